Background: an optimization exercise with open tools, aiming at small area, a short achievable clock period and few clock cycles per item. Do not read the settings as production practice. At most, simulation tests tie the RTL to the original design; equivalence was not proved. Order is by start time. A run may have started before the one above it ended, and the first run may already hold edits. Not every run is shown, and edits may drop behaviour that the tests do not exercise. The RTL of runs 1 to 4, 6 to 9, 20, 22, 25 and 32 was laid out without a check of its function.

### config.mk
export PLATFORM = sky130hd
export DESIGN_NAME = aes_enc
export DESIGN_NICKNAME = aes_enc
export VERILOG_FILES = /design/flow/design.v
export SDC_FILE = /design/flow/constraint.sdc
export NUM_CORES = 8
export LEC_CHECK = 0
export CAP_MARGIN = 20
export CORE_MARGIN = 2
export CORE_UTILIZATION = 25
export PLACE_DENSITY = 0.45
export SLEW_MARGIN = 20
### constraint.sdc
create_clock -name core_clock -period 15.0 [get_ports {clk}]
set_input_delay 3.0000 -clock core_clock [delete_from_list [all_inputs] [get_ports {clk}]]
set_output_delay 3.0000 -clock core_clock [all_outputs]
set_load 0.01 [all_outputs]
### design.v
module aes_sbox (
    input  wire [7:0] x,
    output reg  [7:0] y
);
    always @(*) begin
        case (x)
            8'h00: y = 8'h63;
            8'h01: y = 8'h7c;
            8'h02: y = 8'h77;
            8'h03: y = 8'h7b;
            8'h04: y = 8'hf2;
            8'h05: y = 8'h6b;
            8'h06: y = 8'h6f;
            8'h07: y = 8'hc5;
            8'h08: y = 8'h30;
            8'h09: y = 8'h01;
            8'h0a: y = 8'h67;
            8'h0b: y = 8'h2b;
            8'h0c: y = 8'hfe;
            8'h0d: y = 8'hd7;
            8'h0e: y = 8'hab;
            8'h0f: y = 8'h76;
            8'h10: y = 8'hca;
            8'h11: y = 8'h82;
            8'h12: y = 8'hc9;
            8'h13: y = 8'h7d;
            8'h14: y = 8'hfa;
            8'h15: y = 8'h59;
            8'h16: y = 8'h47;
            8'h17: y = 8'hf0;
            8'h18: y = 8'had;
            8'h19: y = 8'hd4;
            8'h1a: y = 8'ha2;
            8'h1b: y = 8'haf;
            8'h1c: y = 8'h9c;
            8'h1d: y = 8'ha4;
            8'h1e: y = 8'h72;
            8'h1f: y = 8'hc0;
            8'h20: y = 8'hb7;
            8'h21: y = 8'hfd;
            8'h22: y = 8'h93;
            8'h23: y = 8'h26;
            8'h24: y = 8'h36;
            8'h25: y = 8'h3f;
            8'h26: y = 8'hf7;
            8'h27: y = 8'hcc;
            8'h28: y = 8'h34;
            8'h29: y = 8'ha5;
            8'h2a: y = 8'he5;
            8'h2b: y = 8'hf1;
            8'h2c: y = 8'h71;
            8'h2d: y = 8'hd8;
            8'h2e: y = 8'h31;
            8'h2f: y = 8'h15;
            8'h30: y = 8'h04;
            8'h31: y = 8'hc7;
            8'h32: y = 8'h23;
            8'h33: y = 8'hc3;
            8'h34: y = 8'h18;
            8'h35: y = 8'h96;
            8'h36: y = 8'h05;
            8'h37: y = 8'h9a;
            8'h38: y = 8'h07;
            8'h39: y = 8'h12;
            8'h3a: y = 8'h80;
            8'h3b: y = 8'he2;
            8'h3c: y = 8'heb;
            8'h3d: y = 8'h27;
            8'h3e: y = 8'hb2;
            8'h3f: y = 8'h75;
            8'h40: y = 8'h09;
            8'h41: y = 8'h83;
            8'h42: y = 8'h2c;
            8'h43: y = 8'h1a;
            8'h44: y = 8'h1b;
            8'h45: y = 8'h6e;
            8'h46: y = 8'h5a;
            8'h47: y = 8'ha0;
            8'h48: y = 8'h52;
            8'h49: y = 8'h3b;
            8'h4a: y = 8'hd6;
            8'h4b: y = 8'hb3;
            8'h4c: y = 8'h29;
            8'h4d: y = 8'he3;
            8'h4e: y = 8'h2f;
            8'h4f: y = 8'h84;
            8'h50: y = 8'h53;
            8'h51: y = 8'hd1;
            8'h52: y = 8'h00;
            8'h53: y = 8'hed;
            8'h54: y = 8'h20;
            8'h55: y = 8'hfc;
            8'h56: y = 8'hb1;
            8'h57: y = 8'h5b;
            8'h58: y = 8'h6a;
            8'h59: y = 8'hcb;
            8'h5a: y = 8'hbe;
            8'h5b: y = 8'h39;
            8'h5c: y = 8'h4a;
            8'h5d: y = 8'h4c;
            8'h5e: y = 8'h58;
            8'h5f: y = 8'hcf;
            8'h60: y = 8'hd0;
            8'h61: y = 8'hef;
            8'h62: y = 8'haa;
            8'h63: y = 8'hfb;
            8'h64: y = 8'h43;
            8'h65: y = 8'h4d;
            8'h66: y = 8'h33;
            8'h67: y = 8'h85;
            8'h68: y = 8'h45;
            8'h69: y = 8'hf9;
            8'h6a: y = 8'h02;
            8'h6b: y = 8'h7f;
            8'h6c: y = 8'h50;
            8'h6d: y = 8'h3c;
            8'h6e: y = 8'h9f;
            8'h6f: y = 8'ha8;
            8'h70: y = 8'h51;
            8'h71: y = 8'ha3;
            8'h72: y = 8'h40;
            8'h73: y = 8'h8f;
            8'h74: y = 8'h92;
            8'h75: y = 8'h9d;
            8'h76: y = 8'h38;
            8'h77: y = 8'hf5;
            8'h78: y = 8'hbc;
            8'h79: y = 8'hb6;
            8'h7a: y = 8'hda;
            8'h7b: y = 8'h21;
            8'h7c: y = 8'h10;
            8'h7d: y = 8'hff;
            8'h7e: y = 8'hf3;
            8'h7f: y = 8'hd2;
            8'h80: y = 8'hcd;
            8'h81: y = 8'h0c;
            8'h82: y = 8'h13;
            8'h83: y = 8'hec;
            8'h84: y = 8'h5f;
            8'h85: y = 8'h97;
            8'h86: y = 8'h44;
            8'h87: y = 8'h17;
            8'h88: y = 8'hc4;
            8'h89: y = 8'ha7;
            8'h8a: y = 8'h7e;
            8'h8b: y = 8'h3d;
            8'h8c: y = 8'h64;
            8'h8d: y = 8'h5d;
            8'h8e: y = 8'h19;
            8'h8f: y = 8'h73;
            8'h90: y = 8'h60;
            8'h91: y = 8'h81;
            8'h92: y = 8'h4f;
            8'h93: y = 8'hdc;
            8'h94: y = 8'h22;
            8'h95: y = 8'h2a;
            8'h96: y = 8'h90;
            8'h97: y = 8'h88;
            8'h98: y = 8'h46;
            8'h99: y = 8'hee;
            8'h9a: y = 8'hb8;
            8'h9b: y = 8'h14;
            8'h9c: y = 8'hde;
            8'h9d: y = 8'h5e;
            8'h9e: y = 8'h0b;
            8'h9f: y = 8'hdb;
            8'ha0: y = 8'he0;
            8'ha1: y = 8'h32;
            8'ha2: y = 8'h3a;
            8'ha3: y = 8'h0a;
            8'ha4: y = 8'h49;
            8'ha5: y = 8'h06;
            8'ha6: y = 8'h24;
            8'ha7: y = 8'h5c;
            8'ha8: y = 8'hc2;
            8'ha9: y = 8'hd3;
            8'haa: y = 8'hac;
            8'hab: y = 8'h62;
            8'hac: y = 8'h91;
            8'had: y = 8'h95;
            8'hae: y = 8'he4;
            8'haf: y = 8'h79;
            8'hb0: y = 8'he7;
            8'hb1: y = 8'hc8;
            8'hb2: y = 8'h37;
            8'hb3: y = 8'h6d;
            8'hb4: y = 8'h8d;
            8'hb5: y = 8'hd5;
            8'hb6: y = 8'h4e;
            8'hb7: y = 8'ha9;
            8'hb8: y = 8'h6c;
            8'hb9: y = 8'h56;
            8'hba: y = 8'hf4;
            8'hbb: y = 8'hea;
            8'hbc: y = 8'h65;
            8'hbd: y = 8'h7a;
            8'hbe: y = 8'hae;
            8'hbf: y = 8'h08;
            8'hc0: y = 8'hba;
            8'hc1: y = 8'h78;
            8'hc2: y = 8'h25;
            8'hc3: y = 8'h2e;
            8'hc4: y = 8'h1c;
            8'hc5: y = 8'ha6;
            8'hc6: y = 8'hb4;
            8'hc7: y = 8'hc6;
            8'hc8: y = 8'he8;
            8'hc9: y = 8'hdd;
            8'hca: y = 8'h74;
            8'hcb: y = 8'h1f;
            8'hcc: y = 8'h4b;
            8'hcd: y = 8'hbd;
            8'hce: y = 8'h8b;
            8'hcf: y = 8'h8a;
            8'hd0: y = 8'h70;
            8'hd1: y = 8'h3e;
            8'hd2: y = 8'hb5;
            8'hd3: y = 8'h66;
            8'hd4: y = 8'h48;
            8'hd5: y = 8'h03;
            8'hd6: y = 8'hf6;
            8'hd7: y = 8'h0e;
            8'hd8: y = 8'h61;
            8'hd9: y = 8'h35;
            8'hda: y = 8'h57;
            8'hdb: y = 8'hb9;
            8'hdc: y = 8'h86;
            8'hdd: y = 8'hc1;
            8'hde: y = 8'h1d;
            8'hdf: y = 8'h9e;
            8'he0: y = 8'he1;
            8'he1: y = 8'hf8;
            8'he2: y = 8'h98;
            8'he3: y = 8'h11;
            8'he4: y = 8'h69;
            8'he5: y = 8'hd9;
            8'he6: y = 8'h8e;
            8'he7: y = 8'h94;
            8'he8: y = 8'h9b;
            8'he9: y = 8'h1e;
            8'hea: y = 8'h87;
            8'heb: y = 8'he9;
            8'hec: y = 8'hce;
            8'hed: y = 8'h55;
            8'hee: y = 8'h28;
            8'hef: y = 8'hdf;
            8'hf0: y = 8'h8c;
            8'hf1: y = 8'ha1;
            8'hf2: y = 8'h89;
            8'hf3: y = 8'h0d;
            8'hf4: y = 8'hbf;
            8'hf5: y = 8'he6;
            8'hf6: y = 8'h42;
            8'hf7: y = 8'h68;
            8'hf8: y = 8'h41;
            8'hf9: y = 8'h99;
            8'hfa: y = 8'h2d;
            8'hfb: y = 8'h0f;
            8'hfc: y = 8'hb0;
            8'hfd: y = 8'h54;
            8'hfe: y = 8'hbb;
            8'hff: y = 8'h16;
            default: y = 8'h00;
        endcase
    end
endmodule
module aes_enc (
    input  wire         clk,
    input  wire         rst,         
    input  wire         start,       
    input  wire [1:0]   key_len,     
    input  wire [255:0] key,         
    input  wire [127:0] din,         
    output wire         ready,       
    output reg          done,        
    output reg  [127:0] dout
);
    reg        busy;
    reg  [3:0] round;        
    reg  [3:0] nr;           
    reg  [3:0] nk;           
    reg  [2:0] kc;           
    reg  [7:0] rcon;         
    assign ready = !busy;
    wire accept  = start && ready;
    wire last    = (round == nr);
    reg  [255:0] hist;           
    reg  [127:0] kx;             
    wire [31:0] wk [0:3];        
    wire [31:0] wprev [0:3];     
    wire [31:0] wold  [0:3];     
    wire [31:0] sub_w [0:3];     
    wire [2:0]  pos   [0:3];     
    wire        rot   [0:3];     
    wire        sub   [0:3];     
    wire        iskey [0:3];     
    genvar j;
    generate
        for (j = 0; j < 4; j = j + 1) begin : g_kw
            assign pos[j]   = (kc + j >= nk) ? (kc + j - nk) : (kc + j);
            assign rot[j]   = (pos[j] == 3'd0);
            assign sub[j]   = (nk == 4'd8) && (pos[j] == 3'd4);
            assign iskey[j] = (round == 4'd1) && (j + 4 < nk);
            assign wprev[j] = (j == 0) ? hist[31:0] : wk[j - 1];
            assign wold[j]  = (nk == 4'd4) ? hist[127 - 32*j -: 32] :
                              (nk == 4'd6) ? hist[191 - 32*j -: 32] : hist[255 - 32*j -: 32];
            if (j == 0 || j == 2) begin : g_sub
                wire [31:0] sin = rot[j] ? {wprev[j][23:0], wprev[j][31:24]} : wprev[j];
                aes_sbox u_ks0 (.x(sin[31:24]), .y(sub_w[j][31:24]));
                aes_sbox u_ks1 (.x(sin[23:16]), .y(sub_w[j][23:16]));
                aes_sbox u_ks2 (.x(sin[15:8]),  .y(sub_w[j][15:8]));
                aes_sbox u_ks3 (.x(sin[7:0]),   .y(sub_w[j][7:0]));
            end else begin : g_nosub
                assign sub_w[j] = wprev[j];
            end
            wire [31:0] f = rot[j] ? (sub_w[j] ^ {rcon, 24'd0}) :
                            sub[j] ? sub_w[j] : wprev[j];
            assign wk[j] = iskey[j] ? kx[127 - 32*j -: 32] : (wold[j] ^ f);
        end
    endgenerate
    wire        used_rcon = rot[0] || rot[1] || rot[2] || rot[3];
    wire [7:0]  rcon_next = {rcon[6:0], 1'b0} ^ (rcon[7] ? 8'h1b : 8'h00);
    wire [127:0] rkey     = {wk[0], wk[1], wk[2], wk[3]};
    reg  [127:0] state;
    wire [7:0] sb [0:15];        
    genvar n;
    generate
        for (n = 0; n < 16; n = n + 1) begin : g_sb
            aes_sbox u_sb (.x(state[127 - 8*n -: 8]), .y(sb[n]));
        end
    endgenerate
    wire [7:0] sr [0:15];
    generate
        for (n = 0; n < 16; n = n + 1) begin : g_sr
            assign sr[n] = sb[((n / 4 + n % 4) % 4) * 4 + n % 4];
        end
    endgenerate
    wire [127:0] mc;
    wire [127:0] srw;
    generate
        for (n = 0; n < 4; n = n + 1) begin : g_mc
            wire [7:0] s0 = sr[4*n];
            wire [7:0] s1 = sr[4*n + 1];
            wire [7:0] s2 = sr[4*n + 2];
            wire [7:0] s3 = sr[4*n + 3];
            wire [7:0] x0 = {s0[6:0], 1'b0} ^ (s0[7] ? 8'h1b : 8'h00);
            wire [7:0] x1 = {s1[6:0], 1'b0} ^ (s1[7] ? 8'h1b : 8'h00);
            wire [7:0] x2 = {s2[6:0], 1'b0} ^ (s2[7] ? 8'h1b : 8'h00);
            wire [7:0] x3 = {s3[6:0], 1'b0} ^ (s3[7] ? 8'h1b : 8'h00);
            assign mc[127 - 32*n -: 32] = {x0 ^ x1 ^ s1 ^ s2 ^ s3,
                                           s0 ^ x1 ^ x2 ^ s2 ^ s3,
                                           s0 ^ s1 ^ x2 ^ x3 ^ s3,
                                           x0 ^ s0 ^ s1 ^ s2 ^ x3};
            assign srw[127 - 32*n -: 32] = {s0, s1, s2, s3};
        end
    endgenerate
    wire [127:0] round_out = (last ? srw : mc) ^ rkey;
    always @(posedge clk) begin
        if (accept) begin
            state   <= din ^ key[255:128];
            hist[127:0] <= key[255:128];
            kx      <= key[127:0];
            nk      <= (key_len == 2'd0) ? 4'd4 : (key_len == 2'd1) ? 4'd6 : 4'd8;
            nr      <= (key_len == 2'd0) ? 4'd10 : (key_len == 2'd1) ? 4'd12 : 4'd14;
            kc      <= (key_len == 2'd1) ? 3'd4 : (key_len == 2'd2) ? 3'd4 : 3'd0;
            rcon    <= 8'h01;
            round   <= 4'd1;
        end else if (busy) begin
            state <= round_out;
            hist  <= {hist[127:0], rkey};
            kc    <= (kc + 3'd4 >= nk) ? (kc + 3'd4 - nk[2:0]) : (kc + 3'd4);
            if (used_rcon) rcon <= rcon_next;
            round <= round + 4'd1;
        end
    end
    always @(posedge clk) begin
        if (rst) begin
            busy <= 1'b0;
            done <= 1'b0;
        end else begin
            done <= busy && last;
            if (accept)
                busy <= 1'b1;
            else if (busy && last)
                busy <= 1'b0;
        end
    end
    always @(posedge clk) begin
        if (busy && last)
            dout <= round_out;
    end
endmodule
### run.sh
#!/bin/bash
# synth_recipe.tcl (not shown) runs the flow's synth.tcl, then flattens the netlist and writes it again
# the make line also repeats each setting of config.mk as NAME=value (left out here)
make -C /OpenROAD-flow-scripts/flow DESIGN_CONFIG=/design/flow/config.mk WORK_HOME=/design/flow/orfs CLKGATE_MAP_FILE= SYNTH_SCRIPT=/design/flow/synth_recipe.tcl finish
==> impl_metrics.py, run 1 <==
metrics = {
    "cts": {
        "cts_root_buf": "clkbuf_16",
        "cts_max_path_buffers": 4,
        "clk_latency_ns": 0.93,
        "cts-hold-fix-buffers": 0,
        "cts_tree": "built",
        "clk_pin_slew_worst_paths_ns": 0.07,
        "ctsResizeCount": 0,
        "cts_inserted_buffers": 114,
        "htreeDepth": 3,
        "clock_sinks": 790,
        "cts_setup_buffers": 0,
    },
    "worst_setup_path": {
        "worst_setup_path_end_kind": "flop",
        "critPathTopFamily": "compound AO/OA/AOI/OAI gates",
        "worst-path-buf-inv": 11,
        "critPathMostFrequentCell": "buf_4",
        "crit_arrival_ns": 15.16,
        "slowest_delay_ns": 0.78,
        "worstSetupStartpointType": "flop",
        "required_ns": 15.78,
        "path_max_fanout": 124,
        "critPathKind": "reg -> reg",
        "critPathSlowestCell": "a2111oi_0",
    },
    "synth": {
        "synth.distinct_cells": 140,
        "synth_area_leaders": "edfxtp_1 15%, a21oi_1 6.9%, o21ai_0 6.3%, nand2_1 6.1%, nor2_1 5.9%",
        "synth_seq_cells": 790,
        "synth_edf_count": 648,
        "synth-main-ff-cell": "edfxtp_1",
        "synth_top_area_frac": 0.151,
        "yosys_warnings": 2,
        "async_flop_share": 0,
        "synth_fp_nets": 19300,
        "ys_seq_area_frac": 0.173,
        "synth_area_um2": 129000,
        "postSynthCellCount": 18500,
        "synth_area_per_cell_um2": 6.97,
        "synth_top_area_cell": "edfxtp_1",
    },
    "timing": {
        "fin_crit_sh": 0.959,
        "setup-tns-final_ns": 0,
        "worstMarginPinSlew_ns": 1.38,
        "report.final.slew_viol_count": 0,
        "finalSetupViolCount": 0,
        "rsz0062_at_grt": "false",
        "hold_violations": 0,
        "max_freq_mhz": 69.5,
        "slew-limit-headroom": 0.0763,
        "min_period_ns": 14.38,
        "fin_skew_ns": 0.0858,
        "layout_setup_ws_ns": 0.621,
    },
    "placement": {
        "dp_slack_ns": 1.35,
        "hpwlAfterDp_um": 732000,
        "place_congestion": 1.08,
        "portBuffers": 518,
        "placed_area_um2": 151000,
    },
    "detailed_routing": {
        "via_per_inst": 6.54,
        "wl_per_cell_um": 36.7,
        "firstDrtPassIters": 10,
        "antenna_left": 0,
        "wirelength_um": 965000,
        "remaining_drc_errors": 0,
        "num_vias": 172000,
        "dr.first_iter.drc_count": 29900,
    },
    "floorplan": {
        "rows": 263,
        "ios": 519,
        "dieWidth_um": 722,
        "fp.dieH_um": 722,
        "initial_core_util": 0.251,
        "dieArea_um2": 522000,
        "core_area_um2": 514000,
    },
    "global_routing": {
        "grt_pass1_vias": 157000,
        "grtUsageMet1": 0.448,
        "grt_max_degree": 126,
        "grt_util_met3": 0.105,
        "grt_overflow_total": 0,
        "grt_usage": 0.349,
        "met2_usage": 0.506,
        "antenna_found_initial": 84,
        "grt_pass1_wl_um": 1320000,
        "grt_busiest_layer": "met2",
    },
    "cells_and_area": {
        "finish.utilization": 0.303,
        "area_growth_pct": 20.6,
        "fin_nets": 19900,
        "finish.instance_area_um2": 156000,
        "drive_gt1_frac": 0.142,
        "nFillCells": 56600,
    },
    "job": {
        "drv_cap": 0,
    },
    "outcome": {
        "outcome": "no timing/DRC/antenna violations",
    },
    "min_path": {
        "min-delay-path-class": "reg -> reg",
    },
}
## stage by stage
stage	hold slack, ns	instances
floorplan	0.424	18500
global placement	0.431	26000
detailed placement	0.438	26000
CTS	0.457	26200
global route	0.462	26300
finish	0.462	26300
## per-layer routing
| metal | routed length, um | part of all wire | vias to the layer above |
|---|---|---|---|
| met5 | 261 | 0.00027 | - |
| met1 | 374000 | 0.39 | 83700 |
| met3 | 120000 | 0.12 | 2827 |
| met2 | 394000 | 0.41 | 13500 |
| li1 | - | - | 71900 |
| met4 | 77800 | 0.081 | 42 |
## worst paths after layout
check | from | to | slack, ns | depth (start not counted)
worst max-delay path | kc[2] | g_mc[2].s0[1] | 0.62 | 46
worst min-delay path | hist[33] | hist[161] | 0.46 | 0
worst max register to register | kc[2] | g_mc[2].s0[1] | 0.62 | 46
worst min register to register | hist[33] | hist[161] | 0.46 | 0
## cells by family (layout without fill, tap and decap cells)
logic type      Yosys count  count (layout)  share of synthesized area
mux                     664             664                     0.0554
compound gates         7429            7429                      0.385
fa+ha+maj               367             367                     0.0356
xor+xnor                869             869                     0.0620
buf+inv                2153            2909                     0.0728
simple gates           6246            6246                      0.216
other cells               0             135                          0
flops                   790             790                      0.173
## flip-flops by register name, summed over array words and instances (netlist names)
| register | cells |
|---|---|
| hist | 256 |
| dout | 128 |
| kx | 128 |
| state | 128 |
| g_mc.s0 | 32 |
| g_mc.s1 | 32 |
| g_mc.s2 | 32 |
| g_mc.s3 | 32 |
| rcon | 8 |
| round | 4 |
| kc | 3 |
| nk | 3 |
| nr | 2 |
| busy | 1 |
| done | 1 |
## cell usage in the layout, fill, tap and decap left out, types with 185 or more instances in the layout
master,count
a31oi_1,327
nor2_1,2007
edfxtp_1,648
o211ai_1,517
o21ai_0,1617
nand2_1,2082
clkdlybuf4s50_1,517
o221ai_1,185
a311oi_1,223
ha_1,366
nand3_1,588
mux2i_1,428
a211oi_1,541
xnor2_1,649
buf_4,1840
o22ai_1,186
a21oi_1,1774
xor2_1,188
nor3_1,578
inv_1,186
## Yosys cell counts, drive strengths merged, types with 50 or more instances
library cell	number
nand2	2090
nor2	2038
a21oi	1811
o21ai	1711
clkbuf	1161
buf	747
xnor2	656
edfxtp	648
nor3	596
nand3	593
a211oi	570
o211ai	519
mux2i	502
ha	366
a31oi	337
a311oi	230
inv	223
o22ai	190
o311ai	189
o221ai	188
xor2	188
a221oi	185
o31ai	153
dfxtp	142
mux2	140
and2	116
nand2b	116
a211o	114
o2111ai	112
nor4	111
a2111oi	109
and3	107
or3	105
nand4	104
a21o	98
o21a	89
a22oi	77
a32oi	76
o32ai	65
a311o	61
nor3b	58
a221o	52
o311a	50
## layout make-up
cell class                 instances  area (um2)  area share
antenna                          135         338     0.00217
clock buffer                     136        3000      0.0193
multi-input combinational      15600       98600       0.634
sequential                       790       22300       0.143
clock inverter                    75         875     0.00562
timing repair buffer            2453       20900       0.134
inverter                         245         937     0.00602
tap                             6890        8620      0.0554
Power of run 1 is left out: the tool's default activity adds up to more than one toggle a clock period on the data nets, which glitch-free logic cannot reach.
==> run 2: changes to the inputs <==
==> design.v (replaced) <==
module aes_sbox (input wire [7:0] x, output wire [7:0] y);
    wire U0=x[7],U1=x[6],U2=x[5],U3=x[4],U4=x[3],U5=x[2],U6=x[1],U7=x[0];
    wire T1, T2, T3, T4, T5, T6, T7, T8, T9, T10, T11, T12, T13, T14, T15, T16, T17, T18, T19, T20, T21, T22, T23, T24, T25, T26, T27, M1, M2, M3, M4, M5, M6, M7, M8, M9, M10, M11, M12, M13, M14, M15, M16, M17, M18, M19, M20, M21, M22, M23, M24, M25, M26, M27, M28, M29, M30, M31, M32, M33, M34, M35, M36, M37, M38, M39, M40, M41, M42, M43, M44, M45, M46, M47, M48, M49, M50, M51, M52, M53, M54, M55, M56, M57, M58, M59, M60, M61, M62, M63, L0, L1, L2, L3, L4, L5, L6, L7, L8, L9, L10, L11, L12, L13, L14, L15, L16, L17, L18, L19, L20, L21, L22, L23, L24, L25, L26, L27, L28, L29, S0, S1, S2, S3, S4, S5, S6, S7;
    assign T1 = U0 ^ U3;
    assign T2 = U0 ^ U5;
    assign T3 = U0 ^ U6;
    assign T4 = U3 ^ U5;
    assign T5 = U4 ^ U6;
    assign T6 = T1 ^ T5;
    assign T7 = U1 ^ U2;
    assign T8 = U7 ^ T6;
    assign T9 = U7 ^ T7;
    assign T10 = T6 ^ T7;
    assign T11 = U1 ^ U5;
    assign T12 = U2 ^ U5;
    assign T13 = T3 ^ T4;
    assign T14 = T6 ^ T11;
    assign T15 = T5 ^ T11;
    assign T16 = T5 ^ T12;
    assign T17 = T9 ^ T16;
    assign T18 = U3 ^ U7;
    assign T19 = T7 ^ T18;
    assign T20 = T1 ^ T19;
    assign T21 = U6 ^ U7;
    assign T22 = T7 ^ T21;
    assign T23 = T2 ^ T22;
    assign T24 = T2 ^ T10;
    assign T25 = T20 ^ T17;
    assign T26 = T3 ^ T16;
    assign T27 = T1 ^ T12;
    assign M1 = T13 & T6;
    assign M2 = T23 & T8;
    assign M3 = T14 ^ M1;
    assign M4 = T19 & U7;
    assign M5 = M4 ^ M1;
    assign M6 = T3 & T16;
    assign M7 = T22 & T9;
    assign M8 = T26 ^ M6;
    assign M9 = T20 & T17;
    assign M10 = M9 ^ M6;
    assign M11 = T1 & T15;
    assign M12 = T4 & T27;
    assign M13 = M12 ^ M11;
    assign M14 = T2 & T10;
    assign M15 = M14 ^ M11;
    assign M16 = M3 ^ M2;
    assign M17 = M5 ^ T24;
    assign M18 = M8 ^ M7;
    assign M19 = M10 ^ M15;
    assign M20 = M16 ^ M13;
    assign M21 = M17 ^ M15;
    assign M22 = M18 ^ M13;
    assign M23 = M19 ^ T25;
    assign M24 = M22 ^ M23;
    assign M25 = M22 & M20;
    assign M26 = M21 ^ M25;
    assign M27 = M20 ^ M21;
    assign M28 = M23 ^ M25;
    assign M29 = M28 & M27;
    assign M30 = M26 & M24;
    assign M31 = M20 & M23;
    assign M32 = M27 & M31;
    assign M33 = M27 ^ M25;
    assign M34 = M21 & M22;
    assign M35 = M24 & M34;
    assign M36 = M24 ^ M25;
    assign M37 = M21 ^ M29;
    assign M38 = M32 ^ M33;
    assign M39 = M23 ^ M30;
    assign M40 = M35 ^ M36;
    assign M41 = M38 ^ M40;
    assign M42 = M37 ^ M39;
    assign M43 = M37 ^ M38;
    assign M44 = M39 ^ M40;
    assign M45 = M42 ^ M41;
    assign M46 = M44 & T6;
    assign M47 = M40 & T8;
    assign M48 = M39 & U7;
    assign M49 = M43 & T16;
    assign M50 = M38 & T9;
    assign M51 = M37 & T17;
    assign M52 = M42 & T15;
    assign M53 = M45 & T27;
    assign M54 = M41 & T10;
    assign M55 = M44 & T13;
    assign M56 = M40 & T23;
    assign M57 = M39 & T19;
    assign M58 = M43 & T3;
    assign M59 = M38 & T22;
    assign M60 = M37 & T20;
    assign M61 = M42 & T1;
    assign M62 = M45 & T4;
    assign M63 = M41 & T2;
    assign L0 = M61 ^ M62;
    assign L1 = M50 ^ M56;
    assign L2 = M46 ^ M48;
    assign L3 = M47 ^ M55;
    assign L4 = M54 ^ M58;
    assign L5 = M49 ^ M61;
    assign L6 = M62 ^ L5;
    assign L7 = M46 ^ L3;
    assign L8 = M51 ^ M59;
    assign L9 = M52 ^ M53;
    assign L10 = M53 ^ L4;
    assign L11 = M60 ^ L2;
    assign L12 = M48 ^ M51;
    assign L13 = M50 ^ L0;
    assign L14 = M52 ^ M61;
    assign L15 = M55 ^ L1;
    assign L16 = M56 ^ L0;
    assign L17 = M57 ^ L1;
    assign L18 = M58 ^ L8;
    assign L19 = M63 ^ L4;
    assign L20 = L0 ^ L1;
    assign L21 = L1 ^ L7;
    assign L22 = L3 ^ L12;
    assign L23 = L18 ^ L2;
    assign L24 = L15 ^ L9;
    assign L25 = L6 ^ L10;
    assign L26 = L7 ^ L9;
    assign L27 = L8 ^ L10;
    assign L28 = L11 ^ L14;
    assign L29 = L11 ^ L17;
    assign S0 = L6 ^ L24;
    assign S1 = ~(L16 ^ L26);
    assign S2 = ~(L19 ^ L28);
    assign S3 = L6 ^ L21;
    assign S4 = L20 ^ L22;
    assign S5 = L25 ^ L29;
    assign S6 = ~(L13 ^ L27);
    assign S7 = ~(L6 ^ L23);
    assign y = {S0,S1,S2,S3,S4,S5,S6,S7};
endmodule
module aes_enc (
    input  wire         clk,
    input  wire         rst,         
    input  wire         start,       
    input  wire [1:0]   key_len,     
    input  wire [255:0] key,         
    input  wire [127:0] din,         
    output wire         ready,       
    output reg          done,        
    output wire [127:0] dout
);
    reg        busy;
    reg        last;         
    reg        r1;           
    reg  [3:0] cnt;          
    reg        m192, m256;   
    reg  [2:0] kc;           
    reg  [7:0] rcon;         
    assign ready = !busy;
    reg  [255:0] hist;       
    wire [31:0] H [0:7];
    genvar k;
    generate
        for (k = 0; k < 8; k = k + 1) begin : g_h
            assign H[k] = hist[255 - 32*k -: 32];
        end
    endgenerate
    wire m128 = !m192 && !m256;
    wire p0   = (kc == 3'd0) || (m256 && kc == 3'd4 && !r1);   
    wire p2   = m192 && (kc == 3'd4);                           
    wire rotw = (kc == 3'd0) || p2;                             
    wire [31:0] wold [0:3];
    wire [31:0] A    [0:3];      
    wire        iskey[0:3];
    wire        mj   [0:3];      
    genvar j;
    generate
        for (j = 0; j < 4; j = j + 1) begin : g_kw
            assign iskey[j] = r1 && (m256 || (m192 && j < 2));
            if (j < 2) begin : g_lo
                assign wold[j] = (m256 || iskey[j]) ? H[j] : m192 ? H[j + 2] : H[j + 4];
            end else begin : g_hi
                assign wold[j] = m256 ? H[j] : m192 ? H[j + 2] : H[j + 4];
            end
            if (j == 0) begin : g_a0
                assign A[j]  = (p0 || iskey[j]) ? wold[j] : (wold[j] ^ H[7]);
                assign mj[j] = p0;
            end else if (j == 2) begin : g_a2
                assign A[j]  = (p2 || iskey[j]) ? wold[j] : (wold[j] ^ A[j - 1]);
                assign mj[j] = p0 || p2;
            end else begin : g_an
                assign A[j]  = iskey[j] ? wold[j] : (wold[j] ^ A[j - 1]);
                assign mj[j] = mj[j - 1];
            end
        end
    endgenerate
    wire [31:0] sin = p2   ? {A[1][23:0], A[1][31:24]} :
                      rotw ? {H[7][23:0], H[7][31:24]} : H[7];
    wire [31:0] sw;
    aes_sbox u_ks0 (.x(sin[31:24]), .y(sw[31:24]));
    aes_sbox u_ks1 (.x(sin[23:16]), .y(sw[23:16]));
    aes_sbox u_ks2 (.x(sin[15:8]),  .y(sw[15:8]));
    aes_sbox u_ks3 (.x(sin[7:0]),   .y(sw[7:0]));
    wire [31:0] g = sw ^ {(rotw ? rcon : 8'd0), 24'd0};
    wire [31:0] N [0:3];
    generate
        for (j = 0; j < 4; j = j + 1) begin : g_n
            assign N[j] = A[j] ^ (mj[j] ? g : 32'd0);
        end
    endgenerate
    wire [127:0] rkey = {N[0], N[1], N[2], N[3]};
    wire [7:0]   rcon_next = {rcon[6:0], 1'b0} ^ (rcon[7] ? 8'h1b : 8'h00);
    reg  [127:0] state;
    wire [7:0] sb [0:15];
    genvar n;
    generate
        for (n = 0; n < 16; n = n + 1) begin : g_sb
            aes_sbox u_sb (.x(state[127 - 8*n -: 8]), .y(sb[n]));
        end
    endgenerate
    wire [7:0] sr [0:15];
    generate
        for (n = 0; n < 16; n = n + 1) begin : g_sr
            assign sr[n] = sb[((n / 4 + n % 4) % 4) * 4 + n % 4];
        end
    endgenerate
    wire [127:0] mc;
    generate
        for (n = 0; n < 4; n = n + 1) begin : g_mc
            wire [7:0] s0 = sr[4*n];
            wire [7:0] s1 = sr[4*n + 1];
            wire [7:0] s2 = sr[4*n + 2];
            wire [7:0] s3 = sr[4*n + 3];
            wire [7:0] t  = s0 ^ s1 ^ s2 ^ s3;
            wire [7:0] a0 = s0 ^ s1, a1 = s1 ^ s2, a2 = s2 ^ s3, a3 = s3 ^ s0;
            wire [7:0] x0 = {a0[6:0], 1'b0} ^ (a0[7] ? 8'h1b : 8'h00);
            wire [7:0] x1 = {a1[6:0], 1'b0} ^ (a1[7] ? 8'h1b : 8'h00);
            wire [7:0] x2 = {a2[6:0], 1'b0} ^ (a2[7] ? 8'h1b : 8'h00);
            wire [7:0] x3 = {a3[6:0], 1'b0} ^ (a3[7] ? 8'h1b : 8'h00);
            wire [7:0] e  = {8{!last}};
            assign mc[127 - 32*n -: 32] = {s0 ^ (e & (x0 ^ t)),
                                           s1 ^ (e & (x1 ^ t)),
                                           s2 ^ (e & (x2 ^ t)),
                                           s3 ^ (e & (x3 ^ t))};
        end
    endgenerate
    wire [127:0] round_out = mc ^ rkey;
    assign dout = state;
    always @(posedge clk) begin
        if (ready) begin
            state <= din ^ key[255:128];
            hist  <= {key[127:0], key[255:128]};
            m192  <= (key_len == 2'd1);
            m256  <= (key_len == 2'd2);
            cnt   <= (key_len == 2'd0) ? 4'd9 : (key_len == 2'd1) ? 4'd11 : 4'd13;
            kc    <= (key_len == 2'd0) ? 3'd0 : 3'd4;
            rcon  <= 8'h01;
            r1    <= 1'b1;
            last  <= 1'b0;
        end else begin
            state <= round_out;
            hist  <= {hist[127:0], rkey};
            kc    <= (m192 && kc == 3'd4) ? 3'd2 : (m192 && kc == 3'd2) ? 3'd0 :
                     m128 ? 3'd0 : kc ^ 3'd4;
            if (rotw) rcon <= rcon_next;
            cnt   <= cnt - 4'd1;
            r1    <= 1'b0;
            last  <= (cnt == 4'd1);
        end
    end
    always @(posedge clk) begin
        if (rst) begin
            busy <= 1'b0;
            done <= 1'b0;
        end else begin
            done <= busy && last;
            if (ready)
                busy <= start;
            else if (last)
                busy <= 1'b0;
        end
    end
endmodule
==> run 2 against run 1 <==
  * First-iteration DRC count shrank 76%
  * Wire length down 65%
  * Non-clock buffer count shrank 1780
  * Sequential share of layout area is 3.5 points lower
  * Synthesized area shrank 50%
  * Final area fell by 52%
  * Die area down 50%
  * Cell count fell by 55%
  * Register-to-register slack improved by 4.1 ns
==> impl_metrics.py, run 2 <==
metrics = {
    "timing": {
        "min_period_ns": 10.24,
        "max_freq_mhz": 97.7,
        "setup-tns-final_ns": 0,
        "fin_crit_sh": 0.682,
        "rsz0062_at_grt": "false",
        "report.final.slew_viol_count": 0,
        "finalSetupViolCount": 0,
        "slew-limit-headroom": 0.163,
        "fin_skew_ns": 0.0464,
        "hold_violations": 0,
        "worstMarginPinSlew_ns": 1.25,
    },
    "worst_setup_path": {
        "critPathMostFrequentCell": "xnor2_1",
        "worstSetupStartpointType": "flop",
        "crit_arrival_ns": 10.75,
        "critPathTopFamily": "XOR/XNOR gates",
        "critPathSlowestCell": "dfxtp_2",
        "slowest_delay_ns": 0.90,
        "required_ns": 15.51,
        "worst-path-buf-inv": 3,
        "worst_setup_path_end_kind": "flop",
        "path_max_fanout": 35,
        "critPathKind": "reg -> reg",
    },
    "detailed_routing": {
        "via_per_inst": 5.41,
        "wirelength_um": 338000,
        "dr.first_iter.drc_count": 7316,
        "antenna_left": 0,
        "num_vias": 64200,
        "wl_per_cell_um": 28.4,
        "firstDrtPassIters": 6,
        "remaining_drc_errors": 0,
    },
    "placement": {
        "portBuffers": 518,
        "hpwlAfterDp_um": 273000,
        "placed_area_um2": 72600,
        "place_congestion": 0.997,
    },
    "synth": {
        "synth_xor_area_frac": 0.367,
        "yosys_warnings": 1,
        "synth_top_area_frac": 0.196,
        "synth_area_per_cell_um2": 7.81,
        "synth-compound-area-share": 0.207,
        "synth_seq_cells": 404,
        "synth-main-ff-cell": "dfxtp_1",
        "synth_edf_count": 3,
        "ys_seq_area_frac": 0.126,
        "synth_area_um2": 64200,
        "yosysMostFrequentCell": "xnor2_1",
        "synth_fa_ha_area_frac": 0.0104,
        "synth_comb_area_leader": "XOR/XNOR gates",
        "async_flop_share": 0,
        "synthTopCellsByCount": "1433 x xnor2_1, 814 x nand2_1, 705 x nor2_1",
        "synth_top_area_cell": "xnor2_1",
        "synth-simple-area-share": 0.168,
        "synth_area_leaders": "xnor2_1 20%, dfxtp_1 13%, xor2_1 9.0%, xnor3_1 4.9%, nand2_1 4.8%",
        "postSynthCellCount": 8222,
        "synth.distinct_cells": 130,
        "synth_fp_nets": 8653,
        "synthMuxAreaShare": 0.0790,
    },
    "cells_and_area": {
        "drive_gt1_frac": 0.0962,
        "finish.instance_area_um2": 74800,
        "largest-register": "hist",
        "area_growth_pct": 16.6,
        "mostFrequentLayoutCells": "1412 x xnor2_1, 814 x nand2_1, 701 x nor2_1, 655 x xor2_1, 518 x clkdlybuf4s50_1",
        "largest_reg_flops": 256,
        "fin_nets": 8857,
        "mostFrequentLayoutCell": "xnor2_1",
        "largestRegisters": "hist (256), state (128), rcon (8)",
    },
    "cts": {
        "cts_tree": "built",
        "cts_setup_buffers": 0,
        "cts_root_buf": "clkbuf_16",
        "cts-hold-fix-buffers": 0,
        "cts_inserted_buffers": 57,
        "ctsResizeCount": 0,
        "clk_pin_slew_worst_paths_ns": 0.06,
        "htreeDepth": 2,
        "clock_sinks": 404,
        "cts_max_path_buffers": 3,
        "clk_latency_ns": 0.72,
    },
    "global_routing": {
        "grt_pass1_vias": 60200,
        "grt_overflow_total": 0,
        "antenna_found_initial": 32,
        "grt_usage": 0.247,
        "grt_pass1_wl_um": 469000,
        "grt_max_degree": 197,
    },
    "floorplan": {
        "initial_core_util": 0.251,
        "dieWidth_um": 511,
        "ios": 519,
        "core_area_um2": 256000,
        "fp.dieH_um": 511,
        "rows": 186,
        "dieArea_um2": 261000,
    },
    "min_path": {
        "min-delay-path-class": "reg -> reg",
    },
    "job": {
        "drv_cap": 0,
    },
    "outcome": {
        "outcome": "no timing/DRC/antenna violations",
    },
}
run 2: cell count changes in the layout (fill, tap and decap cells not counted), moves of 419 or more:
cell / delta
xor2_1: +467
o21ai_0: -1163
xnor2_1: +763
edfxtp_1: -645
buf_4: -1689
o211ai_1: -439
nor3_1: -419
nand2_1: -1268
a21oi_1: -1335
nor2_1: -1306
a211oi_1: -457
run 2: metrics by stage:
step | hold slack [ns] | std cells | utilization | worst slack [ns]
floorplan | 0.389 | 8222 | - | 8.32
global placement | 0.410 | 11800 | 0.284 | 5.29
detailed placement | 0.405 | 11800 | 0.284 | 5.08
CTS | 0.424 | 11900 | 0.292 | 5.03
global route | 0.444 | 11900 | 0.292 | 4.35
finish | 0.419 | 11900 | 0.292 | 4.76
run 2: layout make-up:
cell class | count | area, um2
multi-input combinational | 7213 | 53700
inverter | 77 | 297
clock buffer | 70 | 1550
fill | 27500 | 181000
tap | 3384 | 4230
antenna | 16 | 40.0
timing repair buffer | 673 | 6390
sequential | 404 | 8130
clock inverter | 37 | 564
run 2: metal layers:
metal  global-route usage  up-vias  routed length [um]
li1                     -    29400                   -
met1                0.329    31400              143000
met2                0.377     3076              145000
met3               0.0377      453               26700
met4                0.142       10               23100
met5                    0        -                  72
run 2: kinds of logic after synthesis:
kind of cell             after synthesis
AO/OA/AOI/OAI                       1979
XOR/XNOR                            2344
adder cells (fa/ha/maj)               56
buffers and inverters                605
flip-flops                           404
multiplexers                         470
AND/OR/NAND/NOR                     2364
run 2: final timing paths:
kind | depth (start not counted) | start | end | slack, ns
worst max-delay path | 25 | r1 | state[40] | 4.76
worst min-delay path | 1 | cnt[0] | cnt[0] | 0.42
worst max register to register | 25 | r1 | state[40] | 4.76
worst min register to register | 1 | cnt[0] | cnt[0] | 0.42
run 2: worst reg2reg max path, stage by stage, from the launching register on:
cell       delay [ns]
dfxtp_2          0.90
buf_4            0.57
or2_1            0.40
buf_4            0.42
o32ai_1          0.17
a2111oi_0        0.51
o21ai_1          0.14
xor2_1           0.70
o21ai_4          0.33
xnor3_1          0.55
xnor2_1          0.47
xor2_1           0.35
inv_1            0.10
ha_1             0.32
xnor2_1          0.16
xnor2_2          0.27
xnor3_1          0.83
nand2_1          0.27
a21oi_1          0.32
a211o_1          0.28
xnor2_1          0.16
xnor2_1          0.35
nand2_1          0.17
xnor2_1          0.58
xnor2_1          0.15
o21ai_0          0.59
Power of run 2 is left out for the same reason.
==> run 3: changes to the inputs <==
==> design.v (replaced) <==
module aes_sbox (input wire [7:0] x, output wire [7:0] y);
    wire U0 = x[7], U1 = x[6], U2 = x[5], U3 = x[4], U4 = x[3], U5 = x[2], U6 = x[1], U7 = x[0];
    wire T1, T2, T3, T4, T5, T6, T7, T8, T9, T10, T11, T12, T13, T14, T15, T16;
    wire T17, T18, T19, T20, T21, T22, T23, T24, T25, T26, T27, M1, M2, M3, M4, M5;
    wire M6, M7, M8, M9, M10, M11, M12, M13, M14, M15, M16, M17, M18, M19, M20, M21;
    wire M22, M23, M24, M25, M26, M27, M28, M29, M30, M31, M32, M33, M34, M35, M36, M37;
    wire M38, M39, M40, M41, M42, M43, M44, M45, M46, M47, M48, M49, M50, M51, M52, M53;
    wire M54, M55, M56, M57, M58, M59, M60, M61, M62, M63, L0, L1, L2, L3, L4, L5;
    wire L6, L7, L8, L9, L10, L11, L12, L13, L14, L15, L16, L17, L18, L19, L20, L21;
    wire L22, L23, L24, L25, L26, L27, L28, L29, S0, S1, S2, S3, S4, S5, S6, S7;
    aes_xor2  g0   (.a(U0), .b(U3), .y(T1));
    aes_xor2  g1   (.a(U0), .b(U5), .y(T2));
    aes_xor2  g2   (.a(U0), .b(U6), .y(T3));
    aes_xor2  g3   (.a(U3), .b(U5), .y(T4));
    aes_xor2  g4   (.a(U4), .b(U6), .y(T5));
    aes_xor2  g5   (.a(T1), .b(T5), .y(T6));
    aes_xor2  g6   (.a(U1), .b(U2), .y(T7));
    aes_xor2  g7   (.a(U7), .b(T6), .y(T8));
    aes_xor2  g8   (.a(U7), .b(T7), .y(T9));
    aes_xor2  g9   (.a(T6), .b(T7), .y(T10));
    aes_xor2  g10  (.a(U1), .b(U5), .y(T11));
    aes_xor2  g11  (.a(U2), .b(U5), .y(T12));
    aes_xor2  g12  (.a(T3), .b(T4), .y(T13));
    aes_xor2  g13  (.a(T6), .b(T11), .y(T14));
    aes_xor2  g14  (.a(T5), .b(T11), .y(T15));
    aes_xor2  g15  (.a(T5), .b(T12), .y(T16));
    aes_xor2  g16  (.a(T9), .b(T16), .y(T17));
    aes_xor2  g17  (.a(U3), .b(U7), .y(T18));
    aes_xor2  g18  (.a(T7), .b(T18), .y(T19));
    aes_xor2  g19  (.a(T1), .b(T19), .y(T20));
    aes_xor2  g20  (.a(U6), .b(U7), .y(T21));
    aes_xor2  g21  (.a(T7), .b(T21), .y(T22));
    aes_xor2  g22  (.a(T2), .b(T22), .y(T23));
    aes_xor2  g23  (.a(T2), .b(T10), .y(T24));
    aes_xor2  g24  (.a(T20), .b(T17), .y(T25));
    aes_xor2  g25  (.a(T3), .b(T16), .y(T26));
    aes_xor2  g26  (.a(T1), .b(T12), .y(T27));
    aes_nand2 g27  (.a(T13), .b(T6), .y(M1));
    aes_nand2 g28  (.a(T23), .b(T8), .y(M2));
    aes_xnor2 g29  (.a(T14), .b(M1), .y(M3));
    aes_nand2 g30  (.a(T19), .b(U7), .y(M4));
    aes_xor2  g31  (.a(M4), .b(M1), .y(M5));
    aes_nand2 g32  (.a(T3), .b(T16), .y(M6));
    aes_nand2 g33  (.a(T22), .b(T9), .y(M7));
    aes_xnor2 g34  (.a(T26), .b(M6), .y(M8));
    aes_nand2 g35  (.a(T20), .b(T17), .y(M9));
    aes_xor2  g36  (.a(M9), .b(M6), .y(M10));
    aes_nand2 g37  (.a(T1), .b(T15), .y(M11));
    aes_nand2 g38  (.a(T4), .b(T27), .y(M12));
    aes_xor2  g39  (.a(M12), .b(M11), .y(M13));
    aes_nand2 g40  (.a(T2), .b(T10), .y(M14));
    aes_xor2  g41  (.a(M14), .b(M11), .y(M15));
    aes_xnor2 g42  (.a(M3), .b(M2), .y(M16));
    aes_xor2  g43  (.a(M5), .b(T24), .y(M17));
    aes_xnor2 g44  (.a(M8), .b(M7), .y(M18));
    aes_xor2  g45  (.a(M10), .b(M15), .y(M19));
    aes_xnor2 g46  (.a(M16), .b(M13), .y(M20));
    aes_xnor2 g47  (.a(M17), .b(M15), .y(M21));
    aes_xnor2 g48  (.a(M18), .b(M13), .y(M22));
    aes_xnor2 g49  (.a(M19), .b(T25), .y(M23));
    aes_xor2  g50  (.a(M22), .b(M23), .y(M24));
    aes_nor2  g51  (.a(M22), .b(M20), .y(M25));
    aes_xnor2 g52  (.a(M21), .b(M25), .y(M26));
    aes_xor2  g53  (.a(M20), .b(M21), .y(M27));
    aes_xnor2 g54  (.a(M23), .b(M25), .y(M28));
    aes_nand2 g55  (.a(M28), .b(M27), .y(M29));
    aes_nand2 g56  (.a(M26), .b(M24), .y(M30));
    aes_nor2  g57  (.a(M20), .b(M23), .y(M31));
    aes_nand2 g58  (.a(M27), .b(M31), .y(M32));
    aes_xor2  g59  (.a(M27), .b(M25), .y(M33));
    aes_nor2  g60  (.a(M21), .b(M22), .y(M34));
    aes_nand2 g61  (.a(M24), .b(M34), .y(M35));
    aes_xor2  g62  (.a(M24), .b(M25), .y(M36));
    aes_xor2  g63  (.a(M21), .b(M29), .y(M37));
    aes_xnor2 g64  (.a(M32), .b(M33), .y(M38));
    aes_xor2  g65  (.a(M23), .b(M30), .y(M39));
    aes_xnor2 g66  (.a(M35), .b(M36), .y(M40));
    aes_xor2  g67  (.a(M38), .b(M40), .y(M41));
    aes_xor2  g68  (.a(M37), .b(M39), .y(M42));
    aes_xor2  g69  (.a(M37), .b(M38), .y(M43));
    aes_xor2  g70  (.a(M39), .b(M40), .y(M44));
    aes_xor2  g71  (.a(M42), .b(M41), .y(M45));
    aes_nand2 g72  (.a(M44), .b(T6), .y(M46));
    aes_nand2 g73  (.a(M40), .b(T8), .y(M47));
    aes_nand2 g74  (.a(M39), .b(U7), .y(M48));
    aes_nand2 g75  (.a(M43), .b(T16), .y(M49));
    aes_nand2 g76  (.a(M38), .b(T9), .y(M50));
    aes_nand2 g77  (.a(M37), .b(T17), .y(M51));
    aes_nand2 g78  (.a(M42), .b(T15), .y(M52));
    aes_nand2 g79  (.a(M45), .b(T27), .y(M53));
    aes_nand2 g80  (.a(M41), .b(T10), .y(M54));
    aes_nand2 g81  (.a(M44), .b(T13), .y(M55));
    aes_nand2 g82  (.a(M40), .b(T23), .y(M56));
    aes_nand2 g83  (.a(M39), .b(T19), .y(M57));
    aes_nand2 g84  (.a(M43), .b(T3), .y(M58));
    aes_nand2 g85  (.a(M38), .b(T22), .y(M59));
    aes_nand2 g86  (.a(M37), .b(T20), .y(M60));
    aes_nand2 g87  (.a(M42), .b(T1), .y(M61));
    aes_nand2 g88  (.a(M45), .b(T4), .y(M62));
    aes_nand2 g89  (.a(M41), .b(T2), .y(M63));
    aes_xor2  g90  (.a(M61), .b(M62), .y(L0));
    aes_xor2  g91  (.a(M50), .b(M56), .y(L1));
    aes_xor2  g92  (.a(M46), .b(M48), .y(L2));
    aes_xor2  g93  (.a(M47), .b(M55), .y(L3));
    aes_xor2  g94  (.a(M54), .b(M58), .y(L4));
    aes_xor2  g95  (.a(M49), .b(M61), .y(L5));
    aes_xnor2 g96  (.a(M62), .b(L5), .y(L6));
    aes_xnor2 g97  (.a(M46), .b(L3), .y(L7));
    aes_xor2  g98  (.a(M51), .b(M59), .y(L8));
    aes_xor2  g99  (.a(M52), .b(M53), .y(L9));
    aes_xnor2 g100 (.a(M53), .b(L4), .y(L10));
    aes_xnor2 g101 (.a(M60), .b(L2), .y(L11));
    aes_xor2  g102 (.a(M48), .b(M51), .y(L12));
    aes_xnor2 g103 (.a(M50), .b(L0), .y(L13));
    aes_xor2  g104 (.a(M52), .b(M61), .y(L14));
    aes_xnor2 g105 (.a(M55), .b(L1), .y(L15));
    aes_xnor2 g106 (.a(M56), .b(L0), .y(L16));
    aes_xnor2 g107 (.a(M57), .b(L1), .y(L17));
    aes_xnor2 g108 (.a(M58), .b(L8), .y(L18));
    aes_xnor2 g109 (.a(M63), .b(L4), .y(L19));
    aes_xor2  g110 (.a(L0), .b(L1), .y(L20));
    aes_xor2  g111 (.a(L1), .b(L7), .y(L21));
    aes_xor2  g112 (.a(L3), .b(L12), .y(L22));
    aes_xor2  g113 (.a(L18), .b(L2), .y(L23));
    aes_xor2  g114 (.a(L15), .b(L9), .y(L24));
    aes_xor2  g115 (.a(L6), .b(L10), .y(L25));
    aes_xor2  g116 (.a(L7), .b(L9), .y(L26));
    aes_xor2  g117 (.a(L8), .b(L10), .y(L27));
    aes_xor2  g118 (.a(L11), .b(L14), .y(L28));
    aes_xor2  g119 (.a(L11), .b(L17), .y(L29));
    aes_xor2  g120 (.a(L6), .b(L24), .y(S0));
    aes_xnor2 g121 (.a(L16), .b(L26), .y(S1));
    aes_xnor2 g122 (.a(L19), .b(L28), .y(S2));
    aes_xor2  g123 (.a(L6), .b(L21), .y(S3));
    aes_xor2  g124 (.a(L20), .b(L22), .y(S4));
    aes_xor2  g125 (.a(L25), .b(L29), .y(S5));
    aes_xnor2 g126 (.a(L13), .b(L27), .y(S6));
    aes_xnor2 g127 (.a(L6), .b(L23), .y(S7));
    assign y = {S0, S1, S2, S3, S4, S5, S6, S7};
endmodule
module aes_xor2_b  (input wire a, input wire b, output wire y); assign y = a ^ b;    endmodule
module aes_xnor2_b (input wire a, input wire b, output wire y); assign y = ~(a ^ b); endmodule
module aes_nand2_b (input wire a, input wire b, output wire y); assign y = ~(a & b); endmodule
module aes_nor2_b  (input wire a, input wire b, output wire y); assign y = ~(a | b); endmodule
module aes_inv_b   (input wire a, output wire y);               assign y = ~a;       endmodule
module aes_o22ai_b (input wire a1, input wire a2, input wire b1, input wire b2, output wire y);
    assign y = ~((a1 | a2) & (b1 | b2));
endmodule
module aes_a222oi_b (input wire sa, input wire a, input wire sb, input wire b, input wire sc, input wire c,
                     output wire y);
    assign y = ~((sa & a) | (sb & b) | (sc & c));
endmodule
module aes_xor2 #(parameter W = 1) (input wire [W-1:0] a, input wire [W-1:0] b, output wire [W-1:0] y);
    genvar i;
    generate for (i = 0; i < W; i = i + 1) begin : g
        aes_xor2_b u (.a(a[i]), .b(b[i]), .y(y[i]));
    end endgenerate
endmodule
module aes_xnor2 #(parameter W = 1) (input wire [W-1:0] a, input wire [W-1:0] b, output wire [W-1:0] y);
    genvar i;
    generate for (i = 0; i < W; i = i + 1) begin : g
        aes_xnor2_b u (.a(a[i]), .b(b[i]), .y(y[i]));
    end endgenerate
endmodule
module aes_nand2 #(parameter W = 1) (input wire [W-1:0] a, input wire [W-1:0] b, output wire [W-1:0] y);
    genvar i;
    generate for (i = 0; i < W; i = i + 1) begin : g
        aes_nand2_b u (.a(a[i]), .b(b[i]), .y(y[i]));
    end endgenerate
endmodule
module aes_nor2 #(parameter W = 1) (input wire [W-1:0] a, input wire [W-1:0] b, output wire [W-1:0] y);
    genvar i;
    generate for (i = 0; i < W; i = i + 1) begin : g
        aes_nor2_b u (.a(a[i]), .b(b[i]), .y(y[i]));
    end endgenerate
endmodule
module aes_inv #(parameter W = 1) (input wire [W-1:0] a, output wire [W-1:0] y);
    genvar i;
    generate for (i = 0; i < W; i = i + 1) begin : g
        aes_inv_b u (.a(a[i]), .y(y[i]));
    end endgenerate
endmodule
module aes_o22ai #(parameter W = 1) (input wire [W-1:0] a, input wire sa, input wire [W-1:0] b, input wire sb,
                                     output wire [W-1:0] y);
    genvar i;
    generate for (i = 0; i < W; i = i + 1) begin : g
        aes_o22ai_b u (.a1(a[i]), .a2(sa), .b1(b[i]), .b2(sb), .y(y[i]));
    end endgenerate
endmodule
module aes_a222oi #(parameter W = 1) (input wire sa, input wire [W-1:0] a, input wire sb, input wire [W-1:0] b,
                                      input wire sc, input wire [W-1:0] c, output wire [W-1:0] y);
    genvar i;
    generate for (i = 0; i < W; i = i + 1) begin : g
        aes_a222oi_b u (.sa(sa), .a(a[i]), .sb(sb), .b(b[i]), .sc(sc), .c(c[i]), .y(y[i]));
    end endgenerate
endmodule
module aes_enc (
    input  wire         clk,
    input  wire         rst,         
    input  wire         start,       
    input  wire [1:0]   key_len,     
    input  wire [255:0] key,         
    input  wire [127:0] din,         
    output wire         ready,       
    output reg          done,        
    output wire [127:0] dout
);
    reg        busy;         
    reg        rdy;          
    reg        last;         
    reg        r1;           
    reg  [3:0] cnt;          
    reg        m192, m256;   
    reg  [2:0] kc;           
    reg  [7:0] rcon;         
    assign ready = rdy;
    wire m128 = !m192 && !m256;
    wire kc0  = (kc == 3'd0);
    wire kc4  = (kc == 3'd4);
    wire p0   = kc0 || (m256 && kc4 && !r1);     
    wire p2   = m192 && kc4;                     
    wire rotw = kc0 || p2;                       
    wire ik01 = r1 && (m256 || m192);            
    wire ik23 = r1 && m256;                      
    reg  [255:0] kw;
    wire [31:0]  K [0:7];
    genvar k;
    generate
        for (k = 0; k < 8; k = k + 1) begin : g_k
            assign K[k] = kw[255 - 32*k -: 32];
        end
    endgenerate
    wire [31:0] wold_n [0:3];
    aes_a222oi #(32) u_wo0 (.sa(m256 || ik01), .a(K[0]), .sb(m192 && !ik01), .b(K[2]), .sc(m128), .c(K[4]), .y(wold_n[0]));
    aes_a222oi #(32) u_wo1 (.sa(m256 || ik01), .a(K[1]), .sb(m192 && !ik01), .b(K[3]), .sc(m128), .c(K[5]), .y(wold_n[1]));
    aes_a222oi #(32) u_wo2 (.sa(m256), .a(K[2]), .sb(m192), .b(K[4]), .sc(m128), .c(K[6]), .y(wold_n[2]));
    aes_a222oi #(32) u_wo3 (.sa(m256), .a(K[3]), .sb(m192), .b(K[5]), .sc(m128), .c(K[7]), .y(wold_n[3]));
    wire c0 = !(p0 || ik01);
    wire c1 = !ik01;
    wire c2 = !(p2 || ik23);
    wire c3 = !ik23;
    wire [7:0] r0n = ~({8{kc0}} & rcon);
    wire [7:0] r2n = ~({8{p2}} & rcon);
    wire [31:0] A [0:3];
    wire [31:0] t0, t1, t2, t3;
    wire [7:0]  q0, q2;
    aes_nand2 #(32) u_t0  (.a({32{c0}}), .b(K[7]), .y(t0));
    aes_nand2 #(8)  u_q0  (.a(t0[31:24]), .b(r0n), .y(q0));
    aes_xnor2 #(8)  u_a0h (.a(wold_n[0][31:24]), .b(q0), .y(A[0][31:24]));
    aes_xor2  #(24) u_a0l (.a(wold_n[0][23:0]), .b(t0[23:0]), .y(A[0][23:0]));
    aes_nand2 #(32) u_t1  (.a({32{c1}}), .b(A[0]), .y(t1));
    aes_xor2  #(32) u_a1  (.a(wold_n[1]), .b(t1), .y(A[1]));
    aes_nand2 #(32) u_t2  (.a({32{c2}}), .b(A[1]), .y(t2));
    aes_nand2 #(8)  u_q2  (.a(t2[31:24]), .b(r2n), .y(q2));
    aes_xnor2 #(8)  u_a2h (.a(wold_n[2][31:24]), .b(q2), .y(A[2][31:24]));
    aes_xor2  #(24) u_a2l (.a(wold_n[2][23:0]), .b(t2[23:0]), .y(A[2][23:0]));
    aes_nand2 #(32) u_t3  (.a({32{c3}}), .b(A[2]), .y(t3));
    aes_xor2  #(32) u_a3  (.a(wold_n[3]), .b(t3), .y(A[3]));
    wire [31:0] x23, x237, sn1, sn2, sin, sw;
    aes_xor2  #(32) u_x23  (.a(K[2]), .b(K[3]), .y(x23));
    aes_xor2  #(32) u_x237 (.a(x23), .b(K[7]), .y(x237));
    aes_o22ai #(32) u_sn1  (.a({K[7][23:0], K[7][31:24]}), .sa(!kc0),
                            .b(K[7]), .sb(!(m256 && kc4 && !r1)), .y(sn1));
    aes_o22ai #(32) u_sn2  (.a({x237[23:0], x237[31:24]}), .sa(!(p2 && !r1)),
                            .b({K[1][23:0], K[1][31:24]}), .sb(!(p2 && r1)), .y(sn2));
    aes_nor2  #(32) u_sin  (.a(sn1), .b(sn2), .y(sin));
    aes_sbox u_ks0 (.x(sin[31:24]), .y(sw[31:24]));
    aes_sbox u_ks1 (.x(sin[23:16]), .y(sw[23:16]));
    aes_sbox u_ks2 (.x(sin[15:8]),  .y(sw[15:8]));
    aes_sbox u_ks3 (.x(sin[7:0]),   .y(sw[7:0]));
    wire m01 = p0;
    wire m23 = p0 || p2;
    wire [31:0] g0, g2;
    wire [127:0] nw;
    aes_nand2 #(32) u_g0 (.a({32{m01}}), .b(sw), .y(g0));
    aes_nand2 #(32) u_g2 (.a({32{m23}}), .b(sw), .y(g2));
    aes_xnor2 #(32) u_n0 (.a(A[0]), .b(g0), .y(nw[127:96]));
    aes_xnor2 #(32) u_n1 (.a(A[1]), .b(g0), .y(nw[95:64]));
    aes_xnor2 #(32) u_n2 (.a(A[2]), .b(g2), .y(nw[63:32]));
    aes_xnor2 #(32) u_n3 (.a(A[3]), .b(g2), .y(nw[31:0]));
    wire [255:0] kw_dn, kw_d;
    aes_o22ai #(128) u_kwh (.a(key[127:0]),   .sa(busy), .b(kw[127:0]), .sb(rdy), .y(kw_dn[255:128]));
    aes_o22ai #(128) u_kwl (.a(key[255:128]), .sa(busy), .b(nw),        .sb(rdy), .y(kw_dn[127:0]));
    aes_inv   #(256) u_kwi (.a(kw_dn), .y(kw_d));
    reg  [127:0] st_n;
    wire [127:0] x;                  
    aes_xnor2 #(128) u_ark (.a(st_n), .b(kw[127:0]), .y(x));
    assign dout = x;
    wire [7:0] sb [0:15];
    genvar n;
    generate
        for (n = 0; n < 16; n = n + 1) begin : g_sb
            aes_sbox u_sb (.x(x[127 - 8*n -: 8]), .y(sb[n]));
        end
    endgenerate
    wire [7:0] sr [0:15];
    generate
        for (n = 0; n < 16; n = n + 1) begin : g_sr
            assign sr[n] = sb[((n / 4 + n % 4) % 4) * 4 + n % 4];
        end
    endgenerate
    wire e = !last;
    wire [127:0] mo;
    generate
        for (n = 0; n < 4; n = n + 1) begin : g_mc
            wire [31:0] s = {sr[4*n], sr[4*n + 1], sr[4*n + 2], sr[4*n + 3]};
            wire [31:0] u;           
            wire [7:0]  tt;          
            wire [11:0] h;           
            wire [31:0] v, vg;
            aes_xor2 #(32) u_u (.a(s), .b({s[23:0], s[31:24]}), .y(u));
            aes_xor2 #(8)  u_t (.a(u[31:24]), .b(u[15:8]), .y(tt));
            genvar i;
            for (i = 0; i < 4; i = i + 1) begin : g_i
                wire [7:0] ui = u[31 - 8*i -: 8];
                aes_xor2 #(3) u_h (.a({ui[0], ui[2], ui[3]}), .b({3{ui[7]}}), .y(h[3*i +: 3]));
                aes_xor2 #(8) u_v (.a(tt),
                                   .b({ui[6:4], h[3*i], h[3*i + 1], ui[1], h[3*i + 2], ui[7]}),
                                   .y(v[31 - 8*i -: 8]));
            end
            aes_nand2 #(32) u_g (.a({32{e}}), .b(v), .y(vg));
            aes_xnor2 #(32) u_o (.a(s), .b(vg), .y(mo[127 - 32*n -: 32]));
        end
    endgenerate
    wire [127:0] st_d;
    aes_o22ai #(128) u_st (.a(din), .sa(busy), .b(mo), .sb(rdy), .y(st_d));
    always @(posedge clk) begin
        st_n <= st_d;
        kw   <= kw_d;
    end
    always @(posedge clk) begin
        if (rdy) begin
            m192  <= (key_len == 2'd1);
            m256  <= (key_len == 2'd2);
            cnt   <= (key_len == 2'd0) ? 4'd9 : (key_len == 2'd1) ? 4'd11 : 4'd13;
            kc    <= (key_len == 2'd0) ? 3'd0 : 3'd4;
            rcon  <= 8'h01;
            r1    <= 1'b1;
            last  <= 1'b0;
        end else begin
            kc    <= (m192 && kc4) ? 3'd2 : (m192 && kc == 3'd2) ? 3'd0 :
                     m128 ? 3'd0 : kc ^ 3'd4;
            if (rotw) rcon <= {rcon[6:0], 1'b0} ^ (rcon[7] ? 8'h1b : 8'h00);
            cnt   <= cnt - 4'd1;
            r1    <= 1'b0;
            last  <= (cnt == 4'd1);
        end
    end
    always @(posedge clk) begin
        if (rst) begin
            busy <= 1'b0;
            rdy  <= 1'b1;
            done <= 1'b0;
        end else begin
            done <= busy && last;
            if (rdy) begin
                busy <= start;
                rdy  <= !start;
            end else if (last) begin
                busy <= 1'b0;
                rdy  <= 1'b1;
            end
        end
    end
endmodule
--- a/config.mk
+++ b/config.mk
@@ -7,6 +7,7 @@
 export LEC_CHECK = 0
 export CAP_MARGIN = 20
 export CORE_MARGIN = 2
-export CORE_UTILIZATION = 25
-export PLACE_DENSITY = 0.45
+export CORE_UTILIZATION = 65
+export PLACE_DENSITY = 0.75
 export SLEW_MARGIN = 20
+export SYNTH_HIERARCHICAL = 1
==> run 3 against run 2 <==
  * Register-to-register slack better by 1.8 ns
  * Global-route usage up 21 points
  * Still clean on timing, DRC and antenna
  * Worst hold slack improved by 0.026 ns
  * Sequential cell count up 1
  * Core utilization grew 48 points
  * Setup slack improved by 1.8 ns
  * Critical path depth rose by 1
  * Wire length fell by 50%
  * Synthesized area shrank 32%
  * Sequential share of layout area rose by 5.2 points
==> impl_metrics.py, run 3 <==
metrics = {
    "outcome": {
        "outcome": "no timing/DRC/antenna violations",
    },
    "placement": {
        "hpwlAfterDp_um": 129000,
        "place_congestion": 1.06,
        "portBuffers": 518,
    },
    "cts": {
        "htreeDepth": 2,
        "clk_pin_slew_worst_paths_ns": 0.06,
        "ctsResizeCount": 0,
        "clk_latency_ns": 0.64,
        "cts_inserted_buffers": 48,
        "cts_tree": "built",
        "cts-hold-fix-buffers": 0,
        "cts_setup_buffers": 0,
        "clock_sinks": 405,
        "cts_max_path_buffers": 3,
        "cts_root_buf": "clkbuf_16",
    },
    "timing": {
        "fin_crit_sh": 0.563,
        "report.final.slew_viol_count": 0,
        "fin_skew_ns": 0.0471,
        "rsz0062_at_grt": "false",
        "hold_violations": 0,
        "worstMarginPinSlew_ns": 1.25,
        "slew-limit-headroom": 0.163,
        "setup-tns-final_ns": 0,
        "max_freq_mhz": 118,
        "finalSetupViolCount": 0,
        "min_period_ns": 8.45,
    },
    "worst_setup_path": {
        "r2r_end": "kw[58]",
        "crit_arrival_ns": 9.02,
        "critPathKind": "reg -> reg",
        "startpoint": "kc[1]",
        "reg2reg_slack_ns": 6.55,
        "path_max_fanout": 32,
        "r2r_cells": 26,
        "worst_setup_path_end_kind": "flop",
        "crit_end": "kw[58]",
        "worstSetupStartpointType": "flop",
        "rr_startpoint": "kc[1]",
        "required_ns": 15.58,
    },
    "global_routing": {
        "grt_usage": 0.459,
        "antenna_found_initial": 16,
        "grt_pass1_vias": 40300,
        "grt_max_degree": 161,
        "grt_pass1_wl_um": 244000,
        "grt_overflow_total": 0,
    },
    "detailed_routing": {
        "num_vias": 40900,
        "wl_per_cell_um": 24.9,
        "firstDrtPassIters": 13,
        "wirelength_um": 167000,
        "remaining_drc_errors": 0,
        "antenna_left": 0,
        "via_per_inst": 6.10,
        "dr.first_iter.drc_count": 6228,
    },
    "synth": {
        "synth_edf_count": 3,
        "synth_fp_nets": 5726,
        "synth-compound-area-share": 0.0984,
        "ys_seq_area_frac": 0.188,
        "synth_comb_area_leader": "XOR/XNOR gates",
        "postSynthCellCount": 5335,
        "synth_xor_area_frac": 0.565,
        "synth_seq_cells": 405,
        "synth_area_leaders": "xor2_1 38%, xnor2_1 19%, dfxtp_1 19%, nand2_1 8.5%, o22ai_1 6.5%",
        "async_flop_share": 0,
        "synth_fa_ha_area_frac": 0.000577,
        "synth-main-ff-cell": "dfxtp_1",
        "synth_top_area_frac": 0.378,
        "synth-simple-area-share": 0.0962,
        "synth_area_per_cell_um2": 8.13,
        "synth_area_um2": 43400,
        "yosysMostFrequentCell": "xor2_1",
        "synthMuxAreaShare": 0.000231,
        "synthTopCellsByCount": "1872 x xor2_1, 980 x nand2_1, 926 x xnor2_1",
        "synth_top_area_cell": "xor2_1",
        "synth.distinct_cells": 36,
        "yosys_warnings": 7,
    },
    "floorplan": {
        "dieWidth_um": 262,
        "core_area_um2": 65900,
        "dieArea_um2": 68800,
        "rows": 94,
        "initial_core_util": 0.658,
        "fp.dieH_um": 262,
        "ios": 519,
    },
    "cells_and_area": {
        "largest-register": "kw",
        "drive_gt1_frac": 0.0270,
        "mostFrequentLayoutCells": "1872 x xor2_1, 980 x nand2_1, 925 x xnor2_1, 518 x clkdlybuf4s50_1, 448 x o22ai_1",
        "largest_reg_flops": 256,
        "fin_nets": 6178,
        "mostFrequentLayoutCell": "xor2_1",
        "largestRegisters": "kw (256), st_n (128), rcon (8)",
        "area_growth_pct": 16.9,
    },
    "min_path": {
        "min-delay-path-class": "reg -> reg",
    },
    "job": {
        "drv_cap": 0,
    },
}
-- run 3: cell count changes after synthesis, moves of 205 or more --
| cell | before | now |
|---|---|---|
| xor2_1 | 660 | 1872 |
| nor2_1 | 705 | 92 |
| xnor2_1 | 1433 | 926 |
| o21ai_0 | 454 | 11 |
| a21oi_1 | 441 | 10 |
| o22ai_1 | 80 | 448 |
| clkbuf_1 | 299 | 1 |
| mux2_2 | 256 | 0 |
| mux2i_1 | 206 | 1 |
-- run 3: worst min path at each step --
stage	startpoint	endpoint	slack, ns	depth (start not counted)
2_1_floorplan	cnt[0]	cnt[0]	0.40	1
3_3_place_gp	cnt[0]	cnt[0]	0.43	1
3_5_place_dp	cnt[3]	last	0.44	1
4_1_cts	cnt[3]	last	0.44	1
5_1_grt	cnt[3]	last	0.46	1
6_report	cnt[3]	last	0.45	1
-- run 3: stage by stage --
| stage | hold slack [ns] | std cells | area [um2] | setup slack [ns] | utilization |
|---|---|---|---|---|---|
| 3_3_place_gp | 0.434 | 6601 | 48900 | 6.88 | 0.742 |
| 3_5_place_dp | 0.444 | 6601 | 48900 | 6.92 | 0.742 |
| 6_report | 0.445 | 6702 | 50700 | 6.55 | 0.769 |
| 2_1_floorplan | 0.400 | 5335 | 43400 | 5.37 | - |
| 4_1_cts | 0.443 | 6689 | 50600 | 6.88 | 0.769 |
| 5_1_grt | 0.464 | 6696 | 50600 | 6.18 | 0.769 |
-- run 3: cell families (layout without fill, tap and decap cells) --
family                   after synthesis  in the layout
XOR/XNOR                            2798           2798
AND/OR/NAND/NOR                     1094           1094
AO/OA/AOI/OAI                        604            604
buffers and inverters                431            921
flip-flops                           405            405
adder cells (fa/ha/maj)                2              2
multiplexers                           1              1
other                                  0             13
-- run 3: Yosys stat by module, one instance, submodules excluded, excerpt --
module | flip-flops and latches | cells inside | cell area, um2 | copies in the design
aes_xor2_b | 0 | 1 | 8.76 | 1872
aes_o22ai_b | 0 | 1 | 6.26 | 448
aes_inv_b | 0 | 1 | 3.75 | 256
aes_sbox | 0 | 8 | 60.1 | 20
aes_xnor2_b | 0 | 1 | 8.76 | 920
aes_nand2_b | 0 | 1 | 3.75 | 956
aes_enc | 405 | 503 | 8720 | 1
aes_nor2_b | 0 | 1 | 3.75 | 92
aes_a222oi_b | 0 | 1 | 10.0 | 128
-- run 3: area by class of cell --
type / count / area [um2]
Antenna cell: 13 / 32.5
Clock buffer: 61 / 1340
Fill cell: 4837 / 15200
Timing Repair Buffer: 570 / 5610
Clock inverter: 27 / 417
Sequential cell: 405 / 8150
Inverter: 263 / 991
Tap cell: 864 / 1080
Multi-Input combinational cell: 4499 / 33000
-- run 3: critical path, stage by stage (launching register included) --
cell and delay, ns:
edfxtp_1 0.73, inv_2 0.19, and3_1 0.44, nand2_1 0.16
buf_4 0.54, o22ai_1 0.33, nor2_1 0.41, xor2_1 0.51
xor2_1 0.54, xor2_1 0.42, nand2_1 0.12, xor2_1 0.28
xor2_1 0.12, xnor2_1 0.41, xor2_1 0.33, nand2_1 0.11
xor2_1 0.38, xor2_1 0.31, nand2_1 0.19, xor2_1 0.23
xnor2_1 0.52, xor2_1 0.22, xor2_1 0.23, nand2_1 0.15
xnor2_1 0.27, o22ai_1 0.12, inv_1 0.09
-- run 3: per-layer routing --
layer,global-route usage,up-vias,share of wire
li1,-,18100,-
met1,0.543,19200,0.36
met2,0.712,2854,0.43
met3,0.112,753,0.11
met4,0.362,6,0.093
met5,0,-,0.00025
Power of run 3 is left out for the same reason.
==> run 4: changes to the inputs <==
--- a/config.mk
+++ b/config.mk
@@ -7,7 +7,7 @@
 export LEC_CHECK = 0
 export CAP_MARGIN = 20
 export CORE_MARGIN = 2
-export CORE_UTILIZATION = 65
-export PLACE_DENSITY = 0.75
+export CORE_UTILIZATION = 50
+export PLACE_DENSITY = 0.6
 export SLEW_MARGIN = 20
 export SYNTH_HIERARCHICAL = 1
==> run 4 against run 3 <==
  * Critical path depth did not move
  * Worst hold slack lost 0.015 ns
  * Critical endpoint is now kw[26]
  * Largest cell class unchanged
  * Cell count increased by 4.1%
  * Sequential cell count unchanged
  * Final area is 0.73% higher
  * First-iteration DRC count is 38% lower
  * Register-to-register slack got worse by 0.14 ns
  * Via count is 4.8% lower
  * Non-clock buffer count is 1 lower
  * Highest routed layer unchanged
  * Critical path type unchanged
  * Clock-buffer cell count rose by 11
  * Setup slack got worse by 0.14 ns
==> impl_metrics.py, run 4 <==
metrics = {
    "outcome": {
        "outcome": "no timing/DRC/antenna violations",
    },
    "timing": {
        "setup-tns-final_ns": 0,
        "worstMarginPinSlew_ns": 1.15,
        "rsz0062_at_grt": "false",
        "layout_setup_ws_ns": 6.42,
        "report.final.slew_viol_count": 0,
        "slew-limit-headroom": 0.234,
        "min_period_ns": 8.58,
        "max_freq_mhz": 116,
        "finalSetupViolCount": 0,
        "fin_crit_sh": 0.572,
        "hold_violations": 0,
        "fin_skew_ns": 0.0356,
    },
    "floorplan": {
        "rows": 107,
        "core_area_um2": 85500,
        "dieArea_um2": 89100,
        "ios": 519,
        "dieWidth_um": 298,
        "initial_core_util": 0.507,
        "fp.dieH_um": 298,
    },
    "worst_setup_path": {
        "critPathSlowestCell": "nand2b_1",
        "worst-path-buf-inv": 3,
        "worstSetupStartpointType": "flop",
        "critPathTopFamily": "XOR/XNOR gates",
        "slowest_delay_ns": 0.90,
        "critPathKind": "reg -> reg",
        "rr_startpoint": "kc[1]",
        "path_max_fanout": 18,
        "r2r_end": "kw[26]",
        "reg2reg_slack_ns": 6.42,
        "crit_arrival_ns": 9.10,
        "r2r_cells": 26,
        "worst_setup_path_end_kind": "flop",
        "critPathMostFrequentCell": "xor2_1",
        "required_ns": 15.51,
    },
    "synth": {
        "synth_comb_area_leader": "XOR/XNOR gates",
        "synth_xor_area_frac": 0.565,
        "yosysMostFrequentCell": "xor2_1",
        "ys_seq_area_frac": 0.188,
        "synthTopCellsByCount": "1872 x xor2_1, 980 x nand2_1, 926 x xnor2_1",
        "synth_edf_count": 3,
        "synth_seq_cells": 405,
        "synth.distinct_cells": 36,
        "postSynthCellCount": 5335,
        "synth-compound-area-share": 0.0984,
        "synthMuxAreaShare": 0.000231,
        "synth_area_um2": 43400,
        "synth_top_area_frac": 0.378,
        "synth_area_per_cell_um2": 8.13,
        "synth_fa_ha_area_frac": 0.000577,
        "synth-main-ff-cell": "dfxtp_1",
        "synth_fp_nets": 5726,
        "synth-simple-area-share": 0.0962,
        "synth_area_leaders": "xor2_1 38%, xnor2_1 19%, dfxtp_1 19%, nand2_1 8.5%, o22ai_1 6.5%",
        "async_flop_share": 0,
        "synth_top_area_cell": "xor2_1",
        "yosys_warnings": 7,
    },
    "detailed_routing": {
        "antenna_left": 0,
        "wirelength_um": 170000,
        "num_vias": 38900,
        "remaining_drc_errors": 0,
        "wl_per_cell_um": 24.3,
        "via_per_inst": 5.58,
        "dr.first_iter.drc_count": 3891,
        "firstDrtPassIters": 10,
    },
    "placement": {
        "place_congestion": 1.00,
        "dp_slack_ns": 6.68,
        "portBuffers": 518,
        "hpwlAfterDp_um": 134000,
    },
    "global_routing": {
        "antenna_found_initial": 18,
        "grt_pass1_vias": 37700,
        "grt_max_degree": 172,
        "grt_pass1_wl_um": 245000,
        "grt_usage": 0.365,
        "grt_overflow_total": 0,
    },
    "cts": {
        "clock_sinks": 405,
        "cts_max_path_buffers": 3,
        "cts_tree": "built",
        "cts-hold-fix-buffers": 0,
        "cts_root_buf": "clkbuf_16",
        "ctsResizeCount": 0,
        "clk_latency_ns": 0.63,
        "cts_setup_buffers": 0,
        "clk_pin_slew_worst_paths_ns": 0.06,
        "htreeDepth": 2,
        "cts_inserted_buffers": 50,
    },
    "min_path": {
        "worstHoldEndpoint": "cnt[0]",
        "holdPathStages": 1,
        "hold_start": "cnt[0]",
        "min-delay-path-class": "reg -> reg",
    },
    "cells_and_area": {
        "area_growth_pct": 17.7,
        "largest-register": "kw",
        "fin_nets": 6179,
        "largest_reg_flops": 256,
        "mostFrequentLayoutCell": "xor2_1",
        "nFillCells": 8015,
        "largestRegisters": "kw (256), st_n (128), rcon (8)",
        "mostFrequentLayoutCells": "1872 x xor2_1, 980 x nand2_1, 926 x xnor2_1, 518 x clkdlybuf4s50_1, 448 x o22ai_1",
        "drive_gt1_frac": 0.0257,
    },
    "job": {
        "drv_cap": 0,
    },
}
run 4: logic make-up after synthesis:
kind of cell | Yosys count
xor gates and xnor gates | 2798
and+or+nand+nor | 1094
AOI/OAI and AO/OA | 604
buffers and inverters | 431
DFF | 405
adders and majority gates | 2
muxes | 1
run 4: through the flow:
step | util | cell area, um2 | hold WS (ns) | instances
final | 0.597 | 51000 | 0.431 | 6980
after global routing | 0.596 | 51000 | 0.451 | 6976
after CTS | 0.596 | 51000 | 0.433 | 6971
after detailed placement | 0.575 | 49200 | 0.419 | 6880
after global placement | 0.575 | 49200 | 0.416 | 6880
after floorplan | - | 43400 | 0.400 | 5335
run 4: layout make-up:
class                   instances  area, um2  share of cell area
multi-input cells            4499      33000               0.647
flip-flops and latches        405       8150               0.160
repair buffers                569       5590               0.110
clock buffers                  72       1460              0.0285
well taps                    1144       1430              0.0280
inverters                     263        992              0.0194
clock inverters                19        359             0.00704
diodes                          9       22.5            0.000441
run 4: worst max-delay path by stage:
| stage | end | cells past startpoint | slack (ns) | from |
|---|---|---|---|---|
| finish | kw[26] | 26 | 6.42 | kc[1] |
| global route | kw[26] | 26 | 5.89 | kc[1] |
| CTS | kw[26] | 26 | 6.68 | kc[1] |
| detailed placement | kw[90] | 26 | 6.68 | kc[1] |
| global placement | kw[90] | 26 | 6.71 | kc[1] |
| floorplan | ready | 0 | 5.37 | rdy |
run 4: metal layers:
layer / vias up / track usage / part of all wire
met5: - / 0 / 0.00048
met4: 12 / 0.180 / 0.054
met3: 322 / 0.0546 / 0.080
met2: 1823 / 0.580 / 0.45
met1: 18700 / 0.482 / 0.42
li1: 18100 / - / -
run 4: worst register-to-register path: cells and delay by family (launching register included):
family,cells,cell delay (ns)
XOR/XNOR,14,4.39
AND/OR/NAND/NOR,7,2.36
flip-flops,1,0.72
buffers and inverters,3,0.66
AO/OA/AOI/OAI,2,0.34
run 4: Yosys stat by module, one instance, submodules excluded, excerpt:
module / flip-flops and latches / times used / area [um2] / cells inside
aes_a222oi_b: 0 / 128 / 10.0 / 1
aes_enc: 405 / 1 / 8720 / 503
aes_inv_b: 0 / 256 / 3.75 / 1
aes_nand2_b: 0 / 956 / 3.75 / 1
aes_nor2_b: 0 / 92 / 3.75 / 1
aes_o22ai_b: 0 / 448 / 6.26 / 1
aes_sbox: 0 / 20 / 60.1 / 8
aes_xnor2_b: 0 / 920 / 8.76 / 1
aes_xor2_b: 0 / 1872 / 8.76 / 1
Power of run 4 is left out for the same reason.
==> run 5: changes to the inputs <==
--- a/design.v
+++ b/design.v
@@ -208,20 +208,49 @@
     reg        busy;         
     reg        rdy;          
     reg        last;         
-    reg        r1;           
     reg  [3:0] cnt;          
     reg        m192, m256;   
     reg  [2:0] kc;           
     reg  [7:0] rcon;         
     assign ready = rdy;
-    wire m128 = !m192 && !m256;
-    wire kc0  = (kc == 3'd0);
-    wire kc4  = (kc == 3'd4);
-    wire p0   = kc0 || (m256 && kc4 && !r1);     
-    wire p2   = m192 && kc4;                     
-    wire rotw = kc0 || p2;                       
-    wire ik01 = r1 && (m256 || m192);            
-    wire ik23 = r1 && m256;                      
+    wire       m192_d = rdy ? (key_len == 2'd1) : m192;
+    wire       m256_d = rdy ? (key_len == 2'd2) : m256;
+    wire       m128_d = !m192_d && !m256_d;
+    wire [2:0] kc_d   = rdy ? ((key_len == 2'd0) ? 3'd0 : 3'd4) :
+                        (m192 && kc == 3'd4) ? 3'd2 : (m192 && kc == 3'd2) ? 3'd0 :
+                        (!m192 && !m256) ? 3'd0 : kc ^ 3'd4;
+    wire       r1_d   = rdy;
+    wire       kc0_d  = (kc_d == 3'd0);
+    wire       kc4_d  = (kc_d == 3'd4);
+    wire       p0_d   = kc0_d || (m256_d && kc4_d && !r1_d);     
+    wire       p2_d   = m192_d && kc4_d;                         
+    wire       ik01_d = r1_d && (m256_d || m192_d);              
+    wire       ik23_d = r1_d && m256_d;                          
+    reg kc0, p2, rotw;
+    reg sa01, sb01, sa23, sb23, sc;      
+    reg c0, c1, c2, c3;                  
+    reg m01, m23;                        
+    reg sn1a, sn1b, sn2a, sn2b;          
+    always @(posedge clk) begin
+        kc0  <= kc0_d;
+        p2   <= p2_d;
+        rotw <= kc0_d || p2_d;
+        sa01 <= m256_d || ik01_d;
+        sb01 <= m192_d && !ik01_d;
+        sa23 <= m256_d;
+        sb23 <= m192_d;
+        sc   <= m128_d;
+        c0   <= !(p0_d || ik01_d);
+        c1   <= !ik01_d;
+        c2   <= !(p2_d || ik23_d);
+        c3   <= !ik23_d;
+        m01  <= p0_d;
+        m23  <= p0_d || p2_d;
+        sn1a <= !kc0_d;
+        sn1b <= !(m256_d && kc4_d && !r1_d);
+        sn2a <= !(p2_d && !r1_d);
+        sn2b <= !(p2_d && r1_d);
+    end
     reg  [255:0] kw;
     wire [31:0]  K [0:7];
     genvar k;
@@ -231,14 +260,10 @@
         end
     endgenerate
     wire [31:0] wold_n [0:3];
-    aes_a222oi #(32) u_wo0 (.sa(m256 || ik01), .a(K[0]), .sb(m192 && !ik01), .b(K[2]), .sc(m128), .c(K[4]), .y(wold_n[0]));
-    aes_a222oi #(32) u_wo1 (.sa(m256 || ik01), .a(K[1]), .sb(m192 && !ik01), .b(K[3]), .sc(m128), .c(K[5]), .y(wold_n[1]));
-    aes_a222oi #(32) u_wo2 (.sa(m256), .a(K[2]), .sb(m192), .b(K[4]), .sc(m128), .c(K[6]), .y(wold_n[2]));
-    aes_a222oi #(32) u_wo3 (.sa(m256), .a(K[3]), .sb(m192), .b(K[5]), .sc(m128), .c(K[7]), .y(wold_n[3]));
-    wire c0 = !(p0 || ik01);
-    wire c1 = !ik01;
-    wire c2 = !(p2 || ik23);
-    wire c3 = !ik23;
+    aes_a222oi #(32) u_wo0 (.sa(sa01), .a(K[0]), .sb(sb01), .b(K[2]), .sc(sc), .c(K[4]), .y(wold_n[0]));
+    aes_a222oi #(32) u_wo1 (.sa(sa01), .a(K[1]), .sb(sb01), .b(K[3]), .sc(sc), .c(K[5]), .y(wold_n[1]));
+    aes_a222oi #(32) u_wo2 (.sa(sa23), .a(K[2]), .sb(sb23), .b(K[4]), .sc(sc), .c(K[6]), .y(wold_n[2]));
+    aes_a222oi #(32) u_wo3 (.sa(sa23), .a(K[3]), .sb(sb23), .b(K[5]), .sc(sc), .c(K[7]), .y(wold_n[3]));
     wire [7:0] r0n = ~({8{kc0}} & rcon);
     wire [7:0] r2n = ~({8{p2}} & rcon);
     wire [31:0] A [0:3];
@@ -259,17 +284,15 @@
     wire [31:0] x23, x237, sn1, sn2, sin, sw;
     aes_xor2  #(32) u_x23  (.a(K[2]), .b(K[3]), .y(x23));
     aes_xor2  #(32) u_x237 (.a(x23), .b(K[7]), .y(x237));
-    aes_o22ai #(32) u_sn1  (.a({K[7][23:0], K[7][31:24]}), .sa(!kc0),
-                            .b(K[7]), .sb(!(m256 && kc4 && !r1)), .y(sn1));
-    aes_o22ai #(32) u_sn2  (.a({x237[23:0], x237[31:24]}), .sa(!(p2 && !r1)),
-                            .b({K[1][23:0], K[1][31:24]}), .sb(!(p2 && r1)), .y(sn2));
+    aes_o22ai #(32) u_sn1  (.a({K[7][23:0], K[7][31:24]}), .sa(sn1a),
+                            .b(K[7]), .sb(sn1b), .y(sn1));
+    aes_o22ai #(32) u_sn2  (.a({x237[23:0], x237[31:24]}), .sa(sn2a),
+                            .b({K[1][23:0], K[1][31:24]}), .sb(sn2b), .y(sn2));
     aes_nor2  #(32) u_sin  (.a(sn1), .b(sn2), .y(sin));
     aes_sbox u_ks0 (.x(sin[31:24]), .y(sw[31:24]));
     aes_sbox u_ks1 (.x(sin[23:16]), .y(sw[23:16]));
     aes_sbox u_ks2 (.x(sin[15:8]),  .y(sw[15:8]));
     aes_sbox u_ks3 (.x(sin[7:0]),   .y(sw[7:0]));
-    wire m01 = p0;
-    wire m23 = p0 || p2;
     wire [31:0] g0, g2;
     wire [127:0] nw;
     aes_nand2 #(32) u_g0 (.a({32{m01}}), .b(sw), .y(g0));
@@ -299,7 +322,7 @@
             assign sr[n] = sb[((n / 4 + n % 4) % 4) * 4 + n % 4];
         end
     endgenerate
-    wire e = !last;
+    reg  e;                          
     wire [127:0] mo;
     generate
         for (n = 0; n < 4; n = n + 1) begin : g_mc
@@ -329,21 +352,19 @@
         kw   <= kw_d;
     end
     always @(posedge clk) begin
+        m192 <= m192_d;
+        m256 <= m256_d;
+        kc   <= kc_d;
         if (rdy) begin
-            m192  <= (key_len == 2'd1);
-            m256  <= (key_len == 2'd2);
             cnt   <= (key_len == 2'd0) ? 4'd9 : (key_len == 2'd1) ? 4'd11 : 4'd13;
-            kc    <= (key_len == 2'd0) ? 3'd0 : 3'd4;
             rcon  <= 8'h01;
-            r1    <= 1'b1;
             last  <= 1'b0;
+            e     <= 1'b1;
         end else begin
-            kc    <= (m192 && kc4) ? 3'd2 : (m192 && kc == 3'd2) ? 3'd0 :
-                     m128 ? 3'd0 : kc ^ 3'd4;
             if (rotw) rcon <= {rcon[6:0], 1'b0} ^ (rcon[7] ? 8'h1b : 8'h00);
             cnt   <= cnt - 4'd1;
-            r1    <= 1'b0;
             last  <= (cnt == 4'd1);
+            e     <= (cnt != 4'd1);
         end
     end
     always @(posedge clk) begin
==> flow/run.sh (new file) <==
#!/bin/bash
# Layout flow: the standard flow (standard.sh, unchanged synthesis), with
# plain buf_1 cells as the port buffers instead of the flow's default choice.
set -euo pipefail
bash standard.sh "BUFFER_PORTS_ARGS=-buffer_cell sky130_fd_sc_hd__buf_1" finish > make_finish.log 2>&1
==> standard.sh (new file) <==
#!/bin/bash
# synth_recipe.tcl (not shown) runs the flow's synth.tcl, then flattens the netlist and writes it again
# the make line also repeats each setting of config.mk as NAME=value (left out here)
make -C /OpenROAD-flow-scripts/flow DESIGN_CONFIG=/design/flow/config.mk WORK_HOME=/design/flow/orfs CLKGATE_MAP_FILE= SYNTH_SCRIPT=/design/flow/synth_recipe.tcl "${@:-finish}"
--- a/config.mk
+++ b/config.mk
@@ -7,7 +7,7 @@
 export LEC_CHECK = 0
 export CAP_MARGIN = 20
 export CORE_MARGIN = 2
-export CORE_UTILIZATION = 50
-export PLACE_DENSITY = 0.6
+export CORE_UTILIZATION = 60
+export PLACE_DENSITY = 0.7
 export SLEW_MARGIN = 20
 export SYNTH_HIERARCHICAL = 1
removed: run.sh
==> run 5 against run 4 <==
  * Highest routed layer unchanged
  * Global-route usage up 5.4 points
  * Critical endpoint is now st_n[74]
  * Largest cell class unchanged
  * Setup slack better by 0.78 ns
  * Clock skew grew 0.0041 ns
==> impl_metrics.py, run 5 <==
metrics = {
    "global_routing": {
        "grt_usage": 0.419,
        "grt_max_degree": 178,
        "grt_overflow_total": 0,
        "grt_pass1_wl_um": 237000,
        "antenna_found_initial": 16,
        "grt_pass1_vias": 37800,
    },
    "synth": {
        "synth_edf_count": 0,
        "synth_comb_area_leader": "XOR/XNOR gates",
        "synth.distinct_cells": 38,
        "postSynthCellCount": 5360,
        "synth-main-ff-cell": "dfxtp_1",
        "synth-compound-area-share": 0.0969,
        "synthTopCellsByCount": "1873 x xor2_1, 983 x nand2_1, 925 x xnor2_1",
        "synth_area_per_cell_um2": 8.15,
        "ys_seq_area_frac": 0.193,
        "synthMuxAreaShare": 0.00166,
        "yosysMostFrequentCell": "xor2_1",
        "synth_top_area_cell": "xor2_1",
        "async_flop_share": 0,
        "synth_top_area_frac": 0.375,
        "synth_area_leaders": "xor2_1 38%, dfxtp_1 19%, xnor2_1 19%, nand2_1 8.4%, o22ai_1 6.4%",
        "synth_area_um2": 43700,
        "yosys_warnings": 7,
        "synth_xor_area_frac": 0.561,
        "synth-simple-area-share": 0.0960,
        "synth_seq_cells": 422,
        "synth_fa_ha_area_frac": 0.000573,
        "synth_fp_nets": 5751,
    },
    "cells_and_area": {
        "drive_gt1_frac": 0.0250,
        "mostFrequentLayoutCells": "1873 x xor2_1, 983 x nand2_1, 924 x xnor2_1, 518 x buf_1, 448 x o22ai_1",
        "finish.utilization": 0.665,
        "largest-register": "kw",
        "largest_reg_flops": 256,
        "area_growth_pct": 9.29,
        "finish.instance_area_um2": 47800,
        "mostFrequentLayoutCell": "xor2_1",
        "fin_nets": 6197,
        "nFillCells": 6506,
        "largestRegisters": "kw (256), st_n (128), rcon (8)",
    },
    "detailed_routing": {
        "antenna_left": 0,
        "wl_per_cell_um": 24.0,
        "num_vias": 39400,
        "dr.first_iter.drc_count": 4746,
        "via_per_inst": 5.78,
        "firstDrtPassIters": 13,
        "remaining_drc_errors": 0,
        "wirelength_um": 163000,
    },
    "floorplan": {
        "initial_core_util": 0.608,
        "rows": 98,
        "core_area_um2": 71900,
        "dieArea_um2": 75000,
        "dieWidth_um": 274,
        "fp.dieH_um": 274,
        "ios": 519,
    },
    "cts": {
        "cts_root_buf": "clkbuf_16",
        "ctsResizeCount": 0,
        "cts-hold-fix-buffers": 0,
        "cts_setup_buffers": 0,
        "clock_sinks": 422,
        "clk_pin_slew_worst_paths_ns": 0.06,
        "cts_tree": "built",
        "clk_latency_ns": 0.64,
        "cts_max_path_buffers": 3,
        "htreeDepth": 2,
        "cts_inserted_buffers": 50,
    },
    "worst_setup_path": {
        "required_ns": 15.46,
        "worst_setup_path_end_kind": "flop",
        "worstSetupStartpointType": "flop",
        "crit_arrival_ns": 8.26,
        "critPathKind": "reg -> reg",
        "path_max_fanout": 7,
    },
    "timing": {
        "finalSetupViolCount": 0,
        "fin_skew_ns": 0.0397,
        "timing.hold.ws_ns": 0.426,
        "min_period_ns": 7.81,
        "fin_crit_sh": 0.520,
        "slew-limit-headroom": 0.294,
        "max_freq_mhz": 128,
        "hold_violations": 0,
        "setup-tns-final_ns": 0,
        "worstMarginPinSlew_ns": 1.05,
        "rsz0062_at_grt": "false",
        "report.final.slew_viol_count": 0,
    },
    "outcome": {
        "outcome": "no timing/DRC/antenna violations",
    },
    "placement": {
        "portBuffers": 518,
        "place_congestion": 1.02,
        "placed_area_um2": 46000,
        "hpwlAfterDp_um": 128000,
    },
    "job": {
        "drv_cap": 0,
    },
    "min_path": {
        "min-delay-path-class": "reg -> reg",
    },
}
run 5: layout make-up:
| cell class | count | area (um2) | share of cell area |
|---|---|---|---|
| antenna | 10 | 25.0 | 0.000524 |
| tap | 950 | 1190 | 0.0249 |
| timing repair buffer | 561 | 2280 | 0.0477 |
| sequential | 422 | 8470 | 0.177 |
| inverter | 264 | 991 | 0.0207 |
| clock buffer | 63 | 1360 | 0.0285 |
| clock inverter | 31 | 413 | 0.00864 |
| multi-input combinational | 4507 | 33000 | 0.692 |
run 5: per-module statistics from Yosys (local to each module, per instance), a selection:
module	area, um2	flops+latches
aes_a222oi_b	10.0	0
aes_o22ai_b	6.26	0
aes_inv_b	3.75	0
aes_xnor2_b	8.76	0
aes_xor2_b	8.76	0
aes_nand2_b	3.75	0
aes_nor2_b	3.75	0
aes_enc	9080	422
aes_sbox	60.1	0
run 5: cell families after synthesis:
logic type / after synthesis
xor+xnor: 2798
simple gates: 1105
compound gates: 595
buf+inv: 431
flops: 422
mux: 7
fa+ha+maj: 2
run 5: worst paths after layout:
kind | startpoint | depth (start not counted) | to | slack, ns
worst max register to register | kw[10] | 23 | st_n[74] | 7.19
worst max-delay path | kw[10] | 23 | st_n[74] | 7.19
worst min register to register | cnt[0] | 1 | cnt[0] | 0.43
worst min-delay path | cnt[0] | 1 | cnt[0] | 0.43
run 5: layer usage:
| layer | part of all wire | global-route usage | routed length, um | vias to the layer above |
|---|---|---|---|---|
| met4 | 0.071 | 0.253 | 11600 | 6 |
| met1 | 0.40 | 0.543 | 65800 | 18500 |
| met3 | 0.10 | 0.0855 | 16300 | 445 |
| li1 | - | - | - | 18200 |
| met2 | 0.43 | 0.639 | 69800 | 2198 |
| met5 | 0.00022 | 0 | 36 | - |
run 5: through the flow:
stage / worst slack [ns] / instances
2_1_floorplan: 5.37 / 5360
3_3_place_gp: 7.34 / 6704
3_5_place_dp: 7.47 / 6704
4_1_cts: 7.38 / 6798
5_1_grt: 6.76 / 6805
6_report: 7.19 / 6808
run 5: worst max-delay path, cell delays in order (launching register included):
cell and delay [ns]:
dfxtp_1 0.49, xnor2_1 0.93, xor2_1 0.33, xor2_1 0.48, xor2_1 0.37, nand2_1 0.11
xor2_1 0.16, xor2_1 0.16, xnor2_1 0.41, xor2_1 0.30, nand2_1 0.11, xor2_1 0.42
xor2_1 0.30, nand2_1 0.19, xor2_1 0.24, xnor2_1 0.52, xor2_1 0.23, xor2_1 0.46
xor2_1 0.29, xor2_1 0.45, xor2_1 0.27, nand2_1 0.10, xnor2_1 0.19, o22ai_1 0.09
Testbench counts for the RTL of run 5, summed over its fixed seeds: cycles 30,128, blocks 2,400.
Power of run 5 is left out for the same reason.
==> run 6: changes to the inputs <==
--- a/design.v
+++ b/design.v
@@ -7,7 +7,7 @@
     wire M38, M39, M40, M41, M42, M43, M44, M45, M46, M47, M48, M49, M50, M51, M52, M53;
     wire M54, M55, M56, M57, M58, M59, M60, M61, M62, M63, L0, L1, L2, L3, L4, L5;
     wire L6, L7, L8, L9, L10, L11, L12, L13, L14, L15, L16, L17, L18, L19, L20, L21;
-    wire L22, L23, L24, L25, L26, L27, L28, L29, S0, S1, S2, S3, S4, S5, S6, S7;
+    wire L22, L23, L24, L25, L26, L27, L28, L29;
     aes_xor2  g0   (.a(U0), .b(U3), .y(T1));
     aes_xor2  g1   (.a(U0), .b(U5), .y(T2));
     aes_xor2  g2   (.a(U0), .b(U6), .y(T3));
@@ -128,15 +128,14 @@
     aes_xor2  g117 (.a(L8), .b(L10), .y(L27));
     aes_xor2  g118 (.a(L11), .b(L14), .y(L28));
     aes_xor2  g119 (.a(L11), .b(L17), .y(L29));
-    aes_xor2  g120 (.a(L6), .b(L24), .y(S0));
-    aes_xnor2 g121 (.a(L16), .b(L26), .y(S1));
-    aes_xnor2 g122 (.a(L19), .b(L28), .y(S2));
-    aes_xor2  g123 (.a(L6), .b(L21), .y(S3));
-    aes_xor2  g124 (.a(L20), .b(L22), .y(S4));
-    aes_xor2  g125 (.a(L25), .b(L29), .y(S5));
-    aes_xnor2 g126 (.a(L13), .b(L27), .y(S6));
-    aes_xnor2 g127 (.a(L6), .b(L23), .y(S7));
-    assign y = {S0, S1, S2, S3, S4, S5, S6, S7};
+    aes_xor2  g120 (.a(L6), .b(L24), .y(y[7]));
+    aes_xnor2 g121 (.a(L16), .b(L26), .y(y[6]));
+    aes_xnor2 g122 (.a(L19), .b(L28), .y(y[5]));
+    aes_xor2  g123 (.a(L6), .b(L21), .y(y[4]));
+    aes_xor2  g124 (.a(L20), .b(L22), .y(y[3]));
+    aes_xor2  g125 (.a(L25), .b(L29), .y(y[2]));
+    aes_xnor2 g126 (.a(L13), .b(L27), .y(y[1]));
+    aes_xnor2 g127 (.a(L6), .b(L23), .y(y[0]));
 endmodule
 module aes_xor2_b  (input wire a, input wire b, output wire y); assign y = a ^ b;    endmodule
 module aes_xnor2_b (input wire a, input wire b, output wire y); assign y = ~(a ^ b); endmodule
@@ -146,6 +145,12 @@
 module aes_o22ai_b (input wire a1, input wire a2, input wire b1, input wire b2, output wire y);
     assign y = ~((a1 | a2) & (b1 | b2));
 endmodule
+module aes_a22o_b  (input wire a1, input wire a2, input wire b1, input wire b2, output wire y);
+    assign y = (a1 & a2) | (b1 & b2);
+endmodule
+module aes_o21ai_b (input wire a1, input wire a2, input wire b1, output wire y);
+    assign y = ~((a1 | a2) & b1);
+endmodule
 module aes_a222oi_b (input wire sa, input wire a, input wire sb, input wire b, input wire sc, input wire c,
                      output wire y);
     assign y = ~((sa & a) | (sb & b) | (sc & c));
@@ -194,6 +199,19 @@
         aes_a222oi_b u (.sa(sa), .a(a[i]), .sb(sb), .b(b[i]), .sc(sc), .c(c[i]), .y(y[i]));
     end endgenerate
 endmodule
+module aes_a22o #(parameter W = 1) (input wire sa, input wire [W-1:0] a, input wire sb, input wire [W-1:0] b,
+                                    output wire [W-1:0] y);
+    genvar i;
+    generate for (i = 0; i < W; i = i + 1) begin : g
+        aes_a22o_b u (.a1(sa), .a2(a[i]), .b1(sb), .b2(b[i]), .y(y[i]));
+    end endgenerate
+endmodule
+module aes_o21ai #(parameter W = 1) (input wire s, input wire [W-1:0] a, input wire [W-1:0] b, output wire [W-1:0] y);
+    genvar i;
+    generate for (i = 0; i < W; i = i + 1) begin : g
+        aes_o21ai_b u (.a1(s), .a2(a[i]), .b1(b[i]), .y(y[i]));
+    end endgenerate
+endmodule
 module aes_enc (
     input  wire         clk,
     input  wire         rst,         
@@ -294,17 +312,18 @@
     aes_sbox u_ks2 (.x(sin[15:8]),  .y(sw[15:8]));
     aes_sbox u_ks3 (.x(sin[7:0]),   .y(sw[7:0]));
     wire [31:0] g0, g2;
-    wire [127:0] nw;
+    wire [127:0] nw_n;
     aes_nand2 #(32) u_g0 (.a({32{m01}}), .b(sw), .y(g0));
     aes_nand2 #(32) u_g2 (.a({32{m23}}), .b(sw), .y(g2));
-    aes_xnor2 #(32) u_n0 (.a(A[0]), .b(g0), .y(nw[127:96]));
-    aes_xnor2 #(32) u_n1 (.a(A[1]), .b(g0), .y(nw[95:64]));
-    aes_xnor2 #(32) u_n2 (.a(A[2]), .b(g2), .y(nw[63:32]));
-    aes_xnor2 #(32) u_n3 (.a(A[3]), .b(g2), .y(nw[31:0]));
-    wire [255:0] kw_dn, kw_d;
-    aes_o22ai #(128) u_kwh (.a(key[127:0]),   .sa(busy), .b(kw[127:0]), .sb(rdy), .y(kw_dn[255:128]));
-    aes_o22ai #(128) u_kwl (.a(key[255:128]), .sa(busy), .b(nw),        .sb(rdy), .y(kw_dn[127:0]));
-    aes_inv   #(256) u_kwi (.a(kw_dn), .y(kw_d));
+    aes_xor2  #(32) u_n0 (.a(A[0]), .b(g0), .y(nw_n[127:96]));
+    aes_xor2  #(32) u_n1 (.a(A[1]), .b(g0), .y(nw_n[95:64]));
+    aes_xor2  #(32) u_n2 (.a(A[2]), .b(g2), .y(nw_n[63:32]));
+    aes_xor2  #(32) u_n3 (.a(A[3]), .b(g2), .y(nw_n[31:0]));
+    wire [255:0] kw_d;
+    wire [127:0] kh_n;
+    aes_a22o  #(128) u_kwh (.sa(rdy), .a(key[127:0]), .sb(busy), .b(kw[127:0]), .y(kw_d[255:128]));
+    aes_nand2 #(128) u_khn (.a({128{rdy}}), .b(key[255:128]), .y(kh_n));
+    aes_o21ai #(128) u_kwl (.s(rdy), .a(nw_n), .b(kh_n), .y(kw_d[127:0]));
     reg  [127:0] st_n;
     wire [127:0] x;                  
     aes_xnor2 #(128) u_ark (.a(st_n), .b(kw[127:0]), .y(x));
@@ -322,31 +341,29 @@
             assign sr[n] = sb[((n / 4 + n % 4) % 4) * 4 + n % 4];
         end
     endgenerate
-    reg  e;                          
-    wire [127:0] mo;
+    reg  rsel, esel, lsel;           
+    wire [127:0] mc, srw;
     generate
         for (n = 0; n < 4; n = n + 1) begin : g_mc
             wire [31:0] s = {sr[4*n], sr[4*n + 1], sr[4*n + 2], sr[4*n + 3]};
             wire [31:0] u;           
-            wire [7:0]  tt;          
+            wire [31:0] w;           
             wire [11:0] h;           
-            wire [31:0] v, vg;
             aes_xor2 #(32) u_u (.a(s), .b({s[23:0], s[31:24]}), .y(u));
-            aes_xor2 #(8)  u_t (.a(u[31:24]), .b(u[15:8]), .y(tt));
+            aes_xor2 #(32) u_w (.a({s[23:0], s[31:24]}), .b({u[15:0], u[31:16]}), .y(w));
             genvar i;
             for (i = 0; i < 4; i = i + 1) begin : g_i
                 wire [7:0] ui = u[31 - 8*i -: 8];
                 aes_xor2 #(3) u_h (.a({ui[0], ui[2], ui[3]}), .b({3{ui[7]}}), .y(h[3*i +: 3]));
-                aes_xor2 #(8) u_v (.a(tt),
+                aes_xor2 #(8) u_m (.a(w[31 - 8*i -: 8]),
                                    .b({ui[6:4], h[3*i], h[3*i + 1], ui[1], h[3*i + 2], ui[7]}),
-                                   .y(v[31 - 8*i -: 8]));
+                                   .y(mc[127 - 32*n - 8*i -: 8]));
             end
-            aes_nand2 #(32) u_g (.a({32{e}}), .b(v), .y(vg));
-            aes_xnor2 #(32) u_o (.a(s), .b(vg), .y(mo[127 - 32*n -: 32]));
+            assign srw[127 - 32*n -: 32] = s;
         end
     endgenerate
     wire [127:0] st_d;
-    aes_o22ai #(128) u_st (.a(din), .sa(busy), .b(mo), .sb(rdy), .y(st_d));
+    aes_a222oi #(128) u_st (.sa(rsel), .a(din), .sb(esel), .b(mc), .sc(lsel), .c(srw), .y(st_d));
     always @(posedge clk) begin
         st_n <= st_d;
         kw   <= kw_d;
@@ -359,28 +376,20 @@
             cnt   <= (key_len == 2'd0) ? 4'd9 : (key_len == 2'd1) ? 4'd11 : 4'd13;
             rcon  <= 8'h01;
             last  <= 1'b0;
-            e     <= 1'b1;
         end else begin
             if (rotw) rcon <= {rcon[6:0], 1'b0} ^ (rcon[7] ? 8'h1b : 8'h00);
             cnt   <= cnt - 4'd1;
             last  <= (cnt == 4'd1);
-            e     <= (cnt != 4'd1);
         end
     end
+    wire busy_d = !rst && (rdy ? start : !last);
+    wire last_d = !rdy && (cnt == 4'd1);
     always @(posedge clk) begin
-        if (rst) begin
-            busy <= 1'b0;
-            rdy  <= 1'b1;
-            done <= 1'b0;
-        end else begin
-            done <= busy && last;
-            if (rdy) begin
-                busy <= start;
-                rdy  <= !start;
-            end else if (last) begin
-                busy <= 1'b0;
-                rdy  <= 1'b1;
-            end
-        end
+        busy <= busy_d;
+        rdy  <= !busy_d;
+        done <= !rst && busy && last;
+        rsel <= !busy_d;
+        esel <= busy_d && !last_d;
+        lsel <= busy_d && last_d;
     end
 endmodule
==> run 6 against run 5 <==
  * Still clean
  * Non-clock buffer count up 3
  * Sequential share of layout area up 0.31 points
  * Setup slack worse by 0.11 ns
  * Die area down 4.0%
  * Core utilization up 1.8 points
  * Critical path depth down 2
  * First-iteration DRC count up 25%
  * Cell count down 4.4%
  * Critical path type unchanged
  * Highest routed layer unchanged
==> impl_metrics.py, run 6 <==
metrics = {
    "timing": {
        "hold_violations": 0,
        "worstMarginPinSlew_ns": 1.26,
        "max_freq_mhz": 126,
        "fin_crit_sh": 0.528,
        "setup-tns-final_ns": 0,
        "report.final.slew_viol_count": 0,
        "fin_skew_ns": 0.0213,
        "rsz0062_at_grt": "false",
        "slew-limit-headroom": 0.161,
        "min_period_ns": 7.91,
        "finalSetupViolCount": 0,
    },
    "cts": {
        "clock_sinks": 423,
        "cts_max_path_buffers": 3,
        "htreeDepth": 2,
        "cts_setup_buffers": 0,
        "cts_tree": "built",
        "clk_pin_slew_worst_paths_ns": 0.06,
        "ctsResizeCount": 0,
        "cts_root_buf": "clkbuf_16",
        "cts-hold-fix-buffers": 0,
        "clk_latency_ns": 0.62,
        "cts_inserted_buffers": 49,
    },
    "synth": {
        "synth_comb_area_leader": "XOR/XNOR gates",
        "synthTopCellsByCount": "2097 x xor2_1, 981 x nand2_1, 669 x xnor2_1",
        "yosysMostFrequentCell": "xor2_1",
        "yosys_warnings": 7,
        "synth_top_area_cell": "xor2_1",
        "synth_fp_nets": 5303,
        "synth-main-ff-cell": "dfxtp_1",
        "synth_area_leaders": "xor2_1 44%, dfxtp_1 20%, xnor2_1 14%, nand2_1 8.8%, a222oi_1 6.1%",
        "postSynthCellCount": 4912,
        "synth_xor_area_frac": 0.578,
        "synth-compound-area-share": 0.116,
        "async_flop_share": 0,
        "synth_seq_cells": 423,
        "synth-simple-area-share": 0.100,
        "ys_seq_area_frac": 0.202,
        "synth_area_um2": 41900,
        "synth_area_per_cell_um2": 8.54,
        "synth_top_area_frac": 0.438,
        "synth_fa_ha_area_frac": 0.000597,
        "synth_edf_count": 0,
        "synthMuxAreaShare": 0.00173,
        "synth.distinct_cells": 40,
    },
    "cells_and_area": {
        "largest-register": "kw",
        "fin_nets": 5911,
        "largestRegisters": "kw (256), st_n (128), rcon (8)",
        "mostFrequentLayoutCells": "2097 x xor2_1, 981 x nand2_1, 667 x xnor2_1, 518 x buf_1, 413 x dfxtp_1",
        "largest_reg_flops": 256,
        "drive_gt1_frac": 0.0268,
        "area_growth_pct": 12.3,
        "final-instance-count-excl-fill": 6506,
        "nFillCells": 6105,
        "mostFrequentLayoutCell": "xor2_1",
    },
    "detailed_routing": {
        "via_per_inst": 6.03,
        "remaining_drc_errors": 0,
        "wirelength_um": 164000,
        "wl_per_cell_um": 25.2,
        "antenna_left": 0,
        "num_vias": 39200,
        "firstDrtPassIters": 10,
        "dr.first_iter.drc_count": 5945,
    },
    "worst_setup_path": {
        "r2r_cells": 21,
        "critPathKind": "reg -> reg",
        "critPathTopFamily": "XOR/XNOR gates",
        "r2r_end": "st_n[99]",
        "slowest_delay_ns": 0.96,
        "critPathSlowestCell": "a222oi_1",
        "path_max_fanout": 5,
        "required_ns": 15.39,
        "rr_startpoint": "kw[127]",
        "crit_arrival_ns": 8.30,
        "worst_setup_path_end_kind": "flop",
        "reg2reg_slack_ns": 7.09,
        "critPathMostFrequentCell": "xor2_1",
        "worstPathCellList": "xnor2_1 -> xor2_1 -> xor2_1 -> xor2_1 -> nand2_1 -> xor2_1 -> xor2_1 -> xnor2_1 -> xor2_1 -> xor2_1 -> xnor2_1 -> xor2_1 -> xor2_1 -> nand2_1 -> xor2_1 -> xor2_1 -> xor2_1 -> xor2_1 -> xor2_1 -> xor2_1 -> a222oi_1",
        "worst-path-buf-inv": 0,
        "worstSetupStartpointType": "flop",
    },
    "floorplan": {
        "core_area_um2": 68900,
        "dieArea_um2": 72000,
        "dieWidth_um": 268,
        "ios": 519,
        "fp.dieH_um": 268,
        "initial_core_util": 0.608,
        "rows": 96,
    },
    "placement": {
        "place_congestion": 1.02,
        "portBuffers": 518,
        "placed_cells": 6400,
        "hpwlAfterDp_um": 126000,
    },
    "global_routing": {
        "grt_usage": 0.436,
        "antenna_found_initial": 26,
        "grt_max_degree": 205,
        "grt_pass1_wl_um": 235000,
        "grt_overflow_total": 0,
        "grt_pass1_vias": 37500,
    },
    "outcome": {
        "outcome": "no timing/DRC/antenna violations",
    },
    "min_path": {
        "hold_start": "cnt[0]",
        "holdPathStages": 1,
        "worstHoldEndpoint": "cnt[0]",
        "min-delay-path-class": "reg -> reg",
    },
    "job": {
        "drv_cap": 0,
    },
}
-- run 6: how the worst max path moves through the flow --
stage | cells after the start | end | startpoint
after CTS | 21 | st_n[99] | kw[127]
after floorplan | 0 | ready | rsel
after global placement | 20 | st_n[100] | kw[4]
final | 21 | st_n[99] | kw[127]
after detailed placement | 20 | st_n[99] | kw[7]
after global routing | 21 | st_n[99] | kw[127]
-- run 6: layout make-up --
| class | instances | area [um2] | share of cell area |
|---|---|---|---|
| tap | 931 | 1160 | 0.0247 |
| antenna | 22 | 55.1 | 0.00117 |
| clock buffer | 64 | 1390 | 0.0296 |
| multi-input combinational | 4475 | 33400 | 0.710 |
| clock inverter | 20 | 241 | 0.00513 |
| sequential | 423 | 8500 | 0.180 |
| inverter | 7 | 26.3 | 0.000558 |
| timing repair buffer | 564 | 2290 | 0.0487 |
-- run 6: through the flow --
stage | setup slack (ns) | utilization | cell area [um2] | hold slack, ns
final | 7.09 | 0.683 | 47100 | 0.430
after CTS | 7.29 | 0.682 | 47000 | 0.435
after global placement | 6.67 | 0.658 | 45300 | 0.409
after global routing | 6.65 | 0.683 | 47100 | 0.445
after detailed placement | 7.33 | 0.658 | 45400 | 0.421
after floorplan | 3.43 | - | 41900 | 0.396
-- run 6: cell families after synthesis --
family	after synthesis
AO/OA/AOI/OAI	594
XOR/XNOR	2766
adder cells (fa/ha/maj)	2
buffers and inverters	14
flip-flops	423
multiplexers	7
AND/OR/NAND/NOR	1106
-- run 6: worst register-to-register path, delay by kind of cell (launching register included) --
kind | cells | cell delay [ns]
xor gates and xnor gates | 18 | 6.05
AOI/OAI and AO/OA | 1 | 0.96
DFF | 1 | 0.43
and+or+nand+nor | 2 | 0.25
-- run 6: routing by layer --
layer  track usage  up-vias  wire length [um]
met5             0        -                26
met4         0.335        4             14300
met3        0.0791      545             17300
met2         0.665     2401             69600
met1         0.546    18600             62700
li1              -    17700                 -
-- run 6: per-module statistics from Yosys, one instance, submodules excluded, a selection --
| module | area (um2) | times used | cells |
|---|---|---|---|
| aes_a222oi_b | 10.0 | 256 | 1 |
| aes_a22o_b | 8.76 | 128 | 1 |
| aes_enc | 9090 | 1 | 528 |
| aes_nand2_b | 3.75 | 956 | 1 |
| aes_nor2_b | 3.75 | 92 | 1 |
| aes_o21ai_b | 5.00 | 128 | 1 |
| aes_o22ai_b | 6.26 | 64 | 1 |
| aes_xnor2_b | 8.76 | 664 | 1 |
| aes_xor2_b | 8.76 | 2096 | 1 |
Power of run 6 is left out for the same reason.
==> run 7: changes to the inputs <==
==> flow/run.sh (replaced) <==
#!/bin/bash
# Layout flow: the standard flow (standard.sh, unchanged synthesis), with
# plain buf_1 cells as the port buffers instead of the flow's default choice,
# and timing repair asked for a setup margin (the SDC is unchanged).
set -euo pipefail
bash standard.sh "BUFFER_PORTS_ARGS=-buffer_cell sky130_fd_sc_hd__buf_1" "SETUP_SLACK_MARGIN=8" finish > make_finish.log 2>&1
--- a/config.mk
+++ b/config.mk
@@ -7,7 +7,7 @@
 export LEC_CHECK = 0
 export CAP_MARGIN = 20
 export CORE_MARGIN = 2
-export CORE_UTILIZATION = 60
-export PLACE_DENSITY = 0.7
+export CORE_UTILIZATION = 45
+export PLACE_DENSITY = 0.6
 export SLEW_MARGIN = 20
 export SYNTH_HIERARCHICAL = 1
==> run 7 against run 6 <==
  * Still clean
  * Clock-buffer cell count increased by 4
  * Non-clock buffer count increased by 2
  * Sequential share of layout area decreased by 1.0 points
  * Core utilization decreased by 14 points
  * Sequential cell count unchanged
  * Worst hold slack improved by 0.0019 ns
==> impl_metrics.py, run 7 <==
metrics = {
    "floorplan": {
        "dieWidth_um": 309,
        "rows": 111,
        "core_area_um2": 91900,
        "initial_core_util": 0.456,
        "fp.dieH_um": 309,
        "ios": 519,
        "dieArea_um2": 95600,
    },
    "synth": {
        "async_flop_share": 0,
        "synth_top_area_cell": "xor2_1",
        "synth_fp_nets": 5303,
        "synthTopCellsByCount": "2097 x xor2_1, 981 x nand2_1, 669 x xnor2_1",
        "yosys_warnings": 7,
        "synth_edf_count": 0,
        "synth_area_leaders": "xor2_1 44%, dfxtp_1 20%, xnor2_1 14%, nand2_1 8.8%, a222oi_1 6.1%",
        "synth_top_area_frac": 0.438,
        "synth-main-ff-cell": "dfxtp_1",
        "synth_seq_cells": 423,
        "synth_area_um2": 41900,
        "postSynthCellCount": 4912,
        "synth.distinct_cells": 40,
        "synth_area_per_cell_um2": 8.54,
        "ys_seq_area_frac": 0.202,
        "yosysMostFrequentCell": "xor2_1",
    },
    "min_path": {
        "min-delay-path-class": "reg -> reg",
        "hold_start": "cnt[0]",
    },
    "worst_setup_path": {
        "worst_setup_path_end_kind": "flop",
        "required_ns": 15.40,
        "crit_arrival_ns": 7.44,
        "reg2reg_slack_ns": 7.96,
        "startpoint": "kw[10]",
        "rr_startpoint": "kw[10]",
        "path_max_fanout": 7,
        "worstSetupStartpointType": "flop",
        "critPathKind": "reg -> reg",
    },
    "cells_and_area": {
        "largestRegisters": "kw (256), st_n (128), rcon (8)",
        "drive_gt1_frac": 0.0857,
        "mostFrequentLayoutCell": "xor2_1",
        "largest_reg_flops": 256,
        "largest-register": "kw",
        "area_growth_pct": 19.7,
        "fin_nets": 5917,
        "final-instance-count-excl-fill": 6817,
        "finish.utilization": 0.546,
        "mostFrequentLayoutCells": "1972 x xor2_1, 981 x nand2_1, 518 x buf_1, 513 x xnor2_1, 382 x dfxtp_1",
    },
    "timing": {
        "hold_violations": 0,
        "report.final.slew_viol_count": 0,
        "layout_setup_ws_ns": 7.96,
        "max_freq_mhz": 142,
        "worstMarginPinSlew_ns": 1.44,
        "fin_skew_ns": 0.0643,
        "fin_crit_sh": 0.469,
        "setup-tns-final_ns": 0,
        "finalSetupViolCount": 0,
        "min_period_ns": 7.04,
        "slew-limit-headroom": 0.0416,
        "rsz0062_at_grt": "true",
    },
    "cts": {
        "cts_root_buf": "clkbuf_16",
        "clock_sinks": 423,
        "cts_max_path_buffers": 3,
        "htreeDepth": 2,
        "cts_inserted_buffers": 53,
        "clk_pin_slew_worst_paths_ns": 0.07,
        "clk_latency_ns": 0.67,
        "cts_tree": "built",
    },
    "placement": {
        "place_congestion": 1.00,
        "dp_slack_ns": 7.15,
        "portBuffers": 518,
        "placed_cells": 6701,
        "hpwlAfterDp_um": 137000,
    },
    "global_routing": {
        "grt_pass1_wl_um": 246000,
        "grt_usage": 0.347,
        "grt_pass1_vias": 37400,
        "grt_max_degree": 178,
        "grt_overflow_total": 0,
        "antenna_found_initial": 11,
    },
    "detailed_routing": {
        "wirelength_um": 174000,
        "remaining_drc_errors": 0,
        "num_vias": 38300,
        "antenna_left": 0,
        "dr.first_iter.drc_count": 5283,
        "wl_per_cell_um": 25.5,
        "via_per_inst": 5.61,
        "firstDrtPassIters": 9,
    },
    "job": {
        "drv_cap": 0,
    },
    "outcome": {
        "outcome": "no timing/DRC/antenna violations",
    },
}
[run 7: changes by cell type in the layout (fill, tap and decap cells not counted), moves of 5 or more]
cell	delta
nor2_2	+5
xor2_4	+10
xnor2_4	+24
xnor2_2	+130
xor2_1	-125
xnor2_1	-154
dfxtp_1	-31
xor2_2	+115
nor2_1	-5
diode_2	-17
dfxtp_2	+30
[run 7: area by class of cell]
class / count / area, um2
flip-flops and latches: 423 / 8540
diodes: 5 / 12.5
repair buffers: 566 / 2340
clock buffers: 68 / 1460
clock inverters: 30 / 363
well taps: 1243 / 1560
inverters: 7 / 26.3
multi-input cells: 4475 / 35900
fillers: 8805 / 41700
[run 7: modules after synthesis, one instance, submodules excluded, a selection]
| module | copies in the design | cell area [um2] |
|---|---|---|
| aes_o21ai_b | 128 | 5.00 |
| aes_nor2_b | 92 | 3.75 |
| aes_nand2_b | 956 | 3.75 |
| aes_xor2_b | 2096 | 8.76 |
| aes_enc | 1 | 9090 |
| aes_a222oi_b | 256 | 10.0 |
| aes_o22ai_b | 64 | 6.26 |
| aes_xnor2_b | 664 | 8.76 |
| aes_a22o_b | 128 | 8.76 |
[run 7: cell families (layout without fill, tap and decap cells)]
logic type      count (synthesis)  count (layout)  synth area share
xor+xnor                     2766            2766             0.578
simple gates                 1106            1106             0.100
compound gates                594             594             0.116
flops                         423             423             0.202
buf+inv                        14             671           0.00143
mux                             7               7           0.00173
fa+ha+maj                       2               2          0.000597
other cells                     0               5                 0
[run 7: layer usage]
layer	global-route usage	part of all wire	vias up
met1	0.454	0.41	18600
met5	0	0.00034	-
li1	-	-	17600
met4	0.190	0.059	10
met2	0.552	0.45	1777
met3	0.0494	0.080	329
[run 7: stage by stage]
step | cell area (um2) | hold slack, ns
after floorplan | 41900 | 0.396
final | 50200 | 0.432
after global placement | 45700 | 0.412
after detailed placement | 45700 | 0.419
after CTS | 48100 | 0.436
after global routing | 50200 | 0.454
[run 7: timing repair]
action                                  in CTS  in global routing
endpoints found under the setup margin     151                239
setup buffers                                2                 11
pin swaps                                    4                 16
hold buffers                                 0                  0
gates resized for setup                     82                269
[run 7: worst max-delay path, stage by stage (launching register included)]
cell and delay [ns]:
dfxtp_2 0.44, xnor2_2 0.41, xor2_1 0.31, xor2_1 0.45
xor2_1 0.29, nand2_1 0.10, xor2_1 0.16, xor2_1 0.17
xnor2_2 0.33, xor2_1 0.31, nand2_1 0.11, xor2_1 0.38
xor2_1 0.29, xor2_1 0.21, nand2_1 0.18, xor2_2 0.33
xor2_1 0.28, xor2_2 0.34, xor2_1 0.30, xor2_1 0.12
xor2_1 0.17, a222oi_1 1.09
[run 7: path summary, 6_finish.rpt]
| check | to | cells after the start |
|---|---|---|
| max | st_n[84] | 21 |
| min | cnt[0] | 1 |
| max reg2reg | st_n[84] | 21 |
| min reg2reg | cnt[0] | 1 |
Power of run 7 is left out for the same reason.
==> run 8: changes to the inputs <==
==> flow/run.sh (replaced) <==
#!/bin/bash
# Layout flow: the standard flow (standard.sh, unchanged synthesis), with
# plain buf_1 cells as the port buffers instead of the flow's default choice,
# and timing repair asked for a setup margin (the SDC is unchanged).
set -euo pipefail
bash standard.sh "BUFFER_PORTS_ARGS=-buffer_cell sky130_fd_sc_hd__buf_1" "SETUP_SLACK_MARGIN=8.7" finish > make_finish.log 2>&1
==> run 8 against run 7 <==
  * Setup slack better by 0.77 ns
  * Clock-buffer cell count stayed put
  * Via count is 3.2% higher
  * Cell count is 2.6% higher
  * Critical path depth is 1 higher
  * Synthesized cell count stayed put
  * Worst hold slack better by 0.0040 ns
  * First-iteration DRC count is 0.81% higher
  * Synthesized area stayed put
  * Final area is 13% higher
  * Global-route usage is 0.55 points higher
  * Core utilization is 7.0 points higher
  * Largest cell class unchanged
==> impl_metrics.py, run 8 <==
metrics = {
    "detailed_routing": {
        "remaining_drc_errors": 0,
        "num_vias": 39500,
        "via_per_inst": 5.65,
        "firstDrtPassIters": 10,
        "dr.first_iter.drc_count": 5326,
        "antenna_left": 0,
        "wirelength_um": 180000,
        "wl_per_cell_um": 25.7,
    },
    "synth": {
        "synth_area_leaders": "xor2_1 44%, dfxtp_1 20%, xnor2_1 14%, nand2_1 8.8%, a222oi_1 6.1%",
        "synthTopCellsByCount": "2097 x xor2_1, 981 x nand2_1, 669 x xnor2_1",
        "async_flop_share": 0,
        "synth_edf_count": 0,
        "synth_fp_nets": 5303,
        "synth_seq_cells": 423,
        "yosysMostFrequentCell": "xor2_1",
        "synth_area_um2": 41900,
        "ys_seq_area_frac": 0.202,
        "synth_top_area_cell": "xor2_1",
        "synth.distinct_cells": 40,
        "postSynthCellCount": 4912,
        "synth_top_area_frac": 0.438,
        "yosys_warnings": 7,
        "synth-main-ff-cell": "dfxtp_1",
        "synth_area_per_cell_um2": 8.54,
    },
    "cts": {
        "cts-hold-fix-buffers": 0,
        "cts_max_path_buffers": 3,
        "clock_sinks": 423,
        "cts_inserted_buffers": 53,
        "clk_pin_slew_worst_paths_ns": 0.07,
        "htreeDepth": 2,
        "clk_latency_ns": 0.67,
        "cts_root_buf": "clkbuf_16",
        "cts_tree": "built",
    },
    "worst_setup_path": {
        "worstPathCellList": "xnor2_4 -> xor2_4 -> xor2_4 -> xor2_2 -> nand2_1 -> xor2_2 -> xor2_1 -> xnor2_2 -> xor2_2 -> nand2_1 -> xor2_4 -> xor2_2 -> nand2_1 -> xor2_2 -> xnor2_4 -> xor2_2 -> xor2_2 -> buf_4 -> xor2_1 -> xor2_1 -> xor2_1 -> a222oi_1",
        "worst-path-buf-inv": 1,
        "worstSetupStartpointType": "flop",
        "required_ns": 15.46,
        "critPathKind": "reg -> reg",
        "path_max_fanout": 5,
        "critPathMostFrequentCell": "xor2_2",
        "slowest_delay_ns": 0.53,
        "crit_arrival_ns": 6.73,
        "critPathTopFamily": "XOR/XNOR gates",
        "worst_setup_path_end_kind": "flop",
        "critPathSlowestCell": "a222oi_1",
    },
    "global_routing": {
        "grt_pass1_wl_um": 250000,
        "grt_usage": 0.353,
        "grt_pass1_vias": 38000,
        "grt_max_degree": 178,
        "grt_overflow_total": 0,
        "antenna_found_initial": 12,
    },
    "timing": {
        "setup-tns-final_ns": 0,
        "report.final.slew_viol_count": 0,
        "max_freq_mhz": 160,
        "worstMarginPinSlew_ns": 1.28,
        "slew-limit-headroom": 0.149,
        "fin_crit_sh": 0.418,
        "fin_skew_ns": 0.0627,
        "rsz0062_at_grt": "true",
        "hold_violations": 0,
        "min_period_ns": 6.27,
        "finalSetupViolCount": 0,
    },
    "cells_and_area": {
        "seq_area_um2": 8690,
        "nFillCells": 7916,
        "largest-register": "kw",
        "largestRegisters": "kw (256), st_n (128), rcon (8)",
        "multi_input_area_um2": 40600,
        "largest_reg_flops": 256,
        "mostFrequentLayoutCell": "xor2_1",
        "area_growth_pct": 35.2,
        "mostFrequentLayoutCells": "1708 x xor2_1, 979 x nand2_1, 518 x buf_1, 417 x xnor2_1, 319 x xor2_2",
        "drive_gt1_frac": 0.196,
        "fin_nets": 6095,
    },
    "floorplan": {
        "rows": 111,
        "fp.dieH_um": 309,
        "ios": 519,
        "dieArea_um2": 95600,
        "dieWidth_um": 309,
        "initial_core_util": 0.456,
        "core_area_um2": 91900,
    },
    "placement": {
        "hpwlAfterDp_um": 137000,
        "portBuffers": 518,
        "place_congestion": 1.00,
    },
    "outcome": {
        "outcome": "no timing/DRC/antenna violations",
    },
    "job": {
        "drv_cap": 0,
    },
    "min_path": {
        "min-delay-path-class": "reg -> reg",
    },
}
==> run 8: cell counts after synthesis <==
Identical to the previous run, type by type.
==> run 8: repair_timing <==
item                                    CTS  global route
pin swaps                                53           168
setup buffers                            50           141
gates resized for setup                 502           536
endpoints found under the setup margin  256           249
==> run 8: kinds of logic after synthesis <==
family / count (synthesis) / share of synthesized area
flip-flops: 423 / 0.202
AND/OR/NAND/NOR: 1106 / 0.100
buffers and inverters: 14 / 0.00143
AO/OA/AOI/OAI: 594 / 0.116
adder cells (fa/ha/maj): 2 / 0.000597
XOR/XNOR: 2766 / 0.578
multiplexers: 7 / 0.00173
==> run 8: final timing paths <==
kind / cells past startpoint / startpoint / endpoint / slack (ns)
setup / recovery: 22 / st_n[3] / st_n[114] / 8.73
hold / removal: 1 / cnt[0] / cnt[0] / 0.44
setup reg to reg: 22 / st_n[3] / st_n[114] / 8.73
hold reg to reg: 1 / cnt[0] / cnt[0] / 0.44
==> run 8: per-stage QoR <==
stage                     setup slack [ns]  cells  instance area [um2]  utilization  hold WS, ns
after global placement                7.12   6701                45700        0.497        0.412
final                                 8.73   6995                56700        0.616        0.436
after detailed placement              7.15   6701                45700        0.497        0.419
after global routing                  8.48   6994                56700        0.616        0.454
after floorplan                       9.16   4912                41900            -        0.396
after CTS                             8.57   6849                51400        0.559        0.436
==> run 8: metal layers <==
layer | wire length (um) | track usage | part of all wire
met1 | 71800 | 0.459 | 0.40
met2 | 82000 | 0.562 | 0.46
met3 | 14700 | 0.0516 | 0.082
met4 | 11400 | 0.195 | 0.063
met5 | 55 | 0 | 0.00031
==> run 8: modules after synthesis (local to each module, per instance), excerpt <==
module | flops+latches | area (um2) | times used
aes_o21ai_b | 0 | 5.00 | 128
aes_a222oi_b | 0 | 10.0 | 256
aes_xor2_b | 0 | 8.76 | 2096
aes_o22ai_b | 0 | 6.26 | 64
aes_nor2_b | 0 | 3.75 | 92
aes_enc | 423 | 9090 | 1
aes_xnor2_b | 0 | 8.76 | 664
aes_nand2_b | 0 | 3.75 | 956
aes_a22o_b | 0 | 8.76 | 128
==> run 8: final cells by class <==
class / count / share of cell area
tap: 1243 / 0.0274
inverter: 7 / 0.000464
clock buffer: 68 / 0.0258
antenna: 5 / 0.000221
multi-input combinational: 4475 / 0.717
sequential: 423 / 0.153
timing repair buffer: 744 / 0.0691
clock inverter: 30 / 0.00640
Power of run 8 is left out for the same reason.
==> run 9: changes to the inputs <==
--- a/design.v
+++ b/design.v
@@ -321,13 +321,12 @@
     aes_xor2  #(32) u_n3 (.a(A[3]), .b(g2), .y(nw_n[31:0]));
     wire [255:0] kw_d;
     wire [127:0] kh_n;
-    aes_a22o  #(128) u_kwh (.sa(rdy), .a(key[127:0]), .sb(busy), .b(kw[127:0]), .y(kw_d[255:128]));
+    aes_a22o  #(128) u_kwh (.sa(rsel), .a(key[127:0]), .sb(nrsel), .b(kw[127:0]), .y(kw_d[255:128]));
     aes_nand2 #(128) u_khn (.a({128{rdy}}), .b(key[255:128]), .y(kh_n));
     aes_o21ai #(128) u_kwl (.s(rdy), .a(nw_n), .b(kh_n), .y(kw_d[127:0]));
     reg  [127:0] st_n;
     wire [127:0] x;                  
     aes_xnor2 #(128) u_ark (.a(st_n), .b(kw[127:0]), .y(x));
-    assign dout = x;
     wire [7:0] sb [0:15];
     genvar n;
     generate
@@ -341,7 +340,7 @@
             assign sr[n] = sb[((n / 4 + n % 4) % 4) * 4 + n % 4];
         end
     endgenerate
-    reg  rsel, esel, lsel;           
+    reg  rsel, nrsel;                
     wire [127:0] mc, srw;
     generate
         for (n = 0; n < 4; n = n + 1) begin : g_mc
@@ -363,7 +362,12 @@
         end
     endgenerate
     wire [127:0] st_d;
-    aes_a222oi #(128) u_st (.sa(rsel), .a(din), .sb(esel), .b(mc), .sc(lsel), .c(srw), .y(st_d));
+    aes_o22ai #(128) u_st (.a(din), .sa(nrsel), .b(mc), .sb(rsel), .y(st_d));
+    reg  [127:0] dout_r;
+    wire [127:0] dout_d;
+    aes_xnor2 #(128) u_fin (.a(srw), .b(nw_n), .y(dout_d));
+    assign dout = dout_r;
+    always @(posedge clk) dout_r <= dout_d;
     always @(posedge clk) begin
         st_n <= st_d;
         kw   <= kw_d;
@@ -382,14 +386,14 @@
             last  <= (cnt == 4'd1);
         end
     end
-    wire busy_d = !rst && (rdy ? start : !last);
+    wire busy_d = !rst && ((rdy && start) || (busy && !last));
     wire last_d = !rdy && (cnt == 4'd1);
+    wire rdy_d  = !busy_d || last_d;
     always @(posedge clk) begin
-        busy <= busy_d;
-        rdy  <= !busy_d;
-        done <= !rst && busy && last;
-        rsel <= !busy_d;
-        esel <= busy_d && !last_d;
-        lsel <= busy_d && last_d;
+        busy  <= busy_d;
+        rdy   <= rdy_d;
+        done  <= !rst && busy && last;
+        rsel  <= rdy_d;
+        nrsel <= !rdy_d;
     end
 endmodule
==> flow/run.sh (replaced) <==
#!/bin/bash
# Layout flow: the standard flow (standard.sh, unchanged synthesis), with
# plain buf_1 cells as the port buffers instead of the flow's default choice,
# the pins of each state bit placed side by side (flow/io.tcl), and timing
# repair asked for a setup margin (the SDC is unchanged).
set -euo pipefail
bash standard.sh "BUFFER_PORTS_ARGS=-buffer_cell sky130_fd_sc_hd__buf_1" "SETUP_SLACK_MARGIN=8" \
  "IO_CONSTRAINTS=$(pwd)/flow/io.tcl" finish > make_finish.log 2>&1
==> flow/io.tcl (new file) <==
# Pin placement: for each state bit j, din[j], dout[j], key[128+j] (round key
# word bit j) and key[j] side by side; the four state columns (32 bits each)
# on the four edges. The remaining pins are placed by place_pins.
set edges {bottom right top left}
for {set c 0} {$c < 4} {incr c} {
  set pins {}
  for {set j [expr {127 - 32 * $c}]} {$j > 127 - 32 * ($c + 1)} {incr j -1} {
    lappend pins "din\[$j\]" "dout\[$j\]" "key\[[expr {128 + $j}]\]" "key\[$j\]"
  }
  set_io_pin_constraint -region [lindex $edges $c]:* -pin_names $pins -group -order
}
==> run 9 against run 8 <==
  * Highest routed layer unchanged
  * Via count up 5.4%
  * Cell count up 2.6%
  * Wire length up 25%
  * Core utilization down 6.5 points
  * Clock skew up 0.00054 ns
  * Non-clock buffer count down 164
  * Final area down 3.0%
  * Setup slack worse by 0.67 ns
  * First-iteration DRC count up 14%
  * Still clean on timing, DRC and antenna
  * Synthesized cell count up 5.2%
  * Global-route usage up 6.5 points
==> impl_metrics.py, run 9 <==
metrics = {
    "global_routing": {
        "grtUsageMet1": 0.561,
        "grt_overflow_total": 0,
        "grt_pass1_vias": 40100,
        "grt_util_met3": 0.115,
        "grt_busiest_layer": "met2",
        "antenna_found_initial": 24,
        "grt_max_degree": 158,
        "grt_pass1_wl_um": 305000,
        "grt_usage": 0.418,
        "met2_usage": 0.599,
    },
    "cells_and_area": {
        "fin_nets": 6202,
        "drive_gt1_frac": 0.102,
        "area_growth_pct": 21.9,
        "largest_reg_flops": 256,
        "largest-register": "kw",
        "mostFrequentLayoutCell": "xor2_1",
        "largestRegisters": "kw (256), dout_r (128), st_n (128)",
        "nFillCells": 9494,
        "mostFrequentLayoutCells": "1873 x xor2_1, 981 x nand2_1, 668 x xnor2_1, 518 x buf_1, 515 x dfxtp_1",
    },
    "synth": {
        "async_flop_share": 0,
        "synthTopCellsByCount": "2097 x xor2_1, 983 x nand2_1, 797 x xnor2_1",
        "synth_seq_cells": 550,
        "synth_area_per_cell_um2": 8.73,
        "synth-main-ff-cell": "dfxtp_1",
        "synth_fp_nets": 5559,
        "synth.distinct_cells": 38,
        "ys_seq_area_frac": 0.244,
        "synth_area_um2": 45100,
        "yosysMostFrequentCell": "xor2_1",
        "synth_top_area_frac": 0.407,
        "synth_area_leaders": "xor2_1 41%, dfxtp_1 24%, xnor2_1 15%, nand2_1 8.2%, a222oi_1 2.8%",
        "postSynthCellCount": 5168,
        "yosys_warnings": 7,
        "synth_top_area_cell": "xor2_1",
        "synth_edf_count": 0,
    },
    "timing": {
        "min_period_ns": 6.94,
        "setup-tns-final_ns": 0,
        "hold_violations": 0,
        "slew-limit-headroom": 0.267,
        "rsz0062_at_grt": "true",
        "max_freq_mhz": 144,
        "finalSetupViolCount": 0,
        "fin_crit_sh": 0.463,
        "report.final.slew_viol_count": 0,
        "worstMarginPinSlew_ns": 1.09,
        "fin_skew_ns": 0.0632,
    },
    "outcome": {
        "outcome": "no timing/DRC/antenna violations",
    },
    "min_path": {
        "min-delay-path-class": "reg -> reg",
    },
    "detailed_routing": {
        "dr.first_iter.drc_count": 6057,
        "num_vias": 41600,
        "wirelength_um": 224000,
        "antenna_left": 0,
        "via_per_inst": 5.80,
        "remaining_drc_errors": 0,
        "wl_per_cell_um": 31.2,
        "firstDrtPassIters": 9,
    },
    "cts": {
        "htreeDepth": 3,
        "cts_inserted_buffers": 68,
        "cts_max_path_buffers": 3,
        "cts_root_buf": "clkbuf_16",
        "cts-hold-fix-buffers": 0,
        "clk_pin_slew_worst_paths_ns": 0.06,
        "clk_latency_ns": 0.70,
        "cts_tree": "built",
        "clock_sinks": 550,
    },
    "worst_setup_path": {
        "required_ns": 15.49,
        "worstSetupStartpointType": "flop",
        "crit_arrival_ns": 7.43,
        "crit_end": "dout_r[112]",
        "startpoint": "kw[171]",
        "worst_setup_path_end_kind": "flop",
        "critPathKind": "reg -> reg",
        "reg2reg_slack_ns": 8.06,
        "r2r_cells": 23,
        "r2r_end": "dout_r[112]",
        "path_max_fanout": 4,
        "rr_startpoint": "kw[171]",
    },
    "floorplan": {
        "dieWidth_um": 321,
        "initial_core_util": 0.452,
        "ios": 519,
        "dieArea_um2": 103000,
        "fp.dieH_um": 321,
        "core_area_um2": 99700,
        "rows": 116,
    },
    "job": {
        "drv_cap": 0,
    },
    "placement": {
        "portBuffers": 518,
        "place_congestion": 1.10,
        "hpwlAfterDp_um": 184000,
    },
}
==> run 9: Yosys stat by module (local to each module, per instance), a selection <==
module	cells	flip-flops and latches
aes_nor2_b	1	0
aes_o21ai_b	1	0
aes_a222oi_b	1	0
aes_a22o_b	1	0
aes_o22ai_b	1	0
aes_nand2_b	1	0
==> run 9: per-stage QoR <==
stage	hold slack [ns]	util	cells	setup WS [ns]	area (um2)
after floorplan	0.396	-	5168	9.16	45100
after global placement	0.416	0.492	7022	7.54	49000
after detailed placement	0.421	0.492	7022	7.49	49000
after CTS	0.434	0.524	7147	7.99	52300
after global routing	0.461	0.551	7169	7.91	55000
final	0.430	0.551	7175	8.06	55000
==> run 9: logic make-up after synthesis <==
kind of cell | synth area share
XOR/XNOR | 0.562
AO/OA/AOI/OAI | 0.0971
buffers and inverters | 0.00122
flip-flops | 0.244
adder cells (fa/ha/maj) | 0.000555
AND/OR/NAND/NOR | 0.0935
multiplexers | 0.00161
==> run 9: critical path, cell delays in order, from the launching register on <==
cell     delay, ns
dfxtp_1       0.44
xor2_1        0.22
xor2_1        0.34
o22ai_1       0.13
nor2_1        0.32
xor2_2        0.30
buf_4         0.19
xor2_2        0.26
xor2_1        0.29
nand2_1       0.10
xor2_1        0.16
xor2_1        0.17
xnor2_2       0.32
xor2_1        0.28
nand2_1       0.14
xor2_2        0.31
xor2_1        0.32
nand2_1       0.21
xor2_1        0.42
xnor2_4       0.18
xnor2_1       0.65
nand2_1       0.27
xor2_1        0.52
xnor2_1       0.21
==> run 9: area by class of cell <==
class                      instances  area [um2]  area share
inverter                           6        22.5    0.000410
timing repair buffer             580        2510      0.0457
clock inverter                    38         551      0.0100
antenna                           11        27.5    0.000501
clock buffer                      87        1900      0.0346
sequential                       550       11100       0.201
multi-input combinational       4605       37300       0.678
tap                             1298        1620      0.0295
==> run 9: layer usage <==
| metal | share of wire | routed length, um |
|---|---|---|
| met1 | 0.41 | 91100 |
| met2 | 0.40 | 90600 |
| met3 | 0.12 | 26500 |
| met4 | 0.070 | 15800 |
| met5 | 0.00053 | 118 |
==> run 9: worst min-delay path by stage <==
stage	from	endpoint	cells after the start
3_5_place_dp	cnt[0]	cnt[0]	1
5_1_grt	cnt[0]	cnt[0]	1
3_3_place_gp	cnt[0]	cnt[0]	1
4_1_cts	busy	done	2
6_report	busy	done	2
2_1_floorplan	cnt[0]	cnt[0]	1
==> run 9: repair_timing <==
item                       4_1_cts  5_1_grt
gates resized for setup        105      334
setup buffers                    0       17
setup endpoints to repair      216      377
pin swaps                        0       18
Power of run 9 is left out for the same reason.
==> run 10: changes to the inputs <==
--- a/design.v
+++ b/design.v
@@ -137,6 +137,145 @@
     aes_xnor2 g126 (.a(L13), .b(L27), .y(y[1]));
     aes_xnor2 g127 (.a(L6), .b(L23), .y(y[0]));
 endmodule
+module aes_sbox_ni (input wire [7:0] x, output wire [7:0] y);
+    wire U0 = x[7], U1 = x[6], U2 = x[5], U3 = x[4], U4 = x[3], U5 = x[2], U6 = x[1], U7 = x[0];
+    wire T1, T2, T3, T4, T5, T6, T7, T8, T9, T10, T11, T12, T13, T14, T15, T16;
+    wire T17, T18, T19, T20, T21, T22, T23, T24, T25, T26, T27, M1, M2, M3, M4, M5;
+    wire M6, M7, M8, M9, M10, M11, M12, M13, M14, M15, M16, M17, M18, M19, M20, M21;
+    wire M22, M23, M24, M25, M26, M27, M28, M29, M30, M31, M32, M33, M34, M35, M36, M37;
+    wire M38, M39, M40, M41, M42, M43, M44, M45, M46, M47, M48, M49, M50, M51, M52, M53;
+    wire M54, M55, M56, M57, M58, M59, M60, M61, M62, M63, L0, L1, L2, L3, L4, L5;
+    wire L6, L7, L8, L9, L10, L11, L12, L13, L14, L15, L16, L17, L18, L19, L20, L21;
+    wire L22, L23, L24, L25, L26, L27, L28, L29;
+    aes_xor2  g0   (.a(U0), .b(U3), .y(T1));
+    aes_xor2  g1   (.a(U0), .b(U5), .y(T2));
+    aes_xor2  g2   (.a(U0), .b(U6), .y(T3));
+    aes_xor2  g3   (.a(U3), .b(U5), .y(T4));
+    aes_xor2  g4   (.a(U4), .b(U6), .y(T5));
+    aes_xor2  g5   (.a(T1), .b(T5), .y(T6));
+    aes_xor2  g6   (.a(U1), .b(U2), .y(T7));
+    aes_xnor2 g7   (.a(U7), .b(T6), .y(T8));
+    aes_xnor2 g8   (.a(U7), .b(T7), .y(T9));
+    aes_xor2  g9   (.a(T6), .b(T7), .y(T10));
+    aes_xor2  g10  (.a(U1), .b(U5), .y(T11));
+    aes_xor2  g11  (.a(U2), .b(U5), .y(T12));
+    aes_xor2  g12  (.a(T3), .b(T4), .y(T13));
+    aes_xor2  g13  (.a(T6), .b(T11), .y(T14));
+    aes_xor2  g14  (.a(T5), .b(T11), .y(T15));
+    aes_xor2  g15  (.a(T5), .b(T12), .y(T16));
+    aes_xor2  g16  (.a(T9), .b(T16), .y(T17));
+    aes_xor2  g17  (.a(U3), .b(U7), .y(T18));
+    aes_xnor2 g18  (.a(T7), .b(T18), .y(T19));
+    aes_xnor2 g19  (.a(T1), .b(T19), .y(T20));
+    aes_xor2  g20  (.a(U6), .b(U7), .y(T21));
+    aes_xor2  g21  (.a(T7), .b(T21), .y(T22));
+    aes_xor2  g22  (.a(T2), .b(T22), .y(T23));
+    aes_xor2  g23  (.a(T2), .b(T10), .y(T24));
+    aes_xor2  g24  (.a(T20), .b(T17), .y(T25));
+    aes_xor2  g25  (.a(T3), .b(T16), .y(T26));
+    aes_xor2  g26  (.a(T1), .b(T12), .y(T27));
+    aes_nand2 g27  (.a(T13), .b(T6), .y(M1));
+    aes_nand2 g28  (.a(T23), .b(T8), .y(M2));
+    aes_xnor2 g29  (.a(T14), .b(M1), .y(M3));
+    aes_nor2  g30  (.a(T19), .b(U7), .y(M4));
+    aes_xnor2 g31  (.a(M4), .b(M1), .y(M5));
+    aes_nand2 g32  (.a(T3), .b(T16), .y(M6));
+    aes_nand2 g33  (.a(T22), .b(T9), .y(M7));
+    aes_xnor2 g34  (.a(T26), .b(M6), .y(M8));
+    aes_nand2 g35  (.a(T20), .b(T17), .y(M9));
+    aes_xor2  g36  (.a(M9), .b(M6), .y(M10));
+    aes_nand2 g37  (.a(T1), .b(T15), .y(M11));
+    aes_nand2 g38  (.a(T4), .b(T27), .y(M12));
+    aes_xor2  g39  (.a(M12), .b(M11), .y(M13));
+    aes_nand2 g40  (.a(T2), .b(T10), .y(M14));
+    aes_xor2  g41  (.a(M14), .b(M11), .y(M15));
+    aes_xnor2 g42  (.a(M3), .b(M2), .y(M16));
+    aes_xor2  g43  (.a(M5), .b(T24), .y(M17));
+    aes_xnor2 g44  (.a(M8), .b(M7), .y(M18));
+    aes_xor2  g45  (.a(M10), .b(M15), .y(M19));
+    aes_xnor2 g46  (.a(M16), .b(M13), .y(M20));
+    aes_xnor2 g47  (.a(M17), .b(M15), .y(M21));
+    aes_xnor2 g48  (.a(M18), .b(M13), .y(M22));
+    aes_xnor2 g49  (.a(M19), .b(T25), .y(M23));
+    aes_xor2  g50  (.a(M22), .b(M23), .y(M24));
+    aes_nor2  g51  (.a(M22), .b(M20), .y(M25));
+    aes_xnor2 g52  (.a(M21), .b(M25), .y(M26));
+    aes_xor2  g53  (.a(M20), .b(M21), .y(M27));
+    aes_xnor2 g54  (.a(M23), .b(M25), .y(M28));
+    aes_nand2 g55  (.a(M28), .b(M27), .y(M29));
+    aes_nand2 g56  (.a(M26), .b(M24), .y(M30));
+    aes_nor2  g57  (.a(M20), .b(M23), .y(M31));
+    aes_nand2 g58  (.a(M27), .b(M31), .y(M32));
+    aes_xor2  g59  (.a(M27), .b(M25), .y(M33));
+    aes_nor2  g60  (.a(M21), .b(M22), .y(M34));
+    aes_nand2 g61  (.a(M24), .b(M34), .y(M35));
+    aes_xor2  g62  (.a(M24), .b(M25), .y(M36));
+    aes_xor2  g63  (.a(M21), .b(M29), .y(M37));
+    aes_xnor2 g64  (.a(M32), .b(M33), .y(M38));
+    aes_xnor2 g65  (.a(M23), .b(M30), .y(M39));
+    aes_xnor2 g66  (.a(M35), .b(M36), .y(M40));
+    aes_xor2  g67  (.a(M38), .b(M40), .y(M41));
+    aes_xnor2 g68  (.a(M37), .b(M39), .y(M42));
+    aes_xor2  g69  (.a(M37), .b(M38), .y(M43));
+    aes_xnor2 g70  (.a(M39), .b(M40), .y(M44));
+    aes_xor2  g71  (.a(M42), .b(M41), .y(M45));
+    aes_nand2 g72  (.a(M44), .b(T6), .y(M46));
+    aes_nand2 g73  (.a(M40), .b(T8), .y(M47));
+    aes_nor2  g74  (.a(M39), .b(U7), .y(M48));
+    aes_nand2 g75  (.a(M43), .b(T16), .y(M49));
+    aes_nand2 g76  (.a(M38), .b(T9), .y(M50));
+    aes_nand2 g77  (.a(M37), .b(T17), .y(M51));
+    aes_nand2 g78  (.a(M42), .b(T15), .y(M52));
+    aes_nand2 g79  (.a(M45), .b(T27), .y(M53));
+    aes_nand2 g80  (.a(M41), .b(T10), .y(M54));
+    aes_nand2 g81  (.a(M44), .b(T13), .y(M55));
+    aes_nand2 g82  (.a(M40), .b(T23), .y(M56));
+    aes_nor2  g83  (.a(M39), .b(T19), .y(M57));
+    aes_nand2 g84  (.a(M43), .b(T3), .y(M58));
+    aes_nand2 g85  (.a(M38), .b(T22), .y(M59));
+    aes_nand2 g86  (.a(M37), .b(T20), .y(M60));
+    aes_nand2 g87  (.a(M42), .b(T1), .y(M61));
+    aes_nand2 g88  (.a(M45), .b(T4), .y(M62));
+    aes_nand2 g89  (.a(M41), .b(T2), .y(M63));
+    aes_xor2  g90  (.a(M61), .b(M62), .y(L0));
+    aes_xor2  g91  (.a(M50), .b(M56), .y(L1));
+    aes_xnor2 g92  (.a(M46), .b(M48), .y(L2));
+    aes_xor2  g93  (.a(M47), .b(M55), .y(L3));
+    aes_xor2  g94  (.a(M54), .b(M58), .y(L4));
+    aes_xor2  g95  (.a(M49), .b(M61), .y(L5));
+    aes_xnor2 g96  (.a(M62), .b(L5), .y(L6));
+    aes_xnor2 g97  (.a(M46), .b(L3), .y(L7));
+    aes_xor2  g98  (.a(M51), .b(M59), .y(L8));
+    aes_xor2  g99  (.a(M52), .b(M53), .y(L9));
+    aes_xnor2 g100 (.a(M53), .b(L4), .y(L10));
+    aes_xnor2 g101 (.a(M60), .b(L2), .y(L11));
+    aes_xnor2 g102 (.a(M48), .b(M51), .y(L12));
+    aes_xnor2 g103 (.a(M50), .b(L0), .y(L13));
+    aes_xor2  g104 (.a(M52), .b(M61), .y(L14));
+    aes_xnor2 g105 (.a(M55), .b(L1), .y(L15));
+    aes_xnor2 g106 (.a(M56), .b(L0), .y(L16));
+    aes_xor2  g107 (.a(M57), .b(L1), .y(L17));
+    aes_xnor2 g108 (.a(M58), .b(L8), .y(L18));
+    aes_xnor2 g109 (.a(M63), .b(L4), .y(L19));
+    aes_xor2  g110 (.a(L0), .b(L1), .y(L20));
+    aes_xor2  g111 (.a(L1), .b(L7), .y(L21));
+    aes_xor2  g112 (.a(L3), .b(L12), .y(L22));
+    aes_xor2  g113 (.a(L18), .b(L2), .y(L23));
+    aes_xor2  g114 (.a(L15), .b(L9), .y(L24));
+    aes_xor2  g115 (.a(L6), .b(L10), .y(L25));
+    aes_xor2  g116 (.a(L7), .b(L9), .y(L26));
+    aes_xor2  g117 (.a(L8), .b(L10), .y(L27));
+    aes_xor2  g118 (.a(L11), .b(L14), .y(L28));
+    aes_xor2  g119 (.a(L11), .b(L17), .y(L29));
+    aes_xor2  g120 (.a(L6), .b(L24), .y(y[7]));
+    aes_xnor2 g121 (.a(L16), .b(L26), .y(y[6]));
+    aes_xnor2 g122 (.a(L19), .b(L28), .y(y[5]));
+    aes_xor2  g123 (.a(L6), .b(L21), .y(y[4]));
+    aes_xor2  g124 (.a(L20), .b(L22), .y(y[3]));
+    aes_xor2  g125 (.a(L25), .b(L29), .y(y[2]));
+    aes_xnor2 g126 (.a(L13), .b(L27), .y(y[1]));
+    aes_xnor2 g127 (.a(L6), .b(L23), .y(y[0]));
+endmodule
 module aes_xor2_b  (input wire a, input wire b, output wire y); assign y = a ^ b;    endmodule
 module aes_xnor2_b (input wire a, input wire b, output wire y); assign y = ~(a ^ b); endmodule
 module aes_nand2_b (input wire a, input wire b, output wire y); assign y = ~(a & b); endmodule
@@ -225,6 +364,7 @@
 );
     reg        busy;         
     reg        rdy;          
+    reg        rsel, nrsel;  
     reg        last;         
     reg  [3:0] cnt;          
     reg        m192, m256;   
@@ -248,7 +388,7 @@
     reg sa01, sb01, sa23, sb23, sc;      
     reg c0, c1, c2, c3;                  
     reg m01, m23;                        
-    reg sn1a, sn1b, sn2a, sn2b;          
+    reg sna, snb, snc;                   
     always @(posedge clk) begin
         kc0  <= kc0_d;
         p2   <= p2_d;
@@ -264,10 +404,9 @@
         c3   <= !ik23_d;
         m01  <= p0_d;
         m23  <= p0_d || p2_d;
-        sn1a <= !kc0_d;
-        sn1b <= !(m256_d && kc4_d && !r1_d);
-        sn2a <= !(p2_d && !r1_d);
-        sn2b <= !(p2_d && r1_d);
+        sna  <= kc0_d;
+        snb  <= m256_d && kc4_d && !r1_d;
+        snc  <= p2_d;
     end
     reg  [255:0] kw;
     wire [31:0]  K [0:7];
@@ -299,18 +438,19 @@
     aes_xor2  #(24) u_a2l (.a(wold_n[2][23:0]), .b(t2[23:0]), .y(A[2][23:0]));
     aes_nand2 #(32) u_t3  (.a({32{c3}}), .b(A[2]), .y(t3));
     aes_xor2  #(32) u_a3  (.a(wold_n[3]), .b(t3), .y(A[3]));
-    wire [31:0] x23, x237, sn1, sn2, sin, sw;
-    aes_xor2  #(32) u_x23  (.a(K[2]), .b(K[3]), .y(x23));
-    aes_xor2  #(32) u_x237 (.a(x23), .b(K[7]), .y(x237));
-    aes_o22ai #(32) u_sn1  (.a({K[7][23:0], K[7][31:24]}), .sa(sn1a),
-                            .b(K[7]), .sb(sn1b), .y(sn1));
-    aes_o22ai #(32) u_sn2  (.a({x237[23:0], x237[31:24]}), .sa(sn2a),
-                            .b({K[1][23:0], K[1][31:24]}), .sb(sn2b), .y(sn2));
-    aes_nor2  #(32) u_sin  (.a(sn1), .b(sn2), .y(sin));
-    aes_sbox u_ks0 (.x(sin[31:24]), .y(sw[31:24]));
-    aes_sbox u_ks1 (.x(sin[23:16]), .y(sw[23:16]));
-    aes_sbox u_ks2 (.x(sin[15:8]),  .y(sw[15:8]));
-    aes_sbox u_ks3 (.x(sin[7:0]),   .y(sw[7:0]));
+    reg  [31:0] kx;
+    wire [31:0] kx_d, k67, kk, x237, sin_n, sw;
+    aes_xor2  #(32) u_k67  (.a(K[6]), .b(K[7]), .y(k67));
+    aes_xor2  #(32) u_kk   (.a(key[95:64]), .b(key[159:128]), .y(kk));
+    aes_a22o  #(32) u_kxd  (.sa(rsel), .a(kk), .sb(nrsel), .b(k67), .y(kx_d));
+    always @(posedge clk) kx <= kx_d;
+    aes_xor2  #(32) u_x237 (.a(kx), .b(K[7]), .y(x237));
+    aes_a222oi #(32) u_sin (.sa(sna), .a({K[7][23:0], K[7][31:24]}), .sb(snb), .b(K[7]),
+                            .sc(snc), .c({x237[23:0], x237[31:24]}), .y(sin_n));
+    aes_sbox_ni u_ks0 (.x(sin_n[31:24]), .y(sw[31:24]));
+    aes_sbox_ni u_ks1 (.x(sin_n[23:16]), .y(sw[23:16]));
+    aes_sbox_ni u_ks2 (.x(sin_n[15:8]),  .y(sw[15:8]));
+    aes_sbox_ni u_ks3 (.x(sin_n[7:0]),   .y(sw[7:0]));
     wire [31:0] g0, g2;
     wire [127:0] nw_n;
     aes_nand2 #(32) u_g0 (.a({32{m01}}), .b(sw), .y(g0));
@@ -340,7 +480,6 @@
             assign sr[n] = sb[((n / 4 + n % 4) % 4) * 4 + n % 4];
         end
     endgenerate
-    reg  rsel, nrsel;                
     wire [127:0] mc, srw;
     generate
         for (n = 0; n < 4; n = n + 1) begin : g_mc
==> flow/run.sh (replaced) <==
#!/bin/bash
# Layout flow: the standard flow (standard.sh, unchanged synthesis), with
# plain buf_1 cells as the port buffers instead of the flow's default choice,
# and timing repair asked for a setup margin (the SDC is unchanged).
set -euo pipefail
bash standard.sh "BUFFER_PORTS_ARGS=-buffer_cell sky130_fd_sc_hd__buf_1" "SETUP_SLACK_MARGIN=8" finish > make_finish.log 2>&1
removed: flow/io.tcl
==> run 10 against run 9 <==
  * Clock skew is 0.029 ns lower
  * Sequential share of layout area is 0.92 points higher
  * Die area is 2.1% higher
  * Sequential cell count is 29 higher
  * Wire length is 12% lower
  * Clock-buffer cell count is 9 higher
  * Synthesized cell count is 0.56% higher
==> impl_metrics.py, run 10 <==
metrics = {
    "outcome": {
        "outcome": "no timing/DRC/antenna violations",
    },
    "cells_and_area": {
        "largest-register": "kw",
        "largestRegisters": "kw (256), dout_r (128), st_n (128)",
        "drive_gt1_frac": 0.0910,
        "finish.utilization": 0.544,
        "mostFrequentLayoutCell": "xor2_1",
        "mostFrequentLayoutCells": "1942 x xor2_1, 967 x nand2_1, 718 x xnor2_1, 543 x dfxtp_1, 518 x buf_1",
        "largest_reg_flops": 256,
        "fin_nets": 6280,
        "area_growth_pct": 20.1,
    },
    "timing": {
        "fin_skew_ns": 0.0341,
        "rsz0062_at_grt": "true",
        "hold_violations": 0,
        "slew-limit-headroom": 0.171,
        "timing.hold.ws_ns": 0.438,
        "setup-tns-final_ns": 0,
        "fin_crit_sh": 0.455,
        "max_freq_mhz": 147,
        "worstMarginPinSlew_ns": 1.24,
        "report.final.slew_viol_count": 0,
        "min_period_ns": 6.82,
        "finalSetupViolCount": 0,
    },
    "cts": {
        "cts_root_buf": "clkbuf_16",
        "cts-hold-fix-buffers": 0,
        "clock_sinks": 579,
        "cts_tree": "built",
        "cts_inserted_buffers": 73,
        "htreeDepth": 3,
        "clk_pin_slew_worst_paths_ns": 0.06,
        "clk_latency_ns": 0.66,
        "cts_max_path_buffers": 3,
    },
    "synth": {
        "ys_seq_area_frac": 0.252,
        "synth_seq_cells": 579,
        "synth_top_area_cell": "xor2_1",
        "synthTopCellsByCount": "2092 x xor2_1, 967 x nand2_1, 834 x xnor2_1",
        "synth_edf_count": 0,
        "synth_area_per_cell_um2": 8.86,
        "yosys_warnings": 7,
        "synth_top_area_frac": 0.398,
        "synth_fp_nets": 5588,
        "async_flop_share": 0,
        "synth_area_um2": 46100,
        "postSynthCellCount": 5197,
        "synth_area_leaders": "xor2_1 40%, dfxtp_1 25%, xnor2_1 16%, nand2_1 7.9%, a222oi_1 3.5%",
        "yosysMostFrequentCell": "xor2_1",
        "synth-main-ff-cell": "dfxtp_1",
        "synth.distinct_cells": 38,
    },
    "floorplan": {
        "core_area_um2": 102000,
        "rows": 117,
        "initial_core_util": 0.453,
        "fp.dieH_um": 324,
        "dieWidth_um": 324,
        "ios": 519,
        "dieArea_um2": 105000,
    },
    "worst_setup_path": {
        "path_max_fanout": 5,
        "worst-path-buf-inv": 0,
        "worstPathCellList": "xnor2_1 -> xor2_1 -> xor2_2 -> xor2_1 -> nand2_1 -> xor2_1 -> xor2_1 -> xnor2_1 -> xor2_1 -> xor2_1 -> xnor2_1 -> xor2_1 -> xor2_1 -> nand2_1 -> xor2_1 -> xnor2_1 -> xnor2_1 -> xor2_1 -> xor2_1 -> xor2_1 -> o22ai_1",
        "crit_arrival_ns": 7.31,
        "worst_setup_path_end_kind": "flop",
        "reg2reg_slack_ns": 8.18,
        "slowest_delay_ns": 0.74,
        "rr_startpoint": "kw[57]",
        "worstSetupStartpointType": "flop",
        "critPathTopFamily": "XOR/XNOR gates",
        "critPathSlowestCell": "xnor2_1",
        "required_ns": 15.49,
        "critPathKind": "reg -> reg",
        "startpoint": "kw[57]",
        "critPathMostFrequentCell": "xor2_1",
    },
    "global_routing": {
        "grt_overflow_total": 0,
        "grt_pass1_vias": 38900,
        "grt_usage": 0.360,
        "antenna_found_initial": 6,
        "grt_max_degree": 82,
        "grt_pass1_wl_um": 271000,
    },
    "detailed_routing": {
        "firstDrtPassIters": 10,
        "via_per_inst": 5.51,
        "wl_per_cell_um": 26.8,
        "antenna_left": 0,
        "remaining_drc_errors": 0,
        "num_vias": 40300,
        "wirelength_um": 196000,
        "dr.first_iter.drc_count": 4764,
    },
    "min_path": {
        "hold_start": "cnt[0]",
        "min-delay-path-class": "reg -> reg",
    },
    "job": {
        "drv_cap": 0,
    },
    "placement": {
        "hpwlAfterDp_um": 158000,
        "place_congestion": 1.03,
        "portBuffers": 518,
    },
}
run 10: changes by cell type after synthesis, sizes merged, moves of 19 or more:
| cell | delta |
|---|---|
| xnor2 | +37 |
| o22ai | -64 |
| a22o | +32 |
| nor2 | -19 |
| a222oi | +32 |
| dfxtp | +29 |
run 10: stage by stage:
stage | cells | setup WS (ns) | instance area, um2
floorplan | 5197 | 9.00 | 46100
global placement | 7129 | 7.52 | 50100
detailed placement | 7130 | 7.62 | 50100
CTS | 7272 | 7.93 | 53500
global route | 7315 | 7.90 | 55300
finish | 7316 | 8.18 | 55300
run 10: final timing paths:
check                                end  cells after the start
worst max register to register  st_n[46]                     21
worst min-delay path              cnt[0]                      1
worst max-delay path            st_n[46]                     21
worst min register to register    cnt[0]                      1
run 10: logic make-up after synthesis:
kind of cell | share of synthesized area
compound gates | 0.0998
fa+ha+maj | 0.000543
xor+xnor | 0.556
mux | 0.00160
buf+inv | 0.00133
simple gates | 0.0886
flops | 0.252
run 10: what timing repair did:
action | in CTS | in global routing
setup buffers | 9 | 42
gates resized for setup | 88 | 214
pin swaps | 6 | 24
endpoints found under the setup margin | 152 | 355
cloned | 0 | 0
endpoints found under the hold margin | 0 | 0
run 10: area by class of cell:
type	instances	area, um2
sequential	579	11600
tap	1368	1710
clock buffer	96	2100
clock inverter	37	519
antenna	1	2.50
timing repair buffer	626	2770
multi-input combinational	4604	36500
inverter	5	18.8
fill	9639	46300
run 10: layer usage:
layer | part of all wire | GRT usage
met1 | 0.40 | 0.462
met2 | 0.43 | 0.555
met3 | 0.095 | 0.0763
met4 | 0.071 | 0.213
met5 | 0.00023 | 0.00324
run 10: modules after synthesis (local to each module, per instance), excerpt:
module,times used,cells,area (um2)
aes_a22o_b,160,1,8.76
aes_o21ai_b,128,1,5.00
aes_nand2_b,944,1,3.75
aes_o22ai_b,128,1,6.26
aes_nor2_b,72,1,3.75
aes_enc,1,685,12200
Testbench counts for the RTL of run 10, summed over its fixed seeds: cycles 27,736, blocks 2,400.
Power of run 10 is left out for the same reason.
==> run 11: changes to the inputs <==
==> flow/run.sh (replaced) <==
#!/bin/bash
# Layout flow: the standard flow (standard.sh, unchanged synthesis), with
# plain buf_1 cells as the port buffers instead of the flow's default choice,
# a clock tree of clkbuf_8 cells without dummy loads, and timing repair asked
# for a setup margin (the SDC is unchanged).
set -euo pipefail
bash standard.sh "BUFFER_PORTS_ARGS=-buffer_cell sky130_fd_sc_hd__buf_1" "SETUP_SLACK_MARGIN=8" \
  "CTS_ARGS=-sink_clustering_enable -repair_clock_nets -dont_use_dummy_load -buf_list sky130_fd_sc_hd__clkbuf_8" \
  finish > make_finish.log 2>&1
==> run 11 against run 10 <==
  * Core utilization decreased by 1.1 points
  * Largest cell class unchanged
  * Non-clock buffer count shrank 5
  * Synthesized cell count stayed put
  * Worst hold slack lost 0.00055 ns
  * Sequential cell count is the same
  * Critical path depth unchanged
  * Via count is 0.38% higher
  * Die area is the same
  * Register-to-register slack lost 0.03 ns
==> impl_metrics.py, run 11 <==
metrics = {
    "outcome": {
        "outcome": "no timing/DRC/antenna violations",
    },
    "cells_and_area": {
        "largest_reg_flops": 256,
        "largest-register": "kw",
        "largestRegisters": "kw (256), dout_r (128), st_n (128)",
        "mostFrequentLayoutCells": "1939 x xor2_1, 967 x nand2_1, 719 x xnor2_1, 543 x dfxtp_1, 518 x buf_1",
        "area_growth_pct": 17.7,
        "fin_nets": 6312,
        "drive_gt1_frac": 0.0885,
        "mostFrequentLayoutCell": "xor2_1",
    },
    "synth": {
        "synth-main-ff-cell": "dfxtp_1",
        "synth_fp_nets": 5588,
        "synth_seq_cells": 579,
        "ys_seq_area_frac": 0.252,
        "synth_edf_count": 0,
        "postSynthCellCount": 5197,
        "synth_top_area_frac": 0.398,
        "synth.distinct_cells": 38,
        "synth_area_per_cell_um2": 8.86,
        "synth_area_leaders": "xor2_1 40%, dfxtp_1 25%, xnor2_1 16%, nand2_1 7.9%, a222oi_1 3.5%",
        "yosys_warnings": 7,
        "synth_area_um2": 46100,
        "async_flop_share": 0,
        "synth_top_area_cell": "xor2_1",
        "synthTopCellsByCount": "2092 x xor2_1, 967 x nand2_1, 834 x xnor2_1",
        "yosysMostFrequentCell": "xor2_1",
    },
    "detailed_routing": {
        "firstDrtPassIters": 12,
        "dr.first_iter.drc_count": 4826,
        "remaining_drc_errors": 0,
        "via_per_inst": 5.55,
        "num_vias": 40500,
        "wirelength_um": 197000,
        "wl_per_cell_um": 27.0,
        "antenna_left": 0,
    },
    "timing": {
        "rsz0062_at_grt": "true",
        "fin_skew_ns": 0.0973,
        "finalSetupViolCount": 0,
        "slew-limit-headroom": 0.187,
        "setup-tns-final_ns": 0,
        "min_period_ns": 6.85,
        "report.final.slew_viol_count": 0,
        "fin_crit_sh": 0.457,
        "hold_violations": 0,
        "worstMarginPinSlew_ns": 1.22,
        "layout_setup_ws_ns": 8.15,
        "max_freq_mhz": 146,
    },
    "global_routing": {
        "grt_pass1_wl_um": 272000,
        "grt_overflow_total": 0,
        "grt_max_degree": 82,
        "grt_usage": 0.360,
        "antenna_found_initial": 9,
        "grt_pass1_vias": 39100,
    },
    "cts": {
        "cts_root_buf": "clkbuf_8",
        "cts_inserted_buffers": 110,
        "cts_tree": "built",
        "htreeDepth": 3,
        "clk_latency_ns": 0.80,
        "cts_max_path_buffers": 3,
        "clk_pin_slew_worst_paths_ns": 0.07,
        "clock_sinks": 579,
    },
    "placement": {
        "dp_slack_ns": 7.62,
        "place_congestion": 1.03,
        "portBuffers": 518,
        "hpwlAfterDp_um": 158000,
    },
    "worst_setup_path": {
        "r2r_end": "kw[99]",
        "r2r_cells": 21,
        "critPathSlowestCell": "a222oi_1",
        "worstPathCellList": "buf_4 -> a222oi_1 -> xor2_1 -> xor2_1 -> xor2_1 -> nand2_1 -> xor2_1 -> xor2_1 -> xnor2_1 -> xor2_1 -> xor2_1 -> xnor2_1 -> xor2_1 -> xor2_1 -> nand2_1 -> xor2_1 -> xor2_1 -> xor2_1 -> nand2_1 -> xor2_1 -> o21ai_1",
        "worst_setup_path_end_kind": "flop",
        "slowest_delay_ns": 0.72,
        "critPathKind": "reg -> reg",
        "reg2reg_slack_ns": 8.15,
        "required_ns": 15.63,
        "path_max_fanout": 40,
        "rr_startpoint": "snc",
        "critPathMostFrequentCell": "xor2_1",
        "crit_arrival_ns": 7.48,
        "worstSetupStartpointType": "flop",
    },
    "min_path": {
        "worstHoldEndpoint": "cnt[0]",
        "min-delay-path-class": "reg -> reg",
        "hold_start": "cnt[0]",
        "holdPathStages": 1,
    },
    "floorplan": {
        "core_area_um2": 102000,
        "initial_core_util": 0.453,
        "dieWidth_um": 324,
        "ios": 519,
        "dieArea_um2": 105000,
        "rows": 117,
        "fp.dieH_um": 324,
    },
    "job": {
        "drv_cap": 0,
    },
}
run 11: cell count changes in the layout (fill, tap and decap cells not counted), sizes merged:
cell / change
buf: -5
bufinv: -11
clkbuf: +14
clkinv: -15
clkinvlp: -5
diode: +3
inv: -6
run 11: critical path: cells and delay by family (launching register included):
kind | cells | cell delay, ns
XOR/XNOR | 15 | 4.78
buffers and inverters | 1 | 0.29
AO/OA/AOI/OAI | 2 | 0.84
AND/OR/NAND/NOR | 3 | 0.44
flip-flops | 1 | 0.30
run 11: metrics by stage:
stage                     instances   util  cell area, um2  hold slack, ns
final                          7291  0.533           54200           0.438
after global routing           7289  0.533           54200           0.459
after global placement         7129  0.493           50100           0.418
after CTS                      7250  0.515           52300           0.441
after floorplan                5197      -           46100           0.400
after detailed placement       7130  0.494           50100           0.428
run 11: kinds of logic after synthesis:
kind of cell               after synthesis  synth area share
adders and majority gates                2          0.000543
AOI/OAI and AO/OA                      597            0.0998
and+or+nand+nor                       1072            0.0886
muxes                                    7           0.00160
buffers and inverters                   14           0.00133
xor gates and xnor gates              2926             0.556
DFF                                    579             0.252
run 11: layout make-up:
type / instances / area [um2]
flip-flops and latches: 579 / 11600
multi-input cells: 4604 / 36600
diodes: 4 / 10.0
inverters: 5 / 18.8
clock buffers: 110 / 1510
repair buffers: 621 / 2720
fillers: 9840 / 47400
well taps: 1368 / 1710
run 11: worst max path at each step:
stage,start,to,slack (ns),cells past startpoint
final,snc,kw[99],8.15,21
after global routing,sna,kw[99],7.90,21
after CTS,kw[127],st_n[118],7.92,21
after detailed placement,kw[4],st_n[108],7.62,20
after global placement,kw[4],st_n[118],7.52,21
after floorplan,rsel,ready,9.00,0
run 11: per-module statistics from Yosys, one instance, submodules excluded, excerpt:
module | area [um2] | flip-flops and latches
aes_enc | 12200 | 579
aes_a222oi_b | 10.0 | 0
aes_a22o_b | 8.76 | 0
aes_xnor2_b | 8.76 | 0
aes_xor2_b | 8.76 | 0
aes_o22ai_b | 6.26 | 0
aes_o21ai_b | 5.00 | 0
aes_nand2_b | 3.75 | 0
aes_nor2_b | 3.75 | 0
run 11: routing by layer:
layer / routed length, um / track usage / vias to the layer above
met5: 37 / 0 / -
met1: 79600 / 0.465 / 19400
met4: 13300 / 0.217 / 6
met3: 18400 / 0.0713 / 436
met2: 85300 / 0.554 / 2224
li1: - / - / 18400
run 11: repair_timing:
action / CTS / global route
pin swaps: 5 / 25
endpoints found under the setup margin: 156 / 356
resized for setup: 79 / 227
cloned: 0 / 0
setup buffers: 10 / 36
endpoints found under the hold margin: 0 / 0
hold buffers: 0 / 0
Power of run 11 is left out for the same reason.
==> run 12: changes to the inputs <==
--- a/flow/run.sh
+++ b/flow/run.sh
@@ -4,6 +4,6 @@
 # a clock tree of clkbuf_8 cells without dummy loads, and timing repair asked
 # for a setup margin (the SDC is unchanged).
 set -euo pipefail
-bash standard.sh "BUFFER_PORTS_ARGS=-buffer_cell sky130_fd_sc_hd__buf_1" "SETUP_SLACK_MARGIN=8" \
+bash standard.sh "BUFFER_PORTS_ARGS=-buffer_cell sky130_fd_sc_hd__buf_1" "SETUP_SLACK_MARGIN=8.5" \
   "CTS_ARGS=-sink_clustering_enable -repair_clock_nets -dont_use_dummy_load -buf_list sky130_fd_sc_hd__clkbuf_8" \
   finish > make_finish.log 2>&1
==> run 12 against run 11 <==
  * Still clean on timing, DRC and antenna
  * Clock-buffer cell count stayed put
  * Sequential share of layout area is 1.5 points lower
  * Setup slack better by 0.50 ns
  * Sequential cell count unchanged
  * Critical path type unchanged
  * Critical endpoint is now kw[92]
==> impl_metrics.py, run 12 <==
metrics = {
    "timing": {
        "fin_skew_ns": 0.0969,
        "slew-limit-headroom": 0.152,
        "min_period_ns": 6.36,
        "fin_crit_sh": 0.424,
        "hold_violations": 0,
        "worstMarginPinSlew_ns": 1.27,
        "rsz0062_at_grt": "true",
        "setup-tns-final_ns": 0,
        "max_freq_mhz": 157,
        "report.final.slew_viol_count": 0,
        "finalSetupViolCount": 0,
    },
    "cts": {
        "cts_root_buf": "clkbuf_8",
        "htreeDepth": 3,
        "clk_latency_ns": 0.80,
        "clock_sinks": 579,
        "cts-hold-fix-buffers": 0,
        "cts_max_path_buffers": 3,
        "cts_tree": "built",
        "clk_pin_slew_worst_paths_ns": 0.06,
        "cts_inserted_buffers": 110,
    },
    "cells_and_area": {
        "mostFrequentLayoutCells": "1788 x xor2_1, 962 x nand2_1, 601 x xnor2_1, 518 x buf_1, 498 x dfxtp_1",
        "seq_area_um2": 11700,
        "area_growth_pct": 27.1,
        "largestRegisters": "kw (256), dout_r (128), st_n (128)",
        "largest-register": "kw",
        "largest_reg_flops": 256,
        "drive_gt1_frac": 0.161,
        "nFillCells": 9289,
        "mostFrequentLayoutCell": "xor2_1",
        "fin_nets": 6437,
        "multi_input_area_um2": 39800,
    },
    "synth": {
        "postSynthCellCount": 5197,
        "synth.distinct_cells": 38,
        "synth_edf_count": 0,
        "synth_area_um2": 46100,
        "synthTopCellsByCount": "2092 x xor2_1, 967 x nand2_1, 834 x xnor2_1",
        "synth_top_area_frac": 0.398,
        "synth-main-ff-cell": "dfxtp_1",
        "async_flop_share": 0,
        "synth_area_per_cell_um2": 8.86,
        "synth_area_leaders": "xor2_1 40%, dfxtp_1 25%, xnor2_1 16%, nand2_1 7.9%, a222oi_1 3.5%",
        "yosysMostFrequentCell": "xor2_1",
        "synth_fp_nets": 5588,
        "synth_top_area_cell": "xor2_1",
        "ys_seq_area_frac": 0.252,
        "yosys_warnings": 7,
        "synth_seq_cells": 579,
    },
    "detailed_routing": {
        "wirelength_um": 200000,
        "via_per_inst": 5.54,
        "num_vias": 41100,
        "firstDrtPassIters": 8,
        "remaining_drc_errors": 0,
        "wl_per_cell_um": 27.0,
        "antenna_left": 0,
        "dr.first_iter.drc_count": 5198,
    },
    "floorplan": {
        "dieArea_um2": 105000,
        "ios": 519,
        "fp.dieH_um": 324,
        "rows": 117,
        "core_area_um2": 102000,
        "dieWidth_um": 324,
        "initial_core_util": 0.453,
    },
    "worst_setup_path": {
        "worstPathCellList": "buf_4 -> a222oi_1 -> xor2_1 -> xor2_2 -> xor2_1 -> nand2_1 -> xor2_1 -> xor2_1 -> xnor2_2 -> xor2_2 -> nand2_1 -> xnor2_4 -> xnor2_1 -> nand2_1 -> xor2_1 -> xnor2_1 -> xor2_1 -> xor2_1 -> nand2_1 -> xor2_2 -> o21ai_1",
        "worst_setup_path_end_kind": "flop",
        "worstSetupStartpointType": "flop",
        "required_ns": 15.62,
        "path_max_fanout": 40,
        "slowest_delay_ns": 0.65,
        "r2r_cells": 21,
        "startpoint": "sna",
        "critPathSlowestCell": "a222oi_1",
        "crit_end": "kw[92]",
        "crit_arrival_ns": 6.97,
        "rr_startpoint": "sna",
        "reg2reg_slack_ns": 8.64,
        "critPathMostFrequentCell": "xor2_1",
        "critPathKind": "reg -> reg",
        "r2r_end": "kw[92]",
    },
    "global_routing": {
        "grt_overflow_total": 0,
        "antenna_found_initial": 7,
        "grt_usage": 0.365,
        "grt_max_degree": 82,
        "grt_pass1_vias": 39600,
        "grt_pass1_wl_um": 275000,
    },
    "outcome": {
        "outcome": "no timing/DRC/antenna violations",
    },
    "placement": {
        "hpwlAfterDp_um": 158000,
        "place_congestion": 1.03,
        "portBuffers": 518,
    },
    "job": {
        "drv_cap": 0,
    },
    "min_path": {
        "min-delay-path-class": "reg -> reg",
    },
}
[run 12: stage by stage]
| step | utilization | setup slack (ns) | instance area (um2) | instances | hold slack [ns] |
|---|---|---|---|---|---|
| 4_1_cts | 0.535 | 8.45 | 54300 | 7288 | 0.441 |
| 2_1_floorplan | - | 9.00 | 46100 | 5197 | 0.400 |
| 5_1_grt | 0.576 | 8.34 | 58500 | 7413 | 0.459 |
| 3_5_place_dp | 0.494 | 7.62 | 50100 | 7130 | 0.428 |
| 6_report | 0.576 | 8.64 | 58600 | 7416 | 0.438 |
| 3_3_place_gp | 0.493 | 7.52 | 50100 | 7129 | 0.418 |
[run 12: kinds of logic after synthesis]
group                      after synthesis  synth area share
muxes                                    7           0.00160
AOI/OAI and AO/OA                      597            0.0998
adders and majority gates                2          0.000543
DFF                                    579             0.252
and+or+nand+nor                       1072            0.0886
buffers and inverters                   14           0.00133
xor gates and xnor gates              2926             0.556
[run 12: per-layer routing]
metal / track usage / part of all wire / vias to the layer above / routed length [um]
li1: - / - / 18500 / -
met1: 0.468 / 0.40 / 19900 / 79800
met2: 0.559 / 0.43 / 2179 / 86400
met3: 0.0772 / 0.094 / 440 / 18900
met4: 0.224 / 0.077 / 2 / 15400
met5: 0 / 0.000065 / - / 13
[run 12: area by class of cell]
class,instances,area share
repair buffers,746,0.0648
multi-input cells,4604,0.680
clock buffers,110,0.0259
well taps,1368,0.0292
diodes,4,0.000171
inverters,5,0.000321
flip-flops and latches,579,0.200
[run 12: repair_timing]
| item | CTS | global route |
|---|---|---|
| setup buffers | 48 | 124 |
| hold endpoints to repair | 0 | 0 |
| pin swaps | 31 | 71 |
| setup endpoints to repair | 365 | 376 |
| resized for setup | 322 | 415 |
[run 12: modules after synthesis (local to each module, per instance), excerpt]
module / cell area (um2) / cells / flops+latches
aes_o22ai_b: 6.26 / 1 / 0
aes_enc: 12200 / 685 / 579
aes_o21ai_b: 5.00 / 1 / 0
aes_nor2_b: 3.75 / 1 / 0
aes_a222oi_b: 10.0 / 1 / 0
aes_xnor2_b: 8.76 / 1 / 0
[run 12: worst min-delay path by stage]
stage	start	endpoint	slack, ns	depth (start not counted)
finish	cnt[0]	cnt[0]	0.44	1
detailed placement	cnt[0]	cnt[0]	0.43	1
global placement	cnt[0]	cnt[0]	0.42	1
floorplan	cnt[0]	cnt[0]	0.40	1
global route	cnt[0]	cnt[0]	0.46	1
CTS	cnt[0]	cnt[0]	0.44	1
[run 12: worst max-delay path: cells and delay by family, from the launching register on]
| kind | cells | cell delay, ns |
|---|---|---|
| compound gates | 2 | 0.78 |
| simple gates | 4 | 0.73 |
| flops | 1 | 0.29 |
| buf+inv | 1 | 0.28 |
| xor+xnor | 14 | 4.04 |
Power of run 12 is left out for the same reason.
==> run 13: changes to the inputs <==
--- a/flow/run.sh
+++ b/flow/run.sh
@@ -4,6 +4,6 @@
 # a clock tree of clkbuf_8 cells without dummy loads, and timing repair asked
 # for a setup margin (the SDC is unchanged).
 set -euo pipefail
-bash standard.sh "BUFFER_PORTS_ARGS=-buffer_cell sky130_fd_sc_hd__buf_1" "SETUP_SLACK_MARGIN=8.5" \
+bash standard.sh "BUFFER_PORTS_ARGS=-buffer_cell sky130_fd_sc_hd__buf_1" "SETUP_SLACK_MARGIN=8" \
   "CTS_ARGS=-sink_clustering_enable -repair_clock_nets -dont_use_dummy_load -buf_list sky130_fd_sc_hd__clkbuf_8" \
   finish > make_finish.log 2>&1
--- a/config.mk
+++ b/config.mk
@@ -7,7 +7,7 @@
 export LEC_CHECK = 0
 export CAP_MARGIN = 20
 export CORE_MARGIN = 2
-export CORE_UTILIZATION = 45
-export PLACE_DENSITY = 0.6
+export CORE_UTILIZATION = 55
+export PLACE_DENSITY = 0.68
 export SLEW_MARGIN = 20
 export SYNTH_HIERARCHICAL = 1
==> run 13 against run 12 <==
  * Final area fell by 8.3%
  * Critical path depth grew 1
  * Via count decreased by 1.2%
  * Still clean
  * Setup slack got worse by 0.49 ns
  * Maximum frequency is 7.2% lower
  * Cell count down 5.7%
  * Critical path type unchanged
  * Largest cell class unchanged
==> impl_metrics.py, run 13 <==
metrics = {
    "outcome": {
        "outcome": "no timing/DRC/antenna violations",
    },
    "cts": {
        "htreeDepth": 3,
        "clk_latency_ns": 0.79,
        "clock_sinks": 579,
        "cts_tree": "built",
        "cts_root_buf": "clkbuf_8",
        "cts_inserted_buffers": 104,
        "clk_pin_slew_worst_paths_ns": 0.06,
        "cts_max_path_buffers": 3,
    },
    "timing": {
        "fin_skew_ns": 0.0917,
        "finalSetupViolCount": 0,
        "min_period_ns": 6.85,
        "setup-tns-final_ns": 0,
        "slew-limit-headroom": 0.190,
        "max_freq_mhz": 146,
        "hold_violations": 0,
        "worstMarginPinSlew_ns": 1.21,
        "report.final.slew_viol_count": 0,
        "fin_crit_sh": 0.456,
        "rsz0062_at_grt": "true",
    },
    "worst_setup_path": {
        "r2r_end": "dout_r[76]",
        "critPathKind": "reg -> reg",
        "rr_startpoint": "kw[4]",
        "worstSetupStartpointType": "flop",
        "r2r_cells": 22,
        "path_max_fanout": 8,
        "required_ns": 15.49,
        "reg2reg_slack_ns": 8.15,
        "crit_arrival_ns": 7.34,
        "worst_setup_path_end_kind": "flop",
    },
    "detailed_routing": {
        "dr.first_iter.drc_count": 4914,
        "wl_per_cell_um": 27.0,
        "wirelength_um": 188000,
        "antenna_left": 0,
        "remaining_drc_errors": 0,
        "firstDrtPassIters": 13,
        "via_per_inst": 5.81,
        "num_vias": 40600,
    },
    "cells_and_area": {
        "area_growth_pct": 16.6,
        "drive_gt1_frac": 0.0827,
        "largestRegisters": "kw (256), dout_r (128), st_n (128)",
        "mostFrequentLayoutCells": "1941 x xor2_1, 967 x nand2_1, 734 x xnor2_1, 555 x dfxtp_1, 518 x buf_1",
        "largest-register": "kw",
        "nFillCells": 7421,
        "mostFrequentLayoutCell": "xor2_1",
        "fin_nets": 6305,
        "largest_reg_flops": 256,
    },
    "min_path": {
        "min-delay-path-class": "reg -> reg",
        "worstHoldEndpoint": "cnt[0]",
        "hold_start": "cnt[0]",
        "holdPathStages": 1,
    },
    "global_routing": {
        "antenna_found_initial": 13,
        "grt_pass1_wl_um": 262000,
        "grt_overflow_total": 0,
        "grt_max_degree": 161,
        "grtUsageMet1": 0.522,
        "grt_usage": 0.418,
        "grt_busiest_layer": "met2",
        "met2_usage": 0.639,
        "grt_util_met3": 0.0925,
        "grt_pass1_vias": 39200,
    },
    "placement": {
        "hpwlAfterDp_um": 150000,
        "portBuffers": 518,
        "place_congestion": 1.03,
    },
    "synth": {
        "synth_edf_count": 0,
        "synth_area_per_cell_um2": 8.86,
        "synthTopCellsByCount": "2092 x xor2_1, 967 x nand2_1, 834 x xnor2_1",
        "synth_area_leaders": "xor2_1 40%, dfxtp_1 25%, xnor2_1 16%, nand2_1 7.9%, a222oi_1 3.5%",
        "ys_seq_area_frac": 0.252,
        "synth_fp_nets": 5588,
        "synth.distinct_cells": 38,
        "synth_top_area_cell": "xor2_1",
        "synth_area_um2": 46100,
        "synth_seq_cells": 579,
        "yosys_warnings": 7,
        "synth_top_area_frac": 0.398,
        "synth-main-ff-cell": "dfxtp_1",
        "yosysMostFrequentCell": "xor2_1",
        "postSynthCellCount": 5197,
        "async_flop_share": 0,
    },
    "floorplan": {
        "rows": 106,
        "core_area_um2": 83300,
        "dieArea_um2": 86100,
        "fp.dieH_um": 293,
        "initial_core_util": 0.553,
        "ios": 519,
        "dieWidth_um": 293,
    },
    "job": {
        "drv_cap": 0,
    },
}
[run 13: cell counts after synthesis]
Identical to the previous run, type by type.
[run 13: how the worst max path moves through the flow]
stage                 from          to  slack [ns]  cells after the start
floorplan             rsel       ready        9.00                      0
global placement    kw[15]    st_n[76]        6.92                     21
detailed placement  kw[15]    st_n[76]        7.24                     20
CTS                 kw[12]    st_n[76]        7.93                     21
global route         kw[9]    st_n[76]        7.86                     21
finish               kw[4]  dout_r[76]        8.15                     22
[run 13: modules after synthesis, one instance, submodules excluded, excerpt]
module,times used,area [um2],flip-flops and latches,cells inside
aes_o21ai_b,128,5.00,0,1
aes_a222oi_b,160,10.0,0,1
aes_xor2_b,2092,8.76,0,1
aes_o22ai_b,128,6.26,0,1
aes_nor2_b,72,3.75,0,1
aes_nand2_b,944,3.75,0,1
[run 13: logic make-up after synthesis]
logic type	count (synthesis)	share of synthesized area
and+or+nand+nor	1072	0.0886
AOI/OAI and AO/OA	597	0.0998
DFF	579	0.252
buffers and inverters	14	0.00133
xor gates and xnor gates	2926	0.556
muxes	7	0.00160
adders and majority gates	2	0.000543
[run 13: routing by layer]
layer  part of all wire  up-vias
li1                   -    18400
met1               0.39    19400
met2               0.43     2269
met3              0.099      516
met4              0.081       20
met5            0.00073        -
[run 13: through the flow]
| step | worst slack (ns) | area (um2) | util | hold slack, ns | instances |
|---|---|---|---|---|---|
| after global routing | 7.86 | 53700 | 0.645 | 0.461 | 6992 |
| after CTS | 7.93 | 51800 | 0.622 | 0.433 | 6955 |
| after floorplan | 9.00 | 46100 | - | 0.400 | 5197 |
| after global placement | 6.92 | 49700 | 0.597 | 0.413 | 6837 |
| after detailed placement | 7.24 | 49800 | 0.598 | 0.419 | 6838 |
| final | 8.15 | 53700 | 0.645 | 0.430 | 6993 |
[run 13: final cells by class]
class                      instances  area (um2)  area share
clock buffer                     104        1430      0.0266
multi-input combinational       4604       36500       0.680
antenna                            1        2.50   0.0000466
timing repair buffer             620        2740      0.0509
sequential                       579       11600       0.217
inverter                           5        18.8    0.000349
tap                             1080        1350      0.0252
[run 13: what timing repair did]
| action | CTS | global route |
|---|---|---|
| cloned | 0 | 0 |
| pin swaps | 7 | 29 |
| setup buffers | 13 | 36 |
| endpoints found under the setup margin | 152 | 347 |
| hold buffers | 0 | 0 |
| resized for setup | 67 | 219 |
[run 13: worst max-delay path, cell delays in order (launching register included)]
cell and delay, ns:
dfxtp_1 0.63, xor2_1 0.13, a222oi_1 0.38, buf_4 0.22, xor2_2 0.34, xor2_2 0.35
xor2_1 0.33, nand2_1 0.12, xor2_1 0.28, xor2_1 0.13, xnor2_1 0.41, xor2_1 0.31
nand2_1 0.11, xnor2_1 0.42, xnor2_1 0.20, nand2_1 0.14, xor2_1 0.21, xnor2_1 0.29
xor2_1 0.28, xor2_1 0.29, nand2_1 0.15, xor2_1 0.53, xnor2_1 0.30
Power of run 13 is left out for the same reason.
==> run 14: changes to the inputs <==
--- a/flow/run.sh
+++ b/flow/run.sh
@@ -4,6 +4,6 @@
 # a clock tree of clkbuf_8 cells without dummy loads, and timing repair asked
 # for a setup margin (the SDC is unchanged).
 set -euo pipefail
-bash standard.sh "BUFFER_PORTS_ARGS=-buffer_cell sky130_fd_sc_hd__buf_1" "SETUP_SLACK_MARGIN=8" \
+bash standard.sh "BUFFER_PORTS_ARGS=-buffer_cell sky130_fd_sc_hd__buf_1" "SETUP_SLACK_MARGIN=7.5" \
   "CTS_ARGS=-sink_clustering_enable -repair_clock_nets -dont_use_dummy_load -buf_list sky130_fd_sc_hd__clkbuf_8" \
   finish > make_finish.log 2>&1
--- a/config.mk
+++ b/config.mk
@@ -7,7 +7,7 @@
 export LEC_CHECK = 0
 export CAP_MARGIN = 20
 export CORE_MARGIN = 2
-export CORE_UTILIZATION = 55
-export PLACE_DENSITY = 0.68
+export CORE_UTILIZATION = 45
+export PLACE_DENSITY = 0.6
 export SLEW_MARGIN = 20
 export SYNTH_HIERARCHICAL = 1
==> run 14 against run 13 <==
  * Cell count increased by 3.8%
  * Global-route usage decreased by 5.9 points
  * Final area is 2.3% lower
  * Synthesized area unchanged
  * First-iteration DRC count up 1.0%
  * Via count is 0.88% lower
  * Worst hold slack improved by 0.0071 ns
  * Non-clock buffer count fell by 33
  * Core utilization shrank 13 points
  * Critical path type unchanged
  * Critical endpoint is now dout_r[86]
==> impl_metrics.py, run 14 <==
metrics = {
    "synth": {
        "synth_top_area_cell": "xor2_1",
        "synth_area_um2": 46100,
        "postSynthCellCount": 5197,
        "synth_comb_area_leader": "XOR/XNOR gates",
        "synth_fp_nets": 5588,
        "yosys_warnings": 7,
        "synthTopCellsByCount": "2092 x xor2_1, 967 x nand2_1, 834 x xnor2_1",
        "synth_area_per_cell_um2": 8.86,
        "synth-simple-area-share": 0.0886,
        "yosysMostFrequentCell": "xor2_1",
        "ys_seq_area_frac": 0.252,
        "synth-compound-area-share": 0.0998,
        "synth_xor_area_frac": 0.556,
        "synth_edf_count": 0,
        "async_flop_share": 0,
        "synth-main-ff-cell": "dfxtp_1",
        "synth_seq_cells": 579,
        "synth_area_leaders": "xor2_1 40%, dfxtp_1 25%, xnor2_1 16%, nand2_1 7.9%, a222oi_1 3.5%",
        "synth_fa_ha_area_frac": 0.000543,
        "synthMuxAreaShare": 0.00160,
        "synth_top_area_frac": 0.398,
        "synth.distinct_cells": 38,
    },
    "timing": {
        "fin_skew_ns": 0.0977,
        "report.final.slew_viol_count": 0,
        "worstMarginPinSlew_ns": 1.24,
        "layout_setup_ws_ns": 7.65,
        "fin_crit_sh": 0.490,
        "setup-tns-final_ns": 0,
        "max_freq_mhz": 136,
        "finalSetupViolCount": 0,
        "min_period_ns": 7.35,
        "rsz0062_at_grt": "true",
        "slew-limit-headroom": 0.169,
        "hold_violations": 0,
    },
    "cts": {
        "cts_inserted_buffers": 110,
        "cts_tree": "built",
        "clock_sinks": 579,
        "cts_root_buf": "clkbuf_8",
        "clk_latency_ns": 0.81,
        "clk_pin_slew_worst_paths_ns": 0.05,
        "cts_max_path_buffers": 3,
        "htreeDepth": 3,
    },
    "detailed_routing": {
        "wirelength_um": 195000,
        "antenna_left": 0,
        "wl_per_cell_um": 26.9,
        "num_vias": 40200,
        "route.met2.wl_um": 84600,
        "firstDrtPassIters": 8,
        "top_layer_used": "met5",
        "via_per_inst": 5.54,
        "dr.first_iter.drc_count": 4964,
        "wl_met3_um": 17800,
        "remaining_drc_errors": 0,
        "wl_met1_um": 79900,
    },
    "floorplan": {
        "initial_core_util": 0.453,
        "core_area_um2": 102000,
        "dieArea_um2": 105000,
        "ios": 519,
        "dieWidth_um": 324,
        "fp.dieH_um": 324,
        "rows": 117,
    },
    "worst_setup_path": {
        "crit_arrival_ns": 7.95,
        "critPathKind": "reg -> reg",
        "worst_setup_path_end_kind": "flop",
        "worstSetupStartpointType": "flop",
        "path_max_fanout": 8,
        "required_ns": 15.60,
    },
    "cells_and_area": {
        "largest-register": "kw",
        "largest_reg_flops": 256,
        "largestRegisters": "kw (256), dout_r (128), st_n (128)",
        "mostFrequentLayoutCell": "xor2_1",
        "fin_nets": 6278,
        "drive_gt1_frac": 0.0500,
        "finish.utilization": 0.517,
        "final-instance-count-excl-fill": 7257,
        "area_growth_pct": 14.0,
        "mostFrequentLayoutCells": "2020 x xor2_1, 967 x nand2_1, 805 x xnor2_1, 572 x dfxtp_1, 518 x buf_1",
    },
    "placement": {
        "dp_slack_ns": 7.62,
        "placed_cells": 7130,
        "hpwlAfterDp_um": 158000,
        "place_congestion": 1.03,
        "portBuffers": 518,
    },
    "min_path": {
        "min-delay-path-class": "reg -> reg",
    },
    "job": {
        "drv_cap": 0,
    },
    "global_routing": {
        "antenna_found_initial": 7,
        "grt_pass1_vias": 38900,
        "grt_overflow_total": 0,
        "grt_max_degree": 82,
        "grt_usage": 0.359,
        "grt_pass1_wl_um": 271000,
    },
    "outcome": {
        "outcome": "no timing/DRC/antenna violations",
    },
}
==> run 14: changes by cell type in the layout (fill, tap and decap cells not counted), moves of 6 or more <==
cell | before | now
buf_4 | 98 | 68
clkbuf_8 | 104 | 110
dfxtp_1 | 555 | 572
dfxtp_2 | 21 | 4
xnor2_1 | 734 | 805
xnor2_2 | 96 | 29
xor2_1 | 1941 | 2020
xor2_2 | 133 | 72
xor2_4 | 18 | 0
==> run 14: kinds of logic after synthesis <==
logic type	Yosys count
flops	579
xor+xnor	2926
fa+ha+maj	2
mux	7
compound gates	597
buf+inv	14
simple gates	1072
==> run 14: metrics by stage <==
step | hold slack (ns) | area, um2
floorplan | 0.400 | 46100
detailed placement | 0.428 | 50100
global route | 0.459 | 52500
CTS | 0.441 | 51700
global placement | 0.418 | 50100
finish | 0.438 | 52500
==> run 14: layout make-up <==
type                       instances  area [um2]
tap                             1368        1710
sequential                       579       11600
timing repair buffer             587        2460
fill                            9985       49100
clock buffer                     110        1510
inverter                           5        18.8
multi-input combinational       4604       35200
antenna                            4        10.0
==> run 14: worst paths after layout <==
kind | startpoint | end | slack (ns) | depth (start not counted)
setup / recovery | kw[9] | dout_r[86] | 7.65 | 22
hold / removal | cnt[0] | cnt[0] | 0.44 | 1
setup reg to reg | kw[9] | dout_r[86] | 7.65 | 22
hold reg to reg | cnt[0] | cnt[0] | 0.44 | 1
==> run 14: repair_timing <==
item,4_1_cts,5_1_grt
setup endpoints to repair,0,182
gates resized for setup,0,95
setup buffers,0,12
hold buffers,0,0
==> run 14: layer usage <==
metal | vias up | global-route usage
li1 | 18400 | -
met1 | 19300 | 0.464
met2 | 2127 | 0.551
met3 | 402 | 0.0707
met4 | 2 | 0.217
met5 | - | 0
==> run 14: critical path, stage by stage (launching register included) <==
cell and delay [ns]:
dfxtp_1 0.69, xor2_1 0.17, a222oi_1 0.33, buf_4 0.18, xor2_1 0.33, xor2_1 0.49
xor2_1 0.35, nand2_1 0.11, xor2_1 0.19, xor2_1 0.18, xnor2_1 0.39, xor2_1 0.30
xor2_1 0.14, xnor2_1 0.48, xor2_1 0.33, xor2_1 0.23, nand2_1 0.12, xor2_1 0.37
xnor2_1 0.15, xnor2_1 0.36, nand2_1 0.17, xor2_1 0.89, xnor2_1 0.17
==> run 14: modules after synthesis (local to each module, per instance), excerpt <==
| module | flops+latches | cells inside | area (um2) | copies in the design |
|---|---|---|---|---|
| aes_o21ai_b | 0 | 1 | 5.00 | 128 |
| aes_xnor2_b | 0 | 1 | 8.76 | 828 |
| aes_nand2_b | 0 | 1 | 3.75 | 944 |
| aes_enc | 579 | 685 | 12200 | 1 |
| aes_a222oi_b | 0 | 1 | 10.0 | 160 |
| aes_nor2_b | 0 | 1 | 3.75 | 72 |
| aes_a22o_b | 0 | 1 | 8.76 | 160 |
| aes_o22ai_b | 0 | 1 | 6.26 | 128 |
| aes_xor2_b | 0 | 1 | 8.76 | 2092 |
Power of run 14 is left out for the same reason.
==> run 15: changes to the inputs <==
--- a/flow/run.sh
+++ b/flow/run.sh
@@ -4,6 +4,6 @@
 # a clock tree of clkbuf_8 cells without dummy loads, and timing repair asked
 # for a setup margin (the SDC is unchanged).
 set -euo pipefail
-bash standard.sh "BUFFER_PORTS_ARGS=-buffer_cell sky130_fd_sc_hd__buf_1" "SETUP_SLACK_MARGIN=7.5" \
+bash standard.sh "BUFFER_PORTS_ARGS=-buffer_cell sky130_fd_sc_hd__buf_1" "SETUP_SLACK_MARGIN=8" \
   "CTS_ARGS=-sink_clustering_enable -repair_clock_nets -dont_use_dummy_load -buf_list sky130_fd_sc_hd__clkbuf_8" \
   finish > make_finish.log 2>&1
--- a/config.mk
+++ b/config.mk
@@ -8,6 +8,6 @@
 export CAP_MARGIN = 20
 export CORE_MARGIN = 2
 export CORE_UTILIZATION = 45
-export PLACE_DENSITY = 0.6
+export PLACE_DENSITY = 0.75
 export SLEW_MARGIN = 20
 export SYNTH_HIERARCHICAL = 1
==> run 15 against run 14 <==
  * Setup slack better by 0.45 ns
  * Synthesized area unchanged
  * First-iteration DRC count rose by 12%
  * Maximum frequency up 6.6%
  * Worst hold slack got worse by 0.00055 ns
  * Cell count grew 0.21%
  * Clock-buffer cell count is 6 lower
  * Wire length is 0.42% lower
  * Via count increased by 2.6%
  * Sequential cell count unchanged
  * Final area increased by 3.3%
  * Register-to-register slack better by 0.45 ns
==> impl_metrics.py, run 15 <==
metrics = {
    "job": {
        "drv_cap": 0,
    },
    "synth": {
        "synth_seq_cells": 579,
        "synth-main-ff-cell": "dfxtp_1",
        "yosysMostFrequentCell": "xor2_1",
        "synthTopCellsByCount": "2092 x xor2_1, 967 x nand2_1, 834 x xnor2_1",
        "synth_area_per_cell_um2": 8.86,
        "synth_edf_count": 0,
        "ys_seq_area_frac": 0.252,
        "synth_area_leaders": "xor2_1 40%, dfxtp_1 25%, xnor2_1 16%, nand2_1 7.9%, a222oi_1 3.5%",
        "async_flop_share": 0,
        "synth.distinct_cells": 38,
        "synth_top_area_frac": 0.398,
        "synth_top_area_cell": "xor2_1",
        "yosys_warnings": 7,
        "synth_area_um2": 46100,
        "synth_fp_nets": 5588,
        "postSynthCellCount": 5197,
    },
    "worst_setup_path": {
        "worst_setup_path_end_kind": "flop",
        "crit_arrival_ns": 7.48,
        "required_ns": 15.59,
        "path_max_fanout": 8,
        "r2r_end": "dout_r[95]",
        "rr_startpoint": "kw[17]",
        "worstSetupStartpointType": "flop",
        "reg2reg_slack_ns": 8.10,
        "critPathKind": "reg -> reg",
        "r2r_cells": 22,
    },
    "timing": {
        "rsz0062_at_grt": "true",
        "slew-limit-headroom": 0.143,
        "finalSetupViolCount": 0,
        "report.final.slew_viol_count": 0,
        "fin_crit_sh": 0.460,
        "hold_violations": 0,
        "layout_setup_ws_ns": 8.10,
        "setup-tns-final_ns": 0,
        "worstMarginPinSlew_ns": 1.28,
        "max_freq_mhz": 145,
        "min_period_ns": 6.90,
        "fin_skew_ns": 0.112,
    },
    "cells_and_area": {
        "seq_area_um2": 11600,
        "drive_gt1_frac": 0.0858,
        "finish.instance_area_um2": 54200,
        "fin_nets": 6293,
        "area_growth_pct": 17.8,
        "multi_input_area_um2": 36800,
        "nFillCells": 9456,
        "largestRegisters": "kw (256), dout_r (128), st_n (128)",
        "largest-register": "kw",
        "largest_reg_flops": 256,
        "mostFrequentLayoutCell": "xor2_1",
        "mostFrequentLayoutCells": "1941 x xor2_1, 967 x nand2_1, 707 x xnor2_1, 552 x dfxtp_1, 518 x buf_1",
    },
    "placement": {
        "place_congestion": 1.05,
        "portBuffers": 518,
        "placed_area_um2": 50100,
        "hpwlAfterDp_um": 154000,
        "dp_slack_ns": 7.57,
    },
    "detailed_routing": {
        "wl_per_cell_um": 26.7,
        "remaining_drc_errors": 0,
        "num_vias": 41300,
        "firstDrtPassIters": 8,
        "via_per_inst": 5.68,
        "dr.first_iter.drc_count": 5583,
        "antenna_left": 0,
        "wirelength_um": 194000,
    },
    "floorplan": {
        "ios": 519,
        "dieWidth_um": 324,
        "initial_core_util": 0.453,
        "rows": 117,
        "core_area_um2": 102000,
        "fp.dieH_um": 324,
        "dieArea_um2": 105000,
    },
    "cts": {
        "cts-hold-fix-buffers": 0,
        "clock_sinks": 579,
        "clk_pin_slew_worst_paths_ns": 0.05,
        "cts_max_path_buffers": 3,
        "clk_latency_ns": 0.79,
        "cts_inserted_buffers": 104,
        "htreeDepth": 3,
        "cts_root_buf": "clkbuf_8",
        "cts_tree": "built",
    },
    "min_path": {
        "hold_start": "cnt[0]",
        "worstHoldEndpoint": "cnt[0]",
        "holdPathStages": 1,
        "min-delay-path-class": "reg -> reg",
    },
    "outcome": {
        "outcome": "no timing/DRC/antenna violations",
    },
    "global_routing": {
        "grt_pass1_wl_um": 268000,
        "grt_usage": 0.353,
        "grt_pass1_vias": 39500,
        "antenna_found_initial": 19,
        "grt_max_degree": 187,
        "grt_overflow_total": 0,
    },
}
## run 15: changes by cell type in the layout (fill, tap and decap cells not counted)
cell      delta
xor2_1      -79
xnor2_2     +91
xnor2_1     -98
buf_4       +20
clkbuf_4     -1
xor2_4      +19
xor2_2      +60
buf_12       +2
dfxtp_2     +20
clkbuf_8     -6
dfxtp_1     -20
xnor2_4      +7
## run 15: through the flow
stage / hold WS, ns / instances / utilization
after floorplan: 0.400 / 5197 / -
after global placement: 0.412 / 7119 / 0.493
after detailed placement: 0.420 / 7119 / 0.493
after CTS: 0.432 / 7236 / 0.514
after global routing: 0.466 / 7268 / 0.534
final: 0.437 / 7272 / 0.534
## run 15: cell families (layout without fill, tap and decap cells)
kind of cell               count (synthesis)  count (layout)  synth area share
and+or+nand+nor                         1072            1072            0.0886
buffers and inverters                     14             717           0.00133
muxes                                      7               7           0.00160
other                                      0               4                 0
AOI/OAI and AO/OA                        597             597            0.0998
DFF                                      579             579             0.252
xor gates and xnor gates                2926            2926             0.556
adders and majority gates                  2               2          0.000543
## run 15: worst max path at each step
stage	startpoint	end	slack (ns)
floorplan	rsel	ready	9.00
global placement	kw[12]	st_n[90]	7.44
detailed placement	kw[12]	st_n[95]	7.57
CTS	kw[100]	st_n[90]	7.97
global route	st_n[76]	st_n[3]	7.92
finish	kw[17]	dout_r[95]	8.10
## run 15: critical path: stages, from the launching register on
cell      delay (ns)
dfxtp_1         0.63
xor2_1          0.14
a222oi_1        0.34
buf_4           0.18
xor2_1          0.43
xor2_2          0.35
xor2_1          0.33
nand2_1         0.11
xor2_1          0.31
xor2_1          0.14
xnor2_1         0.43
xor2_1          0.33
xor2_1          0.13
xnor2_1         0.40
xor2_1          0.31
xor2_1          0.23
nand2_1         0.14
xor2_1          0.32
xor2_1          0.30
xor2_1          0.24
nand2_1         0.21
xor2_1          0.61
xnor2_1         0.19
## run 15: cell type report
type                            instances  share of cell area
Multi-Input combinational cell       4604               0.678
Sequential cell                       579               0.214
Timing Repair Buffer                  608              0.0488
Tap cell                             1368              0.0316
Clock buffer                          104              0.0264
Inverter                                5            0.000346
Antenna cell                            4            0.000185
## run 15: metal layers
metal,share of wire,up-vias,GRT usage
met5,0.00051,-,0
met4,0.086,14,0.252
met3,0.11,535,0.0837
met2,0.41,2660,0.521
met1,0.39,19700,0.450
li1,-,18400,-
## run 15: timing repair
item                                    in CTS  in global routing
setup buffers                               13                 32
hold endpoints to repair                     0                  0
pin swaps                                    8                 22
endpoints found under the setup margin     168                343
gates resized for setup                     76                241
## run 15: modules after synthesis, one instance, submodules excluded, excerpt
module,area [um2],cells
aes_enc,12200,685
aes_a222oi_b,10.0,1
aes_a22o_b,8.76,1
aes_xnor2_b,8.76,1
aes_xor2_b,8.76,1
aes_o22ai_b,6.26,1
aes_o21ai_b,5.00,1
aes_nand2_b,3.75,1
aes_nor2_b,3.75,1
Power of run 15 is left out for the same reason.
==> run 16: changes to the inputs <==
--- a/design.v
+++ b/design.v
@@ -362,67 +362,75 @@
     output reg          done,        
     output wire [127:0] dout
 );
-    reg        busy;         
     reg        rdy;          
     reg        rsel, nrsel;  
-    reg        last;         
-    reg  [3:0] cnt;          
-    reg        m192, m256;   
-    reg  [2:0] kc;           
-    reg  [7:0] rcon;         
+    reg        xv, xm192, xm256, xr1;
+    reg  [2:0] xkc;
+    reg  [3:0] xcnt;
+    reg  [7:0] xrcon;
+    reg        yv, ym192, ym256, ylast;
+    reg  [2:0] ykc;
+    reg  [3:0] ycnt;
+    reg  [7:0] yrcon;
     assign ready = rdy;
-    wire       m192_d = rdy ? (key_len == 2'd1) : m192;
-    wire       m256_d = rdy ? (key_len == 2'd2) : m256;
-    wire       m128_d = !m192_d && !m256_d;
-    wire [2:0] kc_d   = rdy ? ((key_len == 2'd0) ? 3'd0 : 3'd4) :
-                        (m192 && kc == 3'd4) ? 3'd2 : (m192 && kc == 3'd2) ? 3'd0 :
-                        (!m192 && !m256) ? 3'd0 : kc ^ 3'd4;
-    wire       r1_d   = rdy;
-    wire       kc0_d  = (kc_d == 3'd0);
-    wire       kc4_d  = (kc_d == 3'd4);
-    wire       p0_d   = kc0_d || (m256_d && kc4_d && !r1_d);     
-    wire       p2_d   = m192_d && kc4_d;                         
-    wire       ik01_d = r1_d && (m256_d || m192_d);              
-    wire       ik23_d = r1_d && m256_d;                          
+    function [2:0] kc_next;
+        input [2:0] kc;
+        input       m192, m256;
+        kc_next = m192 ? ((kc == 3'd4) ? 3'd2 : (kc == 3'd2) ? 3'd0 : 3'd4) :
+                  m256 ? (kc ^ 3'd4) : 3'd0;
+    endfunction
+    wire       kc0_s  = (xkc == 3'd0);
+    wire       kc4_s  = (xkc == 3'd4);
+    wire       p0_s   = kc0_s || (xm256 && kc4_s && !xr1);   
+    wire       p2_s   = xm192 && kc4_s;                      
+    wire       ik01_s = xr1 && (xm256 || xm192);             
+    wire       ik23_s = xr1 && xm256;                        
+    wire [2:0] nkc_s  = kc_next(xkc, xm192, xm256);          
     reg kc0, p2, rotw;
     reg sa01, sb01, sa23, sb23, sc;      
     reg c0, c1, c2, c3;                  
     reg m01, m23;                        
     reg sna, snb, snc;                   
     always @(posedge clk) begin
-        kc0  <= kc0_d;
-        p2   <= p2_d;
-        rotw <= kc0_d || p2_d;
-        sa01 <= m256_d || ik01_d;
-        sb01 <= m192_d && !ik01_d;
-        sa23 <= m256_d;
-        sb23 <= m192_d;
-        sc   <= m128_d;
-        c0   <= !(p0_d || ik01_d);
-        c1   <= !ik01_d;
-        c2   <= !(p2_d || ik23_d);
-        c3   <= !ik23_d;
-        m01  <= p0_d;
-        m23  <= p0_d || p2_d;
-        sna  <= kc0_d;
-        snb  <= m256_d && kc4_d && !r1_d;
-        snc  <= p2_d;
+        kc0  <= kc0_s;
+        p2   <= p2_s;
+        rotw <= kc0_s || p2_s;
+        sa01 <= xm256 || ik01_s;
+        sb01 <= xm192 && !ik01_s;
+        sa23 <= xm256;
+        sb23 <= xm192;
+        sc   <= !xm192 && !xm256;
+        c0   <= !(p0_s || ik01_s);
+        c1   <= !ik01_s;
+        c2   <= !(p2_s || ik23_s);
+        c3   <= !ik23_s;
+        m01  <= p0_s;
+        m23  <= p0_s || p2_s;
+        sna  <= (nkc_s == 3'd0);
+        snb  <= xm256 && (nkc_s == 3'd4);
+        snc  <= xm192 && (nkc_s == 3'd4);
     end
-    reg  [255:0] kw;
+    reg  [255:0] kw, km;
+    reg  [31:0]  sin, sw;
     wire [31:0]  K [0:7];
     genvar k;
     generate
         for (k = 0; k < 8; k = k + 1) begin : g_k
-            assign K[k] = kw[255 - 32*k -: 32];
+            assign K[k] = km[255 - 32*k -: 32];
         end
     endgenerate
+    wire [31:0] sw_d;
+    aes_sbox u_ks0 (.x(sin[31:24]), .y(sw_d[31:24]));
+    aes_sbox u_ks1 (.x(sin[23:16]), .y(sw_d[23:16]));
+    aes_sbox u_ks2 (.x(sin[15:8]),  .y(sw_d[15:8]));
+    aes_sbox u_ks3 (.x(sin[7:0]),   .y(sw_d[7:0]));
     wire [31:0] wold_n [0:3];
     aes_a222oi #(32) u_wo0 (.sa(sa01), .a(K[0]), .sb(sb01), .b(K[2]), .sc(sc), .c(K[4]), .y(wold_n[0]));
     aes_a222oi #(32) u_wo1 (.sa(sa01), .a(K[1]), .sb(sb01), .b(K[3]), .sc(sc), .c(K[5]), .y(wold_n[1]));
     aes_a222oi #(32) u_wo2 (.sa(sa23), .a(K[2]), .sb(sb23), .b(K[4]), .sc(sc), .c(K[6]), .y(wold_n[2]));
     aes_a222oi #(32) u_wo3 (.sa(sa23), .a(K[3]), .sb(sb23), .b(K[5]), .sc(sc), .c(K[7]), .y(wold_n[3]));
-    wire [7:0] r0n = ~({8{kc0}} & rcon);
-    wire [7:0] r2n = ~({8{p2}} & rcon);
+    wire [7:0] r0n = ~({8{kc0}} & yrcon);
+    wire [7:0] r2n = ~({8{p2}} & yrcon);
     wire [31:0] A [0:3];
     wire [31:0] t0, t1, t2, t3;
     wire [7:0]  q0, q2;
@@ -438,19 +446,6 @@
     aes_xor2  #(24) u_a2l (.a(wold_n[2][23:0]), .b(t2[23:0]), .y(A[2][23:0]));
     aes_nand2 #(32) u_t3  (.a({32{c3}}), .b(A[2]), .y(t3));
     aes_xor2  #(32) u_a3  (.a(wold_n[3]), .b(t3), .y(A[3]));
-    reg  [31:0] kx;
-    wire [31:0] kx_d, k67, kk, x237, sin_n, sw;
-    aes_xor2  #(32) u_k67  (.a(K[6]), .b(K[7]), .y(k67));
-    aes_xor2  #(32) u_kk   (.a(key[95:64]), .b(key[159:128]), .y(kk));
-    aes_a22o  #(32) u_kxd  (.sa(rsel), .a(kk), .sb(nrsel), .b(k67), .y(kx_d));
-    always @(posedge clk) kx <= kx_d;
-    aes_xor2  #(32) u_x237 (.a(kx), .b(K[7]), .y(x237));
-    aes_a222oi #(32) u_sin (.sa(sna), .a({K[7][23:0], K[7][31:24]}), .sb(snb), .b(K[7]),
-                            .sc(snc), .c({x237[23:0], x237[31:24]}), .y(sin_n));
-    aes_sbox_ni u_ks0 (.x(sin_n[31:24]), .y(sw[31:24]));
-    aes_sbox_ni u_ks1 (.x(sin_n[23:16]), .y(sw[23:16]));
-    aes_sbox_ni u_ks2 (.x(sin_n[15:8]),  .y(sw[15:8]));
-    aes_sbox_ni u_ks3 (.x(sin_n[7:0]),   .y(sw[7:0]));
     wire [31:0] g0, g2;
     wire [127:0] nw_n;
     aes_nand2 #(32) u_g0 (.a({32{m01}}), .b(sw), .y(g0));
@@ -461,23 +456,28 @@
     aes_xor2  #(32) u_n3 (.a(A[3]), .b(g2), .y(nw_n[31:0]));
     wire [255:0] kw_d;
     wire [127:0] kh_n;
-    aes_a22o  #(128) u_kwh (.sa(rsel), .a(key[127:0]), .sb(nrsel), .b(kw[127:0]), .y(kw_d[255:128]));
-    aes_nand2 #(128) u_khn (.a({128{rdy}}), .b(key[255:128]), .y(kh_n));
-    aes_o21ai #(128) u_kwl (.s(rdy), .a(nw_n), .b(kh_n), .y(kw_d[127:0]));
-    reg  [127:0] st_n;
-    wire [127:0] x;                  
-    aes_xnor2 #(128) u_ark (.a(st_n), .b(kw[127:0]), .y(x));
-    wire [7:0] sb [0:15];
+    aes_a22o  #(128) u_kwh (.sa(rsel), .a(key[127:0]), .sb(nrsel), .b(km[127:0]), .y(kw_d[255:128]));
+    aes_nand2 #(128) u_khn (.a({128{rsel}}), .b(key[255:128]), .y(kh_n));
+    aes_o21ai #(128) u_kwl (.s(rsel), .a(nw_n), .b(kh_n), .y(kw_d[127:0]));
+    wire [31:0] k67, x237_n, nsin;
+    aes_xor2  #(32) u_k67  (.a(K[6]), .b(K[7]), .y(k67));
+    aes_xor2  #(32) u_x237 (.a(k67), .b(nw_n[31:0]), .y(x237_n));
+    aes_a222oi #(32) u_nsin (.sa(sna), .a({nw_n[23:0], nw_n[31:24]}), .sb(snb), .b(nw_n[31:0]),
+                             .sc(snc), .c({x237_n[23:0], x237_n[31:24]}), .y(nsin));
+    wire [31:0] sin0 = (key_len == 2'd1) ? {key[87:64], key[95:88]} : {key[151:128], key[159:152]};
+    wire [31:0] sin_d = rsel ? sin0 : nsin;
+    reg  [127:0] xs_n, y;
+    wire [127:0] y_d;
     genvar n;
     generate
         for (n = 0; n < 16; n = n + 1) begin : g_sb
-            aes_sbox u_sb (.x(x[127 - 8*n -: 8]), .y(sb[n]));
+            aes_sbox_ni u_sb (.x(xs_n[127 - 8*n -: 8]), .y(y_d[127 - 8*n -: 8]));
         end
     endgenerate
     wire [7:0] sr [0:15];
     generate
         for (n = 0; n < 16; n = n + 1) begin : g_sr
-            assign sr[n] = sb[((n / 4 + n % 4) % 4) * 4 + n % 4];
+            assign sr[n] = y[127 - 8*(((n / 4 + n % 4) % 4) * 4 + n % 4) -: 8];
         end
     endgenerate
     wire [127:0] mc, srw;
@@ -500,39 +500,54 @@
             assign srw[127 - 32*n -: 32] = s;
         end
     endgenerate
-    wire [127:0] st_d;
-    aes_o22ai #(128) u_st (.a(din), .sa(nrsel), .b(mc), .sb(rsel), .y(st_d));
+    wire [127:0] xmc, dk, xs_d;
+    aes_xnor2 #(128) u_xmc (.a(mc), .b(nw_n), .y(xmc));
+    aes_xor2  #(128) u_dk  (.a(din), .b(key[255:128]), .y(dk));
+    aes_o22ai #(128) u_xs  (.a(dk), .sa(nrsel), .b(xmc), .sb(rsel), .y(xs_d));
     reg  [127:0] dout_r;
     wire [127:0] dout_d;
     aes_xnor2 #(128) u_fin (.a(srw), .b(nw_n), .y(dout_d));
     assign dout = dout_r;
-    always @(posedge clk) dout_r <= dout_d;
     always @(posedge clk) begin
-        st_n <= st_d;
-        kw   <= kw_d;
+        xs_n   <= xs_d;
+        y      <= y_d;
+        kw     <= kw_d;
+        km     <= kw;
+        sin    <= sin_d;
+        sw     <= sw_d;
+        dout_r <= dout_d;
     end
+    wire       load    = start && rdy;
+    wire       xv_d    = !rst && (load || (yv && !ylast));
+    wire [3:0] xcnt_d  = rdy ? ((key_len == 2'd0) ? 4'd10 : (key_len == 2'd1) ? 4'd12 : 4'd14) :
+                         ycnt - 4'd1;
+    wire       rdy_d   = rst || ((!xv || xcnt == 4'd1) && (!xv_d || xcnt_d <= 4'd10));
     always @(posedge clk) begin
-        m192 <= m192_d;
-        m256 <= m256_d;
-        kc   <= kc_d;
+        xv    <= xv_d;
+        xcnt  <= xcnt_d;
         if (rdy) begin
-            cnt   <= (key_len == 2'd0) ? 4'd9 : (key_len == 2'd1) ? 4'd11 : 4'd13;
-            rcon  <= 8'h01;
-            last  <= 1'b0;
+            xm192 <= (key_len == 2'd1);
+            xm256 <= (key_len == 2'd2);
+            xkc   <= (key_len == 2'd0) ? 3'd0 : 3'd4;
+            xrcon <= 8'h01;
+            xr1   <= 1'b1;
         end else begin
-            if (rotw) rcon <= {rcon[6:0], 1'b0} ^ (rcon[7] ? 8'h1b : 8'h00);
-            cnt   <= cnt - 4'd1;
-            last  <= (cnt == 4'd1);
+            xm192 <= ym192;
+            xm256 <= ym256;
+            xkc   <= kc_next(ykc, ym192, ym256);
+            xrcon <= rotw ? ({yrcon[6:0], 1'b0} ^ (yrcon[7] ? 8'h1b : 8'h00)) : yrcon;
+            xr1   <= 1'b0;
         end
-    end
-    wire busy_d = !rst && ((rdy && start) || (busy && !last));
-    wire last_d = !rdy && (cnt == 4'd1);
-    wire rdy_d  = !busy_d || last_d;
-    always @(posedge clk) begin
-        busy  <= busy_d;
+        yv    <= !rst && xv;
+        ym192 <= xm192;
+        ym256 <= xm256;
+        ykc   <= xkc;
+        ycnt  <= xcnt;
+        yrcon <= xrcon;
+        ylast <= (xcnt == 4'd1);
         rdy   <= rdy_d;
-        done  <= !rst && busy && last;
         rsel  <= rdy_d;
         nrsel <= !rdy_d;
+        done  <= !rst && yv && ylast;
     end
 endmodule
--- a/flow/run.sh
+++ b/flow/run.sh
@@ -4,6 +4,6 @@
 # a clock tree of clkbuf_8 cells without dummy loads, and timing repair asked
 # for a setup margin (the SDC is unchanged).
 set -euo pipefail
-bash standard.sh "BUFFER_PORTS_ARGS=-buffer_cell sky130_fd_sc_hd__buf_1" "SETUP_SLACK_MARGIN=8" \
+bash standard.sh "BUFFER_PORTS_ARGS=-buffer_cell sky130_fd_sc_hd__buf_1" "SETUP_SLACK_MARGIN=10" \
   "CTS_ARGS=-sink_clustering_enable -repair_clock_nets -dont_use_dummy_load -buf_list sky130_fd_sc_hd__clkbuf_8" \
   finish > make_finish.log 2>&1
--- a/config.mk
+++ b/config.mk
@@ -8,6 +8,6 @@
 export CAP_MARGIN = 20
 export CORE_MARGIN = 2
 export CORE_UTILIZATION = 45
-export PLACE_DENSITY = 0.75
+export PLACE_DENSITY = 0.6
 export SLEW_MARGIN = 20
 export SYNTH_HIERARCHICAL = 1
==> run 16 against run 15 <==
  * Highest routed layer unchanged
  * Maximum frequency grew 39%
  * First-iteration DRC count fell by 13%
  * Core utilization decreased by 1.7 points
  * Critical endpoint is now sin[1]
==> impl_metrics.py, run 16 <==
metrics = {
    "outcome": {
        "outcome": "no timing/DRC/antenna violations",
    },
    "timing": {
        "report.final.slew_viol_count": 0,
        "max_freq_mhz": 202,
        "rsz0062_at_grt": "false",
        "fin_skew_ns": 0.0735,
        "worstMarginPinSlew_ns": 1.28,
        "min_period_ns": 4.95,
        "setup-tns-final_ns": 0,
        "layout_setup_ws_ns": 10.05,
        "hold_violations": 0,
        "slew-limit-headroom": 0.146,
        "fin_crit_sh": 0.330,
        "finalSetupViolCount": 0,
    },
    "cells_and_area": {
        "mostFrequentLayoutCells": "1989 x xor2_1, 1007 x dfxtp_1, 929 x nand2_1, 888 x xnor2_1, 518 x buf_1",
        "drive_gt1_frac": 0.0590,
        "largestRegisters": "km (256), kw (256)",
        "final-instance-count-excl-fill": 8173,
        "fin_nets": 6922,
        "area_growth_pct": 14.0,
        "mostFrequentLayoutCell": "xor2_1",
    },
    "floorplan": {
        "dieArea_um2": 127000,
        "core_area_um2": 124000,
        "ios": 519,
        "fp.dieH_um": 357,
        "dieWidth_um": 357,
        "rows": 129,
        "initial_core_util": 0.454,
    },
    "placement": {
        "portBuffers": 518,
        "dp_slack_ns": 9.89,
        "placed_cells": 7991,
        "hpwlAfterDp_um": 174000,
        "place_congestion": 0.980,
    },
    "worst_setup_path": {
        "slowest_delay_ns": 0.60,
        "worst_setup_path_end_kind": "flop",
        "r2r_cells": 16,
        "r2r_end": "sin[1]",
        "worst-path-buf-inv": 2,
        "rr_startpoint": "sc",
        "path_max_fanout": 60,
        "reg2reg_slack_ns": 10.05,
        "worstSetupStartpointType": "flop",
        "required_ns": 15.71,
        "critPathSlowestCell": "buf_4",
        "critPathKind": "reg -> reg",
        "worstPathCellList": "buf_4 -> buf_6 -> a222oi_1 -> xnor2_1 -> nand2_1 -> xor2_1 -> nand2_1 -> nand2_1 -> xnor2_1 -> nand2_1 -> xor2_1 -> xor2_2 -> xor2_1 -> a222oi_1 -> nor2_1 -> a21oi_1",
        "critPathMostFrequentCell": "nand2_1",
        "crit_arrival_ns": 5.67,
        "critPathTopFamily": "XOR/XNOR gates",
        "startpoint": "sc",
    },
    "detailed_routing": {
        "via_per_inst": 5.40,
        "firstDrtPassIters": 9,
        "wirelength_um": 220000,
        "wl_per_cell_um": 26.9,
        "num_vias": 44100,
        "antenna_left": 0,
        "dr.first_iter.drc_count": 4842,
        "remaining_drc_errors": 0,
    },
    "synth": {
        "synth_area_leaders": "dfxtp_1 36%, xor2_1 33%, xnor2_1 15%, nand2_1 6.2%, a222oi_1 2.9%",
        "yosys_warnings": 7,
        "synth_area_per_cell_um2": 9.66,
        "synth_fp_nets": 6194,
        "async_flop_share": 0,
        "ys_seq_area_frac": 0.363,
        "synth_edf_count": 0,
        "synthTopCellsByCount": "2081 x xor2_1, 1016 x dfxtp_1, 941 x xnor2_1",
        "synth_seq_cells": 1016,
        "postSynthCellCount": 5804,
        "synth_top_area_cell": "dfxtp_1",
        "synth-main-ff-cell": "dfxtp_1",
        "synth_area_um2": 56100,
        "synth_top_area_frac": 0.363,
        "synth.distinct_cells": 39,
        "yosysMostFrequentCell": "xor2_1",
    },
    "min_path": {
        "worstHoldEndpoint": "km[232]",
        "holdPathStages": 0,
        "min-delay-path-class": "reg -> reg",
        "hold_start": "kw[232]",
    },
    "cts": {
        "htreeDepth": 4,
        "cts_inserted_buffers": 176,
        "clock_sinks": 1016,
        "cts_root_buf": "clkbuf_8",
        "cts_max_path_buffers": 3,
        "cts_setup_buffers": 0,
        "clk_pin_slew_worst_paths_ns": 0.06,
        "clk_latency_ns": 0.90,
        "cts_tree": "built",
    },
    "global_routing": {
        "met2_usage": 0.514,
        "grt_util_met3": 0.0658,
        "grt_usage": 0.334,
        "grtUsageMet1": 0.449,
        "grt_overflow_total": 0,
        "grt_busiest_layer": "met2",
        "antenna_found_initial": 10,
        "grt_pass1_vias": 43400,
        "grt_max_degree": 156,
        "grt_pass1_wl_um": 305000,
    },
    "job": {
        "drv_cap": 0,
    },
}
==> run 16: changes by cell type after synthesis, sizes merged, moves of 11 or more <==
cell,change
xor2,-11
a22o,-32
nor2,+69
nand2,-38
a21oi,+32
xnor2,+107
mux2i,+35
dfxtp,+437
==> run 16: kinds of logic after synthesis <==
logic type      synth area share
compound gates            0.0797
xor+xnor                   0.472
fa+ha+maj               0.000223
buf+inv                  0.00288
flops                      0.363
mux                      0.00716
simple gates              0.0753
==> run 16: how the worst max path moves through the flow <==
stage               to  slack, ns  cells after the start
2_1_floorplan    ready       9.17                      0
5_1_grt         y[106]       9.93                     16
3_3_place_gp   sin[30]       9.88                     14
6_report        sin[1]      10.05                     16
3_5_place_dp   sin[30]       9.89                     14
4_1_cts         y[114]       9.96                     16
==> run 16: metrics by stage <==
stage           util  instance area, um2  hold WS, ns
2_1_floorplan      -               56100        0.310
3_3_place_gp   0.488               60300        0.310
3_5_place_dp   0.488               60400        0.312
4_1_cts        0.509               62900        0.303
5_1_grt        0.517               63900        0.307
6_report       0.517               63900        0.300
==> run 16: Yosys stat by module (local to each module, per instance), excerpt <==
module | flip-flops and latches | area [um2]
aes_xnor2_b | 0 | 8.76
aes_o21ai_b | 0 | 5.00
aes_a22o_b | 0 | 8.76
aes_nand2_b | 0 | 3.75
aes_xor2_b | 0 | 8.76
aes_nor2_b | 0 | 3.75
==> run 16: cell type report <==
type	count	area [um2]
Multi-Input combinational cell	4764	36700
Fill cell	11800	59700
Antenna cell	6	15.0
Tap cell	1637	2050
Clock buffer	176	2420
Timing Repair Buffer	569	2360
Sequential cell	1016	20400
Inverter	5	18.8
==> run 16: per-layer routing <==
layer / wire length, um / vias up
li1: - / 20300
met1: 92700 / 21300
met2: 96900 / 2155
met3: 19000 / 368
met4: 11100 / 4
met5: 25 / -
==> run 16: repair_timing <==
action	CTS	global route
gates cloned	0	0
hold buffers	0	0
endpoints found under the setup margin	16	173
gates resized for setup	11	133
Testbench counts for the RTL of run 16, summed over its fixed seeds: cycles 28,456, blocks 2,400.
Power of run 16 is left out for the same reason.
==> run 17: changes to the inputs <==
--- a/flow/run.sh
+++ b/flow/run.sh
@@ -4,6 +4,6 @@
 # a clock tree of clkbuf_8 cells without dummy loads, and timing repair asked
 # for a setup margin (the SDC is unchanged).
 set -euo pipefail
-bash standard.sh "BUFFER_PORTS_ARGS=-buffer_cell sky130_fd_sc_hd__buf_1" "SETUP_SLACK_MARGIN=10" \
+bash standard.sh "BUFFER_PORTS_ARGS=-buffer_cell sky130_fd_sc_hd__buf_1" "SETUP_SLACK_MARGIN=8" \
   "CTS_ARGS=-sink_clustering_enable -repair_clock_nets -dont_use_dummy_load -buf_list sky130_fd_sc_hd__clkbuf_8" \
   finish > make_finish.log 2>&1
==> run 17 against run 16 <==
  * Worst hold slack worse by 0.0048 ns
  * Final area down 1.7%
  * Cell count about the same
  * Critical path depth unchanged
  * Critical endpoint is now y[98]
  * Sequential share of layout area up 0.53 points
==> impl_metrics.py, run 17 <==
metrics = {
    "synth": {
        "postSynthCellCount": 5804,
        "synth.distinct_cells": 39,
        "synth_edf_count": 0,
        "synth-main-ff-cell": "dfxtp_1",
        "yosysMostFrequentCell": "xor2_1",
        "synth_top_area_frac": 0.363,
        "yosys_warnings": 7,
        "async_flop_share": 0,
        "synth_seq_cells": 1016,
        "synth_top_area_cell": "dfxtp_1",
        "ys_seq_area_frac": 0.363,
        "synthTopCellsByCount": "2081 x xor2_1, 1016 x dfxtp_1, 941 x xnor2_1",
        "synth_area_um2": 56100,
        "synth_area_per_cell_um2": 9.66,
        "synth_area_leaders": "dfxtp_1 36%, xor2_1 33%, xnor2_1 15%, nand2_1 6.2%, a222oi_1 2.9%",
        "synth_fp_nets": 6194,
    },
    "placement": {
        "placed_cells": 7992,
        "portBuffers": 518,
        "dp_slack_ns": 9.89,
        "hpwlAfterDp_um": 172000,
        "place_congestion": 0.994,
    },
    "cts": {
        "ctsResizeCount": 0,
        "htreeDepth": 4,
        "cts_inserted_buffers": 171,
        "cts-hold-fix-buffers": 0,
        "cts_setup_buffers": 0,
        "cts_root_buf": "clkbuf_8",
        "cts_max_path_buffers": 3,
        "clock_sinks": 1016,
        "cts_tree": "built",
        "clk_pin_slew_worst_paths_ns": 0.06,
        "clk_latency_ns": 0.91,
    },
    "worst_setup_path": {
        "path_max_fanout": 5,
        "critPathKind": "reg -> reg",
        "crit_arrival_ns": 5.96,
        "worstSetupStartpointType": "flop",
        "worst_setup_path_end_kind": "flop",
        "required_ns": 15.77,
    },
    "detailed_routing": {
        "antenna_left": 0,
        "remaining_drc_errors": 0,
        "num_vias": 43900,
        "via_per_inst": 5.36,
        "wirelength_um": 216000,
        "firstDrtPassIters": 10,
        "wl_per_cell_um": 26.4,
        "dr.first_iter.drc_count": 5044,
    },
    "global_routing": {
        "grt_util_met3": 0.0598,
        "grt_usage": 0.330,
        "met2_usage": 0.505,
        "grt_overflow_total": 0,
        "grt_max_degree": 156,
        "grtUsageMet1": 0.443,
        "grt_pass1_vias": 43200,
        "grt_pass1_wl_um": 301000,
        "antenna_found_initial": 8,
        "grt_busiest_layer": "met2",
    },
    "timing": {
        "worstMarginPinSlew_ns": 1.33,
        "finalSetupViolCount": 0,
        "report.final.slew_viol_count": 0,
        "setup-tns-final_ns": 0,
        "fin_skew_ns": 0.0828,
        "rsz0062_at_grt": "false",
        "slew-limit-headroom": 0.108,
        "hold_violations": 0,
        "min_period_ns": 5.19,
        "layout_setup_ws_ns": 9.81,
        "fin_crit_sh": 0.346,
        "max_freq_mhz": 193,
    },
    "cells_and_area": {
        "area_growth_pct": 12.1,
        "finish.utilization": 0.508,
        "nFillCells": 11900,
        "fin_nets": 6918,
        "mostFrequentLayoutCells": "2069 x xor2_1, 1008 x dfxtp_1, 941 x xnor2_1, 929 x nand2_1, 518 x buf_1",
        "final-instance-count-excl-fill": 8177,
        "largestRegisters": "km (256), kw (256)",
        "mostFrequentLayoutCell": "xor2_1",
        "drive_gt1_frac": 0.0378,
    },
    "floorplan": {
        "fp.dieH_um": 357,
        "core_area_um2": 124000,
        "dieArea_um2": 127000,
        "initial_core_util": 0.454,
        "dieWidth_um": 357,
        "ios": 519,
        "rows": 129,
    },
    "outcome": {
        "outcome": "no timing/DRC/antenna violations",
    },
    "min_path": {
        "min-delay-path-class": "reg -> reg",
    },
    "job": {
        "drv_cap": 0,
    },
}
## run 17: cell counts after synthesis
Identical to the previous run, type by type.
## run 17: worst paths after layout
| path | to | cells after the start | slack [ns] | start |
|---|---|---|---|---|
| setup / recovery | y[98] | 16 | 9.81 | xs_n[97] |
| hold / removal | km[91] | 0 | 0.30 | kw[91] |
| setup reg to reg | y[98] | 16 | 9.81 | xs_n[97] |
| hold reg to reg | km[91] | 0 | 0.30 | kw[91] |
## run 17: final cells by class
class / instances / area, um2 / share of cell area
multi-input cells: 4764 / 35700 / 0.567
flip-flops and latches: 1016 / 20400 / 0.324
repair buffers: 570 / 2370 / 0.0377
clock buffers: 171 / 2350 / 0.0374
well taps: 1637 / 2050 / 0.0326
diodes: 14 / 35.0 / 0.000557
inverters: 5 / 18.8 / 0.000299
## run 17: worst max-delay path, cell delays in order (launching register included)
cell and delay [ns]:
dfxtp_1 0.46, xor2_1 0.46, xor2_1 0.50, xor2_1 0.33
nand2_1 0.11, xor2_1 0.27, xor2_1 0.13, xnor2_1 0.44
xor2_1 0.32, xor2_1 0.13, xnor2_1 0.39, xor2_1 0.33
xor2_1 0.24, nand2_1 0.14, xnor2_1 0.48, xor2_1 0.22
xor2_1 0.16
## run 17: cell families (layout without fill, tap and decap cells)
group / after synthesis / count (layout) / share of synthesized area
AO/OA/AOI/OAI: 596 / 596 / 0.0797
XOR/XNOR: 3022 / 3022 / 0.472
adder cells (fa/ha/maj): 1 / 1 / 0.000223
buffers and inverters: 24 / 746 / 0.00288
flip-flops: 1016 / 1016 / 0.363
multiplexers: 40 / 40 / 0.00716
other: 0 / 14 / 0
AND/OR/NAND/NOR: 1105 / 1105 / 0.0753
## run 17: stage by stage
stage,hold slack (ns),area (um2)
2_1_floorplan,0.310,56100
3_3_place_gp,0.310,60400
3_5_place_dp,0.312,60400
4_1_cts,0.297,62800
5_1_grt,0.298,62800
6_report,0.295,62800
## run 17: per-layer routing
metal	share of wire	wire length, um
met1	0.43	93300
met2	0.44	94100
met3	0.078	16900
met4	0.056	12000
met5	0.000046	10
## run 17: Yosys stat by module, one instance, submodules excluded, a selection
module	flops+latches	times used	cells
aes_a222oi_b	0	160	1
aes_enc	1016	1	1228
aes_nor2_b	0	108	1
aes_o22ai_b	0	128	1
aes_xnor2_b	0	936	1
aes_xor2_b	0	2080	1
Power of run 17 is left out for the same reason.
==> run 18: changes to the inputs <==
--- a/flow/run.sh
+++ b/flow/run.sh
@@ -4,6 +4,6 @@
 # a clock tree of clkbuf_8 cells without dummy loads, and timing repair asked
 # for a setup margin (the SDC is unchanged).
 set -euo pipefail
-bash standard.sh "BUFFER_PORTS_ARGS=-buffer_cell sky130_fd_sc_hd__buf_1" "SETUP_SLACK_MARGIN=8" \
+bash standard.sh "BUFFER_PORTS_ARGS=-buffer_cell sky130_fd_sc_hd__buf_1" "SETUP_SLACK_MARGIN=10" \
   "CTS_ARGS=-sink_clustering_enable -repair_clock_nets -dont_use_dummy_load -buf_list sky130_fd_sc_hd__clkbuf_8" \
   finish > make_finish.log 2>&1
--- a/config.mk
+++ b/config.mk
@@ -7,7 +7,7 @@
 export LEC_CHECK = 0
 export CAP_MARGIN = 20
 export CORE_MARGIN = 2
-export CORE_UTILIZATION = 45
-export PLACE_DENSITY = 0.6
+export CORE_UTILIZATION = 55
+export PLACE_DENSITY = 0.68
 export SLEW_MARGIN = 20
 export SYNTH_HIERARCHICAL = 1
==> run 18 against run 17 <==
  * Clock skew increased by 0.011 ns
  * Via count increased by 1.1%
  * Largest cell class unchanged
  * Synthesized area unchanged
  * Register-to-register slack improved by 0.22 ns
  * Final area increased by 0.99%
  * Highest routed layer unchanged
  * Clock-buffer cell count decreased by 2
==> impl_metrics.py, run 18 <==
metrics = {
    "outcome": {
        "outcome": "no timing/DRC/antenna violations",
    },
    "synth": {
        "synth-main-ff-cell": "dfxtp_1",
        "synth_seq_cells": 1016,
        "synth_top_area_frac": 0.363,
        "async_flop_share": 0,
        "synth_edf_count": 0,
        "ys_seq_area_frac": 0.363,
        "synth_area_per_cell_um2": 9.66,
        "synth_top_area_cell": "dfxtp_1",
        "synthTopCellsByCount": "2081 x xor2_1, 1016 x dfxtp_1, 941 x xnor2_1",
        "yosys_warnings": 7,
        "synth_area_um2": 56100,
        "yosysMostFrequentCell": "xor2_1",
        "synth_fp_nets": 6194,
        "postSynthCellCount": 5804,
        "synth_area_leaders": "dfxtp_1 36%, xor2_1 33%, xnor2_1 15%, nand2_1 6.2%, a222oi_1 2.9%",
        "synth.distinct_cells": 39,
    },
    "floorplan": {
        "initial_core_util": 0.553,
        "dieWidth_um": 323,
        "rows": 117,
        "ios": 519,
        "core_area_um2": 101000,
        "dieArea_um2": 105000,
        "fp.dieH_um": 323,
    },
    "placement": {
        "placed_cells": 7730,
        "hpwlAfterDp_um": 165000,
        "portBuffers": 518,
        "dp_slack_ns": 9.96,
        "place_congestion": 1.00,
    },
    "global_routing": {
        "antenna_found_initial": 11,
        "grt_pass1_vias": 42600,
        "grt_overflow_total": 0,
        "grt_usage": 0.387,
        "grt_max_degree": 80,
        "grt_pass1_wl_um": 290000,
    },
    "detailed_routing": {
        "wl_per_cell_um": 26.4,
        "num_vias": 44300,
        "remaining_drc_errors": 0,
        "antenna_left": 0,
        "wirelength_um": 209000,
        "firstDrtPassIters": 10,
        "dr.first_iter.drc_count": 5030,
        "via_per_inst": 5.61,
    },
    "timing": {
        "worstMarginPinSlew_ns": 1.31,
        "report.final.slew_viol_count": 0,
        "setup-tns-final_ns": 0,
        "max_freq_mhz": 201,
        "slew-limit-headroom": 0.121,
        "layout_setup_ws_ns": 10.03,
        "finalSetupViolCount": 0,
        "rsz0062_at_grt": "false",
        "fin_skew_ns": 0.0938,
        "fin_crit_sh": 0.331,
        "hold_violations": 0,
        "min_period_ns": 4.97,
    },
    "min_path": {
        "min-delay-path-class": "reg -> reg",
    },
    "job": {
        "drv_cap": 0,
    },
    "cts": {
        "cts_max_path_buffers": 3,
        "clk_latency_ns": 0.86,
        "cts_tree": "built",
        "htreeDepth": 4,
        "clock_sinks": 1016,
        "cts_inserted_buffers": 169,
        "cts-hold-fix-buffers": 0,
        "cts_root_buf": "clkbuf_8",
        "clk_pin_slew_worst_paths_ns": 0.06,
    },
    "cells_and_area": {
        "drive_gt1_frac": 0.0586,
        "fin_nets": 6924,
        "area_growth_pct": 13.2,
        "mostFrequentLayoutCell": "xor2_1",
        "largestRegisters": "km (256), kw (256)",
        "final-instance-count-excl-fill": 7903,
        "nFillCells": 8914,
        "mostFrequentLayoutCells": "1996 x xor2_1, 1008 x dfxtp_1, 929 x nand2_1, 884 x xnor2_1, 518 x buf_1",
    },
    "worst_setup_path": {
        "worstSetupStartpointType": "flop",
        "reg2reg_slack_ns": 10.03,
        "required_ns": 15.70,
        "path_max_fanout": 40,
        "crit_arrival_ns": 5.67,
        "worst_setup_path_end_kind": "flop",
        "critPathKind": "reg -> reg",
    },
}
run 18: cell types whose count changed in the layout (fill, tap and decap cells not counted), sizes merged:
cell    previous run  this run
diode             14         3
clkbuf           171       169
buf              570       578
run 18: kinds of logic (layout without fill, tap and decap cells):
group	Yosys count	in the layout	share of synthesized area
buf+inv	24	752	0.00288
compound gates	596	596	0.0797
simple gates	1105	1105	0.0753
flops	1016	1016	0.363
other cells	0	3	0
fa+ha+maj	1	1	0.000223
mux	40	40	0.00716
xor+xnor	3022	3022	0.472
run 18: timing repair:
action                     CTS  global route
gates cloned                 0             0
setup endpoints to repair   11           165
setup buffers                1             0
hold endpoints to repair     0             0
gates resized for setup      8           131
run 18: cell type report:
type	count	area, um2	share of cell area
multi-input cells	4764	36600	0.577
well taps	1368	1710	0.0270
inverters	5	18.8	0.000296
clock buffers	169	2330	0.0366
diodes	3	7.51	0.000118
repair buffers	578	2410	0.0379
flip-flops and latches	1016	20400	0.321
run 18: final timing paths:
check                             start      end  cells past startpoint
worst max register to register     sb01  sin[28]                     14
worst min-delay path            kw[204]  km[204]                      0
worst max-delay path               sb01  sin[28]                     14
worst min register to register  kw[204]  km[204]                      0
run 18: stage by stage:
stage | hold slack, ns | instance area (um2) | utilization
detailed placement | 0.312 | 60100 | 0.592
finish | 0.250 | 63500 | 0.626
global route | 0.269 | 63500 | 0.626
global placement | 0.310 | 60100 | 0.592
floorplan | 0.310 | 56100 | -
CTS | 0.263 | 62500 | 0.616
run 18: layer usage:
metal / share of wire / vias up / GRT usage
met1: 0.41 / 21200 / 0.514
met4: 0.059 / 6 / 0.202
met2: 0.44 / 2361 / 0.598
met5: 0.00018 / - / 0
li1: - / 20300 / -
met3: 0.090 / 446 / 0.0738
run 18: per-module statistics from Yosys, one instance, submodules excluded, excerpt:
| module | flip-flops and latches | cell area (um2) | times used |
|---|---|---|---|
| aes_a222oi_b | 0 | 10.0 | 160 |
| aes_a22o_b | 0 | 8.76 | 128 |
| aes_enc | 1016 | 21700 | 1 |
| aes_nand2_b | 0 | 3.75 | 908 |
| aes_nor2_b | 0 | 3.75 | 108 |
| aes_o21ai_b | 0 | 5.00 | 128 |
| aes_o22ai_b | 0 | 6.26 | 128 |
| aes_xnor2_b | 0 | 8.76 | 936 |
| aes_xor2_b | 0 | 8.76 | 2080 |
run 18: worst max-delay path, stage by stage, from the launching register on:
cell and delay, ns:
dfxtp_2 0.82, buf_4 0.76, a222oi_1 0.26, xor2_1 0.28, nand2_1 0.10, xor2_1 0.24
nand2_1 0.10, xor2_1 0.27, nand2_1 0.10, xor2_1 0.27, xor2_2 0.65, xor2_1 0.15
a222oi_1 0.30, nor2_1 0.07, a21oi_1 0.41
Power of run 18 is left out for the same reason.
==> run 19: changes to the inputs <==
--- a/flow/run.sh
+++ b/flow/run.sh
@@ -4,6 +4,6 @@
 # a clock tree of clkbuf_8 cells without dummy loads, and timing repair asked
 # for a setup margin (the SDC is unchanged).
 set -euo pipefail
-bash standard.sh "BUFFER_PORTS_ARGS=-buffer_cell sky130_fd_sc_hd__buf_1" "SETUP_SLACK_MARGIN=10" \
+bash standard.sh "BUFFER_PORTS_ARGS=-buffer_cell sky130_fd_sc_hd__buf_1" "SETUP_SLACK_MARGIN=10.5" \
   "CTS_ARGS=-sink_clustering_enable -repair_clock_nets -dont_use_dummy_load -buf_list sky130_fd_sc_hd__clkbuf_8" \
   finish > make_finish.log 2>&1
--- a/config.mk
+++ b/config.mk
@@ -7,7 +7,7 @@
 export LEC_CHECK = 0
 export CAP_MARGIN = 20
 export CORE_MARGIN = 2
-export CORE_UTILIZATION = 55
-export PLACE_DENSITY = 0.68
+export CORE_UTILIZATION = 45
+export PLACE_DENSITY = 0.6
 export SLEW_MARGIN = 20
 export SYNTH_HIERARCHICAL = 1
==> run 19 against run 18 <==
  * Still clean
  * Clock skew is 0.021 ns higher
  * First-iteration DRC count is 3.0% higher
  * Synthesized area stayed put
  * Non-clock buffer count is 102 higher
  * Register-to-register slack better by 0.57 ns
  * Final area is 8.7% higher
  * Largest cell class unchanged
==> impl_metrics.py, run 19 <==
metrics = {
    "timing": {
        "fin_crit_sh": 0.295,
        "min_period_ns": 4.42,
        "slew-limit-headroom": 0.144,
        "report.final.slew_viol_count": 0,
        "worstMarginPinSlew_ns": 1.28,
        "setup-tns-final_ns": 0,
        "hold_violations": 0,
        "layout_setup_ws_ns": 10.58,
        "fin_skew_ns": 0.115,
        "max_freq_mhz": 226,
        "finalSetupViolCount": 0,
        "timing.hold.ws_ns": 0.277,
        "rsz0062_at_grt": "true",
    },
    "cts": {
        "cts_tree": "built",
        "htreeDepth": 4,
        "clock_sinks": 1016,
        "cts-hold-fix-buffers": 0,
        "cts_inserted_buffers": 174,
        "cts_root_buf": "clkbuf_8",
        "cts_max_path_buffers": 3,
        "clk_latency_ns": 0.93,
        "clk_pin_slew_worst_paths_ns": 0.06,
    },
    "synth": {
        "async_flop_share": 0,
        "synth_top_area_frac": 0.363,
        "synth.distinct_cells": 39,
        "yosysMostFrequentCell": "xor2_1",
        "synth_fp_nets": 6194,
        "yosys_warnings": 7,
        "synth_top_area_cell": "dfxtp_1",
        "ys_seq_area_frac": 0.363,
        "synthTopCellsByCount": "2081 x xor2_1, 1016 x dfxtp_1, 941 x xnor2_1",
        "synth_area_um2": 56100,
        "synth_seq_cells": 1016,
        "synth_area_per_cell_um2": 9.66,
        "synth-main-ff-cell": "dfxtp_1",
        "synth_edf_count": 0,
        "synth_area_leaders": "dfxtp_1 36%, xor2_1 33%, xnor2_1 15%, nand2_1 6.2%, a222oi_1 2.9%",
        "postSynthCellCount": 5804,
    },
    "job": {
        "drv_cap": 0,
    },
    "floorplan": {
        "ios": 519,
        "initial_core_util": 0.454,
        "fp.dieH_um": 357,
        "rows": 129,
        "dieWidth_um": 357,
        "dieArea_um2": 127000,
        "core_area_um2": 124000,
    },
    "placement": {
        "hpwlAfterDp_um": 173000,
        "portBuffers": 518,
        "place_congestion": 0.975,
        "dp_slack_ns": 9.89,
    },
    "detailed_routing": {
        "antenna_left": 0,
        "dr.first_iter.drc_count": 5183,
        "via_per_inst": 5.42,
        "wl_per_cell_um": 27.0,
        "firstDrtPassIters": 9,
        "wirelength_um": 223000,
        "num_vias": 44900,
        "remaining_drc_errors": 0,
    },
    "cells_and_area": {
        "mostFrequentLayoutCell": "xor2_1",
        "nFillCells": 11300,
        "fin_nets": 7031,
        "area_growth_pct": 23.0,
        "largestRegisters": "km (256), kw (256)",
        "drive_gt1_frac": 0.143,
        "mostFrequentLayoutCells": "1741 x xor2_1, 944 x dfxtp_1, 921 x nand2_1, 779 x xnor2_1, 514 x buf_1",
    },
    "worst_setup_path": {
        "worstPathCellList": "buf_2",
        "required_ns": 12.00,
        "path_max_fanout": 1,
        "slowest_delay_ns": 0.35,
        "worst_setup_path_end_kind": "primary output",
        "worst-path-buf-inv": 1,
        "worstSetupStartpointType": "flop",
        "critPathKind": "reg -> out",
        "critPathSlowestCell": "dfxtp_1",
        "critPathTopFamily": "flip-flops",
        "crit_arrival_ns": 1.42,
    },
    "global_routing": {
        "grt_overflow_total": 0,
        "grt_pass1_wl_um": 305000,
        "grt_pass1_vias": 43500,
        "antenna_found_initial": 14,
        "grt_max_degree": 147,
        "grt_usage": 0.335,
    },
    "min_path": {
        "min-delay-path-class": "reg -> reg",
    },
    "outcome": {
        "outcome": "no timing/DRC/antenna violations",
    },
}
## run 19: worst paths after layout
path | cells past startpoint | slack [ns] | end | from
worst max-delay path | 1 | 10.58 | dout[31] | dout_r[31]
worst min-delay path | 0 | 0.28 | km[134] | kw[134]
worst max register to register | 11 | 10.60 | kw[60] | sc
worst min register to register | 0 | 0.28 | km[134] | kw[134]
## run 19: routing by layer
metal	up-vias	wire, um	global-route usage
met5	-	41	0
met4	6	11500	0.156
met3	444	19000	0.0621
met2	2222	99100	0.519
met1	21900	93700	0.452
li1	20300	-	-
## run 19: kinds of logic after synthesis
kind of cell | count (synthesis) | share of synthesized area
mux | 40 | 0.00716
compound gates | 596 | 0.0797
buf+inv | 24 | 0.00288
xor+xnor | 3022 | 0.472
simple gates | 1105 | 0.0753
flops | 1016 | 0.363
fa+ha+maj | 1 | 0.000223
## run 19: what timing repair did
action,in CTS,in global routing
setup endpoints to repair,220,178
gates resized for setup,239,481
setup buffers,6,98
pin swaps,14,126
## run 19: final cells by class
class	count	area, um2	share of cell area
inverter	5	18.8	0.000272
timing repair buffer	680	3300	0.0479
antenna	2	5.00	0.0000726
sequential	1016	20400	0.296
clock buffer	174	2390	0.0347
multi-input combinational	4764	40800	0.591
tap	1637	2050	0.0297
## run 19: Yosys stat by module, one instance, submodules excluded, a selection
| module | cell area [um2] | flops+latches | copies in the design | cells |
|---|---|---|---|---|
| aes_xor2_b | 8.76 | 0 | 2080 | 1 |
| aes_nor2_b | 3.75 | 0 | 108 | 1 |
| aes_a22o_b | 8.76 | 0 | 128 | 1 |
| aes_enc | 21700 | 1016 | 1 | 1228 |
| aes_xnor2_b | 8.76 | 0 | 936 | 1 |
| aes_o22ai_b | 6.26 | 0 | 128 | 1 |
| aes_a222oi_b | 10.0 | 0 | 160 | 1 |
| aes_nand2_b | 3.75 | 0 | 908 | 1 |
| aes_o21ai_b | 5.00 | 0 | 128 | 1 |
## run 19: metrics by stage
| step | utilization | instances | cell area [um2] |
|---|---|---|---|
| 2_1_floorplan | - | 5804 | 56100 |
| 3_3_place_gp | 0.489 | 7998 | 60400 |
| 3_5_place_dp | 0.489 | 7998 | 60500 |
| 4_1_cts | 0.524 | 8178 | 64800 |
| 5_1_grt | 0.558 | 8277 | 69000 |
| 6_report | 0.558 | 8278 | 69000 |
Power of run 19 is left out for the same reason.
==> run 20: changes to the inputs <==
--- a/design.v
+++ b/design.v
@@ -379,44 +379,58 @@
         kc_next = m192 ? ((kc == 3'd4) ? 3'd2 : (kc == 3'd2) ? 3'd0 : 3'd4) :
                   m256 ? (kc ^ 3'd4) : 3'd0;
     endfunction
-    wire       kc0_s  = (xkc == 3'd0);
-    wire       kc4_s  = (xkc == 3'd4);
-    wire       p0_s   = kc0_s || (xm256 && kc4_s && !xr1);   
-    wire       p2_s   = xm192 && kc4_s;                      
-    wire       ik01_s = xr1 && (xm256 || xm192);             
-    wire       ik23_s = xr1 && xm256;                        
-    wire [2:0] nkc_s  = kc_next(xkc, xm192, xm256);          
-    reg kc0, p2, rotw;
+    wire       xm192_d = rdy ? (key_len == 2'd1) : ym192;
+    wire       xm256_d = rdy ? (key_len == 2'd2) : ym256;
+    wire [2:0] xkc_d   = rdy ? ((key_len == 2'd0) ? 3'd0 : 3'd4) : kc_next(ykc, ym192, ym256);
+    wire       xr1_d   = rdy;
+    wire [7:0] xrcon_d = rdy ? 8'h01 : ym02 ? ({yrcon[6:0], 1'b0} ^ (yrcon[7] ? 8'h1b : 8'h00)) : yrcon;
+    wire       kc0_d  = (xkc_d == 3'd0);
+    wire       kc4_d  = (xkc_d == 3'd4);
+    wire       p0_d   = kc0_d || (xm256_d && kc4_d && !xr1_d);   
+    wire       p2_d   = xm192_d && kc4_d;                        
+    wire       ik01_d = xr1_d && (xm256_d || xm192_d);           
+    wire       ik23_d = xr1_d && xm256_d;                        
+    wire [2:0] nkc_d  = kc_next(xkc_d, xm192_d, xm256_d);        
+    reg kc0, p2, xrotw;
     reg sa01, sb01, sa23, sb23, sc;      
     reg c0, c1, c2, c3;                  
-    reg m01, m23;                        
-    reg sna, snb, snc;                   
+    reg xm01, xm23;                      
+    reg xsna, xsnb, xsnc;                
     always @(posedge clk) begin
-        kc0  <= kc0_s;
-        p2   <= p2_s;
-        rotw <= kc0_s || p2_s;
-        sa01 <= xm256 || ik01_s;
-        sb01 <= xm192 && !ik01_s;
-        sa23 <= xm256;
-        sb23 <= xm192;
-        sc   <= !xm192 && !xm256;
-        c0   <= !(p0_s || ik01_s);
-        c1   <= !ik01_s;
-        c2   <= !(p2_s || ik23_s);
-        c3   <= !ik23_s;
-        m01  <= p0_s;
-        m23  <= p0_s || p2_s;
-        sna  <= (nkc_s == 3'd0);
-        snb  <= xm256 && (nkc_s == 3'd4);
-        snc  <= xm192 && (nkc_s == 3'd4);
+        kc0   <= kc0_d;
+        p2    <= p2_d;
+        xrotw <= kc0_d || p2_d;
+        sa01  <= xm256_d || ik01_d;
+        sb01  <= xm192_d && !ik01_d;
+        sa23  <= xm256_d;
+        sb23  <= xm192_d;
+        sc    <= !xm192_d && !xm256_d;
+        c0    <= !(p0_d || ik01_d);
+        c1    <= !ik01_d;
+        c2    <= !(p2_d || ik23_d);
+        c3    <= !ik23_d;
+        xm01  <= p0_d;
+        xm23  <= p0_d || p2_d;
+        xsna  <= (nkc_d == 3'd0);
+        xsnb  <= xm256_d && (nkc_d == 3'd4);
+        xsnc  <= xm192_d && (nkc_d == 3'd4);
     end
-    reg  [255:0] kw, km;
+    reg ym02, m01, m23, sna, snb, snc;
+    always @(posedge clk) begin
+        ym02 <= xrotw;
+        m01  <= xm01;
+        m23  <= xm23;
+        sna  <= xsna;
+        snb  <= xsnb;
+        snc  <= xsnc;
+    end
+    reg  [255:0] kw, km;             
     reg  [31:0]  sin, sw;
     wire [31:0]  K [0:7];
     genvar k;
     generate
         for (k = 0; k < 8; k = k + 1) begin : g_k
-            assign K[k] = km[255 - 32*k -: 32];
+            assign K[k] = kw[255 - 32*k -: 32];
         end
     endgenerate
     wire [31:0] sw_d;
@@ -429,8 +443,8 @@
     aes_a222oi #(32) u_wo1 (.sa(sa01), .a(K[1]), .sb(sb01), .b(K[3]), .sc(sc), .c(K[5]), .y(wold_n[1]));
     aes_a222oi #(32) u_wo2 (.sa(sa23), .a(K[2]), .sb(sb23), .b(K[4]), .sc(sc), .c(K[6]), .y(wold_n[2]));
     aes_a222oi #(32) u_wo3 (.sa(sa23), .a(K[3]), .sb(sb23), .b(K[5]), .sc(sc), .c(K[7]), .y(wold_n[3]));
-    wire [7:0] r0n = ~({8{kc0}} & yrcon);
-    wire [7:0] r2n = ~({8{p2}} & yrcon);
+    wire [7:0] r0n = ~({8{kc0}} & xrcon);
+    wire [7:0] r2n = ~({8{p2}} & xrcon);
     wire [31:0] A [0:3];
     wire [31:0] t0, t1, t2, t3;
     wire [7:0]  q0, q2;
@@ -450,17 +464,22 @@
     wire [127:0] nw_n;
     aes_nand2 #(32) u_g0 (.a({32{m01}}), .b(sw), .y(g0));
     aes_nand2 #(32) u_g2 (.a({32{m23}}), .b(sw), .y(g2));
-    aes_xor2  #(32) u_n0 (.a(A[0]), .b(g0), .y(nw_n[127:96]));
-    aes_xor2  #(32) u_n1 (.a(A[1]), .b(g0), .y(nw_n[95:64]));
-    aes_xor2  #(32) u_n2 (.a(A[2]), .b(g2), .y(nw_n[63:32]));
-    aes_xor2  #(32) u_n3 (.a(A[3]), .b(g2), .y(nw_n[31:0]));
+    wire [31:0] Am [0:3];
+    assign Am[0] = km[255:224];
+    assign Am[1] = km[223:192];
+    assign Am[2] = km[191:160];
+    assign Am[3] = km[159:128];
+    aes_xor2  #(32) u_n0 (.a(Am[0]), .b(g0), .y(nw_n[127:96]));
+    aes_xor2  #(32) u_n1 (.a(Am[1]), .b(g0), .y(nw_n[95:64]));
+    aes_xor2  #(32) u_n2 (.a(Am[2]), .b(g2), .y(nw_n[63:32]));
+    aes_xor2  #(32) u_n3 (.a(Am[3]), .b(g2), .y(nw_n[31:0]));
     wire [255:0] kw_d;
     wire [127:0] kh_n;
     aes_a22o  #(128) u_kwh (.sa(rsel), .a(key[127:0]), .sb(nrsel), .b(km[127:0]), .y(kw_d[255:128]));
     aes_nand2 #(128) u_khn (.a({128{rsel}}), .b(key[255:128]), .y(kh_n));
     aes_o21ai #(128) u_kwl (.s(rsel), .a(nw_n), .b(kh_n), .y(kw_d[127:0]));
     wire [31:0] k67, x237_n, nsin;
-    aes_xor2  #(32) u_k67  (.a(K[6]), .b(K[7]), .y(k67));
+    aes_xor2  #(32) u_k67  (.a(km[63:32]), .b(km[31:0]), .y(k67));
     aes_xor2  #(32) u_x237 (.a(k67), .b(nw_n[31:0]), .y(x237_n));
     aes_a222oi #(32) u_nsin (.sa(sna), .a({nw_n[23:0], nw_n[31:24]}), .sb(snb), .b(nw_n[31:0]),
                              .sc(snc), .c({x237_n[23:0], x237_n[31:24]}), .y(nsin));
@@ -512,7 +531,7 @@
         xs_n   <= xs_d;
         y      <= y_d;
         kw     <= kw_d;
-        km     <= kw;
+        km     <= {A[0], A[1], A[2], A[3], kw[127:0]};
         sin    <= sin_d;
         sw     <= sw_d;
         dout_r <= dout_d;
@@ -525,19 +544,11 @@
     always @(posedge clk) begin
         xv    <= xv_d;
         xcnt  <= xcnt_d;
-        if (rdy) begin
-            xm192 <= (key_len == 2'd1);
-            xm256 <= (key_len == 2'd2);
-            xkc   <= (key_len == 2'd0) ? 3'd0 : 3'd4;
-            xrcon <= 8'h01;
-            xr1   <= 1'b1;
-        end else begin
-            xm192 <= ym192;
-            xm256 <= ym256;
-            xkc   <= kc_next(ykc, ym192, ym256);
-            xrcon <= rotw ? ({yrcon[6:0], 1'b0} ^ (yrcon[7] ? 8'h1b : 8'h00)) : yrcon;
-            xr1   <= 1'b0;
-        end
+        xm192 <= xm192_d;
+        xm256 <= xm256_d;
+        xkc   <= xkc_d;
+        xrcon <= xrcon_d;
+        xr1   <= xr1_d;
         yv    <= !rst && xv;
         ym192 <= xm192;
         ym256 <= xm256;
==> run 20 against run 19 <==
  * Setup slack got worse by 0.014 ns
  * Final area fell by 1.2%
  * Still clean
  * Non-clock buffer count fell by 33
  * Synthesized cell count rose by 0.22%
  * Clock skew fell by 0.037 ns
  * Maximum frequency fell by 0.32%
  * Critical endpoint is now dout[104]
==> impl_metrics.py, run 20 <==
metrics = {
    "placement": {
        "place_congestion": 1.01,
        "hpwlAfterDp_um": 170000,
        "dp_slack_ns": 9.94,
        "portBuffers": 518,
    },
    "synth": {
        "synth_top_area_cell": "dfxtp_1",
        "postSynthCellCount": 5817,
        "synth_top_area_frac": 0.364,
        "synth_edf_count": 0,
        "yosysMostFrequentCell": "xor2_1",
        "synth_area_per_cell_um2": 9.65,
        "synth_area_um2": 56200,
        "synth-main-ff-cell": "dfxtp_1",
        "yosys_warnings": 7,
        "async_flop_share": 0,
        "ys_seq_area_frac": 0.364,
        "synth.distinct_cells": 41,
        "synth_fp_nets": 6207,
        "synthTopCellsByCount": "2081 x xor2_1, 1021 x dfxtp_1, 940 x xnor2_1",
        "synth_area_leaders": "dfxtp_1 36%, xor2_1 32%, xnor2_1 15%, nand2_1 6.2%, a222oi_1 2.9%",
        "synth_seq_cells": 1021,
    },
    "worst_setup_path": {
        "worstPathCellList": "buf_1",
        "critPathTopFamily": "flip-flops",
        "worst-path-buf-inv": 1,
        "worst_setup_path_end_kind": "primary output",
        "critPathKind": "reg -> out",
        "crit_arrival_ns": 1.44,
        "critPathSlowestCell": "dfxtp_1",
        "path_max_fanout": 1,
        "required_ns": 12.00,
        "worstSetupStartpointType": "flop",
        "slowest_delay_ns": 0.34,
    },
    "floorplan": {
        "core_area_um2": 124000,
        "initial_core_util": 0.454,
        "dieArea_um2": 128000,
        "rows": 129,
        "dieWidth_um": 357,
        "ios": 519,
        "fp.dieH_um": 357,
    },
    "global_routing": {
        "grt_util_met3": 0.0704,
        "grt_usage": 0.329,
        "grt_busiest_layer": "met2",
        "met2_usage": 0.519,
        "grt_overflow_total": 0,
        "grt_max_degree": 161,
        "antenna_found_initial": 8,
        "grt_pass1_vias": 43300,
        "grtUsageMet1": 0.426,
        "grt_pass1_wl_um": 301000,
    },
    "timing": {
        "setup-tns-final_ns": 0,
        "worstMarginPinSlew_ns": 1.28,
        "fin_skew_ns": 0.0777,
        "slew-limit-headroom": 0.140,
        "min_period_ns": 4.44,
        "fin_crit_sh": 0.296,
        "rsz0062_at_grt": "true",
        "layout_setup_ws_ns": 10.56,
        "report.final.slew_viol_count": 0,
        "finalSetupViolCount": 0,
        "max_freq_mhz": 225,
        "hold_violations": 0,
    },
    "detailed_routing": {
        "antenna_left": 0,
        "remaining_drc_errors": 0,
        "via_per_inst": 5.38,
        "num_vias": 44400,
        "wl_per_cell_um": 26.4,
        "firstDrtPassIters": 31,
        "wirelength_um": 218000,
        "dr.first_iter.drc_count": 4804,
    },
    "cells_and_area": {
        "nFillCells": 11200,
        "mostFrequentLayoutCells": "1778 x xor2_1, 964 x dfxtp_1, 928 x nand2_1, 797 x xnor2_1, 509 x buf_1",
        "mostFrequentLayoutCell": "xor2_1",
        "largestRegisters": "km (256), kw (256)",
        "fin_nets": 7010,
        "drive_gt1_frac": 0.128,
        "area_growth_pct": 21.4,
    },
    "cts": {
        "htreeDepth": 4,
        "clk_pin_slew_worst_paths_ns": 0.06,
        "cts_max_path_buffers": 3,
        "clk_latency_ns": 0.93,
        "cts_inserted_buffers": 171,
        "cts_root_buf": "clkbuf_8",
        "cts_tree": "built",
        "clock_sinks": 1021,
        "cts-hold-fix-buffers": 0,
    },
    "job": {
        "drv_cap": 0,
    },
    "min_path": {
        "min-delay-path-class": "reg -> reg",
    },
    "outcome": {
        "outcome": "no timing/DRC/antenna violations",
    },
}
[run 20: cell count changes after synthesis, moves of 2 or more]
cell | previous run | this run
a21oi_1 | 35 | 40
nand2b_1 | 3 | 5
buf_12 | 4 | 0
o21ai_0 | 1 | 4
dfxtp_1 | 1016 | 1021
a21o_1 | 3 | 0
buf_6 | 0 | 3
nor3b_1 | 0 | 2
nand2_1 | 929 | 935
nor2b_1 | 8 | 4
nor2_1 | 156 | 153
nand3_1 | 0 | 2
inv_1 | 5 | 8
[run 20: layout make-up]
| type | count | area [um2] | share of cell area |
|---|---|---|---|
| inverters | 9 | 33.8 | 0.000496 |
| multi-input cells | 4770 | 40200 | 0.589 |
| flip-flops and latches | 1021 | 20500 | 0.301 |
| well taps | 1637 | 2050 | 0.0300 |
| diodes | 6 | 15.0 | 0.000220 |
| clock buffers | 171 | 2350 | 0.0345 |
| repair buffers | 647 | 3020 | 0.0443 |
[run 20: worst paths after layout]
| kind | start | end | slack, ns | depth (start not counted) |
|---|---|---|---|---|
| worst max-delay path | dout_r[104] | dout[104] | 10.56 | 1 |
| worst min register to register | xkc[1] | ykc[1] | 0.33 | 0 |
| worst max register to register | sin[26] | sw[27] | 10.60 | 16 |
| worst min-delay path | xkc[1] | ykc[1] | 0.33 | 0 |
[run 20: repair_timing]
action / 4_1_cts / 5_1_grt
pin swaps: 3 / 96
gates resized for setup: 189 / 436
hold endpoints to repair: 0 / 0
setup buffers: 3 / 68
setup endpoints to repair: 169 / 160
[run 20: layer usage]
metal | wire (um) | share of wire | vias to the layer above
met1 | 87800 | 0.40 | 21600
met3 | 19700 | 0.090 | 422
met5 | 41 | 0.00019 | -
met2 | 99100 | 0.45 | 2100
met4 | 11900 | 0.054 | 6
li1 | - | - | 20300
[run 20: per-module statistics from Yosys (local to each module, per instance), a selection]
module        cell area, um2  flops+latches  cells
aes_o21ai_b             5.00              0      1
aes_nor2_b              3.75              0      1
aes_xnor2_b             8.76              0      1
aes_a222oi_b            10.0              0      1
aes_xor2_b              8.76              0      1
aes_enc                21800           1021   1241
aes_o22ai_b             6.26              0      1
aes_nand2_b             3.75              0      1
aes_a22o_b              8.76              0      1
[run 20: through the flow]
step | cell area (um2) | utilization | hold WS (ns) | cells
6_report | 68200 | 0.551 | 0.326 | 8261
5_1_grt | 68200 | 0.551 | 0.335 | 8256
4_1_cts | 64400 | 0.520 | 0.324 | 8187
3_5_place_dp | 60600 | 0.489 | 0.313 | 8013
3_3_place_gp | 60600 | 0.489 | 0.310 | 8012
2_1_floorplan | 56200 | - | 0.310 | 5817
[run 20: cell families (layout without fill, tap and decap cells)]
logic type | count (synthesis) | after routing | synth area share
adder cells (fa/ha/maj) | 1 | 1 | 0.000223
multiplexers | 38 | 38 | 0.00677
XOR/XNOR | 3021 | 3021 | 0.471
buffers and inverters | 26 | 827 | 0.00230
AO/OA/AOI/OAI | 600 | 600 | 0.0800
other | 0 | 6 | 0
flip-flops | 1021 | 1021 | 0.364
AND/OR/NAND/NOR | 1110 | 1110 | 0.0756
Power of run 20 is left out for the same reason.
==> run 21: changes to the inputs <==
==> design.v: back to that of run 16 <==
--- a/flow/run.sh
+++ b/flow/run.sh
@@ -4,6 +4,6 @@
 # a clock tree of clkbuf_8 cells without dummy loads, and timing repair asked
 # for a setup margin (the SDC is unchanged).
 set -euo pipefail
-bash standard.sh "BUFFER_PORTS_ARGS=-buffer_cell sky130_fd_sc_hd__buf_1" "SETUP_SLACK_MARGIN=10.5" \
+bash standard.sh "BUFFER_PORTS_ARGS=-buffer_cell sky130_fd_sc_hd__buf_1" "SETUP_SLACK_MARGIN=11" \
   "CTS_ARGS=-sink_clustering_enable -repair_clock_nets -dont_use_dummy_load -buf_list sky130_fd_sc_hd__clkbuf_8" \
   finish > make_finish.log 2>&1
==> run 21 against run 20 <==
  * Still clean on timing, DRC and antenna
  * Synthesized area shrank 0.15%
  * Non-clock buffer count up 496
  * Via count is 8.7% higher
  * Sequential share of layout area shrank 4.8 points
  * Maximum frequency grew 0.66%
  * Sequential cell count is 5 lower
  * Critical path depth unchanged
  * Clock-buffer cell count is 2 lower
  * Die area down 0.15%
  * Register-to-register slack hardly changed
  * Core utilization rose by 12 points
  * Global-route usage grew 1.7 points
  * Largest cell class unchanged
==> impl_metrics.py, run 21 <==
metrics = {
    "cells_and_area": {
        "nFillCells": 9291,
        "drive_gt1_frac": 0.355,
        "mostFrequentLayoutCell": "xor2_1",
        "largestRegisters": "km (256), kw (256)",
        "fin_nets": 7489,
        "area_growth_pct": 47.3,
        "mostFrequentLayoutCells": "1356 x xor2_1, 769 x dfxtp_1, 734 x nand2_1, 543 x xnor2_1, 522 x buf_4",
        "finish.utilization": 0.668,
    },
    "synth": {
        "postSynthCellCount": 5804,
        "synth_area_um2": 56100,
        "synth-main-ff-cell": "dfxtp_1",
        "async_flop_share": 0,
        "yosysMostFrequentCell": "xor2_1",
        "synth_top_area_frac": 0.363,
        "synth_fp_nets": 6194,
        "synthTopCellsByCount": "2081 x xor2_1, 1016 x dfxtp_1, 941 x xnor2_1",
        "synth_edf_count": 0,
        "synth_area_per_cell_um2": 9.66,
        "synth_area_leaders": "dfxtp_1 36%, xor2_1 33%, xnor2_1 15%, nand2_1 6.2%, a222oi_1 2.9%",
        "synth_top_area_cell": "dfxtp_1",
        "yosys_warnings": 7,
        "synth_seq_cells": 1016,
        "ys_seq_area_frac": 0.363,
        "synth.distinct_cells": 39,
    },
    "global_routing": {
        "antenna_found_initial": 17,
        "grt_overflow_total": 0,
        "grt_max_degree": 141,
        "grt_usage": 0.346,
        "grt_pass1_vias": 45800,
        "grt_pass1_wl_um": 316000,
    },
    "detailed_routing": {
        "antenna_left": 0,
        "remaining_drc_errors": 0,
        "firstDrtPassIters": 13,
        "dr.first_iter.drc_count": 5800,
        "wl_per_cell_um": 27.9,
        "num_vias": 48300,
        "wirelength_um": 244000,
        "via_per_inst": 5.53,
    },
    "worst_setup_path": {
        "worstPathCellList": "buf_6",
        "worst-path-buf-inv": 1,
        "critPathKind": "reg -> out",
        "r2r_cells": 17,
        "critPathSlowestCell": "dfxtp_4",
        "r2r_end": "y[74]",
        "slowest_delay_ns": 0.36,
        "crit_arrival_ns": 1.41,
        "required_ns": 12.00,
        "worstSetupStartpointType": "flop",
        "path_max_fanout": 1,
        "rr_startpoint": "xs_n[75]",
        "reg2reg_slack_ns": 10.60,
        "worst_setup_path_end_kind": "primary output",
        "critPathTopFamily": "flip-flops",
    },
    "cts": {
        "clk_latency_ns": 0.92,
        "clock_sinks": 1016,
        "htreeDepth": 4,
        "cts_root_buf": "clkbuf_8",
        "clk_pin_slew_worst_paths_ns": 0.06,
        "cts-hold-fix-buffers": 0,
        "cts_inserted_buffers": 169,
        "cts_tree": "built",
        "cts_max_path_buffers": 3,
    },
    "timing": {
        "worstMarginPinSlew_ns": 1.33,
        "fin_skew_ns": 0.0959,
        "min_period_ns": 4.41,
        "fin_crit_sh": 0.294,
        "report.final.slew_viol_count": 0,
        "max_freq_mhz": 227,
        "setup-tns-final_ns": 0,
        "layout_setup_ws_ns": 10.59,
        "finalSetupViolCount": 0,
        "rsz0062_at_grt": "true",
        "hold_violations": 0,
        "slew-limit-headroom": 0.113,
    },
    "floorplan": {
        "ios": 519,
        "initial_core_util": 0.454,
        "core_area_um2": 124000,
        "dieWidth_um": 357,
        "dieArea_um2": 127000,
        "rows": 129,
        "fp.dieH_um": 357,
    },
    "placement": {
        "portBuffers": 518,
        "place_congestion": 0.994,
        "hpwlAfterDp_um": 174000,
        "dp_slack_ns": 9.87,
    },
    "min_path": {
        "holdPathStages": 0,
        "worstHoldEndpoint": "km[152]",
        "min-delay-path-class": "reg -> reg",
        "hold_start": "kw[152]",
    },
    "job": {
        "drv_cap": 0,
    },
    "outcome": {
        "outcome": "no timing/DRC/antenna violations",
    },
}
[run 21: cell types whose count changed after synthesis, moves of 4 or more]
cell     change
a21oi_1      -5
buf_12       +4
dfxtp_1      -5
nand2_1      -6
nor2b_1      +4
[run 21: through the flow]
step / cell area, um2 / cells / hold slack, ns
floorplan: 56800 / 5804 / 0.310
global placement: 61100 / 7992 / 0.310
detailed placement: 61100 / 7992 / 0.312
CTS: 71400 / 8383 / 0.275
global route: 82600 / 8738 / 0.275
finish: 82600 / 8742 / 0.294
[run 21: how the worst max path moves through the flow]
stage / cells after the start / to / startpoint
6_report: 1 / dout[75] / dout_r[75]
5_1_grt: 17 / y[35] / xs_n[32]
4_1_cts: 1 / dout[75] / dout_r[75]
3_5_place_dp: 16 / sin[4] / sc
3_3_place_gp: 15 / sin[9] / sc
2_1_floorplan: 0 / ready / rsel
[run 21: area by class of cell]
| cell class | instances | area, um2 | area share |
|---|---|---|---|
| Inverter | 5 | 18.8 | 0.000227 |
| Clock buffer | 169 | 2330 | 0.0282 |
| Antenna cell | 8 | 20.0 | 0.000242 |
| Sequential cell | 1016 | 20900 | 0.253 |
| Timing Repair Buffer | 1143 | 8010 | 0.0969 |
| Tap cell | 1637 | 2050 | 0.0248 |
| Multi-Input combinational cell | 4764 | 49300 | 0.597 |
[run 21: timing repair]
item | in CTS | in global routing
setup buffers | 222 | 351
setup endpoints to repair | 389 | 325
resized for setup | 1077 | 1237
pin swaps | 324 | 644
[run 21: per-module statistics from Yosys, one instance, submodules excluded, a selection]
module        flip-flops and latches  cells inside  copies in the design  area, um2
aes_a222oi_b                       0             1                   160       10.0
aes_a22o_b                         0             1                   128       8.76
aes_enc                         1016          1228                     1      21700
aes_nor2_b                         0             1                   108       3.75
aes_o21ai_b                        0             1                   128       5.00
aes_xor2_b                         0             1                  2080       8.76
aes_o22ai_b                        0             1                   128       6.26
aes_nand2_b                        0             1                   908       3.75
aes_xnor2_b                        0             1                   936       8.76
[run 21: kinds of logic after synthesis]
logic type	Yosys count	synth area share
XOR/XNOR	3022	0.472
AO/OA/AOI/OAI	596	0.0797
flip-flops	1016	0.363
multiplexers	40	0.00716
adder cells (fa/ha/maj)	1	0.000223
AND/OR/NAND/NOR	1105	0.0753
buffers and inverters	24	0.00288
[run 21: metal layers]
metal / vias to the layer above / global-route usage / wire (um)
met1: 24100 / 0.454 / 93300
li1: 20900 / - / -
met5: - / 0 / 41
met3: 631 / 0.0656 / 22300
met2: 2690 / 0.534 / 112000
met4: 6 / 0.198 / 16200
Testbench counts for the RTL of run 21, summed over its fixed seeds: cycles 28,456, blocks 2,400.
Power of run 21 is left out for the same reason.
## Run 22: large edit since run 21, in outline
design.v: 553 -> 790 lines; modules unchanged: 18
  aes_sbox: edited, 139 -> 219 lines, not shown
  aes_sbox_ni: edited, 139 -> 225 lines, shown in part
  aes_g_a21boi: new, 3 lines
  aes_g_a31oi: new, 3 lines
  aes_g_and2: new, 3 lines
  aes_g_and3: new, 3 lines
  aes_g_inv: new, 3 lines
  aes_g_nand2: new, 3 lines
  aes_g_nand2b: new, 3 lines
  aes_g_nand3: new, 3 lines
  aes_g_nand4: new, 3 lines
  aes_g_nor2: new, 3 lines
  aes_g_nor2b: new, 3 lines
  aes_g_o211ai: new, 3 lines
  aes_g_o21ai: new, 3 lines
  aes_g_o22a: new, 3 lines
  aes_g_o22ai: new, 3 lines
  aes_g_or2: new, 3 lines
  aes_g_or3: new, 3 lines
  aes_g_xnor2: new, 3 lines
  aes_g_xnor3: new, 3 lines
  aes_g_xor2: new, 3 lines
  aes_enc: edited, 200 -> 211 lines
==> module aes_sbox_ni as of run 22, first 17 of 225 lines <==
module aes_sbox_ni (input wire [7:0] x, output wire [7:0] y);
    wire _000_, _001_, _002_, _003_, _004_, _005_, _006_, _007_, _008_, _009_, _010_, _011_, _012_, _013_, _014_, _015_;
    wire _016_, _017_, _018_, _019_, _020_, _021_, _022_, _023_, _024_, _025_, _026_, _027_, _028_, _029_, _030_, _031_;
    wire _032_, _033_, _034_, _035_, _036_, _037_, _038_, _039_, _040_, _041_, _042_, _043_, _044_, _045_, _046_, _047_;
    wire _048_, _049_, _050_, _051_, _052_, _053_, _054_, _055_, _056_, _057_, _058_, _059_, _060_, _061_, _062_, _063_;
    wire _064_, _065_, _066_, _067_, _068_, _069_, _070_, _071_, _072_, _073_, _074_, _075_, _076_, _077_, _078_, _079_;
    wire _080_, _081_, _082_, _083_, _084_, _085_, _086_, _087_, _088_, _089_, _090_, _091_, _092_, _093_, _094_, _095_;
    wire _096_, _097_, _098_, _099_, _100_, _101_, _102_, _103_, _104_, _105_, _106_, _107_, _108_, _109_, _110_, _111_;
    wire _112_, _113_, _114_, _115_, _116_, _117_, _118_, _119_, _120_, _121_, _122_, _123_, _124_, _125_, _126_, _127_;
    wire _128_, _129_, _130_, _131_, _132_, _133_, _134_, _135_, _136_, _137_, _138_, _139_, _140_, _141_, _142_, _143_;
    wire _144_, _145_, _146_, _147_, _148_, _149_, _150_, _151_, _152_, _153_, _154_, _155_, _156_, _157_, _158_, _159_;
    wire _160_, _161_, _162_, _163_, _164_, _165_, _166_, _167_, _168_, _169_, _170_, _171_, _172_, _173_, _174_, _175_;
    wire _176_, _177_, _178_, _179_, _180_, _181_, _182_, _183_, _184_, _185_, _186_, _187_, _188_, _189_, _190_, _191_;
    wire _192_, _193_, _194_, _195_, _196_, _197_, _198_, _199_, _200_, _201_;
    aes_g_xor2 g_202_ (.A(x[4]), .B(x[2]), .X(_069_));
    aes_g_nor2 g_203_ (.A(x[4]), .B(x[7]), .Y(_079_));
    aes_g_nand2 g_204_ (.A(x[4]), .B(x[7]), .Y(_089_));
==> module aes_g_a21boi as of run 22 <==
module aes_g_a21boi (input wire A1, input wire A2, input wire B1_N, output wire Y);
    assign Y = (~A1&B1_N) | (~A2&B1_N);
endmodule
==> module aes_g_a31oi as of run 22 <==
module aes_g_a31oi (input wire A1, input wire A2, input wire A3, input wire B1, output wire Y);
    assign Y = (~A1&~B1) | (~A2&~B1) | (~A3&~B1);
endmodule
==> module aes_g_and2 as of run 22 <==
module aes_g_and2 (input wire A, input wire B, output wire X);
    assign X = (A&B);
endmodule
==> module aes_g_and3 as of run 22 <==
module aes_g_and3 (input wire A, input wire B, input wire C, output wire X);
    assign X = (A&B&C);
endmodule
==> module aes_g_inv as of run 22 <==
module aes_g_inv (input wire A, output wire Y);
    assign Y = (~A);
endmodule
==> module aes_g_nand2 as of run 22 <==
module aes_g_nand2 (input wire A, input wire B, output wire Y);
    assign Y = (~A) | (~B);
endmodule
==> module aes_g_nand2b as of run 22 <==
module aes_g_nand2b (input wire A_N, input wire B, output wire Y);
    assign Y = (A_N) | (~B);
endmodule
==> module aes_g_nand3 as of run 22 <==
module aes_g_nand3 (input wire A, input wire B, input wire C, output wire Y);
    assign Y = (~A) | (~B) | (~C);
endmodule
==> module aes_g_nand4 as of run 22 <==
module aes_g_nand4 (input wire A, input wire B, input wire C, input wire D, output wire Y);
    assign Y = (~A) | (~B) | (~C) | (~D);
endmodule
==> module aes_g_nor2 as of run 22 <==
module aes_g_nor2 (input wire A, input wire B, output wire Y);
    assign Y = (~A&~B);
endmodule
==> module aes_g_nor2b as of run 22 <==
module aes_g_nor2b (input wire A, input wire B_N, output wire Y);
    assign Y = (~A&B_N);
endmodule
==> module aes_g_o211ai as of run 22 <==
module aes_g_o211ai (input wire A1, input wire A2, input wire B1, input wire C1, output wire Y);
    assign Y = (~A1&~A2) | (~B1) | (~C1);
endmodule
==> module aes_g_o21ai as of run 22 <==
module aes_g_o21ai (input wire A1, input wire A2, input wire B1, output wire Y);
    assign Y = (~A1&~A2) | (~B1);
endmodule
==> module aes_g_o22a as of run 22 <==
module aes_g_o22a (input wire A1, input wire A2, input wire B1, input wire B2, output wire X);
    assign X = (A1&B1) | (A2&B1) | (A1&B2) | (A2&B2);
endmodule
==> module aes_g_o22ai as of run 22 <==
module aes_g_o22ai (input wire A1, input wire A2, input wire B1, input wire B2, output wire Y);
    assign Y = (~B1&~B2) | (~A1&~A2);
endmodule
==> module aes_g_or2 as of run 22 <==
module aes_g_or2 (input wire A, input wire B, output wire X);
    assign X = (A) | (B);
endmodule
==> module aes_g_or3 as of run 22 <==
module aes_g_or3 (input wire A, input wire B, input wire C, output wire X);
    assign X = (A) | (B) | (C);
endmodule
==> module aes_g_xnor2 as of run 22 <==
module aes_g_xnor2 (input wire A, input wire B, output wire Y);
    assign Y = (~A&~B) | (A&B);
endmodule
==> module aes_g_xnor3 as of run 22 <==
module aes_g_xnor3 (input wire A, input wire B, input wire C, output wire X);
    assign X = (~A&~B&~C) | (A&B&~C) | (A&~B&C) | (~A&B&C);
endmodule
==> module aes_g_xor2 as of run 22 <==
module aes_g_xor2 (input wire A, input wire B, output wire X);
    assign X = (A&~B) | (~A&B);
endmodule
==> module aes_enc as of run 22 <==
module aes_enc (
    input  wire         clk,
    input  wire         rst,         
    input  wire         start,       
    input  wire [1:0]   key_len,     
    input  wire [255:0] key,         
    input  wire [127:0] din,         
    output wire         ready,       
    output reg          done,        
    output wire [127:0] dout
);
    reg        rdy;          
    reg        rsel, nrsel;  
    reg        xv, xm192, xm256, xr1;
    reg  [2:0] xkc;
    reg  [3:0] xcnt;
    reg  [7:0] xrcon;
    reg        yv, ym192, ym256, ylast;
    reg  [2:0] ykc;
    reg  [3:0] ycnt;
    reg  [7:0] yrcon;
    assign ready = rdy;
    function [2:0] kc_next;
        input [2:0] kc;
        input       m192, m256;
        kc_next = m192 ? ((kc == 3'd4) ? 3'd2 : (kc == 3'd2) ? 3'd0 : 3'd4) :
                  m256 ? (kc ^ 3'd4) : 3'd0;
    endfunction
    wire       xm192_d = rdy ? (key_len == 2'd1) : ym192;
    wire       xm256_d = rdy ? (key_len == 2'd2) : ym256;
    wire [2:0] xkc_d   = rdy ? ((key_len == 2'd0) ? 3'd0 : 3'd4) : kc_next(ykc, ym192, ym256);
    wire       xr1_d   = rdy;
    wire [7:0] xrcon_d = rdy ? 8'h01 : ym02 ? ({yrcon[6:0], 1'b0} ^ (yrcon[7] ? 8'h1b : 8'h00)) : yrcon;
    wire       kc0_d  = (xkc_d == 3'd0);
    wire       kc4_d  = (xkc_d == 3'd4);
    wire       p0_d   = kc0_d || (xm256_d && kc4_d && !xr1_d);   
    wire       p2_d   = xm192_d && kc4_d;                        
    wire       ik01_d = xr1_d && (xm256_d || xm192_d);           
    wire       ik23_d = xr1_d && xm256_d;                        
    wire [2:0] nkc_d  = kc_next(xkc_d, xm192_d, xm256_d);        
    reg kc0, p2, xrotw;
    reg sa01, sb01, sa23, sb23, sc;      
    reg c0, c1, c2, c3;                  
    reg xm01, xm23;                      
    reg xsna, xsnb, xsnc;                
    always @(posedge clk) begin
        kc0   <= kc0_d;
        p2    <= p2_d;
        xrotw <= kc0_d || p2_d;
        sa01  <= xm256_d || ik01_d;
        sb01  <= xm192_d && !ik01_d;
        sa23  <= xm256_d;
        sb23  <= xm192_d;
        sc    <= !xm192_d && !xm256_d;
        c0    <= !(p0_d || ik01_d);
        c1    <= !ik01_d;
        c2    <= !(p2_d || ik23_d);
        c3    <= !ik23_d;
        xm01  <= p0_d;
        xm23  <= p0_d || p2_d;
        xsna  <= (nkc_d == 3'd0);
        xsnb  <= xm256_d && (nkc_d == 3'd4);
        xsnc  <= xm192_d && (nkc_d == 3'd4);
    end
    reg ym02, m01, m23, sna, snb, snc;
    always @(posedge clk) begin
        ym02 <= xrotw;
        m01  <= xm01;
        m23  <= xm23;
        sna  <= xsna;
        snb  <= xsnb;
        snc  <= xsnc;
    end
    reg  [255:0] kw, km;             
    reg  [31:0]  sin, sw;
    wire [31:0]  K [0:7];
    genvar k;
    generate
        for (k = 0; k < 8; k = k + 1) begin : g_k
            assign K[k] = kw[255 - 32*k -: 32];
        end
    endgenerate
    wire [31:0] sw_d;
    aes_sbox u_ks0 (.x(sin[31:24]), .y(sw_d[31:24]));
    aes_sbox u_ks1 (.x(sin[23:16]), .y(sw_d[23:16]));
    aes_sbox u_ks2 (.x(sin[15:8]),  .y(sw_d[15:8]));
    aes_sbox u_ks3 (.x(sin[7:0]),   .y(sw_d[7:0]));
    wire [31:0] wold_n [0:3];
    aes_a222oi #(32) u_wo0 (.sa(sa01), .a(K[0]), .sb(sb01), .b(K[2]), .sc(sc), .c(K[4]), .y(wold_n[0]));
    aes_a222oi #(32) u_wo1 (.sa(sa01), .a(K[1]), .sb(sb01), .b(K[3]), .sc(sc), .c(K[5]), .y(wold_n[1]));
    aes_a222oi #(32) u_wo2 (.sa(sa23), .a(K[2]), .sb(sb23), .b(K[4]), .sc(sc), .c(K[6]), .y(wold_n[2]));
    aes_a222oi #(32) u_wo3 (.sa(sa23), .a(K[3]), .sb(sb23), .b(K[5]), .sc(sc), .c(K[7]), .y(wold_n[3]));
    wire [7:0] r0n = ~({8{kc0}} & xrcon);
    wire [7:0] r2n = ~({8{p2}} & xrcon);
    wire [31:0] A [0:3];
    wire [31:0] t0, t1, t2, t3;
    wire [7:0]  q0, q2;
    aes_nand2 #(32) u_t0  (.a({32{c0}}), .b(K[7]), .y(t0));
    aes_nand2 #(8)  u_q0  (.a(t0[31:24]), .b(r0n), .y(q0));
    aes_xnor2 #(8)  u_a0h (.a(wold_n[0][31:24]), .b(q0), .y(A[0][31:24]));
    aes_xor2  #(24) u_a0l (.a(wold_n[0][23:0]), .b(t0[23:0]), .y(A[0][23:0]));
    aes_nand2 #(32) u_t1  (.a({32{c1}}), .b(A[0]), .y(t1));
    aes_xor2  #(32) u_a1  (.a(wold_n[1]), .b(t1), .y(A[1]));
    aes_nand2 #(32) u_t2  (.a({32{c2}}), .b(A[1]), .y(t2));
    aes_nand2 #(8)  u_q2  (.a(t2[31:24]), .b(r2n), .y(q2));
    aes_xnor2 #(8)  u_a2h (.a(wold_n[2][31:24]), .b(q2), .y(A[2][31:24]));
    aes_xor2  #(24) u_a2l (.a(wold_n[2][23:0]), .b(t2[23:0]), .y(A[2][23:0]));
    aes_nand2 #(32) u_t3  (.a({32{c3}}), .b(A[2]), .y(t3));
    aes_xor2  #(32) u_a3  (.a(wold_n[3]), .b(t3), .y(A[3]));
    wire [31:0] g0, g2;
    wire [127:0] nw_n;
    aes_nand2 #(32) u_g0 (.a({32{m01}}), .b(sw), .y(g0));
    aes_nand2 #(32) u_g2 (.a({32{m23}}), .b(sw), .y(g2));
    wire [31:0] Am [0:3];
    assign Am[0] = km[255:224];
    assign Am[1] = km[223:192];
    assign Am[2] = km[191:160];
    assign Am[3] = km[159:128];
    aes_xor2  #(32) u_n0 (.a(Am[0]), .b(g0), .y(nw_n[127:96]));
    aes_xor2  #(32) u_n1 (.a(Am[1]), .b(g0), .y(nw_n[95:64]));
    aes_xor2  #(32) u_n2 (.a(Am[2]), .b(g2), .y(nw_n[63:32]));
    aes_xor2  #(32) u_n3 (.a(Am[3]), .b(g2), .y(nw_n[31:0]));
    wire [255:0] kw_d;
    wire [127:0] kh_n;
    aes_a22o  #(128) u_kwh (.sa(rsel), .a(key[127:0]), .sb(nrsel), .b(km[127:0]), .y(kw_d[255:128]));
    aes_nand2 #(128) u_khn (.a({128{rsel}}), .b(key[255:128]), .y(kh_n));
    aes_o21ai #(128) u_kwl (.s(rsel), .a(nw_n), .b(kh_n), .y(kw_d[127:0]));
    wire [31:0] k67, x237_n, nsin;
    aes_xor2  #(32) u_k67  (.a(km[63:32]), .b(km[31:0]), .y(k67));
    aes_xor2  #(32) u_x237 (.a(k67), .b(nw_n[31:0]), .y(x237_n));
    aes_a222oi #(32) u_nsin (.sa(sna), .a({nw_n[23:0], nw_n[31:24]}), .sb(snb), .b(nw_n[31:0]),
                             .sc(snc), .c({x237_n[23:0], x237_n[31:24]}), .y(nsin));
    wire [31:0] sin0 = (key_len == 2'd1) ? {key[87:64], key[95:88]} : {key[151:128], key[159:152]};
    wire [31:0] sin_d = rsel ? sin0 : nsin;
    reg  [127:0] xs_n, y;
    wire [127:0] y_d;
    genvar n;
    generate
        for (n = 0; n < 16; n = n + 1) begin : g_sb
            aes_sbox_ni u_sb (.x(xs_n[127 - 8*n -: 8]), .y(y_d[127 - 8*n -: 8]));
        end
    endgenerate
    wire [7:0] sr [0:15];
    generate
        for (n = 0; n < 16; n = n + 1) begin : g_sr
            assign sr[n] = y[127 - 8*(((n / 4 + n % 4) % 4) * 4 + n % 4) -: 8];
        end
    endgenerate
    wire [127:0] mc, srw;
    generate
        for (n = 0; n < 4; n = n + 1) begin : g_mc
            wire [31:0] s = {sr[4*n], sr[4*n + 1], sr[4*n + 2], sr[4*n + 3]};
            wire [31:0] u;           
            wire [31:0] w;           
            wire [11:0] h;           
            aes_xor2 #(32) u_u (.a(s), .b({s[23:0], s[31:24]}), .y(u));
            aes_xor2 #(32) u_w (.a({s[23:0], s[31:24]}), .b({u[15:0], u[31:16]}), .y(w));
            genvar i;
            for (i = 0; i < 4; i = i + 1) begin : g_i
                wire [7:0] ui = u[31 - 8*i -: 8];
                aes_xor2 #(3) u_h (.a({ui[0], ui[2], ui[3]}), .b({3{ui[7]}}), .y(h[3*i +: 3]));
                aes_xor2 #(8) u_m (.a(w[31 - 8*i -: 8]),
                                   .b({ui[6:4], h[3*i], h[3*i + 1], ui[1], h[3*i + 2], ui[7]}),
                                   .y(mc[127 - 32*n - 8*i -: 8]));
            end
            assign srw[127 - 32*n -: 32] = s;
        end
    endgenerate
    wire [127:0] xmc, dk, xs_d;
    aes_xnor2 #(128) u_xmc (.a(mc), .b(nw_n), .y(xmc));
    aes_xor2  #(128) u_dk  (.a(din), .b(key[255:128]), .y(dk));
    aes_o22ai #(128) u_xs  (.a(dk), .sa(nrsel), .b(xmc), .sb(rsel), .y(xs_d));
    reg  [127:0] dout_r;
    wire [127:0] dout_d;
    aes_xnor2 #(128) u_fin (.a(srw), .b(nw_n), .y(dout_d));
    assign dout = dout_r;
    always @(posedge clk) begin
        xs_n   <= xs_d;
        y      <= y_d;
        kw     <= kw_d;
        km     <= {A[0], A[1], A[2], A[3], kw[127:0]};
        sin    <= sin_d;
        sw     <= sw_d;
        dout_r <= dout_d;
    end
    wire       load    = start && rdy;
    wire       xv_d    = !rst && (load || (yv && !ylast));
    wire [3:0] xcnt_d  = rdy ? ((key_len == 2'd0) ? 4'd10 : (key_len == 2'd1) ? 4'd12 : 4'd14) :
                         ycnt - 4'd1;
    wire       rdy_d   = rst || ((!xv || xcnt == 4'd1) && (!xv_d || xcnt_d <= 4'd10));
    always @(posedge clk) begin
        xv    <= xv_d;
        xcnt  <= xcnt_d;
        xm192 <= xm192_d;
        xm256 <= xm256_d;
        xkc   <= xkc_d;
        xrcon <= xrcon_d;
        xr1   <= xr1_d;
        yv    <= !rst && xv;
        ym192 <= xm192;
        ym256 <= xm256;
        ykc   <= xkc;
        ycnt  <= xcnt;
        yrcon <= xrcon;
        ylast <= (xcnt == 4'd1);
        rdy   <= rdy_d;
        rsel  <= rdy_d;
        nrsel <= !rdy_d;
        done  <= !rst && yv && ylast;
    end
endmodule
--- a/flow/run.sh
+++ b/flow/run.sh
@@ -4,6 +4,6 @@
 # a clock tree of clkbuf_8 cells without dummy loads, and timing repair asked
 # for a setup margin (the SDC is unchanged).
 set -euo pipefail
-bash standard.sh "BUFFER_PORTS_ARGS=-buffer_cell sky130_fd_sc_hd__buf_1" "SETUP_SLACK_MARGIN=11" \
+bash standard.sh "BUFFER_PORTS_ARGS=-buffer_cell sky130_fd_sc_hd__buf_1" "SETUP_SLACK_MARGIN=10.5" \
   "CTS_ARGS=-sink_clustering_enable -repair_clock_nets -dont_use_dummy_load -buf_list sky130_fd_sc_hd__clkbuf_8" \
   finish > make_finish.log 2>&1
==> run 22 against run 21 <==
  * Maximum frequency decreased by 0.49%
  * Final area shrank 17%
  * Sequential cell count grew 5
  * Register-to-register slack gained 0.14 ns
  * Synthesized cell count is 28% higher
  * Cell count up 14%
  * Core utilization shrank 16 points
  * First-iteration DRC count increased by 4.7%
  * Synthesized area rose by 7.8%
  * Via count is 13% higher
  * Critical path type unchanged
  * Critical endpoint is now dout[35]
  * Largest cell class unchanged
==> impl_metrics.py, run 22 <==
metrics = {
    "outcome": {
        "outcome": "no timing/DRC/antenna violations",
    },
    "global_routing": {
        "grt_pass1_wl_um": 342000,
        "grt_max_degree": 141,
        "antenna_found_initial": 20,
        "grt_overflow_total": 0,
        "grt_pass1_vias": 50900,
        "grt_usage": 0.343,
    },
    "cts": {
        "cts_tree": "built",
        "clk_pin_slew_worst_paths_ns": 0.06,
        "htreeDepth": 4,
        "clk_latency_ns": 0.95,
        "cts_root_buf": "clkbuf_8",
        "clock_sinks": 1021,
        "cts_max_path_buffers": 3,
        "cts_inserted_buffers": 173,
        "cts-hold-fix-buffers": 0,
    },
    "worst_setup_path": {
        "required_ns": 12.00,
        "worstPathCellList": "buf_2",
        "path_max_fanout": 1,
        "worstSetupStartpointType": "flop",
        "slowest_delay_ns": 0.38,
        "worst-path-buf-inv": 1,
        "worst_setup_path_end_kind": "primary output",
        "critPathTopFamily": "flip-flops",
        "crit_arrival_ns": 1.43,
        "critPathSlowestCell": "dfxtp_4",
        "critPathKind": "reg -> out",
    },
    "floorplan": {
        "dieArea_um2": 137000,
        "dieWidth_um": 371,
        "core_area_um2": 133000,
        "ios": 519,
        "initial_core_util": 0.453,
        "rows": 134,
        "fp.dieH_um": 371,
    },
    "job": {
        "drv_cap": 0,
    },
    "synth": {
        "synth_area_leaders": "dfxtp_1 34%, xor2_1 21%, nand2_1 14%, xnor2_1 7.5%, inv_1 3.0%",
        "synth_top_area_frac": 0.338,
        "synth_fp_nets": 7823,
        "synth_edf_count": 0,
        "synth_area_per_cell_um2": 8.13,
        "postSynthCellCount": 7433,
        "async_flop_share": 0,
        "synth.distinct_cells": 51,
        "synth_area_um2": 60500,
        "yosys_warnings": 7,
        "yosysMostFrequentCell": "nand2_1",
        "synth_seq_cells": 1021,
        "synthTopCellsByCount": "2195 x nand2_1, 1465 x xor2_1, 1021 x dfxtp_1",
        "ys_seq_area_frac": 0.338,
        "synth-main-ff-cell": "dfxtp_1",
        "synth_top_area_cell": "dfxtp_1",
    },
    "detailed_routing": {
        "wirelength_um": 245000,
        "via_per_inst": 5.47,
        "dr.first_iter.drc_count": 6074,
        "num_vias": 54400,
        "remaining_drc_errors": 0,
        "wl_per_cell_um": 24.6,
        "antenna_left": 0,
        "firstDrtPassIters": 10,
    },
    "timing": {
        "max_freq_mhz": 226,
        "setup-tns-final_ns": 0,
        "fin_crit_sh": 0.295,
        "slew-limit-headroom": 0.119,
        "min_period_ns": 4.43,
        "rsz0062_at_grt": "true",
        "fin_skew_ns": 0.0801,
        "worstMarginPinSlew_ns": 1.32,
        "hold_violations": 0,
        "finalSetupViolCount": 0,
        "report.final.slew_viol_count": 0,
    },
    "placement": {
        "place_congestion": 0.993,
        "portBuffers": 518,
        "hpwlAfterDp_um": 194000,
    },
    "cells_and_area": {
        "mostFrequentLayoutCells": "2190 x nand2_1, 1390 x xor2_1, 983 x dfxtp_1, 509 x buf_1, 488 x xnor2_1",
        "mostFrequentLayoutCell": "nand2_1",
        "largestRegisters": "km (256), kw (256)",
        "fin_nets": 8559,
        "drive_gt1_frac": 0.0604,
        "nFillCells": 13000,
        "area_growth_pct": 13.2,
    },
    "min_path": {
        "min-delay-path-class": "reg -> reg",
    },
}
==> run 22: cell count changes in the layout (fill, tap and decap cells not counted), sizes merged, moves of 238 or more <==
cell	delta
inv	+476
buf	-565
nand3	+238
nand2	+1266
xnor2	-425
xor2	-616
==> run 22: final cells by class <==
class                      instances  area [um2]  area share
inverter                         481        1810      0.0264
clock buffer                     173        2380      0.0348
sequential                      1021       20500       0.300
antenna                            8        20.0    0.000292
multi-input combinational       5914       39100       0.571
tap                             1768        2210      0.0323
timing repair buffer             578        2440      0.0356
==> run 22: through the flow <==
stage / instance area (um2) / instances / util / hold slack, ns / worst slack, ns
2_1_floorplan: 60500 / 7433 / - / 0.310 / 9.14
3_3_place_gp: 65000 / 9756 / 0.487 / 0.310 / 10.31
3_5_place_dp: 65000 / 9756 / 0.487 / 0.313 / 10.23
4_1_cts: 67500 / 9932 / 0.506 / 0.318 / 10.48
5_1_grt: 68400 / 9937 / 0.513 / 0.328 / 10.47
6_report: 68500 / 9943 / 0.513 / 0.321 / 10.57
==> run 22: timing repair <==
item | CTS | global route
gates resized for setup | 18 | 147
setup buffers | 3 | 3
pin swaps | 0 | 15
cloned | 0 | 0
hold endpoints to repair | 0 | 0
endpoints found under the setup margin | 13 | 116
==> run 22: modules after synthesis (local to each module, per instance), a selection <==
module	area, um2	cells inside
aes_g_nand4	6.26	1
aes_g_o211ai	12.5	1
aes_g_a21boi	11.3	1
aes_g_nor2b	13.8	1
aes_xnor2_b	8.76	1
aes_g_nand2b	6.26	1
aes_o21ai_b	5.00	1
aes_g_inv	3.75	1
aes_xor2_b	8.76	1
aes_g_or3	6.26	1
aes_g_a31oi	6.26	1
aes_g_nor2	3.75	1
aes_nand2_b	3.75	1
aes_g_xor2	8.76	1
aes_a22o_b	8.76	1
aes_g_o21ai	5.00	1
==> run 22: path summary, 6_finish.rpt <==
kind / startpoint / end / slack [ns] / cells past startpoint
max: dout_r[35] / dout[35] / 10.57 / 1
min reg2reg: xsnb / snb / 0.32 / 0
min: xsnb / snb / 0.32 / 0
max reg2reg: sin[6] / sw[1] / 10.74 / 19
==> run 22: cells by family (layout without fill, tap and decap cells) <==
| family | after synthesis | count (layout) | share of synthesized area |
|---|---|---|---|
| compound gates | 772 | 772 | 0.0953 |
| fa+ha+maj | 1 | 1 | 0.000207 |
| xor+xnor | 2057 | 2057 | 0.315 |
| simple gates | 3046 | 3046 | 0.213 |
| buf+inv | 498 | 1232 | 0.0314 |
| other cells | 0 | 8 | 0 |
| mux | 38 | 38 | 0.00629 |
| flops | 1021 | 1021 | 0.338 |
==> run 22: layer usage <==
metal | wire length, um | global-route usage | vias up
met5 | 114 | 0 | -
met4 | 15900 | 0.202 | 18
met3 | 20600 | 0.0603 | 525
met2 | 105000 | 0.522 | 2505
met1 | 103000 | 0.455 | 25900
li1 | - | - | 25500
Power of run 22 is left out for the same reason.
==> run 23: changes to the inputs <==
==> design.v (replaced) <==
module aes_sbox (input wire [7:0] x, output wire [7:0] y);
    wire _000_, _001_, _002_, _003_, _004_, _005_, _006_, _007_, _008_, _009_, _010_, _011_, _012_, _013_, _014_, _015_;
    wire _016_, _017_, _018_, _019_, _020_, _021_, _022_, _023_, _024_, _025_, _026_, _027_, _028_, _029_, _030_, _031_;
    wire _032_, _033_, _034_, _035_, _036_, _037_, _038_, _039_, _040_, _041_, _042_, _043_, _044_, _045_, _046_, _047_;
    wire _048_, _049_, _050_, _051_, _052_, _053_, _054_, _055_, _056_, _057_, _058_, _059_, _060_, _061_, _062_, _063_;
    wire _064_, _065_, _066_, _067_, _068_, _069_, _070_, _071_, _072_, _073_, _074_, _075_, _076_, _077_, _078_, _079_;
    wire _080_, _081_, _082_, _083_, _084_, _085_, _086_, _087_, _088_, _089_, _090_, _091_, _092_, _093_, _094_, _095_;
    wire _096_, _097_, _098_, _099_, _100_, _101_, _102_, _103_, _104_, _105_, _106_, _107_, _108_, _109_, _110_, _111_;
    wire _112_, _113_, _114_, _115_, _116_, _117_, _118_, _119_, _120_, _121_, _122_, _123_, _124_, _125_, _126_, _127_;
    wire _128_, _129_, _130_, _131_, _132_, _133_, _134_, _135_, _136_, _137_, _138_, _139_, _140_, _141_, _142_, _143_;
    wire _144_, _145_, _146_, _147_, _148_, _149_, _150_, _151_, _152_, _153_, _154_, _155_, _156_, _157_, _158_, _159_;
    wire _160_, _161_, _162_, _163_, _164_;
    aes_g_nand2b g_165_ (.A_N(x[3]), .B(x[1]), .Y(_067_));
    aes_g_inv g_166_ (.A(x[1]), .Y(_076_));
    aes_g_nand2 g_167_ (.A(_076_), .B(x[3]), .Y(_084_));
    aes_g_nand2 g_168_ (.A(_084_), .B(_067_), .Y(_085_));
    aes_g_inv g_169_ (.A(x[2]), .Y(_086_));
    aes_g_inv g_170_ (.A(x[5]), .Y(_087_));
    aes_g_nand2 g_171_ (.A(_086_), .B(_087_), .Y(_088_));
    aes_g_nand2 g_172_ (.A(x[2]), .B(x[5]), .Y(_089_));
    aes_g_nand2 g_173_ (.A(_088_), .B(_089_), .Y(_090_));
    aes_g_xnor2 g_174_ (.A(_085_), .B(_090_), .Y(_091_));
    aes_g_xnor2 g_175_ (.A(x[2]), .B(x[7]), .Y(_092_));
    aes_g_inv g_176_ (.A(_092_), .Y(_093_));
    aes_g_inv g_177_ (.A(x[6]), .Y(_094_));
    aes_g_nand2 g_178_ (.A(_094_), .B(x[5]), .Y(_095_));
    aes_g_nand2 g_179_ (.A(_087_), .B(x[6]), .Y(_096_));
    aes_g_nand2 g_180_ (.A(_095_), .B(_096_), .Y(_097_));
    aes_g_inv g_181_ (.A(_097_), .Y(_098_));
    aes_g_nand2 g_182_ (.A(_098_), .B(x[0]), .Y(_099_));
    aes_g_nand2b g_183_ (.A_N(x[0]), .B(_097_), .Y(_100_));
    aes_g_nand2 g_184_ (.A(_099_), .B(_100_), .Y(_101_));
    aes_g_nand2 g_185_ (.A(_101_), .B(_076_), .Y(_102_));
    aes_g_inv g_186_ (.A(_101_), .Y(_103_));
    aes_g_nand2 g_187_ (.A(_103_), .B(x[1]), .Y(_104_));
    aes_g_nand2 g_188_ (.A(_104_), .B(_102_), .Y(_105_));
    aes_g_xor2 g_189_ (.A(_093_), .B(_105_), .X(_106_));
    aes_g_inv g_190_ (.A(_106_), .Y(_107_));
    aes_g_inv g_191_ (.A(x[7]), .Y(_108_));
    aes_g_nand2b g_192_ (.A_N(x[4]), .B(_108_), .Y(_109_));
    aes_g_nand2 g_193_ (.A(x[4]), .B(x[7]), .Y(_110_));
    aes_g_nand2 g_194_ (.A(_109_), .B(_110_), .Y(_111_));
    aes_g_inv g_195_ (.A(_111_), .Y(_112_));
    aes_g_nand2 g_196_ (.A(_112_), .B(_085_), .Y(_113_));
    aes_g_nand3 g_197_ (.A(_111_), .B(_067_), .C(_084_), .Y(_114_));
    aes_g_nand2 g_198_ (.A(_113_), .B(_114_), .Y(_115_));
    aes_g_xor2 g_199_ (.A(x[0]), .B(_115_), .X(_116_));
    aes_g_xnor2 g_200_ (.A(x[2]), .B(x[6]), .Y(_117_));
    aes_g_xnor2 g_201_ (.A(_085_), .B(_117_), .Y(_118_));
    aes_g_nand2 g_202_ (.A(_118_), .B(_112_), .Y(_119_));
    aes_g_xnor2 g_203_ (.A(x[2]), .B(x[4]), .Y(_120_));
    aes_g_inv g_204_ (.A(_120_), .Y(_121_));
    aes_g_xor2 g_205_ (.A(_090_), .B(_111_), .X(_122_));
    aes_g_nand2 g_206_ (.A(_122_), .B(_121_), .Y(_123_));
    aes_g_nand2 g_207_ (.A(_119_), .B(_123_), .Y(_124_));
    aes_g_xor2 g_208_ (.A(_098_), .B(_115_), .X(_125_));
    aes_g_nor2 g_209_ (.A(_093_), .B(_125_), .Y(_126_));
    aes_g_inv g_210_ (.A(_126_), .Y(_127_));
    aes_g_o21ai g_211_ (.A1(_119_), .A2(_127_), .B1(_124_), .Y(_128_));
    aes_g_inv g_212_ (.A(_115_), .Y(_129_));
    aes_g_nand2 g_213_ (.A(_108_), .B(_076_), .Y(_130_));
    aes_g_nand2 g_214_ (.A(x[7]), .B(x[1]), .Y(_131_));
    aes_g_nand2 g_215_ (.A(_130_), .B(_131_), .Y(_132_));
    aes_g_inv g_216_ (.A(_132_), .Y(_133_));
    aes_g_nand2 g_217_ (.A(_133_), .B(_120_), .Y(_134_));
    aes_g_nand2 g_218_ (.A(_121_), .B(_132_), .Y(_135_));
    aes_g_nand3 g_219_ (.A(_129_), .B(_134_), .C(_135_), .Y(_136_));
    aes_g_xor2 g_220_ (.A(_117_), .B(_136_), .X(_137_));
    aes_g_xor2 g_221_ (.A(_137_), .B(_128_), .X(_138_));
    aes_g_o21ai g_222_ (.A1(_107_), .A2(_116_), .B1(_138_), .Y(_139_));
    aes_g_or3 g_223_ (.A(_107_), .B(_116_), .C(_138_), .X(_140_));
    aes_g_nand2 g_224_ (.A(_140_), .B(_139_), .Y(_141_));
    aes_g_nand2 g_225_ (.A(_125_), .B(_093_), .Y(_142_));
    aes_g_xor2 g_226_ (.A(_119_), .B(_142_), .X(_143_));
    aes_g_nand2 g_227_ (.A(_135_), .B(_134_), .Y(_144_));
    aes_g_nand2 g_228_ (.A(_129_), .B(_144_), .Y(_145_));
    aes_g_xor2 g_229_ (.A(x[4]), .B(_101_), .X(_146_));
    aes_g_nand2 g_230_ (.A(_146_), .B(x[0]), .Y(_147_));
    aes_g_xor2 g_231_ (.A(_145_), .B(_147_), .X(_148_));
    aes_g_nand2 g_232_ (.A(_127_), .B(_142_), .Y(_149_));
    aes_g_inv g_233_ (.A(_149_), .Y(_150_));
    aes_g_xor2 g_234_ (.A(_150_), .B(_148_), .X(_151_));
    aes_g_xor2 g_235_ (.A(_143_), .B(_151_), .X(_152_));
    aes_g_nor2b g_236_ (.A(_152_), .B_N(_141_), .Y(_153_));
    aes_g_nor2 g_237_ (.A(_133_), .B(_091_), .Y(_154_));
    aes_g_xnor2 g_238_ (.A(_102_), .B(_154_), .Y(_155_));
    aes_g_xnor2 g_239_ (.A(_155_), .B(_128_), .Y(_156_));
    aes_g_nand2 g_240_ (.A(_091_), .B(_133_), .Y(_157_));
    aes_g_nand2 g_241_ (.A(_103_), .B(x[7]), .Y(_158_));
    aes_g_nand2 g_242_ (.A(_101_), .B(_108_), .Y(_159_));
    aes_g_and2 g_243_ (.A(_158_), .B(_159_), .X(_160_));
    aes_g_inv g_244_ (.A(_160_), .Y(_161_));
    aes_g_xnor2 g_245_ (.A(_101_), .B(_091_), .Y(_162_));
    aes_g_inv g_246_ (.A(_162_), .Y(_163_));
    aes_g_nand2 g_247_ (.A(_161_), .B(_163_), .Y(_164_));
    aes_g_xor2 g_248_ (.A(_157_), .B(_164_), .X(_000_));
    aes_g_xor2 g_249_ (.A(x[7]), .B(_091_), .X(_001_));
    aes_g_xor2 g_250_ (.A(_001_), .B(_143_), .X(_002_));
    aes_g_xor2 g_251_ (.A(_000_), .B(_002_), .X(_003_));
    aes_g_nor2 g_252_ (.A(_003_), .B(_152_), .Y(_004_));
    aes_g_o21ai g_253_ (.A1(_141_), .A2(_156_), .B1(_004_), .Y(_005_));
    aes_g_inv g_254_ (.A(_156_), .Y(_006_));
    aes_g_nor2 g_255_ (.A(_006_), .B(_141_), .Y(_007_));
    aes_g_inv g_256_ (.A(_007_), .Y(_008_));
    aes_g_nand3 g_257_ (.A(_152_), .B(_139_), .C(_140_), .Y(_009_));
    aes_g_nand3 g_258_ (.A(_008_), .B(_003_), .C(_009_), .Y(_010_));
    aes_g_and2 g_259_ (.A(_010_), .B(_005_), .X(_011_));
    aes_g_o22ai g_260_ (.A1(_152_), .A2(_003_), .B1(_007_), .B2(_153_), .Y(_012_));
    aes_g_nand2 g_261_ (.A(_008_), .B(_004_), .Y(_013_));
    aes_g_a31oi g_262_ (.A1(_011_), .A2(_012_), .A3(_013_), .B1(_153_), .Y(_014_));
    aes_g_nand2 g_263_ (.A(_014_), .B(_091_), .Y(_015_));
    aes_g_o21ai g_264_ (.A1(_003_), .A2(_141_), .B1(_006_), .Y(_016_));
    aes_g_a32oi g_265_ (.A1(_008_), .A2(_009_), .A3(_016_), .B1(_152_), .B2(_003_), .Y(_017_));
    aes_g_nand2 g_266_ (.A(_017_), .B(_121_), .Y(_018_));
    aes_g_nand2 g_267_ (.A(_016_), .B(_152_), .Y(_019_));
    aes_g_nand2 g_268_ (.A(_019_), .B(_005_), .Y(_020_));
    aes_g_inv g_269_ (.A(_020_), .Y(_021_));
    aes_g_nand2 g_270_ (.A(_011_), .B(_021_), .Y(_022_));
    aes_g_nand2b g_271_ (.A_N(_011_), .B(_020_), .Y(_023_));
    aes_g_nand2 g_272_ (.A(_023_), .B(_022_), .Y(_024_));
    aes_g_nor2 g_273_ (.A(_111_), .B(_024_), .Y(_025_));
    aes_g_xnor2 g_274_ (.A(_018_), .B(_025_), .Y(_026_));
    aes_g_xnor2 g_275_ (.A(_015_), .B(_026_), .Y(_027_));
    aes_g_nand2 g_276_ (.A(_021_), .B(x[0]), .Y(_028_));
    aes_g_nand2 g_277_ (.A(_141_), .B(_006_), .Y(_029_));
    aes_g_a21o g_278_ (.A1(_152_), .A2(_006_), .B1(_003_), .X(_030_));
    aes_g_xor2 g_279_ (.A(_029_), .B(_030_), .X(_031_));
    aes_g_xor2 g_280_ (.A(_020_), .B(_031_), .X(_032_));
    aes_g_nand2 g_281_ (.A(_032_), .B(_129_), .Y(_033_));
    aes_g_xor2 g_282_ (.A(_028_), .B(_033_), .X(_034_));
    aes_g_nand2 g_283_ (.A(_014_), .B(_133_), .Y(_035_));
    aes_g_nand3 g_284_ (.A(_012_), .B(_105_), .C(_013_), .Y(_036_));
    aes_g_nand2 g_285_ (.A(_011_), .B(_163_), .Y(_037_));
    aes_g_xor2 g_286_ (.A(_036_), .B(_037_), .X(_038_));
    aes_g_xor2 g_287_ (.A(_035_), .B(_038_), .X(_039_));
    aes_g_xor2 g_288_ (.A(_034_), .B(_039_), .X(_040_));
    aes_g_xor2 g_289_ (.A(_040_), .B(_027_), .X(y[0]));
    aes_g_nand2 g_290_ (.A(_017_), .B(_122_), .Y(_041_));
    aes_g_nand2 g_291_ (.A(_012_), .B(_013_), .Y(_042_));
    aes_g_xor2 g_292_ (.A(_042_), .B(_031_), .X(_043_));
    aes_g_nand2 g_293_ (.A(_043_), .B(_125_), .Y(_044_));
    aes_g_xor2 g_294_ (.A(_035_), .B(_044_), .X(_045_));
    aes_g_xor2 g_295_ (.A(_041_), .B(_045_), .X(_046_));
    aes_g_nor2 g_296_ (.A(_103_), .B(_042_), .Y(_047_));
    aes_g_inv g_297_ (.A(_047_), .Y(_048_));
    aes_g_xor2 g_298_ (.A(_048_), .B(_038_), .X(_049_));
    aes_g_xor2 g_299_ (.A(_049_), .B(_026_), .X(_050_));
    aes_g_xnor2 g_300_ (.A(_046_), .B(_050_), .Y(y[1]));
    aes_g_nand2 g_301_ (.A(_011_), .B(_161_), .Y(_051_));
    aes_g_xnor2 g_302_ (.A(_051_), .B(_034_), .Y(_052_));
    aes_g_nand2 g_303_ (.A(_021_), .B(_146_), .Y(_053_));
    aes_g_nor2 g_304_ (.A(_107_), .B(_031_), .Y(_054_));
    aes_g_nand2 g_305_ (.A(_048_), .B(_054_), .Y(_055_));
    aes_g_inv g_306_ (.A(_054_), .Y(_056_));
    aes_g_nand2 g_307_ (.A(_056_), .B(_047_), .Y(_057_));
    aes_g_nand2 g_308_ (.A(_057_), .B(_055_), .Y(_058_));
    aes_g_xor2 g_309_ (.A(_053_), .B(_058_), .X(_059_));
    aes_g_xor2 g_310_ (.A(_059_), .B(_052_), .X(_060_));
    aes_g_xor2 g_311_ (.A(_046_), .B(_027_), .X(_061_));
    aes_g_xor2 g_312_ (.A(_060_), .B(_061_), .X(y[2]));
    aes_g_xor2 g_313_ (.A(_028_), .B(_037_), .X(_062_));
    aes_g_nand2 g_314_ (.A(_032_), .B(_144_), .Y(_063_));
    aes_g_nor2 g_315_ (.A(_116_), .B(_031_), .Y(_064_));
    aes_g_xnor2 g_316_ (.A(_064_), .B(_063_), .Y(_065_));
    aes_g_xnor2 g_317_ (.A(_062_), .B(_065_), .Y(_066_));
    aes_g_xnor2 g_318_ (.A(_058_), .B(_026_), .Y(_068_));
    aes_g_xor2 g_319_ (.A(_066_), .B(_068_), .X(y[3]));
    aes_g_inv g_320_ (.A(_027_), .Y(_069_));
    aes_g_xor2 g_321_ (.A(_033_), .B(_065_), .X(_070_));
    aes_g_xor2 g_322_ (.A(_058_), .B(_070_), .X(_071_));
    aes_g_xor2 g_323_ (.A(_069_), .B(_071_), .X(y[4]));
    aes_g_nand2 g_324_ (.A(_043_), .B(_150_), .Y(_072_));
    aes_g_xor2 g_325_ (.A(_035_), .B(_072_), .X(_073_));
    aes_g_nand3 g_326_ (.A(_023_), .B(_118_), .C(_022_), .Y(_074_));
    aes_g_o21ai g_327_ (.A1(_111_), .A2(_024_), .B1(_074_), .Y(_075_));
    aes_g_nand2 g_328_ (.A(_075_), .B(_119_), .Y(_077_));
    aes_g_xor2 g_329_ (.A(_077_), .B(_073_), .X(_078_));
    aes_g_xor2 g_330_ (.A(_052_), .B(_078_), .X(y[5]));
    aes_g_xor2 g_331_ (.A(_054_), .B(_026_), .X(_079_));
    aes_g_xor2 g_332_ (.A(_041_), .B(_074_), .X(_080_));
    aes_g_xor2 g_333_ (.A(_080_), .B(_070_), .X(_081_));
    aes_g_xor2 g_334_ (.A(_079_), .B(_081_), .X(y[6]));
    aes_g_xor2 g_335_ (.A(_063_), .B(_058_), .X(_082_));
    aes_g_xor2 g_336_ (.A(_080_), .B(_082_), .X(_083_));
    aes_g_xnor2 g_337_ (.A(_083_), .B(_027_), .Y(y[7]));
endmodule
module aes_sbox_ni (input wire [7:0] x, output wire [7:0] y);
    wire _000_, _001_, _002_, _003_, _004_, _005_, _006_, _007_, _008_, _009_, _010_, _011_, _012_, _013_, _014_, _015_;
    wire _016_, _017_, _018_, _019_, _020_, _021_, _022_, _023_, _024_, _025_, _026_, _027_, _028_, _029_, _030_, _031_;
    wire _032_, _033_, _034_, _035_, _036_, _037_, _038_, _039_, _040_, _041_, _042_, _043_, _044_, _045_, _046_, _047_;
    wire _048_, _049_, _050_, _051_, _052_, _053_, _054_, _055_, _056_, _057_, _058_, _059_, _060_, _061_, _062_, _063_;
    wire _064_, _065_, _066_, _067_, _068_, _069_, _070_, _071_, _072_, _073_, _074_, _075_, _076_, _077_, _078_, _079_;
    wire _080_, _081_, _082_, _083_, _084_, _085_, _086_, _087_, _088_, _089_, _090_, _091_, _092_, _093_, _094_, _095_;
    wire _096_, _097_, _098_, _099_, _100_, _101_, _102_, _103_, _104_, _105_, _106_, _107_, _108_, _109_, _110_, _111_;
    wire _112_, _113_, _114_, _115_, _116_, _117_, _118_, _119_, _120_, _121_, _122_, _123_, _124_, _125_, _126_, _127_;
    wire _128_, _129_, _130_, _131_, _132_, _133_, _134_, _135_, _136_, _137_, _138_, _139_, _140_, _141_, _142_, _143_;
    wire _144_, _145_, _146_, _147_, _148_, _149_, _150_, _151_, _152_, _153_, _154_, _155_, _156_, _157_, _158_, _159_;
    aes_g_xnor2 g_160_ (.A(x[4]), .B(x[2]), .Y(_066_));
    aes_g_inv g_161_ (.A(_066_), .Y(_075_));
    aes_g_inv g_162_ (.A(x[4]), .Y(_079_));
    aes_g_nand2b g_163_ (.A_N(x[7]), .B(_079_), .Y(_080_));
    aes_g_nand2 g_164_ (.A(x[4]), .B(x[7]), .Y(_081_));
    aes_g_nand2 g_165_ (.A(_080_), .B(_081_), .Y(_082_));
    aes_g_inv g_166_ (.A(_082_), .Y(_083_));
    aes_g_nand2b g_167_ (.A_N(x[3]), .B(x[1]), .Y(_084_));
    aes_g_inv g_168_ (.A(x[1]), .Y(_085_));
    aes_g_nand2 g_169_ (.A(_085_), .B(x[3]), .Y(_086_));
    aes_g_nand2 g_170_ (.A(_086_), .B(_084_), .Y(_087_));
    aes_g_xnor2 g_171_ (.A(x[2]), .B(x[6]), .Y(_088_));
    aes_g_xnor2 g_172_ (.A(_087_), .B(_088_), .Y(_089_));
    aes_g_nand2 g_173_ (.A(_089_), .B(_083_), .Y(_090_));
    aes_g_inv g_174_ (.A(x[5]), .Y(_091_));
    aes_g_nand2b g_175_ (.A_N(x[2]), .B(_091_), .Y(_092_));
    aes_g_nand2 g_176_ (.A(x[2]), .B(x[5]), .Y(_093_));
    aes_g_nand2 g_177_ (.A(_092_), .B(_093_), .Y(_094_));
    aes_g_xor2 g_178_ (.A(_082_), .B(_094_), .X(_095_));
    aes_g_nand2 g_179_ (.A(_095_), .B(_075_), .Y(_096_));
    aes_g_xnor2 g_180_ (.A(_096_), .B(_090_), .Y(_097_));
    aes_g_inv g_181_ (.A(x[0]), .Y(_098_));
    aes_g_inv g_182_ (.A(x[6]), .Y(_099_));
    aes_g_nand2 g_183_ (.A(_099_), .B(x[5]), .Y(_100_));
    aes_g_nand2 g_184_ (.A(_091_), .B(x[6]), .Y(_101_));
    aes_g_nand2 g_185_ (.A(_100_), .B(_101_), .Y(_102_));
    aes_g_inv g_186_ (.A(_102_), .Y(_103_));
    aes_g_nand2 g_187_ (.A(_103_), .B(_098_), .Y(_104_));
    aes_g_nand2 g_188_ (.A(_102_), .B(x[0]), .Y(_105_));
    aes_g_nand2 g_189_ (.A(_104_), .B(_105_), .Y(_106_));
    aes_g_nand2 g_190_ (.A(_106_), .B(x[1]), .Y(_107_));
    aes_g_xnor2 g_191_ (.A(x[7]), .B(x[1]), .Y(_108_));
    aes_g_inv g_192_ (.A(_108_), .Y(_109_));
    aes_g_xnor2 g_193_ (.A(_087_), .B(_094_), .Y(_110_));
    aes_g_nor2 g_194_ (.A(_109_), .B(_110_), .Y(_111_));
    aes_g_xnor2 g_195_ (.A(_107_), .B(_111_), .Y(_112_));
    aes_g_xnor2 g_196_ (.A(_112_), .B(_097_), .Y(_113_));
    aes_g_nand2 g_197_ (.A(_083_), .B(_087_), .Y(_114_));
    aes_g_inv g_198_ (.A(_087_), .Y(_115_));
    aes_g_nand2 g_199_ (.A(_115_), .B(_082_), .Y(_116_));
    aes_g_nand2 g_200_ (.A(_114_), .B(_116_), .Y(_117_));
    aes_g_xor2 g_201_ (.A(_098_), .B(_117_), .X(_118_));
    aes_g_xnor2 g_202_ (.A(x[2]), .B(x[7]), .Y(_119_));
    aes_g_inv g_203_ (.A(_106_), .Y(_120_));
    aes_g_nand2 g_204_ (.A(_120_), .B(_085_), .Y(_121_));
    aes_g_nand2 g_205_ (.A(_121_), .B(_107_), .Y(_122_));
    aes_g_xor2 g_206_ (.A(_119_), .B(_122_), .X(_123_));
    aes_g_inv g_207_ (.A(_117_), .Y(_124_));
    aes_g_nand2 g_208_ (.A(_075_), .B(_108_), .Y(_125_));
    aes_g_nand2 g_209_ (.A(_109_), .B(_066_), .Y(_126_));
    aes_g_nand2 g_210_ (.A(_125_), .B(_126_), .Y(_127_));
    aes_g_inv g_211_ (.A(_127_), .Y(_128_));
    aes_g_nand2 g_212_ (.A(_128_), .B(_124_), .Y(_129_));
    aes_g_xor2 g_213_ (.A(_088_), .B(_129_), .X(_130_));
    aes_g_xor2 g_214_ (.A(_097_), .B(_130_), .X(_131_));
    aes_g_o21ai g_215_ (.A1(_118_), .A2(_123_), .B1(_131_), .Y(_132_));
    aes_g_or3 g_216_ (.A(_118_), .B(_123_), .C(_131_), .X(_133_));
    aes_g_nand2 g_217_ (.A(_133_), .B(_132_), .Y(_134_));
    aes_g_nand2 g_218_ (.A(_124_), .B(_127_), .Y(_135_));
    aes_g_xor2 g_219_ (.A(_079_), .B(_106_), .X(_136_));
    aes_g_nand2 g_220_ (.A(_136_), .B(_098_), .Y(_137_));
    aes_g_xor2 g_221_ (.A(_135_), .B(_137_), .X(_138_));
    aes_g_inv g_222_ (.A(_119_), .Y(_139_));
    aes_g_xor2 g_223_ (.A(_103_), .B(_117_), .X(_140_));
    aes_g_nor2 g_224_ (.A(_139_), .B(_140_), .Y(_141_));
    aes_g_xnor2 g_225_ (.A(_090_), .B(_141_), .Y(_142_));
    aes_g_xor2 g_226_ (.A(_138_), .B(_142_), .X(_143_));
    aes_g_nand2 g_227_ (.A(_110_), .B(_109_), .Y(_144_));
    aes_g_nand2 g_228_ (.A(_140_), .B(_139_), .Y(_145_));
    aes_g_xor2 g_229_ (.A(_090_), .B(_145_), .X(_146_));
    aes_g_xor2 g_230_ (.A(_106_), .B(_110_), .X(_147_));
    aes_g_xor2 g_231_ (.A(_082_), .B(_136_), .X(_148_));
    aes_g_nand2b g_232_ (.A_N(_147_), .B(_148_), .Y(_149_));
    aes_g_xor2 g_233_ (.A(_146_), .B(_149_), .X(_150_));
    aes_g_or2 g_234_ (.A(_144_), .B(_150_), .X(_151_));
    aes_g_nand2 g_235_ (.A(_150_), .B(_144_), .Y(_152_));
    aes_g_nand2 g_236_ (.A(_151_), .B(_152_), .Y(_153_));
    aes_g_inv g_237_ (.A(_153_), .Y(_154_));
    aes_g_o211ai g_238_ (.A1(_113_), .A2(_134_), .B1(_143_), .C1(_154_), .Y(_155_));
    aes_g_inv g_239_ (.A(_113_), .Y(_156_));
    aes_g_nor2 g_240_ (.A(_156_), .B(_143_), .Y(_157_));
    aes_g_nor3 g_241_ (.A(_134_), .B(_143_), .C(_153_), .Y(_158_));
    aes_g_nor2 g_242_ (.A(_157_), .B(_158_), .Y(_159_));
    aes_g_nand2 g_243_ (.A(_159_), .B(_155_), .Y(_000_));
    aes_g_inv g_244_ (.A(_134_), .Y(_001_));
    aes_g_nand2 g_245_ (.A(_001_), .B(_113_), .Y(_002_));
    aes_g_o211ai g_246_ (.A1(_134_), .A2(_143_), .B1(_153_), .C1(_002_), .Y(_003_));
    aes_g_nand2 g_247_ (.A(_155_), .B(_003_), .Y(_004_));
    aes_g_inv g_248_ (.A(_004_), .Y(_005_));
    aes_g_nand2 g_249_ (.A(_005_), .B(_000_), .Y(_006_));
    aes_g_o21ai g_250_ (.A1(_000_), .A2(_003_), .B1(_006_), .Y(_007_));
    aes_g_nand4 g_251_ (.A(_154_), .B(_156_), .C(_134_), .D(_143_), .Y(_008_));
    aes_g_o21ai g_252_ (.A1(_113_), .A2(_143_), .B1(_154_), .Y(_009_));
    aes_g_o21ai g_253_ (.A1(_113_), .A2(_001_), .B1(_009_), .Y(_010_));
    aes_g_nand2 g_254_ (.A(_010_), .B(_008_), .Y(_011_));
    aes_g_nand2 g_255_ (.A(_134_), .B(_143_), .Y(_012_));
    aes_g_nand2 g_256_ (.A(_154_), .B(_143_), .Y(_013_));
    aes_g_nand2 g_257_ (.A(_013_), .B(_002_), .Y(_014_));
    aes_g_o21ai g_258_ (.A1(_156_), .A2(_013_), .B1(_014_), .Y(_015_));
    aes_g_nand2 g_259_ (.A(_015_), .B(_012_), .Y(_016_));
    aes_g_inv g_260_ (.A(_016_), .Y(_017_));
    aes_g_nand2 g_261_ (.A(_017_), .B(_011_), .Y(_018_));
    aes_g_inv g_262_ (.A(_011_), .Y(_019_));
    aes_g_nand2 g_263_ (.A(_019_), .B(_016_), .Y(_020_));
    aes_g_nand2 g_264_ (.A(_018_), .B(_020_), .Y(_021_));
    aes_g_xnor2 g_265_ (.A(_007_), .B(_021_), .Y(_022_));
    aes_g_nand2 g_266_ (.A(_022_), .B(_075_), .Y(_023_));
    aes_g_nand2 g_267_ (.A(_007_), .B(_083_), .Y(_024_));
    aes_g_nand2 g_268_ (.A(_005_), .B(_015_), .Y(_025_));
    aes_g_nand3 g_269_ (.A(_025_), .B(_110_), .C(_012_), .Y(_026_));
    aes_g_xor2 g_270_ (.A(_026_), .B(_024_), .X(_027_));
    aes_g_xor2 g_271_ (.A(_027_), .B(_023_), .X(_028_));
    aes_g_inv g_272_ (.A(_000_), .Y(_029_));
    aes_g_nand2 g_273_ (.A(_029_), .B(_098_), .Y(_030_));
    aes_g_xnor2 g_274_ (.A(_000_), .B(_011_), .Y(_031_));
    aes_g_inv g_275_ (.A(_031_), .Y(_032_));
    aes_g_nor2 g_276_ (.A(_117_), .B(_032_), .Y(_033_));
    aes_g_xnor2 g_277_ (.A(_030_), .B(_033_), .Y(_034_));
    aes_g_and3 g_278_ (.A(_025_), .B(_109_), .C(_012_), .X(_035_));
    aes_g_inv g_279_ (.A(_035_), .Y(_036_));
    aes_g_nand2 g_280_ (.A(_017_), .B(_122_), .Y(_037_));
    aes_g_nand2 g_281_ (.A(_005_), .B(_147_), .Y(_038_));
    aes_g_xnor2 g_282_ (.A(_038_), .B(_037_), .Y(_039_));
    aes_g_xor2 g_283_ (.A(_036_), .B(_039_), .X(_040_));
    aes_g_xor2 g_284_ (.A(_034_), .B(_040_), .X(_041_));
    aes_g_xor2 g_285_ (.A(_028_), .B(_041_), .X(y[0]));
    aes_g_xor2 g_286_ (.A(_024_), .B(_023_), .X(_042_));
    aes_g_nand2 g_287_ (.A(_022_), .B(_095_), .Y(_043_));
    aes_g_nand3 g_288_ (.A(_018_), .B(_020_), .C(_140_), .Y(_044_));
    aes_g_xor2 g_289_ (.A(_036_), .B(_044_), .X(_045_));
    aes_g_xnor2 g_290_ (.A(_045_), .B(_043_), .Y(_046_));
    aes_g_nor2 g_291_ (.A(_120_), .B(_016_), .Y(_047_));
    aes_g_xor2 g_292_ (.A(_047_), .B(_039_), .X(_048_));
    aes_g_xor2 g_293_ (.A(_048_), .B(_046_), .X(_049_));
    aes_g_xor2 g_294_ (.A(_042_), .B(_049_), .X(y[1]));
    aes_g_nor2 g_295_ (.A(_148_), .B(_004_), .Y(_050_));
    aes_g_xor2 g_296_ (.A(_050_), .B(_034_), .X(_051_));
    aes_g_nand2 g_297_ (.A(_029_), .B(_136_), .Y(_052_));
    aes_g_nor2 g_298_ (.A(_123_), .B(_019_), .Y(_053_));
    aes_g_xor2 g_299_ (.A(_047_), .B(_053_), .X(_054_));
    aes_g_xor2 g_300_ (.A(_052_), .B(_054_), .X(_055_));
    aes_g_xor2 g_301_ (.A(_055_), .B(_051_), .X(_056_));
    aes_g_xor2 g_302_ (.A(_028_), .B(_046_), .X(_057_));
    aes_g_xor2 g_303_ (.A(_057_), .B(_056_), .X(y[2]));
    aes_g_nor2 g_304_ (.A(_128_), .B(_032_), .Y(_058_));
    aes_g_nor2 g_305_ (.A(_118_), .B(_019_), .Y(_059_));
    aes_g_xor2 g_306_ (.A(_059_), .B(_058_), .X(_060_));
    aes_g_xor2 g_307_ (.A(_038_), .B(_030_), .X(_061_));
    aes_g_xor2 g_308_ (.A(_061_), .B(_060_), .X(_062_));
    aes_g_xor2 g_309_ (.A(_054_), .B(_042_), .X(_063_));
    aes_g_xor2 g_310_ (.A(_062_), .B(_063_), .X(y[3]));
    aes_g_xnor2 g_311_ (.A(_033_), .B(_060_), .Y(_064_));
    aes_g_xor2 g_312_ (.A(_054_), .B(_028_), .X(_065_));
    aes_g_xor2 g_313_ (.A(_064_), .B(_065_), .X(y[4]));
    aes_g_nand2 g_314_ (.A(_007_), .B(_089_), .Y(_067_));
    aes_g_nand2 g_315_ (.A(_024_), .B(_067_), .Y(_068_));
    aes_g_nand2 g_316_ (.A(_068_), .B(_090_), .Y(_069_));
    aes_g_nor2 g_317_ (.A(_119_), .B(_021_), .Y(_070_));
    aes_g_xnor2 g_318_ (.A(_070_), .B(_069_), .Y(_071_));
    aes_g_xor2 g_319_ (.A(_045_), .B(_071_), .X(_072_));
    aes_g_xnor2 g_320_ (.A(_072_), .B(_051_), .Y(y[5]));
    aes_g_xor2 g_321_ (.A(_067_), .B(_043_), .X(_073_));
    aes_g_xor2 g_322_ (.A(_073_), .B(_064_), .X(_074_));
    aes_g_xor2 g_323_ (.A(_053_), .B(_042_), .X(_076_));
    aes_g_xor2 g_324_ (.A(_076_), .B(_074_), .X(y[6]));
    aes_g_xnor2 g_325_ (.A(_058_), .B(_054_), .Y(_077_));
    aes_g_xor2 g_326_ (.A(_077_), .B(_073_), .X(_078_));
    aes_g_xor2 g_327_ (.A(_028_), .B(_078_), .X(y[7]));
endmodule
module aes_g_a21o (input wire A1, input wire A2, input wire B1, output wire X);
    assign X = (A1&A2) | (B1);
endmodule
module aes_g_a31oi (input wire A1, input wire A2, input wire A3, input wire B1, output wire Y);
    assign Y = (~A1&~B1) | (~A2&~B1) | (~A3&~B1);
endmodule
module aes_g_a32oi (input wire A1, input wire A2, input wire A3, input wire B1, input wire B2, output wire Y);
    assign Y = (~A1&~B1) | (~A1&~B2) | (~A2&~B1) | (~A3&~B1) | (~A2&~B2) | (~A3&~B2);
endmodule
module aes_g_and2 (input wire A, input wire B, output wire X);
    assign X = (A&B);
endmodule
module aes_g_and3 (input wire A, input wire B, input wire C, output wire X);
    assign X = (A&B&C);
endmodule
module aes_g_inv (input wire A, output wire Y);
    assign Y = (~A);
endmodule
module aes_g_nand2 (input wire A, input wire B, output wire Y);
    assign Y = (~A) | (~B);
endmodule
module aes_g_nand2b (input wire A_N, input wire B, output wire Y);
    assign Y = (A_N) | (~B);
endmodule
module aes_g_nand3 (input wire A, input wire B, input wire C, output wire Y);
    assign Y = (~A) | (~B) | (~C);
endmodule
module aes_g_nand4 (input wire A, input wire B, input wire C, input wire D, output wire Y);
    assign Y = (~A) | (~B) | (~C) | (~D);
endmodule
module aes_g_nor2 (input wire A, input wire B, output wire Y);
    assign Y = (~A&~B);
endmodule
module aes_g_nor2b (input wire A, input wire B_N, output wire Y);
    assign Y = (~A&B_N);
endmodule
module aes_g_nor3 (input wire A, input wire B, input wire C, output wire Y);
    assign Y = (~A&~B&~C);
endmodule
module aes_g_o211ai (input wire A1, input wire A2, input wire B1, input wire C1, output wire Y);
    assign Y = (~A1&~A2) | (~B1) | (~C1);
endmodule
module aes_g_o21ai (input wire A1, input wire A2, input wire B1, output wire Y);
    assign Y = (~A1&~A2) | (~B1);
endmodule
module aes_g_o22ai (input wire A1, input wire A2, input wire B1, input wire B2, output wire Y);
    assign Y = (~B1&~B2) | (~A1&~A2);
endmodule
module aes_g_or2 (input wire A, input wire B, output wire X);
    assign X = (A) | (B);
endmodule
module aes_g_or3 (input wire A, input wire B, input wire C, output wire X);
    assign X = (A) | (B) | (C);
endmodule
module aes_g_xnor2 (input wire A, input wire B, output wire Y);
    assign Y = (~A&~B) | (A&B);
endmodule
module aes_g_xor2 (input wire A, input wire B, output wire X);
    assign X = (A&~B) | (~A&B);
endmodule
module aes_xor2_b  (input wire a, input wire b, output wire y); assign y = a ^ b;    endmodule
module aes_xnor2_b (input wire a, input wire b, output wire y); assign y = ~(a ^ b); endmodule
module aes_nand2_b (input wire a, input wire b, output wire y); assign y = ~(a & b); endmodule
module aes_nor2_b  (input wire a, input wire b, output wire y); assign y = ~(a | b); endmodule
module aes_inv_b   (input wire a, output wire y);               assign y = ~a;       endmodule
module aes_o22ai_b (input wire a1, input wire a2, input wire b1, input wire b2, output wire y);
    assign y = ~((a1 | a2) & (b1 | b2));
endmodule
module aes_a22o_b  (input wire a1, input wire a2, input wire b1, input wire b2, output wire y);
    assign y = (a1 & a2) | (b1 & b2);
endmodule
module aes_o21ai_b (input wire a1, input wire a2, input wire b1, output wire y);
    assign y = ~((a1 | a2) & b1);
endmodule
module aes_a222oi_b (input wire sa, input wire a, input wire sb, input wire b, input wire sc, input wire c,
                     output wire y);
    assign y = ~((sa & a) | (sb & b) | (sc & c));
endmodule
module aes_xor2 #(parameter W = 1) (input wire [W-1:0] a, input wire [W-1:0] b, output wire [W-1:0] y);
    genvar i;
    generate for (i = 0; i < W; i = i + 1) begin : g
        aes_xor2_b u (.a(a[i]), .b(b[i]), .y(y[i]));
    end endgenerate
endmodule
module aes_xnor2 #(parameter W = 1) (input wire [W-1:0] a, input wire [W-1:0] b, output wire [W-1:0] y);
    genvar i;
    generate for (i = 0; i < W; i = i + 1) begin : g
        aes_xnor2_b u (.a(a[i]), .b(b[i]), .y(y[i]));
    end endgenerate
endmodule
module aes_nand2 #(parameter W = 1) (input wire [W-1:0] a, input wire [W-1:0] b, output wire [W-1:0] y);
    genvar i;
    generate for (i = 0; i < W; i = i + 1) begin : g
        aes_nand2_b u (.a(a[i]), .b(b[i]), .y(y[i]));
    end endgenerate
endmodule
module aes_nor2 #(parameter W = 1) (input wire [W-1:0] a, input wire [W-1:0] b, output wire [W-1:0] y);
    genvar i;
    generate for (i = 0; i < W; i = i + 1) begin : g
        aes_nor2_b u (.a(a[i]), .b(b[i]), .y(y[i]));
    end endgenerate
endmodule
module aes_inv #(parameter W = 1) (input wire [W-1:0] a, output wire [W-1:0] y);
    genvar i;
    generate for (i = 0; i < W; i = i + 1) begin : g
        aes_inv_b u (.a(a[i]), .y(y[i]));
    end endgenerate
endmodule
module aes_o22ai #(parameter W = 1) (input wire [W-1:0] a, input wire sa, input wire [W-1:0] b, input wire sb,
                                     output wire [W-1:0] y);
    genvar i;
    generate for (i = 0; i < W; i = i + 1) begin : g
        aes_o22ai_b u (.a1(a[i]), .a2(sa), .b1(b[i]), .b2(sb), .y(y[i]));
    end endgenerate
endmodule
module aes_a222oi #(parameter W = 1) (input wire sa, input wire [W-1:0] a, input wire sb, input wire [W-1:0] b,
                                      input wire sc, input wire [W-1:0] c, output wire [W-1:0] y);
    genvar i;
    generate for (i = 0; i < W; i = i + 1) begin : g
        aes_a222oi_b u (.sa(sa), .a(a[i]), .sb(sb), .b(b[i]), .sc(sc), .c(c[i]), .y(y[i]));
    end endgenerate
endmodule
module aes_a22o #(parameter W = 1) (input wire sa, input wire [W-1:0] a, input wire sb, input wire [W-1:0] b,
                                    output wire [W-1:0] y);
    genvar i;
    generate for (i = 0; i < W; i = i + 1) begin : g
        aes_a22o_b u (.a1(sa), .a2(a[i]), .b1(sb), .b2(b[i]), .y(y[i]));
    end endgenerate
endmodule
module aes_o21ai #(parameter W = 1) (input wire s, input wire [W-1:0] a, input wire [W-1:0] b, output wire [W-1:0] y);
    genvar i;
    generate for (i = 0; i < W; i = i + 1) begin : g
        aes_o21ai_b u (.a1(s), .a2(a[i]), .b1(b[i]), .y(y[i]));
    end endgenerate
endmodule
module aes_enc (
    input  wire         clk,
    input  wire         rst,         
    input  wire         start,       
    input  wire [1:0]   key_len,     
    input  wire [255:0] key,         
    input  wire [127:0] din,         
    output wire         ready,       
    output reg          done,        
    output wire [127:0] dout
);
    reg        rdy;          
    reg        rsel, nrsel;  
    reg        xv, xm192, xm256, xr1;
    reg  [2:0] xkc;
    reg  [3:0] xcnt;
    reg  [7:0] xrcon;
    reg        yv, ym192, ym256, ylast;
    reg  [2:0] ykc;
    reg  [3:0] ycnt;
    reg  [7:0] yrcon;
    assign ready = rdy;
    function [2:0] kc_next;
        input [2:0] kc;
        input       m192, m256;
        kc_next = m192 ? ((kc == 3'd4) ? 3'd2 : (kc == 3'd2) ? 3'd0 : 3'd4) :
                  m256 ? (kc ^ 3'd4) : 3'd0;
    endfunction
    wire       xm192_d = rdy ? (key_len == 2'd1) : ym192;
    wire       xm256_d = rdy ? (key_len == 2'd2) : ym256;
    wire [2:0] xkc_d   = rdy ? ((key_len == 2'd0) ? 3'd0 : 3'd4) : kc_next(ykc, ym192, ym256);
    wire       xr1_d   = rdy;
    wire [7:0] xrcon_d = rdy ? 8'h01 : ym02 ? ({yrcon[6:0], 1'b0} ^ (yrcon[7] ? 8'h1b : 8'h00)) : yrcon;
    wire       kc0_d  = (xkc_d == 3'd0);
    wire       kc4_d  = (xkc_d == 3'd4);
    wire       p0_d   = kc0_d || (xm256_d && kc4_d && !xr1_d);   
    wire       p2_d   = xm192_d && kc4_d;                        
    wire       ik01_d = xr1_d && (xm256_d || xm192_d);           
    wire       ik23_d = xr1_d && xm256_d;                        
    wire [2:0] nkc_d  = kc_next(xkc_d, xm192_d, xm256_d);        
    reg kc0, p2, xrotw;
    reg sa01, sb01, sa23, sb23, sc;      
    reg c0, c1, c2, c3;                  
    reg xm01, xm23;                      
    reg xsna, xsnb, xsnc;                
    always @(posedge clk) begin
        kc0   <= kc0_d;
        p2    <= p2_d;
        xrotw <= kc0_d || p2_d;
        sa01  <= xm256_d || ik01_d;
        sb01  <= xm192_d && !ik01_d;
        sa23  <= xm256_d;
        sb23  <= xm192_d;
        sc    <= !xm192_d && !xm256_d;
        c0    <= !(p0_d || ik01_d);
        c1    <= !ik01_d;
        c2    <= !(p2_d || ik23_d);
        c3    <= !ik23_d;
        xm01  <= p0_d;
        xm23  <= p0_d || p2_d;
        xsna  <= (nkc_d == 3'd0);
        xsnb  <= xm256_d && (nkc_d == 3'd4);
        xsnc  <= xm192_d && (nkc_d == 3'd4);
    end
    reg ym02, m01, m23, sna, snb, snc;
    always @(posedge clk) begin
        ym02 <= xrotw;
        m01  <= xm01;
        m23  <= xm23;
        sna  <= xsna;
        snb  <= xsnb;
        snc  <= xsnc;
    end
    reg  [255:0] kw, km;             
    reg  [31:0]  sin, sw;
    wire [31:0]  K [0:7];
    genvar k;
    generate
        for (k = 0; k < 8; k = k + 1) begin : g_k
            assign K[k] = kw[255 - 32*k -: 32];
        end
    endgenerate
    wire [31:0] sw_d;
    aes_sbox u_ks0 (.x(sin[31:24]), .y(sw_d[31:24]));
    aes_sbox u_ks1 (.x(sin[23:16]), .y(sw_d[23:16]));
    aes_sbox u_ks2 (.x(sin[15:8]),  .y(sw_d[15:8]));
    aes_sbox u_ks3 (.x(sin[7:0]),   .y(sw_d[7:0]));
    wire [31:0] wold_n [0:3];
    aes_a222oi #(32) u_wo0 (.sa(sa01), .a(K[0]), .sb(sb01), .b(K[2]), .sc(sc), .c(K[4]), .y(wold_n[0]));
    aes_a222oi #(32) u_wo1 (.sa(sa01), .a(K[1]), .sb(sb01), .b(K[3]), .sc(sc), .c(K[5]), .y(wold_n[1]));
    aes_a222oi #(32) u_wo2 (.sa(sa23), .a(K[2]), .sb(sb23), .b(K[4]), .sc(sc), .c(K[6]), .y(wold_n[2]));
    aes_a222oi #(32) u_wo3 (.sa(sa23), .a(K[3]), .sb(sb23), .b(K[5]), .sc(sc), .c(K[7]), .y(wold_n[3]));
    wire [7:0] r0n = ~({8{kc0}} & xrcon);
    wire [7:0] r2n = ~({8{p2}} & xrcon);
    wire [31:0] A [0:3];
    wire [31:0] t0, t1, t2, t3;
    wire [7:0]  q0, q2;
    aes_nand2 #(32) u_t0  (.a({32{c0}}), .b(K[7]), .y(t0));
    aes_nand2 #(8)  u_q0  (.a(t0[31:24]), .b(r0n), .y(q0));
    aes_xnor2 #(8)  u_a0h (.a(wold_n[0][31:24]), .b(q0), .y(A[0][31:24]));
    aes_xor2  #(24) u_a0l (.a(wold_n[0][23:0]), .b(t0[23:0]), .y(A[0][23:0]));
    aes_nand2 #(32) u_t1  (.a({32{c1}}), .b(A[0]), .y(t1));
    aes_xor2  #(32) u_a1  (.a(wold_n[1]), .b(t1), .y(A[1]));
    aes_nand2 #(32) u_t2  (.a({32{c2}}), .b(A[1]), .y(t2));
    aes_nand2 #(8)  u_q2  (.a(t2[31:24]), .b(r2n), .y(q2));
    aes_xnor2 #(8)  u_a2h (.a(wold_n[2][31:24]), .b(q2), .y(A[2][31:24]));
    aes_xor2  #(24) u_a2l (.a(wold_n[2][23:0]), .b(t2[23:0]), .y(A[2][23:0]));
    aes_nand2 #(32) u_t3  (.a({32{c3}}), .b(A[2]), .y(t3));
    aes_xor2  #(32) u_a3  (.a(wold_n[3]), .b(t3), .y(A[3]));
    wire [31:0] g0, g2;
    wire [127:0] nw_n;
    aes_nand2 #(32) u_g0 (.a({32{m01}}), .b(sw), .y(g0));
    aes_nand2 #(32) u_g2 (.a({32{m23}}), .b(sw), .y(g2));
    wire [31:0] Am [0:3];
    assign Am[0] = km[255:224];
    assign Am[1] = km[223:192];
    assign Am[2] = km[191:160];
    assign Am[3] = km[159:128];
    aes_xor2  #(32) u_n0 (.a(Am[0]), .b(g0), .y(nw_n[127:96]));
    aes_xor2  #(32) u_n1 (.a(Am[1]), .b(g0), .y(nw_n[95:64]));
    aes_xor2  #(32) u_n2 (.a(Am[2]), .b(g2), .y(nw_n[63:32]));
    aes_xor2  #(32) u_n3 (.a(Am[3]), .b(g2), .y(nw_n[31:0]));
    wire [255:0] kw_d;
    wire [127:0] kh_n;
    aes_a22o  #(128) u_kwh (.sa(rsel), .a(key[127:0]), .sb(nrsel), .b(km[127:0]), .y(kw_d[255:128]));
    aes_nand2 #(128) u_khn (.a({128{rsel}}), .b(key[255:128]), .y(kh_n));
    aes_o21ai #(128) u_kwl (.s(rsel), .a(nw_n), .b(kh_n), .y(kw_d[127:0]));
    wire [31:0] k67, x237_n, nsin;
    aes_xor2  #(32) u_k67  (.a(km[63:32]), .b(km[31:0]), .y(k67));
    aes_xor2  #(32) u_x237 (.a(k67), .b(nw_n[31:0]), .y(x237_n));
    aes_a222oi #(32) u_nsin (.sa(sna), .a({nw_n[23:0], nw_n[31:24]}), .sb(snb), .b(nw_n[31:0]),
                             .sc(snc), .c({x237_n[23:0], x237_n[31:24]}), .y(nsin));
    wire [31:0] sin0 = (key_len == 2'd1) ? {key[87:64], key[95:88]} : {key[151:128], key[159:152]};
    wire [31:0] sin_d = rsel ? sin0 : nsin;
    reg  [127:0] xs_n, y;
    wire [127:0] y_d;
    genvar n;
    generate
        for (n = 0; n < 16; n = n + 1) begin : g_sb
            aes_sbox_ni u_sb (.x(xs_n[127 - 8*n -: 8]), .y(y_d[127 - 8*n -: 8]));
        end
    endgenerate
    wire [7:0] sr [0:15];
    generate
        for (n = 0; n < 16; n = n + 1) begin : g_sr
            assign sr[n] = y[127 - 8*(((n / 4 + n % 4) % 4) * 4 + n % 4) -: 8];
        end
    endgenerate
    wire [127:0] mc, srw;
    generate
        for (n = 0; n < 4; n = n + 1) begin : g_mc
            wire [31:0] s = {sr[4*n], sr[4*n + 1], sr[4*n + 2], sr[4*n + 3]};
            wire [31:0] u;           
            wire [31:0] w;           
            wire [11:0] h;           
            aes_xor2 #(32) u_u (.a(s), .b({s[23:0], s[31:24]}), .y(u));
            aes_xor2 #(32) u_w (.a({s[23:0], s[31:24]}), .b({u[15:0], u[31:16]}), .y(w));
            genvar i;
            for (i = 0; i < 4; i = i + 1) begin : g_i
                wire [7:0] ui = u[31 - 8*i -: 8];
                aes_xor2 #(3) u_h (.a({ui[0], ui[2], ui[3]}), .b({3{ui[7]}}), .y(h[3*i +: 3]));
                aes_xor2 #(8) u_m (.a(w[31 - 8*i -: 8]),
                                   .b({ui[6:4], h[3*i], h[3*i + 1], ui[1], h[3*i + 2], ui[7]}),
                                   .y(mc[127 - 32*n - 8*i -: 8]));
            end
            assign srw[127 - 32*n -: 32] = s;
        end
    endgenerate
    wire [127:0] xmc, dk, xs_d;
    aes_xnor2 #(128) u_xmc (.a(mc), .b(nw_n), .y(xmc));
    aes_xor2  #(128) u_dk  (.a(din), .b(key[255:128]), .y(dk));
    aes_o22ai #(128) u_xs  (.a(dk), .sa(nrsel), .b(xmc), .sb(rsel), .y(xs_d));
    reg  [127:0] dout_r;
    wire [127:0] dout_d;
    aes_xnor2 #(128) u_fin (.a(srw), .b(nw_n), .y(dout_d));
    assign dout = dout_r;
    always @(posedge clk) begin
        xs_n   <= xs_d;
        y      <= y_d;
        kw     <= kw_d;
        km     <= {A[0], A[1], A[2], A[3], kw[127:0]};
        sin    <= sin_d;
        sw     <= sw_d;
        dout_r <= dout_d;
    end
    wire       load    = start && rdy;
    wire       xv_d    = !rst && (load || (yv && !ylast));
    wire [3:0] xcnt_d  = rdy ? ((key_len == 2'd0) ? 4'd10 : (key_len == 2'd1) ? 4'd12 : 4'd14) :
                         ycnt - 4'd1;
    wire       rdy_d   = rst || ((!xv || xcnt == 4'd1) && (!xv_d || xcnt_d <= 4'd10));
    always @(posedge clk) begin
        xv    <= xv_d;
        xcnt  <= xcnt_d;
        xm192 <= xm192_d;
        xm256 <= xm256_d;
        xkc   <= xkc_d;
        xrcon <= xrcon_d;
        xr1   <= xr1_d;
        yv    <= !rst && xv;
        ym192 <= xm192;
        ym256 <= xm256;
        ykc   <= xkc;
        ycnt  <= xcnt;
        yrcon <= xrcon;
        ylast <= (xcnt == 4'd1);
        rdy   <= rdy_d;
        rsel  <= rdy_d;
        nrsel <= !rdy_d;
        done  <= !rst && yv && ylast;
    end
endmodule
==> run 23 against run 22 <==
  * Still clean on timing, DRC and antenna
  * First-iteration DRC count shrank 11%
  * Global-route usage shrank 0.64 points
  * Cell count shrank 9.1%
  * Largest cell class unchanged
==> impl_metrics.py, run 23 <==
metrics = {
    "timing": {
        "hold_violations": 0,
        "min_period_ns": 4.44,
        "fin_crit_sh": 0.296,
        "finalSetupViolCount": 0,
        "worstMarginPinSlew_ns": 1.29,
        "report.final.slew_viol_count": 0,
        "max_freq_mhz": 225,
        "fin_skew_ns": 0.0912,
        "rsz0062_at_grt": "true",
        "slew-limit-headroom": 0.139,
        "setup-tns-final_ns": 0,
    },
    "cts": {
        "clk_pin_slew_worst_paths_ns": 0.06,
        "cts_max_path_buffers": 3,
        "htreeDepth": 4,
        "cts_inserted_buffers": 176,
        "clk_latency_ns": 0.89,
        "cts_root_buf": "clkbuf_8",
        "cts-hold-fix-buffers": 0,
        "clock_sinks": 1021,
        "cts_tree": "built",
    },
    "min_path": {
        "min-delay-path-class": "reg -> reg",
        "holdPathStages": 0,
    },
    "detailed_routing": {
        "via_per_inst": 5.36,
        "antenna_left": 0,
        "wl_per_cell_um": 25.1,
        "firstDrtPassIters": 10,
        "remaining_drc_errors": 0,
        "dr.first_iter.drc_count": 5410,
        "wirelength_um": 226000,
        "num_vias": 48400,
    },
    "global_routing": {
        "grt_pass1_vias": 46600,
        "grt_pass1_wl_um": 318000,
        "grt_usage": 0.337,
        "antenna_found_initial": 9,
        "grt_overflow_total": 0,
        "grt_max_degree": 151,
    },
    "cells_and_area": {
        "mostFrequentLayoutCells": "1662 x xor2_1, 1458 x nand2_1, 1008 x dfxtp_1, 632 x xnor2_1, 514 x buf_1",
        "largestRegisters": "km (256), kw (256)",
        "drive_gt1_frac": 0.0542,
        "fin_nets": 7768,
        "seq_area_um2": 20500,
        "area_growth_pct": 13.2,
        "multi_input_area_um2": 35400,
        "nFillCells": 12300,
        "mostFrequentLayoutCell": "xor2_1",
        "finish.instance_area_um2": 64600,
    },
    "synth": {
        "synth.distinct_cells": 50,
        "synth_top_area_frac": 0.358,
        "synth_seq_cells": 1021,
        "synth_area_um2": 57100,
        "synthTopCellsByCount": "1733 x xor2_1, 1459 x nand2_1, 1021 x dfxtp_1",
        "ys_seq_area_frac": 0.358,
        "yosysMostFrequentCell": "xor2_1",
        "synth_top_area_cell": "dfxtp_1",
        "synth_fp_nets": 7027,
        "synth_edf_count": 0,
        "postSynthCellCount": 6637,
        "synth_area_leaders": "dfxtp_1 36%, xor2_1 27%, xnor2_1 9.9%, nand2_1 9.6%, inv_1 3.1%",
        "synth_area_per_cell_um2": 8.60,
        "yosys_warnings": 7,
        "async_flop_share": 0,
        "synth-main-ff-cell": "dfxtp_1",
    },
    "placement": {
        "placed_area_um2": 61500,
        "hpwlAfterDp_um": 180000,
        "portBuffers": 518,
        "place_congestion": 0.995,
    },
    "floorplan": {
        "core_area_um2": 126000,
        "ios": 519,
        "fp.dieH_um": 360,
        "dieArea_um2": 130000,
        "rows": 130,
        "dieWidth_um": 360,
        "initial_core_util": 0.454,
    },
    "worst_setup_path": {
        "critical_path_depth": 1,
        "required_ns": 12.00,
        "critPathSlowestCell": "dfxtp_4",
        "worstSetupStartpointType": "flop",
        "r2r_cells": 19,
        "critPathTopFamily": "flip-flops",
        "crit_arrival_ns": 1.44,
        "worst_setup_path_end_kind": "primary output",
        "worst-path-buf-inv": 1,
        "critPathKind": "reg -> out",
        "slowest_delay_ns": 0.43,
        "path_max_fanout": 2,
        "worstPathCellList": "buf_6",
    },
    "job": {
        "drv_cap": 0,
    },
    "outcome": {
        "outcome": "no timing/DRC/antenna violations",
    },
}
## run 23: kinds of logic (layout without fill, tap and decap cells)
logic type                 count (synthesis)  in the layout  share of synthesized area
other                                      0              8                          0
DFF                                     1021           1021                      0.358
xor gates and xnor gates                2377           2377                      0.365
and+or+nand+nor                         1966           1966                      0.141
buffers and inverters                    486           1225                     0.0325
adders and majority gates                  1              1                   0.000219
AOI/OAI and AO/OA                        748            748                     0.0965
muxes                                     38             38                    0.00666
## run 23: worst paths after layout
kind,from,end,slack (ns)
hold reg to reg,kw[36],km[36],0.32
setup / recovery,rsel,ready,10.56
setup reg to reg,sin[21],sw[20],10.75
hold / removal,kw[36],km[36],0.32
## run 23: modules after synthesis, one instance, submodules excluded, a selection
module        area, um2  times used
aes_g_nor2b        13.8           4
aes_g_o211ai       12.5          32
aes_g_nand2b       6.26          80
aes_g_nand3        5.00          56
aes_g_o21ai        5.00         100
aes_g_o22ai        6.26           4
aes_o22ai_b        6.26         128
aes_nand2_b        3.75         336
aes_g_a21o         7.51           4
aes_g_nor3         10.0          16
aes_g_xor2         8.76         868
aes_a222oi_b       10.0         160
aes_g_a32oi        8.76           4
## run 23: area by class of cell
cell class | count | area share
Sequential cell | 1021 | 0.317
Timing Repair Buffer | 580 | 0.0380
Tap cell | 1650 | 0.0320
Clock buffer | 176 | 0.0375
Multi-Input combinational cell | 5130 | 0.548
Inverter | 469 | 0.0272
Antenna cell | 8 | 0.000310
## run 23: repair_timing
action | 4_1_cts | 5_1_grt
pin swaps | 0 | 7
gates resized for setup | 7 | 83
hold endpoints to repair | 0 | 0
setup endpoints to repair | 4 | 93
setup buffers | 3 | 2
## run 23: per-layer routing
layer,up-vias,track usage,share of wire
met2,2311,0.530,0.44
met4,4,0.156,0.050
met3,375,0.0639,0.090
li1,22700,-,-
met1,23000,0.445,0.42
met5,-,0,0.000097
## run 23: per-stage QoR
step / hold WS (ns) / std cells / worst slack, ns / utilization
2_1_floorplan: 0.310 / 6637 / 9.14 / -
3_3_place_gp: 0.311 / 8845 / 10.27 / 0.489
3_5_place_dp: 0.314 / 8845 / 10.22 / 0.489
4_1_cts: 0.306 / 9024 / 10.48 / 0.509
5_1_grt: 0.307 / 9028 / 10.40 / 0.514
6_report: 0.322 / 9034 / 10.56 / 0.514
Testbench counts for the RTL of run 23, summed over its fixed seeds: cycles 28,456, blocks 2,400.
Power of run 23 is left out for the same reason.
==> run 24: changes to the inputs <==
==> flow/run.sh (replaced) <==
#!/bin/bash
# Layout flow: the standard flow (standard.sh, unchanged synthesis), with
# plain buf_1 cells as the port buffers instead of the flow's default choice,
# and timing repair asked for a setup margin (the SDC is unchanged).
set -euo pipefail
bash standard.sh "BUFFER_PORTS_ARGS=-buffer_cell sky130_fd_sc_hd__buf_1" "SETUP_SLACK_MARGIN=10.5" \
  finish > make_finish.log 2>&1
==> run 24 against run 23 <==
  * First-iteration DRC count grew 4.7%
  * Critical path depth is the same
  * Sequential share of layout area shrank 0.68 points
  * Die area is the same
  * Clock-buffer cell count shrank 21
  * Worst hold slack gained 0.0033 ns
  * Non-clock buffer count is the same
  * Highest routed layer unchanged
==> impl_metrics.py, run 24 <==
metrics = {
    "cells_and_area": {
        "drive_gt1_frac": 0.0559,
        "area_growth_pct": 15.7,
        "nFillCells": 12200,
        "finish.utilization": 0.525,
        "mostFrequentLayoutCells": "1660 x xor2_1, 1459 x nand2_1, 1009 x dfxtp_1, 630 x xnor2_1, 517 x buf_1",
        "fin_nets": 7705,
        "largestRegisters": "km (256), kw (256)",
        "mostFrequentLayoutCell": "xor2_1",
    },
    "detailed_routing": {
        "num_vias": 48200,
        "wl_per_cell_um": 25.0,
        "antenna_left": 0,
        "dr.first_iter.drc_count": 5663,
        "firstDrtPassIters": 7,
        "wirelength_um": 226000,
        "remaining_drc_errors": 0,
        "via_per_inst": 5.32,
    },
    "synth": {
        "yosysMostFrequentCell": "xor2_1",
        "yosys_warnings": 7,
        "postSynthCellCount": 6637,
        "synth_fp_nets": 7027,
        "synth_top_area_cell": "dfxtp_1",
        "ys_seq_area_frac": 0.358,
        "synth_area_leaders": "dfxtp_1 36%, xor2_1 27%, xnor2_1 9.9%, nand2_1 9.6%, inv_1 3.1%",
        "synth_seq_cells": 1021,
        "synthTopCellsByCount": "1733 x xor2_1, 1459 x nand2_1, 1021 x dfxtp_1",
        "async_flop_share": 0,
        "synth_area_per_cell_um2": 8.60,
        "synth_area_um2": 57100,
        "synth.distinct_cells": 50,
        "synth_edf_count": 0,
        "synth-main-ff-cell": "dfxtp_1",
        "synth_top_area_frac": 0.358,
    },
    "min_path": {
        "min-delay-path-class": "reg -> reg",
    },
    "worst_setup_path": {
        "required_ns": 12.00,
        "worst-path-buf-inv": 1,
        "path_max_fanout": 2,
        "worst_setup_path_end_kind": "primary output",
        "worstSetupStartpointType": "flop",
        "critPathSlowestCell": "dfxtp_4",
        "worstPathCellList": "buf_2",
        "critPathKind": "reg -> out",
        "crit_arrival_ns": 1.38,
        "slowest_delay_ns": 0.43,
        "critPathTopFamily": "flip-flops",
    },
    "global_routing": {
        "grt_usage": 0.337,
        "grt_pass1_wl_um": 318000,
        "grt_util_met3": 0.0653,
        "grtUsageMet1": 0.445,
        "grt_overflow_total": 0,
        "met2_usage": 0.526,
        "grt_pass1_vias": 46400,
        "grt_max_degree": 151,
        "grt_busiest_layer": "met2",
        "antenna_found_initial": 9,
    },
    "floorplan": {
        "dieArea_um2": 130000,
        "core_area_um2": 126000,
        "rows": 130,
        "dieWidth_um": 360,
        "ios": 519,
        "initial_core_util": 0.454,
        "fp.dieH_um": 360,
    },
    "job": {
        "drv_cap": 0,
    },
    "timing": {
        "finalSetupViolCount": 0,
        "report.final.slew_viol_count": 0,
        "min_period_ns": 4.38,
        "slew-limit-headroom": 0.118,
        "fin_skew_ns": 0.0427,
        "rsz0062_at_grt": "true",
        "setup-tns-final_ns": 0,
        "hold_violations": 0,
        "worstMarginPinSlew_ns": 1.32,
        "fin_crit_sh": 0.292,
        "max_freq_mhz": 228,
    },
    "cts": {
        "cts_root_buf": "clkbuf_16",
        "cts-hold-fix-buffers": 0,
        "htreeDepth": 3,
        "cts_max_path_buffers": 3,
        "cts_inserted_buffers": 113,
        "clock_sinks": 1021,
        "clk_pin_slew_worst_paths_ns": 0.06,
        "clk_latency_ns": 0.76,
        "cts_tree": "built",
    },
    "outcome": {
        "outcome": "no timing/DRC/antenna violations",
    },
    "placement": {
        "place_congestion": 0.995,
        "portBuffers": 518,
        "hpwlAfterDp_um": 180000,
    },
}
==> run 24: cell counts after synthesis <==
Identical to the previous run, type by type.
==> run 24: final cells by class <==
type                       instances  area (um2)  share of cell area
antenna                            3        7.51            0.000114
clock buffer                     155        3230              0.0489
clock inverter                    55         621             0.00940
inverter                         469        1760              0.0267
multi-input combinational       5130       35400               0.537
sequential                      1021       20500               0.310
tap                             1650        2060              0.0313
timing repair buffer             580        2450              0.0371
==> run 24: layer usage <==
metal	wire [um]	vias to the layer above
met2	99200	2123
met4	11900	8
met3	19000	400
li1	-	22700
met1	96200	23000
met5	54	-
==> run 24: modules after synthesis, one instance, submodules excluded, excerpt <==
| module | cells inside | flip-flops and latches | cell area [um2] | copies in the design |
|---|---|---|---|---|
| aes_enc | 1241 | 1021 | 21800 | 1 |
| aes_g_o211ai | 1 | 0 | 12.5 | 32 |
| aes_a222oi_b | 1 | 0 | 10.0 | 160 |
| aes_xnor2_b | 1 | 0 | 8.76 | 272 |
| aes_a22o_b | 1 | 0 | 8.76 | 128 |
| aes_g_a21o | 1 | 0 | 7.51 | 4 |
| aes_g_or3 | 1 | 0 | 6.26 | 20 |
| aes_g_and3 | 1 | 0 | 6.26 | 16 |
| aes_g_nand2b | 1 | 0 | 6.26 | 80 |
| aes_g_and2 | 1 | 0 | 6.26 | 8 |
| aes_g_a31oi | 1 | 0 | 6.26 | 4 |
| aes_g_nand3 | 1 | 0 | 5.00 | 56 |
| aes_nand2_b | 1 | 0 | 3.75 | 336 |
==> run 24: kinds of logic after synthesis <==
logic type | share of synthesized area
compound gates | 0.0965
xor+xnor | 0.365
fa+ha+maj | 0.000219
buf+inv | 0.0325
flops | 0.358
mux | 0.00666
simple gates | 0.141
==> run 24: worst register-to-register path, delay by kind of cell (launching register included) <==
family                 cells  cell delay, ns
XOR/XNOR                  10            2.58
AND/OR/NAND/NOR            6            0.75
AO/OA/AOI/OAI              1            0.16
flip-flops                 1            0.46
buffers and inverters      2            0.23
==> run 24: per-stage QoR <==
stage	cells	hold slack, ns	area, um2	setup WS [ns]
2_1_floorplan	6637	0.310	57100	9.14
3_3_place_gp	8845	0.311	61500	10.27
3_5_place_dp	8845	0.314	61500	10.22
4_1_cts	9058	0.327	65400	10.56
5_1_grt	9060	0.331	66000	10.44
6_report	9063	0.326	66000	10.62
==> run 24: final timing paths <==
kind | start | to | slack (ns) | cells past startpoint
worst max-delay path | rsel | ready | 10.62 | 1
worst min-delay path | xkc[0] | ykc[0] | 0.33 | 0
worst max register to register | sin[23] | sw[20] | 10.74 | 19
worst min register to register | xkc[0] | ykc[0] | 0.33 | 0
==> run 24: repair_timing <==
item	CTS	global route
hold endpoints to repair	0	0
setup buffers	3	2
gates cloned	0	0
pin swaps	0	6
setup endpoints to repair	1	93
resized for setup	1	84
Power of run 24 is left out for the same reason.
==> run 25: changes to the inputs <==
--- a/design.v
+++ b/design.v
@@ -9,180 +9,186 @@
     wire _112_, _113_, _114_, _115_, _116_, _117_, _118_, _119_, _120_, _121_, _122_, _123_, _124_, _125_, _126_, _127_;
     wire _128_, _129_, _130_, _131_, _132_, _133_, _134_, _135_, _136_, _137_, _138_, _139_, _140_, _141_, _142_, _143_;
     wire _144_, _145_, _146_, _147_, _148_, _149_, _150_, _151_, _152_, _153_, _154_, _155_, _156_, _157_, _158_, _159_;
-    wire _160_, _161_, _162_, _163_, _164_;
-    aes_g_nand2b g_165_ (.A_N(x[3]), .B(x[1]), .Y(_067_));
-    aes_g_inv g_166_ (.A(x[1]), .Y(_076_));
-    aes_g_nand2 g_167_ (.A(_076_), .B(x[3]), .Y(_084_));
-    aes_g_nand2 g_168_ (.A(_084_), .B(_067_), .Y(_085_));
-    aes_g_inv g_169_ (.A(x[2]), .Y(_086_));
-    aes_g_inv g_170_ (.A(x[5]), .Y(_087_));
-    aes_g_nand2 g_171_ (.A(_086_), .B(_087_), .Y(_088_));
-    aes_g_nand2 g_172_ (.A(x[2]), .B(x[5]), .Y(_089_));
-    aes_g_nand2 g_173_ (.A(_088_), .B(_089_), .Y(_090_));
-    aes_g_xnor2 g_174_ (.A(_085_), .B(_090_), .Y(_091_));
-    aes_g_xnor2 g_175_ (.A(x[2]), .B(x[7]), .Y(_092_));
-    aes_g_inv g_176_ (.A(_092_), .Y(_093_));
-    aes_g_inv g_177_ (.A(x[6]), .Y(_094_));
-    aes_g_nand2 g_178_ (.A(_094_), .B(x[5]), .Y(_095_));
-    aes_g_nand2 g_179_ (.A(_087_), .B(x[6]), .Y(_096_));
-    aes_g_nand2 g_180_ (.A(_095_), .B(_096_), .Y(_097_));
-    aes_g_inv g_181_ (.A(_097_), .Y(_098_));
-    aes_g_nand2 g_182_ (.A(_098_), .B(x[0]), .Y(_099_));
-    aes_g_nand2b g_183_ (.A_N(x[0]), .B(_097_), .Y(_100_));
-    aes_g_nand2 g_184_ (.A(_099_), .B(_100_), .Y(_101_));
-    aes_g_nand2 g_185_ (.A(_101_), .B(_076_), .Y(_102_));
-    aes_g_inv g_186_ (.A(_101_), .Y(_103_));
-    aes_g_nand2 g_187_ (.A(_103_), .B(x[1]), .Y(_104_));
-    aes_g_nand2 g_188_ (.A(_104_), .B(_102_), .Y(_105_));
-    aes_g_xor2 g_189_ (.A(_093_), .B(_105_), .X(_106_));
-    aes_g_inv g_190_ (.A(_106_), .Y(_107_));
-    aes_g_inv g_191_ (.A(x[7]), .Y(_108_));
-    aes_g_nand2b g_192_ (.A_N(x[4]), .B(_108_), .Y(_109_));
-    aes_g_nand2 g_193_ (.A(x[4]), .B(x[7]), .Y(_110_));
-    aes_g_nand2 g_194_ (.A(_109_), .B(_110_), .Y(_111_));
-    aes_g_inv g_195_ (.A(_111_), .Y(_112_));
-    aes_g_nand2 g_196_ (.A(_112_), .B(_085_), .Y(_113_));
-    aes_g_nand3 g_197_ (.A(_111_), .B(_067_), .C(_084_), .Y(_114_));
-    aes_g_nand2 g_198_ (.A(_113_), .B(_114_), .Y(_115_));
-    aes_g_xor2 g_199_ (.A(x[0]), .B(_115_), .X(_116_));
-    aes_g_xnor2 g_200_ (.A(x[2]), .B(x[6]), .Y(_117_));
-    aes_g_xnor2 g_201_ (.A(_085_), .B(_117_), .Y(_118_));
-    aes_g_nand2 g_202_ (.A(_118_), .B(_112_), .Y(_119_));
-    aes_g_xnor2 g_203_ (.A(x[2]), .B(x[4]), .Y(_120_));
-    aes_g_inv g_204_ (.A(_120_), .Y(_121_));
-    aes_g_xor2 g_205_ (.A(_090_), .B(_111_), .X(_122_));
-    aes_g_nand2 g_206_ (.A(_122_), .B(_121_), .Y(_123_));
-    aes_g_nand2 g_207_ (.A(_119_), .B(_123_), .Y(_124_));
-    aes_g_xor2 g_208_ (.A(_098_), .B(_115_), .X(_125_));
-    aes_g_nor2 g_209_ (.A(_093_), .B(_125_), .Y(_126_));
+    wire _160_, _161_, _162_, _163_, _164_, _165_, _166_, _167_, _168_, _169_, _170_;
+    aes_g_nand2b g_171_ (.A_N(x[3]), .B(x[1]), .Y(_068_));
+    aes_g_inv g_172_ (.A(x[1]), .Y(_077_));
+    aes_g_nand2 g_173_ (.A(_077_), .B(x[3]), .Y(_086_));
+    aes_g_nand2 g_174_ (.A(_086_), .B(_068_), .Y(_091_));
+    aes_g_inv g_175_ (.A(x[2]), .Y(_092_));
+    aes_g_inv g_176_ (.A(x[5]), .Y(_093_));
+    aes_g_nand2 g_177_ (.A(_092_), .B(_093_), .Y(_094_));
+    aes_g_nand2 g_178_ (.A(x[2]), .B(x[5]), .Y(_095_));
+    aes_g_nand2 g_179_ (.A(_094_), .B(_095_), .Y(_096_));
+    aes_g_xnor2 g_180_ (.A(_091_), .B(_096_), .Y(_097_));
+    aes_g_xnor2 g_181_ (.A(x[2]), .B(x[7]), .Y(_098_));
+    aes_g_inv g_182_ (.A(_098_), .Y(_099_));
+    aes_g_inv g_183_ (.A(x[6]), .Y(_100_));
+    aes_g_nand2 g_184_ (.A(_100_), .B(x[5]), .Y(_101_));
+    aes_g_nand2 g_185_ (.A(_093_), .B(x[6]), .Y(_102_));
+    aes_g_nand2 g_186_ (.A(_101_), .B(_102_), .Y(_103_));
+    aes_g_inv g_187_ (.A(_103_), .Y(_104_));
+    aes_g_nand2 g_188_ (.A(_104_), .B(x[0]), .Y(_105_));
+    aes_g_nand2b g_189_ (.A_N(x[0]), .B(_103_), .Y(_106_));
+    aes_g_nand2 g_190_ (.A(_105_), .B(_106_), .Y(_107_));
+    aes_g_nand2 g_191_ (.A(_107_), .B(_077_), .Y(_108_));
+    aes_g_inv g_192_ (.A(_107_), .Y(_109_));
+    aes_g_nand2 g_193_ (.A(_109_), .B(x[1]), .Y(_110_));
+    aes_g_nand2 g_194_ (.A(_110_), .B(_108_), .Y(_111_));
+    aes_g_xor2 g_195_ (.A(_099_), .B(_111_), .X(_112_));
+    aes_g_inv g_196_ (.A(_112_), .Y(_113_));
+    aes_g_inv g_197_ (.A(x[7]), .Y(_114_));
+    aes_g_nand2b g_198_ (.A_N(x[4]), .B(_114_), .Y(_115_));
+    aes_g_nand2 g_199_ (.A(x[4]), .B(x[7]), .Y(_116_));
+    aes_g_nand2 g_200_ (.A(_115_), .B(_116_), .Y(_117_));
+    aes_g_inv g_201_ (.A(_117_), .Y(_118_));
+    aes_g_nand2 g_202_ (.A(_118_), .B(_091_), .Y(_119_));
+    aes_g_nand3 g_203_ (.A(_117_), .B(_068_), .C(_086_), .Y(_120_));
+    aes_g_nand2 g_204_ (.A(_119_), .B(_120_), .Y(_121_));
+    aes_g_xor2 g_205_ (.A(x[0]), .B(_121_), .X(_122_));
+    aes_g_xnor2 g_206_ (.A(x[2]), .B(x[6]), .Y(_123_));
+    aes_g_xnor2 g_207_ (.A(_091_), .B(_123_), .Y(_124_));
+    aes_g_nand2 g_208_ (.A(_124_), .B(_118_), .Y(_125_));
+    aes_g_xnor2 g_209_ (.A(x[2]), .B(x[4]), .Y(_126_));
     aes_g_inv g_210_ (.A(_126_), .Y(_127_));
-    aes_g_o21ai g_211_ (.A1(_119_), .A2(_127_), .B1(_124_), .Y(_128_));
-    aes_g_inv g_212_ (.A(_115_), .Y(_129_));
-    aes_g_nand2 g_213_ (.A(_108_), .B(_076_), .Y(_130_));
-    aes_g_nand2 g_214_ (.A(x[7]), .B(x[1]), .Y(_131_));
-    aes_g_nand2 g_215_ (.A(_130_), .B(_131_), .Y(_132_));
+    aes_g_xor2 g_211_ (.A(_096_), .B(_117_), .X(_128_));
+    aes_g_nand2 g_212_ (.A(_128_), .B(_127_), .Y(_129_));
+    aes_g_nand2 g_213_ (.A(_125_), .B(_129_), .Y(_130_));
+    aes_g_xor2 g_214_ (.A(_104_), .B(_121_), .X(_131_));
+    aes_g_nor2 g_215_ (.A(_099_), .B(_131_), .Y(_132_));
     aes_g_inv g_216_ (.A(_132_), .Y(_133_));
-    aes_g_nand2 g_217_ (.A(_133_), .B(_120_), .Y(_134_));
-    aes_g_nand2 g_218_ (.A(_121_), .B(_132_), .Y(_135_));
-    aes_g_nand3 g_219_ (.A(_129_), .B(_134_), .C(_135_), .Y(_136_));
-    aes_g_xor2 g_220_ (.A(_117_), .B(_136_), .X(_137_));
-    aes_g_xor2 g_221_ (.A(_137_), .B(_128_), .X(_138_));
-    aes_g_o21ai g_222_ (.A1(_107_), .A2(_116_), .B1(_138_), .Y(_139_));
-    aes_g_or3 g_223_ (.A(_107_), .B(_116_), .C(_138_), .X(_140_));
-    aes_g_nand2 g_224_ (.A(_140_), .B(_139_), .Y(_141_));
-    aes_g_nand2 g_225_ (.A(_125_), .B(_093_), .Y(_142_));
-    aes_g_xor2 g_226_ (.A(_119_), .B(_142_), .X(_143_));
-    aes_g_nand2 g_227_ (.A(_135_), .B(_134_), .Y(_144_));
-    aes_g_nand2 g_228_ (.A(_129_), .B(_144_), .Y(_145_));
-    aes_g_xor2 g_229_ (.A(x[4]), .B(_101_), .X(_146_));
-    aes_g_nand2 g_230_ (.A(_146_), .B(x[0]), .Y(_147_));
-    aes_g_xor2 g_231_ (.A(_145_), .B(_147_), .X(_148_));
-    aes_g_nand2 g_232_ (.A(_127_), .B(_142_), .Y(_149_));
-    aes_g_inv g_233_ (.A(_149_), .Y(_150_));
-    aes_g_xor2 g_234_ (.A(_150_), .B(_148_), .X(_151_));
-    aes_g_xor2 g_235_ (.A(_143_), .B(_151_), .X(_152_));
-    aes_g_nor2b g_236_ (.A(_152_), .B_N(_141_), .Y(_153_));
-    aes_g_nor2 g_237_ (.A(_133_), .B(_091_), .Y(_154_));
-    aes_g_xnor2 g_238_ (.A(_102_), .B(_154_), .Y(_155_));
-    aes_g_xnor2 g_239_ (.A(_155_), .B(_128_), .Y(_156_));
-    aes_g_nand2 g_240_ (.A(_091_), .B(_133_), .Y(_157_));
-    aes_g_nand2 g_241_ (.A(_103_), .B(x[7]), .Y(_158_));
-    aes_g_nand2 g_242_ (.A(_101_), .B(_108_), .Y(_159_));
-    aes_g_and2 g_243_ (.A(_158_), .B(_159_), .X(_160_));
-    aes_g_inv g_244_ (.A(_160_), .Y(_161_));
-    aes_g_xnor2 g_245_ (.A(_101_), .B(_091_), .Y(_162_));
-    aes_g_inv g_246_ (.A(_162_), .Y(_163_));
-    aes_g_nand2 g_247_ (.A(_161_), .B(_163_), .Y(_164_));
-    aes_g_xor2 g_248_ (.A(_157_), .B(_164_), .X(_000_));
-    aes_g_xor2 g_249_ (.A(x[7]), .B(_091_), .X(_001_));
-    aes_g_xor2 g_250_ (.A(_001_), .B(_143_), .X(_002_));
-    aes_g_xor2 g_251_ (.A(_000_), .B(_002_), .X(_003_));
-    aes_g_nor2 g_252_ (.A(_003_), .B(_152_), .Y(_004_));
-    aes_g_o21ai g_253_ (.A1(_141_), .A2(_156_), .B1(_004_), .Y(_005_));
-    aes_g_inv g_254_ (.A(_156_), .Y(_006_));
-    aes_g_nor2 g_255_ (.A(_006_), .B(_141_), .Y(_007_));
-    aes_g_inv g_256_ (.A(_007_), .Y(_008_));
-    aes_g_nand3 g_257_ (.A(_152_), .B(_139_), .C(_140_), .Y(_009_));
-    aes_g_nand3 g_258_ (.A(_008_), .B(_003_), .C(_009_), .Y(_010_));
-    aes_g_and2 g_259_ (.A(_010_), .B(_005_), .X(_011_));
-    aes_g_o22ai g_260_ (.A1(_152_), .A2(_003_), .B1(_007_), .B2(_153_), .Y(_012_));
-    aes_g_nand2 g_261_ (.A(_008_), .B(_004_), .Y(_013_));
-    aes_g_a31oi g_262_ (.A1(_011_), .A2(_012_), .A3(_013_), .B1(_153_), .Y(_014_));
-    aes_g_nand2 g_263_ (.A(_014_), .B(_091_), .Y(_015_));
-    aes_g_o21ai g_264_ (.A1(_003_), .A2(_141_), .B1(_006_), .Y(_016_));
-    aes_g_a32oi g_265_ (.A1(_008_), .A2(_009_), .A3(_016_), .B1(_152_), .B2(_003_), .Y(_017_));
-    aes_g_nand2 g_266_ (.A(_017_), .B(_121_), .Y(_018_));
-    aes_g_nand2 g_267_ (.A(_016_), .B(_152_), .Y(_019_));
-    aes_g_nand2 g_268_ (.A(_019_), .B(_005_), .Y(_020_));
-    aes_g_inv g_269_ (.A(_020_), .Y(_021_));
-    aes_g_nand2 g_270_ (.A(_011_), .B(_021_), .Y(_022_));
-    aes_g_nand2b g_271_ (.A_N(_011_), .B(_020_), .Y(_023_));
-    aes_g_nand2 g_272_ (.A(_023_), .B(_022_), .Y(_024_));
-    aes_g_nor2 g_273_ (.A(_111_), .B(_024_), .Y(_025_));
-    aes_g_xnor2 g_274_ (.A(_018_), .B(_025_), .Y(_026_));
-    aes_g_xnor2 g_275_ (.A(_015_), .B(_026_), .Y(_027_));
-    aes_g_nand2 g_276_ (.A(_021_), .B(x[0]), .Y(_028_));
-    aes_g_nand2 g_277_ (.A(_141_), .B(_006_), .Y(_029_));
-    aes_g_a21o g_278_ (.A1(_152_), .A2(_006_), .B1(_003_), .X(_030_));
-    aes_g_xor2 g_279_ (.A(_029_), .B(_030_), .X(_031_));
-    aes_g_xor2 g_280_ (.A(_020_), .B(_031_), .X(_032_));
-    aes_g_nand2 g_281_ (.A(_032_), .B(_129_), .Y(_033_));
-    aes_g_xor2 g_282_ (.A(_028_), .B(_033_), .X(_034_));
-    aes_g_nand2 g_283_ (.A(_014_), .B(_133_), .Y(_035_));
-    aes_g_nand3 g_284_ (.A(_012_), .B(_105_), .C(_013_), .Y(_036_));
-    aes_g_nand2 g_285_ (.A(_011_), .B(_163_), .Y(_037_));
-    aes_g_xor2 g_286_ (.A(_036_), .B(_037_), .X(_038_));
-    aes_g_xor2 g_287_ (.A(_035_), .B(_038_), .X(_039_));
-    aes_g_xor2 g_288_ (.A(_034_), .B(_039_), .X(_040_));
-    aes_g_xor2 g_289_ (.A(_040_), .B(_027_), .X(y[0]));
-    aes_g_nand2 g_290_ (.A(_017_), .B(_122_), .Y(_041_));
-    aes_g_nand2 g_291_ (.A(_012_), .B(_013_), .Y(_042_));
-    aes_g_xor2 g_292_ (.A(_042_), .B(_031_), .X(_043_));
-    aes_g_nand2 g_293_ (.A(_043_), .B(_125_), .Y(_044_));
-    aes_g_xor2 g_294_ (.A(_035_), .B(_044_), .X(_045_));
-    aes_g_xor2 g_295_ (.A(_041_), .B(_045_), .X(_046_));
-    aes_g_nor2 g_296_ (.A(_103_), .B(_042_), .Y(_047_));
-    aes_g_inv g_297_ (.A(_047_), .Y(_048_));
-    aes_g_xor2 g_298_ (.A(_048_), .B(_038_), .X(_049_));
-    aes_g_xor2 g_299_ (.A(_049_), .B(_026_), .X(_050_));
-    aes_g_xnor2 g_300_ (.A(_046_), .B(_050_), .Y(y[1]));
-    aes_g_nand2 g_301_ (.A(_011_), .B(_161_), .Y(_051_));
-    aes_g_xnor2 g_302_ (.A(_051_), .B(_034_), .Y(_052_));
-    aes_g_nand2 g_303_ (.A(_021_), .B(_146_), .Y(_053_));
-    aes_g_nor2 g_304_ (.A(_107_), .B(_031_), .Y(_054_));
-    aes_g_nand2 g_305_ (.A(_048_), .B(_054_), .Y(_055_));
-    aes_g_inv g_306_ (.A(_054_), .Y(_056_));
-    aes_g_nand2 g_307_ (.A(_056_), .B(_047_), .Y(_057_));
-    aes_g_nand2 g_308_ (.A(_057_), .B(_055_), .Y(_058_));
-    aes_g_xor2 g_309_ (.A(_053_), .B(_058_), .X(_059_));
-    aes_g_xor2 g_310_ (.A(_059_), .B(_052_), .X(_060_));
-    aes_g_xor2 g_311_ (.A(_046_), .B(_027_), .X(_061_));
-    aes_g_xor2 g_312_ (.A(_060_), .B(_061_), .X(y[2]));
-    aes_g_xor2 g_313_ (.A(_028_), .B(_037_), .X(_062_));
-    aes_g_nand2 g_314_ (.A(_032_), .B(_144_), .Y(_063_));
-    aes_g_nor2 g_315_ (.A(_116_), .B(_031_), .Y(_064_));
-    aes_g_xnor2 g_316_ (.A(_064_), .B(_063_), .Y(_065_));
-    aes_g_xnor2 g_317_ (.A(_062_), .B(_065_), .Y(_066_));
-    aes_g_xnor2 g_318_ (.A(_058_), .B(_026_), .Y(_068_));
-    aes_g_xor2 g_319_ (.A(_066_), .B(_068_), .X(y[3]));
-    aes_g_inv g_320_ (.A(_027_), .Y(_069_));
-    aes_g_xor2 g_321_ (.A(_033_), .B(_065_), .X(_070_));
-    aes_g_xor2 g_322_ (.A(_058_), .B(_070_), .X(_071_));
-    aes_g_xor2 g_323_ (.A(_069_), .B(_071_), .X(y[4]));
-    aes_g_nand2 g_324_ (.A(_043_), .B(_150_), .Y(_072_));
-    aes_g_xor2 g_325_ (.A(_035_), .B(_072_), .X(_073_));
-    aes_g_nand3 g_326_ (.A(_023_), .B(_118_), .C(_022_), .Y(_074_));
-    aes_g_o21ai g_327_ (.A1(_111_), .A2(_024_), .B1(_074_), .Y(_075_));
-    aes_g_nand2 g_328_ (.A(_075_), .B(_119_), .Y(_077_));
-    aes_g_xor2 g_329_ (.A(_077_), .B(_073_), .X(_078_));
-    aes_g_xor2 g_330_ (.A(_052_), .B(_078_), .X(y[5]));
-    aes_g_xor2 g_331_ (.A(_054_), .B(_026_), .X(_079_));
-    aes_g_xor2 g_332_ (.A(_041_), .B(_074_), .X(_080_));
-    aes_g_xor2 g_333_ (.A(_080_), .B(_070_), .X(_081_));
-    aes_g_xor2 g_334_ (.A(_079_), .B(_081_), .X(y[6]));
-    aes_g_xor2 g_335_ (.A(_063_), .B(_058_), .X(_082_));
-    aes_g_xor2 g_336_ (.A(_080_), .B(_082_), .X(_083_));
-    aes_g_xnor2 g_337_ (.A(_083_), .B(_027_), .Y(y[7]));
+    aes_g_o21ai g_217_ (.A1(_125_), .A2(_133_), .B1(_130_), .Y(_134_));
+    aes_g_inv g_218_ (.A(_121_), .Y(_135_));
+    aes_g_nand2 g_219_ (.A(_114_), .B(_077_), .Y(_136_));
+    aes_g_nand2 g_220_ (.A(x[7]), .B(x[1]), .Y(_137_));
+    aes_g_nand2 g_221_ (.A(_136_), .B(_137_), .Y(_138_));
+    aes_g_inv g_222_ (.A(_138_), .Y(_139_));
+    aes_g_nand2 g_223_ (.A(_139_), .B(_126_), .Y(_140_));
+    aes_g_nand2 g_224_ (.A(_127_), .B(_138_), .Y(_141_));
+    aes_g_nand3 g_225_ (.A(_135_), .B(_140_), .C(_141_), .Y(_142_));
+    aes_g_xor2 g_226_ (.A(_123_), .B(_142_), .X(_143_));
+    aes_g_xor2 g_227_ (.A(_143_), .B(_134_), .X(_144_));
+    aes_g_o21ai g_228_ (.A1(_113_), .A2(_122_), .B1(_144_), .Y(_145_));
+    aes_g_or3 g_229_ (.A(_113_), .B(_122_), .C(_144_), .X(_146_));
+    aes_g_nand2 g_230_ (.A(_146_), .B(_145_), .Y(_147_));
+    aes_g_inv g_231_ (.A(_147_), .Y(_148_));
+    aes_g_nand2 g_232_ (.A(_131_), .B(_099_), .Y(_149_));
+    aes_g_xor2 g_233_ (.A(_125_), .B(_149_), .X(_150_));
+    aes_g_nand2 g_234_ (.A(_141_), .B(_140_), .Y(_151_));
+    aes_g_nand2 g_235_ (.A(_135_), .B(_151_), .Y(_152_));
+    aes_g_xor2 g_236_ (.A(x[4]), .B(_107_), .X(_153_));
+    aes_g_nand2 g_237_ (.A(_153_), .B(x[0]), .Y(_154_));
+    aes_g_xor2 g_238_ (.A(_152_), .B(_154_), .X(_155_));
+    aes_g_nand2 g_239_ (.A(_133_), .B(_149_), .Y(_156_));
+    aes_g_inv g_240_ (.A(_156_), .Y(_157_));
+    aes_g_xor2 g_241_ (.A(_157_), .B(_155_), .X(_158_));
+    aes_g_xor2 g_242_ (.A(_150_), .B(_158_), .X(_159_));
+    aes_g_nor2 g_243_ (.A(_159_), .B(_148_), .Y(_160_));
+    aes_g_nor2 g_244_ (.A(_139_), .B(_097_), .Y(_161_));
+    aes_g_xnor2 g_245_ (.A(_108_), .B(_161_), .Y(_162_));
+    aes_g_xnor2 g_246_ (.A(_162_), .B(_134_), .Y(_163_));
+    aes_g_xor2 g_247_ (.A(x[7]), .B(_097_), .X(_164_));
+    aes_g_nand2 g_248_ (.A(_097_), .B(_139_), .Y(_165_));
+    aes_g_nand2 g_249_ (.A(_109_), .B(x[7]), .Y(_166_));
+    aes_g_nand2 g_250_ (.A(_107_), .B(_114_), .Y(_167_));
+    aes_g_and2 g_251_ (.A(_166_), .B(_167_), .X(_168_));
+    aes_g_inv g_252_ (.A(_168_), .Y(_169_));
+    aes_g_xnor2 g_253_ (.A(_107_), .B(_097_), .Y(_170_));
+    aes_g_inv g_254_ (.A(_170_), .Y(_000_));
+    aes_g_nand2 g_255_ (.A(_169_), .B(_000_), .Y(_001_));
+    aes_g_xor2 g_256_ (.A(_165_), .B(_001_), .X(_002_));
+    aes_g_xor2 g_257_ (.A(_150_), .B(_002_), .X(_003_));
+    aes_g_nand2 g_258_ (.A(_003_), .B(_164_), .Y(_004_));
+    aes_g_or2 g_259_ (.A(_164_), .B(_003_), .X(_005_));
+    aes_g_nand2 g_260_ (.A(_005_), .B(_004_), .Y(_006_));
+    aes_g_inv g_261_ (.A(_006_), .Y(_007_));
+    aes_g_nor2 g_262_ (.A(_159_), .B(_007_), .Y(_008_));
+    aes_g_o21ai g_263_ (.A1(_147_), .A2(_163_), .B1(_008_), .Y(_009_));
+    aes_g_inv g_264_ (.A(_159_), .Y(_010_));
+    aes_g_inv g_265_ (.A(_163_), .Y(_011_));
+    aes_g_nor2 g_266_ (.A(_011_), .B(_147_), .Y(_012_));
+    aes_g_inv g_267_ (.A(_012_), .Y(_013_));
+    aes_g_o211ai g_268_ (.A1(_147_), .A2(_010_), .B1(_007_), .C1(_013_), .Y(_014_));
+    aes_g_o22ai g_269_ (.A1(_159_), .A2(_007_), .B1(_012_), .B2(_160_), .Y(_015_));
+    aes_g_nand2 g_270_ (.A(_008_), .B(_013_), .Y(_016_));
+    aes_g_nand2 g_271_ (.A(_016_), .B(_015_), .Y(_017_));
+    aes_g_inv g_272_ (.A(_017_), .Y(_018_));
+    aes_g_a31oi g_273_ (.A1(_018_), .A2(_009_), .A3(_014_), .B1(_160_), .Y(_019_));
+    aes_g_nand2 g_274_ (.A(_019_), .B(_097_), .Y(_020_));
+    aes_g_nand2 g_275_ (.A(_009_), .B(_014_), .Y(_021_));
+    aes_g_inv g_276_ (.A(_021_), .Y(_022_));
+    aes_g_o21ai g_277_ (.A1(_147_), .A2(_007_), .B1(_011_), .Y(_023_));
+    aes_g_nand2 g_278_ (.A(_023_), .B(_159_), .Y(_024_));
+    aes_g_nand2 g_279_ (.A(_024_), .B(_009_), .Y(_025_));
+    aes_g_inv g_280_ (.A(_025_), .Y(_026_));
+    aes_g_nand2 g_281_ (.A(_026_), .B(_022_), .Y(_027_));
+    aes_g_nand2 g_282_ (.A(_025_), .B(_021_), .Y(_028_));
+    aes_g_nand2 g_283_ (.A(_027_), .B(_028_), .Y(_029_));
+    aes_g_nor2 g_284_ (.A(_163_), .B(_148_), .Y(_030_));
+    aes_g_o21ai g_285_ (.A1(_163_), .A2(_010_), .B1(_006_), .Y(_031_));
+    aes_g_xnor2 g_286_ (.A(_030_), .B(_031_), .Y(_032_));
+    aes_g_xor2 g_287_ (.A(_017_), .B(_032_), .X(_033_));
+    aes_g_xnor2 g_288_ (.A(_029_), .B(_033_), .Y(_034_));
+    aes_g_nand2 g_289_ (.A(_034_), .B(_127_), .Y(_035_));
+    aes_g_nor2 g_290_ (.A(_117_), .B(_029_), .Y(_036_));
+    aes_g_inv g_291_ (.A(_036_), .Y(_037_));
+    aes_g_xor2 g_292_ (.A(_037_), .B(_035_), .X(_038_));
+    aes_g_xnor2 g_293_ (.A(_020_), .B(_038_), .Y(_039_));
+    aes_g_nand2 g_294_ (.A(_026_), .B(x[0]), .Y(_040_));
+    aes_g_xor2 g_295_ (.A(_032_), .B(_025_), .X(_041_));
+    aes_g_nand2 g_296_ (.A(_041_), .B(_135_), .Y(_042_));
+    aes_g_xnor2 g_297_ (.A(_040_), .B(_042_), .Y(_043_));
+    aes_g_nand2 g_298_ (.A(_019_), .B(_139_), .Y(_044_));
+    aes_g_nand2 g_299_ (.A(_018_), .B(_111_), .Y(_045_));
+    aes_g_nand2 g_300_ (.A(_022_), .B(_000_), .Y(_046_));
+    aes_g_xor2 g_301_ (.A(_045_), .B(_046_), .X(_047_));
+    aes_g_xnor2 g_302_ (.A(_044_), .B(_047_), .Y(_048_));
+    aes_g_xor2 g_303_ (.A(_043_), .B(_048_), .X(_049_));
+    aes_g_xor2 g_304_ (.A(_049_), .B(_039_), .X(y[0]));
+    aes_g_nand2 g_305_ (.A(_034_), .B(_128_), .Y(_050_));
+    aes_g_nand2 g_306_ (.A(_033_), .B(_131_), .Y(_051_));
+    aes_g_xor2 g_307_ (.A(_044_), .B(_051_), .X(_052_));
+    aes_g_xor2 g_308_ (.A(_052_), .B(_050_), .X(_053_));
+    aes_g_nor2 g_309_ (.A(_109_), .B(_017_), .Y(_054_));
+    aes_g_inv g_310_ (.A(_054_), .Y(_055_));
+    aes_g_xor2 g_311_ (.A(_055_), .B(_047_), .X(_056_));
+    aes_g_xor2 g_312_ (.A(_056_), .B(_038_), .X(_057_));
+    aes_g_xnor2 g_313_ (.A(_053_), .B(_057_), .Y(y[1]));
+    aes_g_nand2 g_314_ (.A(_022_), .B(_169_), .Y(_058_));
+    aes_g_xor2 g_315_ (.A(_058_), .B(_043_), .X(_059_));
+    aes_g_nand2 g_316_ (.A(_026_), .B(_153_), .Y(_060_));
+    aes_g_nor2 g_317_ (.A(_113_), .B(_032_), .Y(_061_));
+    aes_g_nand2 g_318_ (.A(_055_), .B(_061_), .Y(_062_));
+    aes_g_o21ai g_319_ (.A1(_113_), .A2(_032_), .B1(_054_), .Y(_063_));
+    aes_g_nand2 g_320_ (.A(_062_), .B(_063_), .Y(_064_));
+    aes_g_xor2 g_321_ (.A(_060_), .B(_064_), .X(_065_));
+    aes_g_xor2 g_322_ (.A(_065_), .B(_059_), .X(_066_));
+    aes_g_xor2 g_323_ (.A(_053_), .B(_039_), .X(_067_));
+    aes_g_xor2 g_324_ (.A(_066_), .B(_067_), .X(y[2]));
+    aes_g_xnor2 g_325_ (.A(_046_), .B(_040_), .Y(_069_));
+    aes_g_nand2 g_326_ (.A(_041_), .B(_151_), .Y(_070_));
+    aes_g_nor2 g_327_ (.A(_122_), .B(_032_), .Y(_071_));
+    aes_g_xnor2 g_328_ (.A(_071_), .B(_070_), .Y(_072_));
+    aes_g_xor2 g_329_ (.A(_069_), .B(_072_), .X(_073_));
+    aes_g_inv g_330_ (.A(_064_), .Y(_074_));
+    aes_g_xor2 g_331_ (.A(_074_), .B(_038_), .X(_075_));
+    aes_g_xor2 g_332_ (.A(_073_), .B(_075_), .X(y[3]));
+    aes_g_xor2 g_333_ (.A(_042_), .B(_072_), .X(_076_));
+    aes_g_xor2 g_334_ (.A(_074_), .B(_076_), .X(_078_));
+    aes_g_xor2 g_335_ (.A(_039_), .B(_078_), .X(y[4]));
+    aes_g_nand2 g_336_ (.A(_033_), .B(_157_), .Y(_079_));
+    aes_g_xor2 g_337_ (.A(_044_), .B(_079_), .X(_080_));
+    aes_g_nand3 g_338_ (.A(_027_), .B(_124_), .C(_028_), .Y(_081_));
+    aes_g_nand2 g_339_ (.A(_037_), .B(_081_), .Y(_082_));
+    aes_g_nand2 g_340_ (.A(_082_), .B(_125_), .Y(_083_));
+    aes_g_xor2 g_341_ (.A(_083_), .B(_080_), .X(_084_));
+    aes_g_xor2 g_342_ (.A(_084_), .B(_059_), .X(y[5]));
+    aes_g_xor2 g_343_ (.A(_061_), .B(_038_), .X(_085_));
+    aes_g_xor2 g_344_ (.A(_081_), .B(_050_), .X(_087_));
+    aes_g_xor2 g_345_ (.A(_087_), .B(_076_), .X(_088_));
+    aes_g_xor2 g_346_ (.A(_085_), .B(_088_), .X(y[6]));
+    aes_g_xor2 g_347_ (.A(_064_), .B(_070_), .X(_089_));
+    aes_g_xor2 g_348_ (.A(_089_), .B(_087_), .X(_090_));
+    aes_g_xnor2 g_349_ (.A(_090_), .B(_039_), .Y(y[7]));
 endmodule
 module aes_sbox_ni (input wire [7:0] x, output wire [7:0] y);
     wire _000_, _001_, _002_, _003_, _004_, _005_, _006_, _007_, _008_, _009_, _010_, _011_, _012_, _013_, _014_, _015_;
@@ -364,15 +370,9 @@
     aes_g_xor2 g_326_ (.A(_077_), .B(_073_), .X(_078_));
     aes_g_xor2 g_327_ (.A(_028_), .B(_078_), .X(y[7]));
 endmodule
-module aes_g_a21o (input wire A1, input wire A2, input wire B1, output wire X);
-    assign X = (A1&A2) | (B1);
-endmodule
 module aes_g_a31oi (input wire A1, input wire A2, input wire A3, input wire B1, output wire Y);
     assign Y = (~A1&~B1) | (~A2&~B1) | (~A3&~B1);
 endmodule
-module aes_g_a32oi (input wire A1, input wire A2, input wire A3, input wire B1, input wire B2, output wire Y);
-    assign Y = (~A1&~B1) | (~A1&~B2) | (~A2&~B1) | (~A3&~B1) | (~A2&~B2) | (~A3&~B2);
-endmodule
 module aes_g_and2 (input wire A, input wire B, output wire X);
     assign X = (A&B);
 endmodule
@@ -397,9 +397,6 @@
 module aes_g_nor2 (input wire A, input wire B, output wire Y);
     assign Y = (~A&~B);
 endmodule
-module aes_g_nor2b (input wire A, input wire B_N, output wire Y);
-    assign Y = (~A&B_N);
-endmodule
 module aes_g_nor3 (input wire A, input wire B, input wire C, output wire Y);
     assign Y = (~A&~B&~C);
 endmodule
==> flow/run.sh (replaced) <==
#!/bin/bash
# Layout flow: the standard flow (standard.sh, unchanged synthesis), with
# plain buf_1 cells as the port buffers instead of the flow's default choice,
# a clock tree of clkbuf_8 cells without dummy loads, and timing repair asked
# for a setup margin (the SDC is unchanged).
set -euo pipefail
bash standard.sh "BUFFER_PORTS_ARGS=-buffer_cell sky130_fd_sc_hd__buf_1" "SETUP_SLACK_MARGIN=10.5" \
  "CTS_ARGS=-sink_clustering_enable -repair_clock_nets -dont_use_dummy_load -buf_list sky130_fd_sc_hd__clkbuf_8" \
  finish > make_finish.log 2>&1
==> run 25 against run 24 <==
  * Sequential cell count stayed put
  * Clock-buffer cell count grew 18
  * Wire length is 1.1% higher
  * First-iteration DRC count shrank 1.7%
  * Clock skew up 0.048 ns
  * Critical path type unchanged
==> impl_metrics.py, run 25 <==
metrics = {
    "outcome": {
        "outcome": "no timing/DRC/antenna violations",
    },
    "synth": {
        "synth-main-ff-cell": "dfxtp_1",
        "synth_area_um2": 57100,
        "synth_top_area_cell": "dfxtp_1",
        "synth_area_per_cell_um2": 8.57,
        "synth_area_leaders": "dfxtp_1 36%, xor2_1 27%, xnor2_1 9.9%, nand2_1 9.7%, inv_1 3.2%",
        "ys_seq_area_frac": 0.358,
        "synth_edf_count": 0,
        "synth_seq_cells": 1021,
        "synthTopCellsByCount": "1729 x xor2_1, 1475 x nand2_1, 1021 x dfxtp_1",
        "yosysMostFrequentCell": "xor2_1",
        "synth.distinct_cells": 47,
        "async_flop_share": 0,
        "postSynthCellCount": 6661,
        "yosys_warnings": 7,
        "synth_top_area_frac": 0.358,
        "synth_fp_nets": 7051,
    },
    "cts": {
        "clk_latency_ns": 0.93,
        "htreeDepth": 4,
        "cts_tree": "built",
        "cts_inserted_buffers": 173,
        "clk_pin_slew_worst_paths_ns": 0.05,
        "cts_max_path_buffers": 3,
        "cts_root_buf": "clkbuf_8",
        "cts-hold-fix-buffers": 0,
        "clock_sinks": 1021,
    },
    "detailed_routing": {
        "num_vias": 48700,
        "dr.first_iter.drc_count": 5565,
        "remaining_drc_errors": 0,
        "antenna_left": 0,
        "wl_per_cell_um": 25.2,
        "wirelength_um": 229000,
        "via_per_inst": 5.36,
        "firstDrtPassIters": 9,
    },
    "timing": {
        "report.final.slew_viol_count": 0,
        "worstMarginPinSlew_ns": 1.30,
        "max_freq_mhz": 224,
        "finalSetupViolCount": 0,
        "rsz0062_at_grt": "true",
        "setup-tns-final_ns": 0,
        "slew-limit-headroom": 0.135,
        "hold_violations": 0,
        "fin_skew_ns": 0.0907,
        "fin_crit_sh": 0.297,
        "min_period_ns": 4.46,
    },
    "floorplan": {
        "dieWidth_um": 360,
        "dieArea_um2": 130000,
        "rows": 130,
        "ios": 519,
        "initial_core_util": 0.454,
        "core_area_um2": 126000,
        "fp.dieH_um": 360,
    },
    "global_routing": {
        "grt_pass1_vias": 46600,
        "grt_usage": 0.340,
        "grt_overflow_total": 0,
        "grt_pass1_wl_um": 319000,
        "grt_max_degree": 148,
        "antenna_found_initial": 22,
    },
    "cells_and_area": {
        "area_growth_pct": 13.8,
        "fin_nets": 7804,
        "drive_gt1_frac": 0.0594,
        "largestRegisters": "km (256), kw (256)",
        "mostFrequentLayoutCells": "1644 x xor2_1, 1474 x nand2_1, 1005 x dfxtp_1, 632 x xnor2_1, 511 x buf_1",
        "mostFrequentLayoutCell": "xor2_1",
    },
    "min_path": {
        "min-delay-path-class": "reg -> reg",
    },
    "worst_setup_path": {
        "worstPathCellList": "buf_6",
        "worst-path-buf-inv": 1,
        "crit_arrival_ns": 1.46,
        "critPathTopFamily": "flip-flops",
        "path_max_fanout": 2,
        "worst_setup_path_end_kind": "primary output",
        "slowest_delay_ns": 0.44,
        "required_ns": 12.00,
        "critPathKind": "reg -> out",
        "worstSetupStartpointType": "flop",
        "critPathSlowestCell": "dfxtp_4",
    },
    "placement": {
        "portBuffers": 518,
        "place_congestion": 1.00,
        "hpwlAfterDp_um": 181000,
    },
    "job": {
        "drv_cap": 0,
    },
}
-- run 25: cell count changes after synthesis, sizes merged, moves of 8 or more --
| cell | delta |
|---|---|
| nor2 | +8 |
| inv | +20 |
| nand2 | +16 |
| nand3 | -12 |
-- run 25: cell type report --
class	count	area, um2
antenna	9	22.5
multi-input combinational	5134	35600
tap	1650	2060
clock buffer	173	2380
inverter	489	1840
sequential	1021	20500
timing repair buffer	595	2560
fill	12100	60800
-- run 25: per-module statistics from Yosys, one instance, submodules excluded, a selection --
module        cells  cell area [um2]
aes_g_nor3        1             10.0
aes_xnor2_b       1             8.76
aes_g_xor2        1             8.76
aes_g_or2         1             6.26
aes_g_and2        1             6.26
aes_g_or3         1             6.26
aes_o22ai_b       1             6.26
aes_g_nand2b      1             6.26
aes_g_o21ai       1             5.00
aes_o21ai_b       1             5.00
aes_nand2_b       1             3.75
aes_g_nor2        1             3.75
-- run 25: cell families (layout without fill, tap and decap cells) --
group	count (synthesis)	in the layout	share of synthesized area
XOR/XNOR	2377	2377	0.365
AND/OR/NAND/NOR	1970	1970	0.140
flip-flops	1021	1021	0.358
AO/OA/AOI/OAI	748	748	0.0966
buffers and inverters	506	1257	0.0338
multiplexers	38	38	0.00666
adder cells (fa/ha/maj)	1	1	0.000219
other	0	9	0
-- run 25: worst paths after layout --
path | startpoint | end | slack, ns | cells past startpoint
min | xkc[0] | ykc[0] | 0.32 | 0
max reg2reg | sin[23] | sw[18] | 10.71 | 21
max | rsel | ready | 10.54 | 1
min reg2reg | xkc[0] | ykc[0] | 0.32 | 0
-- run 25: stage by stage --
stage               instance area [um2]  hold WS, ns   util  worst slack, ns  instances
floorplan                         57100        0.310      -             9.14       6661
global placement                  61600        0.310  0.490            10.30       8874
detailed placement                61600        0.312  0.490            10.27       8874
CTS                               64000        0.322  0.509            10.40       9050
global route                      65000        0.327  0.517            10.41       9066
finish                            65000        0.324  0.517            10.54       9071
-- run 25: routing by layer --
layer / vias to the layer above / wire length (um) / track usage
met5: - / 64 / 0
met4: 10 / 11400 / 0.157
met3: 410 / 20900 / 0.0673
met2: 2358 / 100000 / 0.529
met1: 23100 / 96400 / 0.452
li1: 22800 / - / -
-- run 25: timing repair --
item | 4_1_cts | 5_1_grt
pin swaps | 0 | 17
setup buffers | 3 | 12
endpoints found under the setup margin | 9 | 112
gates resized for setup | 11 | 114
Power of run 25 is left out for the same reason.
==> run 26: changes to the inputs <==
==> design.v: back to that of run 23 <==
--- a/flow/run.sh
+++ b/flow/run.sh
@@ -4,6 +4,6 @@
 # a clock tree of clkbuf_8 cells without dummy loads, and timing repair asked
 # for a setup margin (the SDC is unchanged).
 set -euo pipefail
-bash standard.sh "BUFFER_PORTS_ARGS=-buffer_cell sky130_fd_sc_hd__buf_1" "SETUP_SLACK_MARGIN=10.5" \
+bash standard.sh "BUFFER_PORTS_ARGS=-buffer_cell sky130_fd_sc_hd__buf_1" "SETUP_SLACK_MARGIN=10.2" \
   "CTS_ARGS=-sink_clustering_enable -repair_clock_nets -dont_use_dummy_load -buf_list sky130_fd_sc_hd__clkbuf_8" \
   finish > make_finish.log 2>&1
==> run 26 against run 25 <==
  * Via count fell by 0.43%
  * Sequential share of layout area rose by 0.45 points
  * Still clean on timing, DRC and antenna
  * Synthesized area barely moved
  * Highest routed layer unchanged
  * Global-route usage fell by 0.30 points
  * Sequential cell count did not move
==> impl_metrics.py, run 26 <==
metrics = {
    "outcome": {
        "outcome": "no timing/DRC/antenna violations",
    },
    "synth": {
        "synthTopCellsByCount": "1733 x xor2_1, 1459 x nand2_1, 1021 x dfxtp_1",
        "yosysMostFrequentCell": "xor2_1",
        "postSynthCellCount": 6637,
        "synth_top_area_frac": 0.358,
        "synth-main-ff-cell": "dfxtp_1",
        "synth_fp_nets": 7027,
        "yosys_warnings": 7,
        "synth_area_per_cell_um2": 8.60,
        "synth_area_um2": 57100,
        "async_flop_share": 0,
        "ys_seq_area_frac": 0.358,
        "synth_edf_count": 0,
        "synth_seq_cells": 1021,
        "synth.distinct_cells": 50,
        "synth_area_leaders": "dfxtp_1 36%, xor2_1 27%, xnor2_1 9.9%, nand2_1 9.6%, inv_1 3.1%",
        "synth_top_area_cell": "dfxtp_1",
    },
    "worst_setup_path": {
        "critical_path_depth": 1,
        "critPathKind": "reg -> out",
        "required_ns": 12.00,
        "critPathSlowestCell": "dfxtp_4",
        "worstPathCellList": "buf_2",
        "path_max_fanout": 12,
        "slowest_delay_ns": 0.59,
        "worstSetupStartpointType": "flop",
        "crit_arrival_ns": 1.72,
        "worst-path-buf-inv": 1,
        "r2r_cells": 23,
        "critPathTopFamily": "flip-flops",
        "worst_setup_path_end_kind": "primary output",
    },
    "floorplan": {
        "ios": 519,
        "dieWidth_um": 360,
        "fp.dieH_um": 360,
        "core_area_um2": 126000,
        "initial_core_util": 0.454,
        "dieArea_um2": 130000,
        "rows": 130,
    },
    "timing": {
        "slew-limit-headroom": 0.112,
        "worstMarginPinSlew_ns": 1.33,
        "min_period_ns": 4.72,
        "setup-tns-final_ns": 0,
        "timing.hold.ws_ns": 0.318,
        "finalSetupViolCount": 0,
        "fin_crit_sh": 0.315,
        "rsz0062_at_grt": "false",
        "report.final.slew_viol_count": 0,
        "max_freq_mhz": 212,
        "hold_violations": 0,
        "fin_skew_ns": 0.0895,
    },
    "global_routing": {
        "grt_usage": 0.337,
        "grt_overflow_total": 0,
        "grt_pass1_wl_um": 318000,
        "antenna_found_initial": 9,
        "grt_pass1_vias": 46600,
        "grt_max_degree": 151,
    },
    "detailed_routing": {
        "dr.first_iter.drc_count": 5381,
        "wirelength_um": 226000,
        "num_vias": 48400,
        "firstDrtPassIters": 9,
        "via_per_inst": 5.36,
        "remaining_drc_errors": 0,
        "wl_per_cell_um": 25.0,
        "antenna_left": 0,
    },
    "cts": {
        "clock_sinks": 1021,
        "cts_tree": "built",
        "htreeDepth": 4,
        "cts_root_buf": "clkbuf_8",
        "clk_pin_slew_worst_paths_ns": 0.06,
        "cts_max_path_buffers": 3,
        "cts_inserted_buffers": 176,
        "clk_latency_ns": 0.89,
    },
    "cells_and_area": {
        "area_growth_pct": 12.2,
        "drive_gt1_frac": 0.0430,
        "mostFrequentLayoutCell": "xor2_1",
        "mostFrequentLayoutCells": "1726 x xor2_1, 1459 x nand2_1, 1010 x dfxtp_1, 641 x xnor2_1, 517 x buf_1",
        "finish.instance_area_um2": 64000,
        "largestRegisters": "km (256), kw (256)",
        "fin_nets": 7765,
    },
    "job": {
        "drv_cap": 0,
    },
    "placement": {
        "hpwlAfterDp_um": 180000,
        "place_congestion": 0.995,
        "placed_area_um2": 61500,
        "portBuffers": 518,
    },
    "min_path": {
        "min-delay-path-class": "reg -> reg",
        "holdPathStages": 0,
    },
}
[run 26: per-stage QoR]
stage,instances,setup WS [ns],utilization
6_report,9034,10.28,0.509
3_5_place_dp,8845,10.22,0.489
2_1_floorplan,6637,9.14,-
4_1_cts,9023,10.20,0.509
5_1_grt,9025,10.21,0.509
3_3_place_gp,8845,10.27,0.489
[run 26: worst register-to-register path, delay by kind of cell, from the launching register on]
| kind | cells | cell delay (ns) |
|---|---|---|
| XOR/XNOR | 7 | 2.23 |
| AND/OR/NAND/NOR | 12 | 1.31 |
| flip-flops | 1 | 0.46 |
| buffers and inverters | 4 | 0.39 |
[run 26: logic make-up (layout without fill, tap and decap cells)]
group	after synthesis	count (layout)	synth area share
adder cells (fa/ha/maj)	1	1	0.000219
AND/OR/NAND/NOR	1966	1966	0.141
flip-flops	1021	1021	0.358
AO/OA/AOI/OAI	748	748	0.0965
XOR/XNOR	2377	2377	0.365
buffers and inverters	486	1222	0.0325
multiplexers	38	38	0.00666
other	0	11	0
[run 26: timing repair]
item | 4_1_cts | 5_1_grt
resized for setup | 1 | 6
cloned | 0 | 0
setup buffers | 2 | 0
endpoints found under the setup margin | 1 | 5
hold buffers | 0 | 0
[run 26: worst paths after layout]
| kind | from | endpoint | slack, ns |
|---|---|---|---|
| worst max register to register | sin[23] | sw[18] | 10.51 |
| worst min-delay path | kw[36] | km[36] | 0.32 |
| worst min register to register | kw[36] | km[36] | 0.32 |
| worst max-delay path | rsel | ready | 10.28 |
[run 26: final cells by class]
type	count	area, um2
antenna	11	27.5
inverter	469	1760
timing repair buffer	577	2420
tap	1650	2060
multi-input combinational	5130	34900
fill	12400	61700
clock buffer	176	2420
sequential	1021	20500
[run 26: per-layer routing]
metal / routed length (um) / part of all wire / GRT usage / vias to the layer above
met5: 22 / 0.000097 / 0 / -
met4: 11300 / 0.050 / 0.157 / 4
met3: 18400 / 0.081 / 0.0635 / 388
met2: 99900 / 0.44 / 0.529 / 2173
met1: 96400 / 0.43 / 0.444 / 23100
li1: - / - / - / 22800
[run 26: modules after synthesis (local to each module, per instance), excerpt]
module	flip-flops and latches	cells	cell area, um2	copies in the design
aes_a222oi_b	0	1	10.0	160
aes_g_a21o	0	1	7.51	4
aes_g_a31oi	0	1	6.26	4
aes_g_and2	0	1	6.26	8
aes_g_and3	0	1	6.26	16
aes_g_inv	0	1	3.75	460
aes_g_nand2b	0	1	6.26	80
aes_g_nand3	0	1	5.00	56
aes_g_nor2	0	1	3.75	208
aes_g_o211ai	0	1	12.5	32
aes_g_or2	0	1	6.26	16
aes_g_or3	0	1	6.26	20
aes_g_xor2	0	1	8.76	868
aes_nand2_b	0	1	3.75	336
aes_o21ai_b	0	1	5.00	128
Testbench counts for the RTL of run 26, summed over its fixed seeds: cycles 28,456, blocks 2,400.
Power of run 26 is left out for the same reason.
==> run 27: changes to the inputs <==
--- a/flow/run.sh
+++ b/flow/run.sh
@@ -4,6 +4,6 @@
 # a clock tree of clkbuf_8 cells without dummy loads, and timing repair asked
 # for a setup margin (the SDC is unchanged).
 set -euo pipefail
-bash standard.sh "BUFFER_PORTS_ARGS=-buffer_cell sky130_fd_sc_hd__buf_1" "SETUP_SLACK_MARGIN=10.2" \
+bash standard.sh "BUFFER_PORTS_ARGS=-buffer_cell sky130_fd_sc_hd__buf_1" "SETUP_SLACK_MARGIN=10.8" \
   "CTS_ARGS=-sink_clustering_enable -repair_clock_nets -dont_use_dummy_load -buf_list sky130_fd_sc_hd__clkbuf_8" \
   finish > make_finish.log 2>&1
==> run 27 against run 26 <==
  * Still clean
  * Maximum frequency increased by 6.5%
  * Sequential share of layout area decreased by 1.6 points
  * Global-route usage increased by 0.11 points
  * Critical path type unchanged
  * Largest cell class unchanged
==> impl_metrics.py, run 27 <==
metrics = {
    "global_routing": {
        "grt_max_degree": 151,
        "grt_pass1_wl_um": 318000,
        "grt_pass1_vias": 46700,
        "grt_overflow_total": 0,
        "antenna_found_initial": 8,
        "grt_usage": 0.338,
    },
    "worst_setup_path": {
        "critPathSlowestCell": "dfxtp_4",
        "path_max_fanout": 2,
        "worst-path-buf-inv": 1,
        "worstPathCellList": "buf_6",
        "critPathTopFamily": "flip-flops",
        "startpoint": "rsel",
        "r2r_end": "y[45]",
        "critPathKind": "reg -> out",
        "r2r_cells": 23,
        "required_ns": 12.00,
        "slowest_delay_ns": 0.43,
        "crit_arrival_ns": 1.43,
        "worstSetupStartpointType": "flop",
        "rr_startpoint": "xs_n[47]",
        "reg2reg_slack_ns": 10.99,
        "critical_path_depth": 1,
        "crit_end": "ready",
        "worst_setup_path_end_kind": "primary output",
    },
    "cts": {
        "cts_root_buf": "clkbuf_8",
        "cts_tree": "built",
        "clk_latency_ns": 0.89,
        "clock_sinks": 1021,
        "cts_inserted_buffers": 176,
        "clk_pin_slew_worst_paths_ns": 0.06,
        "cts_max_path_buffers": 3,
        "htreeDepth": 4,
        "cts-hold-fix-buffers": 0,
    },
    "synth": {
        "synth_area_per_cell_um2": 8.60,
        "synth_top_area_cell": "dfxtp_1",
        "synth_area_um2": 57100,
        "synth.distinct_cells": 50,
        "synth_fp_nets": 7027,
        "async_flop_share": 0,
        "synth_area_leaders": "dfxtp_1 36%, xor2_1 27%, xnor2_1 9.9%, nand2_1 9.6%, inv_1 3.1%",
        "synth_seq_cells": 1021,
        "yosysMostFrequentCell": "xor2_1",
        "synthTopCellsByCount": "1733 x xor2_1, 1459 x nand2_1, 1021 x dfxtp_1",
        "postSynthCellCount": 6637,
        "ys_seq_area_frac": 0.358,
        "synth_edf_count": 0,
        "yosys_warnings": 7,
        "synth_top_area_frac": 0.358,
        "synth-main-ff-cell": "dfxtp_1",
    },
    "detailed_routing": {
        "wl_met3_um": 20000,
        "route.met2.wl_um": 102000,
        "num_vias": 48800,
        "top_layer_used": "met5",
        "wl_met1_um": 95400,
        "antenna_left": 0,
        "remaining_drc_errors": 0,
        "via_per_inst": 5.37,
        "wl_per_cell_um": 25.1,
        "firstDrtPassIters": 8,
        "wirelength_um": 229000,
        "dr.first_iter.drc_count": 5525,
    },
    "timing": {
        "max_freq_mhz": 226,
        "setup-tns-final_ns": 0,
        "fin_crit_sh": 0.296,
        "finalSetupViolCount": 0,
        "worstMarginPinSlew_ns": 1.35,
        "hold_violations": 0,
        "fin_skew_ns": 0.0957,
        "report.final.slew_viol_count": 0,
        "min_period_ns": 4.43,
        "rsz0062_at_grt": "true",
        "slew-limit-headroom": 0.0996,
    },
    "floorplan": {
        "initial_core_util": 0.454,
        "fp.dieH_um": 360,
        "dieArea_um2": 130000,
        "ios": 519,
        "core_area_um2": 126000,
        "rows": 130,
        "dieWidth_um": 360,
    },
    "cells_and_area": {
        "area_growth_pct": 19.0,
        "finish.utilization": 0.540,
        "drive_gt1_frac": 0.132,
        "fin_nets": 7835,
        "largestRegisters": "km (256), kw (256)",
        "finish.instance_area_um2": 67900,
        "nFillCells": 12000,
        "mostFrequentLayoutCells": "1560 x xor2_1, 1370 x nand2_1, 909 x dfxtp_1, 580 x xnor2_1, 462 x inv_1",
        "mostFrequentLayoutCell": "xor2_1",
        "final-instance-count-excl-fill": 9099,
    },
    "placement": {
        "hpwlAfterDp_um": 180000,
        "portBuffers": 518,
        "placed_area_um2": 61500,
        "placed_cells": 8845,
        "place_congestion": 0.995,
    },
    "min_path": {
        "min-delay-path-class": "reg -> reg",
    },
    "outcome": {
        "outcome": "no timing/DRC/antenna violations",
    },
    "job": {
        "drv_cap": 0,
    },
}
run 27: cell families (layout without fill, tap and decap cells):
kind of cell    count (synthesis)  count (layout)  share of synthesized area
fa+ha+maj                       1               1                   0.000219
other cells                     0               6                          0
compound gates                748             748                     0.0965
simple gates                 1966            1966                      0.141
mux                            38              38                    0.00666
xor+xnor                     2377            2377                      0.365
flops                        1021            1021                      0.358
buf+inv                       486            1292                     0.0325
run 27: modules after synthesis, one instance, submodules excluded, a selection:
module,area [um2],times used
aes_g_nand3,5.00,56
aes_g_inv,3.75,460
aes_g_or3,6.26,20
aes_g_a32oi,8.76,4
aes_g_nor2,3.75,208
aes_g_nor2b,13.8,4
aes_g_and2,6.26,8
aes_g_nand2,3.75,1096
aes_g_nand4,6.26,16
aes_o22ai_b,6.26,128
aes_g_and3,6.26,16
aes_g_o211ai,12.5,32
aes_g_o21ai,5.00,100
aes_o21ai_b,5.00,128
aes_nand2_b,3.75,336
aes_enc,21800,1
run 27: area by class of cell:
type	count	area, um2	area share
clock buffers	176	2420	0.0357
flip-flops and latches	1021	20600	0.303
multi-input cells	5130	37400	0.551
diodes	6	15.0	0.000221
repair buffers	647	3660	0.0539
inverters	469	1760	0.0259
well taps	1650	2060	0.0304
run 27: metrics by stage:
stage	hold WS [ns]	setup WS, ns
floorplan	0.310	9.14
global placement	0.311	10.27
detailed placement	0.314	10.22
CTS	0.306	10.48
global route	0.306	10.50
finish	0.319	10.57
run 27: worst min path at each step:
stage / endpoint / cells after the start / slack, ns / start
after floorplan: m01 / 0 / 0.31 / xm01
after global placement: ykc[0] / 0 / 0.31 / xkc[0]
after detailed placement: ykc[1] / 0 / 0.31 / xkc[1]
after CTS: km[36] / 0 / 0.31 / kw[36]
after global routing: km[36] / 0 / 0.31 / kw[36]
final: km[36] / 0 / 0.32 / kw[36]
run 27: layer usage:
metal / vias up / global-route usage
met2: 2210 / 0.531
li1: 22800 / -
met3: 394 / 0.0656
met4: 4 / 0.157
met5: - / 0
met1: 23400 / 0.446
run 27: repair_timing:
item	in CTS	in global routing
pin swaps	1	144
gates resized for setup	260	482
setup buffers	3	69
endpoints found under the setup margin	156	285
Power of run 27 is left out for the same reason.
==> run 28: changes to the inputs <==
--- a/design.v
+++ b/design.v
@@ -667,10 +667,9 @@
             assign srw[127 - 32*n -: 32] = s;
         end
     endgenerate
-    wire [127:0] xmc, dk, xs_d;
-    aes_xnor2 #(128) u_xmc (.a(mc), .b(nw_n), .y(xmc));
-    aes_xor2  #(128) u_dk  (.a(din), .b(key[255:128]), .y(dk));
-    aes_o22ai #(128) u_xs  (.a(dk), .sa(nrsel), .b(xmc), .sb(rsel), .y(xs_d));
+    wire [127:0] xa_n, xs_d;
+    aes_o22ai #(128) u_xa  (.a(din), .sa(nrsel), .b(mc), .sb(rsel), .y(xa_n));
+    aes_xor2  #(128) u_xs  (.a(xa_n), .b(kw_d[127:0]), .y(xs_d));
     reg  [127:0] dout_r;
     wire [127:0] dout_d;
     aes_xnor2 #(128) u_fin (.a(srw), .b(nw_n), .y(dout_d));
--- a/flow/run.sh
+++ b/flow/run.sh
@@ -4,6 +4,6 @@
 # a clock tree of clkbuf_8 cells without dummy loads, and timing repair asked
 # for a setup margin (the SDC is unchanged).
 set -euo pipefail
-bash standard.sh "BUFFER_PORTS_ARGS=-buffer_cell sky130_fd_sc_hd__buf_1" "SETUP_SLACK_MARGIN=10.8" \
+bash standard.sh "BUFFER_PORTS_ARGS=-buffer_cell sky130_fd_sc_hd__buf_1" "SETUP_SLACK_MARGIN=10.5" \
   "CTS_ARGS=-sink_clustering_enable -repair_clock_nets -dont_use_dummy_load -buf_list sky130_fd_sc_hd__clkbuf_8" \
   finish > make_finish.log 2>&1
==> run 28 against run 27 <==
  * Global-route usage up 0.96 points
  * Clock skew grew 0.023 ns
  * Final area fell by 6.2%
  * Register-to-register slack got worse by 0.27 ns
  * Cell count shrank 2.4%
  * Maximum frequency down 0.61%
  * Setup slack got worse by 0.027 ns
  * Die area decreased by 1.9%
  * Sequential share of layout area up 1.8 points
  * Largest cell class unchanged
==> impl_metrics.py, run 28 <==
metrics = {
    "outcome": {
        "outcome": "no timing/DRC/antenna violations",
    },
    "worst_setup_path": {
        "critPathSlowestCell": "dfxtp_4",
        "worst_setup_path_end_kind": "primary output",
        "critPathKind": "reg -> out",
        "crit_arrival_ns": 1.46,
        "worstPathCellList": "buf_1",
        "slowest_delay_ns": 0.39,
        "r2r_end": "y[22]",
        "worst-path-buf-inv": 1,
        "rr_startpoint": "xs_n[23]",
        "reg2reg_slack_ns": 10.72,
        "critPathTopFamily": "flip-flops",
        "r2r_cells": 24,
        "startpoint": "rsel",
        "path_max_fanout": 2,
        "required_ns": 12.00,
        "worstSetupStartpointType": "flop",
    },
    "synth": {
        "synth_area_per_cell_um2": 8.60,
        "synth_top_area_frac": 0.365,
        "ys_seq_area_frac": 0.365,
        "yosysMostFrequentCell": "xor2_1",
        "synth.distinct_cells": 50,
        "synth_fp_nets": 6899,
        "postSynthCellCount": 6509,
        "synth_edf_count": 0,
        "synth-main-ff-cell": "dfxtp_1",
        "yosys_warnings": 7,
        "synthTopCellsByCount": "1733 x xor2_1, 1459 x nand2_1, 1021 x dfxtp_1",
        "synth_top_area_cell": "dfxtp_1",
        "async_flop_share": 0,
        "synth_seq_cells": 1021,
        "synth_area_um2": 56000,
        "synth_area_leaders": "dfxtp_1 37%, xor2_1 27%, nand2_1 9.8%, xnor2_1 8.1%, inv_1 3.1%",
    },
    "cells_and_area": {
        "mostFrequentLayoutCell": "xor2_1",
        "mostFrequentLayoutCells": "1639 x xor2_1, 1453 x nand2_1, 1002 x dfxtp_1, 510 x buf_1, 496 x xnor2_1",
        "drive_gt1_frac": 0.0610,
        "nFillCells": 11900,
        "fin_nets": 7632,
        "area_growth_pct": 13.9,
        "largestRegisters": "km (256), kw (256)",
    },
    "min_path": {
        "hold_start": "xsna",
        "holdPathStages": 0,
        "min-delay-path-class": "reg -> reg",
        "worstHoldEndpoint": "sna",
    },
    "detailed_routing": {
        "remaining_drc_errors": 0,
        "wirelength_um": 228000,
        "via_per_inst": 5.39,
        "num_vias": 47800,
        "antenna_left": 0,
        "dr.first_iter.drc_count": 5454,
        "firstDrtPassIters": 7,
        "wl_per_cell_um": 25.7,
    },
    "cts": {
        "cts_root_buf": "clkbuf_8",
        "clk_pin_slew_worst_paths_ns": 0.06,
        "cts_inserted_buffers": 177,
        "cts_tree": "built",
        "clock_sinks": 1021,
        "cts-hold-fix-buffers": 0,
        "cts_max_path_buffers": 3,
        "clk_latency_ns": 0.93,
        "htreeDepth": 4,
    },
    "timing": {
        "worstMarginPinSlew_ns": 1.29,
        "rsz0062_at_grt": "true",
        "hold_violations": 0,
        "min_period_ns": 4.46,
        "slew-limit-headroom": 0.136,
        "report.final.slew_viol_count": 0,
        "fin_skew_ns": 0.119,
        "fin_crit_sh": 0.297,
        "setup-tns-final_ns": 0,
        "max_freq_mhz": 224,
        "finalSetupViolCount": 0,
    },
    "placement": {
        "hpwlAfterDp_um": 180000,
        "portBuffers": 518,
        "place_congestion": 0.985,
    },
    "floorplan": {
        "dieArea_um2": 127000,
        "fp.dieH_um": 357,
        "dieWidth_um": 357,
        "initial_core_util": 0.453,
        "ios": 519,
        "rows": 129,
        "core_area_um2": 123000,
    },
    "global_routing": {
        "grt_usage": 0.347,
        "grt_overflow_total": 0,
        "antenna_found_initial": 11,
        "grt_pass1_wl_um": 316000,
        "grt_max_degree": 166,
        "grt_pass1_vias": 45700,
    },
    "job": {
        "drv_cap": 0,
    },
}
## run 28: cell count changes after synthesis
| cell | previous run | this run |
|---|---|---|
| xnor2_1 | 644 | 516 |
## run 28: worst max-delay path by stage
stage | end | cells past startpoint | slack, ns
after CTS | ready | 1 | 10.48
final | ready | 1 | 10.54
after global placement | c2 | 5 | 10.23
after floorplan | ready | 0 | 9.14
after global routing | y[105] | 24 | 10.42
after detailed placement | c2 | 5 | 10.16
## run 28: cells by family (layout without fill, tap and decap cells)
logic type	count (synthesis)	after routing	synth area share
AO/OA/AOI/OAI	748	748	0.0985
XOR/XNOR	2249	2249	0.352
adder cells (fa/ha/maj)	1	1	0.000224
buffers and inverters	486	1217	0.0332
flip-flops	1021	1021	0.365
multiplexers	38	38	0.00680
other	0	6	0
AND/OR/NAND/NOR	1966	1966	0.144
## run 28: layout make-up
cell class,instances,area (um2),area share
multi-input cells,5002,34600,0.543
flip-flops and latches,1021,20500,0.321
clock buffers,177,2440,0.0382
repair buffers,571,2390,0.0376
well taps,1637,2050,0.0321
inverters,469,1760,0.0276
diodes,6,15.0,0.000236
## run 28: routing by layer
layer / part of all wire / GRT usage / vias up
met2: 0.43 / 0.530 / 2208
li1: - / - / 22300
met3: 0.087 / 0.0679 / 402
met1: 0.42 / 0.464 / 22900
met5: 0.000057 / 0 / -
met4: 0.057 / 0.181 / 2
## run 28: metrics by stage
stage	util	cell area [um2]	instances	hold slack, ns	setup WS (ns)
2_1_floorplan	-	56000	6509	0.310	9.14
3_5_place_dp	0.488	60200	8681	0.313	10.16
4_1_cts	0.508	62700	8861	0.322	10.48
5_1_grt	0.516	63700	8878	0.318	10.42
3_3_place_gp	0.488	60200	8681	0.312	10.23
6_report	0.516	63700	8883	0.325	10.54
## run 28: what timing repair did
item | CTS | global route
pin swaps | 0 | 26
setup buffers | 3 | 16
endpoints found under the setup margin | 10 | 105
resized for setup | 14 | 124
## run 28: modules after synthesis, one instance, submodules excluded, a selection
module        cells inside  copies in the design  cell area, um2
aes_g_a31oi              1                     4            6.26
aes_g_a32oi              1                     4            8.76
aes_g_and2               1                     8            6.26
aes_g_and3               1                    16            6.26
aes_g_nand2b             1                    80            6.26
aes_g_nand4              1                    16            6.26
aes_g_nor2               1                   208            3.75
aes_g_nor2b              1                     4            13.8
aes_g_o211ai             1                    32            12.5
aes_g_o21ai              1                   100            5.00
aes_g_or2                1                    16            6.26
aes_g_or3                1                    20            6.26
aes_nand2_b              1                   336            3.75
aes_o22ai_b              1                   128            6.26
Testbench counts for the RTL of run 28, summed over its fixed seeds: cycles 28,456, blocks 2,400.
Power of run 28 is left out for the same reason.
==> run 29: changes to the inputs <==
==> flow/run.sh (replaced) <==
#!/bin/bash
# Layout flow: the standard flow (standard.sh, unchanged synthesis), with
# plain buf_1 cells as the port buffers instead of the flow's default choice,
# a clock tree of clkbuf_16 cells without dummy loads, and timing repair asked
# for a setup margin (the SDC is unchanged).
set -euo pipefail
bash standard.sh "BUFFER_PORTS_ARGS=-buffer_cell sky130_fd_sc_hd__buf_1" "SETUP_SLACK_MARGIN=10.5" \
  "CTS_ARGS=-sink_clustering_enable -repair_clock_nets -dont_use_dummy_load -buf_list sky130_fd_sc_hd__clkbuf_16" \
  finish > make_finish.log 2>&1
==> run 29 against run 28 <==
  * Still clean
  * Synthesized cell count did not move
  * Die area unchanged
  * Wire length fell by 0.16%
  * Highest routed layer unchanged
==> impl_metrics.py, run 29 <==
metrics = {
    "outcome": {
        "outcome": "no timing/DRC/antenna violations",
    },
    "synth": {
        "postSynthCellCount": 6509,
        "yosysMostFrequentCell": "xor2_1",
        "synth_area_leaders": "dfxtp_1 37%, xor2_1 27%, nand2_1 9.8%, xnor2_1 8.1%, inv_1 3.1%",
        "synth_seq_cells": 1021,
        "synth_area_um2": 56000,
        "synth_area_per_cell_um2": 8.60,
        "yosys_warnings": 7,
        "synth_edf_count": 0,
        "synth_top_area_frac": 0.365,
        "synth-main-ff-cell": "dfxtp_1",
        "synth_top_area_cell": "dfxtp_1",
        "ys_seq_area_frac": 0.365,
        "async_flop_share": 0,
        "synth_fp_nets": 6899,
        "synthTopCellsByCount": "1733 x xor2_1, 1459 x nand2_1, 1021 x dfxtp_1",
        "synth.distinct_cells": 50,
    },
    "min_path": {
        "hold_start": "xkc[1]",
        "min-delay-path-class": "reg -> reg",
    },
    "floorplan": {
        "core_area_um2": 123000,
        "dieArea_um2": 127000,
        "initial_core_util": 0.453,
        "rows": 129,
        "fp.dieH_um": 357,
        "ios": 519,
        "dieWidth_um": 357,
    },
    "global_routing": {
        "grt_pass1_wl_um": 316000,
        "antenna_found_initial": 15,
        "grt_overflow_total": 0,
        "grt_max_degree": 166,
        "grt_usage": 0.346,
        "grt_pass1_vias": 45300,
    },
    "detailed_routing": {
        "via_per_inst": 5.39,
        "wl_per_cell_um": 25.9,
        "num_vias": 47500,
        "remaining_drc_errors": 0,
        "firstDrtPassIters": 9,
        "dr.first_iter.drc_count": 5246,
        "antenna_left": 0,
        "wirelength_um": 228000,
    },
    "cells_and_area": {
        "mostFrequentLayoutCell": "xor2_1",
        "fin_nets": 7563,
        "drive_gt1_frac": 0.0487,
        "nFillCells": 11900,
        "largestRegisters": "km (256), kw (256)",
        "area_growth_pct": 14.3,
        "finish.instance_area_um2": 64000,
        "mostFrequentLayoutCells": "1642 x xor2_1, 1457 x nand2_1, 1007 x dfxtp_1, 518 x buf_1, 498 x xnor2_1",
    },
    "cts": {
        "clk_latency_ns": 0.75,
        "clk_pin_slew_worst_paths_ns": 0.07,
        "htreeDepth": 3,
        "cts_max_path_buffers": 3,
        "clock_sinks": 1021,
        "cts_inserted_buffers": 109,
        "cts-hold-fix-buffers": 0,
        "cts_tree": "built",
        "cts_root_buf": "clkbuf_16",
    },
    "worst_setup_path": {
        "crit_arrival_ns": 1.33,
        "critPathKind": "reg -> out",
        "startpoint": "dout_r[52]",
        "rr_startpoint": "xs_n[62]",
        "critPathSlowestCell": "dfxtp_1",
        "worstSetupStartpointType": "flop",
        "critPathTopFamily": "flip-flops",
        "required_ns": 12.00,
        "worstPathCellList": "buf_1",
        "worst_setup_path_end_kind": "primary output",
        "slowest_delay_ns": 0.40,
        "path_max_fanout": 1,
        "worst-path-buf-inv": 1,
    },
    "timing": {
        "min_period_ns": 4.33,
        "rsz0062_at_grt": "true",
        "hold_violations": 0,
        "fin_skew_ns": 0.0703,
        "report.final.slew_viol_count": 0,
        "slew-limit-headroom": 0.151,
        "finalSetupViolCount": 0,
        "fin_crit_sh": 0.289,
        "max_freq_mhz": 231,
        "setup-tns-final_ns": 0,
        "worstMarginPinSlew_ns": 1.27,
    },
    "placement": {
        "place_congestion": 0.985,
        "hpwlAfterDp_um": 180000,
        "portBuffers": 518,
        "placed_area_um2": 60200,
    },
    "job": {
        "drv_cap": 0,
    },
}
run 29: cell type report:
| class | instances | area [um2] | area share |
|---|---|---|---|
| antenna | 4 | 10.0 | 0.000157 |
| clock buffer | 109 | 2730 | 0.0427 |
| sequential | 1021 | 20500 | 0.320 |
| tap | 1637 | 2050 | 0.0320 |
| inverter | 469 | 1760 | 0.0275 |
| timing repair buffer | 570 | 2390 | 0.0373 |
| multi-input combinational | 5002 | 34500 | 0.540 |
run 29: final timing paths:
check / endpoint / slack, ns / cells past startpoint
setup / recovery: dout[52] / 10.67 / 1
hold reg to reg: ykc[1] / 0.32 / 0
setup reg to reg: y[63] / 10.76 / 22
hold / removal: ykc[1] / 0.32 / 0
run 29: per-layer routing:
layer	up-vias	part of all wire	GRT usage
met1	22700	0.43	0.467
met5	-	0.000057	0
met4	2	0.061	0.187
li1	22200	-	-
met2	2204	0.43	0.525
met3	382	0.085	0.0595
run 29: what timing repair did:
item                                    in CTS  in global routing
endpoints found under the setup margin       1                103
pin swaps                                    0                 19
setup buffers                                3                 15
gates resized for setup                      0                114
run 29: logic make-up after synthesis:
logic type      count (synthesis)  synth area share
xor+xnor                     2249             0.352
flops                        1021             0.365
fa+ha+maj                       1          0.000224
buf+inv                       486            0.0332
compound gates                748            0.0985
mux                            38           0.00680
simple gates                 1966             0.144
run 29: metrics by stage:
stage	hold slack (ns)	worst slack, ns	std cells	utilization
final	0.316	10.67	8812	0.518
after global routing	0.315	10.42	8808	0.518
after CTS	0.309	10.55	8793	0.510
after detailed placement	0.313	10.16	8681	0.488
after global placement	0.312	10.23	8681	0.488
after floorplan	0.310	9.14	6509	-
run 29: per-module statistics from Yosys, one instance, submodules excluded, a selection:
module        cell area (um2)  copies in the design
aes_g_nor2b              13.8                     4
aes_g_o211ai             12.5                    32
aes_g_xor2               8.76                   868
aes_g_a31oi              6.26                     4
aes_g_and2               6.26                     8
aes_g_nor2               3.75                   208
Power of run 29 is left out for the same reason.
==> run 30: changes to the inputs <==
--- a/config.mk
+++ b/config.mk
@@ -7,7 +7,7 @@
 export LEC_CHECK = 0
 export CAP_MARGIN = 20
 export CORE_MARGIN = 2
-export CORE_UTILIZATION = 45
+export CORE_UTILIZATION = 52
 export PLACE_DENSITY = 0.6
 export SLEW_MARGIN = 20
 export SYNTH_HIERARCHICAL = 1
==> run 30 against run 29 <==
  * Still clean on timing, DRC and antenna
  * Worst hold slack improved by 0.0059 ns
  * Sequential cell count stayed put
  * Die area down 13%
  * Maximum frequency is 0.20% higher
  * Core utilization up 7.6 points
  * Synthesized cell count did not move
  * Cell count fell by 2.5%
  * Setup slack better by 0.0086 ns
  * Global-route usage is 3.5 points higher
  * Via count is 0.41% lower
  * Critical endpoint is now ready
  * Highest routed layer unchanged
==> impl_metrics.py, run 30 <==
metrics = {
    "worst_setup_path": {
        "required_ns": 12.00,
        "slowest_delay_ns": 0.42,
        "critPathSlowestCell": "dfxtp_4",
        "critPathKind": "reg -> out",
        "worst-path-buf-inv": 1,
        "worstPathCellList": "buf_2",
        "critPathTopFamily": "flip-flops",
        "path_max_fanout": 9,
        "worst_setup_path_end_kind": "primary output",
        "worstSetupStartpointType": "flop",
        "crit_arrival_ns": 1.32,
    },
    "cells_and_area": {
        "mostFrequentLayoutCell": "xor2_1",
        "seq_area_um2": 20500,
        "mostFrequentLayoutCells": "1654 x xor2_1, 1456 x nand2_1, 1007 x dfxtp_1, 517 x buf_1, 499 x xnor2_1",
        "nFillCells": 9939,
        "area_growth_pct": 13.5,
        "largestRegisters": "km (256), kw (256)",
        "fin_nets": 7567,
        "drive_gt1_frac": 0.0477,
        "multi_input_area_um2": 34400,
    },
    "timing": {
        "setup-tns-final_ns": 0,
        "hold_violations": 0,
        "min_period_ns": 4.32,
        "worstMarginPinSlew_ns": 1.29,
        "report.final.slew_viol_count": 0,
        "rsz0062_at_grt": "true",
        "finalSetupViolCount": 0,
        "slew-limit-headroom": 0.137,
        "max_freq_mhz": 231,
        "fin_crit_sh": 0.288,
        "fin_skew_ns": 0.0869,
    },
    "synth": {
        "synthTopCellsByCount": "1733 x xor2_1, 1459 x nand2_1, 1021 x dfxtp_1",
        "synth.distinct_cells": 50,
        "async_flop_share": 0,
        "synth_seq_cells": 1021,
        "synth_edf_count": 0,
        "synth_area_um2": 56000,
        "yosysMostFrequentCell": "xor2_1",
        "synth_top_area_frac": 0.365,
        "postSynthCellCount": 6509,
        "synth_area_per_cell_um2": 8.60,
        "synth-main-ff-cell": "dfxtp_1",
        "synth_area_leaders": "dfxtp_1 37%, xor2_1 27%, nand2_1 9.8%, xnor2_1 8.1%, inv_1 3.1%",
        "synth_fp_nets": 6899,
        "ys_seq_area_frac": 0.365,
        "yosys_warnings": 7,
        "synth_top_area_cell": "dfxtp_1",
    },
    "placement": {
        "portBuffers": 518,
        "hpwlAfterDp_um": 174000,
        "place_congestion": 0.998,
    },
    "cts": {
        "cts_inserted_buffers": 107,
        "cts_root_buf": "clkbuf_16",
        "clk_latency_ns": 0.72,
        "cts_tree": "built",
        "clock_sinks": 1021,
        "clk_pin_slew_worst_paths_ns": 0.06,
        "htreeDepth": 3,
        "cts_max_path_buffers": 3,
    },
    "floorplan": {
        "core_area_um2": 107000,
        "dieArea_um2": 110000,
        "rows": 120,
        "fp.dieH_um": 332,
        "ios": 519,
        "initial_core_util": 0.523,
        "dieWidth_um": 332,
    },
    "global_routing": {
        "antenna_found_initial": 13,
        "grt_usage": 0.381,
        "grt_overflow_total": 0,
        "grt_max_degree": 98,
        "grt_pass1_wl_um": 305000,
        "grt_pass1_vias": 44700,
    },
    "detailed_routing": {
        "firstDrtPassIters": 9,
        "wirelength_um": 218000,
        "remaining_drc_errors": 0,
        "num_vias": 47300,
        "via_per_inst": 5.51,
        "dr.first_iter.drc_count": 5342,
        "wl_per_cell_um": 25.4,
        "antenna_left": 0,
    },
    "job": {
        "drv_cap": 0,
    },
    "min_path": {
        "min-delay-path-class": "reg -> reg",
    },
    "outcome": {
        "outcome": "no timing/DRC/antenna violations",
    },
}
==> run 30: per-layer routing <==
layer	share of wire	GRT usage	vias to the layer above
met3	0.088	0.0590	385
met5	0.00031	0	-
met4	0.064	0.218	10
met2	0.43	0.580	2283
li1	-	-	22200
met1	0.42	0.513	22400
==> run 30: through the flow <==
| stage | instances | hold WS (ns) | util | setup slack (ns) | instance area [um2] |
|---|---|---|---|---|---|
| floorplan | 6509 | 0.310 | - | 9.14 | 56000 |
| global placement | 8454 | 0.311 | 0.560 | 10.32 | 59900 |
| detailed placement | 8454 | 0.317 | 0.560 | 10.20 | 59900 |
| CTS | 8563 | 0.323 | 0.586 | 10.47 | 62600 |
| global route | 8583 | 0.332 | 0.594 | 10.37 | 63500 |
| finish | 8589 | 0.322 | 0.594 | 10.68 | 63500 |
==> run 30: final timing paths <==
kind / from / to / slack [ns] / cells after the start
setup reg to reg: xs_n[54] / y[55] / 10.71 / 22
hold reg to reg: xkc[0] / ykc[0] / 0.32 / 0
hold / removal: xkc[0] / ykc[0] / 0.32 / 0
setup / recovery: rsel / ready / 10.68 / 1
==> run 30: cells by family (layout without fill, tap and decap cells) <==
| logic type | count (synthesis) | after routing | share of synthesized area |
|---|---|---|---|
| adder cells (fa/ha/maj) | 1 | 1 | 0.000224 |
| XOR/XNOR | 2249 | 2249 | 0.352 |
| multiplexers | 38 | 38 | 0.00680 |
| buffers and inverters | 486 | 1152 | 0.0332 |
| AO/OA/AOI/OAI | 748 | 748 | 0.0985 |
| AND/OR/NAND/NOR | 1966 | 1966 | 0.144 |
| flip-flops | 1021 | 1021 | 0.365 |
| other | 0 | 11 | 0 |
==> run 30: layout make-up <==
type | instances | share of cell area
inverters | 469 | 0.0277
flip-flops and latches | 1021 | 0.322
multi-input cells | 5002 | 0.542
diodes | 11 | 0.000433
well taps | 1403 | 0.0276
clock buffers | 107 | 0.0421
repair buffers | 576 | 0.0380
==> run 30: timing repair <==
action                                  CTS  global route
endpoints found under the setup margin    3           119
resized for setup                         2           108
pin swaps                                 0            20
hold endpoints to repair                  0             0
hold buffers                              0             0
cloned                                    0             0
setup buffers                             2            15
==> run 30: per-module statistics from Yosys, one instance, submodules excluded, excerpt <==
module | cell area, um2 | flip-flops and latches
aes_enc | 21800 | 1021
aes_xnor2_b | 8.76 | 0
aes_g_or2 | 6.26 | 0
aes_g_or3 | 6.26 | 0
aes_g_a31oi | 6.26 | 0
aes_nand2_b | 3.75 | 0
aes_g_nor2 | 3.75 | 0
Power of run 30 is left out for the same reason.
==> run 31: changes to the inputs <==
--- a/config.mk
+++ b/config.mk
@@ -7,7 +7,7 @@
 export LEC_CHECK = 0
 export CAP_MARGIN = 20
 export CORE_MARGIN = 2
-export CORE_UTILIZATION = 52
+export CORE_UTILIZATION = 40
 export PLACE_DENSITY = 0.6
 export SLEW_MARGIN = 20
 export SYNTH_HIERARCHICAL = 1
==> run 31 against run 30 <==
  * Still clean
  * Clock skew rose by 0.033 ns
  * Register-to-register slack barely moved
  * Die area rose by 30%
  * Non-clock buffer count fell by 11
  * Critical path depth did not move
  * Critical path type unchanged
  * Largest cell class unchanged
==> impl_metrics.py, run 31 <==
metrics = {
    "job": {
        "drv_cap": 0,
    },
    "synth": {
        "ys_seq_area_frac": 0.365,
        "async_flop_share": 0,
        "synth_top_area_frac": 0.365,
        "yosysMostFrequentCell": "xor2_1",
        "synth-compound-area-share": 0.0985,
        "synthMuxAreaShare": 0.00680,
        "synthTopCellsByCount": "1733 x xor2_1, 1459 x nand2_1, 1021 x dfxtp_1",
        "synth_top_area_cell": "dfxtp_1",
        "synth_seq_cells": 1021,
        "synth.distinct_cells": 50,
        "postSynthCellCount": 6509,
        "synth_area_leaders": "dfxtp_1 37%, xor2_1 27%, nand2_1 9.8%, xnor2_1 8.1%, inv_1 3.1%",
        "synth_edf_count": 0,
        "yosys_warnings": 7,
        "synth_xor_area_frac": 0.352,
        "synth_fp_nets": 6899,
        "synth_area_per_cell_um2": 8.60,
        "synth-simple-area-share": 0.144,
        "synth_comb_area_leader": "XOR/XNOR gates",
        "synth_area_um2": 56000,
        "synth_fa_ha_area_frac": 0.000224,
        "synth-main-ff-cell": "dfxtp_1",
    },
    "floorplan": {
        "core_area_um2": 139000,
        "fp.dieH_um": 378,
        "dieArea_um2": 143000,
        "rows": 137,
        "dieWidth_um": 378,
        "ios": 519,
        "initial_core_util": 0.402,
    },
    "timing": {
        "hold_violations": 0,
        "slew-limit-headroom": 0.138,
        "layout_setup_ws_ns": 10.69,
        "fin_crit_sh": 0.288,
        "finalSetupViolCount": 0,
        "setup-tns-final_ns": 0,
        "fin_skew_ns": 0.120,
        "worstMarginPinSlew_ns": 1.29,
        "rsz0062_at_grt": "true",
        "report.final.slew_viol_count": 0,
        "max_freq_mhz": 232,
        "min_period_ns": 4.31,
    },
    "global_routing": {
        "grt_max_degree": 141,
        "grt_pass1_vias": 45200,
        "grt_pass1_wl_um": 323000,
        "antenna_found_initial": 16,
        "grt_usage": 0.317,
        "grt_overflow_total": 0,
    },
    "cells_and_area": {
        "fin_nets": 7561,
        "largestRegisters": "km (256), kw (256)",
        "drive_gt1_frac": 0.0471,
        "multi_input_area_um2": 34500,
        "seq_area_um2": 20500,
        "finish.utilization": 0.461,
        "mostFrequentLayoutCell": "xor2_1",
        "nFillCells": 13900,
        "mostFrequentLayoutCells": "1649 x xor2_1, 1455 x nand2_1, 1009 x dfxtp_1, 518 x buf_1, 497 x xnor2_1",
        "area_growth_pct": 14.8,
    },
    "placement": {
        "hpwlAfterDp_um": 187000,
        "dp_slack_ns": 10.23,
        "place_congestion": 0.991,
        "portBuffers": 518,
    },
    "detailed_routing": {
        "antenna_left": 0,
        "dr.first_iter.drc_count": 5644,
        "firstDrtPassIters": 9,
        "remaining_drc_errors": 0,
        "via_per_inst": 5.26,
        "num_vias": 47700,
        "wl_per_cell_um": 25.9,
        "wirelength_um": 235000,
    },
    "cts": {
        "cts_max_path_buffers": 3,
        "htreeDepth": 3,
        "clock_sinks": 1021,
        "cts-hold-fix-buffers": 0,
        "clk_latency_ns": 0.78,
        "cts_root_buf": "clkbuf_16",
        "cts_inserted_buffers": 112,
        "clk_pin_slew_worst_paths_ns": 0.07,
        "cts_tree": "built",
    },
    "worst_setup_path": {
        "critPathKind": "reg -> out",
        "crit_arrival_ns": 1.32,
        "worstSetupStartpointType": "flop",
        "r2r_cells": 25,
        "worst_setup_path_end_kind": "primary output",
        "worstPathCellList": "buf_1",
        "slowest_delay_ns": 0.37,
        "critPathTopFamily": "flip-flops",
        "critPathSlowestCell": "dfxtp_1",
        "worst-path-buf-inv": 1,
        "path_max_fanout": 1,
        "required_ns": 12.00,
        "critical_path_depth": 1,
    },
    "min_path": {
        "min-delay-path-class": "reg -> reg",
        "holdPathStages": 0,
    },
    "outcome": {
        "outcome": "no timing/DRC/antenna violations",
    },
}
## run 31: through the flow
step           cells  hold slack (ns)  instance area [um2]
6_report        9055            0.315                64200
5_1_grt         9046            0.325                64200
4_1_cts         9040            0.322                63400
3_5_place_dp    8925            0.314                60500
3_3_place_gp    8925            0.310                60500
2_1_floorplan   6509            0.310                56000
## run 31: per-layer routing
metal / vias up / share of wire / global-route usage
met5: - / 0.00032 / 0
met1: 22700 / 0.42 / 0.430
met2: 2378 / 0.42 / 0.477
met4: 12 / 0.061 / 0.172
li1: 22200 / - / -
met3: 399 / 0.091 / 0.0556
## run 31: cells by family after synthesis
logic type,count (synthesis)
adder cells (fa/ha/maj),1
buffers and inverters,486
AND/OR/NAND/NOR,1966
multiplexers,38
flip-flops,1021
AO/OA/AOI/OAI,748
XOR/XNOR,2249
## run 31: final timing paths
| check | startpoint | slack [ns] | endpoint |
|---|---|---|---|
| max reg2reg | xs_n[36] | 10.72 | y[38] |
| min reg2reg | kw[62] | 0.31 | km[62] |
| min | kw[62] | 0.31 | km[62] |
| max | dout_r[14] | 10.69 | dout[14] |
## run 31: modules after synthesis, one instance, submodules excluded, a selection
module,cells inside,copies in the design
aes_g_nand3,1,56
aes_g_xnor2,1,368
aes_o22ai_b,1,128
aes_o21ai_b,1,128
aes_g_inv,1,460
aes_g_a31oi,1,4
aes_g_and3,1,16
aes_g_o22ai,1,4
aes_g_nor2b,1,4
aes_g_nand4,1,16
aes_g_o21ai,1,100
aes_xnor2_b,1,144
aes_enc,1241,1
aes_nand2_b,1,336
aes_g_or2,1,16
aes_g_nand2,1,1096
## run 31: layout make-up
class                   instances  share of cell area
well taps                    1876              0.0366
multi-input cells            5002               0.537
diodes                         10            0.000390
clock buffers                 112              0.0436
flip-flops and latches       1021               0.319
repair buffers                565              0.0363
inverters                     469              0.0274
## run 31: what timing repair did
item / in CTS / in global routing
pin swaps: 0 / 16
hold endpoints to repair: 0 / 0
setup buffers: 3 / 5
resized for setup: 0 / 105
setup endpoints to repair: 1 / 107
gates cloned: 0 / 0
Power of run 31 is left out for the same reason.
==> run 32: changes to the inputs <==
--- a/design.v
+++ b/design.v
@@ -609,7 +609,7 @@
     aes_nand2 #(32) u_t3  (.a({32{c3}}), .b(A[2]), .y(t3));
     aes_xor2  #(32) u_a3  (.a(wold_n[3]), .b(t3), .y(A[3]));
     wire [31:0] g0, g2;
-    wire [127:0] nw_n;
+    wire [127:0] nw;
     aes_nand2 #(32) u_g0 (.a({32{m01}}), .b(sw), .y(g0));
     aes_nand2 #(32) u_g2 (.a({32{m23}}), .b(sw), .y(g2));
     wire [31:0] Am [0:3];
@@ -617,19 +617,19 @@
     assign Am[1] = km[223:192];
     assign Am[2] = km[191:160];
     assign Am[3] = km[159:128];
-    aes_xor2  #(32) u_n0 (.a(Am[0]), .b(g0), .y(nw_n[127:96]));
-    aes_xor2  #(32) u_n1 (.a(Am[1]), .b(g0), .y(nw_n[95:64]));
-    aes_xor2  #(32) u_n2 (.a(Am[2]), .b(g2), .y(nw_n[63:32]));
-    aes_xor2  #(32) u_n3 (.a(Am[3]), .b(g2), .y(nw_n[31:0]));
+    aes_xnor2 #(32) u_n0 (.a(Am[0]), .b(g0), .y(nw[127:96]));
+    aes_xnor2 #(32) u_n1 (.a(Am[1]), .b(g0), .y(nw[95:64]));
+    aes_xnor2 #(32) u_n2 (.a(Am[2]), .b(g2), .y(nw[63:32]));
+    aes_xnor2 #(32) u_n3 (.a(Am[3]), .b(g2), .y(nw[31:0]));
     wire [255:0] kw_d;
-    wire [127:0] kh_n;
     aes_a22o  #(128) u_kwh (.sa(rsel), .a(key[127:0]), .sb(nrsel), .b(km[127:0]), .y(kw_d[255:128]));
-    aes_nand2 #(128) u_khn (.a({128{rsel}}), .b(key[255:128]), .y(kh_n));
-    aes_o21ai #(128) u_kwl (.s(rsel), .a(nw_n), .b(kh_n), .y(kw_d[127:0]));
+    aes_a22o  #(128) u_kwl (.sa(rsel), .a(key[255:128]), .sb(nrsel), .b(nw), .y(kw_d[127:0]));
     wire [31:0] k67, x237_n, nsin;
     aes_xor2  #(32) u_k67  (.a(km[63:32]), .b(km[31:0]), .y(k67));
-    aes_xor2  #(32) u_x237 (.a(k67), .b(nw_n[31:0]), .y(x237_n));
-    aes_a222oi #(32) u_nsin (.sa(sna), .a({nw_n[23:0], nw_n[31:24]}), .sb(snb), .b(nw_n[31:0]),
+    aes_xnor2 #(32) u_x237 (.a(k67), .b(nw[31:0]), .y(x237_n));
+    wire [31:0] n3_n;
+    aes_inv   #(32) u_n3n (.a(nw[31:0]), .y(n3_n));
+    aes_a222oi #(32) u_nsin (.sa(sna), .a({n3_n[23:0], n3_n[31:24]}), .sb(snb), .b(n3_n),
                              .sc(snc), .c({x237_n[23:0], x237_n[31:24]}), .y(nsin));
     wire [31:0] sin0 = (key_len == 2'd1) ? {key[87:64], key[95:88]} : {key[151:128], key[159:152]};
     wire [31:0] sin_d = rsel ? sin0 : nsin;
@@ -672,7 +672,7 @@
     aes_xor2  #(128) u_xs  (.a(xa_n), .b(kw_d[127:0]), .y(xs_d));
     reg  [127:0] dout_r;
     wire [127:0] dout_d;
-    aes_xnor2 #(128) u_fin (.a(srw), .b(nw_n), .y(dout_d));
+    aes_xor2  #(128) u_fin (.a(srw), .b(nw), .y(dout_d));
     assign dout = dout_r;
     always @(posedge clk) begin
         xs_n   <= xs_d;
--- a/config.mk
+++ b/config.mk
@@ -7,7 +7,7 @@
 export LEC_CHECK = 0
 export CAP_MARGIN = 20
 export CORE_MARGIN = 2
-export CORE_UTILIZATION = 40
+export CORE_UTILIZATION = 45
 export PLACE_DENSITY = 0.6
 export SLEW_MARGIN = 20
 export SYNTH_HIERARCHICAL = 1
==> run 32 against run 31 <==
  * First-iteration DRC count shrank 6.5%
  * Core utilization is 5.7 points higher
  * Non-clock buffer count is 11 higher
  * Synthesized cell count decreased by 1.5%
  * Final area decreased by 0.11%
  * Synthesized area up 0.21%
==> impl_metrics.py, run 32 <==
metrics = {
    "outcome": {
        "outcome": "no timing/DRC/antenna violations",
    },
    "worst_setup_path": {
        "path_max_fanout": 1,
        "r2r_end": "y[53]",
        "worstSetupStartpointType": "flop",
        "worstPathCellList": "buf_1",
        "reg2reg_slack_ns": 10.75,
        "critPathTopFamily": "flip-flops",
        "crit_arrival_ns": 1.34,
        "rr_startpoint": "xs_n[55]",
        "required_ns": 12.00,
        "critPathSlowestCell": "dfxtp_1",
        "worst_setup_path_end_kind": "primary output",
        "worst-path-buf-inv": 1,
        "critPathKind": "reg -> out",
        "startpoint": "dout_r[77]",
        "crit_end": "dout[77]",
        "critical_path_depth": 1,
        "slowest_delay_ns": 0.42,
        "r2r_cells": 21,
    },
    "synth": {
        "yosys_warnings": 7,
        "synth_top_area_cell": "dfxtp_1",
        "synth.distinct_cells": 50,
        "ys_seq_area_frac": 0.365,
        "synth_top_area_frac": 0.365,
        "synth-main-ff-cell": "dfxtp_1",
        "synth_seq_cells": 1021,
        "synth_area_um2": 56100,
        "synth_edf_count": 0,
        "async_flop_share": 0,
        "synth_area_leaders": "dfxtp_1 36%, xor2_1 27%, nand2_1 8.9%, xnor2_1 8.6%, a22o_1 4.0%",
        "postSynthCellCount": 6413,
        "synth_area_per_cell_um2": 8.74,
        "synth_fp_nets": 6803,
        "synthTopCellsByCount": "1701 x xor2_1, 1331 x nand2_1, 1021 x dfxtp_1",
        "yosysMostFrequentCell": "xor2_1",
    },
    "detailed_routing": {
        "num_vias": 46800,
        "firstDrtPassIters": 10,
        "wirelength_um": 226000,
        "remaining_drc_errors": 0,
        "antenna_left": 0,
        "dr.first_iter.drc_count": 5276,
        "via_per_inst": 5.37,
        "wl_per_cell_um": 25.9,
    },
    "cells_and_area": {
        "mostFrequentLayoutCells": "1619 x xor2_1, 1324 x nand2_1, 1001 x dfxtp_1, 532 x xnor2_1, 518 x buf_1",
        "finish.instance_area_um2": 64100,
        "area_growth_pct": 14.4,
        "nFillCells": 12000,
        "largestRegisters": "km (256), kw (256)",
        "final-instance-count-excl-fill": 8726,
        "drive_gt1_frac": 0.0503,
        "fin_nets": 7474,
        "mostFrequentLayoutCell": "xor2_1",
    },
    "placement": {
        "portBuffers": 518,
        "hpwlAfterDp_um": 180000,
        "placed_area_um2": 60400,
        "placed_cells": 8600,
        "place_congestion": 0.998,
    },
    "floorplan": {
        "dieWidth_um": 357,
        "core_area_um2": 124000,
        "ios": 519,
        "initial_core_util": 0.454,
        "rows": 129,
        "dieArea_um2": 127000,
        "fp.dieH_um": 357,
    },
    "timing": {
        "hold_violations": 0,
        "rsz0062_at_grt": "true",
        "slew-limit-headroom": 0.139,
        "fin_skew_ns": 0.0823,
        "report.final.slew_viol_count": 0,
        "worstMarginPinSlew_ns": 1.28,
        "min_period_ns": 4.34,
        "max_freq_mhz": 230,
        "finalSetupViolCount": 0,
        "fin_crit_sh": 0.289,
        "setup-tns-final_ns": 0,
    },
    "min_path": {
        "min-delay-path-class": "reg -> reg",
    },
    "job": {
        "drv_cap": 0,
    },
    "global_routing": {
        "antenna_found_initial": 12,
        "grt_usage": 0.343,
        "grt_pass1_wl_um": 314000,
        "grt_max_degree": 138,
        "grt_overflow_total": 0,
        "grt_pass1_vias": 45100,
    },
    "cts": {
        "cts_root_buf": "clkbuf_16",
        "cts_tree": "built",
        "clk_pin_slew_worst_paths_ns": 0.06,
        "clock_sinks": 1021,
        "cts_max_path_buffers": 3,
        "cts_inserted_buffers": 110,
        "htreeDepth": 3,
        "clk_latency_ns": 0.76,
        "cts-hold-fix-buffers": 0,
    },
}
[run 32: cell types whose count changed after synthesis]
cell,before,now
xnor2_1,516,548
o21ai_1,229,101
xor2_1,1733,1701
nand2_1,1459,1331
inv_1,468,500
a22o_1,128,256
[run 32: routing by layer]
| metal | track usage | part of all wire | vias up |
|---|---|---|---|
| met5 | 0 | 0 | - |
| met4 | 0.196 | 0.065 | 0 |
| met1 | 0.458 | 0.43 | 22300 |
| met3 | 0.0649 | 0.085 | 405 |
| li1 | - | - | 22000 |
| met2 | 0.517 | 0.42 | 2098 |
[run 32: worst min-delay path by stage]
stage	startpoint	to	slack [ns]	depth (start not counted)
6_report	kw[111]	km[111]	0.32	0
3_3_place_gp	xkc[0]	ykc[0]	0.31	0
2_1_floorplan	xm01	m01	0.31	0
4_1_cts	kw[111]	km[111]	0.32	0
3_5_place_dp	xsnc	snc	0.31	0
5_1_grt	kw[111]	km[111]	0.33	0
[run 32: layout make-up]
cell class,instances,area (um2),share of cell area
diodes,7,17.5,0.000273
clock buffers,110,2750,0.0429
inverters,501,1880,0.0293
multi-input cells,4874,34500,0.538
flip-flops and latches,1021,20500,0.319
well taps,1637,2050,0.0319
repair buffers,576,2450,0.0381
[run 32: modules after synthesis (local to each module, per instance), a selection]
module / area [um2] / flip-flops and latches / times used / cells
aes_a222oi_b: 10.0 / 0 / 160 / 1
aes_g_a21o: 7.51 / 0 / 4 / 1
aes_g_and3: 6.26 / 0 / 16 / 1
aes_g_nor2: 3.75 / 0 / 208 / 1
aes_g_nor3: 10.0 / 0 / 16 / 1
aes_g_or2: 6.26 / 0 / 16 / 1
aes_g_or3: 6.26 / 0 / 20 / 1
aes_g_xnor2: 8.76 / 0 / 368 / 1
aes_nand2_b: 3.75 / 0 / 208 / 1
[run 32: kinds of logic after synthesis]
| family | synth area share |
|---|---|
| buffers and inverters | 0.0352 |
| AND/OR/NAND/NOR | 0.135 |
| adder cells (fa/ha/maj) | 0.000223 |
| AO/OA/AOI/OAI | 0.107 |
| flip-flops | 0.365 |
| XOR/XNOR | 0.351 |
| multiplexers | 0.00678 |
[run 32: stage by stage]
step	setup slack, ns	util	hold WS, ns
after floorplan	9.76	-	0.310
final	10.66	0.519	0.319
after detailed placement	10.22	0.489	0.312
after CTS	10.50	0.511	0.323
after global placement	10.29	0.489	0.310
after global routing	10.42	0.519	0.327
[run 32: timing repair]
| action | CTS | global route |
|---|---|---|
| setup endpoints to repair | 1 | 112 |
| resized for setup | 0 | 123 |
| pin swaps | 0 | 19 |
| setup buffers | 3 | 6 |
Power of run 32 is left out for the same reason.
==> run 33: changes to the inputs <==
--- a/design.v
+++ b/design.v
@@ -609,7 +609,7 @@
     aes_nand2 #(32) u_t3  (.a({32{c3}}), .b(A[2]), .y(t3));
     aes_xor2  #(32) u_a3  (.a(wold_n[3]), .b(t3), .y(A[3]));
     wire [31:0] g0, g2;
-    wire [127:0] nw;
+    wire [127:0] nw_n;
     aes_nand2 #(32) u_g0 (.a({32{m01}}), .b(sw), .y(g0));
     aes_nand2 #(32) u_g2 (.a({32{m23}}), .b(sw), .y(g2));
     wire [31:0] Am [0:3];
@@ -617,19 +617,19 @@
     assign Am[1] = km[223:192];
     assign Am[2] = km[191:160];
     assign Am[3] = km[159:128];
-    aes_xnor2 #(32) u_n0 (.a(Am[0]), .b(g0), .y(nw[127:96]));
-    aes_xnor2 #(32) u_n1 (.a(Am[1]), .b(g0), .y(nw[95:64]));
-    aes_xnor2 #(32) u_n2 (.a(Am[2]), .b(g2), .y(nw[63:32]));
-    aes_xnor2 #(32) u_n3 (.a(Am[3]), .b(g2), .y(nw[31:0]));
+    aes_xor2  #(32) u_n0 (.a(Am[0]), .b(g0), .y(nw_n[127:96]));
+    aes_xor2  #(32) u_n1 (.a(Am[1]), .b(g0), .y(nw_n[95:64]));
+    aes_xor2  #(32) u_n2 (.a(Am[2]), .b(g2), .y(nw_n[63:32]));
+    aes_xor2  #(32) u_n3 (.a(Am[3]), .b(g2), .y(nw_n[31:0]));
     wire [255:0] kw_d;
+    wire [127:0] kh_n;
     aes_a22o  #(128) u_kwh (.sa(rsel), .a(key[127:0]), .sb(nrsel), .b(km[127:0]), .y(kw_d[255:128]));
-    aes_a22o  #(128) u_kwl (.sa(rsel), .a(key[255:128]), .sb(nrsel), .b(nw), .y(kw_d[127:0]));
+    aes_nand2 #(128) u_khn (.a({128{rsel}}), .b(key[255:128]), .y(kh_n));
+    aes_o21ai #(128) u_kwl (.s(rsel), .a(nw_n), .b(kh_n), .y(kw_d[127:0]));
     wire [31:0] k67, x237_n, nsin;
     aes_xor2  #(32) u_k67  (.a(km[63:32]), .b(km[31:0]), .y(k67));
-    aes_xnor2 #(32) u_x237 (.a(k67), .b(nw[31:0]), .y(x237_n));
-    wire [31:0] n3_n;
-    aes_inv   #(32) u_n3n (.a(nw[31:0]), .y(n3_n));
-    aes_a222oi #(32) u_nsin (.sa(sna), .a({n3_n[23:0], n3_n[31:24]}), .sb(snb), .b(n3_n),
+    aes_xor2  #(32) u_x237 (.a(k67), .b(nw_n[31:0]), .y(x237_n));
+    aes_a222oi #(32) u_nsin (.sa(sna), .a({nw_n[23:0], nw_n[31:24]}), .sb(snb), .b(nw_n[31:0]),
                              .sc(snc), .c({x237_n[23:0], x237_n[31:24]}), .y(nsin));
     wire [31:0] sin0 = (key_len == 2'd1) ? {key[87:64], key[95:88]} : {key[151:128], key[159:152]};
     wire [31:0] sin_d = rsel ? sin0 : nsin;
@@ -672,7 +672,7 @@
     aes_xor2  #(128) u_xs  (.a(xa_n), .b(kw_d[127:0]), .y(xs_d));
     reg  [127:0] dout_r;
     wire [127:0] dout_d;
-    aes_xor2  #(128) u_fin (.a(srw), .b(nw), .y(dout_d));
+    aes_xnor2 #(128) u_fin (.a(srw), .b(nw_n), .y(dout_d));
     assign dout = dout_r;
     always @(posedge clk) begin
         xs_n   <= xs_d;
--- a/config.mk
+++ b/config.mk
@@ -5,9 +5,9 @@
 export SDC_FILE = /design/flow/constraint.sdc
 export NUM_CORES = 8
 export LEC_CHECK = 0
-export CAP_MARGIN = 20
+export CAP_MARGIN = 10
 export CORE_MARGIN = 2
 export CORE_UTILIZATION = 45
 export PLACE_DENSITY = 0.6
-export SLEW_MARGIN = 20
+export SLEW_MARGIN = 10
 export SYNTH_HIERARCHICAL = 1
==> run 33 against run 32 <==
  * Cell count grew 0.97%
  * Critical path type unchanged
  * Final area shrank 0.40%
  * Core utilization shrank 0.14 points
  * Non-clock buffer count shrank 9
  * Synthesized cell count grew 1.5%
  * Via count is 1.4% higher
  * Maximum frequency shrank 1.6%
  * Still clean
==> impl_metrics.py, run 33 <==
metrics = {
    "synth": {
        "synthTopCellsByCount": "1733 x xor2_1, 1459 x nand2_1, 1021 x dfxtp_1",
        "yosys_warnings": 7,
        "synthMuxAreaShare": 0.00680,
        "synth-compound-area-share": 0.0985,
        "synth_area_um2": 56000,
        "synth_fp_nets": 6899,
        "synth_edf_count": 0,
        "yosysMostFrequentCell": "xor2_1",
        "postSynthCellCount": 6509,
        "ys_seq_area_frac": 0.365,
        "synth_area_leaders": "dfxtp_1 37%, xor2_1 27%, nand2_1 9.8%, xnor2_1 8.1%, inv_1 3.1%",
        "synth_top_area_cell": "dfxtp_1",
        "synth_comb_area_leader": "XOR/XNOR gates",
        "synth.distinct_cells": 50,
        "synth_xor_area_frac": 0.352,
        "synth_top_area_frac": 0.365,
        "synth_seq_cells": 1021,
        "async_flop_share": 0,
        "synth-simple-area-share": 0.144,
        "synth-main-ff-cell": "dfxtp_1",
        "synth_fa_ha_area_frac": 0.000224,
        "synth_area_per_cell_um2": 8.60,
    },
    "cts": {
        "cts-hold-fix-buffers": 0,
        "cts_root_buf": "clkbuf_16",
        "cts_max_path_buffers": 3,
        "htreeDepth": 3,
        "cts_tree": "built",
        "clk_latency_ns": 0.74,
        "clock_sinks": 1021,
        "cts_inserted_buffers": 111,
        "clk_pin_slew_worst_paths_ns": 0.06,
    },
    "worst_setup_path": {
        "crit_arrival_ns": 1.41,
        "critPathKind": "reg -> out",
        "worst-path-buf-inv": 1,
        "worstPathCellList": "buf_1",
        "critPathTopFamily": "flip-flops",
        "slowest_delay_ns": 0.52,
        "required_ns": 12.00,
        "worstSetupStartpointType": "flop",
        "critPathSlowestCell": "dfxtp_4",
        "path_max_fanout": 14,
        "worst_setup_path_end_kind": "primary output",
    },
    "timing": {
        "timing.hold.ws_ns": 0.325,
        "fin_skew_ns": 0.0759,
        "hold_violations": 0,
        "min_period_ns": 4.41,
        "max_freq_mhz": 227,
        "report.final.slew_viol_count": 0,
        "fin_crit_sh": 0.294,
        "finalSetupViolCount": 0,
        "worstMarginPinSlew_ns": 1.39,
        "rsz0062_at_grt": "true",
        "slew-limit-headroom": 0.0733,
        "setup-tns-final_ns": 0,
    },
    "detailed_routing": {
        "wl_per_cell_um": 25.8,
        "via_per_inst": 5.39,
        "wirelength_um": 227000,
        "dr.first_iter.drc_count": 5233,
        "firstDrtPassIters": 10,
        "num_vias": 47500,
        "remaining_drc_errors": 0,
        "antenna_left": 0,
    },
    "cells_and_area": {
        "drive_gt1_frac": 0.0477,
        "mostFrequentLayoutCells": "1645 x xor2_1, 1457 x nand2_1, 1007 x dfxtp_1, 518 x buf_1, 501 x xnor2_1",
        "largestRegisters": "km (256), kw (256)",
        "mostFrequentLayoutCell": "xor2_1",
        "area_growth_pct": 14.2,
        "fin_nets": 7562,
    },
    "global_routing": {
        "grt_max_degree": 166,
        "antenna_found_initial": 17,
        "grt_pass1_wl_um": 315000,
        "grt_overflow_total": 0,
        "grt_usage": 0.346,
        "grt_pass1_vias": 45300,
    },
    "floorplan": {
        "initial_core_util": 0.453,
        "dieArea_um2": 127000,
        "core_area_um2": 123000,
        "ios": 519,
        "fp.dieH_um": 357,
        "dieWidth_um": 357,
        "rows": 129,
    },
    "placement": {
        "portBuffers": 518,
        "place_congestion": 0.985,
        "hpwlAfterDp_um": 180000,
    },
    "outcome": {
        "outcome": "no timing/DRC/antenna violations",
    },
    "job": {
        "drv_cap": 0,
    },
    "min_path": {
        "min-delay-path-class": "reg -> reg",
    },
}
run 33: final timing paths:
kind                start      to  slack, ns  cells past startpoint
setup reg to reg  sin[23]  sw[18]      10.74                     23
setup / recovery     rsel   ready      10.59                      1
hold reg to reg     xrotw    ym02       0.33                      0
hold / removal      xrotw    ym02       0.33                      0
run 33: Yosys stat by module (local to each module, per instance), excerpt:
module	cells	area, um2
aes_g_o211ai	1	12.5
aes_o21ai_b	1	5.00
aes_g_nand2b	1	6.26
aes_g_or3	1	6.26
aes_enc	1241	21800
aes_g_or2	1	6.26
aes_g_xnor2	1	8.76
aes_o22ai_b	1	6.26
run 33: layer usage:
| metal | GRT usage | routed length [um] |
|---|---|---|
| met5 | 0 | 89 |
| met4 | 0.200 | 14700 |
| met3 | 0.0603 | 19600 |
| met2 | 0.521 | 96600 |
| met1 | 0.464 | 96300 |
run 33: layout make-up:
class / count / area [um2]
Fill cell: 11800 / 59600
Multi-Input combinational cell: 5002 / 34500
Sequential cell: 1021 / 20500
Clock buffer: 111 / 2780
Timing Repair Buffer: 567 / 2350
Tap cell: 1637 / 2050
Inverter: 469 / 1760
Antenna cell: 4 / 10.0
run 33: repair_timing:
item,in CTS,in global routing
gates resized for setup,1,106
setup endpoints to repair,2,104
endpoints found under the hold margin,0,0
setup buffers,2,13
pin swaps,0,28
run 33: kinds of logic after synthesis:
| logic type | Yosys count |
|---|---|
| buffers and inverters | 486 |
| DFF | 1021 |
| and+or+nand+nor | 1966 |
| xor gates and xnor gates | 2249 |
| AOI/OAI and AO/OA | 748 |
| adders and majority gates | 1 |
| muxes | 38 |
run 33: metrics by stage:
step	setup slack, ns	std cells	area (um2)	utilization
global placement	10.23	8681	60200	0.488
floorplan	9.14	6509	56000	-
finish	10.59	8811	63900	0.517
global route	10.41	8807	63900	0.517
CTS	10.52	8794	63000	0.510
detailed placement	10.15	8681	60200	0.488
Testbench counts for the RTL of run 33, summed over its fixed seeds: cycles 28,456, blocks 2,400.
Power of run 33 is left out for the same reason.

==> port drivers added, routing unchanged <==
The results above use ideal ports. As a check the final layouts listed here were re-extracted and re-timed, cells and wires unchanged.
Step 1: set_driving_cell puts a clkbuf_16 on clk and a buf_2 on each other input, an assumption about the parent block.
Step 2 adds t to the input delays and takes it off the output delays; t is the mean of the earliest and latest rising clock arrival at the registers after step 1. Input paths then give back, and output paths get back, about the clock's delay inside the block.
a / b / c = no drivers / after step 1 / after step 2; a / b = the first two.
run	shift t [ns]	slack for setup (ns)	hold slack, ns
run 1	0.993	0.621 / 0.621 / 0.621	0.462 / 0.462 / 0.462
run 2	0.780	4.764 / 4.764 / 4.764	0.419 / 0.419 / 0.419
run 3	0.679	6.552 / 6.552 / 6.552	0.445 / 0.445 / 0.445
run 4	0.681	6.415 / 6.415 / 6.415	0.431 / 0.431 / 0.431
run 5	0.681	7.195 / 7.195 / 7.195	0.426 / 0.426 / 0.426
run 6	0.678	7.086 / 7.086 / 7.086	0.430 / 0.430 / 0.430
run 7	0.704	7.961 / 7.961 / 7.961	0.432 / 0.432 / 0.432
run 8	0.697	8.732 / 8.732 / 8.732	0.436 / 0.436 / 0.436
run 9	0.726	8.061 / 8.061 / 8.061	0.430 / 0.430 / 0.430
run 10	0.715	8.181 / 8.181 / 8.181	0.438 / 0.438 / 0.438
run 11	0.826	8.148 / 8.148 / 8.148	0.438 / 0.438 / 0.438
run 12	0.818	8.645 / 8.645 / 8.645	0.438 / 0.438 / 0.438
run 13	0.805	8.153 / 8.153 / 8.153	0.430 / 0.430 / 0.430
run 14	0.835	7.651 / 7.651 / 7.651	0.438 / 0.438 / 0.438
run 15	0.797	8.103 / 8.103 / 8.103	0.437 / 0.437 / 0.437
run 16	0.946	10.045 / 10.045 / 9.876	0.300 / 0.300 / 0.300
run 17	0.950	9.809 / 9.809 / 9.809	0.295 / 0.295 / 0.295
run 18	0.889	10.031 / 10.031 / 10.031	0.250 / 0.250 / 0.250
run 19	0.949	10.576 / 10.499 / 10.033	0.277 / 0.277 / 0.277
run 20	0.973	10.562 / 10.481 / 9.770	0.326 / 0.326 / 0.326
run 21	0.942	10.591 / 10.524 / 10.212	0.294 / 0.294 / 0.294
run 22	0.981	10.569 / 10.490 / 10.210	0.321 / 0.321 / 0.321
run 23	0.928	10.564 / 10.478 / 10.186	0.322 / 0.322 / 0.322
run 24	0.819	10.616 / 10.536 / 10.186	0.326 / 0.326 / 0.326
run 25	0.970	10.542 / 10.459 / 10.280	0.324 / 0.324 / 0.324
run 26	0.931	10.278 / 10.194 / 10.172	0.318 / 0.318 / 0.318
run 27	0.931	10.567 / 10.482 / 10.195	0.319 / 0.319 / 0.319
run 28	0.945	10.540 / 10.471 / 10.230	0.325 / 0.325 / 0.325
run 29	0.796	10.669 / 10.595 / 10.138	0.316 / 0.316 / 0.316
run 30	0.748	10.678 / 10.604 / 10.212	0.322 / 0.322 / 0.322
run 31	0.800	10.685 / 10.605 / 10.263	0.315 / 0.315 / 0.315
run 32	0.790	10.660 / 10.588 / 10.204	0.319 / 0.319 / 0.319
run 33	0.776	10.590 / 10.516 / 10.202	0.325 / 0.325 / 0.325
After both steps every run listed still meets setup and hold. For run 20, which loses most, drivers alone change the setup slack by -0.081 ns; drivers and shift together by -0.792 ns.
